This design comes from an exercise in tuning for small area, a short achievable clock period and few clock cycles on the open sky130 flow, not from production work. At most, simulation tests tie the RTL to the original design; equivalence was not proved. Order is by start time. A run may have started before the one above it ended, and the first run may already hold edits. The series may have gaps, and a smaller design here may also do less where the tests do not look. No functional check of the RTL was part of runs 4, 6 to 8, 14 and 15. The flow treats the clock pin as an ideal source, which a real chip does not have. Power figures rest on the tool's default switching activity, not on a simulated workload.

==> design.v <==
module rs_dec (
    input  wire       clk,
    input  wire       rst,           
    input  wire       in_valid,
    output wire       in_ready,
    input  wire [9:0] in_sym,
    output reg        err_valid,
    output reg  [9:0] err_pos,       
    output reg  [9:0] err_val,       
    output reg        done_valid,
    output reg        done_uncorr,
    output reg  [4:0] done_nerr
);
    localparam N_SYM = 544;
    localparam T2    = 30;
    localparam T     = 15;
    function [9:0] gf_mul(input [9:0] a, input [9:0] b);
        integer k;
        reg [9:0] p, s;
        begin
            p = 10'd0;
            s = a;
            for (k = 0; k < 10; k = k + 1) begin
                if (b[k]) p = p ^ s;
                s = {s[8:0], 1'b0} ^ (s[9] ? 10'h009 : 10'h000);
            end
            gf_mul = p;
        end
    endfunction
    function [9:0] alpha_pow(input integer e);
        integer k;
        reg [9:0] v;
        begin
            v = 10'd1;
            for (k = 0; k < e; k = k + 1)
                v = {v[8:0], 1'b0} ^ (v[9] ? 10'h009 : 10'h000);
            alpha_pow = v;
        end
    endfunction
    function [9:0] gf_sq(input [9:0] a);
        integer k;
        reg [9:0] p, s;
        begin
            p = 10'd0;
            s = 10'd1;               
            for (k = 0; k < 10; k = k + 1) begin
                if (a[k]) p = p ^ s;
                s = {s[8:0], 1'b0} ^ (s[9] ? 10'h009 : 10'h000);
                s = {s[8:0], 1'b0} ^ (s[9] ? 10'h009 : 10'h000);
            end
            gf_sq = p;
        end
    endfunction
    function [9:0] gf_inv(input [9:0] a);
        reg [9:0] a2, a4, a8, a16, a32, a64, a128, a256, a512;
        begin
            a2   = gf_sq(a);
            a4   = gf_sq(a2);
            a8   = gf_sq(a4);
            a16  = gf_sq(a8);
            a32  = gf_sq(a16);
            a64  = gf_sq(a32);
            a128 = gf_sq(a64);
            a256 = gf_sq(a128);
            a512 = gf_sq(a256);
            gf_inv = gf_mul(gf_mul(gf_mul(a2, a4), gf_mul(a8, a16)),
                            gf_mul(gf_mul(a32, a64), gf_mul(gf_mul(a128, a256), a512)));
        end
    endfunction
    localparam ST_IN    = 3'd0;
    localparam ST_BM    = 3'd1;
    localparam ST_OMEGA = 3'd2;
    localparam ST_CHIEN = 3'd3;
    localparam ST_FLUSH = 3'd4;
    reg [2:0] state;
    reg [9:0] cnt;           
    reg [4:0] iter;          
    reg       phase;         
    assign in_ready = (state == ST_IN);
    wire take = in_valid && in_ready;
    reg  [9:0] sq [0:T2-1];
    reg  [9:0] sw [0:T];             
    reg  [9:0] lam [0:T];            
    reg  [9:0] bpoly [0:T];          
    reg  [9:0] gamma;
    reg  [4:0] lreg;                 
    reg        ovf;                  
    reg  [9:0] delta;
    reg  [9:0] omg [0:T-1];          
    reg [9:0] dsum;
    integer i;
    always @(*) begin
        dsum = 10'd0;
        for (i = 0; i <= T; i = i + 1)
            dsum = dsum ^ gf_mul(lam[i], sw[i]);
    end
    wire [9:0] syn_next [0:T2-1];
    genvar g;
    generate
        for (g = 0; g < T2; g = g + 1) begin : g_syn
            localparam [9:0] AJ = alpha_pow(g);
            assign syn_next[g] = gf_mul(sq[g], AJ) ^ in_sym;
        end
    endgenerate
    reg  [9:0] lt [0:T];
    reg  [9:0] ot [0:T-1];
    wire [9:0] lt_next [0:T];
    wire [9:0] ot_next [0:T-1];
    generate
        for (g = 0; g <= T; g = g + 1) begin : g_lt
            localparam [9:0] AI = alpha_pow((1023 - g) % 1023);
            assign lt_next[g] = gf_mul(lt[g], AI);
            if (g < T) begin : g_ot
                assign ot_next[g] = gf_mul(ot[g], AI);
            end
        end
    endgenerate
    reg [9:0] lam_sum, odd_sum, omg_sum;
    always @(*) begin
        lam_sum = 10'd0;
        odd_sum = 10'd0;
        omg_sum = 10'd0;
        for (i = 0; i <= T; i = i + 1) begin
            lam_sum = lam_sum ^ lt[i];
            if (i % 2 == 1) odd_sum = odd_sum ^ lt[i];
        end
        for (i = 0; i < T; i = i + 1)
            omg_sum = omg_sum ^ ot[i];
    end
    reg        f_valid;
    reg [9:0]  f_pos, f_omg, f_odd;
    reg [4:0]  nroots;
    reg [1:0]  flush;
    always @(posedge clk) begin
        if (rst) begin
            state <= ST_IN;
            cnt   <= 10'd0;
            iter  <= 5'd0;
            phase <= 1'b0;
            for (i = 0; i < T2; i = i + 1) sq[i] <= 10'd0;
            f_valid     <= 1'b0;
            err_valid   <= 1'b0;
            done_valid  <= 1'b0;
            done_uncorr <= 1'b0;
            done_nerr   <= 5'd0;
            nroots      <= 5'd0;
            flush       <= 2'd0;
        end else begin
            err_valid  <= 1'b0;
            done_valid <= 1'b0;
            f_valid    <= 1'b0;
            if (f_valid) begin
                err_valid <= 1'b1;
                err_pos   <= f_pos;
                err_val   <= gf_mul(f_omg, gf_inv(f_odd));
            end
            case (state)
                ST_IN: begin
                    if (take) begin
                        for (i = 0; i < T2; i = i + 1) sq[i] <= syn_next[i];
                        if (cnt == N_SYM - 1) begin
                            cnt   <= 10'd0;
                            state <= ST_BM;
                            iter  <= 5'd0;
                            phase <= 1'b0;
                            for (i = 0; i <= T; i = i + 1) begin
                                lam[i]   <= (i == 0) ? 10'd1 : 10'd0;
                                bpoly[i] <= (i == 0) ? 10'd1 : 10'd0;
                            end
                            gamma <= 10'd1;
                            lreg  <= 5'd0;
                            ovf   <= 1'b0;
                            sw[0] <= syn_next[0];
                            for (i = 1; i <= T; i = i + 1) sw[i] <= 10'd0;
                        end else begin
                            cnt <= cnt + 10'd1;
                        end
                    end
                end
                ST_BM: begin
                    if (!phase) begin
                        delta <= dsum;
                        phase <= 1'b1;
                    end else begin
                        phase <= 1'b0;
                        lam[0] <= gf_mul(gamma, lam[0]);
                        for (i = 1; i <= T; i = i + 1)
                            lam[i] <= gf_mul(gamma, lam[i]) ^ gf_mul(delta, bpoly[i-1]);
                        if (delta != 10'd0 && {lreg, 1'b0} <= {1'b0, iter}) begin
                            for (i = 0; i <= T; i = i + 1) bpoly[i] <= lam[i];
                            lreg  <= iter + 5'd1 - lreg;
                            gamma <= delta;
                            if (iter + 5'd1 - lreg > T) ovf <= 1'b1;
                        end else begin
                            bpoly[0] <= 10'd0;
                            for (i = 1; i <= T; i = i + 1) bpoly[i] <= bpoly[i-1];
                        end
                        for (i = 0; i < T2 - 1; i = i + 1) sq[i] <= sq[i+1];
                        sq[T2-1] <= sq[0];
                        if (iter == T2 - 1) begin
                            state <= ST_OMEGA;
                            iter  <= 5'd0;
                            sw[0] <= sq[1];
                            for (i = 1; i <= T; i = i + 1) sw[i] <= 10'd0;
                        end else begin
                            iter  <= iter + 5'd1;
                            sw[0] <= sq[1];
                            for (i = 1; i <= T; i = i + 1) sw[i] <= sw[i-1];
                        end
                    end
                end
                ST_OMEGA: begin
                    for (i = 0; i < T - 1; i = i + 1) omg[i] <= omg[i+1];
                    omg[T-1] <= dsum;
                    for (i = 0; i < T2 - 1; i = i + 1) sq[i] <= sq[i+1];
                    sq[T2-1] <= sq[0];
                    sw[0] <= sq[1];
                    for (i = 1; i <= T; i = i + 1) sw[i] <= sw[i-1];
                    if (iter == T - 1) begin
                        state  <= ST_CHIEN;
                        cnt    <= 10'd0;
                        nroots <= 5'd0;
                        for (i = 0; i <= T; i = i + 1) lt[i] <= lam[i];
                        for (i = 0; i < T - 1; i = i + 1) ot[i] <= omg[i+1];
                        ot[T-1] <= dsum;
                    end else begin
                        iter <= iter + 5'd1;
                    end
                end
                ST_CHIEN: begin
                    for (i = 0; i <= T; i = i + 1) lt[i] <= lt_next[i];
                    for (i = 0; i < T; i = i + 1)  ot[i] <= ot_next[i];
                    if (lam_sum == 10'd0) begin
                        f_valid <= 1'b1;
                        f_pos   <= (N_SYM - 1) - cnt;
                        f_omg   <= omg_sum;
                        f_odd   <= odd_sum;
                        nroots  <= nroots + 5'd1;
                    end
                    if (cnt == N_SYM - 1) begin
                        state <= ST_FLUSH;
                        flush <= 2'd0;
                    end else begin
                        cnt <= cnt + 10'd1;
                    end
                end
                default: begin    
                    flush <= flush + 2'd1;
                    if (flush == 2'd1) begin
                        done_valid  <= 1'b1;
                        done_uncorr <= ovf || (nroots != lreg);
                        done_nerr   <= nroots;
                        state <= ST_IN;
                        cnt   <= 10'd0;
                        for (i = 0; i < T2; i = i + 1) sq[i] <= 10'd0;
                    end
                end
            endcase
        end
    end
endmodule
==> run.sh <==
#!/bin/bash
# synth_recipe.tcl (not shown) runs the flow's synth.tcl, then flattens the netlist and writes it again
# the make line also repeats each setting of config.mk as NAME=value (left out here)
make -C /OpenROAD-flow-scripts/flow DESIGN_CONFIG=/design/flow/config.mk WORK_HOME=/design/flow/orfs CLKGATE_MAP_FILE= SYNTH_SCRIPT=/design/flow/synth_recipe.tcl finish
==> config.mk <==
export PLATFORM = sky130hd
export DESIGN_NAME = rs_dec
export DESIGN_NICKNAME = rs_dec
export VERILOG_FILES = /design/flow/design.v
export SDC_FILE = /design/flow/constraint.sdc
export NUM_CORES = 8
export LEC_CHECK = 0
export CAP_MARGIN = 20
export CORE_MARGIN = 2
export CORE_UTILIZATION = 40
export SLEW_MARGIN = 20
==> constraint.sdc <==
create_clock -name core_clock -period 12.0 [get_ports {clk}]
set_input_delay 2.4000 -clock core_clock [delete_from_list [all_inputs] [get_ports {clk}]]
set_output_delay 2.4000 -clock core_clock [all_outputs]
set_load 0.01 [all_outputs]
==> impl_metrics.prom, run 1 <==
# TYPE chip_impl_metric gauge
chip_impl_info{name="clock_tree.root_cell",value="sky130_fd_sc_hd__clkbuf_16"} 1
chip_impl_metric{name="drv_slew",unit=""} 0
chip_impl_info{name="synth_top_cells_by_count",value="sky130_fd_sc_hd__nand2_1, sky130_fd_sc_hd__xnor2_1, sky130_fd_sc_hd__xor2_1, sky130_fd_sc_hd__clkbuf_1, sky130_fd_sc_hd__edfxtp_1"} 1
chip_impl_metric{name="grt_start_max_net_pins",unit=""} 204
chip_impl_metric{name="die_w",unit="um"} 601
chip_impl_metric{name="start_util",unit="%"} 40.1
chip_impl_info{name="min_path_type",value="flip-flop to flip-flop"} 1
chip_impl_metric{name="area_growth",unit="%"} 7.92
chip_impl_metric{name="clk_pin_slew_worst_paths",unit="ns"} 0.06
chip_impl_metric{name="numPlacedInstances",unit=""} 22300
chip_impl_metric{name="period_minus_slack",unit="ns"} 11.27
chip_impl_metric{name="cts_setup_buffers",unit=""} 0
chip_impl_metric{name="number_of_flops_mapped_to_enable_cells_by_yosys",unit=""} 996
chip_impl_metric{name="design.core.area",unit="sq um"} 356000
chip_impl_metric{name="synth-warning-count",unit=""} 8
chip_impl_info{name="combinational_family_with_the_most_area_after_synthesis",value="XOR/XNOR gates"} 1
chip_impl_info{name="timing.rr.start",value="f_odd[0]"} 1
chip_impl_metric{name="reg2reg_slack",unit="ns"} 0.73
chip_impl_metric{name="worst_path_largest_cell_delay",unit="ns"} 0.80
chip_impl_metric{name="numClockSinks",unit=""} 1331
chip_impl_info{name="crit_path_top_delay_cell",value="sky130_fd_sc_hd__xnor3_1"} 1
chip_impl_metric{name="post-synth-top-area-fraction",unit="%"} 29.9
chip_impl_metric{name="rows",unit=""} 219
chip_impl_metric{name="synth_adder_area_share",unit="%"} 0.349
chip_impl_metric{name="dr.pass1.iters",unit=""} 19
chip_impl_metric{name="via_count_of_the_first_global_routing_pass",unit=""} 123000
chip_impl_metric{name="route.detailed.wl_per_inst",unit="um"} 29.8
chip_impl_info{name="worstReg2RegEnd",value="err_val[7]"} 1
chip_impl_info{name="rsz0062_at_grt",value="false"} 1
chip_impl_metric{name="place.port_buffers",unit=""} 41
chip_impl_metric{name="timing.max_slew.rel_slack",unit="%"} 2.28
chip_impl_metric{name="power.density_cell_area",unit="nW/um^2"} 240
chip_impl_info{name="endpoint_of_the_worst_setup_timing_path",value="err_val[7]"} 1
chip_impl_metric{name="layoutNonFillerInstCount",unit=""} 22700
chip_impl_metric{name="synth-xor-area-share",unit="%"} 40.8
chip_impl_metric{name="yosys-mux-area-fraction",unit="%"} 1.39
chip_impl_metric{name="clock_buffers_created_by_tritoncts",unit=""} 174
chip_impl_metric{name="worst-path-max-fanout",unit=""} 15
chip_impl_metric{name="max-vdd-ir-drop",unit="uV"} 346
chip_impl_info{name="status",value="finished clean"} 1
chip_impl_metric{name="layout.nets",unit=""} 17800
chip_impl_metric{name="detailed_place.area",unit="sq um"} 148000
chip_impl_metric{name="compound_gate_portion_of_the_synthesized_area",unit="%"} 6.82
chip_impl_metric{name="detailroute.via_count",unit=""} 134000
chip_impl_metric{name="synth.cell_area",unit="sq um"} 143000
chip_impl_metric{name="timing.final.hold_violations",unit=""} 0
chip_impl_metric{name="worst-endpoint-required",unit="ns"} 12.60
chip_impl_metric{name="layout-drive-gt1-share",unit="%"} 6.23
chip_impl_metric{name="actual_slew_at_the_worst_max_slew_pin",unit="ns"} 1.47
chip_impl_info{name="dominant_cell_by_count_in_the_synthesized_netlist",value="sky130_fd_sc_hd__nand2_1"} 1
chip_impl_metric{name="synth_sequential_area_ratio",unit="%"} 25.7
chip_impl_info{name="category_of_the_worst_setup_path_capture_point",value="flip-flop"} 1
chip_impl_metric{name="first_iter_violations",unit=""} 19900
chip_impl_info{name="worst_setup_path_start_kind",value="flip-flop"} 1
chip_impl_metric{name="period_share",unit="%"} 93.9
chip_impl_info{name="setup.worst_path.start",value="f_odd[0]"} 1
chip_impl_metric{name="grt_remaining_overflow",unit=""} 0
chip_impl_metric{name="ff2ff_path_depth",unit=""} 34
chip_impl_metric{name="cts-root-to-sink-buffers",unit=""} 4
chip_impl_metric{name="grtUsageTotal",unit="%"} 35.9
chip_impl_metric{name="die_area",unit="sq um"} 362000
chip_impl_metric{name="grt_pass1_wl",unit="um"} 943000
chip_impl_info{name="synth_top_cell_by_area",value="sky130_fd_sc_hd__xnor2_1"} 1
chip_impl_info{name="tritoncts",value="built"} 1
chip_impl_metric{name="cts_resized",unit=""} 0
chip_impl_info{name="synth_top_flop_cell",value="sky130_fd_sc_hd__edfxtp_1"} 1
chip_impl_metric{name="detail_route.drc_violations",unit=""} 0
chip_impl_metric{name="timing.max_cap.violations",unit=""} 0
chip_impl_metric{name="holdBufCountCts",unit=""} 0
chip_impl_metric{name="finalSetupViolations",unit=""} 0
chip_impl_metric{name="cts-htree-levels",unit=""} 4
chip_impl_metric{name="gp_congestion",unit=""} 1.10
chip_impl_metric{name="async_reset_ff_share",unit="%"} 0
chip_impl_info{name="setup.worst_path.class",value="flip-flop to flip-flop"} 1
chip_impl_metric{name="height_of_the_die",unit="um"} 601
chip_impl_metric{name="viasPerCell",unit=""} 5.89
chip_impl_metric{name="place_hpwl",unit="um"} 424000
chip_impl_metric{name="syn_avg_cell_area",unit="sq um"} 7.67
chip_impl_metric{name="ant_nets",unit=""} 0
chip_impl_metric{name="clock_network_latency_to_the_later_pin_of_the_worst_skew_pair",unit="ns"} 0.94
chip_impl_metric{name="drt_total_wl",unit="um"} 676000
chip_impl_metric{name="postSynthNetCount",unit=""} 18700
chip_impl_metric{name="worst_clock_skew",unit="ns"} 0.112
chip_impl_metric{name="final_area",unit="sq um"} 154000
chip_impl_metric{name="io_pins",unit=""} 42
chip_impl_metric{name="ys_seq_elements",unit=""} 1331
chip_impl_metric{name="netlist_instances",unit=""} 18600
chip_impl_metric{name="count_of_cell_types_in_the_netlist",unit=""} 82
chip_impl_metric{name="worst_ep_arrival",unit="ns"} 11.86
chip_impl_metric{name="yosys.area_share.simple",unit="%"} 20.3
chip_impl_info{name="netlist_top_cells_area",value="sky130_fd_sc_hd__xnor2_1, sky130_fd_sc_hd__edfxtp_1, sky130_fd_sc_hd__nand2_1, sky130_fd_sc_hd__xor2_1, sky130_fd_sc_hd__dfxtp_1"} 1
chip_impl_metric{name="antenna_found_initial",unit=""} 76
chip_impl_metric{name="leakage_dissipation",unit="nW"} 55.0
chip_impl_metric{name="max_clock_freq",unit="GHz"} 0.0888
## worst max-delay path: cells and delay by family (launching register included)
kind,cells,cell delay (ns)
AND/OR/NAND/NOR,5,0.71
AO/OA/AOI/OAI,6,1.78
buffers and inverters,4,0.73
adder cells (fa/ha/maj),4,1.99
XOR/XNOR,15,5.26
flip-flops,1,0.52
## report_power, final
part / total [W] / leakage [nW] / internal (W) / switching [W]
Sequential: 0.00719 / 11.9 / 0.00615 / 0.00104
Clock: 0.00538 / 2.76 / 0.00305 / 0.00233
Combinational: 0.0245 / 40.3 / 0.0101 / 0.0143
Total: 0.0370 / 55.0 / 0.0193 / 0.0177
## cell usage in the layout, fill, tap and decap left out, types with 29 or more instances in the layout
| cell | instances |
|---|---|
| sky130_fd_sc_hd__nand2_1 | 5614 |
| sky130_fd_sc_hd__xnor2_1 | 4855 |
| sky130_fd_sc_hd__xor2_1 | 1495 |
| sky130_fd_sc_hd__edfxtp_1 | 996 |
| sky130_fd_sc_hd__nor2_1 | 835 |
| sky130_fd_sc_hd__buf_4 | 570 |
| sky130_fd_sc_hd__o21ai_0 | 458 |
| sky130_fd_sc_hd__nor3_1 | 349 |
| sky130_fd_sc_hd__a21oi_1 | 348 |
| sky130_fd_sc_hd__dfxtp_1 | 335 |
| sky130_fd_sc_hd__a221oi_1 | 300 |
| sky130_fd_sc_hd__clkbuf_16 | 176 |
| sky130_fd_sc_hd__and2_1 | 162 |
| sky130_fd_sc_hd__a22oi_1 | 142 |
| sky130_fd_sc_hd__mux2_2 | 111 |
| sky130_fd_sc_hd__nand2b_1 | 87 |
| sky130_fd_sc_hd__inv_1 | 81 |
| sky130_fd_sc_hd__mux2i_1 | 71 |
| sky130_fd_sc_hd__nand3_1 | 68 |
| sky130_fd_sc_hd__xnor3_1 | 64 |
| sky130_fd_sc_hd__nor2b_1 | 48 |
| sky130_fd_sc_hd__diode_2 | 45 |
| sky130_fd_sc_hd__xor2_2 | 37 |
| sky130_fd_sc_hd__o211ai_1 | 37 |
| sky130_fd_sc_hd__o22ai_1 | 36 |
| sky130_fd_sc_hd__a211oi_1 | 33 |
| sky130_fd_sc_hd__and3_1 | 33 |
| sky130_fd_sc_hd__ha_1 | 31 |
| sky130_fd_sc_hd__clkdlybuf4s50_1 | 30 |
| sky130_fd_sc_hd__clkinv_2 | 29 |
## routing by layer
metal / vias to the layer above / track usage, % / part of all wire [%] / wire (um)
met4: 60 / 23.1 / 7.9 / 53700
li1: 57200 / - / - / -
met3: 2935 / 12.6 / 14 / 91800
met1: 63700 / 45.4 / 38 / 256000
met2: 9768 / 51.6 / 40 / 274000
met5: - / 0.211 / 0.11 / 761
## per-stage QoR
| step | hold slack (ns) | total power, W | setup WS [ns] | TNS (ns) | utilization [%] |
|---|---|---|---|---|---|
| 3_5_place_dp | 0.405 | 0.0307 | 0.513 | 0 | 41.7 |
| 3_3_place_gp | 0.402 | 0.0305 | 0.209 | 0 | 41.6 |
| 5_1_grt | 0.412 | 0.0384 | 0.0213 | 0 | 43.3 |
| 2_1_floorplan | 0.400 | 0.0245 | -0.280 | -40.06 | - |
| 6_report | 0.396 | 0.0370 | 0.734 | 0 | 43.3 |
| 4_1_cts | 0.415 | 0.0362 | 0.480 | 0 | 43.3 |
## flip-flops by register name (all words and copies together) (netlist names), 10 cells and up
signal / count
sw: 160
gamma: 10
bpoly: 150
f_omg: 10
sq: 300
ot: 150
lam: 160
err_val: 10
omg: 140
f_pos: 10
lt: 160
f_odd: 10
delta: 10
cnt: 10
err_pos: 10
## worst min path at each step
stage / startpoint / endpoint / depth (start not counted)
2_1_floorplan: f_pos[0] / err_pos[0] / 0
3_3_place_gp: omg[1][0] / ot[0][0] / 0
3_5_place_dp: omg[1][3] / ot[0][3] / 0
4_1_cts: f_pos[9] / err_pos[9] / 0
5_1_grt: f_pos[9] / err_pos[9] / 0
6_report: f_pos[9] / err_pos[9] / 0
## kinds of logic after synthesis
group,Yosys count
multiplexers,183
buffers and inverters,1737
XOR/XNOR,6509
adder cells (fa/ha/maj),39
AO/OA/AOI/OAI,1510
flip-flops,1331
AND/OR/NAND/NOR,7294
## layout make-up
type / instances / area [sq um]
fillers: 35900 / 202000
flip-flops and latches: 1331 / 36600
inverters: 92 / 353
multi-input cells: 15500 / 100000
repair buffers: 632 / 5040
well taps: 4751 / 5940
clock inverters: 93 / 912
diodes: 45 / 113
clock buffers: 219 / 4740
Testbench counts, summed over its fixed seeds: cycles 223,696.
==> inputs of run 2 (changes only) <==
==> design.v (replaced) <==
module rs_dec (
    input  wire       clk,
    input  wire       rst,           
    input  wire       in_valid,
    output wire       in_ready,
    input  wire [9:0] in_sym,
    output reg        err_valid,
    output reg  [9:0] err_pos,       
    output reg  [9:0] err_val,       
    output reg        done_valid,
    output reg        done_uncorr,
    output reg  [4:0] done_nerr
);
    localparam N_SYM = 544;
    localparam T2    = 30;
    localparam T     = 15;
    function [9:0] gf_mul(input [9:0] a, input [9:0] b);
        integer k;
        reg [9:0] p, s;
        begin
            p = 10'd0;
            s = a;
            for (k = 0; k < 10; k = k + 1) begin
                if (b[k]) p = p ^ s;
                s = {s[8:0], 1'b0} ^ (s[9] ? 10'h009 : 10'h000);
            end
            gf_mul = p;
        end
    endfunction
    function [9:0] alpha_pow(input integer e);
        integer k;
        reg [9:0] v;
        begin
            v = 10'd1;
            for (k = 0; k < e; k = k + 1)
                v = {v[8:0], 1'b0} ^ (v[9] ? 10'h009 : 10'h000);
            alpha_pow = v;
        end
    endfunction
    function [4:0] g32_mul(input [4:0] a, input [4:0] b);
        integer k;
        reg [4:0] p, s;
        begin
            p = 5'd0;
            s = a;
            for (k = 0; k < 5; k = k + 1) begin
                if (b[k]) p = p ^ s;
                s = {s[3:0], 1'b0} ^ (s[4] ? 5'h05 : 5'h00);
            end
            g32_mul = p;
        end
    endfunction
    function [4:0] g32_sq(input [4:0] a);
        g32_sq = g32_mul(a, a);
    endfunction
    function [4:0] g32_inv(input [4:0] a);
        case (a)
            5'd0:  g32_inv = 5'd0;   5'd1:  g32_inv = 5'd1;
            5'd2:  g32_inv = 5'd18;  5'd3:  g32_inv = 5'd28;
            5'd4:  g32_inv = 5'd9;   5'd5:  g32_inv = 5'd23;
            5'd6:  g32_inv = 5'd14;  5'd7:  g32_inv = 5'd12;
            5'd8:  g32_inv = 5'd22;  5'd9:  g32_inv = 5'd4;
            5'd10: g32_inv = 5'd25;  5'd11: g32_inv = 5'd16;
            5'd12: g32_inv = 5'd7;   5'd13: g32_inv = 5'd15;
            5'd14: g32_inv = 5'd6;   5'd15: g32_inv = 5'd13;
            5'd16: g32_inv = 5'd11;  5'd17: g32_inv = 5'd24;
            5'd18: g32_inv = 5'd2;   5'd19: g32_inv = 5'd29;
            5'd20: g32_inv = 5'd30;  5'd21: g32_inv = 5'd26;
            5'd22: g32_inv = 5'd8;   5'd23: g32_inv = 5'd5;
            5'd24: g32_inv = 5'd17;  5'd25: g32_inv = 5'd10;
            5'd26: g32_inv = 5'd21;  5'd27: g32_inv = 5'd31;
            5'd28: g32_inv = 5'd3;   5'd29: g32_inv = 5'd19;
            5'd30: g32_inv = 5'd20;  default: g32_inv = 5'd27;
        endcase
    endfunction
    function [9:0] to_col(input integer i);
        case (i)
            0: to_col = 10'b0000000001; 1: to_col = 10'b0011000001;
            2: to_col = 10'b1010010101; 3: to_col = 10'b1001000010;
            4: to_col = 10'b1110100001; 5: to_col = 10'b1111100101;
            6: to_col = 10'b0100101101; 7: to_col = 10'b1000111110;
            8: to_col = 10'b1011010111; default: to_col = 10'b1000001100;
        endcase
    endfunction
    function [9:0] from_col(input integer i);
        case (i)
            0: from_col = 10'b0000000001; 1: from_col = 10'b1101010111;
            2: from_col = 10'b1001100011; 3: from_col = 10'b0101101111;
            4: from_col = 10'b0100111010; 5: from_col = 10'b0011101101;
            6: from_col = 10'b1001010011; 7: from_col = 10'b1001010000;
            8: from_col = 10'b1110100000; default: from_col = 10'b0100001100;
        endcase
    endfunction
    function [9:0] to_comp(input [9:0] a);
        integer k;
        begin
            to_comp = 10'd0;
            for (k = 0; k < 10; k = k + 1)
                if (a[k]) to_comp = to_comp ^ to_col(k);
        end
    endfunction
    function [9:0] from_comp(input [9:0] a);
        integer k;
        begin
            from_comp = 10'd0;
            for (k = 0; k < 10; k = k + 1)
                if (a[k]) from_comp = from_comp ^ from_col(k);
        end
    endfunction
    function [9:0] comp_inv(input [9:0] a);
        reg [4:0] ah, al, n, ni;
        begin
            ah = a[9:5];
            al = a[4:0];
            n  = g32_sq(ah) ^ g32_mul(ah, al) ^ g32_sq(al);
            ni = g32_inv(n);
            comp_inv = {g32_mul(ah, ni), g32_mul(ah ^ al, ni)};
        end
    endfunction
    function [9:0] comp_mul(input [9:0] a, input [9:0] b);
        reg [4:0] hh, ll, mm;
        begin
            hh = g32_mul(a[9:5], b[9:5]);
            ll = g32_mul(a[4:0], b[4:0]);
            mm = g32_mul(a[9:5] ^ a[4:0], b[9:5] ^ b[4:0]);
            comp_mul = {mm ^ ll, hh ^ ll};
        end
    endfunction
    integer i;
    genvar g;
    reg        rdy;
    reg        iv;               
    reg        ilast;            
    reg  [9:0] isym;
    reg  [9:0] icnt;             
    reg        ifirst;           
    assign in_ready = rdy;
    wire take = in_valid && rdy;
    reg  [9:0] acc  [0:T2-1];
    reg  [9:0] snap [0:T2-1];
    reg        snap_full;
    wire [9:0] syn_next [0:T2-1];
    generate
        for (g = 0; g < T2; g = g + 1) begin : g_syn
            localparam [9:0] AJ = alpha_pow(g);
            assign syn_next[g] = (ifirst ? 10'd0 : gf_mul(acc[g], AJ)) ^ isym;
        end
    endgenerate
    wire snap_load = iv && ilast;
    localparam BM_IDLE = 3'd0, BM_INIT = 3'd1, BM_PREP = 3'd2, BM_ITER = 3'd3,
               BM_TAIL = 3'd4, BM_OMG  = 3'd5, BM_OTAIL = 3'd6, BM_DONE = 3'd7;
    reg  [2:0] bm;
    reg  [9:0] lam [0:T];        
    reg  [9:0] bpl [0:T];        
    reg  [9:0] gam, del, dacc, pm;
    reg  [4:0] L;                
    reg  [3:0] Lb;               
    reg  [4:0] m;                
    reg  [4:0] r;                
    reg  [3:0] k;                
    reg  [5:0] jb;               
    reg        chg;              
    reg  [4:0] Ln;               
    reg        ovf;
    reg  [4:0] sidx;             
    reg        mv, mfirst, mlast;
    reg  [3:0] mi;               
    reg  [3:0] oi, oj;           
    wire [3:0] lidx  = (bm == BM_OMG) ? oj : k;
    wire [9:0] lam_rd = (lidx <= L) ? lam[lidx] : 10'd0;
    wire       jb_ok  = !jb[5] && (jb[3:0] <= Lb) && !jb[4];
    wire [9:0] b_rd   = jb_ok ? bpl[jb[3:0]] : 10'd0;
    wire [9:0] s_rd   = snap[sidx];
    wire [9:0] lp     = gf_mul(gam, lam_rd) ^ gf_mul(del, b_rd);
    wire [9:0] dacc_n = (mfirst ? 10'd0 : dacc) ^ gf_mul(pm, s_rd);
    wire       p_chg = (del != 10'd0) && ({L, 1'b0} <= {1'b0, r});
    wire [4:0] p_Ln  = p_chg ? (r + 5'd1 - L) : L;
    wire bm_release = (bm == BM_TAIL && r == T2 - 1 && Ln == 5'd0) ||
                      (bm == BM_PREP && p_Ln > T) ||
                      (bm == BM_OTAIL);
    wire [9:0] icnt_n = take ? ((icnt == N_SYM - 1) ? 10'd0 : icnt + 10'd1) : icnt;
    wire       sf_n   = (snap_full && !bm_release) || snap_load;
    reg  [9:0] lt [0:T];
    reg  [9:0] ot [0:T-1];
    reg        cbusy;
    reg  [9:0] ccnt;
    reg  [4:0] cL;
    reg        covf;
    reg  [4:0] nroots;
    reg [9:0] lam_sum, odd_sum, omg_sum;
    always @(*) begin
        lam_sum = 10'd0;
        odd_sum = 10'd0;
        omg_sum = 10'd0;
        for (i = 0; i <= T; i = i + 1) begin
            lam_sum = lam_sum ^ lt[i];
            if (i % 2 == 1) odd_sum = odd_sum ^ lt[i];
        end
        for (i = 0; i < T; i = i + 1)
            omg_sum = omg_sum ^ ot[i];
    end
    wire c_stop  = cbusy && (covf || nroots == cL);
    wire c_last  = cbusy && (ccnt == N_SYM - 1);
    wire c_root  = cbusy && !c_stop && (lam_sum == 10'd0);
    wire c_fin   = c_stop || c_last;
    wire [4:0] c_nr = nroots + {4'd0, c_root};
    wire c_load  = (bm == BM_DONE) && (!cbusy || c_fin);
    reg        f0_rv, f0_dv, f0_du;
    reg  [9:0] f0_pos, f0_odd, f0_omg;
    reg  [4:0] f0_dn;
    reg        f1_rv, f1_dv, f1_du;
    reg  [9:0] f1_pos, f1_inv, f1_omg;
    reg  [4:0] f1_dn;
    always @(posedge clk) begin
        isym <= in_sym;
        if (iv)
            for (i = 0; i < T2; i = i + 1) acc[i] <= syn_next[i];
        if (snap_load)
            for (i = 0; i < T2; i = i + 1) snap[i] <= syn_next[i];
        if (mv) dacc <= dacc_n;
        for (i = 0; i <= T; i = i + 1)
            lt[i] <= c_load ? ((i <= L) ? lam[i] : 10'd0)
                            : gf_mul(lt[i], alpha_pow((1023 - i) % 1023));
        for (i = 0; i < T; i = i + 1)
            ot[i] <= c_load ? ((i < L) ? bpl[i] : 10'd0)
                            : gf_mul(ot[i], alpha_pow((1023 - i) % 1023));
        f0_pos <= (N_SYM - 1) - ccnt;
        f0_odd <= odd_sum;
        f0_omg <= omg_sum;
        f0_dn  <= c_nr;
        f0_du  <= covf || (c_nr != cL);
        f1_pos <= f0_pos;
        f1_inv <= comp_inv(to_comp(f0_odd));
        f1_omg <= to_comp(f0_omg);
        f1_dn  <= f0_dn;
        f1_du  <= f0_du;
        err_pos     <= f1_pos;
        err_val     <= from_comp(comp_mul(f1_omg, f1_inv));
        done_nerr   <= f1_dn;
        done_uncorr <= f1_du;
        case (bm)
            BM_INIT: begin
                lam[0] <= 10'd1;
                bpl[0] <= 10'd1;
                L   <= 5'd0;
                Lb  <= 4'd0;
                m   <= 5'd0;
                gam <= 10'd1;
                r   <= 5'd0;
                del <= snap[0];
                ovf <= 1'b0;
            end
            BM_PREP: begin
                chg  <= p_chg;
                Ln   <= p_Ln;
                k    <= p_Ln[3:0];
                jb   <= {1'b0, p_Ln} - 6'd1 - {1'b0, m};
                if (p_Ln > T) ovf <= 1'b1;
            end
            BM_ITER: begin
                lam[k] <= lp;
                if (chg) bpl[k] <= lam_rd;
                pm   <= lp;
                sidx <= r + 5'd1 - {1'b0, k};
                k    <= k - 4'd1;
                jb   <= jb - 6'd1;
            end
            BM_TAIL: begin
                del <= dacc_n;
                r   <= r + 5'd1;
                if (chg) begin
                    Lb  <= L[3:0];
                    L   <= Ln;
                    m   <= 5'd0;
                    gam <= del;
                end else begin
                    m <= m + 5'd1;
                end
                oi <= 4'd0;
                oj <= 4'd0;
            end
            BM_OMG: begin
                pm   <= lam_rd;
                sidx <= {1'b0, oi} - {1'b0, oj};
                mi   <= oi;
                if (oj == oi) begin
                    oi <= oi + 4'd1;
                    oj <= 4'd0;
                end else begin
                    oj <= oj + 4'd1;
                end
            end
            default: ;
        endcase
        if (mv && mlast) bpl[mi] <= dacc_n;
        if (rst) begin
            rdy       <= 1'b1;
            iv        <= 1'b0;
            ilast     <= 1'b0;
            icnt      <= 10'd0;
            ifirst    <= 1'b1;
            snap_full <= 1'b0;
            bm        <= BM_IDLE;
            mv        <= 1'b0;
            mfirst    <= 1'b0;
            mlast     <= 1'b0;
            cbusy     <= 1'b0;
            f0_rv <= 1'b0; f0_dv <= 1'b0;
            f1_rv <= 1'b0; f1_dv <= 1'b0;
            err_valid  <= 1'b0;
            done_valid <= 1'b0;
        end else begin
            iv    <= take;
            ilast <= take && (icnt == N_SYM - 1);
            if (take) icnt <= (icnt == N_SYM - 1) ? 10'd0 : icnt + 10'd1;
            if (iv) ifirst <= ilast;
            rdy <= (icnt_n != N_SYM - 1) || !sf_n;
            if (snap_load) snap_full <= 1'b1;
            else if (bm_release) snap_full <= 1'b0;
            mv     <= 1'b0;
            mfirst <= 1'b0;
            mlast  <= 1'b0;
            case (bm)
                BM_IDLE: if (snap_full) bm <= BM_INIT;
                BM_INIT: bm <= BM_PREP;
                BM_PREP: bm <= (p_Ln > T) ? BM_DONE : BM_ITER;
                BM_ITER: begin
                    mv     <= (r != T2 - 1);
                    mfirst <= (k == Ln[3:0]);
                    if (k == 4'd0) bm <= BM_TAIL;
                end
                BM_TAIL: begin
                    if (r == T2 - 1)
                        bm <= (Ln == 5'd0) ? BM_DONE : BM_OMG;
                    else
                        bm <= BM_PREP;
                end
                BM_OMG: begin
                    mv     <= 1'b1;
                    mfirst <= (oj == 4'd0);
                    mlast  <= (oj == oi);
                    if (oj == oi && {1'b0, oi} == L - 5'd1) bm <= BM_OTAIL;
                end
                BM_OTAIL: bm <= BM_DONE;
                default: if (c_load) bm <= snap_full ? BM_INIT : BM_IDLE;
            endcase
            if (c_load) begin
                cbusy  <= 1'b1;
                ccnt   <= 10'd0;
                cL     <= L;
                covf   <= ovf;
                nroots <= 5'd0;
            end else if (c_fin) begin
                cbusy <= 1'b0;
            end else if (cbusy) begin
                ccnt   <= ccnt + 10'd1;
                nroots <= c_nr;
            end
            f0_rv <= c_root;
            f0_dv <= c_fin;
            f1_rv <= f0_rv;
            f1_dv <= f0_dv;
            err_valid  <= f1_rv;
            done_valid <= f1_dv;
        end
    end
endmodule
==> run 2 against run 1 <==
  * First-iteration DRC count down 71%
  * Flip-flop and latch count up 153
  * Die area down 46%
  * Critical endpoint is now lam[8][3]
  * Non-clock buffer count down 483
  * Worst hold slack worse by 0.079 ns
  * Final cell count down 58%
  * Utilization up 1.4 points
  * Fmax up 47%
  * Global-route usage down 13 points
  * Critical path type unchanged
  * Critical path depth down 17
==> impl_metrics.prom, run 2 <==
# TYPE chip_impl_metric gauge
chip_impl_metric{name="clk_pin_slew_worst_paths",unit="ns"} 0.06
chip_impl_metric{name="worst-endpoint-required",unit="ns"} 12.49
chip_impl_metric{name="ant_nets",unit=""} 0
chip_impl_metric{name="detailroute.via_count",unit=""} 52300
chip_impl_metric{name="cts-htree-levels",unit=""} 4
chip_impl_metric{name="worst_ep_arrival",unit="ns"} 8.14
chip_impl_metric{name="worst-path-max-fanout",unit=""} 28
chip_impl_metric{name="cp.buffers_inverters",unit=""} 3
chip_impl_metric{name="postSynthNetCount",unit=""} 7102
chip_impl_metric{name="place.port_buffers",unit=""} 41
chip_impl_metric{name="grt_start_max_net_pins",unit=""} 185
chip_impl_metric{name="clock_buffers_created_by_tritoncts",unit=""} 164
chip_impl_info{name="tritoncts",value="built"} 1
chip_impl_metric{name="nFillCells",unit=""} 17600
chip_impl_metric{name="count_of_cell_types_in_the_netlist",unit=""} 100
chip_impl_metric{name="numPlacedInstances",unit=""} 9267
chip_impl_metric{name="holdBufCountCts",unit=""} 0
chip_impl_metric{name="syn_avg_cell_area",unit="sq um"} 10.9
chip_impl_metric{name="design.core.area",unit="sq um"} 190000
chip_impl_metric{name="place_hpwl",unit="um"} 164000
chip_impl_metric{name="route.detailed.wl_per_inst",unit="um"} 24.3
chip_impl_metric{name="start_util",unit="%"} 40.3
chip_impl_info{name="synth_top_cells_by_count",value="sky130_fd_sc_hd__xnor2_1, sky130_fd_sc_hd__edfxtp_1, sky130_fd_sc_hd__nand2_1, sky130_fd_sc_hd__xor2_1, sky130_fd_sc_hd__nor2_1"} 1
chip_impl_metric{name="worst_path_largest_cell_delay",unit="ns"} 0.87
chip_impl_metric{name="die_area",unit="sq um"} 195000
chip_impl_metric{name="drt_total_wl",unit="um"} 233000
chip_impl_info{name="netlist_top_cells_area",value="sky130_fd_sc_hd__edfxtp_1, sky130_fd_sc_hd__xnor2_1, sky130_fd_sc_hd__dfxtp_1, sky130_fd_sc_hd__xor2_1, sky130_fd_sc_hd__nand2_1"} 1
chip_impl_metric{name="antenna_found_initial",unit=""} 1
chip_impl_metric{name="actual_slew_at_the_worst_max_slew_pin",unit="ns"} 1.12
chip_impl_info{name="timing.critical_path.mode_cell",value="sky130_fd_sc_hd__o21a_1"} 1
chip_impl_metric{name="first_iter_violations",unit=""} 5775
chip_impl_metric{name="synth_sequential_area_ratio",unit="%"} 52.5
chip_impl_metric{name="routed_wire_length_on_met3",unit="um"} 15600
chip_impl_info{name="commonest_cells_after_routing_fill_and_taps_aside",value="sky130_fd_sc_hd__edfxtp_1, sky130_fd_sc_hd__xnor2_1, sky130_fd_sc_hd__nand2_1"} 1
chip_impl_metric{name="grtUsageTotal",unit="%"} 23.3
chip_impl_metric{name="tns",unit="ns"} 0
chip_impl_metric{name="layout-drive-gt1-share",unit="%"} 7.66
chip_impl_metric{name="gp_congestion",unit=""} 0.946
chip_impl_metric{name="cts_setup_buffers",unit=""} 0
chip_impl_metric{name="synth-warning-count",unit=""} 5
chip_impl_metric{name="clock_network_latency_to_the_later_pin_of_the_worst_skew_pair",unit="ns"} 0.85
chip_impl_info{name="biggest_regs",value="acc: 300 flops, snap: 300 flops"} 1
chip_impl_info{name="min_path_type",value="flip-flop to flip-flop"} 1
chip_impl_info{name="status",value="finished clean"} 1
chip_impl_metric{name="max_clock_freq",unit="GHz"} 0.131
chip_impl_info{name="crit_path_cell_trace",value="nand3b_2, buf_4, clkinv_1, a21oi_2, inv_2, ha_1, o21a_1, o21a_1, o21a_1, nor2_1, o21ai_0, o21ai_0, a22oi_1, xnor2_1, xnor3_1, xnor2_1, nor2_1"} 1
chip_impl_metric{name="worst_clock_skew",unit="ns"} 0.0643
chip_impl_metric{name="timing.final.hold_violations",unit=""} 0
chip_impl_metric{name="number_of_flops_mapped_to_enable_cells_by_yosys",unit=""} 1054
chip_impl_metric{name="drv_slew",unit=""} 0
chip_impl_metric{name="viasPerCell",unit=""} 5.46
chip_impl_metric{name="area_growth",unit="%"} 11.0
chip_impl_info{name="synth_top_cell_by_area",value="sky130_fd_sc_hd__edfxtp_1"} 1
chip_impl_info{name="crit_path_top_delay_cell",value="sky130_fd_sc_hd__a21oi_2"} 1
chip_impl_metric{name="antenna_cells",unit=""} 0
chip_impl_metric{name="period_minus_slack",unit="ns"} 7.64
chip_impl_metric{name="netlist_instances",unit=""} 7023
chip_impl_metric{name="height_of_the_die",unit="um"} 442
chip_impl_metric{name="ys_seq_elements",unit=""} 1484
chip_impl_metric{name="period_share",unit="%"} 63.7
chip_impl_metric{name="via_count_of_the_first_global_routing_pass",unit=""} 50600
chip_impl_metric{name="synth.cell_area",unit="sq um"} 76700
chip_impl_info{name="mostFrequentLayoutCell",value="sky130_fd_sc_hd__edfxtp_1"} 1
chip_impl_metric{name="timing.max_cap.violations",unit=""} 0
chip_impl_metric{name="detailroute.wirelength.met2",unit="um"} 112000
chip_impl_metric{name="grt_pass1_wl",unit="um"} 343000
chip_impl_metric{name="rows",unit=""} 160
chip_impl_metric{name="finalSetupViolations",unit=""} 0
chip_impl_metric{name="cts-root-to-sink-buffers",unit=""} 3
chip_impl_metric{name="cts_resized",unit=""} 0
chip_impl_info{name="dominant_cell_by_count_in_the_synthesized_netlist",value="sky130_fd_sc_hd__xnor2_1"} 1
chip_impl_info{name="clock_tree.root_cell",value="sky130_fd_sc_hd__clkbuf_16"} 1
chip_impl_metric{name="io_pins",unit=""} 42
chip_impl_metric{name="detail_route.drc_violations",unit=""} 0
chip_impl_info{name="worst_setup_path_start_kind",value="flip-flop"} 1
chip_impl_metric{name="layoutNonFillerInstCount",unit=""} 9572
chip_impl_metric{name="timing.max_slew.rel_slack",unit="%"} 24.8
chip_impl_info{name="setup.worst_path.class",value="flip-flop to flip-flop"} 1
chip_impl_info{name="routed.top_layer",value="met5"} 1
chip_impl_info{name="rsz0062_at_grt",value="false"} 1
chip_impl_info{name="worst_path_dominant_cell_family",value="compound AO/OA/AOI/OAI gates"} 1
chip_impl_metric{name="post-synth-top-area-fraction",unit="%"} 41.3
chip_impl_metric{name="route.layer.met1.wl",unit="um"} 97100
chip_impl_metric{name="async_reset_ff_share",unit="%"} 0
chip_impl_metric{name="grt_remaining_overflow",unit=""} 0
chip_impl_metric{name="dr.pass1.iters",unit=""} 6
chip_impl_metric{name="layout.nets",unit=""} 7002
chip_impl_metric{name="die_w",unit="um"} 442
chip_impl_info{name="category_of_the_worst_setup_path_capture_point",value="flip-flop"} 1
chip_impl_info{name="synth_top_flop_cell",value="sky130_fd_sc_hd__edfxtp_1"} 1
chip_impl_metric{name="numClockSinks",unit=""} 1484
==> run 2: cell count changes after synthesis, sizes merged, moves of 201 or more <==
cell / change
nand2: -4791
clkbuf: -968
a21oi: -201
nor3: -292
nor2: -294
xor2: -893
nand3: +252
buf: -262
xnor2: -3818
a221oi: -285
==> run 2: kinds of logic (layout without fill, tap and decap cells) <==
family / count (synthesis) / in the layout / share of synthesized area [%]
and+or+nand+nor: 2089 / 2089 / 12.1
xor gates and xnor gates: 1737 / 1737 / 20.3
DFF: 1484 / 1484 / 52.5
AOI/OAI and AO/OA: 905 / 905 / 7.30
buffers and inverters: 516 / 554 / 2.70
muxes: 226 / 226 / 3.95
adders and majority gates: 66 / 66 / 1.12
==> run 2: layer usage <==
layer  vias up  GRT usage (%)
met2      1993           39.1
li1      24000              -
met1     25900           30.9
met5         -              0
met3       371           3.53
met4         2           7.82
==> run 2: worst reg2reg max path, stage by stage, from the launching register on <==
cell	delay [ns]
sky130_fd_sc_hd__dfxtp_1	0.70
sky130_fd_sc_hd__nand3b_2	0.23
sky130_fd_sc_hd__buf_4	0.34
sky130_fd_sc_hd__clkinv_1	0.64
sky130_fd_sc_hd__a21oi_2	0.88
sky130_fd_sc_hd__inv_2	0.50
sky130_fd_sc_hd__ha_1	0.44
sky130_fd_sc_hd__o21a_1	0.11
sky130_fd_sc_hd__o21a_1	0.17
sky130_fd_sc_hd__o21a_1	0.37
sky130_fd_sc_hd__nor2_1	0.77
sky130_fd_sc_hd__o21ai_0	0.29
sky130_fd_sc_hd__o21ai_0	0.22
sky130_fd_sc_hd__a22oi_1	0.13
sky130_fd_sc_hd__xnor2_1	0.19
sky130_fd_sc_hd__xnor3_1	0.42
sky130_fd_sc_hd__xnor2_1	0.18
sky130_fd_sc_hd__nor2_1	0.72
==> run 2: worst paths after layout <==
path	depth (start not counted)	slack, ns	endpoint	from
setup / recovery	17	4.36	lam[8][3]	bm[1]
hold / removal	0	0.32	f1_dn[2]	f0_dn[2]
setup reg to reg	17	4.36	lam[8][3]	bm[1]
hold reg to reg	0	0.32	f1_dn[2]	f0_dn[2]
==> run 2: per-stage QoR <==
stage               utilization (%)  instance area [sq um]  hold slack (ns)  worst slack, ns
finish                         44.7                  85100            0.317             4.36
global route                   44.7                  85100            0.333             3.79
CTS                            44.7                  85100            0.324             4.39
detailed placement             41.8                  79600            0.313             4.47
global placement               41.8                  79600            0.313             4.67
floorplan                         -                  76700            0.310            0.202
==> run 2: final cells by class <==
class | instances | area, sq um | share of cell area, %
clock buffers | 210 | 4480 | 5.27
clock inverters | 94 | 1010 | 1.18
inverters | 101 | 387 | 0.454
multi-input cells | 5023 | 34600 | 40.7
flip-flops and latches | 1484 | 40300 | 47.3
well taps | 2511 | 3140 | 3.69
repair buffers | 149 | 1220 | 1.43
Testbench counts for the RTL of run 2, summed over its fixed seeds: cycles 108,266.
Power of run 2 is not shown: the default activity estimate is doubtful for this run.
==> inputs of run 3 (changes only) <==
--- a/config.mk
+++ b/config.mk
@@ -7,2 +7,3 @@
 export LEC_CHECK = 0
+export ABC_CLOCK_PERIOD_IN_PS = 4000
 export CAP_MARGIN = 20
@@ -10,2 +11,3 @@
 export CORE_UTILIZATION = 40
+export SETUP_SLACK_MARGIN = 5
 export SLEW_MARGIN = 20
==> run 3 against run 2 <==
  * Still clean
  * First-iteration DRC count up 1.2%
  * Sequential share of layout area about the same
  * Fmax rose by 13%
  * Global-route usage hardly changed
  * Synthesized cell count is the same
  * Count of clock-buffer cells in the layout increased by 9
  * Synthesized area did not move
==> impl_metrics.prom, run 3 <==
# TYPE chip_impl_metric gauge
chip_impl_metric{name="worst_path_largest_cell_delay",unit="ns"} 0.83
chip_impl_metric{name="clock_network_latency_to_the_later_pin_of_the_worst_skew_pair",unit="ns"} 0.83
chip_impl_metric{name="die_area",unit="sq um"} 195000
chip_impl_info{name="clock_tree.root_cell",value="sky130_fd_sc_hd__clkbuf_16"} 1
chip_impl_metric{name="worst_ep_arrival",unit="ns"} 7.30
chip_impl_metric{name="grtUsageTotal",unit="%"} 23.3
chip_impl_metric{name="io_pins",unit=""} 42
chip_impl_metric{name="worst_clock_skew",unit="ns"} 0.0411
chip_impl_metric{name="tns",unit="ns"} 0
chip_impl_metric{name="design.core.area",unit="sq um"} 190000
chip_impl_info{name="tritoncts",value="built"} 1
chip_impl_metric{name="post-synth-top-area-fraction",unit="%"} 41.3
chip_impl_metric{name="cp.buffers_inverters",unit=""} 4
chip_impl_info{name="timing.critical_path.mode_cell",value="sky130_fd_sc_hd__xnor2_1"} 1
chip_impl_metric{name="layout.nets",unit=""} 6996
chip_impl_info{name="synth_top_cell_by_area",value="sky130_fd_sc_hd__edfxtp_1"} 1
chip_impl_metric{name="clock_buffers_created_by_tritoncts",unit=""} 163
chip_impl_info{name="synth_top_cells_by_count",value="sky130_fd_sc_hd__xnor2_1, sky130_fd_sc_hd__edfxtp_1, sky130_fd_sc_hd__nand2_1, sky130_fd_sc_hd__xor2_1, sky130_fd_sc_hd__nor2_1"} 1
chip_impl_info{name="crit_path_cell_trace",value="nand3b_2, buf_4, clkinvlp_4, a21oi_2, buf_4, inv_2, ha_1, nor2b_1, o21a_1, o21a_1, o21a_1, nor2_1, nand2_1, xnor2_1, xnor2_1, xnor2_1, xnor2_1, and2_1"} 1
chip_impl_metric{name="rows",unit=""} 160
chip_impl_metric{name="first_iter_violations",unit=""} 5847
chip_impl_metric{name="grt_util_met2",unit="%"} 38.6
chip_impl_metric{name="actual_slew_at_the_worst_max_slew_pin",unit="ns"} 1.13
chip_impl_metric{name="route.detailed.wl_per_inst",unit="um"} 24.3
chip_impl_metric{name="layout-drive-gt1-share",unit="%"} 7.61
chip_impl_metric{name="antenna_found_initial",unit=""} 4
chip_impl_metric{name="postSynthNetCount",unit=""} 7102
chip_impl_metric{name="ys_seq_elements",unit=""} 1484
chip_impl_metric{name="layout_setup_ws",unit="ns"} 5.21
chip_impl_metric{name="grt_start_max_net_pins",unit=""} 227
chip_impl_metric{name="numClockSinks",unit=""} 1484
chip_impl_metric{name="area_growth",unit="%"} 11.0
chip_impl_metric{name="clk_pin_slew_worst_paths",unit="ns"} 0.06
chip_impl_metric{name="cts-htree-levels",unit=""} 4
chip_impl_metric{name="drv_slew",unit=""} 0
chip_impl_metric{name="timing.max_cap.violations",unit=""} 0
chip_impl_metric{name="final_area",unit="sq um"} 85100
chip_impl_metric{name="synth.cell_area",unit="sq um"} 76700
chip_impl_metric{name="dr.pass1.iters",unit=""} 6
chip_impl_info{name="worst_path_dominant_cell_family",value="simple AND/OR/NAND/NOR gates"} 1
chip_impl_info{name="worst_setup_path_start_kind",value="flip-flop"} 1
chip_impl_metric{name="grt_pass1_wl",unit="um"} 342000
chip_impl_metric{name="timing.max_slew.rel_slack",unit="%"} 24.6
chip_impl_metric{name="drt_total_wl",unit="um"} 233000
chip_impl_info{name="netlist_top_cells_area",value="sky130_fd_sc_hd__edfxtp_1, sky130_fd_sc_hd__xnor2_1, sky130_fd_sc_hd__dfxtp_1, sky130_fd_sc_hd__xor2_1, sky130_fd_sc_hd__nand2_1"} 1
chip_impl_metric{name="period_share",unit="%"} 56.5
chip_impl_metric{name="number_of_flops_mapped_to_enable_cells_by_yosys",unit=""} 1054
chip_impl_metric{name="cts-root-to-sink-buffers",unit=""} 3
chip_impl_metric{name="layout.core_utilization",unit="%"} 44.7
chip_impl_info{name="mostFrequentLayoutCell",value="sky130_fd_sc_hd__edfxtp_1"} 1
chip_impl_metric{name="gr-usage-met1",unit="%"} 30.7
chip_impl_metric{name="dpl_worst_slack",unit="ns"} 4.37
chip_impl_metric{name="global_route.usage.met3",unit="%"} 3.70
chip_impl_metric{name="timing.final.hold_violations",unit=""} 0
chip_impl_info{name="commonest_cells_after_routing_fill_and_taps_aside",value="sky130_fd_sc_hd__edfxtp_1, sky130_fd_sc_hd__xnor2_1, sky130_fd_sc_hd__nand2_1"} 1
chip_impl_metric{name="gp_congestion",unit=""} 0.929
chip_impl_metric{name="height_of_the_die",unit="um"} 442
chip_impl_metric{name="netlist_instances",unit=""} 7023
chip_impl_info{name="setup.worst_path.class",value="flip-flop to flip-flop"} 1
chip_impl_metric{name="start_util",unit="%"} 40.3
chip_impl_metric{name="count_of_cell_types_in_the_netlist",unit=""} 100
chip_impl_info{name="status",value="finished clean"} 1
chip_impl_info{name="crit_path_top_delay_cell",value="sky130_fd_sc_hd__nor2_1"} 1
chip_impl_info{name="category_of_the_worst_setup_path_capture_point",value="flip-flop"} 1
chip_impl_metric{name="via_count_of_the_first_global_routing_pass",unit=""} 50900
chip_impl_info{name="gr-max-usage-layer",value="met2"} 1
chip_impl_metric{name="max_clock_freq",unit="GHz"} 0.147
chip_impl_metric{name="die_w",unit="um"} 442
chip_impl_metric{name="nFillCells",unit=""} 17600
chip_impl_metric{name="place.port_buffers",unit=""} 41
chip_impl_metric{name="async_reset_ff_share",unit="%"} 0
chip_impl_info{name="dominant_cell_by_count_in_the_synthesized_netlist",value="sky130_fd_sc_hd__xnor2_1"} 1
chip_impl_metric{name="syn_avg_cell_area",unit="sq um"} 10.9
chip_impl_metric{name="holdBufCountCts",unit=""} 0
chip_impl_metric{name="finalSetupViolations",unit=""} 0
chip_impl_info{name="min_path_type",value="flip-flop to flip-flop"} 1
chip_impl_metric{name="period_minus_slack",unit="ns"} 6.79
chip_impl_metric{name="synth_sequential_area_ratio",unit="%"} 52.5
chip_impl_metric{name="grt_remaining_overflow",unit=""} 0
chip_impl_metric{name="detailroute.via_count",unit=""} 52400
chip_impl_metric{name="ant_nets",unit=""} 0
chip_impl_info{name="synth_top_flop_cell",value="sky130_fd_sc_hd__edfxtp_1"} 1
chip_impl_metric{name="viasPerCell",unit=""} 5.48
chip_impl_metric{name="synth-warning-count",unit=""} 5
chip_impl_metric{name="worst-path-max-fanout",unit=""} 29
chip_impl_metric{name="worst-endpoint-required",unit="ns"} 12.51
chip_impl_info{name="biggest_regs",value="acc: 300 flops, snap: 300 flops"} 1
chip_impl_metric{name="detailed_place.area",unit="sq um"} 79600
chip_impl_metric{name="detail_route.drc_violations",unit=""} 0
chip_impl_info{name="rsz0062_at_grt",value="true"} 1
chip_impl_metric{name="place_hpwl",unit="um"} 163000
==> run 3: cell counts after synthesis <==
No cell type changed its count.
==> run 3: cell families (layout without fill, tap and decap cells) <==
group / Yosys count / in the layout / synth area share [%]
adder cells (fa/ha/maj): 66 / 66 / 1.12
buffers and inverters: 516 / 548 / 2.70
AND/OR/NAND/NOR: 2089 / 2089 / 12.1
multiplexers: 226 / 226 / 3.95
AO/OA/AOI/OAI: 905 / 905 / 7.30
other: 0 / 2 / 0
XOR/XNOR: 1737 / 1737 / 20.3
flip-flops: 1484 / 1484 / 52.5
==> run 3: timing repair <==
action                     CTS  global route
pin swaps                    0             0
setup buffers                0             0
hold endpoints to repair     0             0
setup endpoints to repair  113           137
gates resized for setup      3            10
==> run 3: final timing paths <==
kind / slack, ns / start / end / cells past startpoint
worst max-delay path: 5.21 / bm[1] / lam[12][9] / 18
worst min-delay path: 0.32 / f0_pos[3] / f1_pos[3] / 0
worst max register to register: 5.21 / bm[1] / lam[12][9] / 18
worst min register to register: 0.32 / f0_pos[3] / f1_pos[3] / 0
==> run 3: area by class of cell <==
type | count | area (sq um) | share of cell area, %
diodes | 2 | 5.00 | 0.00588
clock buffers | 219 | 4450 | 5.22
clock inverters | 84 | 948 | 1.11
inverters | 101 | 390 | 0.459
multi-input cells | 5023 | 34700 | 40.7
flip-flops and latches | 1484 | 40300 | 47.3
well taps | 2511 | 3140 | 3.69
repair buffers | 144 | 1220 | 1.44
==> run 3: through the flow <==
step,cells,hold slack (ns)
after detailed placement,9263,0.312
final,9568,0.322
after global placement,9263,0.314
after CTS,9566,0.326
after floorplan,7023,0.310
after global routing,9566,0.332
==> run 3: routing by layer <==
metal  wire length (um)  up-vias
met5                 24        -
met4               9470        4
met3              17100      443
met2             111000     2128
met1              95600    25900
li1                   -    24000
Power of run 3 is not shown: the default activity estimate is doubtful for this run.
==> inputs of run 4 (changes only) <==
--- a/design.v
+++ b/design.v
@@ -148,9 +148,9 @@
     endgenerate
-    wire snap_load = iv && ilast;
-    localparam BM_IDLE = 3'd0, BM_INIT = 3'd1, BM_PREP = 3'd2, BM_ITER = 3'd3,
-               BM_TAIL = 3'd4, BM_OMG  = 3'd5, BM_OTAIL = 3'd6, BM_DONE = 3'd7;
-    reg  [2:0] bm;
+    localparam BM_IDLE = 4'd0, BM_INIT = 4'd1, BM_PREP = 4'd2, BM_RUN  = 4'd3,
+               BM_W1   = 4'd4, BM_W2   = 4'd5, BM_OMG  = 4'd6, BM_OW1  = 4'd7,
+               BM_OW2  = 4'd8, BM_DONE = 4'd9;
+    reg  [3:0] bm;
     reg  [9:0] lam [0:T];        
     reg  [9:0] bpl [0:T];        
-    reg  [9:0] gam, del, dacc, pm;
+    reg  [9:0] gam, del, dacc;
     reg  [4:0] L;                
@@ -161,2 +161,3 @@
     reg  [5:0] jb;               
+    reg  [4:0] sidx;             
     reg        chg;              
@@ -164,27 +165,28 @@
     reg        ovf;
-    reg  [4:0] sidx;             
+    reg  [3:0] oi;               
+    reg        uv, ufirst, ulast;
+    reg  [3:0] ku, ui;
+    reg  [9:0] la, lb, sr;
     reg        mv, mfirst, mlast;
-    reg  [3:0] mi;               
-    reg  [3:0] oi, oj;           
-    wire [3:0] lidx  = (bm == BM_OMG) ? oj : k;
-    wire [9:0] lam_rd = (lidx <= L) ? lam[lidx] : 10'd0;
-    wire       jb_ok  = !jb[5] && (jb[3:0] <= Lb) && !jb[4];
-    wire [9:0] b_rd   = jb_ok ? bpl[jb[3:0]] : 10'd0;
-    wire [9:0] s_rd   = snap[sidx];
-    wire [9:0] lp     = gf_mul(gam, lam_rd) ^ gf_mul(del, b_rd);
-    wire [9:0] dacc_n = (mfirst ? 10'd0 : dacc) ^ gf_mul(pm, s_rd);
+    reg  [3:0] mi;
+    reg  [9:0] lpr, sr2;
+    wire       jb_ok  = !jb[5] && !jb[4] && (jb[3:0] <= Lb);
+    wire [9:0] lp     = gf_mul(gam, la) ^ gf_mul(del, lb);
+    wire [9:0] dacc_n = (mfirst ? 10'd0 : dacc) ^ gf_mul(lpr, sr2);
     wire       p_chg = (del != 10'd0) && ({L, 1'b0} <= {1'b0, r});
     wire [4:0] p_Ln  = p_chg ? (r + 5'd1 - L) : L;
-    wire bm_release = (bm == BM_TAIL && r == T2 - 1 && Ln == 5'd0) ||
+    wire bm_release = (bm == BM_W2 && r == T2 - 1 && Ln == 5'd0) ||
                       (bm == BM_PREP && p_Ln > T) ||
-                      (bm == BM_OTAIL);
+                      (bm == BM_OW1);
     wire [9:0] icnt_n = take ? ((icnt == N_SYM - 1) ? 10'd0 : icnt + 10'd1) : icnt;
-    wire       sf_n   = (snap_full && !bm_release) || snap_load;
+    wire       sf_n   = (snap_full && !bm_release) || ilast;
     reg  [9:0] lt [0:T];
     reg  [9:0] ot [0:T-1];
+    reg        cload;            
     reg        cbusy;
-    reg  [9:0] ccnt;
+    reg  [9:0] pcnt;             
+    reg        cfirst;
     reg  [4:0] cL;
     reg        covf;
-    reg  [4:0] nroots;
+    reg  [4:0] nroots;           
     reg [9:0] lam_sum, odd_sum, omg_sum;
@@ -201,14 +203,14 @@
     end
-    wire c_stop  = cbusy && (covf || nroots == cL);
-    wire c_last  = cbusy && (ccnt == N_SYM - 1);
-    wire c_root  = cbusy && !c_stop && (lam_sum == 10'd0);
-    wire c_fin   = c_stop || c_last;
-    wire [4:0] c_nr = nroots + {4'd0, c_root};
-    wire c_load  = (bm == BM_DONE) && (!cbusy || c_fin);
-    reg        f0_rv, f0_dv, f0_du;
-    reg  [9:0] f0_pos, f0_odd, f0_omg;
-    reg  [4:0] f0_dn;
-    reg        f1_rv, f1_dv, f1_du;
-    reg  [9:0] f1_pos, f1_inv, f1_omg;
-    reg  [4:0] f1_dn;
+    wire c_stop = cbusy && (covf || nroots == cL);
+    wire c_fin  = cbusy && (c_stop || pcnt == 10'd0);
+    reg        c1_v, c1_first, c1_root, c1_done;
+    reg  [9:0] c1_odd, c1_omg;
+    wire       c1_nr_inc = c1_root;
+    wire [4:0] c1_nr     = nroots + {4'd0, c1_root};
+    reg        f1_v, f1_first, f1_rv, f1_dv, f1_du;
+    reg  [4:0] f1_n, f1_ah, f1_ahl;
+    reg  [9:0] f1_omg;
+    reg        f2_v, f2_first, f2_rv, f2_dv, f2_du;
+    reg  [9:0] f2_inv, f2_omg;
+    wire [9:0] f1_ac = to_comp(c1_odd);
     always @(posedge clk) begin
@@ -217,29 +219,40 @@
             for (i = 0; i < T2; i = i + 1) acc[i] <= syn_next[i];
-        if (snap_load)
+        if (ilast)
             for (i = 0; i < T2; i = i + 1) snap[i] <= syn_next[i];
+        la  <= (k <= L) ? lam[k] : 10'd0;
+        lb  <= jb_ok ? bpl[jb[3:0]] : 10'd0;
+        sr  <= snap[sidx];
+        ku  <= k;
+        ui  <= oi;
+        mi  <= ui;
+        lpr <= lp;
+        sr2 <= sr;
+        if (uv) lam[ku] <= lp;
+        if (uv && chg) bpl[ku] <= la;
         if (mv) dacc <= dacc_n;
+        if (mv && mlast) bpl[mi] <= dacc_n;
         for (i = 0; i <= T; i = i + 1)
-            lt[i] <= c_load ? ((i <= L) ? lam[i] : 10'd0)
-                            : gf_mul(lt[i], alpha_pow((1023 - i) % 1023));
+            lt[i] <= cload ? ((i <= L) ? lam[i] : 10'd0)
+                           : gf_mul(lt[i], alpha_pow((1023 - i) % 1023));
         for (i = 0; i < T; i = i + 1)
-            ot[i] <= c_load ? ((i < L) ? bpl[i] : 10'd0)
-                            : gf_mul(ot[i], alpha_pow((1023 - i) % 1023));
-        f0_pos <= (N_SYM - 1) - ccnt;
-        f0_odd <= odd_sum;
-        f0_omg <= omg_sum;
-        f0_dn  <= c_nr;
-        f0_du  <= covf || (c_nr != cL);
-        f1_pos <= f0_pos;
-        f1_inv <= comp_inv(to_comp(f0_odd));
-        f1_omg <= to_comp(f0_omg);
-        f1_dn  <= f0_dn;
-        f1_du  <= f0_du;
-        err_pos     <= f1_pos;
-        err_val     <= from_comp(comp_mul(f1_omg, f1_inv));
-        done_nerr   <= f1_dn;
-        done_uncorr <= f1_du;
+            ot[i] <= cload ? ((i < L) ? bpl[i] : 10'd0)
+                           : gf_mul(ot[i], alpha_pow((1023 - i) % 1023));
+        c1_odd <= odd_sum;
+        c1_omg <= omg_sum;
+        f1_n   <= g32_sq(f1_ac[9:5]) ^ g32_mul(f1_ac[9:5], f1_ac[4:0]) ^ g32_sq(f1_ac[4:0]);
+        f1_ah  <= f1_ac[9:5];
+        f1_ahl <= f1_ac[9:5] ^ f1_ac[4:0];
+        f1_omg <= to_comp(c1_omg);
+        f1_du  <= covf || (c1_nr != cL);
+        f2_inv <= {g32_mul(f1_ah, g32_inv(f1_n)), g32_mul(f1_ahl, g32_inv(f1_n))};
+        f2_omg <= f1_omg;
+        f2_du  <= f1_du;
+        err_val     <= from_comp(comp_mul(f2_omg, f2_inv));
+        done_uncorr <= f2_du;
+        if (f2_first)
+            err_pos <= N_SYM - 1;
+        else if (f2_v)
+            err_pos <= err_pos - 10'd1;
         case (bm)
             BM_INIT: begin
-                lam[0] <= 10'd1;
-                bpl[0] <= 10'd1;
                 L   <= 5'd0;
@@ -251,2 +264,5 @@
                 ovf <= 1'b0;
+                chg <= 1'b0;
+                lam[0] <= 10'd1;
+                bpl[0] <= 10'd1;
             end
@@ -257,13 +273,11 @@
                 jb   <= {1'b0, p_Ln} - 6'd1 - {1'b0, m};
+                sidx <= r + 5'd1 - p_Ln;
                 if (p_Ln > T) ovf <= 1'b1;
             end
-            BM_ITER: begin
-                lam[k] <= lp;
-                if (chg) bpl[k] <= lam_rd;
-                pm   <= lp;
-                sidx <= r + 5'd1 - {1'b0, k};
+            BM_RUN: begin
                 k    <= k - 4'd1;
                 jb   <= jb - 6'd1;
+                sidx <= sidx + 5'd1;
             end
-            BM_TAIL: begin
+            BM_W2: begin
                 del <= dacc_n;
@@ -278,14 +292,19 @@
                 end
-                oi <= 4'd0;
-                oj <= 4'd0;
+                if (r == T2 - 1) begin
+                    gam  <= 10'd1;
+                    chg  <= 1'b0;
+                    jb   <= 6'h3F;
+                    k    <= 4'd0;
+                    oi   <= 4'd0;
+                    sidx <= 5'd0;
+                end
             end
             BM_OMG: begin
-                pm   <= lam_rd;
-                sidx <= {1'b0, oi} - {1'b0, oj};
-                mi   <= oi;
-                if (oj == oi) begin
-                    oi <= oi + 4'd1;
-                    oj <= 4'd0;
+                if (k == oi) begin
+                    oi   <= oi + 4'd1;
+                    k    <= 4'd0;
+                    sidx <= {1'b0, oi} + 5'd1;
                 end else begin
-                    oj <= oj + 4'd1;
+                    k    <= k + 4'd1;
+                    sidx <= sidx - 5'd1;
                 end
@@ -294,3 +313,2 @@
         endcase
-        if (mv && mlast) bpl[mi] <= dacc_n;
         if (rst) begin
@@ -303,2 +321,5 @@
             bm        <= BM_IDLE;
+            uv        <= 1'b0;
+            ufirst    <= 1'b0;
+            ulast     <= 1'b0;
             mv        <= 1'b0;
@@ -306,7 +327,12 @@
             mlast     <= 1'b0;
+            cload     <= 1'b0;
             cbusy     <= 1'b0;
-            f0_rv <= 1'b0; f0_dv <= 1'b0;
-            f1_rv <= 1'b0; f1_dv <= 1'b0;
+            cfirst    <= 1'b0;
+            nroots    <= 5'd0;
+            c1_v <= 1'b0; c1_first <= 1'b0; c1_root <= 1'b0; c1_done <= 1'b0;
+            f1_v <= 1'b0; f1_first <= 1'b0; f1_rv <= 1'b0; f1_dv <= 1'b0;
+            f2_v <= 1'b0; f2_first <= 1'b0; f2_rv <= 1'b0; f2_dv <= 1'b0;
             err_valid  <= 1'b0;
             done_valid <= 1'b0;
+            done_nerr  <= 5'd0;
         end else begin
@@ -314,10 +340,13 @@
             ilast <= take && (icnt == N_SYM - 1);
-            if (take) icnt <= (icnt == N_SYM - 1) ? 10'd0 : icnt + 10'd1;
+            if (take) icnt <= icnt_n;
             if (iv) ifirst <= ilast;
             rdy <= (icnt_n != N_SYM - 1) || !sf_n;
-            if (snap_load) snap_full <= 1'b1;
+            if (ilast) snap_full <= 1'b1;
             else if (bm_release) snap_full <= 1'b0;
-            mv     <= 1'b0;
-            mfirst <= 1'b0;
-            mlast  <= 1'b0;
+            uv     <= 1'b0;
+            ufirst <= 1'b0;
+            ulast  <= 1'b0;
+            mv     <= uv && (bm == BM_OMG || bm == BM_OW1 || r != T2 - 1);
+            mfirst <= ufirst;
+            mlast  <= ulast;
             case (bm)
@@ -325,9 +354,10 @@
                 BM_INIT: bm <= BM_PREP;
-                BM_PREP: bm <= (p_Ln > T) ? BM_DONE : BM_ITER;
-                BM_ITER: begin
-                    mv     <= (r != T2 - 1);
-                    mfirst <= (k == Ln[3:0]);
-                    if (k == 4'd0) bm <= BM_TAIL;
+                BM_PREP: bm <= (p_Ln > T) ? BM_DONE : BM_RUN;
+                BM_RUN: begin
+                    uv     <= 1'b1;
+                    ufirst <= (k == Ln[3:0]);
+                    if (k == 4'd0) bm <= BM_W1;
                 end
-                BM_TAIL: begin
+                BM_W1: bm <= BM_W2;
+                BM_W2: begin
                     if (r == T2 - 1)
@@ -338,16 +368,18 @@
                 BM_OMG: begin
-                    mv     <= 1'b1;
-                    mfirst <= (oj == 4'd0);
-                    mlast  <= (oj == oi);
-                    if (oj == oi && {1'b0, oi} == L - 5'd1) bm <= BM_OTAIL;
+                    uv     <= 1'b1;
+                    ufirst <= (k == 4'd0);
+                    ulast  <= (k == oi);
+                    if (k == oi && {1'b0, oi} == L - 5'd1) bm <= BM_OW1;
                 end
-                BM_OTAIL: bm <= BM_DONE;
-                default: if (c_load) bm <= snap_full ? BM_INIT : BM_IDLE;
+                BM_OW1: bm <= BM_OW2;
+                BM_OW2: bm <= BM_DONE;
+                default: if (cload) bm <= snap_full ? BM_INIT : BM_IDLE;
             endcase
-            if (c_load) begin
-                cbusy  <= 1'b1;
-                ccnt   <= 10'd0;
-                cL     <= L;
-                covf   <= ovf;
-                nroots <= 5'd0;
+            cload  <= (bm == BM_DONE) && !cload && (!cbusy || c_fin);
+            cfirst <= cload;
+            if (cload) begin
+                cbusy <= 1'b1;
+                pcnt  <= N_SYM - 1;
+                cL    <= L;
+                covf  <= ovf;
             end else if (c_fin) begin
@@ -355,11 +387,15 @@
             end else if (cbusy) begin
-                ccnt   <= ccnt + 10'd1;
-                nroots <= c_nr;
+                pcnt <= pcnt - 10'd1;
             end
-            f0_rv <= c_root;
-            f0_dv <= c_fin;
-            f1_rv <= f0_rv;
-            f1_dv <= f0_dv;
-            err_valid  <= f1_rv;
-            done_valid <= f1_dv;
+            c1_v     <= cbusy;
+            c1_first <= cfirst;
+            c1_root  <= cbusy && !c_stop && (lam_sum == 10'd0);
+            c1_done  <= c_fin;
+            if (c1_done) nroots <= 5'd0;
+            else         nroots <= c1_nr;
+            f1_v <= c1_v; f1_first <= c1_first; f1_rv <= c1_root; f1_dv <= c1_done;
+            f2_v <= f1_v; f2_first <= f1_first; f2_rv <= f1_rv; f2_dv <= f1_dv;
+            err_valid  <= f2_rv;
+            done_valid <= f2_dv;
+            done_nerr  <= (done_valid ? 5'd0 : done_nerr) + {4'd0, f2_rv};
         end
--- a/config.mk
+++ b/config.mk
@@ -7,3 +7,2 @@
 export LEC_CHECK = 0
-export ABC_CLOCK_PERIOD_IN_PS = 4000
 export CAP_MARGIN = 20
@@ -11,3 +10,2 @@
 export CORE_UTILIZATION = 40
-export SETUP_SLACK_MARGIN = 5
 export SLEW_MARGIN = 20
==> run 4 against run 3 <==
  * Via count fell by 5.0%
  * Worst hold slack worse by 0.032 ns
  * Die area is 0.98% lower
  * First-iteration DRC count is 11% lower
  * Sequential share of layout area up 0.88 points
  * Critical path type unchanged
  * Highest routed layer unchanged
==> impl_metrics.prom, run 4 <==
# TYPE chip_impl_metric gauge
chip_impl_metric{name="finalSetupViolations",unit=""} 0
chip_impl_metric{name="drt_total_wl",unit="um"} 222000
chip_impl_metric{name="netlist_instances",unit=""} 6590
chip_impl_metric{name="grt_pass1_wl",unit="um"} 327000
chip_impl_info{name="category_of_the_worst_setup_path_capture_point",value="flip-flop"} 1
chip_impl_info{name="min_path_type",value="flip-flop to flip-flop"} 1
chip_impl_info{name="worst_setup_path_start_kind",value="flip-flop"} 1
chip_impl_metric{name="antenna_found_initial",unit=""} 6
chip_impl_info{name="synth_top_cells_by_count",value="sky130_fd_sc_hd__xnor2_1, sky130_fd_sc_hd__edfxtp_1, sky130_fd_sc_hd__nand2_1, sky130_fd_sc_hd__xor2_1, sky130_fd_sc_hd__dfxtp_1"} 1
chip_impl_metric{name="cts_resized",unit=""} 0
chip_impl_metric{name="cts-root-to-sink-buffers",unit=""} 3
chip_impl_metric{name="holdBufCountCts",unit=""} 0
chip_impl_metric{name="route.layer.met1.wl",unit="um"} 91100
chip_impl_metric{name="die_area",unit="sq um"} 193000
chip_impl_metric{name="max_clock_freq",unit="GHz"} 0.219
chip_impl_metric{name="synth_sequential_area_ratio",unit="%"} 53.8
chip_impl_metric{name="worst-path-max-fanout",unit=""} 11
chip_impl_metric{name="period_minus_slack",unit="ns"} 4.57
chip_impl_metric{name="rows",unit=""} 159
chip_impl_metric{name="worst-endpoint-required",unit="ns"} 12.68
chip_impl_metric{name="dr.pass1.iters",unit=""} 6
chip_impl_metric{name="worst_ep_arrival",unit="ns"} 5.25
chip_impl_metric{name="place.port_buffers",unit=""} 41
chip_impl_metric{name="clk_pin_slew_worst_paths",unit="ns"} 0.06
chip_impl_metric{name="worst_clock_skew",unit="ns"} 0.0413
chip_impl_metric{name="clock_network_latency_to_the_later_pin_of_the_worst_skew_pair",unit="ns"} 0.83
chip_impl_metric{name="routed_wire_length_on_met3",unit="um"} 15400
chip_impl_info{name="commonest_cells_after_routing_fill_and_taps_aside",value="sky130_fd_sc_hd__xnor2_1, sky130_fd_sc_hd__edfxtp_1, sky130_fd_sc_hd__nand2_1"} 1
chip_impl_metric{name="actual_slew_at_the_worst_max_slew_pin",unit="ns"} 1.19
chip_impl_metric{name="async_reset_ff_share",unit="%"} 0
chip_impl_metric{name="height_of_the_die",unit="um"} 440
chip_impl_metric{name="gp_congestion",unit=""} 0.939
chip_impl_metric{name="timing.final.hold_violations",unit=""} 0
chip_impl_metric{name="synth-warning-count",unit=""} 5
chip_impl_metric{name="cts-htree-levels",unit=""} 4
chip_impl_metric{name="layout.nets",unit=""} 6604
chip_impl_metric{name="postSynthNetCount",unit=""} 6668
chip_impl_info{name="tritoncts",value="built"} 1
chip_impl_info{name="mostFrequentLayoutCell",value="sky130_fd_sc_hd__xnor2_1"} 1
chip_impl_metric{name="die_w",unit="um"} 440
chip_impl_metric{name="post-synth-top-area-fraction",unit="%"} 40.0
chip_impl_metric{name="via_count_of_the_first_global_routing_pass",unit=""} 48600
chip_impl_info{name="netlist_top_cells_area",value="sky130_fd_sc_hd__edfxtp_1, sky130_fd_sc_hd__dfxtp_1, sky130_fd_sc_hd__xnor2_1, sky130_fd_sc_hd__xor2_1, sky130_fd_sc_hd__nand2_1"} 1
chip_impl_metric{name="worst_path_largest_cell_delay",unit="ns"} 0.70
chip_impl_info{name="synth_top_flop_cell",value="sky130_fd_sc_hd__edfxtp_1"} 1
chip_impl_metric{name="layout-drive-gt1-share",unit="%"} 9.78
chip_impl_info{name="dominant_cell_by_count_in_the_synthesized_netlist",value="sky130_fd_sc_hd__xnor2_1"} 1
chip_impl_metric{name="design.core.area",unit="sq um"} 188000
chip_impl_metric{name="number_of_flops_mapped_to_enable_cells_by_yosys",unit=""} 1011
chip_impl_metric{name="detail_route.drc_violations",unit=""} 0
chip_impl_metric{name="place_hpwl",unit="um"} 151000
chip_impl_metric{name="drv_slew",unit=""} 0
chip_impl_metric{name="ant_nets",unit=""} 0
chip_impl_info{name="synth_top_cell_by_area",value="sky130_fd_sc_hd__edfxtp_1"} 1
chip_impl_metric{name="start_util",unit="%"} 40.3
chip_impl_metric{name="count_of_cell_types_in_the_netlist",unit=""} 85
chip_impl_metric{name="tns",unit="ns"} 0
chip_impl_metric{name="viasPerCell",unit=""} 5.44
chip_impl_metric{name="grt_remaining_overflow",unit=""} 0
chip_impl_metric{name="clock_buffers_created_by_tritoncts",unit=""} 168
chip_impl_info{name="rsz0062_at_grt",value="false"} 1
chip_impl_metric{name="detailroute.wirelength.met2",unit="um"} 106000
chip_impl_info{name="setup.worst_path.class",value="flip-flop to flip-flop"} 1
chip_impl_info{name="status",value="finished clean"} 1
chip_impl_metric{name="grtUsageTotal",unit="%"} 22.6
chip_impl_metric{name="timing.max_slew.rel_slack",unit="%"} 20.4
chip_impl_metric{name="first_iter_violations",unit=""} 5231
chip_impl_metric{name="cts_setup_buffers",unit=""} 0
chip_impl_info{name="routed.top_layer",value="met5"} 1
chip_impl_metric{name="ys_seq_elements",unit=""} 1533
chip_impl_info{name="crit_path_cell_trace",value="xor3_4, ha_1, inv_1, ha_1, xnor2_1, a21oi_1, xnor2_1, xnor2_1, inv_1, ha_1, mux4_1, nor2_1, a21oi_1"} 1
chip_impl_metric{name="numClockSinks",unit=""} 1533
chip_impl_info{name="clock_tree.root_cell",value="sky130_fd_sc_hd__clkbuf_16"} 1
chip_impl_metric{name="grt_start_max_net_pins",unit=""} 99
chip_impl_metric{name="synth.cell_area",unit="sq um"} 75900
chip_impl_metric{name="timing.max_cap.violations",unit=""} 0
chip_impl_metric{name="syn_avg_cell_area",unit="sq um"} 11.5
chip_impl_info{name="biggest_regs",value="acc: 300 flops, snap: 300 flops"} 1
chip_impl_metric{name="io_pins",unit=""} 42
chip_impl_info{name="crit_path_top_delay_cell",value="sky130_fd_sc_hd__xor3_4"} 1
chip_impl_metric{name="area_growth",unit="%"} 11.6
chip_impl_metric{name="period_share",unit="%"} 38.1
chip_impl_metric{name="route.detailed.wl_per_inst",unit="um"} 24.2
chip_impl_metric{name="detailroute.via_count",unit=""} 49800
==> run 4: cells by family (layout without fill, tap and decap cells) <==
family                   count (synthesis)  count (layout)  synth area share [%]
buffers and inverters                  487             563                  2.48
multiplexers                           213             213                  4.69
adder cells (fa/ha/maj)                 66              66                  1.11
AO/OA/AOI/OAI                          910             910                  7.89
XOR/XNOR                              1765            1765                  20.7
AND/OR/NAND/NOR                       1616            1616                  9.35
flip-flops                            1533            1533                  53.8
other                                    0               2                     0
==> run 4: area by class of cell <==
type	count	area, sq um
fillers	17400	103000
repair buffers	156	1280
multi-input cells	4570	33600
well taps	2495	3120
clock buffers	232	4690
inverters	97	367
clock inverters	78	811
diodes	2	5.00
flip-flops and latches	1533	40800
==> run 4: layer usage <==
layer  vias to the layer above  GRT usage [%]
li1                      22700              -
met1                     24800           29.6
met2                      1947           37.4
met3                       414           3.55
met4                         4           9.40
met5                         -              0
==> run 4: metrics by stage <==
stage | std cells | utilization [%] | cell area (sq um) | hold WS (ns) | worst slack (ns)
after global routing | 9161 | 45.0 | 84700 | 0.309 | 7.08
final | 9163 | 45.0 | 84700 | 0.290 | 7.43
after detailed placement | 8849 | 42.1 | 79200 | 0.312 | 7.37
after floorplan | 6590 | - | 75900 | 0.310 | 4.30
after global placement | 8849 | 42.0 | 79100 | 0.311 | 7.35
after CTS | 9159 | 45.0 | 84700 | 0.302 | 7.42
==> run 4: worst paths after layout <==
check / start / end / slack, ns / cells after the start
min: f1_omg[0] / f2_omg[0] / 0.29 / 0
min reg2reg: f1_omg[0] / f2_omg[0] / 0.29 / 0
max: c1_odd[5] / flip-flop / 7.43 / 13
max reg2reg: c1_odd[5] / flip-flop / 7.43 / 13
==> run 4: worst max-delay path: cells and delay by family (launching register included) <==
family / cells / cell delay, ns
buffers and inverters: 2 / 0.38
adder cells (fa/ha/maj): 3 / 1.04
AND/OR/NAND/NOR: 1 / 0.12
AO/OA/AOI/OAI: 2 / 0.23
multiplexers: 1 / 0.52
flip-flops: 1 / 0.57
XOR/XNOR: 4 / 1.60
Power of run 4 is not shown: default switching activity piles up to over one toggle a cycle in this logic, so the estimate is an artifact.
==> inputs of run 5 (changes only) <==
--- a/design.v
+++ b/design.v
@@ -175,4 +175,7 @@
     wire [9:0] dacc_n = (mfirst ? 10'd0 : dacc) ^ gf_mul(lpr, sr2);
+    wire [4:0] p_a   = r + 5'd1 - L;
     wire       p_chg = (del != 10'd0) && ({L, 1'b0} <= {1'b0, r});
-    wire [4:0] p_Ln  = p_chg ? (r + 5'd1 - L) : L;
+    wire [4:0] p_Ln  = p_chg ? p_a : L;
+    wire [5:0] p_jbc = {1'b0, p_a} - 6'd1 - {1'b0, m};
+    wire [5:0] p_jbn = {1'b0, L} - 6'd1 - {1'b0, m};
     wire bm_release = (bm == BM_W2 && r == T2 - 1 && Ln == 5'd0) ||
@@ -214,3 +217,5 @@
     reg  [9:0] f2_inv, f2_omg;
-    wire [9:0] f1_ac = to_comp(c1_odd);
+    reg  [9:0] f2_pos;           
+    reg  [4:0] f2_cnt;           
+    wire [9:0] f1_ac = c1_odd;
     always @(posedge clk) begin
@@ -239,4 +244,4 @@
                            : gf_mul(ot[i], alpha_pow((1023 - i) % 1023));
-        c1_odd <= odd_sum;
-        c1_omg <= omg_sum;
+        c1_odd <= to_comp(odd_sum);
+        c1_omg <= to_comp(omg_sum);
         f1_n   <= g32_sq(f1_ac[9:5]) ^ g32_mul(f1_ac[9:5], f1_ac[4:0]) ^ g32_sq(f1_ac[4:0]);
@@ -244,3 +249,3 @@
         f1_ahl <= f1_ac[9:5] ^ f1_ac[4:0];
-        f1_omg <= to_comp(c1_omg);
+        f1_omg <= c1_omg;
         f1_du  <= covf || (c1_nr != cL);
@@ -251,6 +256,8 @@
         done_uncorr <= f2_du;
-        if (f2_first)
-            err_pos <= N_SYM - 1;
-        else if (f2_v)
-            err_pos <= err_pos - 10'd1;
+        done_nerr   <= f2_cnt;
+        if (f1_first)
+            f2_pos <= N_SYM - 1;
+        else if (f1_v)
+            f2_pos <= f2_pos - 10'd1;
+        err_pos <= f2_pos;
         case (bm)
@@ -272,4 +279,4 @@
                 k    <= p_Ln[3:0];
-                jb   <= {1'b0, p_Ln} - 6'd1 - {1'b0, m};
-                sidx <= r + 5'd1 - p_Ln;
+                jb   <= p_chg ? p_jbc : p_jbn;
+                sidx <= p_chg ? L : p_a;
                 if (p_Ln > T) ovf <= 1'b1;
@@ -336,3 +343,3 @@
             done_valid <= 1'b0;
-            done_nerr  <= 5'd0;
+            f2_cnt     <= 5'd0;
         end else begin
@@ -399,3 +406,3 @@
             done_valid <= f2_dv;
-            done_nerr  <= (done_valid ? 5'd0 : done_nerr) + {4'd0, f2_rv};
+            f2_cnt     <= (f2_dv ? 5'd0 : f2_cnt) + {4'd0, f1_rv};
         end
==> flow/run.sh (new file) <==
#!/bin/bash
# Standard ORFS layout (standard.sh, unchanged synthesis), with
# repair_timing asked for extra setup margin so paths end well inside the
# clock period. The tools' output goes to standard.log in this folder.
bash standard.sh SETUP_SLACK_MARGIN=8.5 finish > standard.log 2>&1
==> standard.sh (new file) <==
#!/bin/bash
# synth_recipe.tcl (not shown) runs the flow's synth.tcl, then flattens the netlist and writes it again
# the make line also repeats each setting of config.mk as NAME=value (left out here)
make -C /OpenROAD-flow-scripts/flow DESIGN_CONFIG=/design/flow/config.mk WORK_HOME=/design/flow/orfs CLKGATE_MAP_FILE= SYNTH_SCRIPT=/design/flow/synth_recipe.tcl "${@:-finish}"
removed: run.sh
==> run 5 against run 4 <==
  * Still clean on timing, DRC and antenna
  * Synthesized area rose by 1.2%
  * Final cell count rose by 0.53%
  * Clock skew fell by 0.0049 ns
  * Die area rose by 1.2%
  * Highest routed layer is now met4
==> impl_metrics.prom, run 5 <==
# TYPE chip_impl_metric gauge
chip_impl_info{name="status",value="finished clean"} 1
chip_impl_metric{name="drv_slew",unit=""} 0
chip_impl_metric{name="design.core.area",unit="sq um"} 190000
chip_impl_metric{name="clk_pin_slew_worst_paths",unit="ns"} 0.06
chip_impl_metric{name="synth-warning-count",unit=""} 5
chip_impl_metric{name="first_iter_violations",unit=""} 4981
chip_impl_metric{name="dpl_worst_slack",unit="ns"} 7.63
chip_impl_metric{name="number_of_flops_mapped_to_enable_cells_by_yosys",unit=""} 1011
chip_impl_metric{name="synth_sequential_area_ratio",unit="%"} 53.5
chip_impl_metric{name="io_pins",unit=""} 42
chip_impl_info{name="tritoncts",value="built"} 1
chip_impl_metric{name="worst_path_largest_cell_delay",unit="ns"} 0.35
chip_impl_info{name="biggest_regs",value="acc: 300 flops, snap: 300 flops"} 1
chip_impl_metric{name="clock_network_latency_to_the_later_pin_of_the_worst_skew_pair",unit="ns"} 0.83
chip_impl_metric{name="start_util",unit="%"} 40.3
chip_impl_metric{name="syn_avg_cell_area",unit="sq um"} 11.5
chip_impl_metric{name="die_w",unit="um"} 442
chip_impl_info{name="worst_path_dominant_cell_family",value="flip-flops"} 1
chip_impl_metric{name="die_area",unit="sq um"} 195000
chip_impl_metric{name="detailroute.via_count",unit=""} 50200
chip_impl_info{name="synth_top_flop_cell",value="sky130_fd_sc_hd__edfxtp_1"} 1
chip_impl_metric{name="worst_ep_arrival",unit="ns"} 1.25
chip_impl_metric{name="rows",unit=""} 160
chip_impl_metric{name="period_share",unit="%"} 30.4
chip_impl_metric{name="worst-path-max-fanout",unit=""} 2
chip_impl_metric{name="grt_start_max_net_pins",unit=""} 167
chip_impl_info{name="netlist_top_cells_area",value="sky130_fd_sc_hd__edfxtp_1, sky130_fd_sc_hd__dfxtp_1, sky130_fd_sc_hd__xnor2_1, sky130_fd_sc_hd__xor2_1, sky130_fd_sc_hd__nand2_1"} 1
chip_impl_info{name="dominant_cell_by_count_in_the_synthesized_netlist",value="sky130_fd_sc_hd__xnor2_1"} 1
chip_impl_metric{name="final_area",unit="sq um"} 85300
chip_impl_metric{name="postSynthNetCount",unit=""} 6734
chip_impl_metric{name="cp.buffers_inverters",unit=""} 1
chip_impl_metric{name="count_of_cell_types_in_the_netlist",unit=""} 86
chip_impl_metric{name="area_growth",unit="%"} 11.0
chip_impl_metric{name="dr.pass1.iters",unit=""} 12
chip_impl_info{name="synth_top_cells_by_count",value="sky130_fd_sc_hd__xnor2_1, sky130_fd_sc_hd__edfxtp_1, sky130_fd_sc_hd__xor2_1, sky130_fd_sc_hd__nand2_1, sky130_fd_sc_hd__dfxtp_1"} 1
chip_impl_metric{name="gp_congestion",unit=""} 0.909
chip_impl_metric{name="ys_seq_elements",unit=""} 1546
chip_impl_metric{name="detail_route.drc_violations",unit=""} 0
chip_impl_info{name="clock_tree.root_cell",value="sky130_fd_sc_hd__clkbuf_16"} 1
chip_impl_metric{name="ant_nets",unit=""} 0
chip_impl_info{name="rsz0062_at_grt",value="true"} 1
chip_impl_metric{name="via_count_of_the_first_global_routing_pass",unit=""} 49200
chip_impl_metric{name="timing.max_slew.rel_slack",unit="%"} 24.7
chip_impl_metric{name="cts-root-to-sink-buffers",unit=""} 3
chip_impl_metric{name="layout_setup_ws",unit="ns"} 8.35
chip_impl_metric{name="worst_clock_skew",unit="ns"} 0.0364
chip_impl_metric{name="worst-endpoint-required",unit="ns"} 9.60
chip_impl_metric{name="max_clock_freq",unit="GHz"} 0.274
chip_impl_info{name="category_of_the_worst_setup_path_capture_point",value="output port"} 1
chip_impl_metric{name="holdBufCountCts",unit=""} 0
chip_impl_info{name="mostFrequentLayoutCell",value="sky130_fd_sc_hd__xnor2_1"} 1
chip_impl_metric{name="route.detailed.wl_per_inst",unit="um"} 24.3
chip_impl_metric{name="layout.core_utilization",unit="%"} 44.8
chip_impl_metric{name="actual_slew_at_the_worst_max_slew_pin",unit="ns"} 1.13
chip_impl_metric{name="height_of_the_die",unit="um"} 442
chip_impl_info{name="crit_path_top_delay_cell",value="sky130_fd_sc_hd__dfxtp_2"} 1
chip_impl_metric{name="netlist_instances",unit=""} 6654
chip_impl_metric{name="layout-drive-gt1-share",unit="%"} 10.7
chip_impl_metric{name="viasPerCell",unit=""} 5.45
chip_impl_metric{name="finalSetupViolations",unit=""} 0
chip_impl_metric{name="period_minus_slack",unit="ns"} 3.65
chip_impl_metric{name="timing.final.hold_violations",unit=""} 0
chip_impl_info{name="setup.worst_path.class",value="flip-flop to output port"} 1
chip_impl_info{name="worst_setup_path_start_kind",value="flip-flop"} 1
chip_impl_info{name="synth_top_cell_by_area",value="sky130_fd_sc_hd__edfxtp_1"} 1
chip_impl_metric{name="async_reset_ff_share",unit="%"} 0
chip_impl_metric{name="grtUsageTotal",unit="%"} 22.4
chip_impl_metric{name="grt_remaining_overflow",unit=""} 0
chip_impl_info{name="min_path_type",value="flip-flop to flip-flop"} 1
chip_impl_metric{name="synth.cell_area",unit="sq um"} 76800
chip_impl_metric{name="place.port_buffers",unit=""} 41
chip_impl_metric{name="drt_total_wl",unit="um"} 224000
chip_impl_metric{name="nFillCells",unit=""} 17400
chip_impl_metric{name="layout.nets",unit=""} 6637
chip_impl_info{name="crit_path_cell_trace",value="buf_6"} 1
chip_impl_metric{name="cts-htree-levels",unit=""} 4
chip_impl_metric{name="timing.max_cap.violations",unit=""} 0
chip_impl_metric{name="clock_buffers_created_by_tritoncts",unit=""} 165
chip_impl_metric{name="post-synth-top-area-fraction",unit="%"} 39.5
chip_impl_metric{name="antenna_found_initial",unit=""} 5
chip_impl_metric{name="grt_pass1_wl",unit="um"} 330000
chip_impl_metric{name="numClockSinks",unit=""} 1546
chip_impl_metric{name="tns",unit="ns"} 0
chip_impl_metric{name="place_hpwl",unit="um"} 151000
chip_impl_info{name="commonest_cells_after_routing_fill_and_taps_aside",value="sky130_fd_sc_hd__xnor2_1, sky130_fd_sc_hd__edfxtp_1, sky130_fd_sc_hd__xor2_1"} 1
chip_impl_metric{name="detailed_place.area",unit="sq um"} 79800
## run 5: cell count changes after synthesis, sizes merged, moves of 14 or more
cell    delta
xnor2     -43
buf       +37
mux2      +22
a221oi    -32
a32oi     +21
a22o      -29
nand4     -14
mux2i     +42
xor2      +34
a21oi     -15
## run 5: area by class of cell
class | instances | area, sq um | share of cell area [%]
flip-flops and latches | 1546 | 41100 | 48.2
multi-input cells | 4605 | 34200 | 40.1
clock buffers | 229 | 4580 | 5.37
well taps | 2511 | 3140 | 3.68
repair buffers | 154 | 1250 | 1.46
clock inverters | 80 | 658 | 0.772
inverters | 85 | 327 | 0.383
diodes | 2 | 5.00 | 0.00587
## run 5: cells by family after synthesis
group                    count (synthesis)  synth area share, %
XOR/XNOR                              1760                 20.4
multiplexers                           280                 5.58
flip-flops                            1546                 53.5
buffers and inverters                  503                 2.54
adder cells (fa/ha/maj)                 67                 1.12
AND/OR/NAND/NOR                       1610                 9.21
AO/OA/AOI/OAI                          888                 7.62
## run 5: metrics by stage
stage          hold WS (ns)  instances
2_1_floorplan         0.310       6654
3_3_place_gp          0.313       8884
3_5_place_dp          0.312       8884
4_1_cts               0.325       9197
5_1_grt               0.328       9211
6_report              0.325       9212
## run 5: routing by layer
| metal | vias to the layer above | global-route usage, % | wire length (um) | share of wire (%) |
|---|---|---|---|---|
| met5 | - | 0 | 0 | 0 |
| met4 | 0 | 9.05 | 9410 | 4.2 |
| met3 | 400 | 3.11 | 15100 | 6.7 |
| met2 | 1946 | 36.6 | 106000 | 47 |
| met1 | 25000 | 29.9 | 93500 | 42 |
| li1 | 22900 | - | - | - |
## run 5: worst paths after layout
kind | from | endpoint | slack [ns] | depth (start not counted)
max | rdy | in_ready | 8.35 | 1
min | ui[2] | mi[2] | 0.32 | 0
max reg2reg | sidx[3] | sr[3] | 8.55 | 9
min reg2reg | ui[2] | mi[2] | 0.32 | 0
## run 5: repair_timing
item,CTS,global route
endpoints found under the setup margin,66,96
pin swaps,0,8
gates resized for setup,131,28
setup buffers,4,11
Testbench counts for the RTL of run 5, summed over its fixed seeds: cycles 108,546.
Power of run 5 is not shown: the default activity estimate is doubtful for this run.
==> inputs of run 6 (changes only) <==
--- a/design.v
+++ b/design.v
@@ -172,2 +172,18 @@
     reg  [9:0] lpr, sr2;
+    wire [3:0] zidx   = (r < 5'd15) ? (r[3:0] + 4'd1) : (r[3:0] - 4'd14);
+    wire [9:0] lam_wd = (bm == BM_INIT) ? 10'd1 : (bm == BM_PREP) ? 10'd0 : lp;
+    wire [9:0] bpl_wd = (bm == BM_INIT) ? 10'd1 : (bm == BM_PREP) ? 10'd0 :
+                        mlast ? dacc_n : la;
+    reg  [T:0] lam_we, bpl_we;
+    always @(*) begin
+        for (i = 0; i <= T; i = i + 1) begin
+            lam_we[i] = ((bm == BM_INIT) && i == 0) ||
+                        ((bm == BM_PREP) && i == zidx && {1'b0, zidx} > p_Ln) ||
+                        (uv && i == ku);
+            bpl_we[i] = ((bm == BM_INIT) && i == 0) ||
+                        ((bm == BM_PREP) && i == zidx && {1'b0, zidx} >= p_Ln) ||
+                        (uv && chg && i == ku) ||
+                        (mv && mlast && i == mi);
+        end
+    end
     wire       jb_ok  = !jb[5] && !jb[4] && (jb[3:0] <= Lb);
@@ -234,11 +250,12 @@
         sr2 <= sr;
-        if (uv) lam[ku] <= lp;
-        if (uv && chg) bpl[ku] <= la;
+        for (i = 0; i <= T; i = i + 1) begin
+            if (lam_we[i]) lam[i] <= lam_wd;
+            if (bpl_we[i]) bpl[i] <= bpl_wd;
+        end
         if (mv) dacc <= dacc_n;
-        if (mv && mlast) bpl[mi] <= dacc_n;
         for (i = 0; i <= T; i = i + 1)
-            lt[i] <= cload ? ((i <= L) ? lam[i] : 10'd0)
+            lt[i] <= cload ? lam[i]
                            : gf_mul(lt[i], alpha_pow((1023 - i) % 1023));
         for (i = 0; i < T; i = i + 1)
-            ot[i] <= cload ? ((i < L) ? bpl[i] : 10'd0)
+            ot[i] <= cload ? bpl[i]
                            : gf_mul(ot[i], alpha_pow((1023 - i) % 1023));
@@ -272,4 +289,2 @@
                 chg <= 1'b0;
-                lam[0] <= 10'd1;
-                bpl[0] <= 10'd1;
             end
==> flow/run.sh (replaced) <==
#!/bin/bash
# Standard ORFS layout (standard.sh, unchanged synthesis), with
# repair_timing asked for extra setup margin and larger clock-tree clusters.
bash standard.sh SETUP_SLACK_MARGIN=8.5 CTS_CLUSTER_SIZE=22 CTS_CLUSTER_DIAMETER=60 finish > standard.log 2>&1
==> run 6 against run 5 <==
  * Final cell count is 0.96% lower
  * Setup slack worse by 0.22 ns
  * Non-clock buffer count is 50 higher
  * Clock skew is 0.023 ns higher
  * Fmax is 5.7% lower
  * Global-route usage is 0.10 points higher
  * Utilization is 0.24 points higher
  * Flip-flop and latch count stayed put
  * Register-to-register slack worse by 0.42 ns
  * Die area is 1.6% lower
  * Critical path depth is 16 higher
==> impl_metrics.prom, run 6 <==
# TYPE chip_impl_metric gauge
chip_impl_info{name="min_path_type",value="flip-flop to flip-flop"} 1
chip_impl_metric{name="die_w",unit="um"} 439
chip_impl_metric{name="ff2ff_path_depth",unit=""} 17
chip_impl_info{name="rsz0062_at_grt",value="true"} 1
chip_impl_metric{name="finalSetupViolations",unit=""} 0
chip_impl_info{name="worst_setup_path_start_kind",value="flip-flop"} 1
chip_impl_metric{name="cts-htree-levels",unit=""} 3
chip_impl_metric{name="count_of_cell_types_in_the_netlist",unit=""} 82
chip_impl_metric{name="async_reset_ff_share",unit="%"} 0
chip_impl_metric{name="netlist_instances",unit=""} 6590
chip_impl_metric{name="layout.nets",unit=""} 6614
chip_impl_metric{name="max_clock_freq",unit="GHz"} 0.259
chip_impl_info{name="endpoint_of_the_worst_hold_path",value="f2_omg[3]"} 1
chip_impl_metric{name="place.port_buffers",unit=""} 41
chip_impl_metric{name="clock_buffers_created_by_tritoncts",unit=""} 116
chip_impl_info{name="timing.critical_path.mode_cell",value="sky130_fd_sc_hd__buf_6"} 1
chip_impl_info{name="netlist_top_cells_area",value="sky130_fd_sc_hd__edfxtp_1, sky130_fd_sc_hd__dfxtp_1, sky130_fd_sc_hd__xnor2_1, sky130_fd_sc_hd__xor2_1, sky130_fd_sc_hd__nand2_1"} 1
chip_impl_metric{name="tns",unit="ns"} 0
chip_impl_metric{name="route.detailed.wl_per_inst",unit="um"} 24.2
chip_impl_metric{name="gp_congestion",unit=""} 0.968
chip_impl_info{name="worstHoldStart",value="f1_omg[3]"} 1
chip_impl_info{name="setup.worst_path.class",value="flip-flop to flip-flop"} 1
chip_impl_info{name="clock_tree.root_cell",value="sky130_fd_sc_hd__clkbuf_16"} 1
chip_impl_metric{name="antenna_found_initial",unit=""} 1
chip_impl_info{name="worstReg2RegEnd",value="bpl[11][6]"} 1
chip_impl_info{name="crit_path_top_delay_cell",value="sky130_fd_sc_hd__edfxtp_1"} 1
chip_impl_metric{name="timing.max_cap.violations",unit=""} 0
chip_impl_info{name="crit_path_cell_trace",value="ha_4, nand2_1, xnor2_2, inv_1, ha_1, xnor2_2, mux2i_2, ha_1, and3_4, o21ai_4, a21oi_4, buf_6, buf_6, nand3_4, buf_6, o221ai_4, clkbuf_16"} 1
chip_impl_info{name="synth_top_flop_cell",value="sky130_fd_sc_hd__edfxtp_1"} 1
chip_impl_metric{name="timing.final.hold_violations",unit=""} 0
chip_impl_info{name="synth_top_cell_by_area",value="sky130_fd_sc_hd__edfxtp_1"} 1
chip_impl_metric{name="worst_clock_skew",unit="ns"} 0.0596
chip_impl_metric{name="area_growth",unit="%"} 12.0
chip_impl_info{name="tritoncts",value="built"} 1
chip_impl_metric{name="dr.pass1.iters",unit=""} 19
chip_impl_metric{name="io_pins",unit=""} 42
chip_impl_metric{name="height_of_the_die",unit="um"} 439
chip_impl_metric{name="syn_avg_cell_area",unit="sq um"} 11.5
chip_impl_metric{name="grtUsageTotal",unit="%"} 22.5
chip_impl_metric{name="period_minus_slack",unit="ns"} 3.87
chip_impl_metric{name="via_count_of_the_first_global_routing_pass",unit=""} 48100
chip_impl_metric{name="drv_slew",unit=""} 0
chip_impl_info{name="status",value="finished clean"} 1
chip_impl_metric{name="synth-warning-count",unit=""} 7
chip_impl_metric{name="reg2reg_slack",unit="ns"} 8.13
chip_impl_metric{name="grt_pass1_wl",unit="um"} 325000
chip_impl_info{name="category_of_the_worst_setup_path_capture_point",value="flip-flop"} 1
chip_impl_metric{name="cts-root-to-sink-buffers",unit=""} 3
chip_impl_info{name="commonest_cells_after_routing_fill_and_taps_aside",value="sky130_fd_sc_hd__xnor2_1, sky130_fd_sc_hd__edfxtp_1, sky130_fd_sc_hd__nand2_1"} 1
chip_impl_info{name="timing.rr.start",value="r[1]"} 1
chip_impl_metric{name="timing.max_slew.rel_slack",unit="%"} 20.0
chip_impl_metric{name="clk_pin_slew_worst_paths",unit="ns"} 0.08
chip_impl_metric{name="design.core.area",unit="sq um"} 188000
chip_impl_metric{name="detailed_place.area",unit="sq um"} 78500
chip_impl_metric{name="place_hpwl",unit="um"} 151000
chip_impl_info{name="dominant_cell_by_count_in_the_synthesized_netlist",value="sky130_fd_sc_hd__xnor2_1"} 1
chip_impl_metric{name="worst-path-max-fanout",unit=""} 5
chip_impl_metric{name="viasPerCell",unit=""} 5.43
chip_impl_metric{name="layout-drive-gt1-share",unit="%"} 11.4
chip_impl_info{name="synth_top_cells_by_count",value="sky130_fd_sc_hd__xnor2_1, sky130_fd_sc_hd__edfxtp_1, sky130_fd_sc_hd__nand2_1, sky130_fd_sc_hd__xor2_1, sky130_fd_sc_hd__dfxtp_1"} 1
chip_impl_info{name="mostFrequentLayoutCell",value="sky130_fd_sc_hd__xnor2_1"} 1
chip_impl_metric{name="worst_path_largest_cell_delay",unit="ns"} 0.48
chip_impl_metric{name="synth.cell_area",unit="sq um"} 75500
chip_impl_metric{name="rows",unit=""} 159
chip_impl_metric{name="synth_sequential_area_ratio",unit="%"} 54.6
chip_impl_metric{name="detailroute.via_count",unit=""} 49500
chip_impl_info{name="biggest_regs",value="acc: 300 flops, snap: 300 flops"} 1
chip_impl_metric{name="drt_total_wl",unit="um"} 221000
chip_impl_metric{name="final_area",unit="sq um"} 84600
chip_impl_metric{name="detail_route.drc_violations",unit=""} 0
chip_impl_metric{name="grt_remaining_overflow",unit=""} 0
chip_impl_metric{name="layout.core_utilization",unit="%"} 45.0
chip_impl_metric{name="min_path_cells",unit=""} 0
chip_impl_metric{name="ant_nets",unit=""} 0
chip_impl_metric{name="start_util",unit="%"} 40.2
chip_impl_metric{name="grt_start_max_net_pins",unit=""} 110
chip_impl_metric{name="post-synth-top-area-fraction",unit="%"} 41.0
chip_impl_metric{name="clock_network_latency_to_the_later_pin_of_the_worst_skew_pair",unit="ns"} 0.82
chip_impl_metric{name="period_share",unit="%"} 32.2
chip_impl_metric{name="first_iter_violations",unit=""} 5436
chip_impl_metric{name="number_of_flops_mapped_to_enable_cells_by_yosys",unit=""} 1031
chip_impl_metric{name="actual_slew_at_the_worst_max_slew_pin",unit="ns"} 1.20
chip_impl_metric{name="postSynthNetCount",unit=""} 6678
chip_impl_metric{name="numClockSinks",unit=""} 1546
chip_impl_metric{name="die_area",unit="sq um"} 192000
chip_impl_metric{name="ys_seq_elements",unit=""} 1546
chip_impl_metric{name="worst_ep_arrival",unit="ns"} 4.38
chip_impl_metric{name="worst-endpoint-required",unit="ns"} 12.52
-- run 6: changes by cell type after synthesis, moves of 44 or more --
cell                      delta
sky130_fd_sc_hd__mux2_2     +66
sky130_fd_sc_hd__mux4_2     -89
sky130_fd_sc_hd__xnor2_1    +50
sky130_fd_sc_hd__xor2_1     -44
sky130_fd_sc_hd__nand2_1    +49
sky130_fd_sc_hd__a22o_1     -99
sky130_fd_sc_hd__nor2_1     -57
-- run 6: timing repair --
action                                  in CTS  in global routing
endpoints found under the setup margin     566                562
pin swaps                                   43                 33
resized for setup                          221                 32
hold buffers                                 0                  0
gates cloned                                 7                  4
setup buffers                               64                 22
hold endpoints to repair                     0                  0
-- run 6: final cells by class --
class                      instances  area [sq um]
fill                           17200        103000
sequential                      1546         41300
multi-input combinational       4571         33500
tap                             2495          3120
clock buffer                     130          3040
timing repair buffer             204          2150
clock inverter                    90          1140
inverter                          87           329
antenna                            1          2.50
-- run 6: worst max-delay path by stage --
stage | startpoint | end | slack [ns] | depth (start not counted)
finish | r[1] | bpl[11][6] | 8.13 | 17
global route | r[1] | bpl[11][1] | 8.03 | 18
CTS | r[1] | bpl[2][2] | 8.18 | 18
detailed placement | in_valid | rdy | 7.38 | 8
global placement | in_valid | rdy | 7.36 | 8
floorplan | in_valid | rdy | 8.09 | 7
-- run 6: layer usage --
metal	GRT usage (%)	vias to the layer above	wire, um
met5	0	-	0
met4	8.70	0	9500
met1	29.8	24400	91700
met2	37.5	1980	106000
met3	2.84	415	13900
li1	-	22700	-
-- run 6: critical path, delay by kind of cell (launching register included) --
family,cells,cell delay (ns)
muxes,1,0.11
and+or+nand+nor,3,0.46
xor gates and xnor gates,2,0.34
buffers and inverters,5,0.75
adders and majority gates,3,0.87
AOI/OAI and AO/OA,3,0.58
DFF,1,0.48
-- run 6: cell families (layout without fill, tap and decap cells) --
family | count (synthesis) | count (layout) | share of synthesized area [%]
xor+xnor | 1761 | 1761 | 20.7
simple gates | 1579 | 1580 | 9.11
buf+inv | 477 | 511 | 2.45
other cells | 0 | 1 | 0
mux | 268 | 268 | 4.15
compound gates | 884 | 887 | 7.63
fa+ha+maj | 75 | 75 | 1.27
flops | 1546 | 1546 | 54.6
-- run 6: metrics by stage --
step	setup slack (ns)	cells	hold WS (ns)
5_1_grt	8.03	9123	0.337
2_1_floorplan	8.09	6590	0.310
3_5_place_dp	7.38	8806	0.312
4_1_cts	8.18	9097	0.330
3_3_place_gp	7.36	8806	0.311
6_report	8.13	9124	0.329
Power of run 6 is not shown: the default activity estimate is doubtful for this run.
==> inputs of run 7 (changes only) <==
--- a/design.v
+++ b/design.v
@@ -109,12 +109,2 @@
     endfunction
-    function [9:0] comp_inv(input [9:0] a);
-        reg [4:0] ah, al, n, ni;
-        begin
-            ah = a[9:5];
-            al = a[4:0];
-            n  = g32_sq(ah) ^ g32_mul(ah, al) ^ g32_sq(al);
-            ni = g32_inv(n);
-            comp_inv = {g32_mul(ah, ni), g32_mul(ah ^ al, ni)};
-        end
-    endfunction
     function [9:0] comp_mul(input [9:0] a, input [9:0] b);
@@ -131,9 +121,8 @@
     reg        rdy;
-    reg        iv;               
-    reg        ilast;            
-    reg  [9:0] isym;
     reg  [9:0] icnt;             
     reg        ifirst;           
+    reg        iatlast;          
     assign in_ready = rdy;
-    wire take = in_valid && rdy;
+    wire take      = in_valid && rdy;
+    wire snap_load = take && iatlast;
     reg  [9:0] acc  [0:T2-1];
@@ -145,3 +134,3 @@
             localparam [9:0] AJ = alpha_pow(g);
-            assign syn_next[g] = (ifirst ? 10'd0 : gf_mul(acc[g], AJ)) ^ isym;
+            assign syn_next[g] = (ifirst ? 10'd0 : gf_mul(acc[g], AJ)) ^ in_sym;
         end
@@ -153,3 +142,3 @@
     reg  [9:0] lam [0:T];        
-    reg  [9:0] bpl [0:T];        
+    reg  [9:0] bpl [0:T-1];      
     reg  [9:0] gam, del, dacc;
@@ -168,11 +157,13 @@
     reg  [3:0] ku, ui;
-    reg  [9:0] la, lb, sr;
+    reg  [9:0] la, lb;
+    reg  [4:0] su;               
     reg        mv, mfirst, mlast;
     reg  [3:0] mi;
-    reg  [9:0] lpr, sr2;
-    wire [3:0] zidx   = (r < 5'd15) ? (r[3:0] + 4'd1) : (r[3:0] - 4'd14);
-    wire [9:0] lam_wd = (bm == BM_INIT) ? 10'd1 : (bm == BM_PREP) ? 10'd0 : lp;
-    wire [9:0] bpl_wd = (bm == BM_INIT) ? 10'd1 : (bm == BM_PREP) ? 10'd0 :
+    reg  [9:0] lpr, sr;
+    reg  [3:0] zidx;
+    wire [9:0] lam_wd = (bm == BM_INIT) ? 10'd1 : (bm == BM_W2) ? 10'd0 : lp;
+    wire [9:0] bpl_wd = (bm == BM_INIT) ? 10'd1 : (bm == BM_W2) ? 10'd0 :
                         mlast ? dacc_n : la;
-    reg  [T:0] lam_we, bpl_we;
+    reg  [T:0]   lam_we;
+    reg  [T-1:0] bpl_we;
     always @(*) begin
@@ -180,6 +171,8 @@
             lam_we[i] = ((bm == BM_INIT) && i == 0) ||
-                        ((bm == BM_PREP) && i == zidx && {1'b0, zidx} > p_Ln) ||
+                        ((bm == BM_W2) && i == zidx && {1'b0, zidx} > Ln) ||
                         (uv && i == ku);
+        end
+        for (i = 0; i < T; i = i + 1) begin
             bpl_we[i] = ((bm == BM_INIT) && i == 0) ||
-                        ((bm == BM_PREP) && i == zidx && {1'b0, zidx} >= p_Ln) ||
+                        ((bm == BM_W2) && i == zidx && {1'b0, zidx} >= Ln) ||
                         (uv && chg && i == ku) ||
@@ -190,3 +183,3 @@
     wire [9:0] lp     = gf_mul(gam, la) ^ gf_mul(del, lb);
-    wire [9:0] dacc_n = (mfirst ? 10'd0 : dacc) ^ gf_mul(lpr, sr2);
+    wire [9:0] dacc_n = (mfirst ? 10'd0 : dacc) ^ gf_mul(lpr, sr);
     wire [4:0] p_a   = r + 5'd1 - L;
@@ -200,3 +193,3 @@
     wire [9:0] icnt_n = take ? ((icnt == N_SYM - 1) ? 10'd0 : icnt + 10'd1) : icnt;
-    wire       sf_n   = (snap_full && !bm_release) || ilast;
+    wire       sf_n   = (snap_full && !bm_release) || snap_load;
     reg  [9:0] lt [0:T];
@@ -228,15 +221,14 @@
     wire [4:0] c1_nr     = nroots + {4'd0, c1_root};
-    reg        f1_v, f1_first, f1_rv, f1_dv, f1_du;
-    reg  [4:0] f1_n, f1_ah, f1_ahl;
-    reg  [9:0] f1_omg;
-    reg        f2_v, f2_first, f2_rv, f2_dv, f2_du;
-    reg  [9:0] f2_inv, f2_omg;
-    reg  [9:0] f2_pos;           
-    reg  [4:0] f2_cnt;           
-    wire [9:0] f1_ac = c1_odd;
+    reg        f1_v, f1_rv, f1_dv, f1_du;
+    reg  [9:0] f1_p;
+    reg  [4:0] f1_n;
+    reg  [9:0] f1_pos;           
+    reg  [4:0] f1_cnt;           
+    wire [4:0] c1_ah = c1_odd[9:5];
+    wire [4:0] c1_al = c1_odd[4:0];
+    wire [4:0] f1_ni = g32_inv(f1_n);
     always @(posedge clk) begin
-        isym <= in_sym;
-        if (iv)
+        if (take)
             for (i = 0; i < T2; i = i + 1) acc[i] <= syn_next[i];
-        if (ilast)
+        if (snap_load)
             for (i = 0; i < T2; i = i + 1) snap[i] <= syn_next[i];
@@ -244,3 +236,3 @@
         lb  <= jb_ok ? bpl[jb[3:0]] : 10'd0;
-        sr  <= snap[sidx];
+        su  <= sidx;
         ku  <= k;
@@ -249,7 +241,7 @@
         lpr <= lp;
-        sr2 <= sr;
-        for (i = 0; i <= T; i = i + 1) begin
+        sr  <= snap[su];
+        for (i = 0; i <= T; i = i + 1)
             if (lam_we[i]) lam[i] <= lam_wd;
+        for (i = 0; i < T; i = i + 1)
             if (bpl_we[i]) bpl[i] <= bpl_wd;
-        end
         if (mv) dacc <= dacc_n;
@@ -263,18 +255,13 @@
         c1_omg <= to_comp(omg_sum);
-        f1_n   <= g32_sq(f1_ac[9:5]) ^ g32_mul(f1_ac[9:5], f1_ac[4:0]) ^ g32_sq(f1_ac[4:0]);
-        f1_ah  <= f1_ac[9:5];
-        f1_ahl <= f1_ac[9:5] ^ f1_ac[4:0];
-        f1_omg <= c1_omg;
-        f1_du  <= covf || (c1_nr != cL);
-        f2_inv <= {g32_mul(f1_ah, g32_inv(f1_n)), g32_mul(f1_ahl, g32_inv(f1_n))};
-        f2_omg <= f1_omg;
-        f2_du  <= f1_du;
-        err_val     <= from_comp(comp_mul(f2_omg, f2_inv));
-        done_uncorr <= f2_du;
-        done_nerr   <= f2_cnt;
-        if (f1_first)
-            f2_pos <= N_SYM - 1;
-        else if (f1_v)
-            f2_pos <= f2_pos - 10'd1;
-        err_pos <= f2_pos;
+        f1_p <= comp_mul(c1_omg, {c1_ah, c1_ah ^ c1_al});
+        f1_n <= g32_sq(c1_ah) ^ g32_mul(c1_ah, c1_al) ^ g32_sq(c1_al);
+        f1_du <= covf || (c1_nr != cL);
+        if (c1_first)
+            f1_pos <= N_SYM - 1;
+        else if (c1_v)
+            f1_pos <= f1_pos - 10'd1;
+        err_val     <= from_comp({g32_mul(f1_p[9:5], f1_ni), g32_mul(f1_p[4:0], f1_ni)});
+        err_pos     <= f1_pos;
+        done_uncorr <= f1_du;
+        done_nerr   <= f1_cnt;
         case (bm)
@@ -288,2 +275,3 @@
                 ovf <= 1'b0;
+                zidx <= 4'd1;
                 chg <= 1'b0;
@@ -304,4 +292,5 @@
             BM_W2: begin
-                del <= dacc_n;
-                r   <= r + 5'd1;
+                del  <= dacc_n;
+                r    <= r + 5'd1;
+                zidx <= (zidx == 4'd15) ? 4'd1 : zidx + 4'd1;
                 if (chg) begin
@@ -337,6 +326,5 @@
             rdy       <= 1'b1;
-            iv        <= 1'b0;
-            ilast     <= 1'b0;
             icnt      <= 10'd0;
             ifirst    <= 1'b1;
+            iatlast   <= 1'b0;
             snap_full <= 1'b0;
@@ -354,14 +342,14 @@
             c1_v <= 1'b0; c1_first <= 1'b0; c1_root <= 1'b0; c1_done <= 1'b0;
-            f1_v <= 1'b0; f1_first <= 1'b0; f1_rv <= 1'b0; f1_dv <= 1'b0;
-            f2_v <= 1'b0; f2_first <= 1'b0; f2_rv <= 1'b0; f2_dv <= 1'b0;
+            f1_v <= 1'b0; f1_rv <= 1'b0; f1_dv <= 1'b0;
             err_valid  <= 1'b0;
             done_valid <= 1'b0;
-            f2_cnt     <= 5'd0;
+            f1_cnt     <= 5'd0;
         end else begin
-            iv    <= take;
-            ilast <= take && (icnt == N_SYM - 1);
-            if (take) icnt <= icnt_n;
-            if (iv) ifirst <= ilast;
+            if (take) begin
+                icnt    <= icnt_n;
+                ifirst  <= iatlast;
+                iatlast <= (icnt == N_SYM - 2);
+            end
             rdy <= (icnt_n != N_SYM - 1) || !sf_n;
-            if (ilast) snap_full <= 1'b1;
+            if (snap_load) snap_full <= 1'b1;
             else if (bm_release) snap_full <= 1'b0;
@@ -417,7 +405,6 @@
             else         nroots <= c1_nr;
-            f1_v <= c1_v; f1_first <= c1_first; f1_rv <= c1_root; f1_dv <= c1_done;
-            f2_v <= f1_v; f2_first <= f1_first; f2_rv <= f1_rv; f2_dv <= f1_dv;
-            err_valid  <= f2_rv;
-            done_valid <= f2_dv;
-            f2_cnt     <= (f2_dv ? 5'd0 : f2_cnt) + {4'd0, f1_rv};
+            f1_v <= c1_v; f1_rv <= c1_root; f1_dv <= c1_done;
+            err_valid  <= f1_rv;
+            done_valid <= f1_dv;
+            f1_cnt     <= (f1_dv ? 5'd0 : f1_cnt) + {4'd0, c1_root};
         end
==> run 7 against run 6 <==
  * Critical path depth is 16 lower
  * Setup slack better by 0.22 ns
  * Sequential share of layout area is 0.46 points higher
  * Clock skew is 0.027 ns lower
  * Utilization is 0.61 points lower
  * Fmax is 5.9% higher
  * Global-route usage is 0.69 points higher
  * Critical path type is now flip-flop to output port
  * Critical endpoint is now in_ready
==> impl_metrics.prom, run 7 <==
# TYPE chip_impl_metric gauge
chip_impl_info{name="status",value="finished clean"} 1
chip_impl_info{name="mostFrequentLayoutCell",value="sky130_fd_sc_hd__xnor2_1"} 1
chip_impl_metric{name="holdBufCountCts",unit=""} 0
chip_impl_metric{name="numClockSinks",unit=""} 1489
chip_impl_metric{name="timing.max_cap.violations",unit=""} 0
chip_impl_metric{name="reg2reg_slack",unit="ns"} 8.60
chip_impl_metric{name="synth_sequential_area_ratio",unit="%"} 54.3
chip_impl_metric{name="number_of_flops_mapped_to_enable_cells_by_yosys",unit=""} 1025
chip_impl_metric{name="worst_ep_arrival",unit="ns"} 1.25
chip_impl_metric{name="timing.max_slew.rel_slack",unit="%"} 22.3
chip_impl_info{name="netlist_top_cells_area",value="sky130_fd_sc_hd__edfxtp_1, sky130_fd_sc_hd__xnor2_1, sky130_fd_sc_hd__dfxtp_1, sky130_fd_sc_hd__xor2_1, sky130_fd_sc_hd__nand2_1"} 1
chip_impl_metric{name="dpl_worst_slack",unit="ns"} 6.32
chip_impl_info{name="rsz0062_at_grt",value="true"} 1
chip_impl_metric{name="place_hpwl",unit="um"} 150000
chip_impl_info{name="crit_path_top_delay_cell",value="sky130_fd_sc_hd__dfxtp_4"} 1
chip_impl_info{name="worst_setup_path_start_kind",value="flip-flop"} 1
chip_impl_metric{name="synth.cell_area",unit="sq um"} 73700
chip_impl_info{name="crit_path_cell_trace",value="buf_6"} 1
chip_impl_metric{name="grt_start_max_net_pins",unit=""} 196
chip_impl_metric{name="clk_pin_slew_worst_paths",unit="ns"} 0.08
chip_impl_metric{name="io_pins",unit=""} 42
chip_impl_info{name="synth_top_flop_cell",value="sky130_fd_sc_hd__edfxtp_1"} 1
chip_impl_metric{name="worst-endpoint-required",unit="ns"} 9.60
chip_impl_metric{name="count_of_cell_types_in_the_netlist",unit=""} 81
chip_impl_metric{name="grtUsageTotal",unit="%"} 23.2
chip_impl_metric{name="layout.nets",unit=""} 6468
chip_impl_metric{name="design.core.area",unit="sq um"} 183000
chip_impl_metric{name="gp_congestion",unit=""} 0.979
chip_impl_metric{name="synth-warning-count",unit=""} 7
chip_impl_metric{name="worst-path-max-fanout",unit=""} 2
chip_impl_metric{name="max_clock_freq",unit="GHz"} 0.274
chip_impl_metric{name="post-synth-top-area-fraction",unit="%"} 41.7
chip_impl_info{name="min_path_type",value="flip-flop to flip-flop"} 1
chip_impl_metric{name="actual_slew_at_the_worst_max_slew_pin",unit="ns"} 1.17
chip_impl_info{name="synth_top_cells_by_count",value="sky130_fd_sc_hd__xnor2_1, sky130_fd_sc_hd__edfxtp_1, sky130_fd_sc_hd__nand2_1, sky130_fd_sc_hd__xor2_1, sky130_fd_sc_hd__dfxtp_1"} 1
chip_impl_metric{name="ant_nets",unit=""} 0
chip_impl_metric{name="layout-drive-gt1-share",unit="%"} 9.77
chip_impl_info{name="setup.worst_path.class",value="flip-flop to output port"} 1
chip_impl_metric{name="worst_path_largest_cell_delay",unit="ns"} 0.35
chip_impl_info{name="commonest_cells_after_routing_fill_and_taps_aside",value="sky130_fd_sc_hd__xnor2_1, sky130_fd_sc_hd__edfxtp_1, sky130_fd_sc_hd__nand2_1"} 1
chip_impl_metric{name="die_w",unit="um"} 433
chip_impl_metric{name="timing.final.hold_violations",unit=""} 0
chip_impl_info{name="synth_top_cell_by_area",value="sky130_fd_sc_hd__edfxtp_1"} 1
chip_impl_metric{name="cp.buffers_inverters",unit=""} 1
chip_impl_metric{name="detailroute.via_count",unit=""} 49000
chip_impl_metric{name="grt_remaining_overflow",unit=""} 0
chip_impl_info{name="timing.rr.start",value="del[5]"} 1
chip_impl_metric{name="period_minus_slack",unit="ns"} 3.65
chip_impl_metric{name="ff2ff_path_depth",unit=""} 8
chip_impl_info{name="category_of_the_worst_setup_path_capture_point",value="output port"} 1
chip_impl_metric{name="first_iter_violations",unit=""} 5548
chip_impl_metric{name="height_of_the_die",unit="um"} 433
chip_impl_metric{name="postSynthNetCount",unit=""} 6550
chip_impl_metric{name="period_share",unit="%"} 30.4
chip_impl_info{name="dominant_cell_by_count_in_the_synthesized_netlist",value="sky130_fd_sc_hd__xnor2_1"} 1
chip_impl_metric{name="rows",unit=""} 157
chip_impl_metric{name="antenna_found_initial",unit=""} 2
chip_impl_metric{name="async_reset_ff_share",unit="%"} 0
chip_impl_metric{name="clock_network_latency_to_the_later_pin_of_the_worst_skew_pair",unit="ns"} 0.80
chip_impl_metric{name="tns",unit="ns"} 0
chip_impl_metric{name="cts-htree-levels",unit=""} 3
chip_impl_metric{name="place.port_buffers",unit=""} 41
chip_impl_metric{name="drv_slew",unit=""} 0
chip_impl_metric{name="start_util",unit="%"} 40.3
chip_impl_metric{name="multiInputGateArea",unit="sq um"} 32200
chip_impl_info{name="worstReg2RegEnd",value="lam[6][5]"} 1
chip_impl_metric{name="seq_cell_area",unit="sq um"} 40100
chip_impl_metric{name="dr.pass1.iters",unit=""} 9
chip_impl_metric{name="worst_clock_skew",unit="ns"} 0.0323
chip_impl_info{name="worstHoldStart",value="ui[0]"} 1
chip_impl_metric{name="route.detailed.wl_per_inst",unit="um"} 24.8
chip_impl_info{name="endpoint_of_the_worst_hold_path",value="mi[0]"} 1
chip_impl_metric{name="min_path_cells",unit=""} 0
chip_impl_metric{name="clock_buffers_created_by_tritoncts",unit=""} 114
chip_impl_metric{name="netlist_instances",unit=""} 6462
chip_impl_metric{name="area_growth",unit="%"} 10.3
chip_impl_info{name="worst_path_dominant_cell_family",value="flip-flops"} 1
chip_impl_metric{name="viasPerCell",unit=""} 5.47
chip_impl_metric{name="grt_pass1_wl",unit="um"} 323000
chip_impl_metric{name="ys_seq_elements",unit=""} 1489
chip_impl_metric{name="layout.core_utilization",unit="%"} 44.4
chip_impl_metric{name="finalSetupViolations",unit=""} 0
chip_impl_metric{name="nFillCells",unit=""} 17100
chip_impl_metric{name="syn_avg_cell_area",unit="sq um"} 11.4
chip_impl_metric{name="layout_setup_ws",unit="ns"} 8.35
chip_impl_info{name="biggest_regs",value="acc: 300 flops, snap: 300 flops"} 1
chip_impl_info{name="clock_tree.root_cell",value="sky130_fd_sc_hd__clkbuf_16"} 1
chip_impl_metric{name="drt_total_wl",unit="um"} 222000
chip_impl_metric{name="detail_route.drc_violations",unit=""} 0
chip_impl_metric{name="die_area",unit="sq um"} 188000
chip_impl_metric{name="cts-root-to-sink-buffers",unit=""} 3
chip_impl_metric{name="via_count_of_the_first_global_routing_pass",unit=""} 47500
chip_impl_info{name="tritoncts",value="built"} 1
-- run 7: cell types whose count changed after synthesis, sizes merged, moves of 13 or more --
| cell | previous run | this run |
|---|---|---|
| dfxtp | 515 | 464 |
| nand2 | 704 | 668 |
| xor2 | 641 | 668 |
| xnor2 | 1108 | 1086 |
| clkbuf | 323 | 302 |
| a22oi | 86 | 104 |
| a31oi | 41 | 23 |
| mux2i | 72 | 56 |
| nand4 | 24 | 38 |
| nor2b | 53 | 67 |
| a21oi | 144 | 157 |
| o211ai | 23 | 10 |
-- run 7: worst max-delay path by stage --
| stage | startpoint | to | slack, ns | cells after the start |
|---|---|---|---|---|
| floorplan | in_valid | rdy | 4.29 | 7 |
| global placement | in_valid | snap[1][7] | 6.33 | 4 |
| detailed placement | in_valid | snap[1][7] | 6.32 | 4 |
| CTS | rdy | in_ready | 8.29 | 1 |
| global route | rdy | in_ready | 8.31 | 1 |
| finish | rdy | in_ready | 8.35 | 1 |
-- run 7: per-stage QoR --
step	hold WS [ns]	cell area, sq um	std cells
2_1_floorplan	0.310	73800	6462
3_3_place_gp	0.316	76600	8695
3_5_place_dp	0.312	76700	8695
4_1_cts	0.331	81100	8926
5_1_grt	0.340	81300	8944
6_report	0.332	81300	8945
-- run 7: final cells by class --
cell class / count / area share, %
sequential: 1489 / 49.3
antenna: 1 / 0.00308
multi-input combinational: 4522 / 39.6
clock inverter: 94 / 1.54
tap: 2464 / 3.79
clock buffer: 122 / 3.63
inverter: 91 / 0.426
timing repair buffer: 162 / 1.73
-- run 7: layer usage --
layer	up-vias	global-route usage, %	wire length (um)
met5	-	0	11
met4	2	10.7	11500
met3	411	2.85	14300
met2	1974	38.2	105000
met1	24300	30.4	90800
li1	22300	-	-
-- run 7: timing repair --
action                     CTS  global route
pin swaps                    3             1
gates resized for setup    146            19
setup buffers                9            15
cloned                       6             1
setup endpoints to repair  791           227
-- run 7: kinds of logic (layout without fill, tap and decap cells) --
| kind of cell | Yosys count | in the layout | synth area share [%] |
|---|---|---|---|
| XOR/XNOR | 1758 | 1758 | 21.1 |
| adder cells (fa/ha/maj) | 75 | 75 | 1.30 |
| AND/OR/NAND/NOR | 1562 | 1564 | 9.33 |
| multiplexers | 234 | 234 | 3.58 |
| other | 0 | 1 | 0 |
| buffers and inverters | 453 | 469 | 2.39 |
| AO/OA/AOI/OAI | 891 | 891 | 7.97 |
| flip-flops | 1489 | 1489 | 54.3 |
Power of run 7 is not shown: the default activity estimate is doubtful for this run.
==> inputs of run 8 (changes only) <==
==> flow/run.sh (replaced) <==
#!/bin/bash
# Standard ORFS layout (standard.sh, unchanged synthesis), with
# repair_timing asked for extra setup margin so paths end well inside the
# clock period. The tools' output goes to standard.log in this folder.
bash standard.sh SETUP_SLACK_MARGIN=8.5 finish > standard.log 2>&1
==> run 8 against run 7 <==
  * Global-route usage up 0.22 points
  * First-iteration DRC count is 1.4% lower
  * Setup slack worse by 0.018 ns
  * Synthesized area is the same
  * Final area rose by 1.6%
  * Utilization rose by 0.71 points
  * Clock skew is 0.013 ns higher
  * Synthesized cell count is the same
  * Fmax is 0.48% lower
  * Via count is 0.89% higher
  * Wire length is 0.73% higher
  * Highest routed layer is now met4
==> impl_metrics.prom, run 8 <==
# TYPE chip_impl_metric gauge
chip_impl_info{name="status",value="finished clean"} 1
chip_impl_metric{name="cts-htree-levels",unit=""} 4
chip_impl_info{name="synth_top_cell_by_area",value="sky130_fd_sc_hd__edfxtp_1"} 1
chip_impl_metric{name="actual_slew_at_the_worst_max_slew_pin",unit="ns"} 1.19
chip_impl_metric{name="period_minus_slack",unit="ns"} 3.67
chip_impl_metric{name="finalSetupViolations",unit=""} 0
chip_impl_info{name="mostFrequentLayoutCell",value="sky130_fd_sc_hd__xnor2_1"} 1
chip_impl_metric{name="worst_path_largest_cell_delay",unit="ns"} 0.34
chip_impl_metric{name="timing.max_slew.rel_slack",unit="%"} 20.5
chip_impl_info{name="crit_path_top_delay_cell",value="sky130_fd_sc_hd__dfxtp_4"} 1
chip_impl_metric{name="ys_seq_elements",unit=""} 1489
chip_impl_info{name="clock_tree.root_cell",value="sky130_fd_sc_hd__clkbuf_16"} 1
chip_impl_metric{name="synth-xor-area-share",unit="%"} 21.1
chip_impl_metric{name="grtUsageTotal",unit="%"} 23.4
chip_impl_metric{name="viasPerCell",unit=""} 5.47
chip_impl_info{name="combinational_family_with_the_most_area_after_synthesis",value="XOR/XNOR gates"} 1
chip_impl_metric{name="layout-drive-gt1-share",unit="%"} 10.4
chip_impl_metric{name="final.hold.worst_slack",unit="ns"} 0.326
chip_impl_metric{name="grt_remaining_overflow",unit=""} 0
chip_impl_metric{name="place.port_buffers",unit=""} 41
chip_impl_metric{name="layout.nets",unit=""} 6515
chip_impl_info{name="setup.worst_path.class",value="flip-flop to output port"} 1
chip_impl_info{name="synth_top_cells_by_count",value="sky130_fd_sc_hd__xnor2_1, sky130_fd_sc_hd__edfxtp_1, sky130_fd_sc_hd__nand2_1, sky130_fd_sc_hd__xor2_1, sky130_fd_sc_hd__dfxtp_1"} 1
chip_impl_metric{name="compound_gate_portion_of_the_synthesized_area",unit="%"} 7.97
chip_impl_metric{name="dr.pass1.iters",unit=""} 8
chip_impl_info{name="worst_path_dominant_cell_family",value="flip-flops"} 1
chip_impl_metric{name="rows",unit=""} 157
chip_impl_metric{name="io_pins",unit=""} 42
chip_impl_metric{name="height_of_the_die",unit="um"} 433
chip_impl_metric{name="synth_adder_area_share",unit="%"} 1.30
chip_impl_info{name="commonest_cells_after_routing_fill_and_taps_aside",value="sky130_fd_sc_hd__xnor2_1, sky130_fd_sc_hd__edfxtp_1, sky130_fd_sc_hd__nand2_1"} 1
chip_impl_metric{name="antenna_found_initial",unit=""} 1
chip_impl_metric{name="reg2reg_slack",unit="ns"} 8.58
chip_impl_metric{name="final_area",unit="sq um"} 82600
chip_impl_metric{name="numClockSinks",unit=""} 1489
chip_impl_metric{name="layoutNonFillerInstCount",unit=""} 9033
chip_impl_metric{name="worst-endpoint-required",unit="ns"} 9.60
chip_impl_info{name="crit_path_cell_trace",value="buf_6"} 1
chip_impl_info{name="rsz0062_at_grt",value="true"} 1
chip_impl_info{name="endpoint_of_the_worst_setup_timing_path",value="in_ready"} 1
chip_impl_metric{name="clk_pin_slew_worst_paths",unit="ns"} 0.06
chip_impl_info{name="biggest_regs",value="acc: 300 flops, snap: 300 flops"} 1
chip_impl_metric{name="worst_clock_skew",unit="ns"} 0.0449
chip_impl_info{name="synth_top_flop_cell",value="sky130_fd_sc_hd__edfxtp_1"} 1
chip_impl_metric{name="die_w",unit="um"} 433
chip_impl_metric{name="place_hpwl",unit="um"} 150000
chip_impl_info{name="setup.worst_path.start",value="rdy"} 1
chip_impl_info{name="worst_setup_path_start_kind",value="flip-flop"} 1
chip_impl_metric{name="cts-root-to-sink-buffers",unit=""} 3
chip_impl_info{name="min_path_type",value="flip-flop to flip-flop"} 1
chip_impl_metric{name="ant_nets",unit=""} 0
chip_impl_metric{name="via_count_of_the_first_global_routing_pass",unit=""} 48200
chip_impl_metric{name="postSynthNetCount",unit=""} 6550
chip_impl_metric{name="drt_total_wl",unit="um"} 224000
chip_impl_info{name="worstReg2RegEnd",value="lam[10][3]"} 1
chip_impl_metric{name="synth_sequential_area_ratio",unit="%"} 54.3
chip_impl_metric{name="timing.max_cap.violations",unit=""} 0
chip_impl_metric{name="ff2ff_path_depth",unit=""} 7
chip_impl_info{name="timing.rr.start",value="del[5]"} 1
chip_impl_metric{name="tns",unit="ns"} 0
chip_impl_metric{name="synth-warning-count",unit=""} 7
chip_impl_info{name="category_of_the_worst_setup_path_capture_point",value="output port"} 1
chip_impl_metric{name="route.detailed.wl_per_inst",unit="um"} 24.8
chip_impl_metric{name="period_share",unit="%"} 30.6
chip_impl_metric{name="timing.final.hold_violations",unit=""} 0
chip_impl_metric{name="worst-path-max-fanout",unit=""} 2
chip_impl_metric{name="yosys.area_share.simple",unit="%"} 9.33
chip_impl_metric{name="detailroute.via_count",unit=""} 49400
chip_impl_metric{name="post-synth-top-area-fraction",unit="%"} 41.7
chip_impl_metric{name="netlist_instances",unit=""} 6462
chip_impl_metric{name="syn_avg_cell_area",unit="sq um"} 11.4
chip_impl_metric{name="worst_ep_arrival",unit="ns"} 1.27
chip_impl_metric{name="number_of_flops_mapped_to_enable_cells_by_yosys",unit=""} 1025
chip_impl_metric{name="die_area",unit="sq um"} 188000
chip_impl_info{name="tritoncts",value="built"} 1
chip_impl_metric{name="clock_buffers_created_by_tritoncts",unit=""} 164
chip_impl_metric{name="async_reset_ff_share",unit="%"} 0
chip_impl_metric{name="max_clock_freq",unit="GHz"} 0.273
chip_impl_metric{name="area_growth",unit="%"} 12.0
chip_impl_metric{name="detail_route.drc_violations",unit=""} 0
chip_impl_metric{name="detailed_place.area",unit="sq um"} 76700
chip_impl_metric{name="first_iter_violations",unit=""} 5471
chip_impl_metric{name="numPlacedInstances",unit=""} 8695
chip_impl_metric{name="start_util",unit="%"} 40.3
chip_impl_metric{name="synth.cell_area",unit="sq um"} 73700
chip_impl_metric{name="count_of_cell_types_in_the_netlist",unit=""} 81
chip_impl_info{name="netlist_top_cells_area",value="sky130_fd_sc_hd__edfxtp_1, sky130_fd_sc_hd__xnor2_1, sky130_fd_sc_hd__dfxtp_1, sky130_fd_sc_hd__xor2_1, sky130_fd_sc_hd__nand2_1"} 1
chip_impl_metric{name="grt_pass1_wl",unit="um"} 326000
chip_impl_metric{name="cp.depth",unit=""} 1
chip_impl_metric{name="yosys-mux-area-fraction",unit="%"} 3.58
chip_impl_metric{name="gp_congestion",unit=""} 0.979
chip_impl_metric{name="cp.buffers_inverters",unit=""} 1
chip_impl_metric{name="grt_start_max_net_pins",unit=""} 196
chip_impl_metric{name="design.core.area",unit="sq um"} 183000
chip_impl_info{name="dominant_cell_by_count_in_the_synthesized_netlist",value="sky130_fd_sc_hd__xnor2_1"} 1
chip_impl_metric{name="clock_network_latency_to_the_later_pin_of_the_worst_skew_pair",unit="ns"} 0.83
chip_impl_metric{name="drv_slew",unit=""} 0
run 8: cell counts after synthesis:
No cell type changed its count.
run 8: layer usage:
metal	vias up	wire length [um]	global-route usage, %	part of all wire (%)
li1	22400	-	-	-
met1	24500	91300	30.5	41
met2	2073	107000	38.5	48
met3	447	14900	3.43	6.7
met4	0	10900	10.6	4.9
met5	-	0	0	0
run 8: metrics by stage:
step	utilization, %	setup WS (ns)
finish	45.1	8.33
global route	45.1	8.29
CTS	45.0	8.27
detailed placement	41.9	6.32
global placement	41.9	6.33
floorplan	-	4.29
run 8: worst min-delay path by stage:
| stage | start | endpoint | slack [ns] | cells after the start |
|---|---|---|---|---|
| after floorplan | f1_du | done_uncorr | 0.31 | 0 |
| after global placement | ui[3] | mi[3] | 0.32 | 0 |
| after detailed placement | ui[0] | mi[0] | 0.31 | 0 |
| after CTS | ui[0] | mi[0] | 0.33 | 0 |
| after global routing | ui[0] | mi[0] | 0.33 | 0 |
| final | ui[0] | mi[0] | 0.33 | 0 |
run 8: what timing repair did:
action,4_1_cts,5_1_grt
endpoints found under the setup margin,779,222
hold buffers,0,0
gates cloned,6,1
gates resized for setup,142,23
setup buffers,9,13
pin swaps,3,1
run 8: cells by family (layout without fill, tap and decap cells):
group	count (synthesis)	after routing
AO/OA/AOI/OAI	891	891
XOR/XNOR	1758	1758
other	0	1
buffers and inverters	453	557
adder cells (fa/ha/maj)	75	75
flip-flops	1489	1489
multiplexers	234	234
AND/OR/NAND/NOR	1562	1564
run 8: layout make-up:
class	count	area [sq um]
diodes	1	2.50
repair buffers	159	1370
flip-flops and latches	1489	40100
fillers	17000	100000
inverters	91	347
clock buffers	209	4500
well taps	2464	3080
multi-input cells	4522	32200
clock inverters	98	1040
Power of run 8 is not shown: the default activity estimate is doubtful for this run.
==> inputs of run 9 (changes only) <==
--- a/design.v
+++ b/design.v
@@ -248,7 +248,5 @@
         for (i = 0; i <= T; i = i + 1)
-            lt[i] <= cload ? lam[i]
-                           : gf_mul(lt[i], alpha_pow((1023 - i) % 1023));
+            lt[i] <= cload ? lam[i] : gf_mul(lt[i], alpha_pow(T - i));
         for (i = 0; i < T; i = i + 1)
-            ot[i] <= cload ? bpl[i]
-                           : gf_mul(ot[i], alpha_pow((1023 - i) % 1023));
+            ot[i] <= cload ? bpl[i] : gf_mul(ot[i], alpha_pow(T - i));
         c1_odd <= to_comp(odd_sum);
==> flow/run.sh (replaced) <==
#!/bin/bash
# Standard ORFS layout (standard.sh, unchanged synthesis), with
# repair_timing asked for extra setup margin and larger clock-tree clusters.
bash standard.sh SETUP_SLACK_MARGIN=8.5 CTS_CLUSTER_SIZE=22 CTS_CLUSTER_DIAMETER=60 finish > standard.log 2>&1
==> run 9 against run 8 <==
  * Global-route usage fell by 0.63 points
  * Worst hold slack better by 0.016 ns
  * Via count is 1.2% lower
  * Synthesized area is 0.17% lower
  * Register-to-register slack got worse by 0.07 ns
  * Utilization shrank 0.59 points
  * Final cell count decreased by 0.71%
==> impl_metrics.prom, run 9 <==
# TYPE chip_impl_metric gauge
chip_impl_info{name="crit_path_cell_trace",value="buf_6"} 1
chip_impl_metric{name="final_area",unit="sq um"} 81400
chip_impl_metric{name="syn_avg_cell_area",unit="sq um"} 11.3
chip_impl_info{name="tritoncts",value="built"} 1
chip_impl_metric{name="clock_network_latency_to_the_later_pin_of_the_worst_skew_pair",unit="ns"} 0.82
chip_impl_metric{name="rows",unit=""} 157
chip_impl_metric{name="cts-root-to-sink-buffers",unit=""} 3
chip_impl_metric{name="clock_buffers_created_by_tritoncts",unit=""} 119
chip_impl_metric{name="number_of_flops_mapped_to_enable_cells_by_yosys",unit=""} 1015
chip_impl_metric{name="compound_gate_portion_of_the_synthesized_area",unit="%"} 8.21
chip_impl_metric{name="antenna_found_initial",unit=""} 2
chip_impl_metric{name="timing.final.hold_violations",unit=""} 0
chip_impl_info{name="crit_path_top_delay_cell",value="sky130_fd_sc_hd__dfxtp_4"} 1
chip_impl_metric{name="layout.core_utilization",unit="%"} 44.5
chip_impl_info{name="status",value="finished clean"} 1
chip_impl_metric{name="ant_nets",unit=""} 0
chip_impl_info{name="commonest_cells_after_routing_fill_and_taps_aside",value="sky130_fd_sc_hd__xnor2_1, sky130_fd_sc_hd__edfxtp_1, sky130_fd_sc_hd__nand2_1"} 1
chip_impl_metric{name="start_util",unit="%"} 40.3
chip_impl_metric{name="cp.buffers_inverters",unit=""} 1
chip_impl_metric{name="layout-drive-gt1-share",unit="%"} 9.72
chip_impl_metric{name="die_area",unit="sq um"} 187000
chip_impl_metric{name="detailed_place.area",unit="sq um"} 76500
chip_impl_info{name="min_path_type",value="flip-flop to flip-flop"} 1
chip_impl_metric{name="worst_path_largest_cell_delay",unit="ns"} 0.36
chip_impl_metric{name="die_w",unit="um"} 433
chip_impl_metric{name="io_pins",unit=""} 42
chip_impl_metric{name="via_count_of_the_first_global_routing_pass",unit=""} 47100
chip_impl_metric{name="design.core.area",unit="sq um"} 183000
chip_impl_metric{name="detail_route.drc_violations",unit=""} 0
chip_impl_metric{name="netlist_instances",unit=""} 6489
chip_impl_info{name="dominant_cell_by_count_in_the_synthesized_netlist",value="sky130_fd_sc_hd__xnor2_1"} 1
chip_impl_metric{name="worst_clock_skew",unit="ns"} 0.0814
chip_impl_metric{name="area_growth",unit="%"} 10.6
chip_impl_metric{name="ff2ff_path_depth",unit=""} 8
chip_impl_metric{name="timing.max_slew.rel_slack",unit="%"} 21.2
chip_impl_info{name="setup.worst_path.class",value="flip-flop to output port"} 1
chip_impl_metric{name="reg2reg_slack",unit="ns"} 8.51
chip_impl_metric{name="period_share",unit="%"} 30.7
chip_impl_metric{name="worst_ep_arrival",unit="ns"} 1.28
chip_impl_metric{name="place.port_buffers",unit=""} 41
chip_impl_metric{name="numClockSinks",unit=""} 1489
chip_impl_metric{name="tns",unit="ns"} 0
chip_impl_info{name="clock_tree.root_cell",value="sky130_fd_sc_hd__clkbuf_16"} 1
chip_impl_metric{name="count_of_cell_types_in_the_netlist",unit=""} 84
chip_impl_metric{name="worst-endpoint-required",unit="ns"} 9.60
chip_impl_info{name="worst_path_dominant_cell_family",value="flip-flops"} 1
chip_impl_metric{name="grtUsageTotal",unit="%"} 22.8
chip_impl_metric{name="post-synth-top-area-fraction",unit="%"} 41.4
chip_impl_metric{name="grt_remaining_overflow",unit=""} 0
chip_impl_metric{name="holdBufCountCts",unit=""} 0
chip_impl_metric{name="ys_seq_elements",unit=""} 1489
chip_impl_metric{name="nFillCells",unit=""} 16900
chip_impl_metric{name="synth.cell_area",unit="sq um"} 73600
chip_impl_metric{name="route.detailed.wl_per_inst",unit="um"} 24.4
chip_impl_metric{name="finalSetupViolations",unit=""} 0
chip_impl_info{name="combinational_family_with_the_most_area_after_synthesis",value="XOR/XNOR gates"} 1
chip_impl_metric{name="yosys-mux-area-fraction",unit="%"} 2.87
chip_impl_metric{name="period_minus_slack",unit="ns"} 3.68
chip_impl_metric{name="min_path_cells",unit=""} 0
chip_impl_metric{name="gr-usage-met1",unit="%"} 30.9
chip_impl_metric{name="async_reset_ff_share",unit="%"} 0
chip_impl_info{name="worstReg2RegEnd",value="lam[1][5]"} 1
chip_impl_metric{name="grt_start_max_net_pins",unit=""} 238
chip_impl_metric{name="drt_total_wl",unit="um"} 219000
chip_impl_metric{name="timing.max_cap.violations",unit=""} 0
chip_impl_metric{name="actual_slew_at_the_worst_max_slew_pin",unit="ns"} 1.18
chip_impl_metric{name="synth-xor-area-share",unit="%"} 21.3
chip_impl_info{name="synth_top_cells_by_count",value="sky130_fd_sc_hd__xnor2_1, sky130_fd_sc_hd__edfxtp_1, sky130_fd_sc_hd__nand2_1, sky130_fd_sc_hd__xor2_1, sky130_fd_sc_hd__dfxtp_1"} 1
chip_impl_metric{name="worst-path-max-fanout",unit=""} 2
chip_impl_metric{name="synth_sequential_area_ratio",unit="%"} 54.3
chip_impl_metric{name="first_iter_violations",unit=""} 5883
chip_impl_info{name="category_of_the_worst_setup_path_capture_point",value="output port"} 1
chip_impl_info{name="gr-max-usage-layer",value="met2"} 1
chip_impl_metric{name="gp_congestion",unit=""} 0.966
chip_impl_metric{name="grt_pass1_wl",unit="um"} 318000
chip_impl_metric{name="detailroute.via_count",unit=""} 48800
chip_impl_info{name="netlist_top_cells_area",value="sky130_fd_sc_hd__edfxtp_1, sky130_fd_sc_hd__xnor2_1, sky130_fd_sc_hd__dfxtp_1, sky130_fd_sc_hd__xor2_1, sky130_fd_sc_hd__nand2_1"} 1
chip_impl_metric{name="cts-htree-levels",unit=""} 3
chip_impl_metric{name="yosys.area_share.simple",unit="%"} 9.52
chip_impl_metric{name="grt_util_met2",unit="%"} 36.9
chip_impl_info{name="mostFrequentLayoutCell",value="sky130_fd_sc_hd__xnor2_1"} 1
chip_impl_metric{name="height_of_the_die",unit="um"} 433
chip_impl_metric{name="layout.nets",unit=""} 6488
chip_impl_metric{name="synth-warning-count",unit=""} 7
chip_impl_metric{name="synth_adder_area_share",unit="%"} 1.31
chip_impl_metric{name="antenna_cells",unit=""} 0
chip_impl_metric{name="drv_slew",unit=""} 0
chip_impl_metric{name="viasPerCell",unit=""} 5.44
chip_impl_info{name="rsz0062_at_grt",value="true"} 1
chip_impl_metric{name="clk_pin_slew_worst_paths",unit="ns"} 0.08
chip_impl_info{name="worstHoldStart",value="ui[0]"} 1
chip_impl_metric{name="global_route.usage.met3",unit="%"} 3.13
chip_impl_info{name="biggest_regs",value="acc: 300 flops, snap: 300 flops"} 1
chip_impl_info{name="endpoint_of_the_worst_hold_path",value="mi[0]"} 1
chip_impl_metric{name="postSynthNetCount",unit=""} 6577
chip_impl_metric{name="dr.pass1.iters",unit=""} 9
chip_impl_info{name="synth_top_cell_by_area",value="sky130_fd_sc_hd__edfxtp_1"} 1
chip_impl_info{name="worst_setup_path_start_kind",value="flip-flop"} 1
chip_impl_info{name="timing.rr.start",value="del[9]"} 1
chip_impl_metric{name="place_hpwl",unit="um"} 148000
chip_impl_metric{name="max_clock_freq",unit="GHz"} 0.271
chip_impl_info{name="synth_top_flop_cell",value="sky130_fd_sc_hd__edfxtp_1"} 1
==> run 9: final cells by class <==
type | count | area [sq um] | share of cell area [%]
multi-input combinational | 4534 | 32200 | 39.5
timing repair inverter | 2 | 32.5 | 0.0399
inverter | 90 | 364 | 0.447
tap | 2464 | 3080 | 3.79
timing repair buffer | 164 | 1350 | 1.65
clock buffer | 128 | 3100 | 3.80
sequential | 1489 | 40000 | 49.1
clock inverter | 98 | 1350 | 1.66
==> run 9: repair_timing <==
action / in CTS / in global routing
setup buffers: 9 / 21
cloned: 3 / 1
endpoints found under the setup margin: 669 / 246
pin swaps: 3 / 3
gates resized for setup: 154 / 25
==> run 9: per-layer routing <==
| metal | share of wire, % | vias to the layer above |
|---|---|---|
| li1 | - | 22300 |
| met1 | 42 | 24100 |
| met2 | 47 | 2005 |
| met3 | 7.0 | 399 |
| met4 | 4.3 | 2 |
| met5 | 0.0059 | - |
==> run 9: metrics by stage <==
| stage | instances | hold WS [ns] | setup slack [ns] |
|---|---|---|---|
| 2_1_floorplan | 6489 | 0.310 | 6.82 |
| 3_3_place_gp | 8708 | 0.318 | 6.50 |
| 3_5_place_dp | 8709 | 0.319 | 6.46 |
| 4_1_cts | 8947 | 0.345 | 8.25 |
| 5_1_grt | 8969 | 0.353 | 8.26 |
| 6_report | 8969 | 0.342 | 8.32 |
==> run 9: worst max-delay path by stage <==
| stage | slack [ns] | depth (start not counted) | endpoint | startpoint |
|---|---|---|---|---|
| final | 8.32 | 1 | in_ready | rdy |
| after global routing | 8.26 | 1 | in_ready | rdy |
| after CTS | 8.25 | 1 | in_ready | rdy |
| after detailed placement | 6.46 | 4 | snap[24][9] | in_valid |
| after global placement | 6.50 | 4 | snap[28][6] | in_valid |
| after floorplan | 6.82 | 3 | rdy | in_valid |
==> run 9: kinds of logic (layout without fill, tap and decap cells) <==
group | after synthesis | after routing
XOR/XNOR | 1774 | 1774
buffers and inverters | 467 | 482
multiplexers | 187 | 187
adder cells (fa/ha/maj) | 75 | 75
AO/OA/AOI/OAI | 908 | 908
flip-flops | 1489 | 1489
AND/OR/NAND/NOR | 1589 | 1590
Testbench counts for the RTL of run 9, summed over its fixed seeds: cycles 108,530.
Power of run 9 is not shown: the default activity estimate is doubtful for this run.
==> inputs of run 10 (changes only) <==
==> flow/run.sh (replaced) <==
#!/bin/bash
# Standard ORFS layout (standard.sh, unchanged synthesis), with
# repair_timing asked for extra setup margin and larger clock-tree clusters.
bash standard.sh SETUP_SLACK_MARGIN=8.5 CTS_CLUSTER_SIZE=30 CTS_CLUSTER_DIAMETER=50 finish > standard.log 2>&1
==> run 10 against run 9 <==
  * Critical path depth unchanged
  * Final area grew 1.0%
  * Synthesized cell count unchanged
  * Non-clock buffer count fell by 8
  * Utilization is 0.46 points higher
  * First-iteration DRC count is 1.2% lower
  * Via count up 0.70%
  * Fmax shrank 0.32%
  * Highest routed layer is now met4
==> impl_metrics.prom, run 10 <==
# TYPE chip_impl_metric gauge
chip_impl_metric{name="netlist_instances",unit=""} 6489
chip_impl_info{name="rsz0062_at_grt",value="true"} 1
chip_impl_metric{name="worst_clock_skew",unit="ns"} 0.0588
chip_impl_metric{name="max_clock_freq",unit="GHz"} 0.271
chip_impl_metric{name="antenna_found_initial",unit=""} 2
chip_impl_metric{name="worst-endpoint-required",unit="ns"} 9.60
chip_impl_info{name="worst_setup_path_start_kind",value="flip-flop"} 1
chip_impl_info{name="endpoint_of_the_worst_hold_path",value="mi[3]"} 1
chip_impl_metric{name="height_of_the_die",unit="um"} 433
chip_impl_metric{name="dr.pass1.iters",unit=""} 8
chip_impl_metric{name="number_of_flops_mapped_to_enable_cells_by_yosys",unit=""} 1015
chip_impl_metric{name="grt_remaining_overflow",unit=""} 0
chip_impl_info{name="clock_tree.root_cell",value="sky130_fd_sc_hd__clkbuf_16"} 1
chip_impl_metric{name="timing.max_slew.rel_slack",unit="%"} 21.9
chip_impl_info{name="biggest_regs",value="acc: 300 flops, snap: 300 flops"} 1
chip_impl_metric{name="layout-drive-gt1-share",unit="%"} 10.3
chip_impl_metric{name="cts-root-to-sink-buffers",unit=""} 3
chip_impl_metric{name="start_util",unit="%"} 40.3
chip_impl_metric{name="first_iter_violations",unit=""} 5815
chip_impl_metric{name="drt_total_wl",unit="um"} 219000
chip_impl_metric{name="period_share",unit="%"} 30.8
chip_impl_info{name="setup.worst_path.class",value="flip-flop to output port"} 1
chip_impl_metric{name="ant_nets",unit=""} 0
chip_impl_metric{name="synth_sequential_area_ratio",unit="%"} 54.3
chip_impl_metric{name="layout.nets",unit=""} 6510
chip_impl_info{name="synth_top_cell_by_area",value="sky130_fd_sc_hd__edfxtp_1"} 1
chip_impl_metric{name="worst_path_largest_cell_delay",unit="ns"} 0.36
chip_impl_metric{name="finalSetupViolations",unit=""} 0
chip_impl_metric{name="grt_pass1_wl",unit="um"} 321000
chip_impl_metric{name="gp_congestion",unit=""} 0.966
chip_impl_info{name="crit_path_top_delay_cell",value="sky130_fd_sc_hd__dfxtp_4"} 1
chip_impl_metric{name="post-synth-top-area-fraction",unit="%"} 41.4
chip_impl_metric{name="route.detailed.wl_per_inst",unit="um"} 24.4
chip_impl_metric{name="actual_slew_at_the_worst_max_slew_pin",unit="ns"} 1.17
chip_impl_metric{name="rows",unit=""} 157
chip_impl_metric{name="via_count_of_the_first_global_routing_pass",unit=""} 47600
chip_impl_metric{name="place_hpwl",unit="um"} 148000
chip_impl_metric{name="clk_pin_slew_worst_paths",unit="ns"} 0.08
chip_impl_info{name="tritoncts",value="built"} 1
chip_impl_metric{name="die_w",unit="um"} 433
chip_impl_info{name="mostFrequentLayoutCell",value="sky130_fd_sc_hd__xnor2_1"} 1
chip_impl_info{name="commonest_cells_after_routing_fill_and_taps_aside",value="sky130_fd_sc_hd__xnor2_1, sky130_fd_sc_hd__edfxtp_1, sky130_fd_sc_hd__nand2_1"} 1
chip_impl_info{name="synth_top_flop_cell",value="sky130_fd_sc_hd__edfxtp_1"} 1
chip_impl_metric{name="clock_buffers_created_by_tritoncts",unit=""} 149
chip_impl_metric{name="reg2reg_slack",unit="ns"} 8.54
chip_impl_metric{name="grt_start_max_net_pins",unit=""} 238
chip_impl_metric{name="cp.buffers_inverters",unit=""} 1
chip_impl_info{name="timing.rr.start",value="gam[6]"} 1
chip_impl_metric{name="synth-warning-count",unit=""} 7
chip_impl_metric{name="detail_route.drc_violations",unit=""} 0
chip_impl_metric{name="place.port_buffers",unit=""} 41
chip_impl_metric{name="design.core.area",unit="sq um"} 183000
chip_impl_info{name="crit_path_cell_trace",value="buf_6"} 1
chip_impl_metric{name="detailroute.via_count",unit=""} 49100
chip_impl_info{name="worstHoldStart",value="ui[3]"} 1
chip_impl_info{name="category_of_the_worst_setup_path_capture_point",value="output port"} 1
chip_impl_metric{name="syn_avg_cell_area",unit="sq um"} 11.3
chip_impl_metric{name="ff2ff_path_depth",unit=""} 8
chip_impl_metric{name="final.hold.worst_slack",unit="ns"} 0.309
chip_impl_metric{name="min_path_cells",unit=""} 0
chip_impl_metric{name="ys_seq_elements",unit=""} 1489
chip_impl_metric{name="dpl_worst_slack",unit="ns"} 6.46
chip_impl_metric{name="layout_setup_ws",unit="ns"} 8.30
chip_impl_metric{name="numClockSinks",unit=""} 1489
chip_impl_metric{name="clock_network_latency_to_the_later_pin_of_the_worst_skew_pair",unit="ns"} 0.84
chip_impl_info{name="worstReg2RegEnd",value="lam[12][5]"} 1
chip_impl_metric{name="cts-htree-levels",unit=""} 4
chip_impl_info{name="min_path_type",value="flip-flop to flip-flop"} 1
chip_impl_metric{name="timing.final.hold_violations",unit=""} 0
chip_impl_metric{name="layout.core_utilization",unit="%"} 45.0
chip_impl_metric{name="io_pins",unit=""} 42
chip_impl_info{name="netlist_top_cells_area",value="sky130_fd_sc_hd__edfxtp_1, sky130_fd_sc_hd__xnor2_1, sky130_fd_sc_hd__dfxtp_1, sky130_fd_sc_hd__xor2_1, sky130_fd_sc_hd__nand2_1"} 1
chip_impl_metric{name="postSynthNetCount",unit=""} 6577
chip_impl_info{name="worst_path_dominant_cell_family",value="flip-flops"} 1
chip_impl_metric{name="count_of_cell_types_in_the_netlist",unit=""} 84
chip_impl_metric{name="die_area",unit="sq um"} 187000
chip_impl_metric{name="synth.cell_area",unit="sq um"} 73600
chip_impl_metric{name="area_growth",unit="%"} 11.8
chip_impl_metric{name="drv_slew",unit=""} 0
chip_impl_metric{name="nFillCells",unit=""} 16800
chip_impl_metric{name="async_reset_ff_share",unit="%"} 0
chip_impl_metric{name="worst-path-max-fanout",unit=""} 2
chip_impl_metric{name="tns",unit="ns"} 0
chip_impl_metric{name="worst_ep_arrival",unit="ns"} 1.30
chip_impl_metric{name="period_minus_slack",unit="ns"} 3.70
chip_impl_metric{name="grtUsageTotal",unit="%"} 23.0
chip_impl_info{name="status",value="finished clean"} 1
chip_impl_metric{name="viasPerCell",unit=""} 5.45
chip_impl_metric{name="holdBufCountCts",unit=""} 0
chip_impl_info{name="dominant_cell_by_count_in_the_synthesized_netlist",value="sky130_fd_sc_hd__xnor2_1"} 1
chip_impl_info{name="synth_top_cells_by_count",value="sky130_fd_sc_hd__xnor2_1, sky130_fd_sc_hd__edfxtp_1, sky130_fd_sc_hd__nand2_1, sky130_fd_sc_hd__xor2_1, sky130_fd_sc_hd__dfxtp_1"} 1
chip_impl_metric{name="timing.max_cap.violations",unit=""} 0
run 10: cell counts after synthesis:
Identical to the previous run, type by type.
run 10: stage by stage:
stage / std cells / cell area, sq um
after global routing: 9009 / 82300
after global placement: 8708 / 76500
final: 9010 / 82300
after floorplan: 6489 / 73700
after CTS: 8988 / 81900
after detailed placement: 8709 / 76500
run 10: cell type report:
| type | count | area, sq um | area share, % |
|---|---|---|---|
| Inverter | 90 | 364 | 0.442 |
| Timing Repair inverter | 2 | 32.5 | 0.0395 |
| Clock inverter | 113 | 1460 | 1.77 |
| Clock buffer | 161 | 3900 | 4.74 |
| Multi-Input combinational cell | 4534 | 32200 | 39.1 |
| Tap cell | 2464 | 3080 | 3.75 |
| Antenna cell | 1 | 2.50 | 0.00304 |
| Timing Repair Buffer | 156 | 1280 | 1.56 |
| Sequential cell | 1489 | 40000 | 48.6 |
run 10: layer usage:
layer / track usage, % / routed length [um] / vias to the layer above
met5: 0 / 0 / -
met4: 8.68 / 8700 / 0
met3: 3.62 / 15800 / 407
met2: 37.2 / 103000 / 2004
met1: 30.9 / 92300 / 24400
li1: - / - / 22400
run 10: worst max path at each step:
| stage | startpoint | to | slack (ns) | cells past startpoint |
|---|---|---|---|---|
| finish | rdy | in_ready | 8.30 | 1 |
| global route | rdy | in_ready | 8.25 | 1 |
| CTS | rdy | in_ready | 8.24 | 1 |
| detailed placement | in_valid | snap[24][9] | 6.46 | 4 |
| global placement | in_valid | snap[28][6] | 6.50 | 4 |
| floorplan | in_valid | rdy | 6.82 | 3 |
run 10: repair_timing:
action                                  in CTS  in global routing
endpoints found under the setup margin     649                367
pin swaps                                    2                  4
hold endpoints to repair                     0                  0
setup buffers                                2                 18
gates cloned                                 3                  2
gates resized for setup                    153                 26
run 10: worst reg2reg max path, stage by stage, from the launching register on:
cell and delay (ns):
sky130_fd_sc_hd__edfxtp_1 0.81, sky130_fd_sc_hd__xor2_1 0.45, sky130_fd_sc_hd__nand2_1 0.12, sky130_fd_sc_hd__xor2_1 0.21
sky130_fd_sc_hd__xnor2_1 0.19, sky130_fd_sc_hd__xnor2_1 0.16, sky130_fd_sc_hd__xnor2_1 0.16, sky130_fd_sc_hd__xnor2_1 0.50
sky130_fd_sc_hd__and2_2 0.59
run 10: logic make-up (layout without fill, tap and decap cells):
logic type / count (synthesis) / in the layout / share of synthesized area [%]
buf+inv: 467 / 522 / 2.47
other cells: 0 / 1 / 0
xor+xnor: 1774 / 1774 / 21.3
flops: 1489 / 1489 / 54.3
fa+ha+maj: 75 / 75 / 1.31
compound gates: 908 / 908 / 8.21
mux: 187 / 187 / 2.87
simple gates: 1589 / 1590 / 9.52
Power of run 10 is not shown: the default activity estimate is doubtful for this run.
==> inputs of run 11 (changes only) <==
==> flow/run.sh (replaced) <==
#!/bin/bash
# Standard ORFS layout (standard.sh, unchanged synthesis), with
# repair_timing asked for extra setup margin, larger clock-tree clusters and
# a denser core.
bash standard.sh SETUP_SLACK_MARGIN=8.5 CTS_CLUSTER_SIZE=22 CTS_CLUSTER_DIAMETER=60 CORE_UTILIZATION=80 PLACE_DENSITY=0.85 finish > standard.log 2>&1
==> run 11 against run 10 <==
  * Still clean
  * Synthesized area unchanged
  * Synthesized cell count unchanged
  * Utilization up 41 points
  * Sequential share of layout area up 2.0 points
  * Wire length down 0.84%
  * Fmax up 3.1%
  * Flip-flop and latch count unchanged
  * Die area down 50%
  * Critical path type unchanged
  * Largest cell class unchanged
==> impl_metrics.prom, run 11 <==
# TYPE chip_impl_metric gauge
chip_impl_info{name="status",value="finished clean"} 1
chip_impl_info{name="biggest_regs",value="acc: 300 flops, snap: 300 flops"} 1
chip_impl_metric{name="cp.depth",unit=""} 1
chip_impl_metric{name="ys_seq_elements",unit=""} 1489
chip_impl_metric{name="die_area",unit="sq um"} 94500
chip_impl_metric{name="clock_buffers_created_by_tritoncts",unit=""} 99
chip_impl_info{name="worst_path_dominant_cell_family",value="flip-flops"} 1
chip_impl_metric{name="worst_path_largest_cell_delay",unit="ns"} 0.35
chip_impl_metric{name="post-synth-top-area-fraction",unit="%"} 41.4
chip_impl_metric{name="timing.max_slew.rel_slack",unit="%"} 19.9
chip_impl_metric{name="synth_sequential_area_ratio",unit="%"} 54.3
chip_impl_metric{name="worst_ep_arrival",unit="ns"} 1.18
chip_impl_info{name="category_of_the_worst_setup_path_capture_point",value="output port"} 1
chip_impl_metric{name="place.port_buffers",unit=""} 41
chip_impl_metric{name="cts-root-to-sink-buffers",unit=""} 3
chip_impl_metric{name="multiInputGateArea",unit="sq um"} 32200
chip_impl_info{name="min_path_type",value="flip-flop to flip-flop"} 1
chip_impl_metric{name="design.core.area",unit="sq um"} 91400
chip_impl_metric{name="grt_remaining_overflow",unit=""} 0
chip_impl_metric{name="routed_wire_length_on_met3",unit="um"} 25800
chip_impl_metric{name="drv_slew",unit=""} 0
chip_impl_info{name="crit_path_top_delay_cell",value="sky130_fd_sc_hd__dfxtp_4"} 1
chip_impl_metric{name="dr.pass1.iters",unit=""} 12
chip_impl_info{name="routed.top_layer",value="met5"} 1
chip_impl_metric{name="dpl_worst_slack",unit="ns"} 6.07
chip_impl_metric{name="detailed_place.area",unit="sq um"} 74800
chip_impl_metric{name="netlist_instances",unit=""} 6489
chip_impl_metric{name="finalSetupViolations",unit=""} 0
chip_impl_metric{name="first_iter_violations",unit=""} 8912
chip_impl_metric{name="layout-drive-gt1-share",unit="%"} 9.10
chip_impl_metric{name="worst-endpoint-required",unit="ns"} 9.60
chip_impl_metric{name="seq_cell_area",unit="sq um"} 40000
chip_impl_metric{name="place_hpwl",unit="um"} 144000
chip_impl_metric{name="via_count_of_the_first_global_routing_pass",unit=""} 51300
chip_impl_metric{name="async_reset_ff_share",unit="%"} 0
chip_impl_info{name="synth_top_flop_cell",value="sky130_fd_sc_hd__edfxtp_1"} 1
chip_impl_info{name="crit_path_cell_trace",value="buf_6"} 1
chip_impl_metric{name="io_pins",unit=""} 42
chip_impl_info{name="netlist_top_cells_area",value="sky130_fd_sc_hd__edfxtp_1, sky130_fd_sc_hd__xnor2_1, sky130_fd_sc_hd__dfxtp_1, sky130_fd_sc_hd__xor2_1, sky130_fd_sc_hd__nand2_1"} 1
chip_impl_info{name="endpoint_of_the_worst_hold_path",value="mi[1]"} 1
chip_impl_metric{name="clock_network_latency_to_the_later_pin_of_the_worst_skew_pair",unit="ns"} 0.73
chip_impl_metric{name="tns",unit="ns"} 0
chip_impl_metric{name="drt_total_wl",unit="um"} 218000
chip_impl_metric{name="synth.cell_area",unit="sq um"} 73600
chip_impl_metric{name="gp_congestion",unit=""} 1.03
chip_impl_metric{name="nFillCells",unit=""} 4442
chip_impl_metric{name="timing.max_cap.violations",unit=""} 0
chip_impl_info{name="synth_top_cell_by_area",value="sky130_fd_sc_hd__edfxtp_1"} 1
chip_impl_metric{name="period_minus_slack",unit="ns"} 3.58
chip_impl_metric{name="ant_nets",unit=""} 0
chip_impl_metric{name="grt_start_max_net_pins",unit=""} 113
chip_impl_metric{name="timing.final.hold_violations",unit=""} 0
chip_impl_metric{name="die_w",unit="um"} 307
chip_impl_metric{name="final_area",unit="sq um"} 79000
chip_impl_info{name="rsz0062_at_grt",value="true"} 1
chip_impl_info{name="tritoncts",value="built"} 1
chip_impl_metric{name="cts-htree-levels",unit=""} 3
chip_impl_metric{name="count_of_cell_types_in_the_netlist",unit=""} 84
chip_impl_metric{name="height_of_the_die",unit="um"} 307
chip_impl_metric{name="reg2reg_slack",unit="ns"} 8.47
chip_impl_metric{name="period_share",unit="%"} 29.9
chip_impl_metric{name="area_growth",unit="%"} 7.27
chip_impl_info{name="mostFrequentLayoutCell",value="sky130_fd_sc_hd__xnor2_1"} 1
chip_impl_metric{name="route.detailed.wl_per_inst",unit="um"} 28.4
chip_impl_info{name="dominant_cell_by_count_in_the_synthesized_netlist",value="sky130_fd_sc_hd__xnor2_1"} 1
chip_impl_metric{name="worst-path-max-fanout",unit=""} 2
chip_impl_metric{name="rows",unit=""} 111
chip_impl_info{name="setup.worst_path.class",value="flip-flop to output port"} 1
chip_impl_metric{name="numClockSinks",unit=""} 1489
chip_impl_metric{name="min_path_cells",unit=""} 0
chip_impl_info{name="worstReg2RegEnd",value="sr[7]"} 1
chip_impl_info{name="worstHoldStart",value="ui[1]"} 1
chip_impl_metric{name="grtUsageTotal",unit="%"} 45.7
chip_impl_metric{name="synth-warning-count",unit=""} 7
chip_impl_metric{name="number_of_flops_mapped_to_enable_cells_by_yosys",unit=""} 1015
chip_impl_metric{name="syn_avg_cell_area",unit="sq um"} 11.3
chip_impl_metric{name="postSynthNetCount",unit=""} 6577
chip_impl_info{name="clock_tree.root_cell",value="sky130_fd_sc_hd__clkbuf_16"} 1
chip_impl_info{name="synth_top_cells_by_count",value="sky130_fd_sc_hd__xnor2_1, sky130_fd_sc_hd__edfxtp_1, sky130_fd_sc_hd__nand2_1, sky130_fd_sc_hd__xor2_1, sky130_fd_sc_hd__dfxtp_1"} 1
chip_impl_metric{name="actual_slew_at_the_worst_max_slew_pin",unit="ns"} 1.20
chip_impl_metric{name="route.layer.met1.wl",unit="um"} 71400
chip_impl_metric{name="max_clock_freq",unit="GHz"} 0.279
chip_impl_info{name="timing.rr.start",value="su[0]"} 1
chip_impl_metric{name="detailroute.via_count",unit=""} 52500
chip_impl_metric{name="layout_setup_ws",unit="ns"} 8.42
chip_impl_metric{name="worst_clock_skew",unit="ns"} 0.0346
chip_impl_info{name="commonest_cells_after_routing_fill_and_taps_aside",value="sky130_fd_sc_hd__xnor2_1, sky130_fd_sc_hd__edfxtp_1, sky130_fd_sc_hd__nand2_1"} 1
chip_impl_metric{name="ff2ff_path_depth",unit=""} 9
chip_impl_metric{name="start_util",unit="%"} 80.6
chip_impl_info{name="worst_setup_path_start_kind",value="flip-flop"} 1
chip_impl_metric{name="layout.core_utilization",unit="%"} 86.4
chip_impl_metric{name="grt_pass1_wl",unit="um"} 319000
chip_impl_metric{name="viasPerCell",unit=""} 6.86
chip_impl_metric{name="layout.nets",unit=""} 6470
chip_impl_metric{name="cp.buffers_inverters",unit=""} 1
chip_impl_metric{name="clk_pin_slew_worst_paths",unit="ns"} 0.08
chip_impl_metric{name="detail_route.drc_violations",unit=""} 0
chip_impl_metric{name="detailroute.wirelength.met2",unit="um"} 99900
chip_impl_metric{name="antenna_found_initial",unit=""} 3
-- run 11: cell counts after synthesis --
No cell type changed its count.
-- run 11: worst max-delay path by stage --
stage	start	end
final	rdy	in_ready
after global routing	rdy	in_ready
after CTS	rdy	in_ready
after detailed placement	in_valid	snap[13][7]
after global placement	in_valid	snap[27][7]
after floorplan	in_valid	rdy
-- run 11: layout make-up --
class / instances / share of cell area, %
clock inverters: 63 / 1.05
repair buffers: 165 / 1.79
flip-flops and latches: 1489 / 50.7
diodes: 1 / 0.00317
multi-input cells: 4535 / 40.7
clock buffers: 120 / 3.37
well taps: 1186 / 1.88
inverters: 90 / 0.466
repair inverters: 2 / 0.0412
-- run 11: kinds of logic after synthesis --
logic type | count (synthesis) | synth area share [%]
simple gates | 1589 | 9.52
xor+xnor | 1774 | 21.3
fa+ha+maj | 75 | 1.31
compound gates | 908 | 8.21
mux | 187 | 2.87
buf+inv | 467 | 2.47
flops | 1489 | 54.3
-- run 11: through the flow --
stage,cells,hold WS [ns]
floorplan,6489,0.310
global placement,7425,0.313
detailed placement,7427,0.314
CTS,7621,0.333
global route,7650,0.334
finish,7651,0.333
-- run 11: what timing repair did --
item                                    CTS  global route
endpoints found under the setup margin  546           312
hold buffers                              0             0
cloned                                    6             0
setup buffers                             5            26
gates resized for setup                 171            23
pin swaps                                 4             6
-- run 11: metal layers --
layer,GRT usage [%],up-vias
met3,8.43,1101
met4,33.8,4
met2,73.1,4303
met1,55.8,24900
li1,-,22200
met5,0,-
Power of run 11 is not shown: the default activity estimate is doubtful for this run.
==> inputs of run 12 (changes only) <==
==> flow/run.sh (replaced) <==
#!/bin/bash
# Standard ORFS layout (standard.sh, unchanged synthesis), with
# repair_timing asked for extra setup margin, larger clock-tree clusters and
# a denser core.
bash standard.sh SETUP_SLACK_MARGIN=8.5 CTS_CLUSTER_SIZE=22 CTS_CLUSTER_DIAMETER=60 CORE_UTILIZATION=75 PLACE_DENSITY=0.8 finish > standard.log 2>&1
==> run 12 against run 11 <==
  * Still clean
  * Final cell count up 1.2%
  * Critical path depth stayed put
  * Register-to-register slack gained 0.03 ns
  * Final area up 0.27%
  * Utilization is 4.8 points lower
  * Wire length fell by 3.1%
  * First-iteration DRC count decreased by 11%
  * Worst hold slack worse by 0.0074 ns
  * Setup slack better by 0.0031 ns
  * Die area rose by 6.6%
  * Clock skew rose by 0.0089 ns
  * Synthesized area stayed put
  * Critical path type unchanged
==> impl_metrics.prom, run 12 <==
# TYPE chip_impl_metric gauge
chip_impl_info{name="status",value="finished clean"} 1
chip_impl_metric{name="route.detailed.wl_per_inst",unit="um"} 27.2
chip_impl_metric{name="netlist_instances",unit=""} 6489
chip_impl_metric{name="drv_slew",unit=""} 0
chip_impl_metric{name="first_iter_violations",unit=""} 7938
chip_impl_metric{name="tns",unit="ns"} 0
chip_impl_info{name="synth_top_flop_cell",value="sky130_fd_sc_hd__edfxtp_1"} 1
chip_impl_metric{name="synth-warning-count",unit=""} 7
chip_impl_metric{name="numClockSinks",unit=""} 1489
chip_impl_metric{name="area_growth",unit="%"} 7.56
chip_impl_info{name="tritoncts",value="built"} 1
chip_impl_metric{name="count_of_cell_types_in_the_netlist",unit=""} 84
chip_impl_info{name="crit_path_cell_trace",value="buf_6"} 1
chip_impl_metric{name="gp_congestion",unit=""} 1.06
chip_impl_info{name="synth_top_cell_by_area",value="sky130_fd_sc_hd__edfxtp_1"} 1
chip_impl_metric{name="die_area",unit="sq um"} 101000
chip_impl_metric{name="timing.max_cap.violations",unit=""} 0
chip_impl_metric{name="period_minus_slack",unit="ns"} 3.58
chip_impl_metric{name="cp.depth",unit=""} 1
chip_impl_metric{name="via_count_of_the_first_global_routing_pass",unit=""} 48700
chip_impl_info{name="setup.worst_path.class",value="flip-flop to output port"} 1
chip_impl_metric{name="ant_nets",unit=""} 0
chip_impl_metric{name="antenna_found_initial",unit=""} 2
chip_impl_metric{name="timing.max_slew.rel_slack",unit="%"} 23.8
chip_impl_info{name="dominant_cell_by_count_in_the_synthesized_netlist",value="sky130_fd_sc_hd__xnor2_1"} 1
chip_impl_metric{name="clk_pin_slew_worst_paths",unit="ns"} 0.08
chip_impl_metric{name="clock_buffers_created_by_tritoncts",unit=""} 108
chip_impl_metric{name="design.core.area",unit="sq um"} 97000
chip_impl_info{name="min_path_type",value="flip-flop to flip-flop"} 1
chip_impl_metric{name="dr.pass1.iters",unit=""} 8
chip_impl_metric{name="grt_pass1_wl",unit="um"} 309000
chip_impl_info{name="synth_top_cells_by_count",value="sky130_fd_sc_hd__xnor2_1, sky130_fd_sc_hd__edfxtp_1, sky130_fd_sc_hd__nand2_1, sky130_fd_sc_hd__xor2_1, sky130_fd_sc_hd__dfxtp_1"} 1
chip_impl_metric{name="finalSetupViolations",unit=""} 0
chip_impl_metric{name="ys_seq_elements",unit=""} 1489
chip_impl_info{name="clock_tree.root_cell",value="sky130_fd_sc_hd__clkbuf_16"} 1
chip_impl_metric{name="grt_start_max_net_pins",unit=""} 98
chip_impl_metric{name="max_clock_freq",unit="GHz"} 0.279
chip_impl_metric{name="worst_path_largest_cell_delay",unit="ns"} 0.33
chip_impl_metric{name="cts-root-to-sink-buffers",unit=""} 3
chip_impl_metric{name="numPlacedInstances",unit=""} 7522
chip_impl_metric{name="synth_sequential_area_ratio",unit="%"} 54.3
chip_impl_metric{name="drt_total_wl",unit="um"} 211000
chip_impl_info{name="netlist_top_cells_area",value="sky130_fd_sc_hd__edfxtp_1, sky130_fd_sc_hd__xnor2_1, sky130_fd_sc_hd__dfxtp_1, sky130_fd_sc_hd__xor2_1, sky130_fd_sc_hd__nand2_1"} 1
chip_impl_metric{name="postSynthNetCount",unit=""} 6577
chip_impl_info{name="worst_setup_path_start_kind",value="flip-flop"} 1
chip_impl_metric{name="cp.buffers_inverters",unit=""} 1
chip_impl_metric{name="detailroute.via_count",unit=""} 51000
chip_impl_metric{name="start_util",unit="%"} 75.9
chip_impl_metric{name="worst_ep_arrival",unit="ns"} 1.18
chip_impl_metric{name="actual_slew_at_the_worst_max_slew_pin",unit="ns"} 1.14
chip_impl_metric{name="layout-drive-gt1-share",unit="%"} 9.08
chip_impl_info{name="crit_path_top_delay_cell",value="sky130_fd_sc_hd__dfxtp_2"} 1
chip_impl_info{name="worst_path_dominant_cell_family",value="flip-flops"} 1
chip_impl_metric{name="period_share",unit="%"} 29.8
chip_impl_info{name="category_of_the_worst_setup_path_capture_point",value="output port"} 1
chip_impl_metric{name="worst-endpoint-required",unit="ns"} 9.60
chip_impl_metric{name="layoutNonFillerInstCount",unit=""} 7744
chip_impl_metric{name="rows",unit=""} 114
chip_impl_metric{name="post-synth-top-area-fraction",unit="%"} 41.4
chip_impl_metric{name="ff2ff_path_depth",unit=""} 8
chip_impl_metric{name="place.port_buffers",unit=""} 41
chip_impl_metric{name="async_reset_ff_share",unit="%"} 0
chip_impl_metric{name="cts-htree-levels",unit=""} 3
chip_impl_metric{name="number_of_flops_mapped_to_enable_cells_by_yosys",unit=""} 1015
chip_impl_info{name="mostFrequentLayoutCell",value="sky130_fd_sc_hd__xnor2_1"} 1
chip_impl_metric{name="nFillCells",unit=""} 5541
chip_impl_metric{name="grtUsageTotal",unit="%"} 41.6
chip_impl_metric{name="worst-path-max-fanout",unit=""} 1
chip_impl_metric{name="layout.nets",unit=""} 6460
chip_impl_metric{name="place_hpwl",unit="um"} 141000
chip_impl_info{name="biggest_regs",value="acc: 300 flops, snap: 300 flops"} 1
chip_impl_metric{name="io_pins",unit=""} 42
chip_impl_metric{name="worst_clock_skew",unit="ns"} 0.0435
chip_impl_metric{name="synth.cell_area",unit="sq um"} 73600
chip_impl_info{name="commonest_cells_after_routing_fill_and_taps_aside",value="sky130_fd_sc_hd__xnor2_1, sky130_fd_sc_hd__edfxtp_1, sky130_fd_sc_hd__nand2_1"} 1
chip_impl_metric{name="height_of_the_die",unit="um"} 317
chip_impl_metric{name="grt_remaining_overflow",unit=""} 0
chip_impl_metric{name="detail_route.drc_violations",unit=""} 0
chip_impl_metric{name="viasPerCell",unit=""} 6.59
chip_impl_info{name="rsz0062_at_grt",value="true"} 1
chip_impl_metric{name="syn_avg_cell_area",unit="sq um"} 11.3
chip_impl_metric{name="timing.final.hold_violations",unit=""} 0
chip_impl_metric{name="clock_network_latency_to_the_later_pin_of_the_worst_skew_pair",unit="ns"} 0.74
chip_impl_metric{name="die_w",unit="um"} 317
chip_impl_metric{name="min_path_cells",unit=""} 0
run 12: cell counts after synthesis:
Identical to the previous run, type by type.
run 12: logic make-up after synthesis:
family | Yosys count | share of synthesized area [%]
AO/OA/AOI/OAI | 908 | 8.21
XOR/XNOR | 1774 | 21.3
adder cells (fa/ha/maj) | 75 | 1.31
buffers and inverters | 467 | 2.47
flip-flops | 1489 | 54.3
multiplexers | 187 | 2.87
AND/OR/NAND/NOR | 1589 | 9.52
run 12: layout make-up:
class                      instances  area, sq um  share of cell area [%]
clock inverter                    85          945                    1.19
timing repair inverter             3         48.8                  0.0616
inverter                          90          364                   0.460
sequential                      1489        40000                    50.5
clock buffer                     120         2800                    3.54
timing repair buffer             147         1320                    1.67
antenna                            1         2.50                 0.00316
tap                             1276         1600                    2.02
multi-input combinational       4533        32100                    40.5
run 12: repair_timing:
action | in CTS | in global routing
pin swaps | 3 | 2
resized for setup | 164 | 23
setup endpoints to repair | 598 | 222
setup buffers | 4 | 3
gates cloned | 8 | 0
hold buffers | 0 | 0
run 12: final timing paths:
path | start | to | slack [ns]
worst min-delay path | ui[3] | mi[3] | 0.33
worst max-delay path | done_uncorr | done_uncorr | 8.42
worst min register to register | ui[3] | mi[3] | 0.33
worst max register to register | su[0] | sr[7] | 8.50
run 12: metrics by stage:
step	hold WS, ns	utilization (%)	worst slack, ns	instance area, sq um
5_1_grt	0.337	81.6	8.30	79200
3_5_place_dp	0.318	77.4	6.72	75000
4_1_cts	0.330	81.5	8.39	79000
2_1_floorplan	0.310	-	6.82	73700
6_report	0.326	81.6	8.42	79200
3_3_place_gp	0.310	77.3	6.70	75000
run 12: per-layer routing:
metal	GRT usage, %	share of wire (%)
met1	52.4	35
met2	66.4	46
met3	7.56	11
met4	27.8	8.2
met5	0	0.013
run 12: worst register-to-register path: cells and delay by family, from the launching register on:
| family | cells | cell delay, ns |
|---|---|---|
| simple gates | 5 | 2.21 |
| flops | 1 | 0.33 |
| compound gates | 2 | 0.56 |
| buf+inv | 1 | 0.34 |
Power of run 12 is not shown: the default activity estimate is doubtful for this run.
==> inputs of run 13 (changes only) <==
==> flow/run.sh (replaced) <==
#!/bin/bash
# Standard ORFS layout (standard.sh, unchanged synthesis), with
# repair_timing asked for extra setup margin, larger clock-tree clusters and
# a denser core.
bash standard.sh SETUP_SLACK_MARGIN=8.5 CTS_CLUSTER_SIZE=22 CTS_CLUSTER_DIAMETER=60 CORE_UTILIZATION=65 finish > standard.log 2>&1
==> run 13 against run 12 <==
  * Setup slack better by 0.0077 ns
  * Still clean on timing, DRC and antenna
  * Flip-flop and latch count unchanged
  * Critical path depth unchanged
  * Non-clock buffer count up 12
  * Wire length up 0.54%
  * Utilization down 11 points
  * Synthesized cell count unchanged
  * Final area up 0.69%
  * Sequential share of layout area down 0.35 points
  * Clock skew down 0.0041 ns
  * Fmax up 0.22%
  * Critical endpoint unchanged
  * Final cell count up 3.2%
  * Largest cell class unchanged
==> impl_metrics.prom, run 13 <==
# TYPE chip_impl_metric gauge
chip_impl_metric{name="gr-usage-met1",unit="%"} 47.0
chip_impl_metric{name="cp.depth",unit=""} 1
chip_impl_metric{name="io_pins",unit=""} 42
chip_impl_metric{name="antenna_found_initial",unit=""} 2
chip_impl_metric{name="timing.max_slew.rel_slack",unit="%"} 22.3
chip_impl_info{name="endpoint_of_the_worst_setup_timing_path",value="done_uncorr"} 1
chip_impl_info{name="setup.worst_path.start",value="done_uncorr"} 1
chip_impl_metric{name="layout_setup_ws",unit="ns"} 8.43
chip_impl_info{name="rsz0062_at_grt",value="true"} 1
chip_impl_metric{name="reg2reg_slack",unit="ns"} 8.53
chip_impl_metric{name="detailroute.via_count",unit=""} 49500
chip_impl_info{name="crit_path_cell_trace",value="buf_6"} 1
chip_impl_metric{name="max_clock_freq",unit="GHz"} 0.280
chip_impl_metric{name="clock_network_latency_to_the_later_pin_of_the_worst_skew_pair",unit="ns"} 0.75
chip_impl_metric{name="nFillCells",unit=""} 8220
chip_impl_metric{name="yosys-mux-area-fraction",unit="%"} 2.87
chip_impl_info{name="dominant_cell_by_count_in_the_synthesized_netlist",value="sky130_fd_sc_hd__xnor2_1"} 1
chip_impl_metric{name="yosys.area_share.simple",unit="%"} 9.52
chip_impl_metric{name="compound_gate_portion_of_the_synthesized_area",unit="%"} 8.21
chip_impl_metric{name="grt_start_max_net_pins",unit=""} 236
chip_impl_metric{name="area_growth",unit="%"} 8.30
chip_impl_metric{name="cts-root-to-sink-buffers",unit=""} 3
chip_impl_metric{name="number_of_flops_mapped_to_enable_cells_by_yosys",unit=""} 1015
chip_impl_metric{name="worst-path-max-fanout",unit=""} 1
chip_impl_metric{name="place.port_buffers",unit=""} 41
chip_impl_metric{name="worst_path_largest_cell_delay",unit="ns"} 0.33
chip_impl_metric{name="cp.buffers_inverters",unit=""} 1
chip_impl_metric{name="period_minus_slack",unit="ns"} 3.57
chip_impl_info{name="synth_top_cells_by_count",value="sky130_fd_sc_hd__xnor2_1, sky130_fd_sc_hd__edfxtp_1, sky130_fd_sc_hd__nand2_1, sky130_fd_sc_hd__xor2_1, sky130_fd_sc_hd__dfxtp_1"} 1
chip_impl_info{name="biggest_regs",value="acc: 300 flops, snap: 300 flops"} 1
chip_impl_metric{name="numClockSinks",unit=""} 1489
chip_impl_metric{name="timing.max_cap.violations",unit=""} 0
chip_impl_metric{name="route.detailed.wl_per_inst",unit="um"} 26.5
chip_impl_metric{name="clock_buffers_created_by_tritoncts",unit=""} 114
chip_impl_info{name="min_path_type",value="flip-flop to flip-flop"} 1
chip_impl_metric{name="synth-warning-count",unit=""} 7
chip_impl_metric{name="actual_slew_at_the_worst_max_slew_pin",unit="ns"} 1.16
chip_impl_info{name="clock_tree.root_cell",value="sky130_fd_sc_hd__clkbuf_16"} 1
chip_impl_metric{name="start_util",unit="%"} 65.5
chip_impl_info{name="gr-max-usage-layer",value="met2"} 1
chip_impl_metric{name="timing.final.hold_violations",unit=""} 0
chip_impl_metric{name="worst_clock_skew",unit="ns"} 0.0394
chip_impl_metric{name="layout-drive-gt1-share",unit="%"} 9.37
chip_impl_metric{name="detail_route.drc_violations",unit=""} 0
chip_impl_metric{name="rows",unit=""} 123
chip_impl_metric{name="post-synth-top-area-fraction",unit="%"} 41.4
chip_impl_info{name="category_of_the_worst_setup_path_capture_point",value="output port"} 1
chip_impl_info{name="worst_path_dominant_cell_family",value="flip-flops"} 1
chip_impl_metric{name="height_of_the_die",unit="um"} 341
chip_impl_info{name="synth_top_flop_cell",value="sky130_fd_sc_hd__edfxtp_1"} 1
chip_impl_metric{name="grt_util_met2",unit="%"} 58.9
chip_impl_metric{name="design.core.area",unit="sq um"} 112000
chip_impl_info{name="setup.worst_path.class",value="flip-flop to output port"} 1
chip_impl_metric{name="grt_pass1_wl",unit="um"} 311000
chip_impl_metric{name="dr.pass1.iters",unit=""} 9
chip_impl_metric{name="synth-xor-area-share",unit="%"} 21.3
chip_impl_info{name="mostFrequentLayoutCell",value="sky130_fd_sc_hd__xnor2_1"} 1
chip_impl_metric{name="synth.cell_area",unit="sq um"} 73600
chip_impl_info{name="crit_path_top_delay_cell",value="sky130_fd_sc_hd__dfxtp_2"} 1
chip_impl_metric{name="worst_ep_arrival",unit="ns"} 1.17
chip_impl_metric{name="via_count_of_the_first_global_routing_pass",unit=""} 47400
chip_impl_metric{name="die_area",unit="sq um"} 116000
chip_impl_metric{name="layout.nets",unit=""} 6479
chip_impl_metric{name="drv_slew",unit=""} 0
chip_impl_metric{name="drt_total_wl",unit="um"} 212000
chip_impl_info{name="synth_top_cell_by_area",value="sky130_fd_sc_hd__edfxtp_1"} 1
chip_impl_metric{name="cts-htree-levels",unit=""} 3
chip_impl_metric{name="ys_seq_elements",unit=""} 1489
chip_impl_metric{name="viasPerCell",unit=""} 6.20
chip_impl_metric{name="gp_congestion",unit=""} 1.02
chip_impl_metric{name="grt_remaining_overflow",unit=""} 0
chip_impl_metric{name="final.hold.worst_slack",unit="ns"} 0.319
chip_impl_metric{name="global_route.usage.met3",unit="%"} 4.90
chip_impl_metric{name="netlist_instances",unit=""} 6489
chip_impl_metric{name="tns",unit="ns"} 0
chip_impl_metric{name="clk_pin_slew_worst_paths",unit="ns"} 0.08
chip_impl_metric{name="grtUsageTotal",unit="%"} 36.0
chip_impl_metric{name="dpl_worst_slack",unit="ns"} 6.19
chip_impl_info{name="netlist_top_cells_area",value="sky130_fd_sc_hd__edfxtp_1, sky130_fd_sc_hd__xnor2_1, sky130_fd_sc_hd__dfxtp_1, sky130_fd_sc_hd__xor2_1, sky130_fd_sc_hd__nand2_1"} 1
chip_impl_info{name="worstReg2RegEnd",value="sr[7]"} 1
chip_impl_metric{name="place_hpwl",unit="um"} 144000
chip_impl_metric{name="die_w",unit="um"} 341
chip_impl_info{name="timing.rr.start",value="su[0]"} 1
chip_impl_info{name="tritoncts",value="built"} 1
chip_impl_info{name="combinational_family_with_the_most_area_after_synthesis",value="XOR/XNOR gates"} 1
chip_impl_metric{name="finalSetupViolations",unit=""} 0
chip_impl_info{name="worst_setup_path_start_kind",value="flip-flop"} 1
chip_impl_metric{name="worst-endpoint-required",unit="ns"} 9.60
chip_impl_metric{name="multiInputGateArea",unit="sq um"} 32100
chip_impl_metric{name="synth_adder_area_share",unit="%"} 1.31
chip_impl_info{name="status",value="finished clean"} 1
chip_impl_metric{name="synth_sequential_area_ratio",unit="%"} 54.3
chip_impl_metric{name="first_iter_violations",unit=""} 6653
chip_impl_info{name="commonest_cells_after_routing_fill_and_taps_aside",value="sky130_fd_sc_hd__xnor2_1, sky130_fd_sc_hd__edfxtp_1, sky130_fd_sc_hd__nand2_1"} 1
chip_impl_metric{name="ant_nets",unit=""} 0
chip_impl_metric{name="postSynthNetCount",unit=""} 6577
chip_impl_metric{name="ff2ff_path_depth",unit=""} 8
chip_impl_metric{name="seq_cell_area",unit="sq um"} 40000
chip_impl_metric{name="syn_avg_cell_area",unit="sq um"} 11.3
chip_impl_metric{name="count_of_cell_types_in_the_netlist",unit=""} 84
chip_impl_metric{name="async_reset_ff_share",unit="%"} 0
chip_impl_metric{name="period_share",unit="%"} 29.8
run 13: cell types whose count changed in the layout (fill, tap and decap cells not counted), moves of 5 or more:
cell / before / now
sky130_fd_sc_hd__clkinv_8: 13 / 8
sky130_fd_sc_hd__dfxtp_1: 448 / 454
sky130_fd_sc_hd__buf_2: 26 / 32
sky130_fd_sc_hd__buf_4: 91 / 104
sky130_fd_sc_hd__clkbuf_16: 109 / 121
sky130_fd_sc_hd__buf_6: 16 / 8
sky130_fd_sc_hd__dfxtp_2: 23 / 16
run 13: through the flow:
stage	area (sq um)	instances	util (%)
final	79700	7993	71.0
after global routing	79700	7990	71.0
after CTS	79500	7976	70.7
after detailed placement	75400	7748	67.1
after global placement	75400	7748	67.1
after floorplan	73700	6489	-
run 13: kinds of logic after synthesis:
kind of cell,Yosys count
buf+inv,467
simple gates,1589
compound gates,908
fa+ha+maj,75
flops,1489
mux,187
xor+xnor,1774
run 13: timing repair:
| action | in CTS | in global routing |
|---|---|---|
| endpoints found under the setup margin | 617 | 216 |
| setup buffers | 6 | 12 |
| cloned | 7 | 1 |
| hold buffers | 0 | 0 |
| pin swaps | 4 | 3 |
| gates resized for setup | 156 | 27 |
| endpoints found under the hold margin | 0 | 0 |
run 13: final cells by class:
class                      count  share of cell area [%]
clock buffer                 134                    3.87
tap                         1500                    2.35
clock inverter                81                    1.07
antenna                        3                 0.00942
inverter                      90                   0.461
timing repair inverter         2                  0.0408
sequential                  1489                    50.2
timing repair buffer         159                    1.71
multi-input combinational   4535                    40.3
run 13: worst min path at each step:
stage	startpoint	endpoint	slack, ns	depth (start not counted)
3_5_place_dp	ui[3]	mi[3]	0.32	0
4_1_cts	f1_du	done_uncorr	0.33	0
2_1_floorplan	f1_du	done_uncorr	0.31	0
3_3_place_gp	f1_du	done_uncorr	0.31	0
6_report	f1_du	done_uncorr	0.32	0
5_1_grt	f1_du	done_uncorr	0.33	0
run 13: layer usage:
layer	part of all wire [%]	routed length, um
met5	0	0
met4	6.5	13800
met3	8.2	17400
met2	47	100000
met1	38	80600
Power of run 13 is not shown: the default activity estimate is doubtful for this run.
==> inputs of run 14 (changes only) <==
--- a/design.v
+++ b/design.v
@@ -152,2 +152,3 @@
     reg        chg;              
+    reg        vfy;              
     reg  [4:0] Ln;               
@@ -172,3 +173,3 @@
                         ((bm == BM_W2) && i == zidx && {1'b0, zidx} > Ln) ||
-                        (uv && i == ku);
+                        (uv && !abort && i == ku);
         end
@@ -177,3 +178,3 @@
                         ((bm == BM_W2) && i == zidx && {1'b0, zidx} >= Ln) ||
-                        (uv && chg && i == ku) ||
+                        (uv && chg && !vfy && i == ku) ||
                         (mv && mlast && i == mi);
@@ -181,3 +182,5 @@
     end
-    wire       jb_ok  = !jb[5] && !jb[4] && (jb[3:0] <= Lb);
+    wire [4:0] Lr     = (bm == BM_W2) ? Ln : L;
+    wire [3:0] Lbr    = (bm == BM_W2 && chg) ? L[3:0] : Lb;
+    wire       jb_ok  = !jb[5] && !jb[4] && (jb[3:0] <= Lbr);
     wire [9:0] lp     = gf_mul(gam, la) ^ gf_mul(del, lb);
@@ -189,4 +192,6 @@
     wire [5:0] p_jbn = {1'b0, L} - 6'd1 - {1'b0, m};
+    wire       abort = vfy && p_chg;
+    wire [4:0] w_m   = chg ? 5'd0 : m + 5'd1;
     wire bm_release = (bm == BM_W2 && r == T2 - 1 && Ln == 5'd0) ||
-                      (bm == BM_PREP && p_Ln > T) ||
+                      ((bm == BM_PREP || abort) && p_Ln > T) ||
                       (bm == BM_OW1);
@@ -234,3 +239,3 @@
             for (i = 0; i < T2; i = i + 1) snap[i] <= syn_next[i];
-        la  <= (k <= L) ? lam[k] : 10'd0;
+        la  <= (k <= Lr) ? lam[k] : 10'd0;
         lb  <= jb_ok ? bpl[jb[3:0]] : 10'd0;
@@ -289,3 +294,11 @@
             end
+            BM_W1: begin
+                k    <= Ln[3:0];
+                jb   <= {1'b0, Ln} - 6'd1 - {1'b0, w_m};
+                sidx <= r + 5'd2 - Ln;
+            end
             BM_W2: begin
+                k    <= k - 4'd1;
+                jb   <= jb - 6'd1;
+                sidx <= sidx + 5'd1;
                 del  <= dacc_n;
@@ -322,2 +335,12 @@
         endcase
+        if (vfy) begin
+            chg <= p_chg;
+            Ln  <= p_Ln;
+            if (p_chg) begin
+                k    <= p_Ln[3:0];
+                jb   <= p_jbc;
+                sidx <= L;
+                if (p_Ln > T) ovf <= 1'b1;
+            end
+        end
         if (rst) begin
@@ -333,2 +356,3 @@
             mv        <= 1'b0;
+            vfy       <= 1'b0;
             mfirst    <= 1'b0;
@@ -356,3 +380,4 @@
             ulast  <= 1'b0;
-            mv     <= uv && (bm == BM_OMG || bm == BM_OW1 || r != T2 - 1);
+            mv     <= uv && !abort && (bm == BM_OMG || bm == BM_OW1 || r != T2 - 1);
+            vfy    <= 1'b0;
             mfirst <= ufirst;
@@ -370,6 +395,10 @@
                 BM_W2: begin
-                    if (r == T2 - 1)
+                    if (r == T2 - 1) begin
                         bm <= (Ln == 5'd0) ? BM_DONE : BM_OMG;
-                    else
-                        bm <= BM_PREP;
+                    end else begin
+                        uv     <= 1'b1;
+                        ufirst <= 1'b1;
+                        vfy    <= 1'b1;
+                        bm     <= (k == 4'd0) ? BM_W1 : BM_RUN;
+                    end
                 end
@@ -385,2 +414,7 @@
             endcase
+            if (abort) begin
+                uv     <= 1'b0;
+                ufirst <= 1'b0;
+                bm     <= (p_Ln > T) ? BM_DONE : BM_RUN;
+            end
             cload  <= (bm == BM_DONE) && !cload && (!cbusy || c_fin);
==> run 14 against run 13 <==
  * Flip-flop and latch count increased by 1
  * Count of clock-buffer cells in the layout shrank 10
  * Worst hold slack better by 0.010 ns
  * Sequential share of layout area shrank 0.99 points
  * Final cell count grew 1.3%
  * Die area grew 1.3%
  * Synthesized area up 1.3%
  * Non-clock buffer count fell by 10
  * Critical endpoint is now in_ready
==> impl_metrics.prom, run 14 <==
# TYPE chip_impl_metric gauge
chip_impl_info{name="synth_top_cells_by_count",value="sky130_fd_sc_hd__xnor2_1, sky130_fd_sc_hd__edfxtp_1, sky130_fd_sc_hd__nand2_1, sky130_fd_sc_hd__xor2_1, sky130_fd_sc_hd__dfxtp_1"} 1
chip_impl_metric{name="viasPerCell",unit=""} 6.21
chip_impl_metric{name="clock_network_latency_to_the_later_pin_of_the_worst_skew_pair",unit="ns"} 0.76
chip_impl_metric{name="timing.max_cap.violations",unit=""} 0
chip_impl_metric{name="clk_pin_slew_worst_paths",unit="ns"} 0.08
chip_impl_info{name="crit_path_top_delay_cell",value="sky130_fd_sc_hd__dfxtp_4"} 1
chip_impl_metric{name="design.core.area",unit="sq um"} 114000
chip_impl_info{name="status",value="finished clean"} 1
chip_impl_metric{name="height_of_the_die",unit="um"} 343
chip_impl_metric{name="synth-warning-count",unit=""} 7
chip_impl_info{name="commonest_cells_after_routing_fill_and_taps_aside",value="sky130_fd_sc_hd__xnor2_1, sky130_fd_sc_hd__edfxtp_1, sky130_fd_sc_hd__nand2_1"} 1
chip_impl_info{name="rsz0062_at_grt",value="true"} 1
chip_impl_metric{name="postSynthNetCount",unit=""} 6715
chip_impl_info{name="min_path_type",value="flip-flop to flip-flop"} 1
chip_impl_metric{name="timing.final.hold_violations",unit=""} 0
chip_impl_info{name="timing.rr.start",value="del[4]"} 1
chip_impl_metric{name="grt_start_max_net_pins",unit=""} 235
chip_impl_metric{name="place_hpwl",unit="um"} 147000
chip_impl_info{name="synth_top_flop_cell",value="sky130_fd_sc_hd__edfxtp_1"} 1
chip_impl_metric{name="max_clock_freq",unit="GHz"} 0.277
chip_impl_metric{name="rows",unit=""} 124
chip_impl_metric{name="worst-endpoint-required",unit="ns"} 9.60
chip_impl_metric{name="cts-root-to-sink-buffers",unit=""} 3
chip_impl_info{name="setup.worst_path.start",value="rdy"} 1
chip_impl_metric{name="grt_pass1_wl",unit="um"} 314000
chip_impl_metric{name="period_share",unit="%"} 30.1
chip_impl_metric{name="drv_slew",unit=""} 0
chip_impl_metric{name="gp_congestion",unit=""} 1.02
chip_impl_metric{name="io_pins",unit=""} 42
chip_impl_metric{name="count_of_cell_types_in_the_netlist",unit=""} 82
chip_impl_metric{name="reg2reg_slack",unit="ns"} 8.41
chip_impl_metric{name="post-synth-top-area-fraction",unit="%"} 40.2
chip_impl_metric{name="netlist_instances",unit=""} 6613
chip_impl_metric{name="actual_slew_at_the_worst_max_slew_pin",unit="ns"} 1.19
chip_impl_info{name="crit_path_cell_trace",value="buf_6"} 1
chip_impl_metric{name="clock_buffers_created_by_tritoncts",unit=""} 115
chip_impl_metric{name="syn_avg_cell_area",unit="sq um"} 11.3
chip_impl_metric{name="worst_ep_arrival",unit="ns"} 1.21
chip_impl_metric{name="finalSetupViolations",unit=""} 0
chip_impl_info{name="dominant_cell_by_count_in_the_synthesized_netlist",value="sky130_fd_sc_hd__xnor2_1"} 1
chip_impl_metric{name="route.detailed.wl_per_inst",unit="um"} 26.5
chip_impl_metric{name="die_w",unit="um"} 343
chip_impl_metric{name="detail_route.drc_violations",unit=""} 0
chip_impl_info{name="netlist_top_cells_area",value="sky130_fd_sc_hd__edfxtp_1, sky130_fd_sc_hd__xnor2_1, sky130_fd_sc_hd__dfxtp_1, sky130_fd_sc_hd__xor2_1, sky130_fd_sc_hd__nand2_1"} 1
chip_impl_info{name="synth_top_cell_by_area",value="sky130_fd_sc_hd__edfxtp_1"} 1
chip_impl_metric{name="layout-drive-gt1-share",unit="%"} 9.41
chip_impl_info{name="setup.worst_path.class",value="flip-flop to output port"} 1
chip_impl_metric{name="first_iter_violations",unit=""} 6217
chip_impl_metric{name="layout.nets",unit=""} 6587
chip_impl_info{name="worst_setup_path_start_kind",value="flip-flop"} 1
chip_impl_metric{name="ys_seq_elements",unit=""} 1490
chip_impl_metric{name="antenna_found_initial",unit=""} 2
chip_impl_metric{name="grtUsageTotal",unit="%"} 36.0
chip_impl_info{name="category_of_the_worst_setup_path_capture_point",value="output port"} 1
chip_impl_metric{name="synth.cell_area",unit="sq um"} 74600
chip_impl_metric{name="number_of_flops_mapped_to_enable_cells_by_yosys",unit=""} 999
chip_impl_info{name="tritoncts",value="built"} 1
chip_impl_metric{name="holdBufCountCts",unit=""} 0
chip_impl_metric{name="worst_clock_skew",unit="ns"} 0.0369
chip_impl_metric{name="cp.buffers_inverters",unit=""} 1
chip_impl_metric{name="antenna_cells",unit=""} 0
chip_impl_metric{name="numClockSinks",unit=""} 1490
chip_impl_metric{name="grt_remaining_overflow",unit=""} 0
chip_impl_metric{name="worst-path-max-fanout",unit=""} 2
chip_impl_metric{name="die_area",unit="sq um"} 117000
chip_impl_metric{name="drt_total_wl",unit="um"} 214000
chip_impl_info{name="mostFrequentLayoutCell",value="sky130_fd_sc_hd__xnor2_1"} 1
chip_impl_metric{name="start_util",unit="%"} 65.4
chip_impl_metric{name="ant_nets",unit=""} 0
chip_impl_metric{name="timing.max_slew.rel_slack",unit="%"} 20.6
chip_impl_metric{name="dr.pass1.iters",unit=""} 10
chip_impl_metric{name="place.port_buffers",unit=""} 41
chip_impl_metric{name="tns",unit="ns"} 0
chip_impl_info{name="biggest_regs",value="acc: 300 flops, snap: 300 flops"} 1
chip_impl_metric{name="detailroute.via_count",unit=""} 50300
chip_impl_metric{name="worst_path_largest_cell_delay",unit="ns"} 0.35
chip_impl_metric{name="async_reset_ff_share",unit="%"} 0
chip_impl_info{name="worstHoldStart",value="f1_du"} 1
chip_impl_metric{name="synth_sequential_area_ratio",unit="%"} 53.4
chip_impl_info{name="worst_path_dominant_cell_family",value="flip-flops"} 1
chip_impl_metric{name="area_growth",unit="%"} 8.68
chip_impl_metric{name="via_count_of_the_first_global_routing_pass",unit=""} 48300
chip_impl_metric{name="cts-htree-levels",unit=""} 3
chip_impl_info{name="clock_tree.root_cell",value="sky130_fd_sc_hd__clkbuf_16"} 1
chip_impl_metric{name="period_minus_slack",unit="ns"} 3.61
## run 14: cell types whose count changed after synthesis, sizes merged, moves of 15 or more
cell and change:
mux2i +47, xnor2 -37, buf +22, mux2 -20
nand2b +19, dfxtp +17, edfxtp -16, inv +15
## run 14: path summary, 6_finish.rpt
| check | depth (start not counted) | to |
|---|---|---|
| worst min register to register | 0 | done_uncorr |
| worst max register to register | 7 | lam[12][5] |
| worst max-delay path | 1 | in_ready |
| worst min-delay path | 0 | done_uncorr |
## run 14: final cells by class
type / instances / area, sq um
flip-flops and latches: 1490 / 39900
clock inverters: 96 / 1190
clock buffers: 124 / 3050
well taps: 1512 / 1890
fillers: 8256 / 33000
inverters: 105 / 398
multi-input cells: 4624 / 33200
repair buffers: 149 / 1440
## run 14: per-stage QoR
stage | instance area, sq um | hold WS, ns | setup slack (ns) | cells | utilization [%]
6_report | 81100 | 0.329 | 8.39 | 8100 | 71.1
5_1_grt | 81100 | 0.334 | 8.34 | 8100 | 71.1
4_1_cts | 80800 | 0.334 | 8.31 | 8092 | 70.9
3_3_place_gp | 76100 | 0.313 | 6.57 | 7855 | 66.7
2_1_floorplan | 74600 | 0.310 | 4.15 | 6613 | -
3_5_place_dp | 76100 | 0.315 | 6.56 | 7855 | 66.7
## run 14: timing repair
item / 4_1_cts / 5_1_grt
gates cloned: 6 / 0
gates resized for setup: 184 / 36
pin swaps: 3 / 4
setup endpoints to repair: 888 / 312
setup buffers: 11 / 8
## run 14: cells by family (layout without fill, tap and decap cells)
family,after synthesis,count (layout),share of synthesized area [%]
AO/OA/AOI/OAI,954,954,8.49
flip-flops,1490,1490,53.4
multiplexers,217,217,3.25
AND/OR/NAND/NOR,1599,1599,9.40
XOR/XNOR,1765,1765,21.3
buffers and inverters,499,474,2.63
adder cells (fa/ha/maj),89,89,1.54
## run 14: per-layer routing
layer / wire, um / track usage [%]
met5: 0 / 0
met4: 14800 / 21.0
met2: 101000 / 59.0
met1: 80500 / 46.1
met3: 17700 / 4.80
Power of run 14 is not shown: the default activity estimate is doubtful for this run.
==> inputs of run 15 (changes only) <==
==> flow/run.sh (replaced) <==
#!/bin/bash
# Standard ORFS layout (standard.sh, unchanged synthesis), with
# repair_timing asked for extra setup margin, a denser core and clock-tree
# options passed to clock_tree_synthesis.
bash standard.sh SETUP_SLACK_MARGIN=8.5 CORE_UTILIZATION=65 \
  "CTS_ARGS=-sink_clustering_enable -repair_clock_nets -sink_clustering_size 22 -sink_clustering_max_diameter 60 -balance_levels" \
  finish > standard.log 2>&1
==> run 15 against run 14 <==
  * Worst hold slack is the same
  * Final cell count is the same
  * Utilization is the same
  * Synthesized area is the same
  * First-iteration DRC count is the same
  * Register-to-register slack is essentially flat
  * Non-clock buffer count is the same
  * Fmax is the same
  * Final area is the same
  * Critical path type unchanged
==> impl_metrics.prom, run 15 <==
# TYPE chip_impl_metric gauge
chip_impl_metric{name="place.port_buffers",unit=""} 41
chip_impl_metric{name="grtUsageTotal",unit="%"} 36.0
chip_impl_metric{name="actual_slew_at_the_worst_max_slew_pin",unit="ns"} 1.19
chip_impl_info{name="category_of_the_worst_setup_path_capture_point",value="output port"} 1
chip_impl_metric{name="layout.nets",unit=""} 6587
chip_impl_metric{name="final_area",unit="sq um"} 81100
chip_impl_metric{name="timing.max_slew.rel_slack",unit="%"} 20.6
chip_impl_metric{name="synth-xor-area-share",unit="%"} 21.3
chip_impl_metric{name="clock_buffers_created_by_tritoncts",unit=""} 115
chip_impl_metric{name="antenna_found_initial",unit=""} 2
chip_impl_metric{name="post-synth-top-area-fraction",unit="%"} 40.2
chip_impl_metric{name="clock_network_latency_to_the_later_pin_of_the_worst_skew_pair",unit="ns"} 0.76
chip_impl_info{name="synth_top_flop_cell",value="sky130_fd_sc_hd__edfxtp_1"} 1
chip_impl_metric{name="worst-endpoint-required",unit="ns"} 9.60
chip_impl_metric{name="compound_gate_portion_of_the_synthesized_area",unit="%"} 8.49
chip_impl_metric{name="cp.buffers_inverters",unit=""} 1
chip_impl_info{name="combinational_family_with_the_most_area_after_synthesis",value="XOR/XNOR gates"} 1
chip_impl_metric{name="layout-drive-gt1-share",unit="%"} 9.41
chip_impl_info{name="crit_path_top_delay_cell",value="sky130_fd_sc_hd__dfxtp_4"} 1
chip_impl_metric{name="route.detailed.wl_per_inst",unit="um"} 26.5
chip_impl_info{name="rsz0062_at_grt",value="true"} 1
chip_impl_metric{name="postSynthNetCount",unit=""} 6715
chip_impl_metric{name="synth.cell_area",unit="sq um"} 74600
chip_impl_info{name="setup.worst_path.class",value="flip-flop to output port"} 1
chip_impl_metric{name="viasPerCell",unit=""} 6.21
chip_impl_metric{name="design.core.area",unit="sq um"} 114000
chip_impl_info{name="biggest_regs",value="acc: 300 flops, snap: 300 flops"} 1
chip_impl_info{name="status",value="finished clean"} 1
chip_impl_metric{name="netlist_instances",unit=""} 6613
chip_impl_metric{name="drt_total_wl",unit="um"} 214000
chip_impl_info{name="crit_path_cell_trace",value="buf_6"} 1
chip_impl_metric{name="grt_remaining_overflow",unit=""} 0
chip_impl_info{name="timing.rr.start",value="del[4]"} 1
chip_impl_metric{name="worst_ep_arrival",unit="ns"} 1.21
chip_impl_metric{name="ff2ff_path_depth",unit=""} 7
chip_impl_metric{name="via_count_of_the_first_global_routing_pass",unit=""} 48300
chip_impl_metric{name="worst-path-max-fanout",unit=""} 2
chip_impl_metric{name="timing.final.hold_violations",unit=""} 0
chip_impl_metric{name="yosys-mux-area-fraction",unit="%"} 3.25
chip_impl_metric{name="layout_setup_ws",unit="ns"} 8.39
chip_impl_metric{name="synth_adder_area_share",unit="%"} 1.54
chip_impl_metric{name="die_area",unit="sq um"} 117000
chip_impl_info{name="dominant_cell_by_count_in_the_synthesized_netlist",value="sky130_fd_sc_hd__xnor2_1"} 1
chip_impl_info{name="worst_setup_path_start_kind",value="flip-flop"} 1
chip_impl_metric{name="detailed_place.area",unit="sq um"} 76100
chip_impl_metric{name="grt_pass1_wl",unit="um"} 314000
chip_impl_metric{name="holdBufCountCts",unit=""} 0
chip_impl_metric{name="nFillCells",unit=""} 8256
chip_impl_metric{name="io_pins",unit=""} 42
chip_impl_info{name="synth_top_cells_by_count",value="sky130_fd_sc_hd__xnor2_1, sky130_fd_sc_hd__edfxtp_1, sky130_fd_sc_hd__nand2_1, sky130_fd_sc_hd__xor2_1, sky130_fd_sc_hd__dfxtp_1"} 1
chip_impl_metric{name="start_util",unit="%"} 65.4
chip_impl_metric{name="worst_path_largest_cell_delay",unit="ns"} 0.35
chip_impl_metric{name="finalSetupViolations",unit=""} 0
chip_impl_metric{name="worst_clock_skew",unit="ns"} 0.0369
chip_impl_metric{name="syn_avg_cell_area",unit="sq um"} 11.3
chip_impl_metric{name="dpl_worst_slack",unit="ns"} 6.56
chip_impl_metric{name="tns",unit="ns"} 0
chip_impl_info{name="setup.worst_path.start",value="rdy"} 1
chip_impl_info{name="worstReg2RegEnd",value="lam[12][5]"} 1
chip_impl_metric{name="period_share",unit="%"} 30.1
chip_impl_metric{name="yosys.area_share.simple",unit="%"} 9.40
chip_impl_info{name="min_path_type",value="flip-flop to flip-flop"} 1
chip_impl_metric{name="detailroute.via_count",unit=""} 50300
chip_impl_metric{name="synth-warning-count",unit=""} 7
chip_impl_metric{name="gp_congestion",unit=""} 1.02
chip_impl_metric{name="ys_seq_elements",unit=""} 1490
chip_impl_info{name="mostFrequentLayoutCell",value="sky130_fd_sc_hd__xnor2_1"} 1
chip_impl_metric{name="first_iter_violations",unit=""} 6217
chip_impl_metric{name="count_of_cell_types_in_the_netlist",unit=""} 82
chip_impl_metric{name="drv_slew",unit=""} 0
chip_impl_info{name="endpoint_of_the_worst_setup_timing_path",value="in_ready"} 1
chip_impl_info{name="commonest_cells_after_routing_fill_and_taps_aside",value="sky130_fd_sc_hd__xnor2_1, sky130_fd_sc_hd__edfxtp_1, sky130_fd_sc_hd__nand2_1"} 1
chip_impl_info{name="netlist_top_cells_area",value="sky130_fd_sc_hd__edfxtp_1, sky130_fd_sc_hd__xnor2_1, sky130_fd_sc_hd__dfxtp_1, sky130_fd_sc_hd__xor2_1, sky130_fd_sc_hd__nand2_1"} 1
chip_impl_metric{name="period_minus_slack",unit="ns"} 3.61
chip_impl_metric{name="number_of_flops_mapped_to_enable_cells_by_yosys",unit=""} 999
chip_impl_metric{name="numClockSinks",unit=""} 1490
chip_impl_info{name="synth_top_cell_by_area",value="sky130_fd_sc_hd__edfxtp_1"} 1
chip_impl_metric{name="reg2reg_slack",unit="ns"} 8.41
chip_impl_metric{name="rows",unit=""} 124
chip_impl_metric{name="ant_nets",unit=""} 0
chip_impl_metric{name="antenna_cells",unit=""} 0
chip_impl_metric{name="die_w",unit="um"} 343
chip_impl_metric{name="layout.core_utilization",unit="%"} 71.1
chip_impl_metric{name="cp.depth",unit=""} 1
chip_impl_metric{name="place_hpwl",unit="um"} 147000
chip_impl_metric{name="clk_pin_slew_worst_paths",unit="ns"} 0.08
chip_impl_metric{name="detail_route.drc_violations",unit=""} 0
chip_impl_metric{name="dr.pass1.iters",unit=""} 10
chip_impl_info{name="tritoncts",value="built"} 1
chip_impl_metric{name="synth_sequential_area_ratio",unit="%"} 53.4
chip_impl_metric{name="area_growth",unit="%"} 8.68
chip_impl_metric{name="max_clock_freq",unit="GHz"} 0.277
chip_impl_metric{name="timing.max_cap.violations",unit=""} 0
chip_impl_metric{name="height_of_the_die",unit="um"} 343
chip_impl_info{name="worst_path_dominant_cell_family",value="flip-flops"} 1
chip_impl_metric{name="grt_start_max_net_pins",unit=""} 235
chip_impl_metric{name="async_reset_ff_share",unit="%"} 0
-- run 15: layout make-up --
| type | count | area (sq um) | share of cell area, % |
|---|---|---|---|
| clock buffers | 124 | 3050 | 3.76 |
| repair buffers | 149 | 1440 | 1.77 |
| clock inverters | 96 | 1190 | 1.46 |
| flip-flops and latches | 1490 | 39900 | 49.2 |
| inverters | 105 | 398 | 0.491 |
| well taps | 1512 | 1890 | 2.33 |
| multi-input cells | 4624 | 33200 | 41.0 |
-- run 15: timing repair --
action | in CTS | in global routing
cloned | 6 | 0
gates resized for setup | 184 | 36
pin swaps | 3 | 4
setup buffers | 11 | 8
setup endpoints to repair | 888 | 312
-- run 15: layer usage --
layer  track usage, %  wire, um  vias to the layer above
met3             4.80     17700                      593
li1                 -         -                    22700
met4             21.0     14800                        0
met5                0         0                        -
met1             46.1     80500                    24400
met2             59.0    101000                     2655
-- run 15: how the worst min path moves through the flow --
stage	start	to	cells after the start
final	f1_du	done_uncorr	0
after global placement	ui[1]	mi[1]	0
after floorplan	f1_du	done_uncorr	0
after CTS	f1_du	done_uncorr	0
after global routing	ui[2]	mi[2]	0
after detailed placement	f1_du	done_uncorr	0
-- run 15: cell families (layout without fill, tap and decap cells) --
| kind of cell | Yosys count | in the layout |
|---|---|---|
| fa+ha+maj | 89 | 89 |
| compound gates | 954 | 954 |
| simple gates | 1599 | 1599 |
| xor+xnor | 1765 | 1765 |
| flops | 1490 | 1490 |
| mux | 217 | 217 |
| buf+inv | 499 | 474 |
-- run 15: stage by stage --
stage          hold slack, ns  std cells
2_1_floorplan           0.310       6613
3_3_place_gp            0.313       7855
3_5_place_dp            0.315       7855
4_1_cts                 0.334       8092
5_1_grt                 0.334       8100
6_report                0.329       8100
Power of run 15 is not shown: the default activity estimate is doubtful for this run.
==> inputs of run 16 (changes only) <==
==> design.v: back to that of run 9 <==
==> flow/run.sh (replaced) <==
#!/bin/bash
# Standard ORFS layout (standard.sh, unchanged synthesis), with
# repair_timing asked for extra setup margin, larger clock-tree clusters and
# a denser core.
bash standard.sh SETUP_SLACK_MARGIN=8.3 CTS_CLUSTER_SIZE=22 CTS_CLUSTER_DIAMETER=60 CORE_UTILIZATION=65 finish > standard.log 2>&1
==> run 16 against run 15 <==
  * Still clean on timing, DRC and antenna
  * Final area down 1.8%
  * Die area decreased by 1.3%
  * Worst hold slack gained 0.0017 ns
  * Via count fell by 1.6%
  * Count of clock-buffer cells in the layout down 5
  * Global-route usage is 0.11 points higher
  * Wire length fell by 1.1%
  * Clock skew decreased by 0.0021 ns
  * Register-to-register slack got worse by 0.02 ns
==> impl_metrics.prom, run 16 <==
# TYPE chip_impl_metric gauge
chip_impl_metric{name="number_of_flops_mapped_to_enable_cells_by_yosys",unit=""} 1015
chip_impl_info{name="setup.worst_path.class",value="flip-flop to output port"} 1
chip_impl_metric{name="ant_nets",unit=""} 0
chip_impl_metric{name="place_hpwl",unit="um"} 146000
chip_impl_metric{name="detail_route.drc_violations",unit=""} 0
chip_impl_info{name="crit_path_top_delay_cell",value="sky130_fd_sc_hd__dfxtp_1"} 1
chip_impl_metric{name="nFillCells",unit=""} 8104
chip_impl_info{name="crit_path_cell_trace",value="clkdlybuf4s15_2"} 1
chip_impl_metric{name="layout-drive-gt1-share",unit="%"} 8.89
chip_impl_metric{name="drt_total_wl",unit="um"} 212000
chip_impl_info{name="synth_top_cells_by_count",value="sky130_fd_sc_hd__xnor2_1, sky130_fd_sc_hd__edfxtp_1, sky130_fd_sc_hd__nand2_1, sky130_fd_sc_hd__xor2_1, sky130_fd_sc_hd__dfxtp_1"} 1
chip_impl_metric{name="drv_slew",unit=""} 0
chip_impl_metric{name="die_area",unit="sq um"} 116000
chip_impl_info{name="routed.top_layer",value="met4"} 1
chip_impl_metric{name="netlist_instances",unit=""} 6489
chip_impl_metric{name="cp.buffers_inverters",unit=""} 1
chip_impl_metric{name="timing.max_cap.violations",unit=""} 0
chip_impl_metric{name="route.layer.met1.wl",unit="um"} 80700
chip_impl_info{name="category_of_the_worst_setup_path_capture_point",value="output port"} 1
chip_impl_metric{name="post-synth-top-area-fraction",unit="%"} 41.4
chip_impl_metric{name="via_count_of_the_first_global_routing_pass",unit=""} 48000
chip_impl_info{name="synth_top_cell_by_area",value="sky130_fd_sc_hd__edfxtp_1"} 1
chip_impl_metric{name="start_util",unit="%"} 65.5
chip_impl_info{name="netlist_top_cells_area",value="sky130_fd_sc_hd__edfxtp_1, sky130_fd_sc_hd__xnor2_1, sky130_fd_sc_hd__dfxtp_1, sky130_fd_sc_hd__xor2_1, sky130_fd_sc_hd__nand2_1"} 1
chip_impl_metric{name="design.core.area",unit="sq um"} 112000
chip_impl_metric{name="dr.pass1.iters",unit=""} 9
chip_impl_metric{name="worst-endpoint-required",unit="ns"} 9.60
chip_impl_metric{name="period_minus_slack",unit="ns"} 3.67
chip_impl_metric{name="clk_pin_slew_worst_paths",unit="ns"} 0.08
chip_impl_metric{name="worst_path_largest_cell_delay",unit="ns"} 0.31
chip_impl_metric{name="grt_pass1_wl",unit="um"} 312000
chip_impl_metric{name="actual_slew_at_the_worst_max_slew_pin",unit="ns"} 1.17
chip_impl_metric{name="grtUsageTotal",unit="%"} 36.1
chip_impl_info{name="dominant_cell_by_count_in_the_synthesized_netlist",value="sky130_fd_sc_hd__xnor2_1"} 1
chip_impl_info{name="commonest_cells_after_routing_fill_and_taps_aside",value="sky130_fd_sc_hd__xnor2_1, sky130_fd_sc_hd__edfxtp_1, sky130_fd_sc_hd__nand2_1"} 1
chip_impl_metric{name="viasPerCell",unit=""} 6.20
chip_impl_metric{name="count_of_cell_types_in_the_netlist",unit=""} 84
chip_impl_metric{name="period_share",unit="%"} 30.5
chip_impl_metric{name="worst_clock_skew",unit="ns"} 0.0349
chip_impl_metric{name="first_iter_violations",unit=""} 6432
chip_impl_metric{name="gp_congestion",unit=""} 0.989
chip_impl_metric{name="die_w",unit="um"} 341
chip_impl_metric{name="syn_avg_cell_area",unit="sq um"} 11.3
chip_impl_metric{name="grt_remaining_overflow",unit=""} 0
chip_impl_metric{name="synth_sequential_area_ratio",unit="%"} 54.3
chip_impl_info{name="rsz0062_at_grt",value="true"} 1
chip_impl_metric{name="routed_wire_length_on_met3",unit="um"} 17900
chip_impl_info{name="synth_top_flop_cell",value="sky130_fd_sc_hd__edfxtp_1"} 1
chip_impl_metric{name="detailroute.via_count",unit=""} 49500
chip_impl_info{name="clock_tree.root_cell",value="sky130_fd_sc_hd__clkbuf_16"} 1
chip_impl_metric{name="finalSetupViolations",unit=""} 0
chip_impl_metric{name="route.detailed.wl_per_inst",unit="um"} 26.6
chip_impl_info{name="min_path_type",value="flip-flop to flip-flop"} 1
chip_impl_info{name="tritoncts",value="built"} 1
chip_impl_metric{name="height_of_the_die",unit="um"} 341
chip_impl_metric{name="tns",unit="ns"} 0
chip_impl_metric{name="layout.nets",unit=""} 6472
chip_impl_metric{name="timing.max_slew.rel_slack",unit="%"} 22.1
chip_impl_metric{name="clock_network_latency_to_the_later_pin_of_the_worst_skew_pair",unit="ns"} 0.74
chip_impl_metric{name="postSynthNetCount",unit=""} 6577
chip_impl_metric{name="grt_start_max_net_pins",unit=""} 238
chip_impl_metric{name="max_clock_freq",unit="GHz"} 0.273
chip_impl_info{name="mostFrequentLayoutCell",value="sky130_fd_sc_hd__xnor2_1"} 1
chip_impl_metric{name="detailroute.wirelength.met2",unit="um"} 99100
chip_impl_metric{name="io_pins",unit=""} 42
chip_impl_metric{name="rows",unit=""} 123
chip_impl_info{name="worst_setup_path_start_kind",value="flip-flop"} 1
chip_impl_metric{name="antenna_found_initial",unit=""} 3
chip_impl_metric{name="clock_buffers_created_by_tritoncts",unit=""} 112
chip_impl_metric{name="synth.cell_area",unit="sq um"} 73600
chip_impl_metric{name="async_reset_ff_share",unit="%"} 0
chip_impl_info{name="worst_path_dominant_cell_family",value="flip-flops"} 1
chip_impl_metric{name="numClockSinks",unit=""} 1489
chip_impl_metric{name="place.port_buffers",unit=""} 41
chip_impl_metric{name="cts-htree-levels",unit=""} 3
chip_impl_metric{name="holdBufCountCts",unit=""} 0
chip_impl_metric{name="worst_ep_arrival",unit="ns"} 1.27
chip_impl_metric{name="area_growth",unit="%"} 8.11
chip_impl_metric{name="ys_seq_elements",unit=""} 1489
chip_impl_info{name="status",value="finished clean"} 1
chip_impl_metric{name="cts-root-to-sink-buffers",unit=""} 3
chip_impl_info{name="biggest_regs",value="acc: 300 flops, snap: 300 flops"} 1
chip_impl_metric{name="worst-path-max-fanout",unit=""} 1
chip_impl_metric{name="synth-warning-count",unit=""} 7
chip_impl_metric{name="timing.final.hold_violations",unit=""} 0
-- run 16: cell count changes in the layout (fill, tap and decap cells not counted), moves of 16 or more --
cell and change:
sky130_fd_sc_hd__mux2_2 +20, sky130_fd_sc_hd__xnor2_1 +45, sky130_fd_sc_hd__buf_6 -22, sky130_fd_sc_hd__dfxtp_2 -18, sky130_fd_sc_hd__nand2b_1 -19, sky130_fd_sc_hd__mux2i_1 -47, sky130_fd_sc_hd__edfxtp_1 +16
-- run 16: per-layer routing --
layer	vias to the layer above	global-route usage, %
li1	22200	-
met1	24200	47.1
met2	2470	58.6
met3	546	4.86
met4	0	20.4
met5	-	0
-- run 16: layout make-up --
class	count	area [sq um]	share of cell area, %
tap	1500	1880	2.36
sequential	1489	40000	50.3
clock buffer	119	2880	3.62
multi-input combinational	4535	32100	40.3
timing repair inverter	1	16.3	0.0204
antenna	2	5.00	0.00629
inverter	90	364	0.458
timing repair buffer	155	1260	1.59
clock inverter	90	1120	1.41
-- run 16: per-stage QoR --
| step | util (%) | area, sq um | setup slack (ns) | hold slack (ns) | std cells |
|---|---|---|---|---|---|
| final | 70.8 | 79600 | 8.33 | 0.330 | 7981 |
| after global routing | 70.8 | 79600 | 8.22 | 0.324 | 7979 |
| after CTS | 70.7 | 79500 | 8.30 | 0.326 | 7972 |
| after detailed placement | 67.1 | 75400 | 6.01 | 0.314 | 7758 |
| after global placement | 67.1 | 75300 | 6.03 | 0.310 | 7758 |
| after floorplan | - | 73700 | 6.82 | 0.310 | 6489 |
-- run 16: path summary, 6_finish.rpt --
| path | startpoint | cells after the start | to | slack, ns |
|---|---|---|---|---|
| max | err_pos[1] | 1 | err_pos[1] | 8.33 |
| max reg2reg | del[6] | 8 | lam[14][6] | 8.39 |
| min | f1_du | 0 | done_uncorr | 0.33 |
| min reg2reg | f1_du | 0 | done_uncorr | 0.33 |
-- run 16: logic make-up (layout without fill, tap and decap cells) --
kind of cell	after synthesis	count (layout)	synth area share (%)
compound gates	908	908	8.21
xor+xnor	1774	1774	21.3
fa+ha+maj	75	75	1.31
buf+inv	467	455	2.47
flops	1489	1489	54.3
mux	187	187	2.87
other cells	0	2	0
simple gates	1589	1591	9.52
-- run 16: what timing repair did --
action / in CTS / in global routing
gates cloned: 3 / 0
hold endpoints to repair: 0 / 0
gates resized for setup: 106 / 22
setup buffers: 2 / 6
endpoints found under the setup margin: 473 / 197
pin swaps: 1 / 5
Testbench counts for the RTL of run 16, summed over its fixed seeds: cycles 108,530.
Power of run 16 is not shown: the default activity estimate is doubtful for this run.
==> inputs of run 17 (changes only) <==
==> flow/run.sh (replaced) <==
#!/bin/bash
# Standard ORFS layout (standard.sh, unchanged synthesis), with
# repair_timing asked for extra setup margin, larger clock-tree clusters and
# a denser core.
bash standard.sh SETUP_SLACK_MARGIN=8.7 CTS_CLUSTER_SIZE=22 CTS_CLUSTER_DIAMETER=60 CORE_UTILIZATION=65 finish > standard.log 2>&1
==> run 17 against run 16 <==
  * Largest cell class unchanged
  * Count of clock-buffer cells in the layout increased by 2
  * Utilization increased by 0.58 points
  * Synthesized area unchanged
==> impl_metrics.prom, run 17 <==
# TYPE chip_impl_metric gauge
chip_impl_metric{name="grtUsageTotal",unit="%"} 36.5
chip_impl_metric{name="timing.final.hold_violations",unit=""} 0
chip_impl_metric{name="route.detailed.wl_per_inst",unit="um"} 26.7
chip_impl_metric{name="number_of_flops_mapped_to_enable_cells_by_yosys",unit=""} 1015
chip_impl_metric{name="routed_wire_length_on_met3",unit="um"} 17900
chip_impl_metric{name="grt_start_max_net_pins",unit=""} 238
chip_impl_metric{name="design.core.area",unit="sq um"} 112000
chip_impl_info{name="routed.top_layer",value="met4"} 1
chip_impl_metric{name="cts-root-to-sink-buffers",unit=""} 3
chip_impl_metric{name="layout_setup_ws",unit="ns"} 8.42
chip_impl_info{name="min_path_type",value="flip-flop to flip-flop"} 1
chip_impl_metric{name="synth_sequential_area_ratio",unit="%"} 54.3
chip_impl_info{name="biggest_regs",value="acc: 300 flops, snap: 300 flops"} 1
chip_impl_metric{name="layout-drive-gt1-share",unit="%"} 9.96
chip_impl_info{name="commonest_cells_after_routing_fill_and_taps_aside",value="sky130_fd_sc_hd__xnor2_1, sky130_fd_sc_hd__edfxtp_1, sky130_fd_sc_hd__nand2_1"} 1
chip_impl_info{name="dominant_cell_by_count_in_the_synthesized_netlist",value="sky130_fd_sc_hd__xnor2_1"} 1
chip_impl_metric{name="final_area",unit="sq um"} 80200
chip_impl_info{name="crit_path_cell_trace",value="buf_6"} 1
chip_impl_metric{name="worst_clock_skew",unit="ns"} 0.0254
chip_impl_info{name="mostFrequentLayoutCell",value="sky130_fd_sc_hd__xnor2_1"} 1
chip_impl_info{name="crit_path_top_delay_cell",value="sky130_fd_sc_hd__dfxtp_4"} 1
chip_impl_metric{name="detail_route.drc_violations",unit=""} 0
chip_impl_metric{name="post-synth-top-area-fraction",unit="%"} 41.4
chip_impl_metric{name="rows",unit=""} 123
chip_impl_metric{name="cp.buffers_inverters",unit=""} 1
chip_impl_metric{name="area_growth",unit="%"} 8.99
chip_impl_info{name="synth_top_cell_by_area",value="sky130_fd_sc_hd__edfxtp_1"} 1
chip_impl_metric{name="clock_network_latency_to_the_later_pin_of_the_worst_skew_pair",unit="ns"} 0.74
chip_impl_metric{name="synth-warning-count",unit=""} 7
chip_impl_metric{name="period_share",unit="%"} 29.9
chip_impl_metric{name="period_minus_slack",unit="ns"} 3.58
chip_impl_metric{name="clock_buffers_created_by_tritoncts",unit=""} 111
chip_impl_metric{name="syn_avg_cell_area",unit="sq um"} 11.3
chip_impl_metric{name="numClockSinks",unit=""} 1489
chip_impl_metric{name="via_count_of_the_first_global_routing_pass",unit=""} 47400
chip_impl_info{name="synth_top_flop_cell",value="sky130_fd_sc_hd__edfxtp_1"} 1
chip_impl_metric{name="grt_remaining_overflow",unit=""} 0
chip_impl_metric{name="worst-endpoint-required",unit="ns"} 9.60
chip_impl_metric{name="place_hpwl",unit="um"} 145000
chip_impl_metric{name="detailed_place.area",unit="sq um"} 75300
chip_impl_info{name="category_of_the_worst_setup_path_capture_point",value="output port"} 1
chip_impl_metric{name="cts-htree-levels",unit=""} 3
chip_impl_info{name="status",value="finished clean"} 1
chip_impl_metric{name="netlist_instances",unit=""} 6489
chip_impl_metric{name="timing.max_slew.rel_slack",unit="%"} 14.2
chip_impl_metric{name="detailroute.via_count",unit=""} 49800
chip_impl_info{name="clock_tree.root_cell",value="sky130_fd_sc_hd__clkbuf_16"} 1
chip_impl_metric{name="detailroute.wirelength.met2",unit="um"} 100000
chip_impl_metric{name="antenna_cells",unit=""} 0
chip_impl_info{name="worst_path_dominant_cell_family",value="flip-flops"} 1
chip_impl_metric{name="io_pins",unit=""} 42
chip_impl_metric{name="start_util",unit="%"} 65.5
chip_impl_metric{name="ys_seq_elements",unit=""} 1489
chip_impl_metric{name="postSynthNetCount",unit=""} 6577
chip_impl_metric{name="place.port_buffers",unit=""} 41
chip_impl_metric{name="gp_congestion",unit=""} 0.998
chip_impl_info{name="rsz0062_at_grt",value="true"} 1
chip_impl_metric{name="height_of_the_die",unit="um"} 341
chip_impl_metric{name="route.layer.met1.wl",unit="um"} 82000
chip_impl_metric{name="first_iter_violations",unit=""} 6767
chip_impl_metric{name="dr.pass1.iters",unit=""} 9
chip_impl_info{name="netlist_top_cells_area",value="sky130_fd_sc_hd__edfxtp_1, sky130_fd_sc_hd__xnor2_1, sky130_fd_sc_hd__dfxtp_1, sky130_fd_sc_hd__xor2_1, sky130_fd_sc_hd__nand2_1"} 1
chip_impl_info{name="setup.worst_path.class",value="flip-flop to output port"} 1
chip_impl_metric{name="worst_path_largest_cell_delay",unit="ns"} 0.35
chip_impl_metric{name="tns",unit="ns"} 0
chip_impl_metric{name="synth.cell_area",unit="sq um"} 73600
chip_impl_metric{name="drt_total_wl",unit="um"} 214000
chip_impl_metric{name="clk_pin_slew_worst_paths",unit="ns"} 0.07
chip_impl_metric{name="antenna_found_initial",unit=""} 0
chip_impl_info{name="tritoncts",value="built"} 1
chip_impl_info{name="synth_top_cells_by_count",value="sky130_fd_sc_hd__xnor2_1, sky130_fd_sc_hd__edfxtp_1, sky130_fd_sc_hd__nand2_1, sky130_fd_sc_hd__xor2_1, sky130_fd_sc_hd__dfxtp_1"} 1
chip_impl_metric{name="max_clock_freq",unit="GHz"} 0.279
chip_impl_metric{name="timing.max_cap.violations",unit=""} 0
chip_impl_metric{name="drv_slew",unit=""} 0
chip_impl_metric{name="viasPerCell",unit=""} 6.22
chip_impl_metric{name="ant_nets",unit=""} 0
chip_impl_metric{name="finalSetupViolations",unit=""} 0
chip_impl_metric{name="worst_ep_arrival",unit="ns"} 1.18
chip_impl_info{name="worst_setup_path_start_kind",value="flip-flop"} 1
chip_impl_metric{name="actual_slew_at_the_worst_max_slew_pin",unit="ns"} 1.28
chip_impl_metric{name="layout.nets",unit=""} 6496
chip_impl_metric{name="die_area",unit="sq um"} 116000
chip_impl_metric{name="layout.core_utilization",unit="%"} 71.4
chip_impl_metric{name="async_reset_ff_share",unit="%"} 0
chip_impl_metric{name="die_w",unit="um"} 341
chip_impl_metric{name="dpl_worst_slack",unit="ns"} 6.32
chip_impl_metric{name="nFillCells",unit=""} 8138
chip_impl_metric{name="worst-path-max-fanout",unit=""} 2
chip_impl_metric{name="grt_pass1_wl",unit="um"} 314000
chip_impl_metric{name="count_of_cell_types_in_the_netlist",unit=""} 84
run 17: cell counts after synthesis:
Identical to the previous run, type by type.
run 17: final cells by class:
type / instances / area, sq um / area share (%)
multi-input cells: 4534 / 32200 / 40.2
inverters: 90 / 369 / 0.460
flip-flops and latches: 1489 / 40000 / 49.9
well taps: 1500 / 1880 / 2.34
repair inverters: 2 / 32.5 / 0.0405
repair buffers: 180 / 1620 / 2.02
clock buffers: 121 / 2940 / 3.67
clock inverters: 87 / 1140 / 1.42
run 17: path summary, 6_finish.rpt:
kind / to / cells past startpoint / start / slack (ns)
max: in_ready / 1 / rdy / 8.42
min: mi[0] / 0 / ui[0] / 0.33
max reg2reg: sr[4] / 8 / su[3] / 8.64
min reg2reg: mi[0] / 0 / ui[0] / 0.33
run 17: layer usage:
metal	vias up	global-route usage (%)
met2	2603	59.1
met1	24300	48.0
li1	22300	-
met3	573	4.92
met5	-	0
met4	0	19.7
run 17: kinds of logic after synthesis:
| logic type | after synthesis | synth area share, % |
|---|---|---|
| AOI/OAI and AO/OA | 908 | 8.21 |
| buffers and inverters | 467 | 2.47 |
| muxes | 187 | 2.87 |
| DFF | 1489 | 54.3 |
| and+or+nand+nor | 1589 | 9.52 |
| adders and majority gates | 75 | 1.31 |
| xor gates and xnor gates | 1774 | 21.3 |
run 17: stage by stage:
stage | cells | hold WS [ns]
final | 8003 | 0.330
after global placement | 7739 | 0.314
after global routing | 8003 | 0.334
after floorplan | 6489 | 0.310
after CTS | 7986 | 0.329
after detailed placement | 7742 | 0.312
run 17: timing repair:
action,4_1_cts,5_1_grt
gates cloned,9,0
setup endpoints to repair,762,388
hold buffers,0,0
pin swaps,8,4
gates resized for setup,176,35
setup buffers,27,15
Power of run 17 is not shown: the default activity estimate is doubtful for this run.
==> inputs of run 18 (changes only) <==
==> flow/run.sh (replaced) <==
#!/bin/bash
# Standard ORFS layout (standard.sh, unchanged synthesis), with
# repair_timing asked for extra setup margin, larger clock-tree clusters and
# a denser core.
bash standard.sh SETUP_SLACK_MARGIN=8.5 CTS_CLUSTER_SIZE=22 CTS_CLUSTER_DIAMETER=60 CORE_UTILIZATION=65 GPL_TIMING_DRIVEN=1 finish > standard.log 2>&1
==> run 18 against run 17 <==
  * Still clean
  * Synthesized area did not move
  * Utilization down 0.45 points
  * Die area unchanged
  * Fmax increased by 0.29%
==> impl_metrics.prom, run 18 <==
# TYPE chip_impl_metric gauge
chip_impl_metric{name="nFillCells",unit=""} 8220
chip_impl_metric{name="period_minus_slack",unit="ns"} 3.57
chip_impl_metric{name="multiInputGateArea",unit="sq um"} 32100
chip_impl_info{name="commonest_cells_after_routing_fill_and_taps_aside",value="sky130_fd_sc_hd__xnor2_1, sky130_fd_sc_hd__edfxtp_1, sky130_fd_sc_hd__nand2_1"} 1
chip_impl_metric{name="cp.buffers_inverters",unit=""} 1
chip_impl_metric{name="seq_cell_area",unit="sq um"} 40000
chip_impl_info{name="category_of_the_worst_setup_path_capture_point",value="output port"} 1
chip_impl_metric{name="worst_path_largest_cell_delay",unit="ns"} 0.33
chip_impl_metric{name="worst-path-max-fanout",unit=""} 1
chip_impl_metric{name="synth-warning-count",unit=""} 7
chip_impl_metric{name="die_w",unit="um"} 341
chip_impl_metric{name="compound_gate_portion_of_the_synthesized_area",unit="%"} 8.21
chip_impl_metric{name="numClockSinks",unit=""} 1489
chip_impl_metric{name="clock_network_latency_to_the_later_pin_of_the_worst_skew_pair",unit="ns"} 0.75
chip_impl_metric{name="ys_seq_elements",unit=""} 1489
chip_impl_info{name="synth_top_cells_by_count",value="sky130_fd_sc_hd__xnor2_1, sky130_fd_sc_hd__edfxtp_1, sky130_fd_sc_hd__nand2_1, sky130_fd_sc_hd__xor2_1, sky130_fd_sc_hd__dfxtp_1"} 1
chip_impl_metric{name="viasPerCell",unit=""} 6.20
chip_impl_metric{name="number_of_flops_mapped_to_enable_cells_by_yosys",unit=""} 1015
chip_impl_metric{name="drv_slew",unit=""} 0
chip_impl_metric{name="height_of_the_die",unit="um"} 341
chip_impl_metric{name="dr.pass1.iters",unit=""} 9
chip_impl_metric{name="layout_setup_ws",unit="ns"} 8.43
chip_impl_metric{name="count_of_cell_types_in_the_netlist",unit=""} 84
chip_impl_info{name="netlist_top_cells_area",value="sky130_fd_sc_hd__edfxtp_1, sky130_fd_sc_hd__xnor2_1, sky130_fd_sc_hd__dfxtp_1, sky130_fd_sc_hd__xor2_1, sky130_fd_sc_hd__nand2_1"} 1
chip_impl_metric{name="async_reset_ff_share",unit="%"} 0
chip_impl_metric{name="period_share",unit="%"} 29.8
chip_impl_metric{name="timing.max_cap.violations",unit=""} 0
chip_impl_metric{name="design.core.area",unit="sq um"} 112000
chip_impl_metric{name="cts-root-to-sink-buffers",unit=""} 3
chip_impl_metric{name="antenna_found_initial",unit=""} 2
chip_impl_metric{name="post-synth-top-area-fraction",unit="%"} 41.4
chip_impl_info{name="rsz0062_at_grt",value="true"} 1
chip_impl_metric{name="synth.cell_area",unit="sq um"} 73600
chip_impl_metric{name="finalSetupViolations",unit=""} 0
chip_impl_metric{name="drt_total_wl",unit="um"} 212000
chip_impl_info{name="worst_setup_path_start_kind",value="flip-flop"} 1
chip_impl_info{name="min_path_type",value="flip-flop to flip-flop"} 1
chip_impl_metric{name="yosys.area_share.simple",unit="%"} 9.52
chip_impl_metric{name="worst_clock_skew",unit="ns"} 0.0394
chip_impl_metric{name="timing.final.hold_violations",unit=""} 0
chip_impl_metric{name="ant_nets",unit=""} 0
chip_impl_metric{name="yosys-mux-area-fraction",unit="%"} 2.87
chip_impl_metric{name="cts-htree-levels",unit=""} 3
chip_impl_metric{name="max_clock_freq",unit="GHz"} 0.280
chip_impl_metric{name="layout-drive-gt1-share",unit="%"} 9.37
chip_impl_metric{name="route.detailed.wl_per_inst",unit="um"} 26.5
chip_impl_metric{name="netlist_instances",unit=""} 6489
chip_impl_metric{name="synth-xor-area-share",unit="%"} 21.3
chip_impl_metric{name="worst_ep_arrival",unit="ns"} 1.17
chip_impl_info{name="crit_path_cell_trace",value="buf_6"} 1
chip_impl_info{name="worst_path_dominant_cell_family",value="flip-flops"} 1
chip_impl_metric{name="layout.core_utilization",unit="%"} 71.0
chip_impl_metric{name="grtUsageTotal",unit="%"} 36.0
chip_impl_metric{name="detail_route.drc_violations",unit=""} 0
chip_impl_info{name="mostFrequentLayoutCell",value="sky130_fd_sc_hd__xnor2_1"} 1
chip_impl_metric{name="rows",unit=""} 123
chip_impl_metric{name="grt_start_max_net_pins",unit=""} 236
chip_impl_metric{name="place_hpwl",unit="um"} 144000
chip_impl_metric{name="area_growth",unit="%"} 8.30
chip_impl_metric{name="grt_pass1_wl",unit="um"} 311000
chip_impl_metric{name="tns",unit="ns"} 0
chip_impl_info{name="tritoncts",value="built"} 1
chip_impl_info{name="crit_path_top_delay_cell",value="sky130_fd_sc_hd__dfxtp_2"} 1
chip_impl_metric{name="layout.nets",unit=""} 6479
chip_impl_info{name="biggest_regs",value="acc: 300 flops, snap: 300 flops"} 1
chip_impl_metric{name="first_iter_violations",unit=""} 6653
chip_impl_metric{name="worst-endpoint-required",unit="ns"} 9.60
chip_impl_metric{name="syn_avg_cell_area",unit="sq um"} 11.3
chip_impl_info{name="setup.worst_path.class",value="flip-flop to output port"} 1
chip_impl_metric{name="io_pins",unit=""} 42
chip_impl_info{name="synth_top_flop_cell",value="sky130_fd_sc_hd__edfxtp_1"} 1
chip_impl_metric{name="postSynthNetCount",unit=""} 6577
chip_impl_metric{name="start_util",unit="%"} 65.5
chip_impl_info{name="dominant_cell_by_count_in_the_synthesized_netlist",value="sky130_fd_sc_hd__xnor2_1"} 1
chip_impl_metric{name="place.port_buffers",unit=""} 41
chip_impl_metric{name="die_area",unit="sq um"} 116000
chip_impl_info{name="synth_top_cell_by_area",value="sky130_fd_sc_hd__edfxtp_1"} 1
chip_impl_metric{name="synth_sequential_area_ratio",unit="%"} 54.3
chip_impl_info{name="clock_tree.root_cell",value="sky130_fd_sc_hd__clkbuf_16"} 1
chip_impl_metric{name="gp_congestion",unit=""} 1.02
chip_impl_metric{name="detailroute.via_count",unit=""} 49500
chip_impl_metric{name="timing.max_slew.rel_slack",unit="%"} 22.3
chip_impl_metric{name="synth_adder_area_share",unit="%"} 1.31
chip_impl_metric{name="clk_pin_slew_worst_paths",unit="ns"} 0.08
chip_impl_metric{name="grt_remaining_overflow",unit=""} 0
chip_impl_info{name="combinational_family_with_the_most_area_after_synthesis",value="XOR/XNOR gates"} 1
chip_impl_metric{name="dpl_worst_slack",unit="ns"} 6.19
chip_impl_metric{name="clock_buffers_created_by_tritoncts",unit=""} 114
chip_impl_metric{name="via_count_of_the_first_global_routing_pass",unit=""} 47400
chip_impl_info{name="status",value="finished clean"} 1
chip_impl_metric{name="actual_slew_at_the_worst_max_slew_pin",unit="ns"} 1.16
## run 18: cell counts after synthesis
Identical to the previous run, type by type.
## run 18: worst reg2reg max path: cells and delay by family, from the launching register on
kind	cells	cell delay (ns)
compound gates	2	1.28
flops	1	0.32
simple gates	5	1.29
buf+inv	1	0.34
## run 18: layer usage
layer,GRT usage (%),vias to the layer above,share of wire [%]
li1,-,22300,-
met4,19.2,0,6.5
met5,0,-,0
met3,4.90,579,8.2
met2,58.9,2568,47
met1,47.0,24100,38
## run 18: layout make-up
class                           count  area share [%]
Sequential cell                  1489            50.2
Multi-Input combinational cell   4535            40.3
Clock buffer                      134            3.87
Tap cell                         1500            2.35
Timing Repair Buffer              159            1.71
Clock inverter                     81            1.07
Inverter                           90           0.461
Timing Repair inverter              2          0.0408
Antenna cell                        3         0.00942
## run 18: path summary, 6_finish.rpt
kind | cells after the start | endpoint | start | slack, ns
max | 1 | done_uncorr | done_uncorr | 8.43
min | 0 | done_uncorr | f1_du | 0.32
min reg2reg | 0 | done_uncorr | f1_du | 0.32
max reg2reg | 8 | sr[7] | su[0] | 8.53
## run 18: kinds of logic after synthesis
| group | Yosys count |
|---|---|
| xor+xnor | 1774 |
| simple gates | 1589 |
| flops | 1489 |
| compound gates | 908 |
| fa+ha+maj | 75 |
| mux | 187 |
| buf+inv | 467 |
## run 18: per-stage QoR
stage	std cells	area, sq um	hold WS, ns
2_1_floorplan	6489	73700	0.310
3_3_place_gp	7748	75400	0.313
3_5_place_dp	7748	75400	0.316
4_1_cts	7976	79500	0.328
5_1_grt	7990	79700	0.327
6_report	7993	79700	0.319
## run 18: what timing repair did
action	CTS	global route
setup buffers	6	12
setup endpoints to repair	617	216
hold buffers	0	0
resized for setup	156	27
pin swaps	4	3
cloned	7	1
Power of run 18 is not shown: the default activity estimate is doubtful for this run.
==> inputs of run 19 (changes only) <==
==> flow/run.sh (replaced) <==
#!/bin/bash
# Standard ORFS layout (standard.sh, unchanged synthesis), with
# repair_timing asked for extra setup margin, larger clock-tree clusters and
# a denser core.
bash standard.sh SETUP_SLACK_MARGIN=8.5 CTS_CLUSTER_SIZE=22 CTS_CLUSTER_DIAMETER=60 CORE_UTILIZATION=65 "CTS_BUF_LIST=sky130_fd_sc_hd__clkbuf_8 sky130_fd_sc_hd__clkbuf_16" finish > standard.log 2>&1
==> run 19 against run 18 <==
  * Still clean
  * Setup slack worse by 0.0013 ns
  * Worst hold slack better by 0.0011 ns
  * Final area stayed put
  * Wire length is 0.11% lower
  * Die area stayed put
==> impl_metrics.prom, run 19 <==
# TYPE chip_impl_metric gauge
chip_impl_info{name="status",value="finished clean"} 1
chip_impl_metric{name="async_reset_ff_share",unit="%"} 0
chip_impl_metric{name="max_clock_freq",unit="GHz"} 0.280
chip_impl_metric{name="numClockSinks",unit=""} 1489
chip_impl_info{name="crit_path_top_delay_cell",value="sky130_fd_sc_hd__dfxtp_2"} 1
chip_impl_metric{name="synth.cell_area",unit="sq um"} 73600
chip_impl_metric{name="worst-path-max-fanout",unit=""} 1
chip_impl_info{name="netlist_top_cells_area",value="sky130_fd_sc_hd__edfxtp_1, sky130_fd_sc_hd__xnor2_1, sky130_fd_sc_hd__dfxtp_1, sky130_fd_sc_hd__xor2_1, sky130_fd_sc_hd__nand2_1"} 1
chip_impl_metric{name="ant_nets",unit=""} 0
chip_impl_metric{name="detailroute.via_count",unit=""} 49400
chip_impl_metric{name="place.port_buffers",unit=""} 41
chip_impl_info{name="crit_path_cell_trace",value="buf_6"} 1
chip_impl_metric{name="cp.buffers_inverters",unit=""} 1
chip_impl_info{name="worst_path_dominant_cell_family",value="flip-flops"} 1
chip_impl_metric{name="reg2reg_slack",unit="ns"} 8.50
chip_impl_metric{name="nFillCells",unit=""} 8219
chip_impl_info{name="rsz0062_at_grt",value="true"} 1
chip_impl_metric{name="layout-drive-gt1-share",unit="%"} 9.37
chip_impl_metric{name="height_of_the_die",unit="um"} 341
chip_impl_info{name="timing.rr.start",value="su[0]"} 1
chip_impl_metric{name="count_of_cell_types_in_the_netlist",unit=""} 84
chip_impl_metric{name="layoutNonFillerInstCount",unit=""} 7993
chip_impl_metric{name="cts-htree-levels",unit=""} 3
chip_impl_metric{name="actual_slew_at_the_worst_max_slew_pin",unit="ns"} 1.17
chip_impl_metric{name="worst_path_largest_cell_delay",unit="ns"} 0.33
chip_impl_info{name="synth_top_cell_by_area",value="sky130_fd_sc_hd__edfxtp_1"} 1
chip_impl_metric{name="antenna_found_initial",unit=""} 2
chip_impl_info{name="dominant_cell_by_count_in_the_synthesized_netlist",value="sky130_fd_sc_hd__xnor2_1"} 1
chip_impl_metric{name="io_pins",unit=""} 42
chip_impl_metric{name="rows",unit=""} 123
chip_impl_metric{name="viasPerCell",unit=""} 6.18
chip_impl_metric{name="grt_pass1_wl",unit="um"} 311000
chip_impl_metric{name="start_util",unit="%"} 65.5
chip_impl_metric{name="worst_ep_arrival",unit="ns"} 1.18
chip_impl_metric{name="detail_route.drc_violations",unit=""} 0
chip_impl_metric{name="number_of_flops_mapped_to_enable_cells_by_yosys",unit=""} 1015
chip_impl_metric{name="numPlacedInstances",unit=""} 7748
chip_impl_info{name="tritoncts",value="built"} 1
chip_impl_info{name="min_path_type",value="flip-flop to flip-flop"} 1
chip_impl_metric{name="timing.max_slew.rel_slack",unit="%"} 21.8
chip_impl_metric{name="area_growth",unit="%"} 8.30
chip_impl_metric{name="clk_pin_slew_worst_paths",unit="ns"} 0.08
chip_impl_info{name="commonest_cells_after_routing_fill_and_taps_aside",value="sky130_fd_sc_hd__xnor2_1, sky130_fd_sc_hd__edfxtp_1, sky130_fd_sc_hd__nand2_1"} 1
chip_impl_metric{name="clock_network_latency_to_the_later_pin_of_the_worst_skew_pair",unit="ns"} 0.75
chip_impl_metric{name="holdBufCountCts",unit=""} 0
chip_impl_info{name="clock_tree.root_cell",value="sky130_fd_sc_hd__clkbuf_16"} 1
chip_impl_metric{name="worst-endpoint-required",unit="ns"} 9.60
chip_impl_metric{name="syn_avg_cell_area",unit="sq um"} 11.3
chip_impl_info{name="mostFrequentLayoutCell",value="sky130_fd_sc_hd__xnor2_1"} 1
chip_impl_metric{name="grt_start_max_net_pins",unit=""} 236
chip_impl_metric{name="timing.max_cap.violations",unit=""} 0
chip_impl_info{name="setup.worst_path.start",value="done_uncorr"} 1
chip_impl_info{name="worst_setup_path_start_kind",value="flip-flop"} 1
chip_impl_info{name="biggest_regs",value="acc: 300 flops, snap: 300 flops"} 1
chip_impl_metric{name="ys_seq_elements",unit=""} 1489
chip_impl_metric{name="dr.pass1.iters",unit=""} 7
chip_impl_info{name="worstHoldStart",value="f1_du"} 1
chip_impl_metric{name="synth-warning-count",unit=""} 7
chip_impl_metric{name="die_area",unit="sq um"} 116000
chip_impl_metric{name="drv_slew",unit=""} 0
chip_impl_metric{name="clock_buffers_created_by_tritoncts",unit=""} 114
chip_impl_metric{name="cts-root-to-sink-buffers",unit=""} 3
chip_impl_info{name="synth_top_cells_by_count",value="sky130_fd_sc_hd__xnor2_1, sky130_fd_sc_hd__edfxtp_1, sky130_fd_sc_hd__nand2_1, sky130_fd_sc_hd__xor2_1, sky130_fd_sc_hd__dfxtp_1"} 1
chip_impl_metric{name="multiInputGateArea",unit="sq um"} 32100
chip_impl_metric{name="place_hpwl",unit="um"} 144000
chip_impl_metric{name="synth_sequential_area_ratio",unit="%"} 54.3
chip_impl_metric{name="die_w",unit="um"} 341
chip_impl_metric{name="tns",unit="ns"} 0
chip_impl_metric{name="via_count_of_the_first_global_routing_pass",unit=""} 47400
chip_impl_metric{name="period_share",unit="%"} 29.8
chip_impl_metric{name="grtUsageTotal",unit="%"} 36.0
chip_impl_metric{name="gp_congestion",unit=""} 1.02
chip_impl_info{name="category_of_the_worst_setup_path_capture_point",value="output port"} 1
chip_impl_metric{name="post-synth-top-area-fraction",unit="%"} 41.4
chip_impl_metric{name="seq_cell_area",unit="sq um"} 40000
chip_impl_metric{name="postSynthNetCount",unit=""} 6577
chip_impl_metric{name="first_iter_violations",unit=""} 6699
chip_impl_info{name="setup.worst_path.class",value="flip-flop to output port"} 1
chip_impl_metric{name="netlist_instances",unit=""} 6489
chip_impl_metric{name="timing.final.hold_violations",unit=""} 0
chip_impl_metric{name="finalSetupViolations",unit=""} 0
chip_impl_info{name="synth_top_flop_cell",value="sky130_fd_sc_hd__edfxtp_1"} 1
chip_impl_metric{name="worst_clock_skew",unit="ns"} 0.0401
chip_impl_metric{name="layout.core_utilization",unit="%"} 71.0
chip_impl_metric{name="drt_total_wl",unit="um"} 212000
chip_impl_metric{name="route.detailed.wl_per_inst",unit="um"} 26.5
chip_impl_metric{name="grt_remaining_overflow",unit=""} 0
chip_impl_metric{name="design.core.area",unit="sq um"} 112000
chip_impl_metric{name="period_minus_slack",unit="ns"} 3.58
chip_impl_metric{name="layout.nets",unit=""} 6479
run 19: metal layers:
layer  share of wire (%)  vias to the layer above  global-route usage (%)
met4                 6.5                        0                    19.2
li1                    -                    22300                       -
met2                  47                     2530                    58.9
met5                   0                        -                       0
met3                 8.2                      571                    4.90
met1                  38                    24000                    47.0
run 19: cell families (layout without fill, tap and decap cells):
logic type,after synthesis,in the layout,share of synthesized area [%]
AO/OA/AOI/OAI,908,908,8.21
XOR/XNOR,1774,1774,21.3
adder cells (fa/ha/maj),75,75,1.31
buffers and inverters,467,466,2.47
flip-flops,1489,1489,54.3
multiplexers,187,187,2.87
other,0,3,0
AND/OR/NAND/NOR,1589,1591,9.52
run 19: final timing paths:
| path | to | depth (start not counted) |
|---|---|---|
| setup / recovery | done_uncorr | 1 |
| hold / removal | done_uncorr | 0 |
| setup reg to reg | sr[7] | 8 |
| hold reg to reg | done_uncorr | 0 |
run 19: area by class of cell:
type | instances | share of cell area (%)
antenna | 3 | 0.00942
timing repair buffer | 159 | 1.71
multi-input combinational | 4535 | 40.3
timing repair inverter | 2 | 0.0408
clock inverter | 92 | 1.12
inverter | 90 | 0.461
sequential | 1489 | 50.2
tap | 1500 | 2.35
clock buffer | 123 | 3.82
run 19: timing repair:
action,CTS,global route
gates cloned,7,1
setup endpoints to repair,617,216
setup buffers,6,12
resized for setup,156,27
pin swaps,4,3
run 19: stage by stage:
step	hold slack, ns	area, sq um	worst slack (ns)
after floorplan	0.310	73700	6.82
after global placement	0.313	75400	6.21
after detailed placement	0.316	75400	6.19
after CTS	0.328	79500	8.38
after global routing	0.326	79700	8.39
final	0.320	79700	8.42
Power of run 19 is not shown: the default activity estimate is doubtful for this run.
==> inputs of run 20 (changes only) <==
==> flow/run.sh (replaced) <==
#!/bin/bash
# Standard ORFS layout (standard.sh, unchanged synthesis), with
# repair_timing asked for extra setup margin, larger clock-tree clusters and
# a denser core.
bash standard.sh SETUP_SLACK_MARGIN=8.5 CTS_CLUSTER_SIZE=22 CTS_CLUSTER_DIAMETER=60 CORE_UTILIZATION=65 finish > standard.log 2>&1
--- a/config.mk
+++ b/config.mk
@@ -7,2 +7,3 @@
 export LEC_CHECK = 0
+export ABC_AREA = 1
 export CAP_MARGIN = 20
==> run 20 against run 19 <==
  * Sequential share of layout area down 2.1 points
  * Global-route usage down 0.095 points
  * Critical path depth unchanged
  * First-iteration DRC count up 2.1%
  * Flip-flop and latch count unchanged
  * Utilization down 0.20 points
  * Final cell count up 25%
  * Register-to-register slack worse by 0.08 ns
  * Non-clock buffer count down 45
  * Setup slack worse by 0.041 ns
  * Count of clock-buffer cells in the layout up 9
  * Final area up 4.4%
==> impl_metrics.prom, run 20 <==
# TYPE chip_impl_metric gauge
chip_impl_metric{name="clk_pin_slew_worst_paths",unit="ns"} 0.07
chip_impl_metric{name="async_reset_ff_share",unit="%"} 0
chip_impl_info{name="rsz0062_at_grt",value="true"} 1
chip_impl_metric{name="grt_remaining_overflow",unit=""} 0
chip_impl_metric{name="viasPerCell",unit=""} 5.83
chip_impl_info{name="biggest_regs",value="acc: 300 flops, snap: 300 flops"} 1
chip_impl_info{name="netlist_top_cells_area",value="sky130_fd_sc_hd__edfxtp_1, sky130_fd_sc_hd__dfxtp_1, sky130_fd_sc_hd__nand2_1, sky130_fd_sc_hd__xor2_1, sky130_fd_sc_hd__xnor2_1"} 1
chip_impl_info{name="setup.worst_path.class",value="flip-flop to output port"} 1
chip_impl_metric{name="grtUsageTotal",unit="%"} 36.0
chip_impl_metric{name="grt_start_max_net_pins",unit=""} 214
chip_impl_metric{name="layout-drive-gt1-share",unit="%"} 6.52
chip_impl_metric{name="place.port_buffers",unit=""} 41
chip_impl_metric{name="finalSetupViolations",unit=""} 0
chip_impl_metric{name="area_growth",unit="%"} 8.25
chip_impl_metric{name="drt_total_wl",unit="um"} 220000
chip_impl_info{name="clock_tree.root_cell",value="sky130_fd_sc_hd__clkbuf_16"} 1
chip_impl_metric{name="worst_clock_skew",unit="ns"} 0.0319
chip_impl_info{name="status",value="finished clean"} 1
chip_impl_metric{name="antenna_found_initial",unit=""} 2
chip_impl_info{name="tritoncts",value="built"} 1
chip_impl_metric{name="numClockSinks",unit=""} 1489
chip_impl_metric{name="detailed_place.area",unit="sq um"} 78700
chip_impl_metric{name="via_count_of_the_first_global_routing_pass",unit=""} 55100
chip_impl_metric{name="timing.max_cap.violations",unit=""} 0
chip_impl_metric{name="synth-warning-count",unit=""} 7
chip_impl_metric{name="final_area",unit="sq um"} 83200
chip_impl_info{name="endpoint_of_the_worst_setup_timing_path",value="in_ready"} 1
chip_impl_metric{name="layout.nets",unit=""} 8434
chip_impl_metric{name="die_area",unit="sq um"} 121000
chip_impl_metric{name="ant_nets",unit=""} 0
chip_impl_metric{name="clock_network_latency_to_the_later_pin_of_the_worst_skew_pair",unit="ns"} 0.75
chip_impl_metric{name="number_of_flops_mapped_to_enable_cells_by_yosys",unit=""} 1015
chip_impl_metric{name="start_util",unit="%"} 65.4
chip_impl_metric{name="timing.final.hold_violations",unit=""} 0
chip_impl_metric{name="actual_slew_at_the_worst_max_slew_pin",unit="ns"} 1.23
chip_impl_metric{name="layout.core_utilization",unit="%"} 70.8
chip_impl_metric{name="ys_seq_elements",unit=""} 1489
chip_impl_metric{name="ff2ff_path_depth",unit=""} 6
chip_impl_info{name="mostFrequentLayoutCell",value="sky130_fd_sc_hd__nand2_1"} 1
chip_impl_info{name="worstReg2RegEnd",value="sr[3]"} 1
chip_impl_info{name="synth_top_flop_cell",value="sky130_fd_sc_hd__edfxtp_1"} 1
chip_impl_info{name="category_of_the_worst_setup_path_capture_point",value="output port"} 1
chip_impl_metric{name="timing.max_slew.rel_slack",unit="%"} 17.8
chip_impl_metric{name="cp.buffers_inverters",unit=""} 1
chip_impl_metric{name="detailroute.via_count",unit=""} 58200
chip_impl_info{name="min_path_type",value="flip-flop to flip-flop"} 1
chip_impl_metric{name="synth_sequential_area_ratio",unit="%"} 52.0
chip_impl_metric{name="cp.depth",unit=""} 1
chip_impl_metric{name="drv_slew",unit=""} 0
chip_impl_metric{name="cts-root-to-sink-buffers",unit=""} 3
chip_impl_info{name="dominant_cell_by_count_in_the_synthesized_netlist",value="sky130_fd_sc_hd__nand2_1"} 1
chip_impl_info{name="setup.worst_path.start",value="rdy"} 1
chip_impl_metric{name="dr.pass1.iters",unit=""} 8
chip_impl_metric{name="grt_pass1_wl",unit="um"} 330000
chip_impl_info{name="commonest_cells_after_routing_fill_and_taps_aside",value="sky130_fd_sc_hd__nand2_1, sky130_fd_sc_hd__edfxtp_1, sky130_fd_sc_hd__inv_1"} 1
chip_impl_info{name="worstHoldStart",value="f1_du"} 1
chip_impl_metric{name="period_share",unit="%"} 30.1
chip_impl_metric{name="height_of_the_die",unit="um"} 348
chip_impl_metric{name="place_hpwl",unit="um"} 155000
chip_impl_info{name="synth_top_cells_by_count",value="sky130_fd_sc_hd__nand2_1, sky130_fd_sc_hd__edfxtp_1, sky130_fd_sc_hd__inv_1, sky130_fd_sc_hd__xor2_1, sky130_fd_sc_hd__xnor2_1"} 1
chip_impl_metric{name="worst_ep_arrival",unit="ns"} 1.22
chip_impl_metric{name="detail_route.drc_violations",unit=""} 0
chip_impl_metric{name="post-synth-top-area-fraction",unit="%"} 39.6
chip_impl_info{name="worst_path_dominant_cell_family",value="flip-flops"} 1
chip_impl_metric{name="netlist_instances",unit=""} 8390
chip_impl_metric{name="io_pins",unit=""} 42
chip_impl_metric{name="rows",unit=""} 126
chip_impl_metric{name="route.detailed.wl_per_inst",unit="um"} 22.0
chip_impl_metric{name="postSynthNetCount",unit=""} 8478
chip_impl_info{name="worst_setup_path_start_kind",value="flip-flop"} 1
chip_impl_metric{name="die_w",unit="um"} 348
chip_impl_metric{name="gp_congestion",unit=""} 0.983
chip_impl_metric{name="worst-path-max-fanout",unit=""} 2
chip_impl_info{name="crit_path_top_delay_cell",value="sky130_fd_sc_hd__dfxtp_4"} 1
chip_impl_metric{name="period_minus_slack",unit="ns"} 3.62
chip_impl_metric{name="worst-endpoint-required",unit="ns"} 9.60
chip_impl_metric{name="syn_avg_cell_area",unit="sq um"} 9.16
chip_impl_info{name="crit_path_cell_trace",value="buf_6"} 1
chip_impl_metric{name="holdBufCountCts",unit=""} 0
chip_impl_metric{name="tns",unit="ns"} 0
chip_impl_info{name="timing.rr.start",value="su[4]"} 1
chip_impl_metric{name="first_iter_violations",unit=""} 6842
chip_impl_metric{name="synth.cell_area",unit="sq um"} 76900
chip_impl_info{name="synth_top_cell_by_area",value="sky130_fd_sc_hd__edfxtp_1"} 1
chip_impl_metric{name="worst_path_largest_cell_delay",unit="ns"} 0.36
chip_impl_metric{name="max_clock_freq",unit="GHz"} 0.277
chip_impl_metric{name="count_of_cell_types_in_the_netlist",unit=""} 67
chip_impl_metric{name="reg2reg_slack",unit="ns"} 8.42
chip_impl_metric{name="cts-htree-levels",unit=""} 3
chip_impl_metric{name="design.core.area",unit="sq um"} 118000
chip_impl_metric{name="clock_buffers_created_by_tritoncts",unit=""} 119
==> run 20: cell types whose count changed in the layout (fill, tap and decap cells not counted), sizes merged, moves of 74 or more <==
cell / previous run / this run
nand2: 705 / 2146
inv: 139 / 876
xnor2: 1182 / 646
nand3: 82 / 465
o21ai: 315 / 586
mux2: 152 / 0
or2: 11 / 141
nand2b: 109 / 4
a21oi: 124 / 226
xor2: 584 / 684
a22oi: 87 / 13
==> run 20: cells by family (layout without fill, tap and decap cells) <==
logic type	Yosys count	after routing	synth area share, %
and+or+nand+nor	3324	3324	18.1
DFF	1489	1489	52.0
xor gates and xnor gates	1331	1331	15.3
buffers and inverters	1136	1198	5.72
AOI/OAI and AO/OA	1035	1035	7.62
adders and majority gates	75	75	1.25
other	0	1	0
==> run 20: worst min path at each step <==
stage,end,depth (start not counted)
global placement,mi[0],0
floorplan,done_uncorr,0
CTS,done_uncorr,0
finish,done_uncorr,0
global route,done_uncorr,0
detailed placement,mi[3],0
==> run 20: metrics by stage <==
stage | hold WS, ns | worst slack, ns | std cells
6_report | 0.333 | 8.38 | 9989
4_1_cts | 0.333 | 8.34 | 9988
2_1_floorplan | 0.310 | 3.95 | 8390
5_1_grt | 0.342 | 8.35 | 9988
3_3_place_gp | 0.312 | 5.54 | 9744
3_5_place_dp | 0.312 | 5.59 | 9744
==> run 20: layer usage <==
layer	global-route usage, %	up-vias	share of wire (%)
met5	0	-	0.0045
met1	46.3	27500	39
met2	59.5	2724	47
li1	-	27400	-
met4	18.5	2	6.0
met3	5.11	582	8.0
==> run 20: what timing repair did <==
| item | CTS | global route |
|---|---|---|
| setup buffers | 6 | 0 |
| pin swaps | 1 | 0 |
| endpoints found under the setup margin | 686 | 95 |
| cloned | 11 | 0 |
| resized for setup | 157 | 25 |
==> run 20: cell type report <==
cell class | instances | area (sq um)
Sequential cell | 1489 | 40000
Fill cell | 9035 | 34400
Multi-Input combinational cell | 5765 | 32700
Inverter | 853 | 3250
Clock buffer | 132 | 3070
Tap cell | 1536 | 1920
Timing Repair Buffer | 114 | 1160
Clock inverter | 95 | 1050
Timing Repair inverter | 4 | 45.0
Antenna cell | 1 | 2.50
Power of run 20 is not shown: the default activity estimate is doubtful for this run.
==> inputs of run 21 (changes only) <==
--- a/config.mk
+++ b/config.mk
@@ -7,3 +7,3 @@
 export LEC_CHECK = 0
-export ABC_AREA = 1
+export ABC_CLOCK_PERIOD_IN_PS = 3500
 export CAP_MARGIN = 20
==> run 21 against run 20 <==
  * Flip-flop and latch count did not move
  * Fmax rose by 1.2%
  * Via count fell by 15%
  * Final cell count fell by 20%
  * Die area fell by 4.2%
  * First-iteration DRC count fell by 2.8%
  * Setup slack improved by 0.042 ns
  * Worst hold slack got worse by 0.014 ns
  * Utilization rose by 0.20 points
  * Critical endpoint is now done_uncorr
==> impl_metrics.prom, run 21 <==
# TYPE chip_impl_metric gauge
chip_impl_metric{name="timing.max_cap.violations",unit=""} 0
chip_impl_metric{name="grt_remaining_overflow",unit=""} 0
chip_impl_metric{name="clock_network_latency_to_the_later_pin_of_the_worst_skew_pair",unit="ns"} 0.75
chip_impl_metric{name="postSynthNetCount",unit=""} 6577
chip_impl_metric{name="period_share",unit="%"} 29.8
chip_impl_info{name="setup.worst_path.class",value="flip-flop to output port"} 1
chip_impl_metric{name="worst-path-max-fanout",unit=""} 1
chip_impl_metric{name="design.core.area",unit="sq um"} 112000
chip_impl_info{name="synth_top_flop_cell",value="sky130_fd_sc_hd__edfxtp_1"} 1
chip_impl_metric{name="ant_nets",unit=""} 0
chip_impl_metric{name="worst_clock_skew",unit="ns"} 0.0394
chip_impl_metric{name="height_of_the_die",unit="um"} 341
chip_impl_metric{name="worst_ep_arrival",unit="ns"} 1.17
chip_impl_metric{name="dr.pass1.iters",unit=""} 9
chip_impl_metric{name="max_clock_freq",unit="GHz"} 0.280
chip_impl_metric{name="grt_util_met2",unit="%"} 58.9
chip_impl_metric{name="layout-drive-gt1-share",unit="%"} 9.37
chip_impl_metric{name="start_util",unit="%"} 65.5
chip_impl_metric{name="reg2reg_slack",unit="ns"} 8.53
chip_impl_metric{name="via_count_of_the_first_global_routing_pass",unit=""} 47400
chip_impl_metric{name="rows",unit=""} 123
chip_impl_metric{name="async_reset_ff_share",unit="%"} 0
chip_impl_metric{name="number_of_flops_mapped_to_enable_cells_by_yosys",unit=""} 1015
chip_impl_metric{name="drt_total_wl",unit="um"} 212000
chip_impl_metric{name="grtUsageTotal",unit="%"} 36.0
chip_impl_metric{name="tns",unit="ns"} 0
chip_impl_metric{name="layoutNonFillerInstCount",unit=""} 7993
chip_impl_metric{name="detail_route.drc_violations",unit=""} 0
chip_impl_metric{name="timing.final.hold_violations",unit=""} 0
chip_impl_metric{name="layout.nets",unit=""} 6479
chip_impl_metric{name="gp_congestion",unit=""} 1.02
chip_impl_metric{name="worst-endpoint-required",unit="ns"} 9.60
chip_impl_metric{name="period_minus_slack",unit="ns"} 3.57
chip_impl_info{name="status",value="finished clean"} 1
chip_impl_metric{name="worst_path_largest_cell_delay",unit="ns"} 0.33
chip_impl_metric{name="drv_slew",unit=""} 0
chip_impl_metric{name="cp.buffers_inverters",unit=""} 1
chip_impl_info{name="crit_path_cell_trace",value="buf_6"} 1
chip_impl_metric{name="gr-usage-met1",unit="%"} 47.0
chip_impl_metric{name="timing.max_slew.rel_slack",unit="%"} 22.3
chip_impl_info{name="biggest_regs",value="acc: 300 flops, snap: 300 flops"} 1
chip_impl_metric{name="count_of_cell_types_in_the_netlist",unit=""} 84
chip_impl_metric{name="die_area",unit="sq um"} 116000
chip_impl_info{name="commonest_cells_after_routing_fill_and_taps_aside",value="sky130_fd_sc_hd__xnor2_1, sky130_fd_sc_hd__edfxtp_1, sky130_fd_sc_hd__nand2_1"} 1
chip_impl_metric{name="ys_seq_elements",unit=""} 1489
chip_impl_metric{name="synth-warning-count",unit=""} 7
chip_impl_info{name="synth_top_cells_by_count",value="sky130_fd_sc_hd__xnor2_1, sky130_fd_sc_hd__edfxtp_1, sky130_fd_sc_hd__nand2_1, sky130_fd_sc_hd__xor2_1, sky130_fd_sc_hd__dfxtp_1"} 1
chip_impl_metric{name="nFillCells",unit=""} 8220
chip_impl_metric{name="detailroute.via_count",unit=""} 49500
chip_impl_metric{name="io_pins",unit=""} 42
chip_impl_metric{name="viasPerCell",unit=""} 6.20
chip_impl_metric{name="clock_buffers_created_by_tritoncts",unit=""} 114
chip_impl_info{name="rsz0062_at_grt",value="true"} 1
chip_impl_metric{name="global_route.usage.met3",unit="%"} 4.90
chip_impl_metric{name="syn_avg_cell_area",unit="sq um"} 11.3
chip_impl_metric{name="actual_slew_at_the_worst_max_slew_pin",unit="ns"} 1.16
chip_impl_info{name="tritoncts",value="built"} 1
chip_impl_metric{name="synth.cell_area",unit="sq um"} 73600
chip_impl_info{name="min_path_type",value="flip-flop to flip-flop"} 1
chip_impl_info{name="worst_path_dominant_cell_family",value="flip-flops"} 1
chip_impl_metric{name="min_path_cells",unit=""} 0
chip_impl_metric{name="holdBufCountCts",unit=""} 0
chip_impl_metric{name="ff2ff_path_depth",unit=""} 8
chip_impl_metric{name="area_growth",unit="%"} 8.30
chip_impl_metric{name="numClockSinks",unit=""} 1489
chip_impl_info{name="synth_top_cell_by_area",value="sky130_fd_sc_hd__edfxtp_1"} 1
chip_impl_metric{name="numPlacedInstances",unit=""} 7748
chip_impl_metric{name="netlist_instances",unit=""} 6489
chip_impl_metric{name="die_w",unit="um"} 341
chip_impl_metric{name="antenna_found_initial",unit=""} 2
chip_impl_metric{name="place.port_buffers",unit=""} 41
chip_impl_info{name="worst_setup_path_start_kind",value="flip-flop"} 1
chip_impl_metric{name="cts-htree-levels",unit=""} 3
chip_impl_metric{name="route.detailed.wl_per_inst",unit="um"} 26.5
chip_impl_metric{name="grt_start_max_net_pins",unit=""} 236
chip_impl_metric{name="place_hpwl",unit="um"} 144000
chip_impl_info{name="gr-max-usage-layer",value="met2"} 1
chip_impl_metric{name="grt_pass1_wl",unit="um"} 311000
chip_impl_info{name="netlist_top_cells_area",value="sky130_fd_sc_hd__edfxtp_1, sky130_fd_sc_hd__xnor2_1, sky130_fd_sc_hd__dfxtp_1, sky130_fd_sc_hd__xor2_1, sky130_fd_sc_hd__nand2_1"} 1
chip_impl_metric{name="finalSetupViolations",unit=""} 0
chip_impl_info{name="mostFrequentLayoutCell",value="sky130_fd_sc_hd__xnor2_1"} 1
chip_impl_metric{name="synth_sequential_area_ratio",unit="%"} 54.3
chip_impl_info{name="category_of_the_worst_setup_path_capture_point",value="output port"} 1
chip_impl_metric{name="cp.depth",unit=""} 1
chip_impl_info{name="clock_tree.root_cell",value="sky130_fd_sc_hd__clkbuf_16"} 1
chip_impl_info{name="dominant_cell_by_count_in_the_synthesized_netlist",value="sky130_fd_sc_hd__xnor2_1"} 1
chip_impl_metric{name="post-synth-top-area-fraction",unit="%"} 41.4
chip_impl_metric{name="first_iter_violations",unit=""} 6653
chip_impl_info{name="crit_path_top_delay_cell",value="sky130_fd_sc_hd__dfxtp_2"} 1
chip_impl_metric{name="cts-root-to-sink-buffers",unit=""} 3
chip_impl_metric{name="clk_pin_slew_worst_paths",unit="ns"} 0.08
[run 21: cell count changes after synthesis, sizes merged, moves of 60 or more]
cell and delta:
nand3 -383, a22oi +74, nand2 -1441, nor2b +60, or2 -130, a21oi -102
nand2b +105, xnor2 +536, inv -736, xor2 -100, clkbuf +129, mux2 +152
o21ai -271
[run 21: routing by layer]
metal,part of all wire (%),wire [um]
met5,0,0
met4,6.5,13800
met3,8.2,17400
met2,47,100000
met1,38,80600
[run 21: through the flow]
step / utilization (%) / setup slack, ns / hold WS (ns) / instance area, sq um
finish: 71.0 / 8.43 / 0.319 / 79700
global route: 71.0 / 8.39 / 0.327 / 79700
CTS: 70.7 / 8.38 / 0.328 / 79500
detailed placement: 67.1 / 6.19 / 0.316 / 75400
global placement: 67.1 / 6.21 / 0.313 / 75400
floorplan: - / 6.82 / 0.310 / 73700
[run 21: cell type report]
class                   count  area (sq um)  area share (%)
repair buffers            159          1360            1.71
inverters                  90           368           0.461
clock buffers             134          3090            3.87
repair inverters            2          32.5          0.0408
well taps                1500          1880            2.35
diodes                      3          7.51         0.00942
clock inverters            81           852            1.07
flip-flops and latches   1489         40000            50.2
multi-input cells        4535         32100            40.3
[run 21: worst register-to-register path: stages (launching register included)]
cell and delay (ns):
sky130_fd_sc_hd__dfxtp_1 0.32, sky130_fd_sc_hd__buf_4 0.34, sky130_fd_sc_hd__nor2_1 0.23, sky130_fd_sc_hd__nand2_1 0.20, sky130_fd_sc_hd__nor2_1 0.23, sky130_fd_sc_hd__a22oi_2 0.58
sky130_fd_sc_hd__nand4_1 0.25, sky130_fd_sc_hd__a2111oi_0 0.70, sky130_fd_sc_hd__nand4_1 0.38
[run 21: worst paths after layout]
kind / endpoint / from
worst max register to register: sr[7] / su[0]
worst min-delay path: done_uncorr / f1_du
worst min register to register: done_uncorr / f1_du
worst max-delay path: done_uncorr / done_uncorr
[run 21: repair_timing]
action,4_1_cts,5_1_grt
setup endpoints to repair,617,216
gates resized for setup,156,27
setup buffers,6,12
cloned,7,1
pin swaps,4,3
[run 21: kinds of logic after synthesis]
logic type | after synthesis | synth area share (%)
XOR/XNOR | 1774 | 21.3
AND/OR/NAND/NOR | 1589 | 9.52
flip-flops | 1489 | 54.3
AO/OA/AOI/OAI | 908 | 8.21
buffers and inverters | 467 | 2.47
multiplexers | 187 | 2.87
adder cells (fa/ha/maj) | 75 | 1.31
Power of run 21 is not shown: the default activity estimate is doubtful for this run.
==> inputs of run 22 (changes only) <==
--- a/config.mk
+++ b/config.mk
@@ -7,6 +7,5 @@
 export LEC_CHECK = 0
-export ABC_CLOCK_PERIOD_IN_PS = 3500
-export CAP_MARGIN = 20
+export CAP_MARGIN = 0
 export CORE_MARGIN = 2
 export CORE_UTILIZATION = 40
-export SLEW_MARGIN = 20
+export SLEW_MARGIN = 0
==> run 22 against run 21 <==
  * Critical endpoint unchanged
  * Die area is the same
  * Via count shrank 0.30%
  * Highest routed layer unchanged
  * Critical path type unchanged
  * Wire length is essentially flat
  * Synthesized area is the same
==> impl_metrics.prom, run 22 <==
# TYPE chip_impl_metric gauge
chip_impl_metric{name="grt_remaining_overflow",unit=""} 0
chip_impl_info{name="worstHoldStart",value="f1_du"} 1
chip_impl_metric{name="worst_path_largest_cell_delay",unit="ns"} 0.33
chip_impl_metric{name="layout.nets",unit=""} 6478
chip_impl_metric{name="detailroute.via_count",unit=""} 49400
chip_impl_info{name="worst_setup_path_start_kind",value="flip-flop"} 1
chip_impl_metric{name="postSynthNetCount",unit=""} 6577
chip_impl_info{name="status",value="finished clean"} 1
chip_impl_info{name="category_of_the_worst_setup_path_capture_point",value="output port"} 1
chip_impl_metric{name="period_minus_slack",unit="ns"} 3.58
chip_impl_info{name="mostFrequentLayoutCell",value="sky130_fd_sc_hd__xnor2_1"} 1
chip_impl_metric{name="actual_slew_at_the_worst_max_slew_pin",unit="ns"} 1.23
chip_impl_metric{name="synth-warning-count",unit=""} 7
chip_impl_metric{name="cts-htree-levels",unit=""} 3
chip_impl_metric{name="timing.final.hold_violations",unit=""} 0
chip_impl_metric{name="grt_pass1_wl",unit="um"} 311000
chip_impl_metric{name="viasPerCell",unit=""} 6.18
chip_impl_metric{name="gp_congestion",unit=""} 1.02
chip_impl_metric{name="die_w",unit="um"} 341
chip_impl_info{name="synth_top_cell_by_area",value="sky130_fd_sc_hd__edfxtp_1"} 1
chip_impl_metric{name="worst-path-max-fanout",unit=""} 1
chip_impl_metric{name="design.core.area",unit="sq um"} 112000
chip_impl_info{name="timing.rr.start",value="su[0]"} 1
chip_impl_metric{name="timing.max_cap.violations",unit=""} 0
chip_impl_info{name="biggest_regs",value="acc: 300 flops, snap: 300 flops"} 1
chip_impl_metric{name="area_growth",unit="%"} 8.26
chip_impl_metric{name="clk_pin_slew_worst_paths",unit="ns"} 0.08
chip_impl_metric{name="worst_clock_skew",unit="ns"} 0.0407
chip_impl_metric{name="finalSetupViolations",unit=""} 0
chip_impl_info{name="setup.worst_path.class",value="flip-flop to output port"} 1
chip_impl_metric{name="cts-root-to-sink-buffers",unit=""} 3
chip_impl_info{name="synth_top_cells_by_count",value="sky130_fd_sc_hd__xnor2_1, sky130_fd_sc_hd__edfxtp_1, sky130_fd_sc_hd__nand2_1, sky130_fd_sc_hd__xor2_1, sky130_fd_sc_hd__dfxtp_1"} 1
chip_impl_metric{name="count_of_cell_types_in_the_netlist",unit=""} 84
chip_impl_metric{name="clock_network_latency_to_the_later_pin_of_the_worst_skew_pair",unit="ns"} 0.75
chip_impl_info{name="commonest_cells_after_routing_fill_and_taps_aside",value="sky130_fd_sc_hd__xnor2_1, sky130_fd_sc_hd__edfxtp_1, sky130_fd_sc_hd__nand2_1"} 1
chip_impl_info{name="crit_path_top_delay_cell",value="sky130_fd_sc_hd__dfxtp_2"} 1
chip_impl_metric{name="timing.max_slew.rel_slack",unit="%"} 18.3
chip_impl_info{name="worst_path_dominant_cell_family",value="flip-flops"} 1
chip_impl_info{name="netlist_top_cells_area",value="sky130_fd_sc_hd__edfxtp_1, sky130_fd_sc_hd__xnor2_1, sky130_fd_sc_hd__dfxtp_1, sky130_fd_sc_hd__xor2_1, sky130_fd_sc_hd__nand2_1"} 1
chip_impl_metric{name="async_reset_ff_share",unit="%"} 0
chip_impl_metric{name="clock_buffers_created_by_tritoncts",unit=""} 114
chip_impl_metric{name="max_clock_freq",unit="GHz"} 0.280
chip_impl_metric{name="start_util",unit="%"} 65.5
chip_impl_metric{name="rows",unit=""} 123
chip_impl_metric{name="height_of_the_die",unit="um"} 341
chip_impl_metric{name="place.port_buffers",unit=""} 41
chip_impl_metric{name="ant_nets",unit=""} 0
chip_impl_metric{name="numClockSinks",unit=""} 1489
chip_impl_info{name="setup.worst_path.start",value="done_uncorr"} 1
chip_impl_metric{name="synth.cell_area",unit="sq um"} 73600
chip_impl_metric{name="netlist_instances",unit=""} 6489
chip_impl_metric{name="grt_start_max_net_pins",unit=""} 236
chip_impl_info{name="clock_tree.root_cell",value="sky130_fd_sc_hd__clkbuf_16"} 1
chip_impl_metric{name="via_count_of_the_first_global_routing_pass",unit=""} 47400
chip_impl_metric{name="first_iter_violations",unit=""} 6340
chip_impl_metric{name="layout.core_utilization",unit="%"} 70.9
chip_impl_metric{name="worst-endpoint-required",unit="ns"} 9.60
chip_impl_metric{name="detail_route.drc_violations",unit=""} 0
chip_impl_metric{name="io_pins",unit=""} 42
chip_impl_metric{name="grtUsageTotal",unit="%"} 36.0
chip_impl_metric{name="synth_sequential_area_ratio",unit="%"} 54.3
chip_impl_metric{name="post-synth-top-area-fraction",unit="%"} 41.4
chip_impl_info{name="crit_path_cell_trace",value="buf_6"} 1
chip_impl_metric{name="dr.pass1.iters",unit=""} 7
chip_impl_metric{name="antenna_found_initial",unit=""} 2
chip_impl_metric{name="number_of_flops_mapped_to_enable_cells_by_yosys",unit=""} 1015
chip_impl_metric{name="drt_total_wl",unit="um"} 212000
chip_impl_metric{name="period_share",unit="%"} 29.8
chip_impl_metric{name="worst_ep_arrival",unit="ns"} 1.18
chip_impl_info{name="synth_top_flop_cell",value="sky130_fd_sc_hd__edfxtp_1"} 1
chip_impl_info{name="tritoncts",value="built"} 1
chip_impl_info{name="dominant_cell_by_count_in_the_synthesized_netlist",value="sky130_fd_sc_hd__xnor2_1"} 1
chip_impl_metric{name="tns",unit="ns"} 0
chip_impl_metric{name="cp.buffers_inverters",unit=""} 1
chip_impl_metric{name="route.detailed.wl_per_inst",unit="um"} 26.5
chip_impl_metric{name="layout-drive-gt1-share",unit="%"} 9.29
chip_impl_info{name="rsz0062_at_grt",value="true"} 1
chip_impl_metric{name="ys_seq_elements",unit=""} 1489
chip_impl_info{name="min_path_type",value="flip-flop to flip-flop"} 1
chip_impl_metric{name="drv_slew",unit=""} 0
chip_impl_metric{name="die_area",unit="sq um"} 116000
chip_impl_metric{name="syn_avg_cell_area",unit="sq um"} 11.3
chip_impl_metric{name="place_hpwl",unit="um"} 144000
run 22: cell types whose count changed in the layout (fill, tap and decap cells not counted), sizes merged:
cell   change
buf        -1
diode      -2
run 22: area by class of cell:
cell class,count,area (sq um)
flip-flops and latches,1489,40000
repair inverters,2,32.5
repair buffers,158,1350
diodes,1,2.50
multi-input cells,4535,32100
clock inverters,81,852
clock buffers,134,3090
well taps,1500,1880
inverters,90,368
fillers,8223,32700
run 22: cell families after synthesis:
kind of cell / count (synthesis) / synth area share, %
fa+ha+maj: 75 / 1.31
xor+xnor: 1774 / 21.3
buf+inv: 467 / 2.47
simple gates: 1589 / 9.52
compound gates: 908 / 8.21
flops: 1489 / 54.3
mux: 187 / 2.87
run 22: timing repair:
item | 4_1_cts | 5_1_grt
cloned | 7 | 1
resized for setup | 156 | 28
hold buffers | 0 | 0
setup buffers | 6 | 12
pin swaps | 4 | 3
endpoints found under the setup margin | 617 | 226
run 22: worst paths after layout:
kind | cells after the start | end | slack (ns)
min reg2reg | 0 | done_uncorr | 0.32
min | 0 | done_uncorr | 0.32
max reg2reg | 8 | sr[7] | 8.55
max | 1 | done_uncorr | 8.42
run 22: per-stage QoR:
stage / hold slack, ns / setup slack [ns] / instance area (sq um) / cells
2_1_floorplan: 0.310 / 6.82 / 73700 / 6489
6_report: 0.320 / 8.42 / 79700 / 7990
3_5_place_dp: 0.316 / 6.19 / 75400 / 7748
4_1_cts: 0.328 / 8.38 / 79500 / 7976
5_1_grt: 0.327 / 8.39 / 79700 / 7989
3_3_place_gp: 0.313 / 6.21 / 75400 / 7748
run 22: per-layer routing:
layer	global-route usage [%]	share of wire, %	vias up
met5	0	0	-
met4	19.2	6.5	0
met3	4.90	8.2	544
met2	58.9	47	2461
met1	47.0	38	24100
li1	-	-	22300
Power of run 22 is not shown: the default activity estimate is doubtful for this run.
==> inputs of run 23 (changes only) <==
--- a/config.mk
+++ b/config.mk
@@ -7,5 +7,5 @@
 export LEC_CHECK = 0
-export CAP_MARGIN = 0
+export CAP_MARGIN = 10
 export CORE_MARGIN = 2
 export CORE_UTILIZATION = 40
-export SLEW_MARGIN = 0
+export SLEW_MARGIN = 10
==> run 23 against run 22 <==
  * First-iteration DRC count is the same
  * Sequential share of layout area is the same
  * Global-route usage is the same
  * Register-to-register slack is essentially flat
  * Setup slack is the same
  * Largest cell class unchanged
  * Critical endpoint unchanged
  * Worst hold slack is the same
  * Die area is the same
  * Clock skew is the same
  * Synthesized cell count is the same
  * Synthesized area is the same
  * Via count is the same
==> impl_metrics.prom, run 23 <==
# TYPE chip_impl_metric gauge
chip_impl_metric{name="netlist_instances",unit=""} 6489
chip_impl_info{name="rsz0062_at_grt",value="true"} 1
chip_impl_metric{name="height_of_the_die",unit="um"} 341
chip_impl_metric{name="ant_nets",unit=""} 0
chip_impl_metric{name="numClockSinks",unit=""} 1489
chip_impl_metric{name="cts-htree-levels",unit=""} 3
chip_impl_metric{name="die_w",unit="um"} 341
chip_impl_metric{name="synth-xor-area-share",unit="%"} 21.3
chip_impl_metric{name="worst_ep_arrival",unit="ns"} 1.18
chip_impl_metric{name="post-synth-top-area-fraction",unit="%"} 41.4
chip_impl_metric{name="place.port_buffers",unit=""} 41
chip_impl_metric{name="rows",unit=""} 123
chip_impl_metric{name="area_growth",unit="%"} 8.26
chip_impl_metric{name="timing.max_cap.violations",unit=""} 0
chip_impl_metric{name="period_share",unit="%"} 29.8
chip_impl_info{name="crit_path_cell_trace",value="buf_6"} 1
chip_impl_info{name="worstHoldStart",value="f1_du"} 1
chip_impl_info{name="dominant_cell_by_count_in_the_synthesized_netlist",value="sky130_fd_sc_hd__xnor2_1"} 1
chip_impl_info{name="synth_top_cell_by_area",value="sky130_fd_sc_hd__edfxtp_1"} 1
chip_impl_info{name="crit_path_top_delay_cell",value="sky130_fd_sc_hd__dfxtp_2"} 1
chip_impl_metric{name="synth-warning-count",unit=""} 7
chip_impl_metric{name="tns",unit="ns"} 0
chip_impl_info{name="worst_setup_path_start_kind",value="flip-flop"} 1
chip_impl_info{name="worst_path_dominant_cell_family",value="flip-flops"} 1
chip_impl_metric{name="count_of_cell_types_in_the_netlist",unit=""} 84
chip_impl_metric{name="ys_seq_elements",unit=""} 1489
chip_impl_metric{name="syn_avg_cell_area",unit="sq um"} 11.3
chip_impl_metric{name="clock_network_latency_to_the_later_pin_of_the_worst_skew_pair",unit="ns"} 0.75
chip_impl_metric{name="detailed_place.area",unit="sq um"} 75400
chip_impl_metric{name="start_util",unit="%"} 65.5
chip_impl_metric{name="cts-root-to-sink-buffers",unit=""} 3
chip_impl_metric{name="final_area",unit="sq um"} 79700
chip_impl_metric{name="compound_gate_portion_of_the_synthesized_area",unit="%"} 8.21
chip_impl_info{name="commonest_cells_after_routing_fill_and_taps_aside",value="sky130_fd_sc_hd__xnor2_1, sky130_fd_sc_hd__edfxtp_1, sky130_fd_sc_hd__nand2_1"} 1
chip_impl_info{name="timing.rr.start",value="su[0]"} 1
chip_impl_metric{name="worst-path-max-fanout",unit=""} 1
chip_impl_metric{name="reg2reg_slack",unit="ns"} 8.55
chip_impl_metric{name="antenna_found_initial",unit=""} 2
chip_impl_info{name="synth_top_cells_by_count",value="sky130_fd_sc_hd__xnor2_1, sky130_fd_sc_hd__edfxtp_1, sky130_fd_sc_hd__nand2_1, sky130_fd_sc_hd__xor2_1, sky130_fd_sc_hd__dfxtp_1"} 1
chip_impl_info{name="min_path_type",value="flip-flop to flip-flop"} 1
chip_impl_metric{name="worst_clock_skew",unit="ns"} 0.0407
chip_impl_metric{name="worst_path_largest_cell_delay",unit="ns"} 0.33
chip_impl_metric{name="period_minus_slack",unit="ns"} 3.58
chip_impl_info{name="biggest_regs",value="acc: 300 flops, snap: 300 flops"} 1
chip_impl_metric{name="dpl_worst_slack",unit="ns"} 6.19
chip_impl_metric{name="gp_congestion",unit=""} 1.02
chip_impl_metric{name="drt_total_wl",unit="um"} 212000
chip_impl_metric{name="min_path_cells",unit=""} 0
chip_impl_metric{name="layout_setup_ws",unit="ns"} 8.42
chip_impl_metric{name="async_reset_ff_share",unit="%"} 0
chip_impl_info{name="combinational_family_with_the_most_area_after_synthesis",value="XOR/XNOR gates"} 1
chip_impl_metric{name="dr.pass1.iters",unit=""} 7
chip_impl_info{name="endpoint_of_the_worst_hold_path",value="done_uncorr"} 1
chip_impl_metric{name="clock_buffers_created_by_tritoncts",unit=""} 114
chip_impl_metric{name="yosys.area_share.simple",unit="%"} 9.52
chip_impl_metric{name="timing.max_slew.rel_slack",unit="%"} 18.3
chip_impl_info{name="worstReg2RegEnd",value="sr[7]"} 1
chip_impl_metric{name="postSynthNetCount",unit=""} 6577
chip_impl_metric{name="layout.core_utilization",unit="%"} 70.9
chip_impl_metric{name="finalSetupViolations",unit=""} 0
chip_impl_metric{name="via_count_of_the_first_global_routing_pass",unit=""} 47400
chip_impl_metric{name="first_iter_violations",unit=""} 6340
chip_impl_metric{name="nFillCells",unit=""} 8223
chip_impl_metric{name="drv_slew",unit=""} 0
chip_impl_info{name="status",value="finished clean"} 1
chip_impl_metric{name="clk_pin_slew_worst_paths",unit="ns"} 0.08
chip_impl_metric{name="number_of_flops_mapped_to_enable_cells_by_yosys",unit=""} 1015
chip_impl_metric{name="max_clock_freq",unit="GHz"} 0.280
chip_impl_metric{name="grt_remaining_overflow",unit=""} 0
chip_impl_info{name="setup.worst_path.class",value="flip-flop to output port"} 1
chip_impl_metric{name="multiInputGateArea",unit="sq um"} 32100
chip_impl_metric{name="io_pins",unit=""} 42
chip_impl_metric{name="layout-drive-gt1-share",unit="%"} 9.29
chip_impl_metric{name="synth.cell_area",unit="sq um"} 73600
chip_impl_metric{name="detail_route.drc_violations",unit=""} 0
chip_impl_info{name="synth_top_flop_cell",value="sky130_fd_sc_hd__edfxtp_1"} 1
chip_impl_metric{name="layout.nets",unit=""} 6478
chip_impl_info{name="category_of_the_worst_setup_path_capture_point",value="output port"} 1
chip_impl_metric{name="viasPerCell",unit=""} 6.18
chip_impl_metric{name="yosys-mux-area-fraction",unit="%"} 2.87
chip_impl_metric{name="cp.buffers_inverters",unit=""} 1
chip_impl_metric{name="seq_cell_area",unit="sq um"} 40000
chip_impl_metric{name="ff2ff_path_depth",unit=""} 8
chip_impl_metric{name="die_area",unit="sq um"} 116000
chip_impl_metric{name="grt_pass1_wl",unit="um"} 311000
chip_impl_info{name="netlist_top_cells_area",value="sky130_fd_sc_hd__edfxtp_1, sky130_fd_sc_hd__xnor2_1, sky130_fd_sc_hd__dfxtp_1, sky130_fd_sc_hd__xor2_1, sky130_fd_sc_hd__nand2_1"} 1
chip_impl_metric{name="worst-endpoint-required",unit="ns"} 9.60
chip_impl_metric{name="timing.final.hold_violations",unit=""} 0
chip_impl_info{name="clock_tree.root_cell",value="sky130_fd_sc_hd__clkbuf_16"} 1
chip_impl_metric{name="grtUsageTotal",unit="%"} 36.0
chip_impl_info{name="tritoncts",value="built"} 1
chip_impl_metric{name="synth_sequential_area_ratio",unit="%"} 54.3
chip_impl_metric{name="route.detailed.wl_per_inst",unit="um"} 26.5
chip_impl_info{name="mostFrequentLayoutCell",value="sky130_fd_sc_hd__xnor2_1"} 1
chip_impl_metric{name="actual_slew_at_the_worst_max_slew_pin",unit="ns"} 1.23
chip_impl_metric{name="design.core.area",unit="sq um"} 112000
chip_impl_metric{name="place_hpwl",unit="um"} 144000
chip_impl_metric{name="synth_adder_area_share",unit="%"} 1.31
chip_impl_metric{name="grt_start_max_net_pins",unit=""} 236
chip_impl_metric{name="detailroute.via_count",unit=""} 49400
==> run 23: cell counts in the layout (fill, tap and decap cells not counted) <==
No cell type changed its count.
==> run 23: kinds of logic after synthesis <==
kind of cell	count (synthesis)
xor+xnor	1774
simple gates	1589
flops	1489
compound gates	908
buf+inv	467
mux	187
fa+ha+maj	75
==> run 23: timing repair <==
action                                  4_1_cts  5_1_grt
hold buffers                                  0        0
gates cloned                                  7        1
setup buffers                                 6       12
gates resized for setup                     156       28
endpoints found under the setup margin      617      226
pin swaps                                     4        3
==> run 23: final cells by class <==
cell class / count / share of cell area (%)
Sequential cell: 1489 / 50.2
Multi-Input combinational cell: 4535 / 40.3
Timing Repair inverter: 2 / 0.0408
Timing Repair Buffer: 158 / 1.70
Tap cell: 1500 / 2.36
Antenna cell: 1 / 0.00314
Clock inverter: 81 / 1.07
Inverter: 90 / 0.462
Clock buffer: 134 / 3.87
==> run 23: worst max-delay path by stage <==
stage / start / endpoint / slack (ns) / depth (start not counted)
final: done_uncorr / done_uncorr / 8.42 / 1
after global routing: done_uncorr / done_uncorr / 8.39 / 1
after global placement: in_valid / snap[27][2] / 6.21 / 4
after floorplan: in_valid / rdy / 6.82 / 3
after detailed placement: in_valid / snap[13][3] / 6.19 / 4
after CTS: done_uncorr / done_uncorr / 8.38 / 1
==> run 23: layer usage <==
layer	vias up	track usage, %	part of all wire, %	wire length [um]
met3	544	4.90	8.2	17400
met2	2461	58.9	47	100000
li1	22300	-	-	-
met5	-	0	0	0
met4	0	19.2	6.5	13700
met1	24100	47.0	38	80400
==> run 23: metrics by stage <==
stage / hold slack (ns) / instances
2_1_floorplan: 0.310 / 6489
6_report: 0.320 / 7990
3_5_place_dp: 0.316 / 7748
5_1_grt: 0.327 / 7989
4_1_cts: 0.328 / 7976
3_3_place_gp: 0.313 / 7748
Power of run 23 is not shown: the default activity estimate is doubtful for this run.

[what the ideal ports hide]
No port has a modelled driver above. Below, the same layouts with a new extraction and two added sets of constraints. Step 1 sets driving cells, clkbuf_16 on the clock port and buf_2 on the other inputs (assumed; they add their load-dependent delay and slew). Step 2, shift: input delay + t, output delay - t, t = (earliest + latest rising clock arrival at the registers) / 2. This alone moves slack from input paths to output paths. Three values: ideal, step 1, step 2; two values: the first two.
run | t, ns | setup WS [ns] | hold WS [ns] | slew at the worst register clock pin (ns)
run 1 | 1.002 | 0.734 / 0.734 / 0.734 | 0.396 / 0.396 / 0.396 | 0.07 / 0.07
run 2 | 0.895 | 4.356 / 4.356 / 4.356 | 0.317 / 0.317 / 0.317 | 0.07 / 0.07
run 3 | 0.899 | 5.214 / 5.214 / 5.214 | 0.322 / 0.322 / 0.322 | 0.07 / 0.07
run 4 | 0.897 | 7.425 / 7.425 / 7.303 | 0.290 / 0.290 / 0.290 | 0.07 / 0.07
run 5 | 0.891 | 8.353 / 8.264 / 7.959 | 0.325 / 0.325 / 0.325 | 0.07 / 0.07
run 6 | 0.872 | 8.133 / 8.133 / 8.041 | 0.329 / 0.329 / 0.329 | 0.09 / 0.09
run 7 | 0.871 | 8.350 / 8.264 / 7.661 | 0.332 / 0.332 / 0.332 | 0.10 / 0.10
run 8 | 0.893 | 8.333 / 8.246 / 7.705 | 0.326 / 0.326 / 0.326 | 0.07 / 0.07
run 9 | 0.871 | 8.317 / 8.230 / 7.693 | 0.342 / 0.342 / 0.342 | 0.09 / 0.09
run 10 | 0.899 | 8.305 / 8.219 / 7.663 | 0.309 / 0.309 / 0.309 | 0.09 / 0.09
run 11 | 0.801 | 8.415 / 8.333 / 7.895 | 0.333 / 0.333 / 0.333 | 0.09 / 0.09
run 12 | 0.799 | 8.418 / 8.339 / 7.850 | 0.326 / 0.326 / 0.326 | 0.09 / 0.09
run 13 | 0.803 | 8.426 / 8.349 / 7.830 | 0.319 / 0.319 / 0.319 | 0.09 / 0.09
run 14 | 0.821 | 8.390 / 8.309 / 7.905 | 0.329 / 0.329 / 0.329 | 0.09 / 0.09
run 15 | 0.821 | 8.390 / 8.309 / 7.905 | 0.329 / 0.329 / 0.329 | 0.09 / 0.09
run 16 | 0.812 | 8.335 / 8.253 / 7.583 | 0.330 / 0.330 / 0.330 | 0.09 / 0.09
run 17 | 0.804 | 8.416 / 8.336 / 7.963 | 0.330 / 0.330 / 0.330 | 0.09 / 0.09
run 18 | 0.803 | 8.426 / 8.349 / 7.830 | 0.319 / 0.319 / 0.319 | 0.09 / 0.09
run 19 | 0.805 | 8.425 / 8.348 / 7.831 | 0.320 / 0.320 / 0.320 | 0.10 / 0.10
run 20 | 0.826 | 8.384 / 8.299 / 7.833 | 0.333 / 0.333 / 0.333 | 0.09 / 0.09
run 21 | 0.803 | 8.426 / 8.349 / 7.830 | 0.319 / 0.319 / 0.319 | 0.09 / 0.09
run 22 | 0.803 | 8.425 / 8.347 / 7.821 | 0.320 / 0.320 / 0.320 | 0.10 / 0.10
run 23 | 0.803 | 8.425 / 8.347 / 7.821 | 0.320 / 0.320 / 0.320 | 0.10 / 0.10
After both steps every run listed still meets setup and hold. For run 16, which loses most, drivers alone change the setup slack by -0.082 ns; drivers and shift together by -0.752 ns.
